This design comes from an exercise in tuning for small area and a short achievable clock period on the open sky130 flow, not from production work.
At most, simulation tests tie the RTL to the original design; equivalence was not proved.
Runs are listed by start time; runs that overlapped did not see each other's results, and the first one shown may already differ from the original design.
Not every run is shown, and edits may drop behaviour that the tests do not exercise.
Function not checked in runs 7, 10 to 16, 18 to 21 and 24: the RTL went through the layout flow alone.

==> flow/design.v <==
module hb1dec (
    input  wire        clk,
    input  wire        rst,         
    input  wire        in_valid,
    input  wire [31:0] in_data,
    output reg         out_valid,
    output reg  [31:0] out_data
);
    localparam integer NTAP = 19;
    function automatic signed [31:0] coef(input integer i);
        case (i)
            9:        coef = 32'sd536870912;
            8, 10:    coef = 32'sd325140480;
            6, 12:    coef = -32'sd72253440;
            4, 14:    coef = 32'sd18579456;
            2, 16:    coef = -32'sd3317760;
            0, 18:    coef = 32'sd286720;
            default:  coef = 32'sd0;
        endcase
    endfunction
    reg signed [31:0] hist [0:NTAP-1];    
    reg               phase;              
    reg signed [31:0] win [0:NTAP-1];
    reg signed [67:0] acc;
    integer i;
    always @(*) begin
        win[0] = in_data;
        for (i = 1; i < NTAP; i = i + 1)
            win[i] = hist[i-1];
        acc = 68'sd0;
        for (i = 0; i < NTAP; i = i + 1)
            acc = acc + win[i] * coef(i);
    end
    wire               neg   = acc[67];
    wire        [67:0] mag   = neg ? -acc : acc;
    wire        [67:0] rmag  = (mag + (68'd1 << 29)) >> 30;
    wire signed [68:0] rnd   = neg ? -$signed({1'b0, rmag}) : $signed({1'b0, rmag});
    wire signed [31:0] y     = (rnd >  69'sd2147483647) ? 32'sd2147483647 :
                               (rnd < -69'sd2147483647) ? -32'sd2147483647 : rnd[31:0];
    always @(posedge clk) begin
        if (rst) begin
            for (i = 0; i < NTAP; i = i + 1)
                hist[i] <= 32'sd0;
            phase     <= 1'b0;
            out_valid <= 1'b0;
            out_data  <= 32'd0;
        end else begin
            out_valid <= 1'b0;
            if (in_valid) begin
                hist[0] <= in_data;
                for (i = 1; i < NTAP; i = i + 1)
                    hist[i] <= hist[i-1];
                phase <= ~phase;
                if (phase) begin
                    out_valid <= 1'b1;
                    out_data  <= y;
                end
            end
        end
    end
endmodule
==> flow/run.sh <==
#!/bin/bash
# synth_recipe.tcl (not shown) runs the flow's synth.tcl, then flattens the netlist and writes it again
# the make line also repeats each setting of config.mk as NAME=value (left out here)
make -C /OpenROAD-flow-scripts/flow DESIGN_CONFIG=/design/flow/config.mk WORK_HOME=/design/flow/orfs CLKGATE_MAP_FILE= SYNTH_SCRIPT=/design/flow/synth_recipe.tcl finish
==> flow/config.mk <==
export PLATFORM = sky130hd
export DESIGN_NAME = hb1dec
export DESIGN_NICKNAME = hb1dec
export VERILOG_FILES = /design/flow/design.v
export SDC_FILE = /design/flow/constraint.sdc
export NUM_CORES = 4
export LEC_CHECK = 0
export CAP_MARGIN = 20
export CORE_MARGIN = 2
export CORE_UTILIZATION = 40
export SLEW_MARGIN = 20
==> flow/constraint.sdc <==
create_clock -name core_clock -period 18.0 [get_ports {clk}]
set_input_delay 3.6000 -clock core_clock [delete_from_list [all_inputs] [get_ports {clk}]]
set_output_delay 3.6000 -clock core_clock [all_outputs]
set_load 0.01 [all_outputs]
==> results.txt, run 1 <==
Status
The run finished with no timing, DRC or antenna violations.

Routing
The post-detailed-route wirelength per cell is 18.23 um. In this run, the number of DRC markers left after iteration 0 of detailed routing was 4,442. The residual antenna-violating net count after detailed routing is 0.

Dividing the detail-routed via count by the number of cells gives 4.902. The routed wire length is 276.8 mm. The pre-antenna-repair detailed-routing pass consisted of 5 iterations. After detailed routing, the number of remaining DRC violations is 0. For this block, the via count after detailed routing is 74,455.

Final layout
The library cell used most frequently in the layout, excluding fill and tap cells, is sky130_fd_sc_hd__inv_1. The area growth from synthesis to layout is 10.11%. The number of filler cells placed in the layout is 25,535.

At the end of the flow the core is filled with cells to 44.26%. In the layout the commonest cells are sky130_fd_sc_hd__inv_1, sky130_fd_sc_hd__ha_1, sky130_fd_sc_hd__fa_1. The post-layout instance count excluding filler cells is 15,188. The share of layout cells above drive strength 1 is 6.186%. For this run, the post-layout net count is 14,978.

Yosys
The compound-gate portion of the synthesized area is 7.405%. The mean instance size in the synthesized netlist is 9.391 um^2. Summing the areas of all fa, ha and maj instances in the mapped netlist gives 51.47% of the synthesized area. Of the synthesized area, sequential elements account for 11.58%. Of the total synthesized cell area, the portion taken by AND, OR, NAND and NOR gates is 8.565%.

Yosys printed 3 warnings. The library cell occupying the most area in the post-synthesis netlist is sky130_fd_sc_hd__fa_1. The post-synthesis cell area is 105,400 um^2. Of all flip-flops after synthesis, the portion carrying an async set or reset was 0%.

The top cell type's share of synthesized area is 31.49%. The parity-gate share of the synthesized area counting xor and xnor cells is 4.021%. Ranked by total cell area, the synthesized netlist is headed by sky130_fd_sc_hd__fa_1, sky130_fd_sc_hd__ha_1, sky130_fd_sc_hd__dfxtp_1, sky130_fd_sc_hd__inv_1, sky130_fd_sc_hd__mux2i_1. After synthesis, the largest family of logic cells by area is adder cells. For this run, the leading register cell type out of synthesis is sky130_fd_sc_hd__dfxtp_1.

Counting flops with a built-in enable in the synthesized netlist gives 0. The synthesis-stage register bit count is 610. Measured against the total synthesized area, the mux share comes to 5.680%. Counting every instance in the synthesized netlist gives 11,226. The number of distinct library cells after synthesis is 111.

CTS
The tree is rooted in a sky130_fd_sc_hd__clkbuf_16. The hold-fix buffer count after cts is 0. No sink is reached through more buffers than the 3 on the longest clock path. The total CTS buffers is 85. The clock tree from TritonCTS is done.

The clock net in this run drives a total of 610 sinks. The H-tree generated during clock tree synthesis spans 3 levels. The clock-pin slew reported for the worst setup and hold paths after clock tree synthesis is 60 ps.

At the later pin of the worst-skew pair, clock insertion delay measures 750 ps.

Placement
The congestion estimate from routability-driven global placement came to 0.9641. The placed cell count is 15,028. Summed over all nets, the half-perimeter wirelength after detailed placement is 236.3 mm.

The count of buffers from port buffering is 67.

Worst setup path
The critical path data required time is 18,580 ps. The worst stage delay on the critical path is 680 ps. The master of the slowest instance on the critical path is sky130_fd_sc_hd__or4b_2.

The nature of the critical path endpoint is a register. The class of the most critical setup path is primary input to register. The worst setup path is launched from a primary input. For the worst setup path, the data arrival time is 17,690 ps. The maximum fanout encountered on the critical timing path is 15.

Timing
The worst max-slew margin expressed relative to the limit is 29.93%. The clock arrives with 41.86 ps of skew. The transition time of the tightest slew-check pin is 1051 ps.

Setup violations remaining at the end of the flow were counted as 0. For the finished layout, the period the worst path requires is 17,120 ps. The hold violation total from the final report is 0. The final number of max-transition violations came to 0. The peak clock frequency supported by timing is 58.42 MHz. After layout, the worst path uses 95.10% of the clock period.

Global routing
The number of antenna violations at the first check in global routing is 4. After global routing the overflow that remains totals 0. The global-route wire length before repair is 442.6 mm.

The via count of the first global-routing pass is 76,150. Across every metal layer, demand over resource in global routing totals 21.55%. The pin count of the biggest net entering global routing is 185.

Floorplan
The total area inside the core boundary comes to 262,300 um^2. The effective utilization at floorplan is 40.19%. The die boundary height is 517.4 um. The number of ports placed on the die boundary is 68. Measured along the x axis, the die boundary spans 517.4 um. The row count is 188. The die area is 267,700 um^2.

Min path
The tightest min-delay check is of the register to register type.

Flow run
Across the run, the number of max-cap violations was 0.
repair_timing:
| action | in CTS | in global routing |
|---|---|---|
| setup endpoints to repair | 0 | 32 |
| setup buffers | 0 | 1 |
| gates resized for setup | 0 | 23 |
worst max-delay path: cells and delay by family:
family	cells	cell delay [ps]
buf+inv	13	2080
simple gates	8	2320
xor+xnor	2	360
fa+ha+maj	10	4100
compound gates	27	5160
cells by family (layout without fill, tap and decap cells):
kind of cell | Yosys count | count (layout)
other | 0 | 2
xor gates and xnor gates | 481 | 481
DFF | 610 | 610
adders and majority gates | 3342 | 3342
AOI/OAI and AO/OA | 1130 | 1130
buffers and inverters | 3139 | 3584
muxes | 598 | 598
and+or+nand+nor | 1926 | 1926
per-layer routing:
metal / track usage [%] / vias to the layer above / routed length [um]
met5: 0 / - / 10
met4: 5.688 / 2 / 7891
met2: 36.24 / 1328 / 130700
met3: 2.877 / 239 / 13460
li1: - / 36320 / -
met1: 29.04 / 36566 / 124700
flip-flops by register name, indices dropped and copies added, names as in the netlist:
signal and flops:
out_valid 1, hist 576, out_data 32, phase 1
area by class of cell:
| class | instances | area (um^2) | area share (%) |
|---|---|---|---|
| inverter | 2940 | 11040 | 9.507 |
| clock inverter | 40 | 503.0 | 0.4333 |
| timing repair buffer | 488 | 3909 | 3.367 |
| clock buffer | 116 | 2499 | 2.153 |
| antenna | 2 | 5.005 | 0.004312 |
| multi-input combinational | 7477 | 81520 | 70.23 |
| sequential | 610 | 12210 | 10.52 |
| tap | 3515 | 4398 | 3.789 |
synth_stat cells, types with 51 or more instances:
cell type and n:
sky130_fd_sc_hd__ha_1 1683, sky130_fd_sc_hd__nor2_1 920, sky130_fd_sc_hd__xor2_1 147, sky130_fd_sc_hd__o21a_1 53
sky130_fd_sc_hd__nor3_1 150, sky130_fd_sc_hd__dfxtp_1 610, sky130_fd_sc_hd__o21ai_0 204, sky130_fd_sc_hd__nand3_1 143
sky130_fd_sc_hd__nand2_1 255, sky130_fd_sc_hd__fa_1 1658, sky130_fd_sc_hd__nand2b_1 62, sky130_fd_sc_hd__clkbuf_1 110
sky130_fd_sc_hd__inv_1 2940, sky130_fd_sc_hd__xnor2_1 332, sky130_fd_sc_hd__mux2i_1 596, sky130_fd_sc_hd__a21oi_1 309
sky130_fd_sc_hd__or3_1 59, sky130_fd_sc_hd__buf_1 60, sky130_fd_sc_hd__nor2b_1 51, sky130_fd_sc_hd__and3_1 63
sky130_fd_sc_hd__a21o_1 88
stage by stage:
stage | instance area (um^2) | setup WS, ps | hold slack, ps | TNS, ps
2_1_floorplan | 105500 | 6.320 | 460.1 | 0
3_3_place_gp | 112900 | -253.7 | 472.5 | -7550
3_5_place_dp | 112900 | -432.6 | 480.5 | -13010
4_1_cts | 115900 | 273.2 | 480.2 | 0
5_1_grt | 116100 | -15.79 | 508.9 | -182.4
6_report | 116100 | 882.1 | 480.5 | 0
worst paths after layout:
kind           startpoint            to  slack [ps]  cells after the start
max reg2reg    hist[1][4]  out_data[29]        1130                     58
min          hist[10][26]  hist[11][26]         480                      2
max            in_data[2]  out_data[29]         880                     60
min reg2reg  hist[10][26]  hist[11][26]         480                      2
Power of run 1 is left out: the tool's default activity adds up to more than one toggle a clock period on the data nets, which glitch-free logic cannot reach.
==> inputs of run 2 (changes only) <==
==> flow/design.v (replaced) <==
module hb1dec (
    input  wire        clk,
    input  wire        rst,         
    input  wire        in_valid,
    input  wire [31:0] in_data,
    output reg         out_valid,
    output reg  [31:0] out_data
);
    reg        phase;    
    reg        a1;       
    reg        ea1;      
    reg        b1;       
    reg        c2, c3, c4;
    reg  [9:0] vo;       
    reg [15:0] hreg;     
    wire oacc = in_valid & phase;
    wire eacc = in_valid & ~phase;
    always @(posedge clk) begin
        hreg <= in_data[31:16];
        if (rst) begin
            phase <= 1'b0;
            a1 <= 1'b0; ea1 <= 1'b0; b1 <= 1'b0;
            c2 <= 1'b0; c3 <= 1'b0; c4 <= 1'b0;
            out_valid <= 1'b0;
            vo <= 10'd0;
        end else begin
            if (in_valid) phase <= ~phase;
            a1 <= oacc; ea1 <= eacc; b1 <= a1;
            c2 <= b1; c3 <= c2; c4 <= c3;
            out_valid <= c4;
            if (oacc) vo <= {vo[8:0], 1'b1};
        end
    end
    reg [15:0] os0, os1, os2, os3, os4, os5, os6, os7, os8, os9, os10, os11, os12, os13, os14, os15, os16, os17, os18;
    always @(posedge clk)
        if (oacc | a1) begin
            os0 <= a1 ? hreg : in_data[15:0];
            os1 <= os0;
            os2 <= os1;
            os3 <= os2;
            os4 <= os3;
            os5 <= os4;
            os6 <= os5;
            os7 <= os6;
            os8 <= os7;
            os9 <= os8;
            os10 <= os9;
            os11 <= os10;
            os12 <= os11;
            os13 <= os12;
            os14 <= os13;
            os15 <= os14;
            os16 <= os15;
            os17 <= os16;
            os18 <= os17;
        end
    reg [15:0] es0, es1, es2, es3, es4, es5, es6, es7, es8, es9;
    always @(posedge clk)
        if (eacc | ea1) begin
            es0 <= ea1 ? hreg : in_data[15:0];
            es1 <= es0;
            es2 <= es1;
            es3 <= es2;
            es4 <= es3;
            es5 <= es4;
            es6 <= es5;
            es7 <= es6;
            es8 <= es7;
            es9 <= es8;
        end
    wire [15:0] wa0 = os0 & {16{vo[0]}};
    wire [15:0] wb0 = os18 & {16{vo[9]}};
    reg         pc0;
    wire [16:0] ps0 = {b1 & wa0[15], wa0} + {b1 & wb0[15], wb0} + {16'd0, b1 & pc0};
    reg  [16:0] pr0;
    wire [16:0] npr0 = ~pr0;
    wire [15:0] wa1 = os2 & {16{vo[1]}};
    wire [15:0] wb1 = os16 & {16{vo[8]}};
    reg         pc1;
    wire [16:0] ps1 = {b1 & wa1[15], wa1} + {b1 & wb1[15], wb1} + {16'd0, b1 & pc1};
    reg  [16:0] pr1;
    wire [16:0] npr1 = ~pr1;
    wire [15:0] wa2 = os4 & {16{vo[2]}};
    wire [15:0] wb2 = os14 & {16{vo[7]}};
    reg         pc2;
    wire [16:0] ps2 = {b1 & wa2[15], wa2} + {b1 & wb2[15], wb2} + {16'd0, b1 & pc2};
    reg  [16:0] pr2;
    wire [16:0] npr2 = ~pr2;
    wire [15:0] wa3 = os6 & {16{vo[3]}};
    wire [15:0] wb3 = os12 & {16{vo[6]}};
    reg         pc3;
    wire [16:0] ps3 = {b1 & wa3[15], wa3} + {b1 & wb3[15], wb3} + {16'd0, b1 & pc3};
    reg  [16:0] pr3;
    wire [16:0] npr3 = ~pr3;
    wire [15:0] wa4 = os8 & {16{vo[4]}};
    wire [15:0] wb4 = os10 & {16{vo[5]}};
    reg         pc4;
    wire [16:0] ps4 = {b1 & wa4[15], wa4} + {b1 & wb4[15], wb4} + {16'd0, b1 & pc4};
    reg  [16:0] pr4;
    wire [16:0] npr4 = ~pr4;
    wire [15:0] esel = ((a1 | ea1) ? es9 : es8) & {16{vo[4]}};
    reg  [16:0] ecr;
    wire [16:0] necr = ~ecr;
    always @(posedge clk) begin
        pc0 <= ps0[16];
        pr0 <= {b1 & ps0[16], ps0[15:0]};
        pc1 <= ps1[16];
        pr1 <= {b1 & ps1[16], ps1[15:0]};
        pc2 <= ps2[16];
        pr2 <= {b1 & ps2[16], ps2[15:0]};
        pc3 <= ps3[16];
        pr3 <= {b1 & ps3[16], ps3[15:0]};
        pc4 <= ps4[16];
        pr4 <= {b1 & ps4[16], ps4[15:0]};
        ecr <= {b1 & esel[15], esel};
    end
    reg  [33:0] rx, ry;
    wire [17:0] fbx = rx[33:16] & {18{c2}};
    wire [17:0] fby = ry[33:16] & {18{c2}};
    wire t1, t2, t3, t4, t5, t6, t7, t8, t9, t10, t11, t12, t13, t14, t15, t16, t17, t18, t19, t20, t21, t22, t23, t24, t25, t26, t27, t28, t29, t30, t31, t32, t33, t34, t35, t36, t37, t38, t39, t40, t41, t42, t43, t44, t45, t46, t47, t48, t49, t50, t51, t52, t53, t54, t55, t56, t57, t58, t59, t60, t61, t62, t63, t64, t65, t66, t67, t68, t69, t70, t71, t72, t73, t74, t75, t76, t77, t78, t79, t80, t81, t82, t83, t84, t85, t86, t87, t88, t89, t90, t91, t92, t93, t94, t95, t96, t97, t98, t99, t100, t101, t102, t103, t104, t105, t106, t107, t108, t109, t110, t111, t112, t113, t114, t115, t116, t117, t118, t119, t120, t121, t122, t123, t124, t125, t126, t127, t128, t129, t130, t131, t132, t133, t134, t135, t136, t137, t138, t139, t140, t141, t142, t143, t144, t145, t146, t147, t148, t149, t150, t151, t152, t153, t154, t155, t156, t157, t158, t159, t160, t161, t162, t163, t164, t165, t166, t167, t168, t169, t170, t171, t172, t173, t174, t175, t176, t177, t178, t179, t180, t181, t182, t183, t184, t185, t186, t187, t188, t189, t190, t191, t192, t193, t194, t195, t196, t197, t198, t199, t200, t201, t202, t203, t204, t205, t206, t207, t208, t209, t210, t211, t212, t213, t214, t215, t216, t217, t218, t219, t220, t221, t222, t223, t224, t225, t226, t227, t228, t229, t230, t231, t232, t233, t234, t235, t236, t237, t238, t239, t240, t241, t242, t243, t244, t245, t246, t247, t248, t249, t250, t251, t252, t253, t254, t255, t256, t257, t258, t259, t260, t261, t262, t263, t264, t265, t266, t267, t268, t269, t270, t271, t272, t273, t274, t275, t276, t277, t278, t279, t280, t281, t282, t283, t284, t285, t286, t287, t288, t289, t290, t291, t292, t293, t294, t295, t296, t297, t298, t299, t300, t301, t302, t303, t304, t305, t306, t307, t308, t309, t310, t311, t312, t313, t314, t315, t316, t317, t318, t319, t320, t321, t322, t323, t324, t325, t326, t327, t328, t329, t330, t331, t332, t333, t334, t335, t336, t337, t338, t339, t340, t341, t342, t343, t344, t345, t346, t347, t348, t349, t350, t351, t352, t353, t354, t355, t356, t357, t358, t359, t360, t361, t362, t363, t364, t365, t366, t367, t368, t369, t370, t371, t372, t373, t374, t375, t376, t377, t378, t379, t380, t381, t382, t383, t384, t385, t386, t387, t388, t389, t390, t391, t392, t393, t394, t395, t396, t397, t398, t399, t400, t401, t402, t403, t404, t405, t406, t407, t408, t409, t410, t411, t412, t413, t414, t415, t416, t417, t418, t419, t420, t421, t422, t423, t424, t425, t426, t427, t428, t429, t430, t431, t432, t433, t434, t435, t436, t437, t438, t439, t440, t441, t442, t443, t444, t445, t446, t447, t448, t449, t450, t451, t452, t453, t454, t455, t456, t457, t458, t459, t460, t461, t462, t463, t464, t465, t466, t467, t468, t469, t470, t471, t472, t473, t474, t475, t476, t477, t478, t479, t480, t481, t482, t483, t484, t485, t486, t487, t488, t489, t490, t491, t492, t493, t494, t495, t496, t497, t498, t499, t500, t501, t502, t503, t504, t505, t506, t507, t508, t509, t510, t511, t512, t513, t514, t515, t516, t517, t518, t519, t520, t521, t522, t523, t524, t525, t526, t527, t528, t529, t530, t531, t532, t533, t534, t535, t536, t537, t538, t539, t540, t541, t542, t543, t544, t545, t546, t547, t548, t549, t550, t551, t552, t553, t554, t555, t556, t557, t558, t559, t560, t561, t562, t563, t564, t565, t566, t567, t568, t569, t570, t571, t572, t573, t574, t575, t576, t577, t578, t579, t580, t581, t582, t583, t584, t585, t586, t587, t588, t589, t590, t591, t592, t593, t594, t595, t596, t597, t598, t599, t600, t601, t602, t603, t604, t605, t606, t607, t608, t609, t610, t611, t612, t613, t614, t615, t616, t617, t618, t619, t620, t621, t622, t623, t624, t625, t626, t627, t628, t629, t630, t631, t632, t633, t634, t635, t636, t637, t638, t639, t640, t641, t642, t643, t644, t645, t646, t647, t648, t649, t650, t651, t652, t653, t654, t655, t656, t657, t658, t659, t660, t661, t662, t663, t664, t665, t666, t667, t668, t669, t670, t671, t672, t673, t674, t675, t676, t677, t678, t679, t680, t681, t682, t683, t684, t685, t686, t687, t688, t689, t690, t691, t692, t693, t694, t695, t696, t697, t698, t699, t700, t701, t702, t703, t704, t705, t706, t707, t708, t709, t710, t711, t712, t713, t714, t715, t716, t717, t718, t719, t720, t721, t722, t723, t724, t725, t726, t727, t728, t729, t730, t731, t732, t733, t734, t735, t736, t737, t738, t739, t740, t741, t742, t743, t744, t745, t746, t747, t748, t749, t750, t751, t752, t753, t754, t755, t756, t757, t758, t759, t760, t761, t762, t763, t764, t765, t766, t767, t768, t769, t770, t771, t772, t773, t774, t775, t776, t777, t778, t779, t780, t781, t782, t783, t784, t785, t786, t787, t788, t789, t790, t791, t792, t793, t794, t795, t796, t797, t798, t799, t800, t801, t802, t803, t804, t805, t806, t807, t808, t809, t810, t811, t812, t813, t814, t815, t816, t817, t818, t819, t820, t821, t822, t823, t824, t825, t826, t827, t828, t829, t830, t831, t832, t833, t834, t835, t836;
    assign t1 = npr0[0] ^ npr1[0] ^ c2;
    assign t2 = (npr0[0] & npr1[0]) | (npr0[0] & c2) | (npr1[0] & c2);
    assign t3 = fbx[0] ^ fby[0];
    assign t4 = fbx[0] & fby[0];
    assign t5 = npr0[1] ^ npr1[1] ^ pr4[0];
    assign t6 = (npr0[1] & npr1[1]) | (npr0[1] & pr4[0]) | (npr1[1] & pr4[0]);
    assign t7 = 1'b1 ^ fbx[1] ^ fby[1];
    assign t8 = (1'b1 & fbx[1]) | (1'b1 & fby[1]) | (fbx[1] & fby[1]);
    assign t9 = t4 ^ t2 ^ t5;
    assign t10 = (t4 & t2) | (t4 & t5) | (t2 & t5);
    assign t11 = npr0[2] ^ pr0[0] ^ npr1[2];
    assign t12 = (npr0[2] & pr0[0]) | (npr0[2] & npr1[2]) | (pr0[0] & npr1[2]);
    assign t13 = npr1[0] ^ npr2[0] ^ npr3[0];
    assign t14 = (npr1[0] & npr2[0]) | (npr1[0] & npr3[0]) | (npr2[0] & npr3[0]);
    assign t15 = pr4[1] ^ ~c2 ^ fbx[2];
    assign t16 = (pr4[1] & ~c2) | (pr4[1] & fbx[2]) | (~c2 & fbx[2]);
    assign t17 = fby[2] ^ t6 ^ t8;
    assign t18 = (fby[2] & t6) | (fby[2] & t8) | (t6 & t8);
    assign t19 = t11 ^ t13 ^ t15;
    assign t20 = (t11 & t13) | (t11 & t15) | (t13 & t15);
    assign t21 = t10 ^ t17;
    assign t22 = t10 & t17;
    assign t23 = npr0[3] ^ pr0[1] ^ npr1[3];
    assign t24 = (npr0[3] & pr0[1]) | (npr0[3] & npr1[3]) | (pr0[1] & npr1[3]);
    assign t25 = npr1[1] ^ npr2[1] ^ npr3[1];
    assign t26 = (npr1[1] & npr2[1]) | (npr1[1] & npr3[1]) | (npr2[1] & npr3[1]);
    assign t27 = pr4[2] ^ pr4[0] ^ ~c2;
    assign t28 = (pr4[2] & pr4[0]) | (pr4[2] & ~c2) | (pr4[0] & ~c2);
    assign t29 = fbx[3] ^ fby[3] ^ t12;
    assign t30 = (fbx[3] & fby[3]) | (fbx[3] & t12) | (fby[3] & t12);
    assign t31 = t14 ^ t16 ^ t23;
    assign t32 = (t14 & t16) | (t14 & t23) | (t16 & t23);
    assign t33 = t25 ^ t27 ^ t18;
    assign t34 = (t25 & t27) | (t25 & t18) | (t27 & t18);
    assign t35 = t20 ^ t29 ^ t31;
    assign t36 = (t20 & t29) | (t20 & t31) | (t29 & t31);
    assign t37 = t22 ^ t33;
    assign t38 = t22 & t33;
    assign t39 = npr0[4] ^ pr0[2] ^ npr1[4];
    assign t40 = (npr0[4] & pr0[2]) | (npr0[4] & npr1[4]) | (pr0[2] & npr1[4]);
    assign t41 = npr1[2] ^ npr1[0] ^ npr2[2];
    assign t42 = (npr1[2] & npr1[0]) | (npr1[2] & npr2[2]) | (npr1[0] & npr2[2]);
    assign t43 = npr3[2] ^ pr3[0] ^ pr4[3];
    assign t44 = (npr3[2] & pr3[0]) | (npr3[2] & pr4[3]) | (pr3[0] & pr4[3]);
    assign t45 = pr4[1] ^ ~c2 ^ fbx[4];
    assign t46 = (pr4[1] & ~c2) | (pr4[1] & fbx[4]) | (~c2 & fbx[4]);
    assign t47 = fby[4] ^ t24 ^ t26;
    assign t48 = (fby[4] & t24) | (fby[4] & t26) | (t24 & t26);
    assign t49 = t28 ^ t39 ^ t41;
    assign t50 = (t28 & t39) | (t28 & t41) | (t39 & t41);
    assign t51 = t43 ^ t45 ^ t30;
    assign t52 = (t43 & t45) | (t43 & t30) | (t45 & t30);
    assign t53 = t32 ^ t47 ^ t49;
    assign t54 = (t32 & t47) | (t32 & t49) | (t47 & t49);
    assign t55 = t34 ^ t51 ^ t36;
    assign t56 = (t34 & t51) | (t34 & t36) | (t51 & t36);
    assign t57 = t53 ^ t38;
    assign t58 = t53 & t38;
    assign t59 = npr0[5] ^ pr0[3] ^ pr0[0];
    assign t60 = (npr0[5] & pr0[3]) | (npr0[5] & pr0[0]) | (pr0[3] & pr0[0]);
    assign t61 = npr1[5] ^ npr1[3] ^ npr1[1];
    assign t62 = (npr1[5] & npr1[3]) | (npr1[5] & npr1[1]) | (npr1[3] & npr1[1]);
    assign t63 = npr2[3] ^ npr2[0] ^ npr3[3];
    assign t64 = (npr2[3] & npr2[0]) | (npr2[3] & npr3[3]) | (npr2[0] & npr3[3]);
    assign t65 = pr3[1] ^ pr4[4] ^ pr4[2];
    assign t66 = (pr3[1] & pr4[4]) | (pr3[1] & pr4[2]) | (pr4[4] & pr4[2]);
    assign t67 = ~c2 ^ fbx[5] ^ fby[5];
    assign t68 = (~c2 & fbx[5]) | (~c2 & fby[5]) | (fbx[5] & fby[5]);
    assign t69 = t40 ^ t42 ^ t44;
    assign t70 = (t40 & t42) | (t40 & t44) | (t42 & t44);
    assign t71 = t46 ^ t59 ^ t61;
    assign t72 = (t46 & t59) | (t46 & t61) | (t59 & t61);
    assign t73 = t63 ^ t65 ^ t67;
    assign t74 = (t63 & t65) | (t63 & t67) | (t65 & t67);
    assign t75 = t48 ^ t50 ^ t69;
    assign t76 = (t48 & t50) | (t48 & t69) | (t50 & t69);
    assign t77 = t71 ^ t73 ^ t52;
    assign t78 = (t71 & t73) | (t71 & t52) | (t73 & t52);
    assign t79 = t54 ^ t75 ^ t77;
    assign t80 = (t54 & t75) | (t54 & t77) | (t75 & t77);
    assign t81 = t56 ^ t58;
    assign t82 = t56 & t58;
    assign t83 = npr0[6] ^ pr0[4] ^ pr0[1];
    assign t84 = (npr0[6] & pr0[4]) | (npr0[6] & pr0[1]) | (pr0[4] & pr0[1]);
    assign t85 = npr1[6] ^ npr1[4] ^ npr1[2];
    assign t86 = (npr1[6] & npr1[4]) | (npr1[6] & npr1[2]) | (npr1[4] & npr1[2]);
    assign t87 = npr2[4] ^ npr2[1] ^ npr3[4];
    assign t88 = (npr2[4] & npr2[1]) | (npr2[4] & npr3[4]) | (npr2[1] & npr3[4]);
    assign t89 = pr3[2] ^ pr4[5] ^ pr4[3];
    assign t90 = (pr3[2] & pr4[5]) | (pr3[2] & pr4[3]) | (pr4[5] & pr4[3]);
    assign t91 = c2 ^ fbx[6] ^ fby[6];
    assign t92 = (c2 & fbx[6]) | (c2 & fby[6]) | (fbx[6] & fby[6]);
    assign t93 = t60 ^ t62 ^ t64;
    assign t94 = (t60 & t62) | (t60 & t64) | (t62 & t64);
    assign t95 = t66 ^ t68 ^ t83;
    assign t96 = (t66 & t68) | (t66 & t83) | (t68 & t83);
    assign t97 = t85 ^ t87 ^ t89;
    assign t98 = (t85 & t87) | (t85 & t89) | (t87 & t89);
    assign t99 = t91 ^ t70 ^ t72;
    assign t100 = (t91 & t70) | (t91 & t72) | (t70 & t72);
    assign t101 = t74 ^ t93 ^ t95;
    assign t102 = (t74 & t93) | (t74 & t95) | (t93 & t95);
    assign t103 = t97 ^ t76 ^ t99;
    assign t104 = (t97 & t76) | (t97 & t99) | (t76 & t99);
    assign t105 = t101 ^ t78 ^ t103;
    assign t106 = (t101 & t78) | (t101 & t103) | (t78 & t103);
    assign t107 = t82 ^ t80;
    assign t108 = t82 & t80;
    assign t109 = npr0[7] ^ pr0[5] ^ pr0[2];
    assign t110 = (npr0[7] & pr0[5]) | (npr0[7] & pr0[2]) | (pr0[5] & pr0[2]);
    assign t111 = npr1[7] ^ npr1[5] ^ npr1[3];
    assign t112 = (npr1[7] & npr1[5]) | (npr1[7] & npr1[3]) | (npr1[5] & npr1[3]);
    assign t113 = pr1[0] ^ npr2[5] ^ npr2[2];
    assign t114 = (pr1[0] & npr2[5]) | (pr1[0] & npr2[2]) | (npr2[5] & npr2[2]);
    assign t115 = npr3[5] ^ pr3[3] ^ npr3[0];
    assign t116 = (npr3[5] & pr3[3]) | (npr3[5] & npr3[0]) | (pr3[3] & npr3[0]);
    assign t117 = pr4[6] ^ pr4[4] ^ ~c2;
    assign t118 = (pr4[6] & pr4[4]) | (pr4[6] & ~c2) | (pr4[4] & ~c2);
    assign t119 = fbx[7] ^ fby[7] ^ t84;
    assign t120 = (fbx[7] & fby[7]) | (fbx[7] & t84) | (fby[7] & t84);
    assign t121 = t86 ^ t88 ^ t90;
    assign t122 = (t86 & t88) | (t86 & t90) | (t88 & t90);
    assign t123 = t92 ^ t109 ^ t111;
    assign t124 = (t92 & t109) | (t92 & t111) | (t109 & t111);
    assign t125 = t113 ^ t115 ^ t117;
    assign t126 = (t113 & t115) | (t113 & t117) | (t115 & t117);
    assign t127 = t94 ^ t96 ^ t98;
    assign t128 = (t94 & t96) | (t94 & t98) | (t96 & t98);
    assign t129 = t119 ^ t121 ^ t123;
    assign t130 = (t119 & t121) | (t119 & t123) | (t121 & t123);
    assign t131 = t125 ^ t100 ^ t102;
    assign t132 = (t125 & t100) | (t125 & t102) | (t100 & t102);
    assign t133 = t127 ^ t129 ^ t104;
    assign t134 = (t127 & t129) | (t127 & t104) | (t129 & t104);
    assign t135 = t131 ^ t106 ^ t133;
    assign t136 = (t131 & t106) | (t131 & t133) | (t106 & t133);
    assign t137 = npr0[8] ^ pr0[6] ^ pr0[3];
    assign t138 = (npr0[8] & pr0[6]) | (npr0[8] & pr0[3]) | (pr0[6] & pr0[3]);
    assign t139 = npr1[8] ^ npr1[6] ^ npr1[4];
    assign t140 = (npr1[8] & npr1[6]) | (npr1[8] & npr1[4]) | (npr1[6] & npr1[4]);
    assign t141 = pr1[1] ^ npr2[6] ^ npr2[3];
    assign t142 = (pr1[1] & npr2[6]) | (pr1[1] & npr2[3]) | (npr2[6] & npr2[3]);
    assign t143 = pr2[0] ^ npr3[6] ^ pr3[4];
    assign t144 = (pr2[0] & npr3[6]) | (pr2[0] & pr3[4]) | (npr3[6] & pr3[4]);
    assign t145 = npr3[1] ^ pr4[7] ^ pr4[5];
    assign t146 = (npr3[1] & pr4[7]) | (npr3[1] & pr4[5]) | (pr4[7] & pr4[5]);
    assign t147 = npr4[0] ^ ~c2 ^ fbx[8];
    assign t148 = (npr4[0] & ~c2) | (npr4[0] & fbx[8]) | (~c2 & fbx[8]);
    assign t149 = fby[8] ^ t110 ^ t112;
    assign t150 = (fby[8] & t110) | (fby[8] & t112) | (t110 & t112);
    assign t151 = t114 ^ t116 ^ t118;
    assign t152 = (t114 & t116) | (t114 & t118) | (t116 & t118);
    assign t153 = t137 ^ t139 ^ t141;
    assign t154 = (t137 & t139) | (t137 & t141) | (t139 & t141);
    assign t155 = t143 ^ t145 ^ t147;
    assign t156 = (t143 & t145) | (t143 & t147) | (t145 & t147);
    assign t157 = t120 ^ t122 ^ t124;
    assign t158 = (t120 & t122) | (t120 & t124) | (t122 & t124);
    assign t159 = t126 ^ t149 ^ t151;
    assign t160 = (t126 & t149) | (t126 & t151) | (t149 & t151);
    assign t161 = t153 ^ t155 ^ t128;
    assign t162 = (t153 & t155) | (t153 & t128) | (t155 & t128);
    assign t163 = t130 ^ t157 ^ t159;
    assign t164 = (t130 & t157) | (t130 & t159) | (t157 & t159);
    assign t165 = t132 ^ t161 ^ t163;
    assign t166 = (t132 & t161) | (t132 & t163) | (t161 & t163);
    assign t167 = t134 ^ t165;
    assign t168 = t134 & t165;
    assign t169 = npr0[9] ^ pr0[7] ^ pr0[4];
    assign t170 = (npr0[9] & pr0[7]) | (npr0[9] & pr0[4]) | (pr0[7] & pr0[4]);
    assign t171 = npr1[9] ^ npr1[7] ^ npr1[5];
    assign t172 = (npr1[9] & npr1[7]) | (npr1[9] & npr1[5]) | (npr1[7] & npr1[5]);
    assign t173 = pr1[2] ^ npr1[0] ^ npr2[7];
    assign t174 = (pr1[2] & npr1[0]) | (pr1[2] & npr2[7]) | (npr1[0] & npr2[7]);
    assign t175 = npr2[4] ^ pr2[1] ^ npr3[7];
    assign t176 = (npr2[4] & pr2[1]) | (npr2[4] & npr3[7]) | (pr2[1] & npr3[7]);
    assign t177 = pr3[5] ^ npr3[2] ^ npr3[0];
    assign t178 = (pr3[5] & npr3[2]) | (pr3[5] & npr3[0]) | (npr3[2] & npr3[0]);
    assign t179 = pr4[8] ^ pr4[6] ^ npr4[1];
    assign t180 = (pr4[8] & pr4[6]) | (pr4[8] & npr4[1]) | (pr4[6] & npr4[1]);
    assign t181 = c2 ^ fbx[9] ^ fby[9];
    assign t182 = (c2 & fbx[9]) | (c2 & fby[9]) | (fbx[9] & fby[9]);
    assign t183 = t138 ^ t140 ^ t142;
    assign t184 = (t138 & t140) | (t138 & t142) | (t140 & t142);
    assign t185 = t144 ^ t146 ^ t148;
    assign t186 = (t144 & t146) | (t144 & t148) | (t146 & t148);
    assign t187 = t169 ^ t171 ^ t173;
    assign t188 = (t169 & t171) | (t169 & t173) | (t171 & t173);
    assign t189 = t175 ^ t177 ^ t179;
    assign t190 = (t175 & t177) | (t175 & t179) | (t177 & t179);
    assign t191 = t181 ^ t150 ^ t152;
    assign t192 = (t181 & t150) | (t181 & t152) | (t150 & t152);
    assign t193 = t154 ^ t156 ^ t183;
    assign t194 = (t154 & t156) | (t154 & t183) | (t156 & t183);
    assign t195 = t185 ^ t187 ^ t189;
    assign t196 = (t185 & t187) | (t185 & t189) | (t187 & t189);
    assign t197 = t158 ^ t160 ^ t191;
    assign t198 = (t158 & t160) | (t158 & t191) | (t160 & t191);
    assign t199 = t193 ^ t195 ^ t162;
    assign t200 = (t193 & t195) | (t193 & t162) | (t195 & t162);
    assign t201 = t164 ^ t197 ^ t199;
    assign t202 = (t164 & t197) | (t164 & t199) | (t197 & t199);
    assign t203 = t166 ^ t168;
    assign t204 = t166 & t168;
    assign t205 = npr0[10] ^ pr0[8] ^ pr0[5];
    assign t206 = (npr0[10] & pr0[8]) | (npr0[10] & pr0[5]) | (pr0[8] & pr0[5]);
    assign t207 = npr1[10] ^ npr1[8] ^ npr1[6];
    assign t208 = (npr1[10] & npr1[8]) | (npr1[10] & npr1[6]) | (npr1[8] & npr1[6]);
    assign t209 = pr1[3] ^ npr1[1] ^ npr2[8];
    assign t210 = (pr1[3] & npr1[1]) | (pr1[3] & npr2[8]) | (npr1[1] & npr2[8]);
    assign t211 = npr2[5] ^ pr2[2] ^ npr3[8];
    assign t212 = (npr2[5] & pr2[2]) | (npr2[5] & npr3[8]) | (pr2[2] & npr3[8]);
    assign t213 = pr3[6] ^ npr3[3] ^ npr3[1];
    assign t214 = (pr3[6] & npr3[3]) | (pr3[6] & npr3[1]) | (npr3[3] & npr3[1]);
    assign t215 = pr4[9] ^ pr4[7] ^ npr4[2];
    assign t216 = (pr4[9] & pr4[7]) | (pr4[9] & npr4[2]) | (pr4[7] & npr4[2]);
    assign t217 = npr4[0] ^ c2 ^ fbx[10];
    assign t218 = (npr4[0] & c2) | (npr4[0] & fbx[10]) | (c2 & fbx[10]);
    assign t219 = fby[10] ^ t170 ^ t172;
    assign t220 = (fby[10] & t170) | (fby[10] & t172) | (t170 & t172);
    assign t221 = t174 ^ t176 ^ t178;
    assign t222 = (t174 & t176) | (t174 & t178) | (t176 & t178);
    assign t223 = t180 ^ t182 ^ t205;
    assign t224 = (t180 & t182) | (t180 & t205) | (t182 & t205);
    assign t225 = t207 ^ t209 ^ t211;
    assign t226 = (t207 & t209) | (t207 & t211) | (t209 & t211);
    assign t227 = t213 ^ t215 ^ t217;
    assign t228 = (t213 & t215) | (t213 & t217) | (t215 & t217);
    assign t229 = t184 ^ t186 ^ t188;
    assign t230 = (t184 & t186) | (t184 & t188) | (t186 & t188);
    assign t231 = t190 ^ t219 ^ t221;
    assign t232 = (t190 & t219) | (t190 & t221) | (t219 & t221);
    assign t233 = t223 ^ t225 ^ t227;
    assign t234 = (t223 & t225) | (t223 & t227) | (t225 & t227);
    assign t235 = t192 ^ t194 ^ t196;
    assign t236 = (t192 & t194) | (t192 & t196) | (t194 & t196);
    assign t237 = t229 ^ t231 ^ t233;
    assign t238 = (t229 & t231) | (t229 & t233) | (t231 & t233);
    assign t239 = t198 ^ t235 ^ t237;
    assign t240 = (t198 & t235) | (t198 & t237) | (t235 & t237);
    assign t241 = t200 ^ t239 ^ t202;
    assign t242 = (t200 & t239) | (t200 & t202) | (t239 & t202);
    assign t243 = npr0[11] ^ pr0[9] ^ pr0[6];
    assign t244 = (npr0[11] & pr0[9]) | (npr0[11] & pr0[6]) | (pr0[9] & pr0[6]);
    assign t245 = npr1[11] ^ npr1[9] ^ npr1[7];
    assign t246 = (npr1[11] & npr1[9]) | (npr1[11] & npr1[7]) | (npr1[9] & npr1[7]);
    assign t247 = pr1[4] ^ npr1[2] ^ npr2[9];
    assign t248 = (pr1[4] & npr1[2]) | (pr1[4] & npr2[9]) | (npr1[2] & npr2[9]);
    assign t249 = npr2[6] ^ pr2[3] ^ pr2[0];
    assign t250 = (npr2[6] & pr2[3]) | (npr2[6] & pr2[0]) | (pr2[3] & pr2[0]);
    assign t251 = npr3[9] ^ pr3[7] ^ npr3[4];
    assign t252 = (npr3[9] & pr3[7]) | (npr3[9] & npr3[4]) | (pr3[7] & npr3[4]);
    assign t253 = npr3[2] ^ pr4[10] ^ pr4[8];
    assign t254 = (npr3[2] & pr4[10]) | (npr3[2] & pr4[8]) | (pr4[10] & pr4[8]);
    assign t255 = npr4[3] ^ npr4[1] ^ ~c2;
    assign t256 = (npr4[3] & npr4[1]) | (npr4[3] & ~c2) | (npr4[1] & ~c2);
    assign t257 = fbx[11] ^ fby[11] ^ t206;
    assign t258 = (fbx[11] & fby[11]) | (fbx[11] & t206) | (fby[11] & t206);
    assign t259 = t208 ^ t210 ^ t212;
    assign t260 = (t208 & t210) | (t208 & t212) | (t210 & t212);
    assign t261 = t214 ^ t216 ^ t218;
    assign t262 = (t214 & t216) | (t214 & t218) | (t216 & t218);
    assign t263 = t243 ^ t245 ^ t247;
    assign t264 = (t243 & t245) | (t243 & t247) | (t245 & t247);
    assign t265 = t249 ^ t251 ^ t253;
    assign t266 = (t249 & t251) | (t249 & t253) | (t251 & t253);
    assign t267 = t255 ^ t220 ^ t222;
    assign t268 = (t255 & t220) | (t255 & t222) | (t220 & t222);
    assign t269 = t224 ^ t226 ^ t228;
    assign t270 = (t224 & t226) | (t224 & t228) | (t226 & t228);
    assign t271 = t257 ^ t259 ^ t261;
    assign t272 = (t257 & t259) | (t257 & t261) | (t259 & t261);
    assign t273 = t263 ^ t265 ^ t230;
    assign t274 = (t263 & t265) | (t263 & t230) | (t265 & t230);
    assign t275 = t232 ^ t267 ^ t234;
    assign t276 = (t232 & t267) | (t232 & t234) | (t267 & t234);
    assign t277 = t269 ^ t271 ^ t236;
    assign t278 = (t269 & t271) | (t269 & t236) | (t271 & t236);
    assign t279 = t273 ^ t238 ^ t275;
    assign t280 = (t273 & t238) | (t273 & t275) | (t238 & t275);
    assign t281 = t277 ^ t240 ^ t279;
    assign t282 = (t277 & t240) | (t277 & t279) | (t240 & t279);
    assign t283 = npr0[12] ^ pr0[10] ^ pr0[7];
    assign t284 = (npr0[12] & pr0[10]) | (npr0[12] & pr0[7]) | (pr0[10] & pr0[7]);
    assign t285 = npr1[12] ^ npr1[10] ^ npr1[8];
    assign t286 = (npr1[12] & npr1[10]) | (npr1[12] & npr1[8]) | (npr1[10] & npr1[8]);
    assign t287 = pr1[5] ^ npr1[3] ^ npr2[10];
    assign t288 = (pr1[5] & npr1[3]) | (pr1[5] & npr2[10]) | (npr1[3] & npr2[10]);
    assign t289 = npr2[7] ^ pr2[4] ^ pr2[1];
    assign t290 = (npr2[7] & pr2[4]) | (npr2[7] & pr2[1]) | (pr2[4] & pr2[1]);
    assign t291 = npr3[10] ^ pr3[8] ^ npr3[5];
    assign t292 = (npr3[10] & pr3[8]) | (npr3[10] & npr3[5]) | (pr3[8] & npr3[5]);
    assign t293 = npr3[3] ^ pr4[11] ^ pr4[9];
    assign t294 = (npr3[3] & pr4[11]) | (npr3[3] & pr4[9]) | (pr4[11] & pr4[9]);
    assign t295 = npr4[4] ^ npr4[2] ^ c2;
    assign t296 = (npr4[4] & npr4[2]) | (npr4[4] & c2) | (npr4[2] & c2);
    assign t297 = fbx[12] ^ fby[12] ^ t244;
    assign t298 = (fbx[12] & fby[12]) | (fbx[12] & t244) | (fby[12] & t244);
    assign t299 = t246 ^ t248 ^ t250;
    assign t300 = (t246 & t248) | (t246 & t250) | (t248 & t250);
    assign t301 = t252 ^ t254 ^ t256;
    assign t302 = (t252 & t254) | (t252 & t256) | (t254 & t256);
    assign t303 = t283 ^ t285 ^ t287;
    assign t304 = (t283 & t285) | (t283 & t287) | (t285 & t287);
    assign t305 = t289 ^ t291 ^ t293;
    assign t306 = (t289 & t291) | (t289 & t293) | (t291 & t293);
    assign t307 = t295 ^ t258 ^ t260;
    assign t308 = (t295 & t258) | (t295 & t260) | (t258 & t260);
    assign t309 = t262 ^ t264 ^ t266;
    assign t310 = (t262 & t264) | (t262 & t266) | (t264 & t266);
    assign t311 = t297 ^ t299 ^ t301;
    assign t312 = (t297 & t299) | (t297 & t301) | (t299 & t301);
    assign t313 = t303 ^ t305 ^ t268;
    assign t314 = (t303 & t305) | (t303 & t268) | (t305 & t268);
    assign t315 = t270 ^ t272 ^ t307;
    assign t316 = (t270 & t272) | (t270 & t307) | (t272 & t307);
    assign t317 = t309 ^ t311 ^ t274;
    assign t318 = (t309 & t311) | (t309 & t274) | (t311 & t274);
    assign t319 = t313 ^ t276 ^ t315;
    assign t320 = (t313 & t276) | (t313 & t315) | (t276 & t315);
    assign t321 = t278 ^ t317 ^ t280;
    assign t322 = (t278 & t317) | (t278 & t280) | (t317 & t280);
    assign t323 = t319 ^ t282;
    assign t324 = t319 & t282;
    assign t325 = npr0[13] ^ pr0[11] ^ pr0[8];
    assign t326 = (npr0[13] & pr0[11]) | (npr0[13] & pr0[8]) | (pr0[11] & pr0[8]);
    assign t327 = npr1[13] ^ npr1[11] ^ npr1[9];
    assign t328 = (npr1[13] & npr1[11]) | (npr1[13] & npr1[9]) | (npr1[11] & npr1[9]);
    assign t329 = pr1[6] ^ npr1[4] ^ npr2[11];
    assign t330 = (pr1[6] & npr1[4]) | (pr1[6] & npr2[11]) | (npr1[4] & npr2[11]);
    assign t331 = npr2[8] ^ pr2[5] ^ pr2[2];
    assign t332 = (npr2[8] & pr2[5]) | (npr2[8] & pr2[2]) | (pr2[5] & pr2[2]);
    assign t333 = npr3[11] ^ pr3[9] ^ npr3[6];
    assign t334 = (npr3[11] & pr3[9]) | (npr3[11] & npr3[6]) | (pr3[9] & npr3[6]);
    assign t335 = npr3[4] ^ npr3[0] ^ pr4[12];
    assign t336 = (npr3[4] & npr3[0]) | (npr3[4] & pr4[12]) | (npr3[0] & pr4[12]);
    assign t337 = pr4[10] ^ npr4[5] ^ npr4[3];
    assign t338 = (pr4[10] & npr4[5]) | (pr4[10] & npr4[3]) | (npr4[5] & npr4[3]);
    assign t339 = pr4[0] ^ ~c2 ^ fbx[13];
    assign t340 = (pr4[0] & ~c2) | (pr4[0] & fbx[13]) | (~c2 & fbx[13]);
    assign t341 = fby[13] ^ t284 ^ t286;
    assign t342 = (fby[13] & t284) | (fby[13] & t286) | (t284 & t286);
    assign t343 = t288 ^ t290 ^ t292;
    assign t344 = (t288 & t290) | (t288 & t292) | (t290 & t292);
    assign t345 = t294 ^ t296 ^ t325;
    assign t346 = (t294 & t296) | (t294 & t325) | (t296 & t325);
    assign t347 = t327 ^ t329 ^ t331;
    assign t348 = (t327 & t329) | (t327 & t331) | (t329 & t331);
    assign t349 = t333 ^ t335 ^ t337;
    assign t350 = (t333 & t335) | (t333 & t337) | (t335 & t337);
    assign t351 = t339 ^ t298 ^ t300;
    assign t352 = (t339 & t298) | (t339 & t300) | (t298 & t300);
    assign t353 = t302 ^ t304 ^ t306;
    assign t354 = (t302 & t304) | (t302 & t306) | (t304 & t306);
    assign t355 = t341 ^ t343 ^ t345;
    assign t356 = (t341 & t343) | (t341 & t345) | (t343 & t345);
    assign t357 = t347 ^ t349 ^ t308;
    assign t358 = (t347 & t349) | (t347 & t308) | (t349 & t308);
    assign t359 = t310 ^ t312 ^ t351;
    assign t360 = (t310 & t312) | (t310 & t351) | (t312 & t351);
    assign t361 = t353 ^ t355 ^ t314;
    assign t362 = (t353 & t355) | (t353 & t314) | (t355 & t314);
    assign t363 = t316 ^ t357 ^ t359;
    assign t364 = (t316 & t357) | (t316 & t359) | (t357 & t359);
    assign t365 = t318 ^ t361 ^ t320;
    assign t366 = (t318 & t361) | (t318 & t320) | (t361 & t320);
    assign t367 = t363 ^ t322 ^ t365;
    assign t368 = (t363 & t322) | (t363 & t365) | (t322 & t365);
    assign t369 = npr0[14] ^ pr0[12] ^ pr0[9];
    assign t370 = (npr0[14] & pr0[12]) | (npr0[14] & pr0[9]) | (pr0[12] & pr0[9]);
    assign t371 = npr1[14] ^ npr1[12] ^ npr1[10];
    assign t372 = (npr1[14] & npr1[12]) | (npr1[14] & npr1[10]) | (npr1[12] & npr1[10]);
    assign t373 = pr1[7] ^ npr1[5] ^ npr2[12];
    assign t374 = (pr1[7] & npr1[5]) | (pr1[7] & npr2[12]) | (npr1[5] & npr2[12]);
    assign t375 = npr2[9] ^ pr2[6] ^ pr2[3];
    assign t376 = (npr2[9] & pr2[6]) | (npr2[9] & pr2[3]) | (pr2[6] & pr2[3]);
    assign t377 = npr3[12] ^ pr3[10] ^ npr3[7];
    assign t378 = (npr3[12] & pr3[10]) | (npr3[12] & npr3[7]) | (pr3[10] & npr3[7]);
    assign t379 = npr3[5] ^ npr3[1] ^ pr4[13];
    assign t380 = (npr3[5] & npr3[1]) | (npr3[5] & pr4[13]) | (npr3[1] & pr4[13]);
    assign t381 = pr4[11] ^ npr4[6] ^ npr4[4];
    assign t382 = (pr4[11] & npr4[6]) | (pr4[11] & npr4[4]) | (npr4[6] & npr4[4]);
    assign t383 = pr4[1] ^ c2 ^ fbx[14];
    assign t384 = (pr4[1] & c2) | (pr4[1] & fbx[14]) | (c2 & fbx[14]);
    assign t385 = fby[14] ^ t326 ^ t328;
    assign t386 = (fby[14] & t326) | (fby[14] & t328) | (t326 & t328);
    assign t387 = t330 ^ t332 ^ t334;
    assign t388 = (t330 & t332) | (t330 & t334) | (t332 & t334);
    assign t389 = t336 ^ t338 ^ t340;
    assign t390 = (t336 & t338) | (t336 & t340) | (t338 & t340);
    assign t391 = t369 ^ t371 ^ t373;
    assign t392 = (t369 & t371) | (t369 & t373) | (t371 & t373);
    assign t393 = t375 ^ t377 ^ t379;
    assign t394 = (t375 & t377) | (t375 & t379) | (t377 & t379);
    assign t395 = t381 ^ t383 ^ t342;
    assign t396 = (t381 & t383) | (t381 & t342) | (t383 & t342);
    assign t397 = t344 ^ t346 ^ t348;
    assign t398 = (t344 & t346) | (t344 & t348) | (t346 & t348);
    assign t399 = t350 ^ t385 ^ t387;
    assign t400 = (t350 & t385) | (t350 & t387) | (t385 & t387);
    assign t401 = t389 ^ t391 ^ t393;
    assign t402 = (t389 & t391) | (t389 & t393) | (t391 & t393);
    assign t403 = t352 ^ t354 ^ t395;
    assign t404 = (t352 & t354) | (t352 & t395) | (t354 & t395);
    assign t405 = t356 ^ t397 ^ t399;
    assign t406 = (t356 & t397) | (t356 & t399) | (t397 & t399);
    assign t407 = t401 ^ t358 ^ t360;
    assign t408 = (t401 & t358) | (t401 & t360) | (t358 & t360);
    assign t409 = t403 ^ t405 ^ t362;
    assign t410 = (t403 & t405) | (t403 & t362) | (t405 & t362);
    assign t411 = t364 ^ t407 ^ t409;
    assign t412 = (t364 & t407) | (t364 & t409) | (t407 & t409);
    assign t413 = t366 ^ t411;
    assign t414 = t366 & t411;
    assign t415 = npr0[15] ^ pr0[13] ^ pr0[10];
    assign t416 = (npr0[15] & pr0[13]) | (npr0[15] & pr0[10]) | (pr0[13] & pr0[10]);
    assign t417 = npr1[15] ^ npr1[13] ^ npr1[11];
    assign t418 = (npr1[15] & npr1[13]) | (npr1[15] & npr1[11]) | (npr1[13] & npr1[11]);
    assign t419 = pr1[8] ^ npr1[6] ^ npr2[13];
    assign t420 = (pr1[8] & npr1[6]) | (pr1[8] & npr2[13]) | (npr1[6] & npr2[13]);
    assign t421 = npr2[10] ^ pr2[7] ^ pr2[4];
    assign t422 = (npr2[10] & pr2[7]) | (npr2[10] & pr2[4]) | (pr2[7] & pr2[4]);
    assign t423 = npr3[13] ^ pr3[11] ^ npr3[8];
    assign t424 = (npr3[13] & pr3[11]) | (npr3[13] & npr3[8]) | (pr3[11] & npr3[8]);
    assign t425 = npr3[6] ^ npr3[2] ^ pr4[14];
    assign t426 = (npr3[6] & npr3[2]) | (npr3[6] & pr4[14]) | (npr3[2] & pr4[14]);
    assign t427 = pr4[12] ^ npr4[7] ^ npr4[5];
    assign t428 = (pr4[12] & npr4[7]) | (pr4[12] & npr4[5]) | (npr4[7] & npr4[5]);
    assign t429 = pr4[2] ^ pr4[0] ^ fbx[15];
    assign t430 = (pr4[2] & pr4[0]) | (pr4[2] & fbx[15]) | (pr4[0] & fbx[15]);
    assign t431 = fby[15] ^ t370 ^ t372;
    assign t432 = (fby[15] & t370) | (fby[15] & t372) | (t370 & t372);
    assign t433 = t374 ^ t376 ^ t378;
    assign t434 = (t374 & t376) | (t374 & t378) | (t376 & t378);
    assign t435 = t380 ^ t382 ^ t384;
    assign t436 = (t380 & t382) | (t380 & t384) | (t382 & t384);
    assign t437 = t415 ^ t417 ^ t419;
    assign t438 = (t415 & t417) | (t415 & t419) | (t417 & t419);
    assign t439 = t421 ^ t423 ^ t425;
    assign t440 = (t421 & t423) | (t421 & t425) | (t423 & t425);
    assign t441 = t427 ^ t429 ^ t386;
    assign t442 = (t427 & t429) | (t427 & t386) | (t429 & t386);
    assign t443 = t388 ^ t390 ^ t392;
    assign t444 = (t388 & t390) | (t388 & t392) | (t390 & t392);
    assign t445 = t394 ^ t431 ^ t433;
    assign t446 = (t394 & t431) | (t394 & t433) | (t431 & t433);
    assign t447 = t435 ^ t437 ^ t439;
    assign t448 = (t435 & t437) | (t435 & t439) | (t437 & t439);
    assign t449 = t396 ^ t398 ^ t400;
    assign t450 = (t396 & t398) | (t396 & t400) | (t398 & t400);
    assign t451 = t441 ^ t402 ^ t443;
    assign t452 = (t441 & t402) | (t441 & t443) | (t402 & t443);
    assign t453 = t445 ^ t447 ^ t404;
    assign t454 = (t445 & t447) | (t445 & t404) | (t447 & t404);
    assign t455 = t406 ^ t449 ^ t451;
    assign t456 = (t406 & t449) | (t406 & t451) | (t449 & t451);
    assign t457 = t408 ^ t453 ^ t410;
    assign t458 = (t408 & t453) | (t408 & t410) | (t453 & t410);
    assign t459 = t455 ^ t412 ^ t457;
    assign t460 = (t455 & t412) | (t455 & t457) | (t412 & t457);
    assign t461 = pr0[16] ^ pr0[14] ^ pr0[11];
    assign t462 = (pr0[16] & pr0[14]) | (pr0[16] & pr0[11]) | (pr0[14] & pr0[11]);
    assign t463 = pr1[16] ^ npr1[14] ^ npr1[12];
    assign t464 = (pr1[16] & npr1[14]) | (pr1[16] & npr1[12]) | (npr1[14] & npr1[12]);
    assign t465 = pr1[9] ^ npr1[7] ^ npr2[14];
    assign t466 = (pr1[9] & npr1[7]) | (pr1[9] & npr2[14]) | (npr1[7] & npr2[14]);
    assign t467 = npr2[11] ^ pr2[8] ^ pr2[5];
    assign t468 = (npr2[11] & pr2[8]) | (npr2[11] & pr2[5]) | (pr2[8] & pr2[5]);
    assign t469 = npr3[14] ^ pr3[12] ^ npr3[9];
    assign t470 = (npr3[14] & pr3[12]) | (npr3[14] & npr3[9]) | (pr3[12] & npr3[9]);
    assign t471 = npr3[7] ^ npr3[3] ^ pr4[15];
    assign t472 = (npr3[7] & npr3[3]) | (npr3[7] & pr4[15]) | (npr3[3] & pr4[15]);
    assign t473 = pr4[13] ^ npr4[8] ^ npr4[6];
    assign t474 = (pr4[13] & npr4[8]) | (pr4[13] & npr4[6]) | (npr4[8] & npr4[6]);
    assign t475 = pr4[3] ^ pr4[1] ^ ecr[0];
    assign t476 = (pr4[3] & pr4[1]) | (pr4[3] & ecr[0]) | (pr4[1] & ecr[0]);
    assign t477 = fbx[16] ^ fby[16] ^ t416;
    assign t478 = (fbx[16] & fby[16]) | (fbx[16] & t416) | (fby[16] & t416);
    assign t479 = t418 ^ t420 ^ t422;
    assign t480 = (t418 & t420) | (t418 & t422) | (t420 & t422);
    assign t481 = t424 ^ t426 ^ t428;
    assign t482 = (t424 & t426) | (t424 & t428) | (t426 & t428);
    assign t483 = t430 ^ t461 ^ t463;
    assign t484 = (t430 & t461) | (t430 & t463) | (t461 & t463);
    assign t485 = t465 ^ t467 ^ t469;
    assign t486 = (t465 & t467) | (t465 & t469) | (t467 & t469);
    assign t487 = t471 ^ t473 ^ t475;
    assign t488 = (t471 & t473) | (t471 & t475) | (t473 & t475);
    assign t489 = t432 ^ t434 ^ t436;
    assign t490 = (t432 & t434) | (t432 & t436) | (t434 & t436);
    assign t491 = t438 ^ t440 ^ t477;
    assign t492 = (t438 & t440) | (t438 & t477) | (t440 & t477);
    assign t493 = t479 ^ t481 ^ t483;
    assign t494 = (t479 & t481) | (t479 & t483) | (t481 & t483);
    assign t495 = t485 ^ t487 ^ t442;
    assign t496 = (t485 & t487) | (t485 & t442) | (t487 & t442);
    assign t497 = t444 ^ t446 ^ t489;
    assign t498 = (t444 & t446) | (t444 & t489) | (t446 & t489);
    assign t499 = t448 ^ t491 ^ t493;
    assign t500 = (t448 & t491) | (t448 & t493) | (t491 & t493);
    assign t501 = t450 ^ t495 ^ t452;
    assign t502 = (t450 & t495) | (t450 & t452) | (t495 & t452);
    assign t503 = t497 ^ t499 ^ t454;
    assign t504 = (t497 & t499) | (t497 & t454) | (t499 & t454);
    assign t505 = t456 ^ t501 ^ t503;
    assign t506 = (t456 & t501) | (t456 & t503) | (t501 & t503);
    assign t507 = t458 ^ t505;
    assign t508 = t458 & t505;
    assign t509 = pr0[15] ^ pr0[12] ^ npr1[15];
    assign t510 = (pr0[15] & pr0[12]) | (pr0[15] & npr1[15]) | (pr0[12] & npr1[15]);
    assign t511 = npr1[13] ^ pr1[10] ^ npr1[8];
    assign t512 = (npr1[13] & pr1[10]) | (npr1[13] & npr1[8]) | (pr1[10] & npr1[8]);
    assign t513 = npr2[15] ^ npr2[12] ^ pr2[9];
    assign t514 = (npr2[15] & npr2[12]) | (npr2[15] & pr2[9]) | (npr2[12] & pr2[9]);
    assign t515 = pr2[6] ^ npr3[15] ^ pr3[13];
    assign t516 = (pr2[6] & npr3[15]) | (pr2[6] & pr3[13]) | (npr3[15] & pr3[13]);
    assign t517 = npr3[10] ^ npr3[8] ^ npr3[4];
    assign t518 = (npr3[10] & npr3[8]) | (npr3[10] & npr3[4]) | (npr3[8] & npr3[4]);
    assign t519 = npr4[16] ^ pr4[14] ^ npr4[9];
    assign t520 = (npr4[16] & pr4[14]) | (npr4[16] & npr4[9]) | (pr4[14] & npr4[9]);
    assign t521 = npr4[7] ^ pr4[4] ^ pr4[2];
    assign t522 = (npr4[7] & pr4[4]) | (npr4[7] & pr4[2]) | (pr4[4] & pr4[2]);
    assign t523 = ecr[1] ^ c2 ^ fbx[17];
    assign t524 = (ecr[1] & c2) | (ecr[1] & fbx[17]) | (c2 & fbx[17]);
    assign t525 = fby[17] ^ t462 ^ t464;
    assign t526 = (fby[17] & t462) | (fby[17] & t464) | (t462 & t464);
    assign t527 = t466 ^ t468 ^ t470;
    assign t528 = (t466 & t468) | (t466 & t470) | (t468 & t470);
    assign t529 = t472 ^ t474 ^ t476;
    assign t530 = (t472 & t474) | (t472 & t476) | (t474 & t476);
    assign t531 = t509 ^ t511 ^ t513;
    assign t532 = (t509 & t511) | (t509 & t513) | (t511 & t513);
    assign t533 = t515 ^ t517 ^ t519;
    assign t534 = (t515 & t517) | (t515 & t519) | (t517 & t519);
    assign t535 = t521 ^ t523 ^ t478;
    assign t536 = (t521 & t523) | (t521 & t478) | (t523 & t478);
    assign t537 = t480 ^ t482 ^ t484;
    assign t538 = (t480 & t482) | (t480 & t484) | (t482 & t484);
    assign t539 = t486 ^ t488 ^ t525;
    assign t540 = (t486 & t488) | (t486 & t525) | (t488 & t525);
    assign t541 = t527 ^ t529 ^ t531;
    assign t542 = (t527 & t529) | (t527 & t531) | (t529 & t531);
    assign t543 = t533 ^ t490 ^ t492;
    assign t544 = (t533 & t490) | (t533 & t492) | (t490 & t492);
    assign t545 = t535 ^ t494 ^ t537;
    assign t546 = (t535 & t494) | (t535 & t537) | (t494 & t537);
    assign t547 = t539 ^ t541 ^ t496;
    assign t548 = (t539 & t541) | (t539 & t496) | (t541 & t496);
    assign t549 = t498 ^ t543 ^ t500;
    assign t550 = (t498 & t543) | (t498 & t500) | (t543 & t500);
    assign t551 = t545 ^ t547 ^ t502;
    assign t552 = (t545 & t547) | (t545 & t502) | (t547 & t502);
    assign t553 = t549 ^ t504 ^ t551;
    assign t554 = (t549 & t504) | (t549 & t551) | (t504 & t551);
    assign t555 = t506 ^ t553;
    assign t556 = t506 & t553;
    assign t557 = npr0[16] ^ pr0[13] ^ pr1[16];
    assign t558 = (npr0[16] & pr0[13]) | (npr0[16] & pr1[16]) | (pr0[13] & pr1[16]);
    assign t559 = npr1[14] ^ pr1[11] ^ npr1[9];
    assign t560 = (npr1[14] & pr1[11]) | (npr1[14] & npr1[9]) | (pr1[11] & npr1[9]);
    assign t561 = pr2[16] ^ npr2[13] ^ pr2[10];
    assign t562 = (pr2[16] & npr2[13]) | (pr2[16] & pr2[10]) | (npr2[13] & pr2[10]);
    assign t563 = pr2[7] ^ pr3[16] ^ pr3[14];
    assign t564 = (pr2[7] & pr3[16]) | (pr2[7] & pr3[14]) | (pr3[16] & pr3[14]);
    assign t565 = npr3[11] ^ npr3[9] ^ npr3[5];
    assign t566 = (npr3[11] & npr3[9]) | (npr3[11] & npr3[5]) | (npr3[9] & npr3[5]);
    assign t567 = pr4[15] ^ npr4[10] ^ npr4[8];
    assign t568 = (pr4[15] & npr4[10]) | (pr4[15] & npr4[8]) | (npr4[10] & npr4[8]);
    assign t569 = pr4[5] ^ pr4[3] ^ ecr[2];
    assign t570 = (pr4[5] & pr4[3]) | (pr4[5] & ecr[2]) | (pr4[3] & ecr[2]);
    assign t571 = t510 ^ t512 ^ t514;
    assign t572 = (t510 & t512) | (t510 & t514) | (t512 & t514);
    assign t573 = t516 ^ t518 ^ t520;
    assign t574 = (t516 & t518) | (t516 & t520) | (t518 & t520);
    assign t575 = t522 ^ t524 ^ t557;
    assign t576 = (t522 & t524) | (t522 & t557) | (t524 & t557);
    assign t577 = t559 ^ t561 ^ t563;
    assign t578 = (t559 & t561) | (t559 & t563) | (t561 & t563);
    assign t579 = t565 ^ t567 ^ t569;
    assign t580 = (t565 & t567) | (t565 & t569) | (t567 & t569);
    assign t581 = t526 ^ t528 ^ t530;
    assign t582 = (t526 & t528) | (t526 & t530) | (t528 & t530);
    assign t583 = t532 ^ t534 ^ t571;
    assign t584 = (t532 & t534) | (t532 & t571) | (t534 & t571);
    assign t585 = t573 ^ t575 ^ t577;
    assign t586 = (t573 & t575) | (t573 & t577) | (t575 & t577);
    assign t587 = t579 ^ t536 ^ t538;
    assign t588 = (t579 & t536) | (t579 & t538) | (t536 & t538);
    assign t589 = t540 ^ t581 ^ t542;
    assign t590 = (t540 & t581) | (t540 & t542) | (t581 & t542);
    assign t591 = t583 ^ t585 ^ t544;
    assign t592 = (t583 & t585) | (t583 & t544) | (t585 & t544);
    assign t593 = t546 ^ t587 ^ t589;
    assign t594 = (t546 & t587) | (t546 & t589) | (t587 & t589);
    assign t595 = t548 ^ t591 ^ t550;
    assign t596 = (t548 & t591) | (t548 & t550) | (t591 & t550);
    assign t597 = t593 ^ t552 ^ t595;
    assign t598 = (t593 & t552) | (t593 & t595) | (t552 & t595);
    assign t599 = t554 ^ t597;
    assign t600 = t554 & t597;
    assign t601 = pr0[14] ^ npr1[15] ^ pr1[12];
    assign t602 = (pr0[14] & npr1[15]) | (pr0[14] & pr1[12]) | (npr1[15] & pr1[12]);
    assign t603 = npr1[10] ^ npr2[14] ^ pr2[11];
    assign t604 = (npr1[10] & npr2[14]) | (npr1[10] & pr2[11]) | (npr2[14] & pr2[11]);
    assign t605 = pr2[8] ^ pr3[15] ^ npr3[12];
    assign t606 = (pr2[8] & pr3[15]) | (pr2[8] & npr3[12]) | (pr3[15] & npr3[12]);
    assign t607 = npr3[10] ^ npr3[6] ^ npr4[16];
    assign t608 = (npr3[10] & npr3[6]) | (npr3[10] & npr4[16]) | (npr3[6] & npr4[16]);
    assign t609 = npr4[11] ^ npr4[9] ^ pr4[6];
    assign t610 = (npr4[11] & npr4[9]) | (npr4[11] & pr4[6]) | (npr4[9] & pr4[6]);
    assign t611 = pr4[4] ^ ecr[3] ^ t558;
    assign t612 = (pr4[4] & ecr[3]) | (pr4[4] & t558) | (ecr[3] & t558);
    assign t613 = t560 ^ t562 ^ t564;
    assign t614 = (t560 & t562) | (t560 & t564) | (t562 & t564);
    assign t615 = t566 ^ t568 ^ t570;
    assign t616 = (t566 & t568) | (t566 & t570) | (t568 & t570);
    assign t617 = t601 ^ t603 ^ t605;
    assign t618 = (t601 & t603) | (t601 & t605) | (t603 & t605);
    assign t619 = t607 ^ t609 ^ t572;
    assign t620 = (t607 & t609) | (t607 & t572) | (t609 & t572);
    assign t621 = t574 ^ t576 ^ t578;
    assign t622 = (t574 & t576) | (t574 & t578) | (t576 & t578);
    assign t623 = t580 ^ t611 ^ t613;
    assign t624 = (t580 & t611) | (t580 & t613) | (t611 & t613);
    assign t625 = t615 ^ t617 ^ t582;
    assign t626 = (t615 & t617) | (t615 & t582) | (t617 & t582);
    assign t627 = t584 ^ t619 ^ t586;
    assign t628 = (t584 & t619) | (t584 & t586) | (t619 & t586);
    assign t629 = t621 ^ t623 ^ t588;
    assign t630 = (t621 & t623) | (t621 & t588) | (t623 & t588);
    assign t631 = t625 ^ t590 ^ t627;
    assign t632 = (t625 & t590) | (t625 & t627) | (t590 & t627);
    assign t633 = t592 ^ t629 ^ t594;
    assign t634 = (t592 & t629) | (t592 & t594) | (t629 & t594);
    assign t635 = t631 ^ t596 ^ t633;
    assign t636 = (t631 & t596) | (t631 & t633) | (t596 & t633);
    assign t637 = t598 ^ t635;
    assign t638 = t598 & t635;
    assign t639 = pr0[15] ^ pr1[16] ^ pr1[13];
    assign t640 = (pr0[15] & pr1[16]) | (pr0[15] & pr1[13]) | (pr1[16] & pr1[13]);
    assign t641 = npr1[11] ^ npr2[15] ^ pr2[12];
    assign t642 = (npr1[11] & npr2[15]) | (npr1[11] & pr2[12]) | (npr2[15] & pr2[12]);
    assign t643 = pr2[9] ^ npr3[16] ^ npr3[13];
    assign t644 = (pr2[9] & npr3[16]) | (pr2[9] & npr3[13]) | (npr3[16] & npr3[13]);
    assign t645 = npr3[11] ^ npr3[7] ^ npr4[12];
    assign t646 = (npr3[11] & npr3[7]) | (npr3[11] & npr4[12]) | (npr3[7] & npr4[12]);
    assign t647 = npr4[10] ^ pr4[7] ^ pr4[5];
    assign t648 = (npr4[10] & pr4[7]) | (npr4[10] & pr4[5]) | (pr4[7] & pr4[5]);
    assign t649 = ecr[4] ^ t602 ^ t604;
    assign t650 = (ecr[4] & t602) | (ecr[4] & t604) | (t602 & t604);
    assign t651 = t606 ^ t608 ^ t610;
    assign t652 = (t606 & t608) | (t606 & t610) | (t608 & t610);
    assign t653 = t639 ^ t641 ^ t643;
    assign t654 = (t639 & t641) | (t639 & t643) | (t641 & t643);
    assign t655 = t645 ^ t647 ^ t612;
    assign t656 = (t645 & t647) | (t645 & t612) | (t647 & t612);
    assign t657 = t614 ^ t616 ^ t618;
    assign t658 = (t614 & t616) | (t614 & t618) | (t616 & t618);
    assign t659 = t649 ^ t651 ^ t653;
    assign t660 = (t649 & t651) | (t649 & t653) | (t651 & t653);
    assign t661 = t620 ^ t622 ^ t624;
    assign t662 = (t620 & t622) | (t620 & t624) | (t622 & t624);
    assign t663 = t655 ^ t657 ^ t659;
    assign t664 = (t655 & t657) | (t655 & t659) | (t657 & t659);
    assign t665 = t626 ^ t628 ^ t661;
    assign t666 = (t626 & t628) | (t626 & t661) | (t628 & t661);
    assign t667 = t663 ^ t630 ^ t632;
    assign t668 = (t663 & t630) | (t663 & t632) | (t630 & t632);
    assign t669 = t665 ^ t634 ^ t667;
    assign t670 = (t665 & t634) | (t665 & t667) | (t634 & t667);
    assign t671 = t636 ^ t669;
    assign t672 = t636 & t669;
    assign t673 = npr0[16] ^ pr1[14] ^ npr1[12];
    assign t674 = (npr0[16] & pr1[14]) | (npr0[16] & npr1[12]) | (pr1[14] & npr1[12]);
    assign t675 = pr2[16] ^ pr2[13] ^ pr2[10];
    assign t676 = (pr2[16] & pr2[13]) | (pr2[16] & pr2[10]) | (pr2[13] & pr2[10]);
    assign t677 = npr3[14] ^ npr3[12] ^ npr3[8];
    assign t678 = (npr3[14] & npr3[12]) | (npr3[14] & npr3[8]) | (npr3[12] & npr3[8]);
    assign t679 = npr4[13] ^ npr4[11] ^ pr4[8];
    assign t680 = (npr4[13] & npr4[11]) | (npr4[13] & pr4[8]) | (npr4[11] & pr4[8]);
    assign t681 = pr4[6] ^ ecr[5] ^ t640;
    assign t682 = (pr4[6] & ecr[5]) | (pr4[6] & t640) | (ecr[5] & t640);
    assign t683 = t642 ^ t644 ^ t646;
    assign t684 = (t642 & t644) | (t642 & t646) | (t644 & t646);
    assign t685 = t648 ^ t673 ^ t675;
    assign t686 = (t648 & t673) | (t648 & t675) | (t673 & t675);
    assign t687 = t677 ^ t679 ^ t650;
    assign t688 = (t677 & t679) | (t677 & t650) | (t679 & t650);
    assign t689 = t652 ^ t654 ^ t681;
    assign t690 = (t652 & t654) | (t652 & t681) | (t654 & t681);
    assign t691 = t683 ^ t685 ^ t656;
    assign t692 = (t683 & t685) | (t683 & t656) | (t685 & t656);
    assign t693 = t658 ^ t687 ^ t660;
    assign t694 = (t658 & t687) | (t658 & t660) | (t687 & t660);
    assign t695 = t689 ^ t662 ^ t691;
    assign t696 = (t689 & t662) | (t689 & t691) | (t662 & t691);
    assign t697 = t664 ^ t693 ^ t666;
    assign t698 = (t664 & t693) | (t664 & t666) | (t693 & t666);
    assign t699 = t695 ^ t668 ^ t697;
    assign t700 = (t695 & t668) | (t695 & t697) | (t668 & t697);
    assign t701 = t670 ^ t699;
    assign t702 = t670 & t699;
    assign t703 = pr1[15] ^ npr1[13] ^ pr2[14];
    assign t704 = (pr1[15] & npr1[13]) | (pr1[15] & pr2[14]) | (npr1[13] & pr2[14]);
    assign t705 = pr2[11] ^ npr3[15] ^ npr3[13];
    assign t706 = (pr2[11] & npr3[15]) | (pr2[11] & npr3[13]) | (npr3[15] & npr3[13]);
    assign t707 = npr3[9] ^ npr4[14] ^ npr4[12];
    assign t708 = (npr3[9] & npr4[14]) | (npr3[9] & npr4[12]) | (npr4[14] & npr4[12]);
    assign t709 = pr4[9] ^ pr4[7] ^ ecr[6];
    assign t710 = (pr4[9] & pr4[7]) | (pr4[9] & ecr[6]) | (pr4[7] & ecr[6]);
    assign t711 = t674 ^ t676 ^ t678;
    assign t712 = (t674 & t676) | (t674 & t678) | (t676 & t678);
    assign t713 = t680 ^ t703 ^ t705;
    assign t714 = (t680 & t703) | (t680 & t705) | (t703 & t705);
    assign t715 = t707 ^ t709 ^ t682;
    assign t716 = (t707 & t709) | (t707 & t682) | (t709 & t682);
    assign t717 = t684 ^ t686 ^ t711;
    assign t718 = (t684 & t686) | (t684 & t711) | (t686 & t711);
    assign t719 = t713 ^ t688 ^ t690;
    assign t720 = (t713 & t688) | (t713 & t690) | (t688 & t690);
    assign t721 = t715 ^ t717 ^ t692;
    assign t722 = (t715 & t717) | (t715 & t692) | (t717 & t692);
    assign t723 = t694 ^ t719 ^ t696;
    assign t724 = (t694 & t719) | (t694 & t696) | (t719 & t696);
    assign t725 = t721 ^ t698 ^ t723;
    assign t726 = (t721 & t698) | (t721 & t723) | (t698 & t723);
    assign t727 = t700 ^ t725;
    assign t728 = t700 & t725;
    assign t729 = npr1[16] ^ npr1[14] ^ pr2[15];
    assign t730 = (npr1[16] & npr1[14]) | (npr1[16] & pr2[15]) | (npr1[14] & pr2[15]);
    assign t731 = pr2[12] ^ pr3[16] ^ npr3[14];
    assign t732 = (pr2[12] & pr3[16]) | (pr2[12] & npr3[14]) | (pr3[16] & npr3[14]);
    assign t733 = npr3[10] ^ npr4[15] ^ npr4[13];
    assign t734 = (npr3[10] & npr4[15]) | (npr3[10] & npr4[13]) | (npr4[15] & npr4[13]);
    assign t735 = pr4[10] ^ pr4[8] ^ ecr[7];
    assign t736 = (pr4[10] & pr4[8]) | (pr4[10] & ecr[7]) | (pr4[8] & ecr[7]);
    assign t737 = c2 ^ t704 ^ t706;
    assign t738 = (c2 & t704) | (c2 & t706) | (t704 & t706);
    assign t739 = t708 ^ t710 ^ t729;
    assign t740 = (t708 & t710) | (t708 & t729) | (t710 & t729);
    assign t741 = t731 ^ t733 ^ t735;
    assign t742 = (t731 & t733) | (t731 & t735) | (t733 & t735);
    assign t743 = t712 ^ t714 ^ t737;
    assign t744 = (t712 & t714) | (t712 & t737) | (t714 & t737);
    assign t745 = t739 ^ t741 ^ t716;
    assign t746 = (t739 & t741) | (t739 & t716) | (t741 & t716);
    assign t747 = t718 ^ t743 ^ t720;
    assign t748 = (t718 & t743) | (t718 & t720) | (t743 & t720);
    assign t749 = t745 ^ t722 ^ t747;
    assign t750 = (t745 & t722) | (t745 & t747) | (t722 & t747);
    assign t751 = t724 ^ t749 ^ t726;
    assign t752 = (t724 & t749) | (t724 & t726) | (t749 & t726);
    assign t753 = npr1[15] ^ npr2[16] ^ pr2[13];
    assign t754 = (npr1[15] & npr2[16]) | (npr1[15] & pr2[13]) | (npr2[16] & pr2[13]);
    assign t755 = npr3[15] ^ npr3[11] ^ pr4[16];
    assign t756 = (npr3[15] & npr3[11]) | (npr3[15] & pr4[16]) | (npr3[11] & pr4[16]);
    assign t757 = npr4[14] ^ pr4[11] ^ pr4[9];
    assign t758 = (npr4[14] & pr4[11]) | (npr4[14] & pr4[9]) | (pr4[11] & pr4[9]);
    assign t759 = ecr[8] ^ t730 ^ t732;
    assign t760 = (ecr[8] & t730) | (ecr[8] & t732) | (t730 & t732);
    assign t761 = t734 ^ t736 ^ t753;
    assign t762 = (t734 & t736) | (t734 & t753) | (t736 & t753);
    assign t763 = t755 ^ t757 ^ t738;
    assign t764 = (t755 & t757) | (t755 & t738) | (t757 & t738);
    assign t765 = t740 ^ t742 ^ t759;
    assign t766 = (t740 & t742) | (t740 & t759) | (t742 & t759);
    assign t767 = t761 ^ t744 ^ t763;
    assign t768 = (t761 & t744) | (t761 & t763) | (t744 & t763);
    assign t769 = t765 ^ t746 ^ t767;
    assign t770 = (t765 & t746) | (t765 & t767) | (t746 & t767);
    assign t771 = t748 ^ t769 ^ t750;
    assign t772 = (t748 & t769) | (t748 & t750) | (t769 & t750);
    assign t773 = pr1[16] ^ pr2[14] ^ pr3[16];
    assign t774 = (pr1[16] & pr2[14]) | (pr1[16] & pr3[16]) | (pr2[14] & pr3[16]);
    assign t775 = npr3[12] ^ npr4[15] ^ pr4[12];
    assign t776 = (npr3[12] & npr4[15]) | (npr3[12] & pr4[12]) | (npr4[15] & pr4[12]);
    assign t777 = pr4[10] ^ ecr[9] ^ t754;
    assign t778 = (pr4[10] & ecr[9]) | (pr4[10] & t754) | (ecr[9] & t754);
    assign t779 = t756 ^ t758 ^ t773;
    assign t780 = (t756 & t758) | (t756 & t773) | (t758 & t773);
    assign t781 = t775 ^ t760 ^ t762;
    assign t782 = (t775 & t760) | (t775 & t762) | (t760 & t762);
    assign t783 = t777 ^ t779 ^ t764;
    assign t784 = (t777 & t779) | (t777 & t764) | (t779 & t764);
    assign t785 = t766 ^ t781 ^ t768;
    assign t786 = (t766 & t781) | (t766 & t768) | (t781 & t768);
    assign t787 = t783 ^ t770 ^ t785;
    assign t788 = (t783 & t770) | (t783 & t785) | (t770 & t785);
    assign t789 = pr2[15] ^ npr3[13] ^ pr4[16];
    assign t790 = (pr2[15] & npr3[13]) | (pr2[15] & pr4[16]) | (npr3[13] & pr4[16]);
    assign t791 = pr4[13] ^ pr4[11] ^ ecr[10];
    assign t792 = (pr4[13] & pr4[11]) | (pr4[13] & ecr[10]) | (pr4[11] & ecr[10]);
    assign t793 = c2 ^ t774 ^ t776;
    assign t794 = (c2 & t774) | (c2 & t776) | (t774 & t776);
    assign t795 = t789 ^ t791 ^ t778;
    assign t796 = (t789 & t791) | (t789 & t778) | (t791 & t778);
    assign t797 = t780 ^ t793 ^ t782;
    assign t798 = (t780 & t793) | (t780 & t782) | (t793 & t782);
    assign t799 = t795 ^ t784 ^ t797;
    assign t800 = (t795 & t784) | (t795 & t797) | (t784 & t797);
    assign t801 = t786 ^ t799;
    assign t802 = t786 & t799;
    assign t803 = npr2[16] ^ npr3[14] ^ pr4[14];
    assign t804 = (npr2[16] & npr3[14]) | (npr2[16] & pr4[14]) | (npr3[14] & pr4[14]);
    assign t805 = pr4[12] ^ ecr[11] ^ c2;
    assign t806 = (pr4[12] & ecr[11]) | (pr4[12] & c2) | (ecr[11] & c2);
    assign t807 = t790 ^ t792 ^ t803;
    assign t808 = (t790 & t792) | (t790 & t803) | (t792 & t803);
    assign t809 = t805 ^ t794 ^ t807;
    assign t810 = (t805 & t794) | (t805 & t807) | (t794 & t807);
    assign t811 = t796 ^ t809 ^ t798;
    assign t812 = (t796 & t809) | (t796 & t798) | (t809 & t798);
    assign t813 = t800 ^ t811;
    assign t814 = t800 & t811;
    assign t815 = npr3[15] ^ pr4[15] ^ pr4[13];
    assign t816 = (npr3[15] & pr4[15]) | (npr3[15] & pr4[13]) | (pr4[15] & pr4[13]);
    assign t817 = ecr[12] ^ t804 ^ t806;
    assign t818 = (ecr[12] & t804) | (ecr[12] & t806) | (t804 & t806);
    assign t819 = t815 ^ t808 ^ t817;
    assign t820 = (t815 & t808) | (t815 & t817) | (t808 & t817);
    assign t821 = t810 ^ t819 ^ t812;
    assign t822 = (t810 & t819) | (t810 & t812) | (t819 & t812);
    assign t823 = pr3[16] ^ npr4[16] ^ pr4[14];
    assign t824 = (pr3[16] & npr4[16]) | (pr3[16] & pr4[14]) | (npr4[16] & pr4[14]);
    assign t825 = ecr[13] ^ c2 ^ t816;
    assign t826 = (ecr[13] & c2) | (ecr[13] & t816) | (c2 & t816);
    assign t827 = t823 ^ t818 ^ t825;
    assign t828 = (t823 & t818) | (t823 & t825) | (t818 & t825);
    assign t829 = t820 ^ t827;
    assign t830 = t820 & t827;
    assign t831 = pr4[15] ^ ecr[14] ^ t824;
    assign t832 = (pr4[15] & ecr[14]) | (pr4[15] & t824) | (ecr[14] & t824);
    assign t833 = t826 ^ t831 ^ t828;
    assign t834 = (t826 & t831) | (t826 & t828) | (t831 & t828);
    assign t835 = npr4[16] ^ ecr[15] ^ t832;
    assign t836 = (npr4[16] & ecr[15]) | (npr4[16] & t832) | (ecr[15] & t832);
    wire [33:0] tx = {c2, necr[16], t834, t830, t822, t814, t802, t788, t772, t752, t728, t702, t672, t638, t600, t556, t508, t460, t414, t368, t324, t321, t242, t204, t201, t136, t108, t105, t79, t55, t35, t19, t7, t1};
    wire [33:0] ty = {1'b0, t836, t835, t833, t829, t821, t813, t801, t787, t771, t751, t727, t701, t671, t637, t599, t555, t507, t459, t413, t367, t323, t281, t241, t203, t167, t135, t107, t81, t57, t37, t21, t9, t3};
    wire [16:0] lo  = {1'b0, rx[15:0]} + {1'b0, ry[15:0]};
    reg         c16, nz, nz2;
    reg  [33:0] u1;
    wire        neg  = u1[33] | (u1 == 34'd0);
    wire        dec  = neg & ~nz2 & ~u1[0];
    wire [32:0] y    = u1[33:1] - {32'd0, dec};
    wire        ovp  = ~y[32] & (|y[32:31]);
    wire        ovn  = y[32] & (~(&y[32:31]) | (y[30:0] == 31'd0));
    always @(posedge clk) begin
        rx  <= tx;
        ry  <= ty;
        c16 <= lo[16];
        nz  <= |lo[15:0];
        u1  <= rx + ry + {33'd0, c16};
        nz2 <= nz;
        out_data <= ovp ? 32'h7fffffff : ovn ? 32'h80000001 : y[31:0];
    end
endmodule
==> run 2 against run 1 <==
Count of clock-buffer cells in the layout fell by 10. Global-route usage fell by 2.4 points. Cell area fell by 63%. Critical path depth fell by 46. Flip-flop and latch count rose by 131. Largest cell class is now sequential cells.
==> results.txt, run 2 <==
Routing
The post-detailed-route via-to-cell ratio is 4.833 (-1.4%). The post-detailed-route wirelength per cell is 21.09 um (+16%). The overall via count from detail_route is 21,128 (-72%). The number of search-and-repair iterations in the first detailed-routing pass is 5 (unchanged). The initial detailed-routing violation count came to 1,554 (-65%).

The routed wire length is 92.23 mm (-67%). The residual antenna-violating net count after detailed routing is 0 (unchanged). The DRC violation count after routing is 0 (unchanged).

Yosys
The number of distinct library cells after synthesis is 66 (-41%). The library cell occupying the most area in the post-synthesis netlist is sky130_fd_sc_hd__edfxtp_1. The count of flip-flops with a built-in enable after synthesis is 464 (+464). sky130_fd_sc_hd__inv_1 is the most common cell in the netlist. The total number of yosys warnings is 1 (-2).

The prevailing post-synth register cell is sky130_fd_sc_hd__edfxtp_1. The top cell type's share of synthesized area is 36.41% (+4.9 points). By area the synthesized netlist is led by sky130_fd_sc_hd__edfxtp_1, sky130_fd_sc_hd__fa_1, sky130_fd_sc_hd__dfxtp_1, sky130_fd_sc_hd__inv_1, sky130_fd_sc_hd__ha_1. The synthesis-stage register bit count was 741 (+21%). The fraction of the yosys area taken by sequential cells is 50.90% (+39 points). The number of standard cells after synthesis was 2,940 (-74%). The mean instance size in the synthesized netlist came to 13.02 um^2 (+39%).

The post-synthesis cell area is 38,270 um^2 (-64%). The commonest cells after synthesis are sky130_fd_sc_hd__inv_1, sky130_fd_sc_hd__edfxtp_1, sky130_fd_sc_hd__fa_1, sky130_fd_sc_hd__dfxtp_1, sky130_fd_sc_hd__and2_1. The proportion of synthesized flip-flops having asynchronous set or reset is 0% (unchanged).

CTS
The clock tree from TritonCTS is done. The post-CTS setup buffer count is 0 (unchanged). The count of H-tree levels built during CTS is 3 (unchanged). The clock-pin slew reported for the worst setup and hold paths after clock tree synthesis is 60 ps (about the same). The latest clock arrival within the worst-skew pair is 650 ps (-100 ps). The maximum count of clock buffers along a single path is 3 (unchanged).

The count of instances resized after the clock tree is built is 0 (unchanged). The total CTS buffers was 80 (-5.9%). The tree is rooted in a sky130_fd_sc_hd__clkbuf_16. The hold-fix buffer count after cts is 0 (unchanged). The sink count of the clock tree is 741 (+21%).

Global routing
The global-route wire length before repair was 138.1 mm (-69%). The overall fraction of global-route tracks in use came to 19.11% (-2.4 points). The leftover overflow at the end of global routing came to 0 (unchanged). The number of antenna violations at the first check in global routing is 2 (-2). The pin count of the biggest net entering global routing is 191 (+3.2%). The via count of the first global-routing pass came to 21,763 (-71%).

Placement
The count of buffers from port buffering is 67 (unchanged). The HPWL reported at the end of detailed placement is 72.70 mm (-69%). The final estimated routing congestion in global placement is 0.9862 (+2.3%).

Worst setup path
The critical path data required time was 18,530 ps (-50 ps). The worst stage delay on the critical path is 700 ps (+20 ps). The startpoint identified for the worst register-to-register timing path is u1[23].

The master of the slowest instance on the critical path is sky130_fd_sc_hd__xnor2_1. The signal on the critical path passes through or4_1 -> or4_1 -> nor3_1 -> a21oi_1 -> nor3_1 -> ha_1 -> nor3b_1 -> nand3_1 -> or3_1 -> nor2_1 -> nand2_1 -> xnor2_1 -> nand2_1 -> a21oi_1. The class of the most critical setup path is register to register. The capture point of the worst reg-to-reg path is out_data[3]. The cell count of the worst reg-to-reg path was 14 (-76%). The slack of the worst reg-to-reg path is 12,160 ps (+11,030 ps). The maximum fanout encountered on the critical timing path was 23 (+8). The data arrival at the endpoint of the critical path is 6370 ps (-11,320 ps). The startpoint kind of the worst setup timing path is a register. The nature of the critical path endpoint is a register.

Timing
The peak clock frequency supported by timing is 171.1 MHz (+190%). The hold violation total from the final report is 0 (unchanged). The final number of max-transition violations was 0 (unchanged). The largest clock skew in the final design is 47.01 ps (+5.151 ps). The worst max-slew margin expressed relative to the limit was 26.25% (-3.7 points).

The final-report setup violation count is 0 (unchanged). The transition time of the tightest slew-check pin is 1106 ps (+55.16 ps). The post-route clock period utilization is 32.47% (-63 points). Setup repair after global routing left no endpoint under its margin. The minimum clock period is 5844 ps (-11,270 ps).

The setup TNS after final layout is 0 ps (unchanged).

Min path
The cell depth of the worst hold path is 0 (-2). The startpoint identified for the worst hold timing path is nz. The path class of the tightest hold or removal check is register to register. For hold timing, the worst endpoint is nz2.

Final layout
The flip-flop and latch area came to 19,480 um^2 (+60%). The most frequent standard cell in the layout excluding fill and tap cells is sky130_fd_sc_hd__inv_1. The share of layout cells above drive strength 1 is 5.956% (-0.23 points).

The largest registers in the layout are rx: 34 flops, u1: 34 flops, ry: 33 flops. Compared with the post-synthesis result, the final layout area differs by 12.59%. The area of the multi-input gates is 16,740 um^2 (-79%).

The post-layout net count is 3,619 (-76%). The number of filler cells placed in the layout is 8,532 (-67%). Leaving out fill and tap cells, the most frequent cells in the layout are sky130_fd_sc_hd__inv_1, sky130_fd_sc_hd__edfxtp_1, sky130_fd_sc_hd__fa_1. The final core utilization is 45.42% (+1.2 points).

Floorplan
The die area is 98,170 um^2 (-63%). The die boundary height is 313.3 um (-39%). The die span in x is 313.3 um (-39%). The row count is 113 (-40%).

The core footprint is 94,870 um^2 (-64%). The effective utilization at floorplan came to 40.34% (+0.15 points). The number of ports placed on the die boundary is 68 (unchanged).

Flow run
The number of maximum-capacitance constraint violations is 0 (unchanged).

Status
The flow ran to the end and the layout has no timing, DRC or antenna violations.
## run 2: cell count changes in the layout (fill, tap and decap cells not counted), moves of 117 or more
cell,change
sky130_fd_sc_hd__a21oi_1,-196
sky130_fd_sc_hd__and2_1,+142
sky130_fd_sc_hd__buf_4,-404
sky130_fd_sc_hd__dfxtp_1,-334
sky130_fd_sc_hd__edfxtp_1,+464
sky130_fd_sc_hd__fa_1,-1255
sky130_fd_sc_hd__ha_1,-1545
sky130_fd_sc_hd__inv_1,-2454
sky130_fd_sc_hd__mux2i_1,-593
sky130_fd_sc_hd__nand3_1,-117
sky130_fd_sc_hd__nor2_1,-818
sky130_fd_sc_hd__o21ai_0,-141
sky130_fd_sc_hd__xnor2_1,-231
## run 2: through the flow
step / area, um^2 / hold slack (ps) / cells / setup WS (ps)
global placement: 40410 / 317.4 / 4227 / 11580
floorplan: 38270 / 309.6 / 2940 / 6744
global route: 43090 / 346.2 / 4371 / 11510
finish: 43090 / 328.6 / 4372 / 12160
CTS: 43090 / 337.8 / 4371 / 12150
detailed placement: 40410 / 318.0 / 4227 / 11570
## run 2: worst max path at each step
stage	from	to	slack [ps]	cells after the start
after floorplan	in_valid	os0[0]	6740	2
after global routing	u1[23]	out_data[6]	11510	14
after detailed placement	in_valid	es9[1]	11570	4
after CTS	u1[23]	out_data[3]	12150	14
after global placement	in_valid	es9[13]	11580	4
final	u1[23]	out_data[3]	12160	14
## run 2: final cells by class
cell class,instances,area share (%)
Antenna cell,1,0.005808
Clock buffer,106,4.989
Clock inverter,38,1.220
Inverter,486,4.234
Multi-Input combinational cell,1655,38.86
Sequential cell,741,45.21
Tap cell,1265,3.673
Timing Repair Buffer,80,1.812
## run 2: worst max-delay path: cells and delay by family, from the launching register on
kind / cells / cell delay [ps]
AND/OR/NAND/NOR: 10 / 4040
adder cells (fa/ha/maj): 1 / 220
AO/OA/AOI/OAI: 2 / 420
XOR/XNOR: 1 / 700
flip-flops: 1 / 350
## run 2: kinds of logic (layout without fill, tap and decap cells)
kind of cell | Yosys count | count (layout) | synth area share [%]
fa+ha+maj | 541 | 541 | 25.59
compound gates | 345 | 345 | 5.777
mux | 35 | 35 | 1.020
simple gates | 594 | 594 | 8.121
buf+inv | 544 | 710 | 5.394
other cells | 0 | 1 | 0
flops | 741 | 741 | 50.90
xor+xnor | 140 | 140 | 3.204
## run 2: layer usage
| metal | part of all wire (%) | routed length, um | vias up | GRT usage (%) |
|---|---|---|---|---|
| met1 | 43 | 39530 | 10569 | 25.02 |
| met3 | 4.8 | 4444 | 174 | 3.022 |
| met5 | 0 | 0 | - | 0 |
| li1 | - | - | 9867 | - |
| met4 | 4.4 | 4076 | 0 | 7.949 |
| met2 | 48 | 44170 | 518 | 31.76 |
Power of run 2 is not shown: the default activity estimate is doubtful for this run.
==> inputs of run 3 (changes only) <==
==> flow/design.v (replaced) <==
module hb1dec (
    input  wire        clk,
    input  wire        rst,         
    input  wire        in_valid,
    input  wire [31:0] in_data,
    output reg         out_valid,
    output reg  [31:0] out_data
);
    reg        iv;
    reg [15:0] dlo, dhi;
    reg [15:0] hreg;     
    reg        phase;    
    reg        a1;       
    reg        ea1;      
    reg        b1;       
    reg        nb1;      
    reg        c2, c3, c4;
    reg  [9:0] vo;       
    wire oacc = iv & phase;
    wire eacc = iv & ~phase;
    always @(posedge clk) begin
        dlo  <= in_data[15:0];
        dhi  <= in_data[31:16];
        hreg <= dhi;
        if (rst) begin
            iv <= 1'b0;
            phase <= 1'b0;
            a1 <= 1'b0; ea1 <= 1'b0; b1 <= 1'b0; nb1 <= 1'b1;
            c2 <= 1'b0; c3 <= 1'b0; c4 <= 1'b0;
            out_valid <= 1'b0;
            vo <= 10'd0;
        end else begin
            iv <= in_valid;
            if (iv) phase <= ~phase;
            a1 <= oacc; ea1 <= eacc; b1 <= a1; nb1 <= ~a1;
            c2 <= b1; c3 <= c2; c4 <= c3;
            out_valid <= c4;
            if (oacc) vo <= {vo[8:0], 1'b1};
        end
    end
    reg [15:0] os0, os1, os2, os3, os4, os5, os6, os7, os8, os9, os10, os11, os12, os13, os14, os15, os16, os17, os18;
    always @(posedge clk)
        if (oacc | a1) begin
            os0 <= a1 ? hreg : dlo;
            os1 <= os0;
            os2 <= os1;
            os3 <= os2;
            os4 <= os3;
            os5 <= os4;
            os6 <= os5;
            os7 <= os6;
            os8 <= os7;
            os9 <= os8;
            os10 <= os9;
            os11 <= os10;
            os12 <= os11;
            os13 <= os12;
            os14 <= os13;
            os15 <= os14;
            os16 <= os15;
            os17 <= os16;
            os18 <= os17;
        end
    reg [15:0] es0, es1, es2, es3, es4, es5, es6, es7, es8, es9;
    always @(posedge clk)
        if (eacc | ea1) begin
            es0 <= ea1 ? hreg : dlo;
            es1 <= es0;
            es2 <= es1;
            es3 <= es2;
            es4 <= es3;
            es5 <= es4;
            es6 <= es5;
            es7 <= es6;
            es8 <= es7;
            es9 <= es8;
        end
    wire [15:0] wa0 = os0 & {16{vo[0]}};
    wire [15:0] wb0 = os18 & {16{vo[9]}};
    reg         pc0;
    wire [16:0] ps0 = {b1 & wa0[15], wa0} + {b1 & wb0[15], wb0} + {16'd0, b1 & pc0};
    reg  [16:0] pr0;
    wire [15:0] wa1 = os2 & {16{vo[1]}};
    wire [15:0] wb1 = os16 & {16{vo[8]}};
    reg         pc1;
    wire [16:0] ps1 = {b1 & wa1[15], wa1} + {b1 & wb1[15], wb1} + {16'd0, b1 & pc1};
    reg  [16:0] pr1;
    wire [15:0] wa2 = os4 & {16{vo[2]}};
    wire [15:0] wb2 = os14 & {16{vo[7]}};
    reg         pc2;
    wire [16:0] ps2 = {b1 & wa2[15], wa2} + {b1 & wb2[15], wb2} + {16'd0, b1 & pc2};
    reg  [16:0] pr2;
    wire [15:0] wa3 = os6 & {16{vo[3]}};
    wire [15:0] wb3 = os12 & {16{vo[6]}};
    reg         pc3;
    wire [16:0] ps3 = {b1 & wa3[15], wa3} + {b1 & wb3[15], wb3} + {16'd0, b1 & pc3};
    reg  [16:0] pr3;
    wire [15:0] wa4 = os8 & {16{vo[4]}};
    wire [15:0] wb4 = os10 & {16{vo[5]}};
    reg         pc4;
    wire [16:0] ps4 = {b1 & wa4[15], wa4} + {b1 & wb4[15], wb4} + {16'd0, b1 & pc4};
    reg  [16:0] pr4;
    wire [15:0] esel = ((a1 | ea1) ? es9 : es8) & {16{vo[4]}};
    reg  [16:0] ecr;
    always @(posedge clk) begin
        pc0 <= ps0[16];
        pr0 <= {b1 & ps0[16], ps0[15:0]};
        pc1 <= ps1[16];
        pr1 <= {b1 & ps1[16], ps1[15:0]};
        pc2 <= ps2[16];
        pr2 <= {b1 & ps2[16], ps2[15:0]};
        pc3 <= ps3[16];
        pr3 <= {b1 & ps3[16], ps3[15:0]};
        pc4 <= ps4[16];
        pr4 <= {b1 & ps4[16], ps4[15:0]};
        ecr <= {b1 & esel[15], esel};
    end
    reg  [33:0] rx, ry;
    wire [33:0] xt = rx ^ 34'h109888082;
    wire [33:0] yt = ry ^ 34'hdc5e9df;
    wire [17:0] fbx = xt[33:16] & {{9{nb1}}, {9{c2}}};
    wire [17:0] fby = yt[33:16] & {{9{c2}}, {9{nb1}}};
    wire t1, t2, t3, t4, t5, t6, t7, t8, t9, t10, t11, t12, t13, t14, t15, t16, t17, t18, t19, t20, t21, t22, t23, t24, t25, t26, t27, t28, t29, t30, t31, t32, t33, t34, t35, t36, t37, t38, t39, t40, t41, t42, t43, t44, t45, t46, t47, t48, t49, t50, t51, t52, t53, t54, t55, t56, t57, t58, t59, t60, t61, t62, t63, t64, t65, t66, t67, t68, t69, t70, t71, t72, t73, t74, t75, t76, t77, t78, t79, t80, t81, t82, t83, t84, t85, t86, t87, t88, t89, t90, t91, t92, t93, t94, t95, t96, t97, t98, t99, t100, t101, t102, t103, t104, t105, t106, t107, t108, t109, t110, t111, t112, t113, t114, t115, t116, t117, t118, t119, t120, t121, t122, t123, t124, t125, t126, t127, t128, t129, t130, t131, t132, t133, t134, t135, t136, t137, t138, t139, t140, t141, t142, t143, t144, t145, t146, t147, t148, t149, t150, t151, t152, t153, t154, t155, t156, t157, t158, t159, t160, t161, t162, t163, t164, t165, t166, t167, t168, t169, t170, t171, t172, t173, t174, t175, t176, t177, t178, t179, t180, t181, t182, t183, t184, t185, t186, t187, t188, t189, t190, t191, t192, t193, t194, t195, t196, t197, t198, t199, t200, t201, t202, t203, t204, t205, t206, t207, t208, t209, t210, t211, t212, t213, t214, t215, t216, t217, t218, t219, t220, t221, t222, t223, t224, t225, t226, t227, t228, t229, t230, t231, t232, t233, t234, t235, t236, t237, t238, t239, t240, t241, t242, t243, t244, t245, t246, t247, t248, t249, t250, t251, t252, t253, t254, t255, t256, t257, t258, t259, t260, t261, t262, t263, t264, t265, t266, t267, t268, t269, t270, t271, t272, t273, t274, t275, t276, t277, t278, t279, t280, t281, t282, t283, t284, t285, t286, t287, t288, t289, t290, t291, t292, t293, t294, t295, t296, t297, t298, t299, t300, t301, t302, t303, t304, t305, t306, t307, t308, t309, t310, t311, t312, t313, t314, t315, t316, t317, t318, t319, t320, t321, t322, t323, t324, t325, t326, t327, t328, t329, t330, t331, t332, t333, t334, t335, t336, t337, t338, t339, t340, t341, t342, t343, t344, t345, t346, t347, t348, t349, t350, t351, t352, t353, t354, t355, t356, t357, t358, t359, t360, t361, t362, t363, t364, t365, t366, t367, t368, t369, t370, t371, t372, t373, t374, t375, t376, t377, t378, t379, t380, t381, t382, t383, t384, t385, t386, t387, t388, t389, t390, t391, t392, t393, t394, t395, t396, t397, t398, t399, t400, t401, t402, t403, t404, t405, t406, t407, t408, t409, t410, t411, t412, t413, t414, t415, t416, t417, t418, t419, t420, t421, t422, t423, t424, t425, t426, t427, t428, t429, t430, t431, t432, t433, t434, t435, t436, t437, t438, t439, t440, t441, t442, t443, t444, t445, t446, t447, t448, t449, t450, t451, t452, t453, t454, t455, t456, t457, t458, t459, t460, t461, t462, t463, t464, t465, t466, t467, t468, t469, t470, t471, t472, t473, t474, t475, t476, t477, t478, t479, t480, t481, t482, t483, t484, t485, t486, t487, t488, t489, t490, t491, t492, t493, t494, t495, t496, t497, t498, t499, t500, t501, t502, t503, t504, t505, t506, t507, t508, t509, t510, t511, t512, t513, t514, t515, t516, t517, t518, t519, t520, t521, t522, t523, t524, t525, t526, t527, t528, t529, t530, t531, t532, t533, t534, t535, t536, t537, t538, t539, t540, t541, t542, t543, t544, t545, t546, t547, t548, t549, t550, t551, t552, t553, t554, t555, t556, t557, t558, t559, t560, t561, t562, t563, t564, t565, t566, t567, t568, t569, t570, t571, t572, t573, t574, t575, t576, t577, t578, t579, t580, t581, t582, t583, t584, t585, t586, t587, t588, t589, t590, t591, t592, t593, t594, t595, t596, t597, t598, t599, t600, t601, t602, t603, t604, t605, t606, t607, t608, t609, t610, t611, t612, t613, t614, t615, t616, t617, t618, t619, t620, t621, t622, t623, t624, t625, t626, t627, t628, t629, t630, t631, t632, t633, t634, t635, t636, t637, t638, t639, t640, t641, t642, t643, t644, t645, t646, t647, t648, t649, t650, t651, t652, t653, t654, t655, t656, t657, t658, t659, t660, t661, t662, t663, t664, t665, t666, t667, t668, t669, t670, t671, t672, t673, t674, t675, t676, t677, t678, t679, t680, t681, t682, t683, t684, t685, t686, t687, t688, t689, t690, t691, t692, t693, t694, t695, t696, t697, t698, t699, t700, t701, t702, t703, t704, t705, t706, t707, t708, t709, t710, t711, t712, t713, t714, t715, t716, t717, t718, t719, t720, t721, t722, t723, t724, t725, t726, t727, t728, t729, t730, t731, t732, t733, t734, t735, t736, t737, t738, t739, t740, t741, t742, t743, t744, t745, t746, t747, t748, t749, t750, t751, t752, t753, t754, t755, t756, t757, t758, t759, t760, t761, t762, t763, t764, t765, t766, t767, t768, t769, t770, t771, t772, t773, t774, t775, t776, t777, t778, t779, t780, t781, t782, t783, t784, t785, t786, t787, t788, t789, t790, t791, t792, t793, t794, t795, t796, t797, t798, t799, t800, t801, t802, t803, t804, t805, t806, t807, t808, t809, t810, t811, t812, t813, t814, t815, t816, t817, t818, t819, t820, t821, t822, t823, t824, t825, t826, t827, t828, t829, t830, t831, t832, t833, t834, t835, t836, t837, t838, t839, t840, t841, t842, t843, t844, t845, t846, t847, t848, t849, t850, t851, t852, t853;
    assign t1 = ~fbx[0];
    hb1dec_fa u_t2 (.a(pr0[0]), .b(pr1[0]), .c(t1), .s(t2), .co(t3));
    hb1dec_ha u_t4 (.a(pr0[1]), .b(pr1[1]), .s(t4), .co(t5));
    hb1dec_fa u_t6 (.a(pr4[0]), .b(fbx[1]), .c(fby[1]), .s(t6), .co(t7));
    assign t8 = t4 ^ t6;
    assign t9 = ~t4 & t6;
    hb1dec_fa u_t10 (.a(pr0[2]), .b(pr1[2]), .c(pr1[0]), .s(t10), .co(t11));
    hb1dec_ha u_t12 (.a(pr2[0]), .b(pr3[0]), .s(t12), .co(t13));
    hb1dec_fa u_t14 (.a(pr0[0]), .b(pr4[1]), .c(fbx[2]), .s(t14), .co(t15));
    hb1dec_fa u_t16 (.a(t5), .b(t12), .c(t10), .s(t16), .co(t17));
    hb1dec_fa u_t18 (.a(fby[2]), .b(t7), .c(t14), .s(t18), .co(t19));
    assign t20 = t9 ^ t16;
    assign t21 = t9 & ~t16;
    hb1dec_fa u_t22 (.a(pr0[1]), .b(pr4[2]), .c(pr4[0]), .s(t22), .co(t23));
    hb1dec_fa u_t24 (.a(pr0[3]), .b(pr1[3]), .c(pr1[1]), .s(t24), .co(t25));
    hb1dec_ha u_t26 (.a(pr2[1]), .b(pr3[1]), .s(t26), .co(t27));
    hb1dec_fa u_t28 (.a(t13), .b(t26), .c(t11), .s(t28), .co(t29));
    hb1dec_fa u_t30 (.a(fbx[3]), .b(fby[3]), .c(t22), .s(t30), .co(t31));
    hb1dec_fa u_t32 (.a(t24), .b(t17), .c(t28), .s(t32), .co(t33));
    hb1dec_fa u_t34 (.a(t15), .b(t30), .c(t19), .s(t34), .co(t35));
    assign t36 = t21 ^ t32;
    assign t37 = t21 & ~t32;
    hb1dec_fa u_t38 (.a(pr0[2]), .b(pr3[0]), .c(pr4[3]), .s(t38), .co(t39));
    hb1dec_fa u_t40 (.a(pr0[4]), .b(pr1[4]), .c(pr1[2]), .s(t40), .co(t41));
    hb1dec_fa u_t42 (.a(pr1[0]), .b(pr2[2]), .c(pr3[2]), .s(t42), .co(t43));
    hb1dec_fa u_t44 (.a(pr4[1]), .b(fbx[4]), .c(fby[4]), .s(t44), .co(t45));
    hb1dec_ha u_t46 (.a(t27), .b(t25), .s(t46), .co(t47));
    hb1dec_fa u_t48 (.a(t23), .b(t38), .c(t44), .s(t48), .co(t49));
    hb1dec_fa u_t50 (.a(t40), .b(t42), .c(t46), .s(t50), .co(t51));
    hb1dec_fa u_t52 (.a(t29), .b(t50), .c(t33), .s(t52), .co(t53));
    hb1dec_fa u_t54 (.a(t31), .b(t48), .c(t35), .s(t54), .co(t55));
    assign t56 = t37 ^ t52;
    assign t57 = t37 & ~t52;
    hb1dec_fa u_t58 (.a(pr0[3]), .b(pr0[0]), .c(pr3[1]), .s(t58), .co(t59));
    hb1dec_fa u_t60 (.a(pr0[5]), .b(pr1[5]), .c(pr1[3]), .s(t60), .co(t61));
    hb1dec_fa u_t62 (.a(pr1[1]), .b(pr2[3]), .c(pr2[0]), .s(t62), .co(t63));
    hb1dec_fa u_t64 (.a(pr4[4]), .b(pr4[2]), .c(fbx[5]), .s(t64), .co(t65));
    hb1dec_ha u_t66 (.a(pr3[3]), .b(t41), .s(t66), .co(t67));
    hb1dec_fa u_t68 (.a(fby[5]), .b(t39), .c(t58), .s(t68), .co(t69));
    hb1dec_fa u_t70 (.a(t43), .b(t60), .c(t62), .s(t70), .co(t71));
    assign t72 = ~t47;
    hb1dec_fa u_t73 (.a(t45), .b(t72), .c(t64), .s(t73), .co(t74));
    hb1dec_fa u_t75 (.a(t66), .b(t70), .c(t51), .s(t75), .co(t76));
    hb1dec_fa u_t77 (.a(t68), .b(t49), .c(t73), .s(t77), .co(t78));
    hb1dec_fa u_t79 (.a(t77), .b(t55), .c(t57), .s(t79), .co(t80));
    assign t81 = t75 ^ t53;
    assign t82 = ~t75 & ~t53;
    hb1dec_fa u_t83 (.a(pr0[4]), .b(pr0[1]), .c(pr3[2]), .s(t83), .co(t84));
    hb1dec_fa u_t85 (.a(pr0[6]), .b(pr1[6]), .c(pr1[4]), .s(t85), .co(t86));
    hb1dec_fa u_t87 (.a(pr1[2]), .b(pr2[4]), .c(pr2[1]), .s(t87), .co(t88));
    hb1dec_fa u_t89 (.a(pr4[5]), .b(pr4[3]), .c(fbx[6]), .s(t89), .co(t90));
    hb1dec_fa u_t91 (.a(pr3[4]), .b(t61), .c(t63), .s(t91), .co(t92));
    hb1dec_fa u_t93 (.a(fby[6]), .b(t59), .c(t83), .s(t93), .co(t94));
    hb1dec_fa u_t95 (.a(t85), .b(t87), .c(t67), .s(t95), .co(t96));
    hb1dec_fa u_t97 (.a(t65), .b(t89), .c(t69), .s(t97), .co(t98));
    hb1dec_fa u_t99 (.a(t71), .b(t91), .c(t95), .s(t99), .co(t100));
    hb1dec_fa u_t101 (.a(t93), .b(t74), .c(t97), .s(t101), .co(t102));
    hb1dec_fa u_t103 (.a(t78), .b(t101), .c(t82), .s(t103), .co(t104));
    assign t105 = ~t80;
    hb1dec_fa u_t106 (.a(t76), .b(t99), .c(t105), .s(t106), .co(t107));
    hb1dec_fa u_t108 (.a(pr0[5]), .b(pr0[2]), .c(pr1[0]), .s(t108), .co(t109));
    hb1dec_fa u_t110 (.a(pr3[3]), .b(pr4[6]), .c(pr4[4]), .s(t110), .co(t111));
    hb1dec_fa u_t112 (.a(pr0[7]), .b(pr1[7]), .c(pr1[5]), .s(t112), .co(t113));
    hb1dec_fa u_t114 (.a(pr1[3]), .b(pr2[5]), .c(pr2[2]), .s(t114), .co(t115));
    hb1dec_ha u_t116 (.a(pr3[5]), .b(pr3[0]), .s(t116), .co(t117));
    hb1dec_fa u_t118 (.a(fbx[7]), .b(fby[7]), .c(t84), .s(t118), .co(t119));
    hb1dec_fa u_t120 (.a(t116), .b(t86), .c(t88), .s(t120), .co(t121));
    hb1dec_fa u_t122 (.a(t108), .b(t110), .c(t90), .s(t122), .co(t123));
    hb1dec_fa u_t124 (.a(t112), .b(t114), .c(t92), .s(t124), .co(t125));
    hb1dec_fa u_t126 (.a(t94), .b(t118), .c(t122), .s(t126), .co(t127));
    hb1dec_fa u_t128 (.a(t120), .b(t96), .c(t124), .s(t128), .co(t129));
    hb1dec_fa u_t130 (.a(t98), .b(t126), .c(t102), .s(t130), .co(t131));
    assign t132 = ~t130;
    hb1dec_fa u_t133 (.a(t100), .b(t128), .c(t132), .s(t133), .co(t134));
    assign t135 = t104 ^ t133;
    assign t136 = t104 & ~t133;
    hb1dec_fa u_t137 (.a(pr0[6]), .b(pr0[3]), .c(pr1[1]), .s(t137), .co(t138));
    hb1dec_fa u_t139 (.a(pr2[0]), .b(pr3[4]), .c(pr4[7]), .s(t139), .co(t140));
    hb1dec_fa u_t141 (.a(pr0[8]), .b(pr1[8]), .c(pr1[6]), .s(t141), .co(t142));
    hb1dec_fa u_t143 (.a(pr1[4]), .b(pr2[6]), .c(pr2[3]), .s(t143), .co(t144));
    hb1dec_fa u_t145 (.a(pr3[6]), .b(pr3[1]), .c(pr4[0]), .s(t145), .co(t146));
    hb1dec_fa u_t147 (.a(pr4[5]), .b(fbx[8]), .c(fby[8]), .s(t147), .co(t148));
    hb1dec_ha u_t149 (.a(t117), .b(t113), .s(t149), .co(t150));
    hb1dec_fa u_t151 (.a(t109), .b(t111), .c(t137), .s(t151), .co(t152));
    hb1dec_fa u_t153 (.a(t115), .b(t141), .c(t143), .s(t153), .co(t154));
    hb1dec_fa u_t155 (.a(t139), .b(t147), .c(t119), .s(t155), .co(t156));
    hb1dec_fa u_t157 (.a(t145), .b(t149), .c(t121), .s(t157), .co(t158));
    assign t159 = ~t153;
    hb1dec_fa u_t160 (.a(t123), .b(t151), .c(t159), .s(t160), .co(t161));
    assign t162 = ~t155;
    hb1dec_fa u_t163 (.a(t125), .b(t162), .c(t157), .s(t163), .co(t164));
    assign t165 = ~t129;
    hb1dec_fa u_t166 (.a(t127), .b(t160), .c(t165), .s(t166), .co(t167));
    assign t168 = ~t163;
    hb1dec_fa u_t169 (.a(t168), .b(t131), .c(t166), .s(t169), .co(t170));
    assign t171 = t134 ^ t169;
    assign t172 = ~t134 & t169;
    hb1dec_fa u_t173 (.a(pr0[7]), .b(pr0[4]), .c(pr1[2]), .s(t173), .co(t174));
    hb1dec_fa u_t175 (.a(pr2[1]), .b(pr3[5]), .c(pr4[8]), .s(t175), .co(t176));
    hb1dec_fa u_t177 (.a(pr0[9]), .b(pr1[9]), .c(pr1[7]), .s(t177), .co(t178));
    hb1dec_fa u_t179 (.a(pr1[5]), .b(pr1[0]), .c(pr2[7]), .s(t179), .co(t180));
    hb1dec_fa u_t181 (.a(pr2[4]), .b(pr3[7]), .c(pr3[2]), .s(t181), .co(t182));
    hb1dec_fa u_t183 (.a(pr4[6]), .b(fbx[9]), .c(fby[9]), .s(t183), .co(t184));
    hb1dec_fa u_t185 (.a(pr3[0]), .b(pr4[1]), .c(t142), .s(t185), .co(t186));
    hb1dec_fa u_t187 (.a(t138), .b(t140), .c(t173), .s(t187), .co(t188));
    hb1dec_fa u_t189 (.a(t144), .b(t146), .c(t177), .s(t189), .co(t190));
    hb1dec_fa u_t191 (.a(t175), .b(t148), .c(t183), .s(t191), .co(t192));
    hb1dec_fa u_t193 (.a(t179), .b(t181), .c(t150), .s(t193), .co(t194));
    hb1dec_fa u_t195 (.a(t154), .b(t185), .c(t189), .s(t195), .co(t196));
    hb1dec_fa u_t197 (.a(t152), .b(t187), .c(t191), .s(t197), .co(t198));
    assign t199 = ~t156;
    hb1dec_fa u_t200 (.a(t193), .b(t199), .c(t158), .s(t200), .co(t201));
    hb1dec_fa u_t202 (.a(t195), .b(t164), .c(t200), .s(t202), .co(t203));
    hb1dec_fa u_t204 (.a(t161), .b(t197), .c(t167), .s(t204), .co(t205));
    assign t206 = ~t202;
    hb1dec_fa u_t207 (.a(t206), .b(t170), .c(t204), .s(t207), .co(t208));
    hb1dec_fa u_t209 (.a(pr0[8]), .b(pr0[5]), .c(pr1[3]), .s(t209), .co(t210));
    hb1dec_fa u_t211 (.a(pr2[2]), .b(pr3[6]), .c(pr4[9]), .s(t211), .co(t212));
    hb1dec_fa u_t213 (.a(pr0[10]), .b(pr1[10]), .c(pr1[8]), .s(t213), .co(t214));
    hb1dec_fa u_t215 (.a(pr1[6]), .b(pr1[1]), .c(pr2[8]), .s(t215), .co(t216));
    hb1dec_fa u_t217 (.a(pr2[5]), .b(pr3[8]), .c(pr3[3]), .s(t217), .co(t218));
    hb1dec_fa u_t219 (.a(pr3[1]), .b(pr4[2]), .c(pr4[0]), .s(t219), .co(t220));
    hb1dec_fa u_t221 (.a(pr4[7]), .b(fbx[10]), .c(fby[10]), .s(t221), .co(t222));
    hb1dec_fa u_t223 (.a(t178), .b(t180), .c(t182), .s(t223), .co(t224));
    hb1dec_fa u_t225 (.a(t174), .b(t176), .c(t209), .s(t225), .co(t226));
    hb1dec_fa u_t227 (.a(t213), .b(t215), .c(t217), .s(t227), .co(t228));
    hb1dec_fa u_t229 (.a(t211), .b(t184), .c(t221), .s(t229), .co(t230));
    hb1dec_fa u_t231 (.a(t219), .b(t186), .c(t190), .s(t231), .co(t232));
    hb1dec_fa u_t233 (.a(t188), .b(t225), .c(t192), .s(t233), .co(t234));
    hb1dec_fa u_t235 (.a(t223), .b(t227), .c(t194), .s(t235), .co(t236));
    hb1dec_fa u_t237 (.a(t229), .b(t198), .c(t233), .s(t237), .co(t238));
    hb1dec_fa u_t239 (.a(t196), .b(t231), .c(t235), .s(t239), .co(t240));
    hb1dec_fa u_t241 (.a(t201), .b(t239), .c(t203), .s(t241), .co(t242));
    assign t243 = ~t241;
    hb1dec_fa u_t244 (.a(t237), .b(t205), .c(t243), .s(t244), .co(t245));
    hb1dec_fa u_t246 (.a(pr0[9]), .b(pr0[6]), .c(pr1[4]), .s(t246), .co(t247));
    hb1dec_fa u_t248 (.a(pr2[3]), .b(pr2[0]), .c(pr3[7]), .s(t248), .co(t249));
    hb1dec_fa u_t250 (.a(pr0[11]), .b(pr1[11]), .c(pr1[9]), .s(t250), .co(t251));
    hb1dec_fa u_t252 (.a(pr1[7]), .b(pr1[2]), .c(pr2[9]), .s(t252), .co(t253));
    hb1dec_fa u_t254 (.a(pr2[6]), .b(pr3[9]), .c(pr3[4]), .s(t254), .co(t255));
    hb1dec_fa u_t256 (.a(pr3[2]), .b(pr4[3]), .c(pr4[1]), .s(t256), .co(t257));
    hb1dec_fa u_t258 (.a(pr4[10]), .b(pr4[8]), .c(fbx[11]), .s(t258), .co(t259));
    hb1dec_fa u_t260 (.a(fby[11]), .b(t210), .c(t212), .s(t260), .co(t261));
    hb1dec_ha u_t262 (.a(t214), .b(t216), .s(t262), .co(t263));
    hb1dec_fa u_t264 (.a(t218), .b(t220), .c(t250), .s(t264), .co(t265));
    hb1dec_fa u_t266 (.a(t252), .b(t254), .c(t256), .s(t266), .co(t267));
    hb1dec_fa u_t268 (.a(t246), .b(t248), .c(t222), .s(t268), .co(t269));
    hb1dec_fa u_t270 (.a(t258), .b(t226), .c(t260), .s(t270), .co(t271));
    hb1dec_fa u_t272 (.a(t262), .b(t224), .c(t228), .s(t272), .co(t273));
    hb1dec_fa u_t274 (.a(t264), .b(t266), .c(t232), .s(t274), .co(t275));
    hb1dec_fa u_t276 (.a(t230), .b(t268), .c(t270), .s(t276), .co(t277));
    assign t278 = ~t234;
    hb1dec_fa u_t279 (.a(t272), .b(t278), .c(t236), .s(t279), .co(t280));
    hb1dec_fa u_t281 (.a(t274), .b(t240), .c(t279), .s(t281), .co(t282));
    assign t283 = ~t281;
    hb1dec_fa u_t284 (.a(t276), .b(t238), .c(t283), .s(t284), .co(t285));
    assign t286 = t242 ^ t284;
    assign t287 = ~t242 & t284;
    hb1dec_fa u_t288 (.a(pr0[10]), .b(pr0[7]), .c(pr1[5]), .s(t288), .co(t289));
    hb1dec_fa u_t290 (.a(pr2[4]), .b(pr2[1]), .c(pr3[8]), .s(t290), .co(t291));
    hb1dec_fa u_t292 (.a(pr0[12]), .b(pr1[12]), .c(pr1[10]), .s(t292), .co(t293));
    hb1dec_fa u_t294 (.a(pr1[8]), .b(pr1[3]), .c(pr2[10]), .s(t294), .co(t295));
    hb1dec_fa u_t296 (.a(pr2[7]), .b(pr3[10]), .c(pr3[5]), .s(t296), .co(t297));
    hb1dec_fa u_t298 (.a(pr3[3]), .b(pr4[4]), .c(pr4[2]), .s(t298), .co(t299));
    hb1dec_fa u_t300 (.a(pr4[11]), .b(pr4[9]), .c(fbx[12]), .s(t300), .co(t301));
    hb1dec_fa u_t302 (.a(fby[12]), .b(t247), .c(t249), .s(t302), .co(t303));
    hb1dec_fa u_t304 (.a(t251), .b(t253), .c(t255), .s(t304), .co(t305));
    hb1dec_fa u_t306 (.a(t257), .b(t292), .c(t294), .s(t306), .co(t307));
    hb1dec_fa u_t308 (.a(t288), .b(t290), .c(t259), .s(t308), .co(t309));
    hb1dec_fa u_t310 (.a(t296), .b(t298), .c(t263), .s(t310), .co(t311));
    hb1dec_fa u_t312 (.a(t300), .b(t261), .c(t302), .s(t312), .co(t313));
    hb1dec_fa u_t314 (.a(t265), .b(t267), .c(t304), .s(t314), .co(t315));
    hb1dec_fa u_t316 (.a(t269), .b(t308), .c(t271), .s(t316), .co(t317));
    hb1dec_fa u_t318 (.a(t306), .b(t310), .c(t273), .s(t318), .co(t319));
    hb1dec_fa u_t320 (.a(t312), .b(t277), .c(t316), .s(t320), .co(t321));
    hb1dec_fa u_t322 (.a(t314), .b(t275), .c(t318), .s(t322), .co(t323));
    hb1dec_fa u_t324 (.a(t280), .b(t322), .c(t282), .s(t324), .co(t325));
    assign t326 = ~t324;
    hb1dec_fa u_t327 (.a(t320), .b(t326), .c(t285), .s(t327), .co(t328));
    hb1dec_fa u_t329 (.a(pr0[11]), .b(pr0[8]), .c(pr1[6]), .s(t329), .co(t330));
    hb1dec_fa u_t331 (.a(pr2[5]), .b(pr2[2]), .c(pr3[9]), .s(t331), .co(t332));
    hb1dec_fa u_t333 (.a(pr4[12]), .b(pr4[10]), .c(pr4[0]), .s(t333), .co(t334));
    hb1dec_fa u_t335 (.a(pr0[13]), .b(pr1[13]), .c(pr1[11]), .s(t335), .co(t336));
    hb1dec_fa u_t337 (.a(pr1[9]), .b(pr1[4]), .c(pr2[11]), .s(t337), .co(t338));
    hb1dec_fa u_t339 (.a(pr2[8]), .b(pr3[11]), .c(pr3[6]), .s(t339), .co(t340));
    hb1dec_fa u_t341 (.a(pr3[4]), .b(pr3[0]), .c(pr4[5]), .s(t341), .co(t342));
    hb1dec_fa u_t343 (.a(fbx[13]), .b(fby[13]), .c(t289), .s(t343), .co(t344));
    hb1dec_ha u_t345 (.a(pr4[3]), .b(t293), .s(t345), .co(t346));
    hb1dec_fa u_t347 (.a(t295), .b(t297), .c(t299), .s(t347), .co(t348));
    hb1dec_fa u_t349 (.a(t291), .b(t329), .c(t331), .s(t349), .co(t350));
    hb1dec_fa u_t351 (.a(t335), .b(t337), .c(t339), .s(t351), .co(t352));
    hb1dec_fa u_t353 (.a(t333), .b(t301), .c(t303), .s(t353), .co(t354));
    hb1dec_fa u_t355 (.a(t341), .b(t345), .c(t305), .s(t355), .co(t356));
    hb1dec_fa u_t357 (.a(t343), .b(t309), .c(t349), .s(t357), .co(t358));
    hb1dec_fa u_t359 (.a(t307), .b(t347), .c(t351), .s(t359), .co(t360));
    hb1dec_fa u_t361 (.a(t311), .b(t315), .c(t355), .s(t361), .co(t362));
    hb1dec_fa u_t363 (.a(t313), .b(t353), .c(t357), .s(t363), .co(t364));
    hb1dec_fa u_t365 (.a(t359), .b(t319), .c(t361), .s(t365), .co(t366));
    hb1dec_fa u_t367 (.a(t317), .b(t363), .c(t321), .s(t367), .co(t368));
    hb1dec_fa u_t369 (.a(t323), .b(t365), .c(t325), .s(t369), .co(t370));
    assign t371 = t367 ^ t369;
    assign t372 = t367 & ~t369;
    hb1dec_fa u_t373 (.a(pr0[12]), .b(pr0[9]), .c(pr1[7]), .s(t373), .co(t374));
    hb1dec_fa u_t375 (.a(pr2[6]), .b(pr2[3]), .c(pr3[10]), .s(t375), .co(t376));
    hb1dec_fa u_t377 (.a(pr4[13]), .b(pr4[11]), .c(pr4[1]), .s(t377), .co(t378));
    hb1dec_fa u_t379 (.a(pr0[14]), .b(pr1[14]), .c(pr1[12]), .s(t379), .co(t380));
    hb1dec_fa u_t381 (.a(pr1[10]), .b(pr1[5]), .c(pr2[12]), .s(t381), .co(t382));
    hb1dec_fa u_t383 (.a(pr2[9]), .b(pr3[12]), .c(pr3[7]), .s(t383), .co(t384));
    hb1dec_fa u_t385 (.a(pr3[5]), .b(pr3[1]), .c(pr4[6]), .s(t385), .co(t386));
    hb1dec_fa u_t387 (.a(fbx[14]), .b(fby[14]), .c(t330), .s(t387), .co(t388));
    hb1dec_fa u_t389 (.a(pr4[4]), .b(t336), .c(t338), .s(t389), .co(t390));
    hb1dec_fa u_t391 (.a(t332), .b(t334), .c(t373), .s(t391), .co(t392));
    hb1dec_fa u_t393 (.a(t340), .b(t342), .c(t379), .s(t393), .co(t394));
    hb1dec_fa u_t395 (.a(t381), .b(t383), .c(t385), .s(t395), .co(t396));
    hb1dec_fa u_t397 (.a(t375), .b(t377), .c(t344), .s(t397), .co(t398));
    hb1dec_fa u_t399 (.a(t346), .b(t348), .c(t352), .s(t399), .co(t400));
    hb1dec_fa u_t401 (.a(t350), .b(t387), .c(t391), .s(t401), .co(t402));
    hb1dec_fa u_t403 (.a(t389), .b(t393), .c(t395), .s(t403), .co(t404));
    hb1dec_fa u_t405 (.a(t354), .b(t397), .c(t358), .s(t405), .co(t406));
    hb1dec_fa u_t407 (.a(t356), .b(t360), .c(t399), .s(t407), .co(t408));
    hb1dec_fa u_t409 (.a(t401), .b(t364), .c(t405), .s(t409), .co(t410));
    hb1dec_fa u_t411 (.a(t403), .b(t362), .c(t407), .s(t411), .co(t412));
    assign t413 = ~t409;
    hb1dec_fa u_t414 (.a(t366), .b(t413), .c(t411), .s(t414), .co(t415));
    assign t416 = ~t368;
    hb1dec_fa u_t417 (.a(t416), .b(t414), .c(t370), .s(t417), .co(t418));
    hb1dec_fa u_t419 (.a(pr0[13]), .b(pr0[10]), .c(pr1[8]), .s(t419), .co(t420));
    hb1dec_fa u_t421 (.a(pr2[7]), .b(pr2[4]), .c(pr3[11]), .s(t421), .co(t422));
    hb1dec_fa u_t423 (.a(pr4[14]), .b(pr4[12]), .c(pr4[2]), .s(t423), .co(t424));
    hb1dec_fa u_t425 (.a(pr0[15]), .b(pr1[15]), .c(pr1[13]), .s(t425), .co(t426));
    hb1dec_fa u_t427 (.a(pr1[11]), .b(pr1[6]), .c(pr2[13]), .s(t427), .co(t428));
    hb1dec_fa u_t429 (.a(pr2[10]), .b(pr3[13]), .c(pr3[8]), .s(t429), .co(t430));
    hb1dec_fa u_t431 (.a(pr3[6]), .b(pr3[2]), .c(pr4[7]), .s(t431), .co(t432));
    hb1dec_fa u_t433 (.a(pr4[0]), .b(fbx[15]), .c(fby[15]), .s(t433), .co(t434));
    hb1dec_fa u_t435 (.a(t374), .b(t376), .c(t378), .s(t435), .co(t436));
    hb1dec_fa u_t437 (.a(pr4[5]), .b(t380), .c(t382), .s(t437), .co(t438));
    hb1dec_fa u_t439 (.a(t419), .b(t421), .c(t423), .s(t439), .co(t440));
    hb1dec_fa u_t441 (.a(t384), .b(t386), .c(t425), .s(t441), .co(t442));
    hb1dec_fa u_t443 (.a(t427), .b(t429), .c(t431), .s(t443), .co(t444));
    hb1dec_fa u_t445 (.a(t433), .b(t388), .c(t392), .s(t445), .co(t446));
    hb1dec_fa u_t447 (.a(t390), .b(t394), .c(t396), .s(t447), .co(t448));
    hb1dec_fa u_t449 (.a(t437), .b(t441), .c(t443), .s(t449), .co(t450));
    hb1dec_fa u_t451 (.a(t435), .b(t439), .c(t398), .s(t451), .co(t452));
    hb1dec_fa u_t453 (.a(t400), .b(t404), .c(t447), .s(t453), .co(t454));
    hb1dec_fa u_t455 (.a(t402), .b(t445), .c(t451), .s(t455), .co(t456));
    hb1dec_fa u_t457 (.a(t449), .b(t408), .c(t453), .s(t457), .co(t458));
    hb1dec_fa u_t459 (.a(t406), .b(t455), .c(t410), .s(t459), .co(t460));
    hb1dec_fa u_t461 (.a(t412), .b(t457), .c(t415), .s(t461), .co(t462));
    assign t463 = t459 ^ t461;
    assign t464 = t459 & ~t461;
    hb1dec_fa u_t465 (.a(pr0[16]), .b(pr0[14]), .c(pr0[11]), .s(t465), .co(t466));
    hb1dec_fa u_t467 (.a(pr1[16]), .b(pr1[9]), .c(pr2[8]), .s(t467), .co(t468));
    hb1dec_fa u_t469 (.a(pr2[5]), .b(pr3[12]), .c(pr4[15]), .s(t469), .co(t470));
    hb1dec_fa u_t471 (.a(pr4[13]), .b(pr4[3]), .c(pr4[1]), .s(t471), .co(t472));
    hb1dec_fa u_t473 (.a(pr1[14]), .b(pr1[12]), .c(pr1[7]), .s(t473), .co(t474));
    hb1dec_fa u_t475 (.a(pr2[14]), .b(pr2[11]), .c(pr3[14]), .s(t475), .co(t476));
    hb1dec_fa u_t477 (.a(pr3[9]), .b(pr3[7]), .c(pr3[3]), .s(t477), .co(t478));
    hb1dec_fa u_t479 (.a(ecr[0]), .b(fbx[16]), .c(fby[16]), .s(t479), .co(t480));
    hb1dec_fa u_t481 (.a(t420), .b(t422), .c(t424), .s(t481), .co(t482));
    hb1dec_fa u_t483 (.a(pr4[8]), .b(pr4[6]), .c(t426), .s(t483), .co(t484));
    hb1dec_fa u_t485 (.a(t428), .b(t430), .c(t432), .s(t485), .co(t486));
    hb1dec_fa u_t487 (.a(t465), .b(t467), .c(t469), .s(t487), .co(t488));
    hb1dec_fa u_t489 (.a(t473), .b(t475), .c(t477), .s(t489), .co(t490));
    hb1dec_fa u_t491 (.a(t471), .b(t434), .c(t479), .s(t491), .co(t492));
    hb1dec_fa u_t493 (.a(t436), .b(t440), .c(t481), .s(t493), .co(t494));
    hb1dec_fa u_t495 (.a(t438), .b(t442), .c(t444), .s(t495), .co(t496));
    hb1dec_fa u_t497 (.a(t483), .b(t485), .c(t489), .s(t497), .co(t498));
    hb1dec_fa u_t499 (.a(t487), .b(t491), .c(t446), .s(t499), .co(t500));
    hb1dec_fa u_t501 (.a(t448), .b(t450), .c(t495), .s(t501), .co(t502));
    hb1dec_fa u_t503 (.a(t493), .b(t452), .c(t499), .s(t503), .co(t504));
    hb1dec_fa u_t505 (.a(t497), .b(t454), .c(t501), .s(t505), .co(t506));
    assign t507 = ~t458;
    hb1dec_fa u_t508 (.a(t456), .b(t507), .c(t503), .s(t508), .co(t509));
    assign t510 = ~t505;
    hb1dec_fa u_t511 (.a(t510), .b(t460), .c(t508), .s(t511), .co(t512));
    assign t513 = t462 ^ t511;
    assign t514 = ~t462 & t511;
    hb1dec_fa u_t515 (.a(pr0[15]), .b(pr0[12]), .c(pr1[10]), .s(t515), .co(t516));
    hb1dec_fa u_t517 (.a(pr2[9]), .b(pr2[6]), .c(pr3[13]), .s(t517), .co(t518));
    hb1dec_fa u_t519 (.a(pr4[14]), .b(pr4[4]), .c(pr4[2]), .s(t519), .co(t520));
    hb1dec_fa u_t521 (.a(pr1[15]), .b(pr1[13]), .c(pr1[8]), .s(t521), .co(t522));
    hb1dec_fa u_t523 (.a(pr2[15]), .b(pr2[12]), .c(pr3[15]), .s(t523), .co(t524));
    hb1dec_fa u_t525 (.a(pr3[10]), .b(pr3[8]), .c(pr3[4]), .s(t525), .co(t526));
    hb1dec_fa u_t527 (.a(pr4[16]), .b(pr4[9]), .c(pr4[7]), .s(t527), .co(t528));
    hb1dec_fa u_t529 (.a(ecr[1]), .b(fbx[17]), .c(fby[17]), .s(t529), .co(t530));
    hb1dec_fa u_t531 (.a(t466), .b(t468), .c(t470), .s(t531), .co(t532));
    hb1dec_fa u_t533 (.a(t474), .b(t476), .c(t478), .s(t533), .co(t534));
    hb1dec_fa u_t535 (.a(t472), .b(t515), .c(t517), .s(t535), .co(t536));
    hb1dec_fa u_t537 (.a(t521), .b(t523), .c(t525), .s(t537), .co(t538));
    hb1dec_fa u_t539 (.a(t519), .b(t480), .c(t529), .s(t539), .co(t540));
    hb1dec_fa u_t541 (.a(t527), .b(t484), .c(t486), .s(t541), .co(t542));
    hb1dec_fa u_t543 (.a(t482), .b(t488), .c(t531), .s(t543), .co(t544));
    hb1dec_fa u_t545 (.a(t490), .b(t533), .c(t537), .s(t545), .co(t546));
    hb1dec_fa u_t547 (.a(t535), .b(t492), .c(t539), .s(t547), .co(t548));
    hb1dec_fa u_t549 (.a(t496), .b(t541), .c(t498), .s(t549), .co(t550));
    hb1dec_fa u_t551 (.a(t494), .b(t543), .c(t547), .s(t551), .co(t552));
    hb1dec_fa u_t553 (.a(t545), .b(t502), .c(t549), .s(t553), .co(t554));
    hb1dec_fa u_t555 (.a(t500), .b(t551), .c(t504), .s(t555), .co(t556));
    assign t557 = ~t555;
    hb1dec_fa u_t558 (.a(t506), .b(t553), .c(t557), .s(t558), .co(t559));
    assign t560 = ~t558;
    hb1dec_fa u_t561 (.a(t509), .b(t512), .c(t560), .s(t561), .co(t562));
    hb1dec_fa u_t563 (.a(pr0[13]), .b(pr1[16]), .c(pr1[11]), .s(t563), .co(t564));
    hb1dec_fa u_t565 (.a(pr2[16]), .b(pr2[10]), .c(pr2[7]), .s(t565), .co(t566));
    hb1dec_fa u_t567 (.a(pr3[16]), .b(pr3[14]), .c(pr4[15]), .s(t567), .co(t568));
    hb1dec_fa u_t569 (.a(pr4[5]), .b(pr4[3]), .c(ecr[2]), .s(t569), .co(t570));
    hb1dec_fa u_t571 (.a(pr0[16]), .b(pr1[14]), .c(pr1[9]), .s(t571), .co(t572));
    hb1dec_fa u_t573 (.a(pr2[13]), .b(pr3[11]), .c(pr3[9]), .s(t573), .co(t574));
    hb1dec_fa u_t575 (.a(pr3[5]), .b(pr4[10]), .c(pr4[8]), .s(t575), .co(t576));
    hb1dec_fa u_t577 (.a(t516), .b(t518), .c(t520), .s(t577), .co(t578));
    hb1dec_fa u_t579 (.a(t522), .b(t524), .c(t526), .s(t579), .co(t580));
    hb1dec_fa u_t581 (.a(t563), .b(t565), .c(t567), .s(t581), .co(t582));
    hb1dec_fa u_t583 (.a(t528), .b(t571), .c(t573), .s(t583), .co(t584));
    hb1dec_fa u_t585 (.a(t569), .b(t530), .c(t532), .s(t585), .co(t586));
    hb1dec_fa u_t587 (.a(t575), .b(t534), .c(t538), .s(t587), .co(t588));
    hb1dec_fa u_t589 (.a(t536), .b(t577), .c(t581), .s(t589), .co(t590));
    hb1dec_fa u_t591 (.a(t579), .b(t583), .c(t542), .s(t591), .co(t592));
    hb1dec_fa u_t593 (.a(t540), .b(t544), .c(t585), .s(t593), .co(t594));
    hb1dec_fa u_t595 (.a(t546), .b(t587), .c(t591), .s(t595), .co(t596));
    hb1dec_fa u_t597 (.a(t589), .b(t548), .c(t593), .s(t597), .co(t598));
    hb1dec_fa u_t599 (.a(t550), .b(t595), .c(t554), .s(t599), .co(t600));
    hb1dec_fa u_t601 (.a(t552), .b(t597), .c(t556), .s(t601), .co(t602));
    assign t603 = ~t601;
    hb1dec_fa u_t604 (.a(t599), .b(t603), .c(t559), .s(t604), .co(t605));
    hb1dec_fa u_t606 (.a(pr0[14]), .b(pr1[12]), .c(pr2[11]), .s(t606), .co(t607));
    hb1dec_fa u_t608 (.a(pr2[8]), .b(pr3[15]), .c(pr4[6]), .s(t608), .co(t609));
    hb1dec_fa u_t610 (.a(pr1[15]), .b(pr1[10]), .c(pr2[14]), .s(t610), .co(t611));
    hb1dec_fa u_t612 (.a(pr3[12]), .b(pr3[10]), .c(pr3[6]), .s(t612), .co(t613));
    hb1dec_fa u_t614 (.a(pr4[16]), .b(pr4[11]), .c(pr4[9]), .s(t614), .co(t615));
    hb1dec_fa u_t616 (.a(pr4[4]), .b(ecr[3]), .c(t564), .s(t616), .co(t617));
    hb1dec_fa u_t618 (.a(t566), .b(t568), .c(t570), .s(t618), .co(t619));
    hb1dec_fa u_t620 (.a(t572), .b(t574), .c(t576), .s(t620), .co(t621));
    hb1dec_fa u_t622 (.a(t610), .b(t612), .c(t614), .s(t622), .co(t623));
    hb1dec_fa u_t624 (.a(t606), .b(t608), .c(t578), .s(t624), .co(t625));
    hb1dec_fa u_t626 (.a(t582), .b(t616), .c(t618), .s(t626), .co(t627));
    hb1dec_fa u_t628 (.a(t580), .b(t584), .c(t620), .s(t628), .co(t629));
    hb1dec_fa u_t630 (.a(t586), .b(t624), .c(t590), .s(t630), .co(t631));
    hb1dec_fa u_t632 (.a(t622), .b(t588), .c(t628), .s(t632), .co(t633));
    hb1dec_fa u_t634 (.a(t626), .b(t594), .c(t630), .s(t634), .co(t635));
    hb1dec_fa u_t636 (.a(t592), .b(t632), .c(t596), .s(t636), .co(t637));
    assign t638 = ~t636;
    hb1dec_fa u_t639 (.a(t598), .b(t634), .c(t638), .s(t639), .co(t640));
    assign t641 = ~t600;
    hb1dec_fa u_t642 (.a(t641), .b(t602), .c(t639), .s(t642), .co(t643));
    hb1dec_fa u_t644 (.a(pr0[15]), .b(pr1[16]), .c(pr1[13]), .s(t644), .co(t645));
    hb1dec_fa u_t646 (.a(pr2[12]), .b(pr2[9]), .c(pr4[7]), .s(t646), .co(t647));
    hb1dec_fa u_t648 (.a(pr1[11]), .b(pr2[15]), .c(pr3[16]), .s(t648), .co(t649));
    hb1dec_fa u_t650 (.a(pr3[13]), .b(pr3[11]), .c(pr3[7]), .s(t650), .co(t651));
    assign t652 = ~pr4[5];
    hb1dec_fa u_t653 (.a(pr4[12]), .b(pr4[10]), .c(t652), .s(t653), .co(t654));
    hb1dec_fa u_t655 (.a(ecr[4]), .b(t607), .c(t609), .s(t655), .co(t656));
    hb1dec_fa u_t657 (.a(t611), .b(t613), .c(t615), .s(t657), .co(t658));
    hb1dec_fa u_t659 (.a(t648), .b(t650), .c(t653), .s(t659), .co(t660));
    hb1dec_fa u_t661 (.a(t644), .b(t646), .c(t617), .s(t661), .co(t662));
    hb1dec_fa u_t663 (.a(t621), .b(t623), .c(t657), .s(t663), .co(t664));
    hb1dec_fa u_t665 (.a(t619), .b(t655), .c(t625), .s(t665), .co(t666));
    hb1dec_fa u_t667 (.a(t659), .b(t629), .c(t663), .s(t667), .co(t668));
    hb1dec_fa u_t669 (.a(t627), .b(t661), .c(t665), .s(t669), .co(t670));
    assign t671 = ~t631;
    hb1dec_fa u_t672 (.a(t671), .b(t633), .c(t667), .s(t672), .co(t673));
    assign t674 = ~t672;
    hb1dec_fa u_t675 (.a(t669), .b(t635), .c(t674), .s(t675), .co(t676));
    assign t677 = ~t637;
    hb1dec_fa u_t678 (.a(t677), .b(t675), .c(t640), .s(t678), .co(t679));
    hb1dec_fa u_t680 (.a(pr1[14]), .b(pr2[16]), .c(pr2[13]), .s(t680), .co(t681));
    hb1dec_fa u_t682 (.a(pr2[10]), .b(pr4[8]), .c(pr4[6]), .s(t682), .co(t683));
    hb1dec_fa u_t684 (.a(pr0[16]), .b(pr1[12]), .c(pr3[14]), .s(t684), .co(t685));
    hb1dec_fa u_t686 (.a(pr3[12]), .b(pr3[8]), .c(pr4[13]), .s(t686), .co(t687));
    hb1dec_fa u_t688 (.a(ecr[5]), .b(t645), .c(t647), .s(t688), .co(t689));
    hb1dec_fa u_t690 (.a(pr4[11]), .b(t649), .c(t651), .s(t690), .co(t691));
    hb1dec_fa u_t692 (.a(t684), .b(t686), .c(t654), .s(t692), .co(t693));
    hb1dec_fa u_t694 (.a(t680), .b(t682), .c(t656), .s(t694), .co(t695));
    hb1dec_fa u_t696 (.a(t658), .b(t690), .c(t660), .s(t696), .co(t697));
    hb1dec_fa u_t698 (.a(t688), .b(t662), .c(t694), .s(t698), .co(t699));
    hb1dec_fa u_t700 (.a(t692), .b(t664), .c(t696), .s(t700), .co(t701));
    assign t702 = ~t668;
    hb1dec_fa u_t703 (.a(t666), .b(t702), .c(t698), .s(t703), .co(t704));
    assign t705 = ~t670;
    hb1dec_fa u_t706 (.a(t700), .b(t705), .c(t673), .s(t706), .co(t707));
    assign t708 = ~t706;
    hb1dec_fa u_t709 (.a(t703), .b(t708), .c(t676), .s(t709), .co(t710));
    hb1dec_fa u_t711 (.a(pr1[15]), .b(pr2[14]), .c(pr2[11]), .s(t711), .co(t712));
    hb1dec_fa u_t713 (.a(pr4[9]), .b(pr4[7]), .c(ecr[6]), .s(t713), .co(t714));
    hb1dec_fa u_t715 (.a(pr1[13]), .b(pr3[15]), .c(pr3[13]), .s(t715), .co(t716));
    hb1dec_fa u_t717 (.a(pr3[9]), .b(pr4[14]), .c(pr4[12]), .s(t717), .co(t718));
    hb1dec_fa u_t719 (.a(t681), .b(t683), .c(t711), .s(t719), .co(t720));
    hb1dec_fa u_t721 (.a(t685), .b(t687), .c(t715), .s(t721), .co(t722));
    hb1dec_fa u_t723 (.a(t717), .b(t691), .c(t693), .s(t723), .co(t724));
    hb1dec_fa u_t725 (.a(t713), .b(t689), .c(t719), .s(t725), .co(t726));
    hb1dec_fa u_t727 (.a(t721), .b(t697), .c(t723), .s(t727), .co(t728));
    hb1dec_fa u_t729 (.a(t695), .b(t725), .c(t699), .s(t729), .co(t730));
    assign t731 = ~t729;
    hb1dec_fa u_t732 (.a(t701), .b(t727), .c(t731), .s(t732), .co(t733));
    assign t734 = ~t704;
    hb1dec_fa u_t735 (.a(t734), .b(t707), .c(t732), .s(t735), .co(t736));
    hb1dec_fa u_t737 (.a(pr2[15]), .b(pr2[12]), .c(pr3[16]), .s(t737), .co(t738));
    hb1dec_fa u_t739 (.a(pr4[10]), .b(pr4[8]), .c(ecr[7]), .s(t739), .co(t740));
    hb1dec_fa u_t741 (.a(pr1[16]), .b(pr1[14]), .c(pr3[14]), .s(t741), .co(t742));
    hb1dec_fa u_t743 (.a(pr3[10]), .b(pr4[15]), .c(pr4[13]), .s(t743), .co(t744));
    hb1dec_fa u_t745 (.a(t712), .b(t714), .c(t737), .s(t745), .co(t746));
    hb1dec_fa u_t747 (.a(t716), .b(t718), .c(t741), .s(t747), .co(t748));
    hb1dec_fa u_t749 (.a(t739), .b(t720), .c(t745), .s(t749), .co(t750));
    hb1dec_fa u_t751 (.a(t743), .b(t722), .c(t747), .s(t751), .co(t752));
    assign t753 = ~t724;
    hb1dec_fa u_t754 (.a(t753), .b(t726), .c(t749), .s(t754), .co(t755));
    assign t756 = ~t754;
    hb1dec_fa u_t757 (.a(t751), .b(t728), .c(t756), .s(t757), .co(t758));
    assign t759 = ~t730;
    hb1dec_fa u_t760 (.a(t759), .b(t757), .c(t733), .s(t760), .co(t761));
    hb1dec_fa u_t762 (.a(pr2[13]), .b(pr4[16]), .c(pr4[11]), .s(t762), .co(t763));
    hb1dec_fa u_t764 (.a(pr1[15]), .b(pr2[16]), .c(pr3[15]), .s(t764), .co(t765));
    assign t766 = ~pr4[9];
    hb1dec_fa u_t767 (.a(pr3[11]), .b(pr4[14]), .c(t766), .s(t767), .co(t768));
    hb1dec_fa u_t769 (.a(ecr[8]), .b(t738), .c(t740), .s(t769), .co(t770));
    hb1dec_fa u_t771 (.a(t742), .b(t744), .c(t764), .s(t771), .co(t772));
    hb1dec_fa u_t773 (.a(t762), .b(t746), .c(t769), .s(t773), .co(t774));
    hb1dec_fa u_t775 (.a(t767), .b(t748), .c(t771), .s(t775), .co(t776));
    assign t777 = ~t752;
    hb1dec_fa u_t778 (.a(t750), .b(t777), .c(t773), .s(t778), .co(t779));
    assign t780 = ~t775;
    hb1dec_fa u_t781 (.a(t780), .b(t755), .c(t778), .s(t781), .co(t782));
    assign t783 = t758 ^ t781;
    assign t784 = ~t758 & t781;
    hb1dec_fa u_t785 (.a(pr1[16]), .b(pr2[14]), .c(pr3[16]), .s(t785), .co(t786));
    hb1dec_fa u_t787 (.a(pr4[12]), .b(pr4[10]), .c(ecr[9]), .s(t787), .co(t788));
    hb1dec_fa u_t789 (.a(pr3[12]), .b(pr4[15]), .c(t765), .s(t789), .co(t790));
    hb1dec_fa u_t791 (.a(t763), .b(t785), .c(t787), .s(t791), .co(t792));
    hb1dec_fa u_t793 (.a(t768), .b(t772), .c(t789), .s(t793), .co(t794));
    hb1dec_fa u_t795 (.a(t770), .b(t791), .c(t774), .s(t795), .co(t796));
    assign t797 = ~t795;
    hb1dec_fa u_t798 (.a(t776), .b(t793), .c(t797), .s(t798), .co(t799));
    assign t800 = ~t798;
    hb1dec_fa u_t801 (.a(t779), .b(t782), .c(t800), .s(t801), .co(t802));
    hb1dec_fa u_t803 (.a(pr2[15]), .b(pr4[16]), .c(pr4[13]), .s(t803), .co(t804));
    assign t805 = ~pr3[13];
    hb1dec_fa u_t806 (.a(t805), .b(pr4[11]), .c(ecr[10]), .s(t806), .co(t807));
    hb1dec_fa u_t808 (.a(t786), .b(t788), .c(t803), .s(t808), .co(t809));
    hb1dec_fa u_t810 (.a(t806), .b(t792), .c(t808), .s(t810), .co(t811));
    assign t812 = ~t810;
    hb1dec_fa u_t813 (.a(t790), .b(t794), .c(t812), .s(t813), .co(t814));
    assign t815 = ~t796;
    hb1dec_fa u_t816 (.a(t815), .b(t813), .c(t799), .s(t816), .co(t817));
    hb1dec_fa u_t818 (.a(pr4[14]), .b(pr4[12]), .c(ecr[11]), .s(t818), .co(t819));
    hb1dec_fa u_t820 (.a(t804), .b(t818), .c(t807), .s(t820), .co(t821));
    assign t822 = ~t809;
    hb1dec_fa u_t823 (.a(pr2[16]), .b(pr3[14]), .c(t822), .s(t823), .co(t824));
    assign t825 = ~t823;
    hb1dec_fa u_t826 (.a(t820), .b(t811), .c(t825), .s(t826), .co(t827));
    assign t828 = t814 ^ t826;
    assign t829 = ~t814 & t826;
    hb1dec_fa u_t830 (.a(pr4[15]), .b(pr4[13]), .c(ecr[12]), .s(t830), .co(t831));
    assign t832 = ~pr3[15];
    hb1dec_fa u_t833 (.a(t832), .b(t819), .c(t830), .s(t833), .co(t834));
    assign t835 = ~t824;
    hb1dec_fa u_t836 (.a(t821), .b(t833), .c(t835), .s(t836), .co(t837));
    hb1dec_ha u_t838 (.a(t827), .b(t836), .s(t838), .co(t839));
    hb1dec_fa u_t840 (.a(pr3[16]), .b(pr4[14]), .c(ecr[13]), .s(t840), .co(t841));
    assign t842 = ~pr4[16];
    hb1dec_fa u_t843 (.a(t842), .b(t831), .c(t840), .s(t843), .co(t844));
    hb1dec_fa u_t845 (.a(t834), .b(t843), .c(t837), .s(t845), .co(t846));
    hb1dec_fa u_t847 (.a(pr4[15]), .b(ecr[14]), .c(t841), .s(t847), .co(t848));
    hb1dec_ha u_t849 (.a(t844), .b(t847), .s(t849), .co(t850));
    assign t851 = ~pr4[16];
    hb1dec_fa u_t852 (.a(t851), .b(ecr[15]), .c(t848), .s(t852), .co(t853));
    wire [33:0] tx = {1'b0, ecr[16], t850, t846, t839, t829, t817, t802, t784, t761, t736, t710, t679, t643, t605, t562, t514, t464, t418, t372, t328, t287, t245, t208, t172, t136, t107, t103, t79, t54, t34, t18, t3, fby[0]};
    wire [33:0] ty = {1'b0, t853, t852, t849, t845, t838, t828, t816, t801, t783, t760, t735, t709, t678, t642, t604, t561, t513, t463, t417, t371, t327, t286, t244, t207, t171, t135, t106, t81, t56, t36, t20, t8, t2};
    wire [16:0] lo  = {1'b0, xt[15:0]} + {1'b0, yt[15:0]};
    reg         c16, nz, nz2;
    reg  [33:0] u;
    wire        inc  = u[0] & (~u[33] | nz2);
    wire [32:0] t    = u[33:1];
    wire [31:0] yl   = t[31:0] + {31'd0, inc};
    wire        ovp  = ~t[32] & (t[31] | ((&t[30:0]) & inc));
    wire        ovn  = t[32] & (~t[31] | ((t[30:0] == 31'd0) & ~inc));
    always @(posedge clk) begin
        rx  <= tx;
        ry  <= ty;
        c16 <= lo[16];
        nz  <= |lo[15:0];
        u   <= xt + yt + 34'h22c822c84 + {33'd0, c16};
        nz2 <= nz;
        out_data <= ovp ? 32'h7fffffff : ovn ? 32'h80000001 : yl;
    end
endmodule
module hb1dec_fa (input wire a, input wire b, input wire c, output wire s, output wire co);
    assign s  = a ^ b ^ c;
    assign co = (a & b) | (a & c) | (b & c);
endmodule
module hb1dec_ha (input wire a, input wire b, output wire s, output wire co);
    assign s  = a ^ b;
    assign co = a & b;
endmodule
--- a/flow/config.mk
+++ b/flow/config.mk
@@ -11 +11,3 @@
 export SLEW_MARGIN = 20
+export SYNTH_HIERARCHICAL = 1
+export SYNTH_MINIMUM_KEEP_SIZE = 0
==> run 3 against run 2 <==
First-iteration DRC count increased by 20%. Register-to-register slack improved by 1300 ps. Synthesized cell count decreased by 8.8%. Final cell count decreased by 5.4%. Flip-flop and latch count increased by 33. Setup slack improved by 750 ps. Largest cell class unchanged.
==> results.txt, run 3 <==
Routing
The post-detailed-route via-to-cell ratio is 5.144 (+6.4%). The highest layer used for signal routing is met4. The residual antenna-violating net count after detailed routing is 0 (unchanged). The routed wire length is 94.38 mm (+2.3%). The total met2 wirelength after detailed routing is 47.25 mm (+7.0%). The overall via count from detail_route is 21,266 (+0.65%).

The number of search-and-repair iterations in the first detailed-routing pass was 6 (+1). The post-route met1 wirelength is 38.95 mm (-1.5%). The initial detailed-routing violation count is 1,865 (+20%).

The post-detailed-route wirelength per cell came to 22.83 um (+8.2%). The met3 wire length is 4.590 mm (+3.3%). The DRC violation count after routing came to 0 (unchanged).

Global routing
The via count of the first global-routing pass was 22,369 (+2.8%). The overall fraction of global-route tracks in use is 19.40% (+0.29 points). The leftover overflow at the end of global routing is 0 (unchanged). The global-route wire length before repair is 140.8 mm (+1.9%). The number of antenna violations at the first check in global routing is 4 (+2).

The pin count of the biggest net entering global routing is 175 (-8.4%).

Final layout
The share of layout cells above drive strength 1 came to 6.936% (+0.98 points). The post-layout instance count excluding filler cells is 4,134 (-5.4%). Leaving out fill and tap cells, the most frequent cell in the layout is sky130_fd_sc_hd__edfxtp_1. The number of filler cells placed in the layout is 8,264 (-3.1%). The flip-flop count of the largest register, all copies and words added is 34.

The register with the most flip-flops in the final layout is u. The post-layout net count was 3,409 (-5.8%). Leaving out fill and tap cells, the most frequent cells in the layout are sky130_fd_sc_hd__edfxtp_1, sky130_fd_sc_hd__fa_1, sky130_fd_sc_hd__dfxtp_1. The antenna cell count is 0 (-1). The largest registers in the layout are u: 34 flops, rx: 33 flops, ry: 33 flops. The area growth from synthesis to layout is 13.18%.

The post-layout instance area was 43,340 um^2 (+0.59%).

Floorplan
The number of ports placed on the die boundary is 68 (unchanged). The effective utilization at floorplan is 40.36% (about the same). The die boundary height came to 313.4 um (about the same).

The die span in x is 313.4 um (about the same). The core footprint is 94,870 um^2 (unchanged). The row count is 113 (unchanged). The die area came to 98,220 um^2 (about the same).

Worst setup path
The startpoint kind of the worst setup timing path is a register. The data arrival at the endpoint of the critical path is 1490 ps (-4880 ps). The worst stage delay on the critical path came to 540 ps (-160 ps). The maximum fanout encountered on the critical timing path was 1 (-96%). The critical path goes through clkdlybuf4s50_1. The setup path with the least slack is of type register to primary output. The critical path data required time is 14,400 ps (-4130 ps). The master of the slowest instance on the critical path is sky130_fd_sc_hd__clkdlybuf4s50_1.

The number of buffer and inverter instances along the worst setup path was 1 (+1). The critical path's top delay family is buffers and inverters. STA classifies the critical path endpoint as a primary output.

Yosys
The parity-gate share of the synthesized area counting xor and xnor cells is 3.317% (+0.11 points). The largest family of logic cells by synthesized area is adder cells. The mean instance size in the synthesized netlist is 14.29 um^2 (+9.8%). The fraction of the yosys area taken by sequential cells is 52.59% (+1.7 points).

The total number of yosys warnings is 7 (+6). The compound-gate portion of the synthesized area is 6.529% (+0.75 points). The number of standard cells after synthesis came to 2,680 (-8.8%). The post-synthesis cell area is 38,290 um^2 (about the same). The most frequent cell after synthesis is sky130_fd_sc_hd__edfxtp_1.

The fraction of the mapped netlist area in adder cells was 26.50% (+0.91 points). The top cell type's share of synthesized area is 36.39% (about the same). The synthesis-stage register bit count was 774 (+4.5%).

The proportion of synthesized flip-flops having asynchronous set or reset is 0% (unchanged). The prevailing post-synth register cell is sky130_fd_sc_hd__edfxtp_1. The count of flip-flops with a built-in enable after synthesis is 464 (unchanged). The proportion of synthesized area in mux cells is 0.9966% (-0.023 points). Sorting the synthesized cells by how often they occur yields sky130_fd_sc_hd__edfxtp_1, sky130_fd_sc_hd__fa_1, sky130_fd_sc_hd__dfxtp_1, sky130_fd_sc_hd__and2_1, sky130_fd_sc_hd__inv_1.

The library cell occupying the most area in the post-synthesis netlist is sky130_fd_sc_hd__edfxtp_1. By area the synthesized netlist is led by sky130_fd_sc_hd__edfxtp_1, sky130_fd_sc_hd__fa_1, sky130_fd_sc_hd__dfxtp_1, sky130_fd_sc_hd__ha_1, sky130_fd_sc_hd__and2_1. The number of distinct library cells after synthesis is 70 (+6.1%). The simple-gate share of the synthesized area is 7.855% (-0.27 points).

CTS
The post-CTS setup buffer count was 0 (unchanged). TritonCTS built the clock tree. The clock-pin slew reported for the worst setup and hold paths after clock tree synthesis came to 60 ps (about the same). The count of instances resized after the clock tree is built is 0 (unchanged).

The hold-fix buffer count after cts is 0 (unchanged). The library cell used as clock root buffer is sky130_fd_sc_hd__clkbuf_16. The latest clock arrival within the worst-skew pair came to 650 ps (about the same). The count of H-tree levels built during CTS was 3 (unchanged). The sink count of the clock tree is 774 (+4.5%). The maximum count of clock buffers along a single path is 3 (unchanged).

The total CTS buffers was 83 (+3.8%).

Timing
The final-report setup violation count was 0 (unchanged). The setup TNS after final layout came to 0 ps (unchanged). The final-layout worst hold slack is 321.2 ps (-7.418 ps).

The post-route clock period utilization is 28.29% (-4.2 points). The transition time of the tightest slew-check pin is 1095 ps (-11.60 ps). The largest clock skew in the final design is 20.19 ps (-26.82 ps). The peak clock frequency supported by timing is 196.4 MHz (+15%). Setup repair after global routing left no endpoint under its margin.

The hold violation total from the final report is 0 (unchanged). The final number of max-transition violations is 0 (unchanged). The minimum clock period is 5093 ps (-751.3 ps).

The worst max-slew margin expressed relative to the limit is 27.02% (+0.77 points).

Status
The flow ran to the end and the layout has no timing, DRC or antenna violations.

Placement
The placed cell count is 3,983 (-5.8%). The final estimated routing congestion in global placement was 0.9517 (-3.5%). The count of buffers from port buffering is 67 (unchanged). The HPWL reported at the end of detailed placement is 73.43 mm (+1.0%). The placed instance area is 40,500 um^2 (+0.22%).

Flow run
The number of maximum-capacitance constraint violations is 0 (unchanged).

Min path
The class of the tightest hold or removal check is register to register.
==> run 3: cell count changes in the layout (fill, tap and decap cells not counted), moves of 21 or more <==
cell | before | now
sky130_fd_sc_hd__nor2_1 | 102 | 64
sky130_fd_sc_hd__and3_1 | 5 | 27
sky130_fd_sc_hd__inv_1 | 486 | 176
sky130_fd_sc_hd__ha_1 | 137 | 171
sky130_fd_sc_hd__nand2_1 | 139 | 111
sky130_fd_sc_hd__xor2_1 | 41 | 62
sky130_fd_sc_hd__dfxtp_1 | 276 | 309
sky130_fd_sc_hd__and2_1 | 173 | 197
==> run 3: path summary, 6_finish.rpt <==
| path | from | end | slack, ps | cells past startpoint |
|---|---|---|---|---|
| worst max-delay path | out_data[20] | out_data[20] | 12910 | 1 |
| worst max register to register | pr3[7] | ry[17] | 13410 | 9 |
| worst min-delay path | dhi[7] | hreg[7] | 320 | 0 |
| worst min register to register | dhi[7] | hreg[7] | 320 | 0 |
==> run 3: cells by family after synthesis <==
family          count (synthesis)
compound gates                382
xor+xnor                      145
fa+ha+maj                     571
buf+inv                       218
flops                         774
mux                            34
other cells                     1
simple gates                  555
==> run 3: per-module statistics from Yosys, one instance, submodules excluded <==
module | copies in the design | cell area (um^2) | flops+latches | cells
hb1dec | 1 | 30590 | 774 | 2291
hb1dec_fa | 378 | 20.02 | 0 | 1
hb1dec_ha | 11 | 12.51 | 0 | 1
==> run 3: per-layer routing <==
metal / vias up / track usage [%]
met2: 638 / 33.68
met1: 10910 / 24.61
met4: 0 / 7.155
li1: 9537 / -
met3: 181 / 2.936
met5: - / 0
==> run 3: layout make-up <==
class,count,area (um^2),share of cell area [%]
Inverter,176,660.6,1.524
Clock inverter,50,631.9,1.458
Multi-Input combinational cell,1689,17350,40.03
Sequential cell,774,20140,46.47
Timing Repair Buffer,79,777.0,1.793
Clock buffer,101,2200,5.075
Tap cell,1265,1583,3.652
==> run 3: per-stage QoR <==
| step | setup slack [ps] | utilization (%) |
|---|---|---|
| 3_3_place_gp | 13020 | 42.68 |
| 3_5_place_dp | 12990 | 42.69 |
| 5_1_grt | 12840 | 45.68 |
| 6_report | 12910 | 45.68 |
| 2_1_floorplan | 9000 | - |
| 4_1_cts | 12860 | 45.67 |
Power of run 3 is not shown: the default activity estimate is doubtful for this run.
==> inputs of run 4 (changes only) <==
--- a/flow/config.mk
+++ b/flow/config.mk
@@ -10,2 +10,4 @@
 export CORE_UTILIZATION = 40
+export CTS_BUF_LIST = sky130_fd_sc_hd__clkbuf_8
+export CTS_CLUSTER_SIZE = 25
 export SLEW_MARGIN = 20
==> run 4 against run 3 <==
Final cell count increased by 2.3%. Global-route usage increased by 0.18 points. Non-clock buffer count unchanged. Cell area down 0.34%. Synthesized area unchanged. Routed wire length is 0.74% higher. Flip-flop and latch count is the same. Count of clock-buffer cells in the layout up 46. Synthesized cell count stayed put. Setup slack got worse by 170 ps. Highest routed layer unchanged.
==> results.txt, run 4 <==
Flow run
The number of maximum-capacitance constraint violations is 0 (unchanged).

Routing
The DRC violation count after routing came to 0 (unchanged). The residual antenna-violating net count after detailed routing is 0 (unchanged). The number of search-and-repair iterations in the first detailed-routing pass is 5 (-1). The post-detailed-route via-to-cell ratio came to 5.090 (-1.1%). The overall via count from detail_route is 21,520 (+1.2%). The routed wire length is 95.07 mm (+0.74%).

The initial detailed-routing violation count is 1,708 (-8.4%). The post-detailed-route wirelength per cell came to 22.49 um (-1.5%).

Min path
The class of the tightest hold or removal check is register to register.

Worst setup path
The maximum fanout encountered on the critical timing path is 1 (unchanged). The critical path in this run is classified as register to primary output. The startpoint kind of the worst setup timing path is a register. The worst stage delay on the critical path is 550 ps (about the same). STA classifies the critical path endpoint as a primary output.

The slack of the worst reg-to-reg path is 13,430 ps (+20 ps). The cell family contributing the most delay on the critical path is buffers and inverters. The number of buffer and inverter instances along the worst setup path was 1 (unchanged).

The slowest stage of the critical path belongs to the cell sky130_fd_sc_hd__clkdlybuf4s50_1. The critical path data required time is 14,400 ps (about the same). The data arrival at the endpoint of the critical path is 1660 ps (+170 ps). Traced cell by cell, the critical path runs through clkdlybuf4s50_1.

CTS
The clock tree from TritonCTS is done. The count of H-tree levels built during CTS is 4 (+1). The clock-pin slew reported for the worst setup and hold paths after clock tree synthesis is 60 ps (about the same). The maximum count of clock buffers along a single path was 3 (unchanged). The count of instances resized after the clock tree is built was 0 (unchanged). The library cell used as clock root buffer is sky130_fd_sc_hd__clkbuf_8.

The total CTS buffers came to 131 (+58%). The hold-fix buffer count after cts is 0 (unchanged). The post-CTS setup buffer count came to 0 (unchanged). The sink count of the clock tree is 774 (unchanged). The latest clock arrival within the worst-skew pair is 810 ps (+160 ps).

Floorplan
The die area is 98,220 um^2 (unchanged). The die boundary height is 313.4 um (unchanged). The number of ports placed on the die boundary is 68 (unchanged). The row count is 113 (unchanged).

The die span in x is 313.4 um (unchanged). The core footprint is 94,870 um^2 (unchanged). The effective utilization at floorplan is 40.36% (unchanged).

Final layout
The post-layout net count is 3,457 (+1.4%). The number of filler cells placed in the layout was 8,351 (+1.1%). The final core utilization came to 45.53% (-0.15 points).

More flip-flops sit in one register than any other, and that register is u. The share of layout cells above drive strength 1 came to 8.646% (+1.7 points). The flip-flop count of the largest register, all copies and words added is 34 (unchanged). The area growth from synthesis to layout is 12.80%. Leaving out fill and tap cells, the most frequent cells in the layout are sky130_fd_sc_hd__edfxtp_1, sky130_fd_sc_hd__fa_1, sky130_fd_sc_hd__dfxtp_1.

The library cell used most frequently in the layout, excluding fill and tap cells, is sky130_fd_sc_hd__edfxtp_1. The largest registers in the layout are u: 34 flops, rx: 33 flops, ry: 33 flops.

Status
The flow ran to the end and the layout has no timing, DRC or antenna violations.

Timing
The peak clock frequency supported by timing was 190.1 MHz (-3.2%). The hold violation total from the final report came to 0 (unchanged). The largest clock skew in the final design came to 40.20 ps (+20.01 ps). The final number of max-transition violations is 0 (unchanged). Setup repair after global routing left no endpoint under its margin. The setup TNS after final layout was 0 ps (unchanged). The post-route clock period utilization is 29.22% (+0.93 points). The worst max-slew margin expressed relative to the limit came to 19.91% (-7.1 points). The final-report setup violation count is 0 (unchanged). The final critical-path setup slack is 12,740 ps (-166.8 ps). The final-layout worst hold slack is 325.9 ps (+4.678 ps). The minimum clock period is 5260 ps (+166.8 ps). The transition time of the tightest slew-check pin is 1201 ps (+106.6 ps).

Placement
The final estimated routing congestion in global placement is 0.9517 (unchanged). The HPWL reported at the end of detailed placement is 73.43 mm (unchanged). The count of buffers from port buffering is 67 (unchanged).

The placement-stage worst setup slack is 12,990 ps (unchanged).

Yosys
The mean instance size in the synthesized netlist came to 14.29 um^2 (unchanged). The total number of yosys warnings is 7 (unchanged). The proportion of synthesized flip-flops having asynchronous set or reset is 0% (unchanged).

The synthesis-stage register bit count was 774 (unchanged). By area the synthesized netlist is led by sky130_fd_sc_hd__edfxtp_1, sky130_fd_sc_hd__fa_1, sky130_fd_sc_hd__dfxtp_1, sky130_fd_sc_hd__ha_1, sky130_fd_sc_hd__and2_1. The top cell type's share of synthesized area is 36.39% (unchanged). By count the netlist is led by sky130_fd_sc_hd__edfxtp_1, sky130_fd_sc_hd__fa_1, sky130_fd_sc_hd__dfxtp_1, sky130_fd_sc_hd__and2_1, sky130_fd_sc_hd__inv_1. In the synthesized netlist the dominant register cell turns out to be sky130_fd_sc_hd__edfxtp_1.

The post-synthesis cell area came to 38,290 um^2 (unchanged). The count of flip-flops with a built-in enable after synthesis is 464 (unchanged). The most frequent cell after synthesis is sky130_fd_sc_hd__edfxtp_1. The number of distinct library cells after synthesis is 70 (unchanged).

The fraction of the yosys area taken by sequential cells came to 52.59% (unchanged). The library cell occupying the most area in the post-synthesis netlist is sky130_fd_sc_hd__edfxtp_1. The number of standard cells after synthesis is 2,680 (unchanged).

Global routing
The number of antenna violations at the first check in global routing is 4 (unchanged). The pin count of the biggest net entering global routing is 175 (unchanged). The leftover overflow at the end of global routing was 0 (unchanged). The global-route wire length before repair is 141.5 mm (+0.48%). The via count of the first global-routing pass is 22,740 (+1.7%).

The overall fraction of global-route tracks in use was 19.58% (+0.18 points).
run 4: stage by stage:
stage          instance area, um^2  std cells
2_1_floorplan                38300       2681
3_5_place_dp                 40500       3983
3_3_place_gp                 40490       3983
5_1_grt                      43190       4227
4_1_cts                      43180       4226
6_report                     43190       4228
run 4: worst paths after layout:
kind	start	end	cells past startpoint
min	dhi[8]	hreg[8]	0
min reg2reg	dhi[8]	hreg[8]	0
max	out_data[20]	out_data[20]	1
max reg2reg	pr3[7]	ry[17]	9
run 4: layout make-up:
cell class | instances | area, um^2 | share of cell area, %
Antenna cell | 2 | 5.005 | 0.01159
Clock buffer | 147 | 2023 | 4.684
Clock inverter | 96 | 656.9 | 1.521
Inverter | 176 | 660.6 | 1.529
Multi-Input combinational cell | 1689 | 17350 | 40.16
Sequential cell | 774 | 20140 | 46.63
Tap cell | 1265 | 1583 | 3.664
Timing Repair Buffer | 79 | 777.0 | 1.799
run 4: cell families (layout without fill, tap and decap cells):
logic type                 count (synthesis)  in the layout  share of synthesized area (%)
other                                      1              4                       0.009793
muxes                                     34             34                         0.9966
DFF                                      774            774                          52.59
AOI/OAI and AO/OA                        382            382                          6.529
xor gates and xnor gates                 145            145                          3.317
and+or+nand+nor                          555            555                          7.855
buffers and inverters                    218            498                          2.199
adders and majority gates                571            571                          26.50
run 4: modules after synthesis (local to each module, per instance):
| module | cells | times used |
|---|---|---|
| hb1dec | 2291 | 1 |
| hb1dec_fa | 1 | 378 |
| hb1dec_ha | 1 | 11 |
run 4: metal layers:
metal | vias up | routed length [um] | global-route usage, %
met2 | 616 | 48040 | 33.92
met1 | 11082 | 39770 | 24.51
met4 | 0 | 2930 | 7.188
li1 | 9663 | - | -
met5 | - | 0 | 0
met3 | 159 | 4324 | 3.569
Power of run 4 is not shown: the default activity estimate is doubtful for this run.
==> inputs of run 5 (changes only) <==
==> flow/design.v (replaced) <==
module hb1dec (
    input  wire        clk,
    input  wire        rst,         
    input  wire        in_valid,
    input  wire [31:0] in_data,
    output reg         out_valid,
    output reg  [31:0] out_data
);
    reg        iv;
    reg [15:0] dlo, dhi;
    reg [15:0] hreg;     
    reg        phase;    
    reg        a1;       
    reg        ea1;      
    reg        b1;       
    reg        nb1;      
    reg        c2, c3, c4;
    reg        c2k;      
    reg  [9:0] vo;       
    wire oacc = iv & phase;
    wire eacc = iv & ~phase;
    always @(posedge clk) begin
        c2k  <= b1;
        dlo  <= in_data[15:0];
        dhi  <= in_data[31:16];
        hreg <= dhi;
        if (rst) begin
            iv <= 1'b0;
            phase <= 1'b0;
            a1 <= 1'b0; ea1 <= 1'b0; b1 <= 1'b0; nb1 <= 1'b1;
            c2 <= 1'b0; c3 <= 1'b0; c4 <= 1'b0;
            out_valid <= 1'b0;
            vo <= 10'd0;
        end else begin
            iv <= in_valid;
            if (iv) phase <= ~phase;
            a1 <= oacc; ea1 <= eacc; b1 <= a1; nb1 <= ~a1;
            c2 <= b1; c3 <= c2; c4 <= c3;
            out_valid <= c4;
            if (oacc) vo <= {vo[8:0], 1'b1};
        end
    end
    reg [15:0] os0, os1, os2, os3, os4, os5, os6, os7, os8, os9, os10, os11, os12, os13, os14, os15, os16, os17, os18;
    always @(posedge clk)
        if (oacc | a1) begin
            os0 <= a1 ? hreg : dlo;
            os1 <= os0;
            os2 <= os1;
            os3 <= os2;
            os4 <= os3;
            os5 <= os4;
            os6 <= os5;
            os7 <= os6;
            os8 <= os7;
            os9 <= os8;
            os10 <= os9;
            os11 <= os10;
            os12 <= os11;
            os13 <= os12;
            os14 <= os13;
            os15 <= os14;
            os16 <= os15;
            os17 <= os16;
            os18 <= os17;
        end
    reg [15:0] es0, es1, es2, es3, es4, es5, es6, es7, es8, es9;
    always @(posedge clk)
        if (eacc | ea1) begin
            es0 <= ea1 ? hreg : dlo;
            es1 <= es0;
            es2 <= es1;
            es3 <= es2;
            es4 <= es3;
            es5 <= es4;
            es6 <= es5;
            es7 <= es6;
            es8 <= es7;
            es9 <= es8;
        end
    wire [15:0] wa0 = os0 & {16{vo[0]}};
    wire [15:0] wb0 = os18 & {16{vo[9]}};
    reg         pc0;
    reg  [16:0] pr0;
    reg  [0:0] pr0c;
    wire [16:0] ps0;
    wire [17:0] pk0;
    assign pk0[0] = b1 & pc0;
    hb1dec_fa u_pa0_0 (.a(wa0[0]), .b(wb0[0]), .c(pk0[0]), .s(ps0[0]), .co(pk0[1]));
    hb1dec_fa u_pa0_1 (.a(wa0[1]), .b(wb0[1]), .c(pk0[1]), .s(ps0[1]), .co(pk0[2]));
    hb1dec_fa u_pa0_2 (.a(wa0[2]), .b(wb0[2]), .c(pk0[2]), .s(ps0[2]), .co(pk0[3]));
    hb1dec_fa u_pa0_3 (.a(wa0[3]), .b(wb0[3]), .c(pk0[3]), .s(ps0[3]), .co(pk0[4]));
    hb1dec_fa u_pa0_4 (.a(wa0[4]), .b(wb0[4]), .c(pk0[4]), .s(ps0[4]), .co(pk0[5]));
    hb1dec_fa u_pa0_5 (.a(wa0[5]), .b(wb0[5]), .c(pk0[5]), .s(ps0[5]), .co(pk0[6]));
    hb1dec_fa u_pa0_6 (.a(wa0[6]), .b(wb0[6]), .c(pk0[6]), .s(ps0[6]), .co(pk0[7]));
    hb1dec_fa u_pa0_7 (.a(wa0[7]), .b(wb0[7]), .c(pk0[7]), .s(ps0[7]), .co(pk0[8]));
    hb1dec_ha u_pa0_8 (.a(wa0[8]), .b(wb0[8]), .s(ps0[8]), .co(pk0[9]));
    hb1dec_fa u_pa0_9 (.a(wa0[9]), .b(wb0[9]), .c(pk0[9]), .s(ps0[9]), .co(pk0[10]));
    hb1dec_fa u_pa0_10 (.a(wa0[10]), .b(wb0[10]), .c(pk0[10]), .s(ps0[10]), .co(pk0[11]));
    hb1dec_fa u_pa0_11 (.a(wa0[11]), .b(wb0[11]), .c(pk0[11]), .s(ps0[11]), .co(pk0[12]));
    hb1dec_fa u_pa0_12 (.a(wa0[12]), .b(wb0[12]), .c(pk0[12]), .s(ps0[12]), .co(pk0[13]));
    hb1dec_fa u_pa0_13 (.a(wa0[13]), .b(wb0[13]), .c(pk0[13]), .s(ps0[13]), .co(pk0[14]));
    hb1dec_fa u_pa0_14 (.a(wa0[14]), .b(wb0[14]), .c(pk0[14]), .s(ps0[14]), .co(pk0[15]));
    hb1dec_fa u_pa0_15 (.a(wa0[15]), .b(wb0[15]), .c(pk0[15]), .s(ps0[15]), .co(pk0[16]));
    hb1dec_fa u_pa0_16 (.a(b1 & wa0[15]), .b(b1 & wb0[15]), .c(pk0[16]), .s(ps0[16]), .co(pk0[17]));
    wire [15:0] wa1 = os2 & {16{vo[1]}};
    wire [15:0] wb1 = os16 & {16{vo[8]}};
    reg         pc1;
    reg  [16:0] pr1;
    reg  [0:0] pr1c;
    wire [16:0] ps1;
    wire [17:0] pk1;
    assign pk1[0] = b1 & pc1;
    hb1dec_fa u_pa1_0 (.a(wa1[0]), .b(wb1[0]), .c(pk1[0]), .s(ps1[0]), .co(pk1[1]));
    hb1dec_fa u_pa1_1 (.a(wa1[1]), .b(wb1[1]), .c(pk1[1]), .s(ps1[1]), .co(pk1[2]));
    hb1dec_fa u_pa1_2 (.a(wa1[2]), .b(wb1[2]), .c(pk1[2]), .s(ps1[2]), .co(pk1[3]));
    hb1dec_fa u_pa1_3 (.a(wa1[3]), .b(wb1[3]), .c(pk1[3]), .s(ps1[3]), .co(pk1[4]));
    hb1dec_fa u_pa1_4 (.a(wa1[4]), .b(wb1[4]), .c(pk1[4]), .s(ps1[4]), .co(pk1[5]));
    hb1dec_fa u_pa1_5 (.a(wa1[5]), .b(wb1[5]), .c(pk1[5]), .s(ps1[5]), .co(pk1[6]));
    hb1dec_fa u_pa1_6 (.a(wa1[6]), .b(wb1[6]), .c(pk1[6]), .s(ps1[6]), .co(pk1[7]));
    hb1dec_fa u_pa1_7 (.a(wa1[7]), .b(wb1[7]), .c(pk1[7]), .s(ps1[7]), .co(pk1[8]));
    hb1dec_ha u_pa1_8 (.a(wa1[8]), .b(wb1[8]), .s(ps1[8]), .co(pk1[9]));
    hb1dec_fa u_pa1_9 (.a(wa1[9]), .b(wb1[9]), .c(pk1[9]), .s(ps1[9]), .co(pk1[10]));
    hb1dec_fa u_pa1_10 (.a(wa1[10]), .b(wb1[10]), .c(pk1[10]), .s(ps1[10]), .co(pk1[11]));
    hb1dec_fa u_pa1_11 (.a(wa1[11]), .b(wb1[11]), .c(pk1[11]), .s(ps1[11]), .co(pk1[12]));
    hb1dec_fa u_pa1_12 (.a(wa1[12]), .b(wb1[12]), .c(pk1[12]), .s(ps1[12]), .co(pk1[13]));
    hb1dec_fa u_pa1_13 (.a(wa1[13]), .b(wb1[13]), .c(pk1[13]), .s(ps1[13]), .co(pk1[14]));
    hb1dec_fa u_pa1_14 (.a(wa1[14]), .b(wb1[14]), .c(pk1[14]), .s(ps1[14]), .co(pk1[15]));
    hb1dec_fa u_pa1_15 (.a(wa1[15]), .b(wb1[15]), .c(pk1[15]), .s(ps1[15]), .co(pk1[16]));
    hb1dec_fa u_pa1_16 (.a(b1 & wa1[15]), .b(b1 & wb1[15]), .c(pk1[16]), .s(ps1[16]), .co(pk1[17]));
    wire [15:0] wa2 = os4 & {16{vo[2]}};
    wire [15:0] wb2 = os14 & {16{vo[7]}};
    reg         pc2;
    reg  [16:0] pr2;
    reg  [0:0] pr2c;
    wire [16:0] ps2;
    wire [17:0] pk2;
    assign pk2[0] = b1 & pc2;
    hb1dec_fa u_pa2_0 (.a(wa2[0]), .b(wb2[0]), .c(pk2[0]), .s(ps2[0]), .co(pk2[1]));
    hb1dec_fa u_pa2_1 (.a(wa2[1]), .b(wb2[1]), .c(pk2[1]), .s(ps2[1]), .co(pk2[2]));
    hb1dec_fa u_pa2_2 (.a(wa2[2]), .b(wb2[2]), .c(pk2[2]), .s(ps2[2]), .co(pk2[3]));
    hb1dec_fa u_pa2_3 (.a(wa2[3]), .b(wb2[3]), .c(pk2[3]), .s(ps2[3]), .co(pk2[4]));
    hb1dec_fa u_pa2_4 (.a(wa2[4]), .b(wb2[4]), .c(pk2[4]), .s(ps2[4]), .co(pk2[5]));
    hb1dec_fa u_pa2_5 (.a(wa2[5]), .b(wb2[5]), .c(pk2[5]), .s(ps2[5]), .co(pk2[6]));
    hb1dec_fa u_pa2_6 (.a(wa2[6]), .b(wb2[6]), .c(pk2[6]), .s(ps2[6]), .co(pk2[7]));
    hb1dec_fa u_pa2_7 (.a(wa2[7]), .b(wb2[7]), .c(pk2[7]), .s(ps2[7]), .co(pk2[8]));
    hb1dec_ha u_pa2_8 (.a(wa2[8]), .b(wb2[8]), .s(ps2[8]), .co(pk2[9]));
    hb1dec_fa u_pa2_9 (.a(wa2[9]), .b(wb2[9]), .c(pk2[9]), .s(ps2[9]), .co(pk2[10]));
    hb1dec_fa u_pa2_10 (.a(wa2[10]), .b(wb2[10]), .c(pk2[10]), .s(ps2[10]), .co(pk2[11]));
    hb1dec_fa u_pa2_11 (.a(wa2[11]), .b(wb2[11]), .c(pk2[11]), .s(ps2[11]), .co(pk2[12]));
    hb1dec_fa u_pa2_12 (.a(wa2[12]), .b(wb2[12]), .c(pk2[12]), .s(ps2[12]), .co(pk2[13]));
    hb1dec_fa u_pa2_13 (.a(wa2[13]), .b(wb2[13]), .c(pk2[13]), .s(ps2[13]), .co(pk2[14]));
    hb1dec_fa u_pa2_14 (.a(wa2[14]), .b(wb2[14]), .c(pk2[14]), .s(ps2[14]), .co(pk2[15]));
    hb1dec_fa u_pa2_15 (.a(wa2[15]), .b(wb2[15]), .c(pk2[15]), .s(ps2[15]), .co(pk2[16]));
    hb1dec_fa u_pa2_16 (.a(b1 & wa2[15]), .b(b1 & wb2[15]), .c(pk2[16]), .s(ps2[16]), .co(pk2[17]));
    wire [15:0] wa3 = os6 & {16{vo[3]}};
    wire [15:0] wb3 = os12 & {16{vo[6]}};
    reg         pc3;
    reg  [16:0] pr3;
    reg  [0:0] pr3c;
    wire [16:0] ps3;
    wire [17:0] pk3;
    assign pk3[0] = b1 & pc3;
    hb1dec_fa u_pa3_0 (.a(wa3[0]), .b(wb3[0]), .c(pk3[0]), .s(ps3[0]), .co(pk3[1]));
    hb1dec_fa u_pa3_1 (.a(wa3[1]), .b(wb3[1]), .c(pk3[1]), .s(ps3[1]), .co(pk3[2]));
    hb1dec_fa u_pa3_2 (.a(wa3[2]), .b(wb3[2]), .c(pk3[2]), .s(ps3[2]), .co(pk3[3]));
    hb1dec_fa u_pa3_3 (.a(wa3[3]), .b(wb3[3]), .c(pk3[3]), .s(ps3[3]), .co(pk3[4]));
    hb1dec_fa u_pa3_4 (.a(wa3[4]), .b(wb3[4]), .c(pk3[4]), .s(ps3[4]), .co(pk3[5]));
    hb1dec_fa u_pa3_5 (.a(wa3[5]), .b(wb3[5]), .c(pk3[5]), .s(ps3[5]), .co(pk3[6]));
    hb1dec_fa u_pa3_6 (.a(wa3[6]), .b(wb3[6]), .c(pk3[6]), .s(ps3[6]), .co(pk3[7]));
    hb1dec_fa u_pa3_7 (.a(wa3[7]), .b(wb3[7]), .c(pk3[7]), .s(ps3[7]), .co(pk3[8]));
    hb1dec_ha u_pa3_8 (.a(wa3[8]), .b(wb3[8]), .s(ps3[8]), .co(pk3[9]));
    hb1dec_fa u_pa3_9 (.a(wa3[9]), .b(wb3[9]), .c(pk3[9]), .s(ps3[9]), .co(pk3[10]));
    hb1dec_fa u_pa3_10 (.a(wa3[10]), .b(wb3[10]), .c(pk3[10]), .s(ps3[10]), .co(pk3[11]));
    hb1dec_fa u_pa3_11 (.a(wa3[11]), .b(wb3[11]), .c(pk3[11]), .s(ps3[11]), .co(pk3[12]));
    hb1dec_fa u_pa3_12 (.a(wa3[12]), .b(wb3[12]), .c(pk3[12]), .s(ps3[12]), .co(pk3[13]));
    hb1dec_fa u_pa3_13 (.a(wa3[13]), .b(wb3[13]), .c(pk3[13]), .s(ps3[13]), .co(pk3[14]));
    hb1dec_fa u_pa3_14 (.a(wa3[14]), .b(wb3[14]), .c(pk3[14]), .s(ps3[14]), .co(pk3[15]));
    hb1dec_fa u_pa3_15 (.a(wa3[15]), .b(wb3[15]), .c(pk3[15]), .s(ps3[15]), .co(pk3[16]));
    hb1dec_fa u_pa3_16 (.a(b1 & wa3[15]), .b(b1 & wb3[15]), .c(pk3[16]), .s(ps3[16]), .co(pk3[17]));
    wire [15:0] wa4 = os8 & {16{vo[4]}};
    wire [15:0] wb4 = os10 & {16{vo[5]}};
    reg         pc4;
    reg  [16:0] pr4;
    reg  [0:0] pr4c;
    wire [16:0] ps4;
    wire [17:0] pk4;
    assign pk4[0] = b1 & pc4;
    hb1dec_fa u_pa4_0 (.a(wa4[0]), .b(wb4[0]), .c(pk4[0]), .s(ps4[0]), .co(pk4[1]));
    hb1dec_fa u_pa4_1 (.a(wa4[1]), .b(wb4[1]), .c(pk4[1]), .s(ps4[1]), .co(pk4[2]));
    hb1dec_fa u_pa4_2 (.a(wa4[2]), .b(wb4[2]), .c(pk4[2]), .s(ps4[2]), .co(pk4[3]));
    hb1dec_fa u_pa4_3 (.a(wa4[3]), .b(wb4[3]), .c(pk4[3]), .s(ps4[3]), .co(pk4[4]));
    hb1dec_fa u_pa4_4 (.a(wa4[4]), .b(wb4[4]), .c(pk4[4]), .s(ps4[4]), .co(pk4[5]));
    hb1dec_fa u_pa4_5 (.a(wa4[5]), .b(wb4[5]), .c(pk4[5]), .s(ps4[5]), .co(pk4[6]));
    hb1dec_fa u_pa4_6 (.a(wa4[6]), .b(wb4[6]), .c(pk4[6]), .s(ps4[6]), .co(pk4[7]));
    hb1dec_fa u_pa4_7 (.a(wa4[7]), .b(wb4[7]), .c(pk4[7]), .s(ps4[7]), .co(pk4[8]));
    hb1dec_ha u_pa4_8 (.a(wa4[8]), .b(wb4[8]), .s(ps4[8]), .co(pk4[9]));
    hb1dec_fa u_pa4_9 (.a(wa4[9]), .b(wb4[9]), .c(pk4[9]), .s(ps4[9]), .co(pk4[10]));
    hb1dec_fa u_pa4_10 (.a(wa4[10]), .b(wb4[10]), .c(pk4[10]), .s(ps4[10]), .co(pk4[11]));
    hb1dec_fa u_pa4_11 (.a(wa4[11]), .b(wb4[11]), .c(pk4[11]), .s(ps4[11]), .co(pk4[12]));
    hb1dec_fa u_pa4_12 (.a(wa4[12]), .b(wb4[12]), .c(pk4[12]), .s(ps4[12]), .co(pk4[13]));
    hb1dec_fa u_pa4_13 (.a(wa4[13]), .b(wb4[13]), .c(pk4[13]), .s(ps4[13]), .co(pk4[14]));
    hb1dec_fa u_pa4_14 (.a(wa4[14]), .b(wb4[14]), .c(pk4[14]), .s(ps4[14]), .co(pk4[15]));
    hb1dec_fa u_pa4_15 (.a(wa4[15]), .b(wb4[15]), .c(pk4[15]), .s(ps4[15]), .co(pk4[16]));
    hb1dec_fa u_pa4_16 (.a(b1 & wa4[15]), .b(b1 & wb4[15]), .c(pk4[16]), .s(ps4[16]), .co(pk4[17]));
    wire [15:0] esel = ((a1 | ea1) ? es9 : es8) & {16{vo[4]}};
    reg  [16:0] ecr;
    always @(posedge clk) begin
        pc0 <= ps0[16];
        pr0 <= {b1 & ps0[16], ps0[15:0]};
        pr0c <= {pk0[8]};
        pc1 <= ps1[16];
        pr1 <= {b1 & ps1[16], ps1[15:0]};
        pr1c <= {pk1[8]};
        pc2 <= ps2[16];
        pr2 <= {b1 & ps2[16], ps2[15:0]};
        pr2c <= {pk2[8]};
        pc3 <= ps3[16];
        pr3 <= {b1 & ps3[16], ps3[15:0]};
        pr3c <= {pk3[8]};
        pc4 <= ps4[16];
        pr4 <= {b1 & ps4[16], ps4[15:0]};
        pr4c <= {pk4[8]};
        ecr <= {b1 & esel[15], esel};
    end
    reg  [33:0] rx, ry;
    wire [33:0] xt = rx ^ 34'h109550a42;
    wire [33:0] yt = ry ^ 34'h47fdd9f;
    wire [17:0] fbx = xt[33:16] & {{9{nb1}}, {9{c2}}};
    wire [17:0] fby = yt[33:16] & {{9{c2}}, {9{nb1}}};
    wire t1, t2, t3, t4, t5, t6, t7, t8, t9, t10, t11, t12, t13, t14, t15, t16, t17, t18, t19, t20, t21, t22, t23, t24, t25, t26, t27, t28, t29, t30, t31, t32, t33, t34, t35, t36, t37, t38, t39, t40, t41, t42, t43, t44, t45, t46, t47, t48, t49, t50, t51, t52, t53, t54, t55, t56, t57, t58, t59, t60, t61, t62, t63, t64, t65, t66, t67, t68, t69, t70, t71, t72, t73, t74, t75, t76, t77, t78, t79, t80, t81, t82, t83, t84, t85, t86, t87, t88, t89, t90, t91, t92, t93, t94, t95, t96, t97, t98, t99, t100, t101, t102, t103, t104, t105, t106, t107, t108, t109, t110, t111, t112, t113, t114, t115, t116, t117, t118, t119, t120, t121, t122, t123, t124, t125, t126, t127, t128, t129, t130, t131, t132, t133, t134, t135, t136, t137, t138, t139, t140, t141, t142, t143, t144, t145, t146, t147, t148, t149, t150, t151, t152, t153, t154, t155, t156, t157, t158, t159, t160, t161, t162, t163, t164, t165, t166, t167, t168, t169, t170, t171, t172, t173, t174, t175, t176, t177, t178, t179, t180, t181, t182, t183, t184, t185, t186, t187, t188, t189, t190, t191, t192, t193, t194, t195, t196, t197, t198, t199, t200, t201, t202, t203, t204, t205, t206, t207, t208, t209, t210, t211, t212, t213, t214, t215, t216, t217, t218, t219, t220, t221, t222, t223, t224, t225, t226, t227, t228, t229, t230, t231, t232, t233, t234, t235, t236, t237, t238, t239, t240, t241, t242, t243, t244, t245, t246, t247, t248, t249, t250, t251, t252, t253, t254, t255, t256, t257, t258, t259, t260, t261, t262, t263, t264, t265, t266, t267, t268, t269, t270, t271, t272, t273, t274, t275, t276, t277, t278, t279, t280, t281, t282, t283, t284, t285, t286, t287, t288, t289, t290, t291, t292, t293, t294, t295, t296, t297, t298, t299, t300, t301, t302, t303, t304, t305, t306, t307, t308, t309, t310, t311, t312, t313, t314, t315, t316, t317, t318, t319, t320, t321, t322, t323, t324, t325, t326, t327, t328, t329, t330, t331, t332, t333, t334, t335, t336, t337, t338, t339, t340, t341, t342, t343, t344, t345, t346, t347, t348, t349, t350, t351, t352, t353, t354, t355, t356, t357, t358, t359, t360, t361, t362, t363, t364, t365, t366, t367, t368, t369, t370, t371, t372, t373, t374, t375, t376, t377, t378, t379, t380, t381, t382, t383, t384, t385, t386, t387, t388, t389, t390, t391, t392, t393, t394, t395, t396, t397, t398, t399, t400, t401, t402, t403, t404, t405, t406, t407, t408, t409, t410, t411, t412, t413, t414, t415, t416, t417, t418, t419, t420, t421, t422, t423, t424, t425, t426, t427, t428, t429, t430, t431, t432, t433, t434, t435, t436, t437, t438, t439, t440, t441, t442, t443, t444, t445, t446, t447, t448, t449, t450, t451, t452, t453, t454, t455, t456, t457, t458, t459, t460, t461, t462, t463, t464, t465, t466, t467, t468, t469, t470, t471, t472, t473, t474, t475, t476, t477, t478, t479, t480, t481, t482, t483, t484, t485, t486, t487, t488, t489, t490, t491, t492, t493, t494, t495, t496, t497, t498, t499, t500, t501, t502, t503, t504, t505, t506, t507, t508, t509, t510, t511, t512, t513, t514, t515, t516, t517, t518, t519, t520, t521, t522, t523, t524, t525, t526, t527, t528, t529, t530, t531, t532, t533, t534, t535, t536, t537, t538, t539, t540, t541, t542, t543, t544, t545, t546, t547, t548, t549, t550, t551, t552, t553, t554, t555, t556, t557, t558, t559, t560, t561, t562, t563, t564, t565, t566, t567, t568, t569, t570, t571, t572, t573, t574, t575, t576, t577, t578, t579, t580, t581, t582, t583, t584, t585, t586, t587, t588, t589, t590, t591, t592, t593, t594, t595, t596, t597, t598, t599, t600, t601, t602, t603, t604, t605, t606, t607, t608, t609, t610, t611, t612, t613, t614, t615, t616, t617, t618, t619, t620, t621, t622, t623, t624, t625, t626, t627, t628, t629, t630, t631, t632, t633, t634, t635, t636, t637, t638, t639, t640, t641, t642, t643, t644, t645, t646, t647, t648, t649, t650, t651, t652, t653, t654, t655, t656, t657, t658, t659, t660, t661, t662, t663, t664, t665, t666, t667, t668, t669, t670, t671, t672, t673, t674, t675, t676, t677, t678, t679, t680, t681, t682, t683, t684, t685, t686, t687, t688, t689, t690, t691, t692, t693, t694, t695, t696, t697, t698, t699, t700, t701, t702, t703, t704, t705, t706, t707, t708, t709, t710, t711, t712, t713, t714, t715, t716, t717, t718, t719, t720, t721, t722, t723, t724, t725, t726, t727, t728, t729, t730, t731, t732, t733, t734, t735, t736, t737, t738, t739, t740, t741, t742, t743, t744, t745, t746, t747, t748, t749, t750, t751, t752, t753, t754, t755, t756, t757, t758, t759, t760, t761, t762, t763, t764, t765, t766, t767, t768, t769, t770, t771, t772, t773, t774, t775, t776, t777, t778, t779, t780, t781, t782, t783, t784, t785, t786, t787, t788, t789, t790, t791, t792, t793, t794, t795, t796, t797, t798, t799, t800, t801, t802, t803, t804, t805, t806, t807, t808, t809, t810, t811, t812, t813, t814, t815, t816, t817, t818, t819, t820, t821, t822, t823, t824, t825, t826, t827, t828, t829, t830, t831, t832, t833, t834, t835, t836, t837, t838, t839, t840, t841, t842, t843, t844, t845, t846, t847, t848, t849, t850, t851, t852, t853, t854, t855, t856, t857, t858, t859, t860, t861, t862, t863, t864, t865, t866, t867, t868, t869, t870, t871, t872, t873, t874, t875, t876, t877, t878, t879, t880, t881, t882, t883, t884, t885, t886, t887, t888, t889, t890, t891, t892, t893, t894, t895, t896, t897, t898, t899, t900, t901, t902, t903, t904, t905, t906, t907, t908, t909, t910, t911, t912, t913, t914, t915, t916, t917, t918, t919, t920, t921, t922, t923, t924, t925, t926, t927, t928, t929, t930, t931, t932, t933, t934;
    assign t1 = ~fbx[0];
    hb1dec_fa u_t2 (.a(pr0[0]), .b(pr1[0]), .c(t1), .s(t2), .co(t3));
    hb1dec_fa u_t4 (.a(pr0[1]), .b(pr1[1]), .c(c2k), .s(t4), .co(t5));
    hb1dec_fa u_t6 (.a(pr4[0]), .b(fbx[1]), .c(fby[1]), .s(t6), .co(t7));
    assign t8 = t4 ^ t6;
    assign t9 = ~t4 & t6;
    hb1dec_fa u_t10 (.a(pr0[2]), .b(pr1[2]), .c(pr1[0]), .s(t10), .co(t11));
    hb1dec_fa u_t12 (.a(pr2[0]), .b(pr3[0]), .c(c2k), .s(t12), .co(t13));
    hb1dec_fa u_t14 (.a(pr0[0]), .b(pr4[1]), .c(fbx[2]), .s(t14), .co(t15));
    hb1dec_fa u_t16 (.a(t5), .b(t10), .c(t12), .s(t16), .co(t17));
    hb1dec_fa u_t18 (.a(fby[2]), .b(t7), .c(t14), .s(t18), .co(t19));
    assign t20 = t9 ^ t16;
    assign t21 = t9 & ~t16;
    hb1dec_fa u_t22 (.a(pr0[1]), .b(pr4[2]), .c(pr4[0]), .s(t22), .co(t23));
    hb1dec_fa u_t24 (.a(pr0[3]), .b(pr1[3]), .c(pr1[1]), .s(t24), .co(t25));
    hb1dec_ha u_t26 (.a(pr2[1]), .b(pr3[1]), .s(t26), .co(t27));
    hb1dec_fa u_t28 (.a(t26), .b(t11), .c(t13), .s(t28), .co(t29));
    hb1dec_fa u_t30 (.a(fbx[3]), .b(fby[3]), .c(t22), .s(t30), .co(t31));
    hb1dec_fa u_t32 (.a(t24), .b(t17), .c(t28), .s(t32), .co(t33));
    hb1dec_fa u_t34 (.a(t15), .b(t30), .c(t19), .s(t34), .co(t35));
    assign t36 = t21 ^ t32;
    assign t37 = t21 & ~t32;
    hb1dec_fa u_t38 (.a(pr0[2]), .b(pr3[0]), .c(pr4[3]), .s(t38), .co(t39));
    hb1dec_fa u_t40 (.a(pr0[4]), .b(pr1[4]), .c(pr1[2]), .s(t40), .co(t41));
    hb1dec_fa u_t42 (.a(pr1[0]), .b(pr2[2]), .c(pr3[2]), .s(t42), .co(t43));
    hb1dec_fa u_t44 (.a(pr4[1]), .b(fbx[4]), .c(fby[4]), .s(t44), .co(t45));
    hb1dec_ha u_t46 (.a(t27), .b(t25), .s(t46), .co(t47));
    hb1dec_fa u_t48 (.a(t23), .b(t38), .c(t44), .s(t48), .co(t49));
    hb1dec_fa u_t50 (.a(t40), .b(t42), .c(t46), .s(t50), .co(t51));
    hb1dec_fa u_t52 (.a(t29), .b(t50), .c(t33), .s(t52), .co(t53));
    hb1dec_fa u_t54 (.a(t31), .b(t48), .c(t35), .s(t54), .co(t55));
    assign t56 = t37 ^ t52;
    assign t57 = t37 & ~t52;
    hb1dec_fa u_t58 (.a(pr0[3]), .b(pr0[0]), .c(pr3[1]), .s(t58), .co(t59));
    hb1dec_fa u_t60 (.a(pr0[5]), .b(pr1[5]), .c(pr1[3]), .s(t60), .co(t61));
    hb1dec_fa u_t62 (.a(pr1[1]), .b(pr2[3]), .c(pr2[0]), .s(t62), .co(t63));
    hb1dec_fa u_t64 (.a(pr4[4]), .b(pr4[2]), .c(fbx[5]), .s(t64), .co(t65));
    hb1dec_fa u_t66 (.a(pr3[3]), .b(c2k), .c(t41), .s(t66), .co(t67));
    hb1dec_fa u_t68 (.a(fby[5]), .b(t39), .c(t58), .s(t68), .co(t69));
    hb1dec_fa u_t70 (.a(t43), .b(t60), .c(t62), .s(t70), .co(t71));
    assign t72 = ~t47;
    hb1dec_fa u_t73 (.a(t45), .b(t72), .c(t64), .s(t73), .co(t74));
    hb1dec_fa u_t75 (.a(t66), .b(t70), .c(t51), .s(t75), .co(t76));
    hb1dec_fa u_t77 (.a(t68), .b(t49), .c(t73), .s(t77), .co(t78));
    hb1dec_fa u_t79 (.a(t77), .b(t55), .c(t57), .s(t79), .co(t80));
    assign t81 = t75 ^ t53;
    assign t82 = ~t75 & ~t53;
    hb1dec_fa u_t83 (.a(pr0[4]), .b(pr0[1]), .c(pr3[2]), .s(t83), .co(t84));
    hb1dec_fa u_t85 (.a(pr0[6]), .b(pr1[6]), .c(pr1[4]), .s(t85), .co(t86));
    hb1dec_fa u_t87 (.a(pr1[2]), .b(pr2[4]), .c(pr2[1]), .s(t87), .co(t88));
    hb1dec_fa u_t89 (.a(pr4[5]), .b(pr4[3]), .c(fbx[6]), .s(t89), .co(t90));
    hb1dec_fa u_t91 (.a(pr3[4]), .b(t61), .c(t63), .s(t91), .co(t92));
    hb1dec_fa u_t93 (.a(fby[6]), .b(t59), .c(t83), .s(t93), .co(t94));
    hb1dec_fa u_t95 (.a(t85), .b(t87), .c(t67), .s(t95), .co(t96));
    hb1dec_fa u_t97 (.a(t65), .b(t89), .c(t69), .s(t97), .co(t98));
    assign t99 = ~t93;
    hb1dec_fa u_t100 (.a(t71), .b(t91), .c(t99), .s(t100), .co(t101));
    hb1dec_fa u_t102 (.a(t95), .b(t76), .c(t100), .s(t102), .co(t103));
    hb1dec_fa u_t104 (.a(t74), .b(t97), .c(t78), .s(t104), .co(t105));
    hb1dec_fa u_t106 (.a(t82), .b(t104), .c(t80), .s(t106), .co(t107));
    hb1dec_fa u_t108 (.a(pr0[5]), .b(pr0[2]), .c(pr1[0]), .s(t108), .co(t109));
    hb1dec_fa u_t110 (.a(pr3[3]), .b(pr4[6]), .c(pr4[4]), .s(t110), .co(t111));
    hb1dec_fa u_t112 (.a(pr0[7]), .b(pr1[7]), .c(pr1[5]), .s(t112), .co(t113));
    hb1dec_fa u_t114 (.a(pr1[3]), .b(pr2[5]), .c(pr2[2]), .s(t114), .co(t115));
    hb1dec_fa u_t116 (.a(pr3[5]), .b(pr3[0]), .c(c2k), .s(t116), .co(t117));
    hb1dec_fa u_t118 (.a(fbx[7]), .b(fby[7]), .c(t84), .s(t118), .co(t119));
    hb1dec_fa u_t120 (.a(t86), .b(t88), .c(t112), .s(t120), .co(t121));
    hb1dec_fa u_t122 (.a(t108), .b(t110), .c(t90), .s(t122), .co(t123));
    hb1dec_fa u_t124 (.a(t114), .b(t116), .c(t92), .s(t124), .co(t125));
    hb1dec_fa u_t126 (.a(t94), .b(t118), .c(t122), .s(t126), .co(t127));
    hb1dec_fa u_t128 (.a(t120), .b(t96), .c(t124), .s(t128), .co(t129));
    assign t130 = ~t101;
    hb1dec_fa u_t131 (.a(t98), .b(t130), .c(t126), .s(t131), .co(t132));
    assign t133 = ~t105;
    hb1dec_fa u_t134 (.a(t128), .b(t103), .c(t133), .s(t134), .co(t135));
    assign t136 = t131 ^ t134;
    assign t137 = t131 & ~t134;
    hb1dec_fa u_t138 (.a(pr0[6]), .b(pr0[3]), .c(pr1[1]), .s(t138), .co(t139));
    hb1dec_fa u_t140 (.a(pr2[0]), .b(pr3[4]), .c(pr4[7]), .s(t140), .co(t141));
    hb1dec_fa u_t142 (.a(pr0[8]), .b(pr0c[0]), .c(pr1[8]), .s(t142), .co(t143));
    hb1dec_fa u_t144 (.a(pr1c[0]), .b(pr1[6]), .c(pr1[4]), .s(t144), .co(t145));
    hb1dec_fa u_t146 (.a(pr2[6]), .b(pr2[3]), .c(pr3[6]), .s(t146), .co(t147));
    hb1dec_fa u_t148 (.a(pr3[1]), .b(pr4[0]), .c(c2k), .s(t148), .co(t149));
    hb1dec_fa u_t150 (.a(pr4[5]), .b(fbx[8]), .c(fby[8]), .s(t150), .co(t151));
    hb1dec_fa u_t152 (.a(t113), .b(t115), .c(t117), .s(t152), .co(t153));
    hb1dec_fa u_t154 (.a(t109), .b(t111), .c(t138), .s(t154), .co(t155));
    hb1dec_fa u_t156 (.a(t142), .b(t144), .c(t146), .s(t156), .co(t157));
    hb1dec_fa u_t158 (.a(t140), .b(t150), .c(t119), .s(t158), .co(t159));
    hb1dec_fa u_t160 (.a(t148), .b(t121), .c(t152), .s(t160), .co(t161));
    assign t162 = ~t156;
    hb1dec_fa u_t163 (.a(t123), .b(t154), .c(t162), .s(t163), .co(t164));
    hb1dec_fa u_t165 (.a(t158), .b(t127), .c(t163), .s(t165), .co(t166));
    hb1dec_fa u_t167 (.a(t125), .b(t160), .c(t129), .s(t167), .co(t168));
    assign t169 = ~t167;
    hb1dec_fa u_t170 (.a(t132), .b(t165), .c(t169), .s(t170), .co(t171));
    assign t172 = t135 ^ t170;
    assign t173 = ~t135 & t170;
    hb1dec_fa u_t174 (.a(pr0[7]), .b(pr0[4]), .c(pr1[2]), .s(t174), .co(t175));
    hb1dec_fa u_t176 (.a(pr2[1]), .b(pr3[5]), .c(pr4[8]), .s(t176), .co(t177));
    hb1dec_fa u_t178 (.a(pr0[9]), .b(pr1[9]), .c(pr1[7]), .s(t178), .co(t179));
    hb1dec_fa u_t180 (.a(pr1[5]), .b(pr1[0]), .c(pr2[7]), .s(t180), .co(t181));
    hb1dec_fa u_t182 (.a(pr2[4]), .b(pr3[7]), .c(pr3[2]), .s(t182), .co(t183));
    hb1dec_fa u_t184 (.a(pr3[0]), .b(pr4[1]), .c(c2k), .s(t184), .co(t185));
    hb1dec_fa u_t186 (.a(pr4c[0]), .b(pr4[6]), .c(fbx[9]), .s(t186), .co(t187));
    hb1dec_fa u_t188 (.a(fby[9]), .b(t139), .c(t141), .s(t188), .co(t189));
    hb1dec_fa u_t190 (.a(t143), .b(t145), .c(t147), .s(t190), .co(t191));
    hb1dec_fa u_t192 (.a(t149), .b(t178), .c(t180), .s(t192), .co(t193));
    hb1dec_fa u_t194 (.a(t174), .b(t176), .c(t151), .s(t194), .co(t195));
    hb1dec_fa u_t196 (.a(t182), .b(t184), .c(t153), .s(t196), .co(t197));
    hb1dec_fa u_t198 (.a(t186), .b(t155), .c(t188), .s(t198), .co(t199));
    hb1dec_fa u_t200 (.a(t157), .b(t190), .c(t192), .s(t200), .co(t201));
    hb1dec_fa u_t202 (.a(t194), .b(t159), .c(t198), .s(t202), .co(t203));
    hb1dec_fa u_t204 (.a(t161), .b(t196), .c(t200), .s(t204), .co(t205));
    hb1dec_fa u_t206 (.a(t164), .b(t202), .c(t166), .s(t206), .co(t207));
    assign t208 = ~t206;
    hb1dec_fa u_t209 (.a(t204), .b(t168), .c(t208), .s(t209), .co(t210));
    hb1dec_ha u_t211 (.a(t171), .b(t173), .s(t211), .co(t212));
    hb1dec_fa u_t213 (.a(pr0[8]), .b(pr0c[0]), .c(pr0[5]), .s(t213), .co(t214));
    hb1dec_fa u_t215 (.a(pr1[3]), .b(pr2[2]), .c(pr3[6]), .s(t215), .co(t216));
    hb1dec_fa u_t217 (.a(pr0[10]), .b(pr1[10]), .c(pr1[8]), .s(t217), .co(t218));
    hb1dec_fa u_t219 (.a(pr1c[0]), .b(pr1[6]), .c(pr1[1]), .s(t219), .co(t220));
    hb1dec_fa u_t221 (.a(pr2[8]), .b(pr2c[0]), .c(pr2[5]), .s(t221), .co(t222));
    hb1dec_fa u_t223 (.a(pr3[8]), .b(pr3c[0]), .c(pr3[3]), .s(t223), .co(t224));
    hb1dec_fa u_t225 (.a(pr3[1]), .b(pr4[2]), .c(pr4[0]), .s(t225), .co(t226));
    hb1dec_fa u_t227 (.a(pr4[9]), .b(pr4[7]), .c(fbx[10]), .s(t227), .co(t228));
    hb1dec_fa u_t229 (.a(fby[10]), .b(t175), .c(t177), .s(t229), .co(t230));
    hb1dec_fa u_t231 (.a(t179), .b(t181), .c(t183), .s(t231), .co(t232));
    hb1dec_fa u_t233 (.a(t185), .b(t217), .c(t219), .s(t233), .co(t234));
    hb1dec_fa u_t235 (.a(t221), .b(t223), .c(t225), .s(t235), .co(t236));
    hb1dec_fa u_t237 (.a(t213), .b(t215), .c(t187), .s(t237), .co(t238));
    hb1dec_fa u_t239 (.a(t227), .b(t189), .c(t229), .s(t239), .co(t240));
    hb1dec_fa u_t241 (.a(t191), .b(t193), .c(t231), .s(t241), .co(t242));
    hb1dec_fa u_t243 (.a(t233), .b(t235), .c(t197), .s(t243), .co(t244));
    hb1dec_fa u_t245 (.a(t195), .b(t237), .c(t199), .s(t245), .co(t246));
    assign t247 = ~t239;
    hb1dec_fa u_t248 (.a(t201), .b(t247), .c(t241), .s(t248), .co(t249));
    hb1dec_fa u_t250 (.a(t243), .b(t205), .c(t248), .s(t250), .co(t251));
    hb1dec_fa u_t252 (.a(t203), .b(t245), .c(t207), .s(t252), .co(t253));
    assign t254 = ~t252;
    hb1dec_fa u_t255 (.a(t250), .b(t254), .c(t210), .s(t255), .co(t256));
    hb1dec_fa u_t257 (.a(pr0[9]), .b(pr0[6]), .c(pr1[4]), .s(t257), .co(t258));
    hb1dec_fa u_t259 (.a(pr2[3]), .b(pr2[0]), .c(pr3[7]), .s(t259), .co(t260));
    hb1dec_fa u_t261 (.a(pr4[10]), .b(pr4[8]), .c(pr4c[0]), .s(t261), .co(t262));
    hb1dec_fa u_t263 (.a(pr0[11]), .b(pr1[11]), .c(pr1[9]), .s(t263), .co(t264));
    hb1dec_fa u_t265 (.a(pr1[7]), .b(pr1[2]), .c(pr2[9]), .s(t265), .co(t266));
    hb1dec_fa u_t267 (.a(pr2[6]), .b(pr3[9]), .c(pr3[4]), .s(t267), .co(t268));
    hb1dec_fa u_t269 (.a(pr3[2]), .b(pr4[3]), .c(pr4[1]), .s(t269), .co(t270));
    hb1dec_fa u_t271 (.a(fbx[11]), .b(fby[11]), .c(t214), .s(t271), .co(t272));
    hb1dec_ha u_t273 (.a(t218), .b(t220), .s(t273), .co(t274));
    hb1dec_fa u_t275 (.a(t222), .b(t224), .c(t226), .s(t275), .co(t276));
    hb1dec_fa u_t277 (.a(t216), .b(t257), .c(t259), .s(t277), .co(t278));
    hb1dec_fa u_t279 (.a(t263), .b(t265), .c(t267), .s(t279), .co(t280));
    hb1dec_fa u_t281 (.a(t261), .b(t228), .c(t230), .s(t281), .co(t282));
    hb1dec_fa u_t283 (.a(t269), .b(t273), .c(t232), .s(t283), .co(t284));
    hb1dec_fa u_t285 (.a(t234), .b(t236), .c(t275), .s(t285), .co(t286));
    hb1dec_fa u_t287 (.a(t271), .b(t238), .c(t277), .s(t287), .co(t288));
    hb1dec_fa u_t289 (.a(t279), .b(t242), .c(t283), .s(t289), .co(t290));
    hb1dec_fa u_t291 (.a(t240), .b(t281), .c(t287), .s(t291), .co(t292));
    hb1dec_fa u_t293 (.a(t285), .b(t244), .c(t289), .s(t293), .co(t294));
    assign t295 = ~t249;
    hb1dec_fa u_t296 (.a(t246), .b(t295), .c(t291), .s(t296), .co(t297));
    assign t298 = ~t296;
    hb1dec_fa u_t299 (.a(t293), .b(t251), .c(t298), .s(t299), .co(t300));
    assign t301 = t253 ^ t299;
    assign t302 = t253 & ~t299;
    hb1dec_fa u_t303 (.a(pr0[10]), .b(pr0[7]), .c(pr1[5]), .s(t303), .co(t304));
    hb1dec_fa u_t305 (.a(pr2[4]), .b(pr2[1]), .c(pr3[8]), .s(t305), .co(t306));
    hb1dec_fa u_t307 (.a(pr3c[0]), .b(pr4[11]), .c(pr4[9]), .s(t307), .co(t308));
    hb1dec_fa u_t309 (.a(pr0[12]), .b(pr1[12]), .c(pr1[10]), .s(t309), .co(t310));
    hb1dec_fa u_t311 (.a(pr1[8]), .b(pr1c[0]), .c(pr1[3]), .s(t311), .co(t312));
    hb1dec_fa u_t313 (.a(pr2[10]), .b(pr2[7]), .c(pr3[10]), .s(t313), .co(t314));
    hb1dec_fa u_t315 (.a(pr3[5]), .b(pr3[3]), .c(pr4[4]), .s(t315), .co(t316));
    hb1dec_fa u_t317 (.a(c2k), .b(fbx[12]), .c(fby[12]), .s(t317), .co(t318));
    hb1dec_fa u_t319 (.a(t258), .b(t260), .c(t262), .s(t319), .co(t320));
    hb1dec_fa u_t321 (.a(pr4[2]), .b(t264), .c(t266), .s(t321), .co(t322));
    hb1dec_fa u_t323 (.a(t303), .b(t305), .c(t307), .s(t323), .co(t324));
    hb1dec_fa u_t325 (.a(t268), .b(t270), .c(t309), .s(t325), .co(t326));
    hb1dec_fa u_t327 (.a(t311), .b(t313), .c(t315), .s(t327), .co(t328));
    hb1dec_fa u_t329 (.a(t317), .b(t272), .c(t278), .s(t329), .co(t330));
    hb1dec_fa u_t331 (.a(t274), .b(t276), .c(t280), .s(t331), .co(t332));
    hb1dec_fa u_t333 (.a(t321), .b(t325), .c(t327), .s(t333), .co(t334));
    hb1dec_fa u_t335 (.a(t319), .b(t323), .c(t282), .s(t335), .co(t336));
    hb1dec_fa u_t337 (.a(t284), .b(t286), .c(t331), .s(t337), .co(t338));
    hb1dec_fa u_t339 (.a(t288), .b(t329), .c(t335), .s(t339), .co(t340));
    hb1dec_fa u_t341 (.a(t333), .b(t290), .c(t337), .s(t341), .co(t342));
    assign t343 = ~t294;
    hb1dec_fa u_t344 (.a(t292), .b(t343), .c(t339), .s(t344), .co(t345));
    assign t346 = ~t341;
    hb1dec_fa u_t347 (.a(t346), .b(t297), .c(t344), .s(t347), .co(t348));
    assign t349 = t300 ^ t347;
    assign t350 = ~t300 & t347;
    hb1dec_fa u_t351 (.a(pr0[11]), .b(pr0[8]), .c(pr0c[0]), .s(t351), .co(t352));
    hb1dec_fa u_t353 (.a(pr1[6]), .b(pr2[5]), .c(pr2[2]), .s(t353), .co(t354));
    hb1dec_fa u_t355 (.a(pr3[9]), .b(pr4[12]), .c(pr4[10]), .s(t355), .co(t356));
    hb1dec_fa u_t357 (.a(pr0[13]), .b(pr1[13]), .c(pr1[11]), .s(t357), .co(t358));
    hb1dec_fa u_t359 (.a(pr1[9]), .b(pr1[4]), .c(pr2[11]), .s(t359), .co(t360));
    hb1dec_fa u_t361 (.a(pr2[8]), .b(pr2c[0]), .c(pr3[11]), .s(t361), .co(t362));
    hb1dec_fa u_t363 (.a(pr3[6]), .b(pr3[4]), .c(pr3[0]), .s(t363), .co(t364));
    hb1dec_fa u_t365 (.a(pr4[5]), .b(pr4[3]), .c(c2k), .s(t365), .co(t366));
    hb1dec_fa u_t367 (.a(pr4[0]), .b(fbx[13]), .c(fby[13]), .s(t367), .co(t368));
    hb1dec_fa u_t369 (.a(t304), .b(t306), .c(t308), .s(t369), .co(t370));
    hb1dec_fa u_t371 (.a(t310), .b(t312), .c(t314), .s(t371), .co(t372));
    hb1dec_fa u_t373 (.a(t351), .b(t353), .c(t355), .s(t373), .co(t374));
    hb1dec_fa u_t375 (.a(t316), .b(t357), .c(t359), .s(t375), .co(t376));
    hb1dec_fa u_t377 (.a(t361), .b(t363), .c(t365), .s(t377), .co(t378));
    hb1dec_fa u_t379 (.a(t318), .b(t367), .c(t320), .s(t379), .co(t380));
    hb1dec_fa u_t381 (.a(t322), .b(t326), .c(t328), .s(t381), .co(t382));
    hb1dec_fa u_t383 (.a(t324), .b(t369), .c(t373), .s(t383), .co(t384));
    hb1dec_fa u_t385 (.a(t371), .b(t375), .c(t377), .s(t385), .co(t386));
    hb1dec_fa u_t387 (.a(t332), .b(t334), .c(t381), .s(t387), .co(t388));
    hb1dec_fa u_t389 (.a(t330), .b(t379), .c(t383), .s(t389), .co(t390));
    hb1dec_fa u_t391 (.a(t385), .b(t338), .c(t387), .s(t391), .co(t392));
    hb1dec_fa u_t393 (.a(t336), .b(t389), .c(t340), .s(t393), .co(t394));
    assign t395 = ~t393;
    hb1dec_fa u_t396 (.a(t342), .b(t391), .c(t395), .s(t396), .co(t397));
    assign t398 = ~t396;
    hb1dec_fa u_t399 (.a(t345), .b(t348), .c(t398), .s(t399), .co(t400));
    hb1dec_fa u_t401 (.a(pr0[12]), .b(pr0[9]), .c(pr1[7]), .s(t401), .co(t402));
    hb1dec_fa u_t403 (.a(pr2[6]), .b(pr2[3]), .c(pr3[10]), .s(t403), .co(t404));
    hb1dec_fa u_t405 (.a(pr4[13]), .b(pr4[11]), .c(pr4[1]), .s(t405), .co(t406));
    hb1dec_fa u_t407 (.a(pr0[14]), .b(pr1[14]), .c(pr1[12]), .s(t407), .co(t408));
    hb1dec_fa u_t409 (.a(pr1[10]), .b(pr1[5]), .c(pr2[12]), .s(t409), .co(t410));
    hb1dec_fa u_t411 (.a(pr2[9]), .b(pr3[12]), .c(pr3[7]), .s(t411), .co(t412));
    hb1dec_fa u_t413 (.a(pr3[5]), .b(pr3[1]), .c(pr4[6]), .s(t413), .co(t414));
    hb1dec_fa u_t415 (.a(fbx[14]), .b(fby[14]), .c(t352), .s(t415), .co(t416));
    hb1dec_fa u_t417 (.a(pr4[4]), .b(c2k), .c(t358), .s(t417), .co(t418));
    hb1dec_fa u_t419 (.a(t360), .b(t362), .c(t364), .s(t419), .co(t420));
    hb1dec_fa u_t421 (.a(t354), .b(t356), .c(t401), .s(t421), .co(t422));
    hb1dec_fa u_t423 (.a(t366), .b(t407), .c(t409), .s(t423), .co(t424));
    hb1dec_fa u_t425 (.a(t403), .b(t405), .c(t368), .s(t425), .co(t426));
    hb1dec_fa u_t427 (.a(t411), .b(t413), .c(t372), .s(t427), .co(t428));
    hb1dec_fa u_t429 (.a(t370), .b(t374), .c(t415), .s(t429), .co(t430));
    hb1dec_fa u_t431 (.a(t376), .b(t378), .c(t417), .s(t431), .co(t432));
    hb1dec_fa u_t433 (.a(t421), .b(t425), .c(t380), .s(t433), .co(t434));
    hb1dec_fa u_t435 (.a(t419), .b(t423), .c(t382), .s(t435), .co(t436));
    hb1dec_fa u_t437 (.a(t427), .b(t386), .c(t431), .s(t437), .co(t438));
    hb1dec_fa u_t439 (.a(t384), .b(t429), .c(t433), .s(t439), .co(t440));
    hb1dec_fa u_t441 (.a(t388), .b(t435), .c(t437), .s(t441), .co(t442));
    hb1dec_fa u_t443 (.a(t390), .b(t439), .c(t394), .s(t443), .co(t444));
    hb1dec_fa u_t445 (.a(t392), .b(t441), .c(t397), .s(t445), .co(t446));
    assign t447 = t443 ^ t445;
    assign t448 = t443 & ~t445;
    hb1dec_fa u_t449 (.a(pr0[13]), .b(pr0[10]), .c(pr1[8]), .s(t449), .co(t450));
    hb1dec_fa u_t451 (.a(pr1c[0]), .b(pr2[7]), .c(pr2[4]), .s(t451), .co(t452));
    hb1dec_fa u_t453 (.a(pr3[11]), .b(pr4[14]), .c(pr4[12]), .s(t453), .co(t454));
    hb1dec_fa u_t455 (.a(pr4[2]), .b(pr4[0]), .c(c2k), .s(t455), .co(t456));
    hb1dec_fa u_t457 (.a(pr0[15]), .b(pr1[15]), .c(pr1[13]), .s(t457), .co(t458));
    hb1dec_fa u_t459 (.a(pr1[11]), .b(pr1[6]), .c(pr2[13]), .s(t459), .co(t460));
    hb1dec_fa u_t461 (.a(pr2[10]), .b(pr3[13]), .c(pr3[8]), .s(t461), .co(t462));
    hb1dec_fa u_t463 (.a(pr3c[0]), .b(pr3[6]), .c(pr3[2]), .s(t463), .co(t464));
    hb1dec_fa u_t465 (.a(fbx[15]), .b(fby[15]), .c(t402), .s(t465), .co(t466));
    hb1dec_fa u_t467 (.a(pr4[7]), .b(pr4[5]), .c(t408), .s(t467), .co(t468));
    hb1dec_fa u_t469 (.a(t410), .b(t412), .c(t414), .s(t469), .co(t470));
    hb1dec_fa u_t471 (.a(t404), .b(t406), .c(t449), .s(t471), .co(t472));
    hb1dec_fa u_t473 (.a(t451), .b(t453), .c(t455), .s(t473), .co(t474));
    hb1dec_fa u_t475 (.a(t457), .b(t459), .c(t461), .s(t475), .co(t476));
    hb1dec_fa u_t477 (.a(t463), .b(t418), .c(t420), .s(t477), .co(t478));
    hb1dec_fa u_t479 (.a(t416), .b(t422), .c(t465), .s(t479), .co(t480));
    hb1dec_fa u_t481 (.a(t424), .b(t467), .c(t469), .s(t481), .co(t482));
    hb1dec_fa u_t483 (.a(t426), .b(t471), .c(t473), .s(t483), .co(t484));
    hb1dec_fa u_t485 (.a(t475), .b(t428), .c(t432), .s(t485), .co(t486));
    hb1dec_fa u_t487 (.a(t430), .b(t479), .c(t483), .s(t487), .co(t488));
    hb1dec_fa u_t489 (.a(t477), .b(t481), .c(t436), .s(t489), .co(t490));
    assign t491 = ~t434;
    hb1dec_fa u_t492 (.a(t491), .b(t438), .c(t485), .s(t492), .co(t493));
    hb1dec_fa u_t494 (.a(t489), .b(t442), .c(t492), .s(t494), .co(t495));
    hb1dec_fa u_t496 (.a(t487), .b(t440), .c(t444), .s(t496), .co(t497));
    assign t498 = ~t496;
    hb1dec_fa u_t499 (.a(t494), .b(t498), .c(t446), .s(t499), .co(t500));
    hb1dec_fa u_t501 (.a(pr0[16]), .b(pr0[14]), .c(pr0[11]), .s(t501), .co(t502));
    hb1dec_fa u_t503 (.a(pr1[16]), .b(pr1[9]), .c(pr2[8]), .s(t503), .co(t504));
    hb1dec_fa u_t505 (.a(pr2c[0]), .b(pr2[5]), .c(pr3[12]), .s(t505), .co(t506));
    hb1dec_fa u_t507 (.a(pr4[15]), .b(pr4[13]), .c(pr4[3]), .s(t507), .co(t508));
    hb1dec_fa u_t509 (.a(pr1[14]), .b(pr1[12]), .c(pr1[7]), .s(t509), .co(t510));
    hb1dec_fa u_t511 (.a(pr2[14]), .b(pr2[11]), .c(pr3[14]), .s(t511), .co(t512));
    hb1dec_fa u_t513 (.a(pr3[9]), .b(pr3[7]), .c(pr3[3]), .s(t513), .co(t514));
    hb1dec_fa u_t515 (.a(pr4[8]), .b(pr4c[0]), .c(pr4[6]), .s(t515), .co(t516));
    hb1dec_fa u_t517 (.a(pr4[1]), .b(ecr[0]), .c(fbx[16]), .s(t517), .co(t518));
    hb1dec_fa u_t519 (.a(fby[16]), .b(t450), .c(t452), .s(t519), .co(t520));
    hb1dec_fa u_t521 (.a(t458), .b(t460), .c(t462), .s(t521), .co(t522));
    hb1dec_fa u_t523 (.a(t454), .b(t456), .c(t501), .s(t523), .co(t524));
    hb1dec_fa u_t525 (.a(t503), .b(t505), .c(t507), .s(t525), .co(t526));
    hb1dec_fa u_t527 (.a(t464), .b(t509), .c(t511), .s(t527), .co(t528));
    hb1dec_fa u_t529 (.a(t513), .b(t515), .c(t468), .s(t529), .co(t530));
    hb1dec_fa u_t531 (.a(t517), .b(t466), .c(t472), .s(t531), .co(t532));
    hb1dec_fa u_t533 (.a(t470), .b(t476), .c(t521), .s(t533), .co(t534));
    hb1dec_fa u_t535 (.a(t474), .b(t519), .c(t523), .s(t535), .co(t536));
    hb1dec_fa u_t537 (.a(t527), .b(t478), .c(t482), .s(t537), .co(t538));
    hb1dec_fa u_t539 (.a(t525), .b(t480), .c(t484), .s(t539), .co(t540));
    assign t541 = ~t531;
    hb1dec_fa u_t542 (.a(t529), .b(t541), .c(t533), .s(t542), .co(t543));
    hb1dec_fa u_t544 (.a(t535), .b(t488), .c(t539), .s(t544), .co(t545));
    hb1dec_fa u_t546 (.a(t486), .b(t537), .c(t542), .s(t546), .co(t547));
    hb1dec_fa u_t548 (.a(t490), .b(t493), .c(t546), .s(t548), .co(t549));
    assign t550 = ~t544;
    hb1dec_fa u_t551 (.a(t550), .b(t495), .c(t548), .s(t551), .co(t552));
    assign t553 = t497 ^ t551;
    assign t554 = t497 & ~t551;
    hb1dec_fa u_t555 (.a(pr0[15]), .b(pr0[12]), .c(pr1[10]), .s(t555), .co(t556));
    hb1dec_fa u_t557 (.a(pr2[9]), .b(pr2[6]), .c(pr3[13]), .s(t557), .co(t558));
    hb1dec_fa u_t559 (.a(pr4[14]), .b(pr4[4]), .c(pr4[2]), .s(t559), .co(t560));
    hb1dec_fa u_t561 (.a(pr1[15]), .b(pr1[13]), .c(pr1[8]), .s(t561), .co(t562));
    hb1dec_fa u_t563 (.a(pr1c[0]), .b(pr2[15]), .c(pr2[12]), .s(t563), .co(t564));
    hb1dec_fa u_t565 (.a(pr3[15]), .b(pr3[10]), .c(pr3[8]), .s(t565), .co(t566));
    hb1dec_fa u_t567 (.a(pr3c[0]), .b(pr3[4]), .c(pr4[16]), .s(t567), .co(t568));
    hb1dec_fa u_t569 (.a(ecr[1]), .b(fbx[17]), .c(fby[17]), .s(t569), .co(t570));
    hb1dec_fa u_t571 (.a(t502), .b(t504), .c(t506), .s(t571), .co(t572));
    hb1dec_fa u_t573 (.a(pr4[9]), .b(pr4[7]), .c(t510), .s(t573), .co(t574));
    hb1dec_fa u_t575 (.a(t512), .b(t514), .c(t516), .s(t575), .co(t576));
    hb1dec_fa u_t577 (.a(t508), .b(t555), .c(t557), .s(t577), .co(t578));
    hb1dec_fa u_t579 (.a(t561), .b(t563), .c(t565), .s(t579), .co(t580));
    hb1dec_fa u_t581 (.a(t559), .b(t518), .c(t569), .s(t581), .co(t582));
    hb1dec_fa u_t583 (.a(t520), .b(t524), .c(t526), .s(t583), .co(t584));
    hb1dec_fa u_t585 (.a(t567), .b(t522), .c(t528), .s(t585), .co(t586));
    hb1dec_fa u_t587 (.a(t573), .b(t575), .c(t579), .s(t587), .co(t588));
    hb1dec_fa u_t589 (.a(t571), .b(t577), .c(t581), .s(t589), .co(t590));
    hb1dec_fa u_t591 (.a(t532), .b(t536), .c(t583), .s(t591), .co(t592));
    hb1dec_fa u_t593 (.a(t530), .b(t534), .c(t585), .s(t593), .co(t594));
    hb1dec_fa u_t595 (.a(t589), .b(t540), .c(t591), .s(t595), .co(t596));
    hb1dec_fa u_t597 (.a(t587), .b(t538), .c(t593), .s(t597), .co(t598));
    hb1dec_fa u_t599 (.a(t543), .b(t597), .c(t547), .s(t599), .co(t600));
    assign t601 = ~t549;
    hb1dec_fa u_t602 (.a(t545), .b(t595), .c(t601), .s(t602), .co(t603));
    assign t604 = ~t602;
    hb1dec_fa u_t605 (.a(t599), .b(t552), .c(t604), .s(t605), .co(t606));
    hb1dec_fa u_t607 (.a(pr0[13]), .b(pr1[16]), .c(pr1[11]), .s(t607), .co(t608));
    hb1dec_fa u_t609 (.a(pr2[16]), .b(pr2[10]), .c(pr2[7]), .s(t609), .co(t610));
    hb1dec_fa u_t611 (.a(pr3[16]), .b(pr3[14]), .c(pr4[15]), .s(t611), .co(t612));
    hb1dec_fa u_t613 (.a(pr4[5]), .b(pr4[3]), .c(ecr[2]), .s(t613), .co(t614));
    hb1dec_fa u_t615 (.a(pr0[16]), .b(pr1[14]), .c(pr1[9]), .s(t615), .co(t616));
    hb1dec_fa u_t617 (.a(pr2[13]), .b(pr3[11]), .c(pr3[9]), .s(t617), .co(t618));
    hb1dec_fa u_t619 (.a(pr3[5]), .b(pr4[10]), .c(pr4[8]), .s(t619), .co(t620));
    hb1dec_fa u_t621 (.a(t556), .b(t558), .c(t560), .s(t621), .co(t622));
    hb1dec_fa u_t623 (.a(pr4c[0]), .b(t562), .c(t564), .s(t623), .co(t624));
    hb1dec_fa u_t625 (.a(t607), .b(t609), .c(t611), .s(t625), .co(t626));
    hb1dec_fa u_t627 (.a(t566), .b(t568), .c(t615), .s(t627), .co(t628));
    assign t629 = ~t613;
    hb1dec_fa u_t630 (.a(t629), .b(t617), .c(t619), .s(t630), .co(t631));
    hb1dec_fa u_t632 (.a(t570), .b(t572), .c(t578), .s(t632), .co(t633));
    hb1dec_fa u_t634 (.a(t574), .b(t576), .c(t580), .s(t634), .co(t635));
    hb1dec_fa u_t636 (.a(t621), .b(t625), .c(t582), .s(t636), .co(t637));
    hb1dec_fa u_t638 (.a(t623), .b(t627), .c(t630), .s(t638), .co(t639));
    hb1dec_fa u_t640 (.a(t586), .b(t588), .c(t634), .s(t640), .co(t641));
    hb1dec_fa u_t642 (.a(t584), .b(t632), .c(t590), .s(t642), .co(t643));
    hb1dec_fa u_t644 (.a(t638), .b(t594), .c(t640), .s(t644), .co(t645));
    hb1dec_fa u_t646 (.a(t636), .b(t592), .c(t642), .s(t646), .co(t647));
    assign t648 = ~t596;
    hb1dec_fa u_t649 (.a(t648), .b(t598), .c(t644), .s(t649), .co(t650));
    assign t651 = ~t646;
    hb1dec_fa u_t652 (.a(t651), .b(t600), .c(t649), .s(t652), .co(t653));
    assign t654 = t652 ^ t603;
    assign t655 = ~t652 & t603;
    hb1dec_fa u_t656 (.a(pr0[14]), .b(pr1[12]), .c(pr2[11]), .s(t656), .co(t657));
    hb1dec_fa u_t658 (.a(pr2[8]), .b(pr2c[0]), .c(pr3[15]), .s(t658), .co(t659));
    hb1dec_fa u_t660 (.a(pr4[6]), .b(pr4[4]), .c(ecr[3]), .s(t660), .co(t661));
    hb1dec_fa u_t662 (.a(pr1[15]), .b(pr1[10]), .c(pr2[14]), .s(t662), .co(t663));
    hb1dec_fa u_t664 (.a(pr3[12]), .b(pr3[10]), .c(pr3[6]), .s(t664), .co(t665));
    hb1dec_fa u_t666 (.a(pr4[16]), .b(pr4[11]), .c(pr4[9]), .s(t666), .co(t667));
    hb1dec_fa u_t668 (.a(c2k), .b(t608), .c(t610), .s(t668), .co(t669));
    hb1dec_fa u_t670 (.a(t616), .b(t618), .c(t620), .s(t670), .co(t671));
    hb1dec_fa u_t672 (.a(t612), .b(t614), .c(t656), .s(t672), .co(t673));
    hb1dec_fa u_t674 (.a(t662), .b(t664), .c(t666), .s(t674), .co(t675));
    hb1dec_fa u_t676 (.a(t658), .b(t660), .c(t622), .s(t676), .co(t677));
    hb1dec_fa u_t678 (.a(t624), .b(t628), .c(t670), .s(t678), .co(t679));
    hb1dec_fa u_t680 (.a(t626), .b(t668), .c(t672), .s(t680), .co(t681));
    hb1dec_fa u_t682 (.a(t674), .b(t631), .c(t635), .s(t682), .co(t683));
    hb1dec_fa u_t684 (.a(t633), .b(t676), .c(t637), .s(t684), .co(t685));
    hb1dec_fa u_t686 (.a(t678), .b(t639), .c(t641), .s(t686), .co(t687));
    hb1dec_fa u_t688 (.a(t680), .b(t643), .c(t684), .s(t688), .co(t689));
    hb1dec_fa u_t690 (.a(t682), .b(t645), .c(t686), .s(t690), .co(t691));
    assign t692 = ~t690;
    hb1dec_fa u_t693 (.a(t647), .b(t688), .c(t692), .s(t693), .co(t694));
    assign t695 = ~t693;
    hb1dec_fa u_t696 (.a(t650), .b(t653), .c(t695), .s(t696), .co(t697));
    hb1dec_fa u_t698 (.a(pr0[15]), .b(pr1[16]), .c(pr1[13]), .s(t698), .co(t699));
    hb1dec_fa u_t700 (.a(pr2[12]), .b(pr2[9]), .c(pr4[7]), .s(t700), .co(t701));
    hb1dec_fa u_t702 (.a(pr4[5]), .b(ecr[4]), .c(c2k), .s(t702), .co(t703));
    hb1dec_fa u_t704 (.a(pr1[11]), .b(pr2[15]), .c(pr3[16]), .s(t704), .co(t705));
    hb1dec_fa u_t706 (.a(pr3[13]), .b(pr3[11]), .c(pr3[7]), .s(t706), .co(t707));
    hb1dec_fa u_t708 (.a(t657), .b(t659), .c(t661), .s(t708), .co(t709));
    hb1dec_fa u_t710 (.a(pr4[12]), .b(pr4[10]), .c(t663), .s(t710), .co(t711));
    hb1dec_fa u_t712 (.a(t698), .b(t700), .c(t702), .s(t712), .co(t713));
    hb1dec_fa u_t714 (.a(t665), .b(t667), .c(t704), .s(t714), .co(t715));
    hb1dec_fa u_t716 (.a(t669), .b(t673), .c(t708), .s(t716), .co(t717));
    hb1dec_fa u_t718 (.a(t706), .b(t671), .c(t675), .s(t718), .co(t719));
    assign t720 = ~t712;
    hb1dec_fa u_t721 (.a(t710), .b(t720), .c(t714), .s(t721), .co(t722));
    hb1dec_fa u_t723 (.a(t677), .b(t681), .c(t716), .s(t723), .co(t724));
    hb1dec_fa u_t725 (.a(t679), .b(t718), .c(t721), .s(t725), .co(t726));
    assign t727 = ~t683;
    hb1dec_fa u_t728 (.a(t727), .b(t685), .c(t723), .s(t728), .co(t729));
    assign t730 = ~t689;
    hb1dec_fa u_t731 (.a(t725), .b(t687), .c(t730), .s(t731), .co(t732));
    assign t733 = ~t728;
    hb1dec_fa u_t734 (.a(t733), .b(t691), .c(t731), .s(t734), .co(t735));
    assign t736 = t694 ^ t734;
    assign t737 = t694 & ~t734;
    hb1dec_fa u_t738 (.a(pr1[14]), .b(pr2[16]), .c(pr2[13]), .s(t738), .co(t739));
    hb1dec_fa u_t740 (.a(pr2[10]), .b(pr4[8]), .c(pr4c[0]), .s(t740), .co(t741));
    hb1dec_fa u_t742 (.a(pr0[16]), .b(pr1[12]), .c(pr3[14]), .s(t742), .co(t743));
    hb1dec_fa u_t744 (.a(pr3[12]), .b(pr3[8]), .c(pr3c[0]), .s(t744), .co(t745));
    assign t746 = ~pr4[6];
    hb1dec_fa u_t747 (.a(pr4[13]), .b(pr4[11]), .c(t746), .s(t747), .co(t748));
    hb1dec_fa u_t749 (.a(ecr[5]), .b(t699), .c(t701), .s(t749), .co(t750));
    hb1dec_fa u_t751 (.a(t703), .b(t738), .c(t740), .s(t751), .co(t752));
    hb1dec_fa u_t753 (.a(t705), .b(t707), .c(t742), .s(t753), .co(t754));
    hb1dec_fa u_t755 (.a(t744), .b(t747), .c(t711), .s(t755), .co(t756));
    hb1dec_fa u_t757 (.a(t709), .b(t713), .c(t749), .s(t757), .co(t758));
    assign t759 = ~t751;
    hb1dec_fa u_t760 (.a(t715), .b(t759), .c(t753), .s(t760), .co(t761));
    hb1dec_fa u_t762 (.a(t719), .b(t755), .c(t722), .s(t762), .co(t763));
    hb1dec_fa u_t764 (.a(t717), .b(t757), .c(t724), .s(t764), .co(t765));
    hb1dec_fa u_t766 (.a(t760), .b(t726), .c(t762), .s(t766), .co(t767));
    assign t768 = ~t766;
    hb1dec_fa u_t769 (.a(t729), .b(t764), .c(t768), .s(t769), .co(t770));
    assign t771 = ~t769;
    hb1dec_fa u_t772 (.a(t732), .b(t771), .c(t735), .s(t772), .co(t773));
    hb1dec_fa u_t774 (.a(pr1[15]), .b(pr2[14]), .c(pr2[11]), .s(t774), .co(t775));
    hb1dec_fa u_t776 (.a(pr4[9]), .b(pr4[7]), .c(ecr[6]), .s(t776), .co(t777));
    hb1dec_fa u_t778 (.a(pr1[13]), .b(pr3[15]), .c(pr3[13]), .s(t778), .co(t779));
    hb1dec_fa u_t780 (.a(pr3[9]), .b(pr4[14]), .c(pr4[12]), .s(t780), .co(t781));
    hb1dec_fa u_t782 (.a(c2k), .b(t739), .c(t741), .s(t782), .co(t783));
    hb1dec_fa u_t784 (.a(t743), .b(t745), .c(t778), .s(t784), .co(t785));
    assign t786 = ~t780;
    hb1dec_fa u_t787 (.a(t774), .b(t776), .c(t786), .s(t787), .co(t788));
    hb1dec_fa u_t789 (.a(t750), .b(t752), .c(t782), .s(t789), .co(t790));
    hb1dec_fa u_t791 (.a(t748), .b(t754), .c(t784), .s(t791), .co(t792));
    hb1dec_fa u_t793 (.a(t787), .b(t758), .c(t789), .s(t793), .co(t794));
    hb1dec_fa u_t795 (.a(t756), .b(t791), .c(t761), .s(t795), .co(t796));
    assign t797 = ~t793;
    hb1dec_fa u_t798 (.a(t797), .b(t763), .c(t795), .s(t798), .co(t799));
    assign t800 = ~t765;
    hb1dec_fa u_t801 (.a(t800), .b(t767), .c(t798), .s(t801), .co(t802));
    assign t803 = t801 ^ t770;
    assign t804 = ~t801 & t770;
    hb1dec_fa u_t805 (.a(pr2[15]), .b(pr2[12]), .c(pr3[16]), .s(t805), .co(t806));
    hb1dec_fa u_t807 (.a(pr4[10]), .b(pr4[8]), .c(pr4c[0]), .s(t807), .co(t808));
    hb1dec_fa u_t809 (.a(pr1[16]), .b(pr1[14]), .c(pr3[14]), .s(t809), .co(t810));
    hb1dec_fa u_t811 (.a(pr3[10]), .b(pr4[15]), .c(pr4[13]), .s(t811), .co(t812));
    hb1dec_fa u_t813 (.a(ecr[7]), .b(t775), .c(t777), .s(t813), .co(t814));
    hb1dec_fa u_t815 (.a(t779), .b(t781), .c(t809), .s(t815), .co(t816));
    assign t817 = ~t811;
    hb1dec_fa u_t818 (.a(t805), .b(t807), .c(t817), .s(t818), .co(t819));
    hb1dec_fa u_t820 (.a(t783), .b(t813), .c(t788), .s(t820), .co(t821));
    hb1dec_fa u_t822 (.a(t785), .b(t815), .c(t792), .s(t822), .co(t823));
    hb1dec_fa u_t824 (.a(t818), .b(t790), .c(t820), .s(t824), .co(t825));
    assign t826 = ~t794;
    hb1dec_fa u_t827 (.a(t826), .b(t822), .c(t796), .s(t827), .co(t828));
    assign t829 = ~t824;
    hb1dec_fa u_t830 (.a(t829), .b(t799), .c(t827), .s(t830), .co(t831));
    assign t832 = t802 ^ t830;
    assign t833 = ~t802 & ~t830;
    hb1dec_fa u_t834 (.a(pr2[13]), .b(pr4[16]), .c(pr4[11]), .s(t834), .co(t835));
    hb1dec_fa u_t836 (.a(pr1[15]), .b(pr2[16]), .c(pr3[15]), .s(t836), .co(t837));
    assign t838 = ~pr4[9];
    hb1dec_fa u_t839 (.a(pr3[11]), .b(pr4[14]), .c(t838), .s(t839), .co(t840));
    hb1dec_fa u_t841 (.a(ecr[8]), .b(t806), .c(t808), .s(t841), .co(t842));
    hb1dec_fa u_t843 (.a(t810), .b(t812), .c(t836), .s(t843), .co(t844));
    hb1dec_fa u_t845 (.a(t834), .b(t814), .c(t841), .s(t845), .co(t846));
    hb1dec_fa u_t847 (.a(t839), .b(t816), .c(t843), .s(t847), .co(t848));
    hb1dec_fa u_t849 (.a(t819), .b(t845), .c(t821), .s(t849), .co(t850));
    assign t851 = ~t825;
    hb1dec_fa u_t852 (.a(t847), .b(t823), .c(t851), .s(t852), .co(t853));
    hb1dec_fa u_t854 (.a(t828), .b(t852), .c(t831), .s(t854), .co(t855));
    hb1dec_ha u_t856 (.a(t849), .b(t833), .s(t856), .co(t857));
    hb1dec_fa u_t858 (.a(pr1[16]), .b(pr2[14]), .c(pr3[16]), .s(t858), .co(t859));
    hb1dec_fa u_t860 (.a(pr4[12]), .b(pr4[10]), .c(ecr[9]), .s(t860), .co(t861));
    hb1dec_fa u_t862 (.a(pr3[12]), .b(pr4[15]), .c(t837), .s(t862), .co(t863));
    hb1dec_fa u_t864 (.a(t835), .b(t858), .c(t860), .s(t864), .co(t865));
    hb1dec_fa u_t866 (.a(t840), .b(t844), .c(t862), .s(t866), .co(t867));
    hb1dec_fa u_t868 (.a(t842), .b(t864), .c(t846), .s(t868), .co(t869));
    assign t870 = ~t868;
    hb1dec_fa u_t871 (.a(t848), .b(t866), .c(t870), .s(t871), .co(t872));
    assign t873 = ~t850;
    hb1dec_fa u_t874 (.a(t873), .b(t871), .c(t853), .s(t874), .co(t875));
    assign t876 = t874 ^ t855;
    assign t877 = ~t874 & ~t855;
    hb1dec_fa u_t878 (.a(pr2[15]), .b(pr4[16]), .c(pr4[13]), .s(t878), .co(t879));
    hb1dec_fa u_t880 (.a(pr4[11]), .b(ecr[10]), .c(c2k), .s(t880), .co(t881));
    hb1dec_fa u_t882 (.a(t859), .b(t861), .c(t878), .s(t882), .co(t883));
    hb1dec_fa u_t884 (.a(t880), .b(t865), .c(t882), .s(t884), .co(t885));
    hb1dec_fa u_t886 (.a(pr3[13]), .b(t863), .c(t867), .s(t886), .co(t887));
    assign t888 = ~t886;
    hb1dec_fa u_t889 (.a(t884), .b(t869), .c(t888), .s(t889), .co(t890));
    assign t891 = ~t889;
    hb1dec_fa u_t892 (.a(t872), .b(t891), .c(t875), .s(t892), .co(t893));
    hb1dec_fa u_t894 (.a(pr4[14]), .b(pr4[12]), .c(ecr[11]), .s(t894), .co(t895));
    assign t896 = ~c2k;
    hb1dec_fa u_t897 (.a(pr2[16]), .b(pr3[14]), .c(t896), .s(t897), .co(t898));
    hb1dec_fa u_t899 (.a(t879), .b(t881), .c(t894), .s(t899), .co(t900));
    assign t901 = ~t897;
    hb1dec_fa u_t902 (.a(t901), .b(t883), .c(t899), .s(t902), .co(t903));
    assign t904 = ~t887;
    hb1dec_fa u_t905 (.a(t885), .b(t902), .c(t904), .s(t905), .co(t906));
    hb1dec_ha u_t907 (.a(t890), .b(t905), .s(t907), .co(t908));
    hb1dec_fa u_t909 (.a(pr4[15]), .b(pr4[13]), .c(ecr[12]), .s(t909), .co(t910));
    assign t911 = ~pr3[15];
    hb1dec_fa u_t912 (.a(t911), .b(t895), .c(t909), .s(t912), .co(t913));
    assign t914 = ~t898;
    hb1dec_fa u_t915 (.a(t914), .b(t900), .c(t912), .s(t915), .co(t916));
    hb1dec_fa u_t917 (.a(t903), .b(t915), .c(t906), .s(t917), .co(t918));
    hb1dec_fa u_t919 (.a(pr3[16]), .b(pr4[14]), .c(ecr[13]), .s(t919), .co(t920));
    hb1dec_fa u_t921 (.a(c2k), .b(t910), .c(t919), .s(t921), .co(t922));
    assign t923 = ~pr4[16];
    hb1dec_fa u_t924 (.a(t923), .b(t913), .c(t921), .s(t924), .co(t925));
    hb1dec_ha u_t926 (.a(t916), .b(t924), .s(t926), .co(t927));
    hb1dec_fa u_t928 (.a(pr4[15]), .b(ecr[14]), .c(t920), .s(t928), .co(t929));
    hb1dec_fa u_t930 (.a(t922), .b(t928), .c(t925), .s(t930), .co(t931));
    assign t932 = ~pr4[16];
    hb1dec_fa u_t933 (.a(t932), .b(ecr[15]), .c(t929), .s(t933), .co(t934));
    wire [33:0] tx = {c2k, ecr[16], t931, t927, t918, t908, t893, t877, t857, t854, t804, t773, t737, t697, t655, t606, t554, t500, t448, t400, t350, t302, t256, t212, t209, t137, t107, t102, t79, t54, t34, t18, t3, fby[0]};
    wire [33:0] ty = {1'b0, t934, t933, t930, t926, t917, t907, t892, t876, t856, t832, t803, t772, t736, t696, t654, t605, t553, t499, t447, t399, t349, t301, t255, t211, t172, t136, t106, t81, t56, t36, t20, t8, t2};
    wire [16:0] lo  = {1'b0, xt[15:0]} + {1'b0, yt[15:0]};
    reg         c16, nz, nz2;
    reg  [33:0] u;
    wire        inc  = u[0] & (~u[33] | nz2);
    wire [32:0] t    = u[33:1];
    wire [31:0] yl   = t[31:0] + {31'd0, inc};
    wire        ovp  = ~t[32] & (t[31] | ((&t[30:0]) & inc));
    wire        ovn  = t[32] & (~t[31] | ((t[30:0] == 31'd0) & ~inc));
    always @(posedge clk) begin
        rx  <= tx;
        ry  <= ty;
        c16 <= lo[16];
        nz  <= |lo[15:0];
        u   <= xt + yt + {33'd0, c16};
        nz2 <= nz;
        out_data <= ovp ? 32'h7fffffff : ovn ? 32'h80000001 : yl;
    end
endmodule
module hb1dec_fa (input wire a, input wire b, input wire c, output wire s, output wire co);
    assign s  = a ^ b ^ c;
    assign co = (a & b) | (a & c) | (b & c);
endmodule
module hb1dec_ha (input wire a, input wire b, output wire s, output wire co);
    assign s  = a ^ b;
    assign co = a & b;
endmodule
--- a/flow/config.mk
+++ b/flow/config.mk
@@ -10,4 +10,2 @@
 export CORE_UTILIZATION = 40
-export CTS_BUF_LIST = sky130_fd_sc_hd__clkbuf_8
-export CTS_CLUSTER_SIZE = 25
 export SLEW_MARGIN = 20
==> run 5 against run 4 <==
Clock skew rose by 23 ps. Worst hold slack got worse by 4.7 ps. Cell area fell by 4.7%. Routed wire length fell by 15%. Synthesized area fell by 5.0%. Critical endpoint is now out_valid.
==> results.txt, run 5 <==
Worst setup path
The critical path data required time is 14,400 ps (about the same). The master of the slowest instance on the critical path is sky130_fd_sc_hd__clkdlybuf4s50_1. The worst setup path is of the register to primary output kind. STA classifies the critical path endpoint as a primary output. The worst stage delay on the critical path was 530 ps (-20 ps). The kind of cell with the highest combined delay along the critical path is buffers and inverters. The data arrival at the endpoint of the critical path is 1510 ps (-150 ps). Traced cell by cell, the critical path runs through clkdlybuf4s50_1. The slack of the worst reg-to-reg path came to 13,280 ps (-150 ps). The number of buffer and inverter instances along the worst setup path is 1 (unchanged). The maximum fanout encountered on the critical timing path is 1 (unchanged). The worst setup path is launched from a register.

Floorplan
The die boundary height is 305.6 um (-2.5%). The die span in x is 305.6 um (-2.5%). The die area is 93,380 um^2 (-4.9%). The number of ports placed on the die boundary came to 68 (unchanged).

The core footprint came to 90,010 um^2 (-5.1%). The effective utilization at floorplan is 40.42% (+0.053 points). The row count is 110 (-2.7%).

Global routing
The most crowded layer after global routing is met2. The pin count of the biggest net entering global routing is 176 (+0.57%). The overall fraction of global-route tracks in use is 17.76% (-1.8 points). The met3 global-route usage is 2.808% (-0.76 points). The via count of the first global-routing pass is 19,464 (-14%). The leftover overflow at the end of global routing is 0 (unchanged).

The global-route wire length before repair is 122.5 mm (-13%). The number of antenna violations at the first check in global routing is 1 (-3). The met2 layer usage reported by global route is 30.08% (-3.8 points). The global routing usage on met1 is 23.32% (-1.2 points).

Yosys
The count of flip-flops with a built-in enable after synthesis came to 464 (unchanged). The biggest area contributor in the post-synthesis netlist is sky130_fd_sc_hd__edfxtp_1. The number of distinct library cells after synthesis is 58 (-17%).

The most frequent cell after synthesis is sky130_fd_sc_hd__fa_1. The total number of yosys warnings is 7 (unchanged). The fraction of the yosys area taken by sequential cells is 55.75% (+3.2 points). The synthesis-stage register bit count is 781 (+0.90%).

The commonest cells after synthesis are sky130_fd_sc_hd__fa_1, sky130_fd_sc_hd__edfxtp_1, sky130_fd_sc_hd__dfxtp_1, sky130_fd_sc_hd__and2_1, sky130_fd_sc_hd__inv_1. The number of standard cells after synthesis was 2,253 (-16%). The mean instance size in the synthesized netlist was 16.15 um^2 (+13%).

The top cell type's share of synthesized area is 38.30% (+1.9 points). The prevailing post-synth register cell is sky130_fd_sc_hd__edfxtp_1. The post-synthesis cell area is 36,380 um^2 (-5.0%). Sorting the synthesized cells by area gives the leading types as sky130_fd_sc_hd__edfxtp_1, sky130_fd_sc_hd__fa_1, sky130_fd_sc_hd__dfxtp_1, sky130_fd_sc_hd__and2_1, sky130_fd_sc_hd__ha_1. The proportion of synthesized flip-flops having asynchronous set or reset is 0% (unchanged).

Final layout
The library cell used most frequently in the layout, excluding fill and tap cells, is sky130_fd_sc_hd__fa_1. The number of filler cells placed in the layout is 7,816 (-6.4%). The largest registers in the layout are rx: 34 flops, u: 34 flops, ry: 33 flops.

The area growth from synthesis to layout is 13.19%. The share of layout cells above drive strength 1 is 7.398% (-1.2 points). The post-layout net count is 2,963 (-14%). The final core utilization is 45.75% (+0.22 points). Leaving out fill and tap cells, the most frequent cells in the layout are sky130_fd_sc_hd__fa_1, sky130_fd_sc_hd__edfxtp_1, sky130_fd_sc_hd__dfxtp_1.

Status
The run finished with no timing, DRC or antenna violations.

Routing
The number of search-and-repair iterations in the first detailed-routing pass is 5 (unchanged). The residual antenna-violating net count after detailed routing came to 0 (unchanged). The initial detailed-routing violation count is 1,421 (-17%). The post-detailed-route via-to-cell ratio came to 4.943 (-2.9%).

The routed wire length is 81.17 mm (-15%). The DRC violation count after routing is 0 (unchanged). The overall via count from detail_route is 17,848 (-17%). The post-detailed-route wirelength per cell is 22.48 um (about the same).

Timing
The final-report setup violation count is 0 (unchanged). The worst max-slew margin expressed relative to the limit is 22.55% (+2.6 points). The hold violation total from the final report is 0 (unchanged). Setup repair after global routing left no endpoint under its margin. The setup TNS after final layout was 0 ps (unchanged). The minimum clock period came to 5114 ps (-145.9 ps). The largest clock skew in the final design came to 63.22 ps (+23.02 ps). The final number of max-transition violations is 0 (unchanged). The post-route clock period utilization is 28.41% (-0.81 points). The transition time of the tightest slew-check pin is 1162 ps (-39.53 ps). The peak clock frequency supported by timing is 195.6 MHz (+2.9%).

CTS
The maximum count of clock buffers along a single path is 3 (unchanged). The count of instances resized after the clock tree is built is 0 (unchanged). The sink count of the clock tree is 781 (+0.90%).

The root buffer cell chosen for the clock tree is sky130_fd_sc_hd__clkbuf_16. The count of H-tree levels built during CTS came to 3 (-1). The hold-fix buffer count after cts is 0 (unchanged).

The clock-pin slew reported for the worst setup and hold paths after clock tree synthesis was 60 ps (about the same). The latest clock arrival within the worst-skew pair was 670 ps (-140 ps). The total CTS buffers came to 81 (-38%). The post-CTS setup buffer count was 0 (unchanged).

The clock tree from TritonCTS is done.

Placement
The final estimated routing congestion in global placement came to 0.9318 (-2.1%). The count of buffers from port buffering is 67 (unchanged). The HPWL reported at the end of detailed placement is 62.31 mm (-15%).

Min path
The class of the tightest hold or removal check is register to register.

Flow run
The number of maximum-capacitance constraint violations is 0 (unchanged).
==> run 5: cell count changes in the layout (fill, tap and decap cells not counted), moves of 60 or more <==
cell / previous run / this run
sky130_fd_sc_hd__a21oi_1: 114 / 54
sky130_fd_sc_hd__clkbuf_16: 0 / 82
sky130_fd_sc_hd__clkbuf_8: 147 / 8
sky130_fd_sc_hd__fa_1: 400 / 500
sky130_fd_sc_hd__ha_1: 171 / 63
sky130_fd_sc_hd__inv_1: 221 / 127
==> run 5: Yosys stat by module (local to each module, per instance) <==
| module | copies in the design | cells inside |
|---|---|---|
| hb1dec | 1 | 1744 |
| hb1dec_fa | 497 | 1 |
| hb1dec_ha | 12 | 1 |
==> run 5: layout make-up <==
cell class,count,area [um^2],area share (%)
clock buffers,115,2256,5.478
inverters,127,476.7,1.158
well taps,1176,1471,3.573
diodes,2,5.005,0.01215
repair buffers,80,780.7,1.896
clock inverters,36,479.2,1.164
flip-flops and latches,781,20280,49.25
multi-input cells,1294,15430,37.47
==> run 5: cells by family after synthesis <==
| logic type | share of synthesized area (%) |
|---|---|
| compound gates | 3.278 |
| xor+xnor | 1.733 |
| fa+ha+maj | 29.68 |
| buf+inv | 1.916 |
| flops | 55.75 |
| mux | 0.9906 |
| other cells | 0.01031 |
| simple gates | 6.645 |
==> run 5: layer usage <==
layer | vias to the layer above | wire (um)
li1 | 7828 | -
met1 | 9368 | 34360
met2 | 515 | 40460
met3 | 137 | 3836
met4 | 0 | 2511
met5 | - | 0
==> run 5: stage by stage <==
step / cells / hold slack, ps / area (um^2) / setup WS [ps]
finish: 3611 / 321.1 / 41180 / 12890
global route: 3609 / 325.1 / 41170 / 12830
CTS: 3609 / 323.6 / 41170 / 12850
detailed placement: 3458 / 312.8 / 38430 / 13020
global placement: 3458 / 311.8 / 38430 / 13080
floorplan: 2253 / 309.6 / 36380 / 9000
==> run 5: final timing paths <==
kind	start	cells past startpoint	endpoint
worst min register to register	dhi[8]	0	hreg[8]
worst max register to register	pr1[7]	10	ry[19]
worst max-delay path	out_valid	1	out_valid
worst min-delay path	dhi[8]	0	hreg[8]
Power of run 5 is not shown: the default activity estimate is doubtful for this run.
==> inputs of run 6 (changes only) <==
--- a/flow/config.mk
+++ b/flow/config.mk
@@ -10,2 +10,4 @@
 export CORE_UTILIZATION = 40
+export CTS_CLUSTER_DIAMETER = 100
+export CTS_CLUSTER_SIZE = 24
 export SLEW_MARGIN = 20
==> run 6 against run 5 <==
Still clean on timing, DRC and antenna. Worst hold slack worse by 4.4 ps. Via count decreased by 1.7%. Non-clock buffer count unchanged. Synthesized area unchanged. Clock skew shrank 15 ps. Fmax grew 0.69%. Flip-flop and latch count unchanged. Cell area decreased by 3.8%. Utilization down 1.7 points. Critical path type unchanged. Critical endpoint unchanged.
==> results.txt, run 6 <==
Timing
The worst max-slew margin expressed relative to the limit is 23.71% (+1.2 points). The final number of max-transition violations is 0 (unchanged). The peak clock frequency supported by timing was 196.9 MHz (+0.69%). The minimum clock period is 5079 ps (-34.90 ps). The setup TNS after final layout is 0 ps (unchanged). The post-route clock period utilization is 28.22% (-0.19 points). The final-report setup violation count is 0 (unchanged).

The hold violation total from the final report is 0 (unchanged). Setup repair after global routing left no endpoint under its margin. The largest clock skew in the final design was 48.11 ps (-15.11 ps). The transition time of the tightest slew-check pin is 1144 ps (-17.36 ps).

Routing
The overall via count from detail_route is 17,540 (-1.7%). The DRC violation count after routing came to 0 (unchanged). The initial detailed-routing violation count is 1,402 (-1.3%). The post-detailed-route via-to-cell ratio was 4.972 (+0.59%). The routed wire length is 80.30 mm (-1.1%).

The residual antenna-violating net count after detailed routing is 0 (unchanged). The post-detailed-route wirelength per cell is 22.76 um (+1.3%). The number of search-and-repair iterations in the first detailed-routing pass is 5 (unchanged).

CTS
The clock-pin slew reported for the worst setup and hold paths after clock tree synthesis is 90 ps (+30 ps). The hold-fix buffer count after cts is 0 (unchanged). The library cell used as clock root buffer is sky130_fd_sc_hd__clkbuf_16. The count of instances resized after the clock tree is built was 0 (unchanged). The post-CTS setup buffer count is 0 (unchanged). The count of H-tree levels built during CTS was 2 (-1).

The latest clock arrival within the worst-skew pair came to 630 ps (-40 ps). The clock tree from TritonCTS is done. The sink count of the clock tree is 781 (unchanged).

The maximum count of clock buffers along a single path came to 3 (unchanged). The total CTS buffers came to 39 (-52%).

Worst setup path
The signal on the critical path passes through clkdlybuf4s50_1. The maximum fanout encountered on the critical timing path is 1 (unchanged). The total number of cells along the worst setup path is 1 (unchanged). The critical path data required time is 14,400 ps (about the same). On the critical path, the stage with the largest delay is an instance of sky130_fd_sc_hd__clkdlybuf4s50_1. The worst stage delay on the critical path is 530 ps (about the same). The slack of the worst reg-to-reg path was 13,280 ps (about the same).

The data arrival at the endpoint of the critical path is 1480 ps (-30 ps). The worst register-to-register path ends at ry[17]. In this run the critical register-to-register path is launched from pr4[3]. The number of buffer and inverter instances along the worst setup path was 1 (unchanged). The class of the most critical setup path is register to primary output.

The worst setup path is launched from a register. The critical path's top delay family is buffers and inverters. The cell count of the worst reg-to-reg path is 8 (-2). The nature of the critical path endpoint is a primary output.

Yosys
The prevailing post-synth register cell is sky130_fd_sc_hd__edfxtp_1. The number of distinct library cells after synthesis is 58 (unchanged). Ranked by total cell area, the synthesized netlist is headed by sky130_fd_sc_hd__edfxtp_1, sky130_fd_sc_hd__fa_1, sky130_fd_sc_hd__dfxtp_1, sky130_fd_sc_hd__and2_1, sky130_fd_sc_hd__ha_1. The synthesis-stage register bit count is 781 (unchanged). The top cell type's share of synthesized area is 38.30% (unchanged).

sky130_fd_sc_hd__edfxtp_1 takes more of the synthesized area than any other cell. The number of standard cells after synthesis is 2,253 (unchanged). The most frequent cell after synthesis is sky130_fd_sc_hd__fa_1. The commonest cells after synthesis are sky130_fd_sc_hd__fa_1, sky130_fd_sc_hd__edfxtp_1, sky130_fd_sc_hd__dfxtp_1, sky130_fd_sc_hd__and2_1, sky130_fd_sc_hd__inv_1. The mean instance size in the synthesized netlist is 16.15 um^2 (unchanged). The total number of yosys warnings is 7 (unchanged).

The post-synthesis cell area is 36,380 um^2 (unchanged). The proportion of synthesized flip-flops having asynchronous set or reset was 0% (unchanged). The fraction of the yosys area taken by sequential cells was 55.75% (unchanged). The count of flip-flops with a built-in enable after synthesis is 464 (unchanged).

Floorplan
The number of ports placed on the die boundary came to 68 (unchanged). The die span in x is 305.6 um (unchanged). The effective utilization at floorplan is 40.42% (unchanged).

The row count was 110 (unchanged). The core footprint is 90,010 um^2 (unchanged). The die area was 93,380 um^2 (unchanged). The die boundary height is 305.6 um (unchanged).

Final layout
The most frequent standard cell in the layout excluding fill and tap cells is sky130_fd_sc_hd__fa_1. The final core utilization is 44.01% (-1.7 points). The share of layout cells above drive strength 1 is 4.594% (-2.8 points).

The post-layout net count is 2,921 (-1.4%). The library cells used most frequently in the layout, excluding fill and tap cells, are sky130_fd_sc_hd__fa_1, sky130_fd_sc_hd__edfxtp_1, sky130_fd_sc_hd__dfxtp_1. The largest registers in the layout are rx: 34 flops, u: 34 flops, ry: 33 flops. From synthesis to final layout, the design area changed by 8.905%.

Placement
The final estimated routing congestion in global placement came to 0.9318 (unchanged). The HPWL reported at the end of detailed placement is 62.31 mm (unchanged). The count of buffers from port buffering is 67 (unchanged).

Global routing
The leftover overflow at the end of global routing is 0 (unchanged). The global-route wire length before repair came to 120.8 mm (-1.4%). The pin count of the biggest net entering global routing came to 176 (unchanged). The via count of the first global-routing pass is 18,949 (-2.6%). The number of antenna violations at the first check in global routing is 1 (unchanged). The overall fraction of global-route tracks in use is 17.43% (-0.33 points).

Status
The flow ran to the end and the layout has no timing, DRC or antenna violations.

Min path
The worst-case hold path end point is hreg[12]. The cell depth of the worst hold path is 0 (unchanged). The start point of the worst hold path is dhi[12]. The path class of the tightest hold or removal check is register to register.

Flow run
The number of maximum-capacitance constraint violations is 0 (unchanged).
[run 6: cell counts after synthesis]
Identical to the previous run, type by type.
[run 6: kinds of logic (layout without fill, tap and decap cells)]
logic type	after synthesis	in the layout	share of synthesized area [%]
buffers and inverters	178	276	1.916
AOI/OAI and AO/OA	186	186	3.278
other	1	2	0.01031
and+or+nand+nor	440	440	6.645
adders and majority gates	563	563	29.68
DFF	781	781	55.75
xor gates and xnor gates	72	72	1.733
muxes	32	32	0.9906
[run 6: Yosys stat by module, one instance, submodules excluded]
module	area [um^2]	cells	copies in the design
hb1dec_ha	12.51	1	12
hb1dec	26280	1744	1
hb1dec_fa	20.02	1	497
[run 6: per-layer routing]
layer / global-route usage (%) / share of wire, % / vias to the layer above
met3: 2.385 / 4.6 / 106
met1: 23.32 / 43 / 9242
met2: 29.69 / 50 / 488
met5: 0 / 0 / -
li1: - / - / 7704
met4: 5.178 / 3.0 / 0
[run 6: stage by stage]
stage | hold WS [ps] | setup WS [ps] | area, um^2 | std cells
final | 316.8 | 12920 | 39620 | 3528
after floorplan | 309.6 | 9000 | 36380 | 2253
after global placement | 311.8 | 13080 | 38430 | 3458
after global routing | 325.2 | 12860 | 39620 | 3527
after CTS | 320.5 | 12870 | 39610 | 3527
after detailed placement | 312.8 | 13020 | 38430 | 3458
[run 6: final cells by class]
class | instances | area, um^2
inverters | 127 | 476.7
diodes | 1 | 2.502
well taps | 1176 | 1471
repair buffers | 80 | 780.7
clock buffers | 62 | 1062
multi-input cells | 1294 | 15430
flip-flops and latches | 781 | 20280
clock inverters | 7 | 115.1
fillers | 7985 | 50390
[run 6: worst max path at each step]
stage | start | end | slack [ps]
finish | out_valid | out_valid | 12920
global route | out_valid | out_valid | 12860
CTS | out_data[17] | out_data[17] | 12870
detailed placement | rst | b1 | 13020
global placement | rst | b1 | 13080
floorplan | a1 | os0[0] | 9000
Power of run 6 is not shown: the default activity estimate is doubtful for this run.
==> run 7: too many edits to list; what changed since run 6 <==
flow/design.v: 768 -> 788 lines; modules unchanged: 2
  hb1dec: edited, 760 -> 780 lines, shown in part
==> module hb1dec, changes in run 7, first 31 of 1166 lines <==
@@ -83,3 +83,3 @@
     reg  [16:0] pr0;
-    reg  [0:0] pr0c;
+    reg  [1:0] pr0c;
     wire [16:0] ps0;
@@ -93,5 +93,5 @@
     hb1dec_fa u_pa0_5 (.a(wa0[5]), .b(wb0[5]), .c(pk0[5]), .s(ps0[5]), .co(pk0[6]));
-    hb1dec_fa u_pa0_6 (.a(wa0[6]), .b(wb0[6]), .c(pk0[6]), .s(ps0[6]), .co(pk0[7]));
+    hb1dec_ha u_pa0_6 (.a(wa0[6]), .b(wb0[6]), .s(ps0[6]), .co(pk0[7]));
     hb1dec_fa u_pa0_7 (.a(wa0[7]), .b(wb0[7]), .c(pk0[7]), .s(ps0[7]), .co(pk0[8]));
-    hb1dec_ha u_pa0_8 (.a(wa0[8]), .b(wb0[8]), .s(ps0[8]), .co(pk0[9]));
+    hb1dec_fa u_pa0_8 (.a(wa0[8]), .b(wb0[8]), .c(pk0[8]), .s(ps0[8]), .co(pk0[9]));
     hb1dec_fa u_pa0_9 (.a(wa0[9]), .b(wb0[9]), .c(pk0[9]), .s(ps0[9]), .co(pk0[10]));
@@ -99,3 +99,3 @@
     hb1dec_fa u_pa0_11 (.a(wa0[11]), .b(wb0[11]), .c(pk0[11]), .s(ps0[11]), .co(pk0[12]));
-    hb1dec_fa u_pa0_12 (.a(wa0[12]), .b(wb0[12]), .c(pk0[12]), .s(ps0[12]), .co(pk0[13]));
+    hb1dec_ha u_pa0_12 (.a(wa0[12]), .b(wb0[12]), .s(ps0[12]), .co(pk0[13]));
     hb1dec_fa u_pa0_13 (.a(wa0[13]), .b(wb0[13]), .c(pk0[13]), .s(ps0[13]), .co(pk0[14]));
@@ -108,3 +108,3 @@
     reg  [16:0] pr1;
-    reg  [0:0] pr1c;
+    reg  [1:0] pr1c;
     wire [16:0] ps1;
@@ -118,5 +118,5 @@
     hb1dec_fa u_pa1_5 (.a(wa1[5]), .b(wb1[5]), .c(pk1[5]), .s(ps1[5]), .co(pk1[6]));
-    hb1dec_fa u_pa1_6 (.a(wa1[6]), .b(wb1[6]), .c(pk1[6]), .s(ps1[6]), .co(pk1[7]));
+    hb1dec_ha u_pa1_6 (.a(wa1[6]), .b(wb1[6]), .s(ps1[6]), .co(pk1[7]));
     hb1dec_fa u_pa1_7 (.a(wa1[7]), .b(wb1[7]), .c(pk1[7]), .s(ps1[7]), .co(pk1[8]));
-    hb1dec_ha u_pa1_8 (.a(wa1[8]), .b(wb1[8]), .s(ps1[8]), .co(pk1[9]));
+    hb1dec_fa u_pa1_8 (.a(wa1[8]), .b(wb1[8]), .c(pk1[8]), .s(ps1[8]), .co(pk1[9]));
     hb1dec_fa u_pa1_9 (.a(wa1[9]), .b(wb1[9]), .c(pk1[9]), .s(ps1[9]), .co(pk1[10]));
removed: flow/run.sh
==> flow/flow/run.sh (new file) <==
#!/bin/bash
# The standard layout (standard.sh), with the port buffers made of
# buf_2 cells instead of the cell buffer_ports picks by default.
set -euo pipefail
export BUFFER_PORTS_ARGS="-buffer_cell sky130_fd_sc_hd__buf_2"
bash standard.sh > standard.log 2>&1
==> flow/standard.sh (new file) <==
#!/bin/bash
# synth_recipe.tcl (not shown) runs the flow's synth.tcl, then flattens the netlist and writes it again
# the make line also repeats each setting of config.mk as NAME=value (left out here)
make -C /OpenROAD-flow-scripts/flow DESIGN_CONFIG=/design/flow/config.mk WORK_HOME=/design/flow/orfs CLKGATE_MAP_FILE= SYNTH_SCRIPT=/design/flow/synth_recipe.tcl "${@:-finish}"
==> run 7 against run 6 <==
Sequential share of layout area down 0.075 points. Final cell count rose by 1.2%. Global-route usage up 1.5 points. Die area rose by 1.2%. Highest routed layer unchanged. Still clean. Synthesized area increased by 1.2%. Utilization fell by 0.39 points. Register-to-register slack worse by 280 ps.
==> results.txt, run 7 <==
Timing
The minimum clock period was 5004 ps (-74.50 ps). The hold violation total from the final report is 0 (unchanged). The worst max-slew margin expressed relative to the limit is 35.27% (+12 points). The final number of max-transition violations is 0 (unchanged). The peak clock frequency supported by timing is 199.8 MHz (+1.5%). The final-report setup violation count is 0 (unchanged).

The transition time of the tightest slew-check pin is 970.9 ps (-173.5 ps). Setup repair after global routing left no endpoint under its margin. The setup TNS after final layout is 0 ps (unchanged). The largest clock skew in the final design is 56.65 ps (+8.542 ps). The post-route clock period utilization is 27.80% (-0.41 points).

Floorplan
The core footprint is 91,390 um^2 (+1.5%). The die span in x was 307.4 um (+0.61%). The number of ports placed on the die boundary is 68 (unchanged). The row count is 111 (+0.91%). The effective utilization at floorplan is 40.30% (-0.11 points). The die area was 94,520 um^2 (+1.2%). The die boundary height is 307.4 um (+0.61%).

Yosys
By count the netlist is led by sky130_fd_sc_hd__fa_1, sky130_fd_sc_hd__edfxtp_1, sky130_fd_sc_hd__dfxtp_1, sky130_fd_sc_hd__and2_1, sky130_fd_sc_hd__inv_1. The proportion of synthesized flip-flops having asynchronous set or reset is 0% (unchanged). The total number of yosys warnings is 7 (unchanged). The synthesis-stage register bit count is 786 (+0.64%).

The top cell type's share of synthesized area is 37.83% (-0.47 points). The post-synthesis cell area is 36,830 um^2 (+1.2%). The number of standard cells after synthesis is 2,278 (+1.1%). The count of flip-flops with a built-in enable after synthesis came to 464 (unchanged). The mean instance size in the synthesized netlist was 16.17 um^2 (+0.13%). In the post-synthesis netlist, the biggest area contributors are sky130_fd_sc_hd__edfxtp_1, sky130_fd_sc_hd__fa_1, sky130_fd_sc_hd__dfxtp_1, sky130_fd_sc_hd__and2_1, sky130_fd_sc_hd__ha_1. The most frequent cell after synthesis is sky130_fd_sc_hd__fa_1. The prevailing post-synth register cell is sky130_fd_sc_hd__edfxtp_1. The fraction of the yosys area taken by sequential cells is 55.34% (-0.41 points). The number of distinct library cells after synthesis is 58 (unchanged). Of all cell types, the one taking the most synthesized area is sky130_fd_sc_hd__edfxtp_1.

Worst setup path
The critical path data required time is 18,460 ps (+4060 ps). The worst setup path is launched from a register. The data arrival at the endpoint of the critical path is 5460 ps (+3980 ps). The cell count of the worst reg-to-reg path is 9 (+1). The capture point of the worst reg-to-reg path is ry[17]. The maximum fanout encountered on the critical timing path was 5 (+4). The slack of the worst reg-to-reg path is 13,000 ps (-280 ps). The nature of the critical path endpoint is a register.

The worst reg2reg path startpoint is pr1[11]. By startpoint and endpoint, the worst setup path is classified as register to register.

Final layout
The post-layout net count is 2,970 (+1.7%). The largest registers in the layout are rx: 34 flops, u: 34 flops, ry: 33 flops. The antenna cell count came to 0 (-1). The area growth from synthesis to layout is 8.256%. The share of layout cells above drive strength 1 is 7.547% (+3.0 points). The library cell used most frequently in the layout, excluding fill and tap cells, is sky130_fd_sc_hd__fa_1. The final core utilization came to 43.63% (-0.39 points).

The number of filler cells placed in the layout was 8,117 (+1.7%). Leaving out fill and tap cells, the most frequent cells in the layout are sky130_fd_sc_hd__fa_1, sky130_fd_sc_hd__edfxtp_1, sky130_fd_sc_hd__dfxtp_1.

Min path
For hold timing, the worst endpoint is hreg[12]. The cell depth of the worst hold path is 0 (unchanged). The start point of the worst hold path is dhi[12]. The min-delay analysis places its worst path in the category register to register.

Routing
The routed wire length is 87.43 mm (+8.9%). The post-detailed-route via-to-cell ratio is 4.909 (-1.3%). The overall via count from detail_route came to 17,530 (-0.057%). The DRC violation count after routing is 0 (unchanged). The initial detailed-routing violation count is 1,331 (-5.1%). The number of search-and-repair iterations in the first detailed-routing pass was 5 (unchanged). The post-detailed-route wirelength per cell was 24.48 um (+7.6%). The residual antenna-violating net count after detailed routing is 0 (unchanged).

CTS
The sink count of the clock tree is 786 (+0.64%). The hold-fix buffer count after cts is 0 (unchanged). The post-CTS setup buffer count came to 0 (unchanged). CTS placed an instance of sky130_fd_sc_hd__clkbuf_16 at the clock tree root. The clock-pin slew reported for the worst setup and hold paths after clock tree synthesis is 90 ps (about the same). The total CTS buffers came to 41 (+5.1%).

The latest clock arrival within the worst-skew pair came to 630 ps (about the same). The maximum count of clock buffers along a single path is 3 (unchanged). The count of instances resized after the clock tree is built is 0 (unchanged). The count of H-tree levels built during CTS is 2 (unchanged). The clock tree from TritonCTS is done.

Placement
The count of buffers from port buffering is 67 (unchanged). The HPWL reported at the end of detailed placement came to 69.71 mm (+12%). The final estimated routing congestion in global placement was 0.8981 (-3.6%).

Global routing
The pin count of the biggest net entering global routing is 175 (-0.57%). The overall fraction of global-route tracks in use was 18.95% (+1.5 points). The via count of the first global-routing pass was 19,306 (+1.9%). The leftover overflow at the end of global routing is 0 (unchanged). The number of antenna violations at the first check in global routing came to 9 (+8). The global-route wire length before repair is 128.1 mm (+6.1%).

Flow run
The number of maximum-capacitance constraint violations is 0 (unchanged).

Status
The flow ran to the end and the layout has no timing, DRC or antenna violations.
==> run 7: changes by cell type in the layout (fill, tap and decap cells not counted), moves of 6 or more <==
cell	previous run	this run
sky130_fd_sc_hd__and2_1	193	201
sky130_fd_sc_hd__buf_2	0	67
sky130_fd_sc_hd__clkdlybuf4s50_1	67	0
sky130_fd_sc_hd__dfxtp_1	316	322
sky130_fd_sc_hd__fa_1	500	519
sky130_fd_sc_hd__nand3_1	18	24
sky130_fd_sc_hd__nand4_1	19	25
sky130_fd_sc_hd__nor2_1	37	52
sky130_fd_sc_hd__nor2b_1	23	16
sky130_fd_sc_hd__xnor2_1	35	41
==> run 7: how the worst max path moves through the flow <==
stage,start,to,slack [ps],depth (start not counted)
after floorplan,a1,os0[0],9010,3
after global placement,pr1[11],ry[17],13020,9
after detailed placement,pr1[11],ry[17],13010,9
after CTS,pr1[11],ry[17],12950,9
after global routing,pr1[10],ry[17],12890,9
final,pr1[11],ry[17],13000,9
==> run 7: area by class of cell <==
cell class	instances	area (um^2)	share of cell area, %
sequential	786	20380	51.12
multi-input combinational	1316	15750	39.51
tap	1186	1484	3.722
clock buffer	65	1159	2.906
timing repair buffer	85	503.0	1.262
inverter	123	461.7	1.158
clock inverter	10	131.4	0.3295
==> run 7: worst max-delay path, cell delays in order (launching register included) <==
cell	delay [ps]
sky130_fd_sc_hd__dfxtp_1	760
sky130_fd_sc_hd__fa_1	560
sky130_fd_sc_hd__fa_1	500
sky130_fd_sc_hd__fa_1	410
sky130_fd_sc_hd__fa_1	450
sky130_fd_sc_hd__fa_1	460
sky130_fd_sc_hd__fa_1	490
sky130_fd_sc_hd__fa_1	410
sky130_fd_sc_hd__fa_1	390
sky130_fd_sc_hd__fa_1	420
==> run 7: cell families after synthesis <==
kind of cell	Yosys count	share of synthesized area, %
flip-flops	786	55.34
adder cells (fa/ha/maj)	582	30.35
AND/OR/NAND/NOR	460	6.771
buffers and inverters	176	1.967
AO/OA/AOI/OAI	167	2.823
XOR/XNOR	73	1.736
multiplexers	33	1.006
other	1	0.01018
==> run 7: per-module statistics from Yosys, one instance, submodules excluded <==
module | cell area [um^2] | copies in the design | flops+latches | cells
hb1dec_fa | 20.02 | 516 | 0 | 1
hb1dec_ha | 12.51 | 18 | 0 | 1
hb1dec | 26270 | 1 | 786 | 1744
==> run 7: routing by layer <==
layer / global-route usage, % / wire, um / share of wire, %
met1: 25.26 / 37810 / 43
met2: 32.76 / 44050 / 50
met3: 2.725 / 3576 / 4.1
met5: 0 / 0 / 0
met4: 4.663 / 1985 / 2.3
==> run 7: per-stage QoR <==
| stage | worst slack, ps | hold WS [ps] | cells | cell area (um^2) |
|---|---|---|---|---|
| after global placement | 13020 | 311.0 | 3495 | 38540 |
| final | 13000 | 331.4 | 3571 | 39870 |
| after floorplan | 9012 | 309.6 | 2278 | 36830 |
| after global routing | 12890 | 336.5 | 3571 | 39870 |
| after detailed placement | 13010 | 312.1 | 3495 | 38540 |
| after CTS | 12950 | 332.8 | 3570 | 39830 |
Power of run 7 is not shown: the default activity estimate is doubtful for this run.
==> inputs of run 8 (changes only) <==
==> flow/design.v: back to that of run 5 <==
--- a/flow/config.mk
+++ b/flow/config.mk
@@ -10,4 +10,4 @@
 export CORE_UTILIZATION = 40
-export CTS_CLUSTER_DIAMETER = 100
-export CTS_CLUSTER_SIZE = 24
+export CTS_CLUSTER_DIAMETER = 60
+export CTS_CLUSTER_SIZE = 32
 export SLEW_MARGIN = 20
==> run 8 against run 7 <==
Still clean. Critical path depth up 2. Cell area up 0.45%. Setup slack better by 220 ps. Final cell count down 0.59%. Worst hold slack worse by 2.6 ps. Count of clock-buffer cells in the layout down 12. Utilization up 0.87 points. Flip-flop and latch count down 5. Global-route usage down 1.0 points. Critical path type unchanged.
==> results.txt, run 8 <==
Global routing
The overall fraction of global-route tracks in use came to 17.91% (-1.0 points). The leftover overflow at the end of global routing is 0 (unchanged). The pin count of the biggest net entering global routing is 175 (unchanged). The via count of the first global-routing pass came to 19,046 (-1.3%). The global-route wire length before repair came to 122.8 mm (-4.1%). The number of antenna violations at the first check in global routing came to 3 (-6).

Worst setup path
The number of buffer and inverter instances along the worst setup path was 0 (unchanged). The data arrival at the endpoint of the critical path is 5300 ps (-160 ps). In this design, the largest share of critical-path delay is due to adder cells.

The master of the slowest instance on the critical path is sky130_fd_sc_hd__dfxtp_1. The most numerous cell type found on the critical path is sky130_fd_sc_hd__fa_1. The critical path data required time is 18,520 ps (+60 ps).

The slack of the worst reg-to-reg path came to 13,210 ps (+220 ps). The maximum fanout encountered on the critical timing path is 19 (+14). The nature of the critical path endpoint is a register.

The class of the most critical setup path is register to register. Walking the worst path, the cells encountered are and2_1 -> ha_1 -> fa_1 -> fa_1 -> fa_1 -> fa_1 -> fa_1 -> fa_1 -> fa_1 -> fa_1 -> and2_1. The startpoint kind of the worst setup timing path is a register.

The worst stage delay on the critical path is 610 ps (-150 ps).

Routing
The initial detailed-routing violation count is 1,338 (+0.53%). The number of search-and-repair iterations in the first detailed-routing pass is 5 (unchanged). The post-detailed-route via-to-cell ratio is 4.968 (+1.2%). The routed wire length is 82.41 mm (-5.7%). The overall via count from detail_route is 17,636 (+0.60%). The residual antenna-violating net count after detailed routing is 0 (unchanged).

The DRC violation count after routing is 0 (unchanged). The post-detailed-route wirelength per cell came to 23.22 um (-5.2%).

Yosys
The total number of yosys warnings is 7 (unchanged). The proportion of synthesized flip-flops having asynchronous set or reset is 0% (unchanged). The largest family of logic cells by synthesized area is adder cells. The synthesis-stage register bit count is 781 (-0.64%). The simple-gate share of the synthesized area came to 6.645% (-0.13 points). The number of distinct library cells after synthesis came to 58 (unchanged). The count of flip-flops with a built-in enable after synthesis came to 464 (unchanged). In the synthesized netlist the dominant register cell turns out to be sky130_fd_sc_hd__edfxtp_1. The mean instance size in the synthesized netlist is 16.15 um^2 (-0.13%). Counting instances in the post-synthesis netlist gives the leading cell types as sky130_fd_sc_hd__fa_1, sky130_fd_sc_hd__edfxtp_1, sky130_fd_sc_hd__dfxtp_1, sky130_fd_sc_hd__and2_1, sky130_fd_sc_hd__inv_1. The synthesized design spends more area on one cell type than any other, namely sky130_fd_sc_hd__edfxtp_1. The fraction of the yosys area taken by sequential cells is 55.75% (+0.41 points). The top cell type's share of synthesized area is 38.30% (+0.47 points). The fraction of the mapped netlist area in adder cells came to 29.68% (-0.67 points). The post-synthesis cell area is 36,380 um^2 (-1.2%). In the post-synthesis netlist, the biggest area contributors are sky130_fd_sc_hd__edfxtp_1, sky130_fd_sc_hd__fa_1, sky130_fd_sc_hd__dfxtp_1, sky130_fd_sc_hd__and2_1, sky130_fd_sc_hd__ha_1. The proportion of synthesized area in mux cells was 0.9905% (-0.015 points). The most frequent cell after synthesis is sky130_fd_sc_hd__fa_1. The parity-gate share of the synthesized area counting xor and xnor cells is 1.733% (-0.0026 points). The compound-gate portion of the synthesized area is 3.278% (+0.45 points).

The number of standard cells after synthesis is 2,253 (-1.1%).

Floorplan
The core footprint is 90,010 um^2 (-1.5%). The die area was 93,380 um^2 (-1.2%). The effective utilization at floorplan is 40.42% (+0.11 points). The die boundary height is 305.6 um (-0.61%). The row count is 110 (-0.90%). The die span in x is 305.6 um (-0.61%).

The number of ports placed on the die boundary is 68 (unchanged).

Timing
The setup TNS after final layout is 0 ps (unchanged). Setup repair after global routing left no endpoint under its margin. The final critical-path setup slack is 13,210 ps (+216.6 ps). The largest clock skew in the final design is 67.18 ps (+10.53 ps).

The hold violation total from the final report is 0 (unchanged). The transition time of the tightest slew-check pin is 1044 ps (+73.03 ps). The post-route clock period utilization is 26.60% (-1.2 points). The minimum clock period was 4788 ps (-216.6 ps). The final number of max-transition violations is 0 (unchanged). The final-report setup violation count is 0 (unchanged). The peak clock frequency supported by timing is 208.9 MHz (+4.5%). The worst max-slew margin expressed relative to the limit is 30.41% (-4.9 points).

CTS
TritonCTS built the clock tree. The count of instances resized after the clock tree is built is 0 (unchanged). The total CTS buffers was 50 (+22%). The clock-pin slew reported for the worst setup and hold paths after clock tree synthesis was 100 ps (about the same). The sink count of the clock tree is 781 (-0.64%). The latest clock arrival within the worst-skew pair is 670 ps (+40 ps). The root buffer cell chosen for the clock tree is sky130_fd_sc_hd__clkbuf_16. The maximum count of clock buffers along a single path is 3 (unchanged).

The post-CTS setup buffer count is 0 (unchanged). The count of H-tree levels built during CTS was 2 (unchanged). The hold-fix buffer count after cts is 0 (unchanged).

Final layout
The post-layout instance area came to 40,050 um^2 (+0.45%). The final core utilization is 44.50% (+0.87 points). The largest registers in the layout are rx: 34 flops, u: 34 flops, ry: 33 flops. The number of filler cells placed in the layout came to 7,891 (-2.8%). The area growth from synthesis to layout is 10.09%. The antenna cell count is 0 (unchanged). Leaving out fill and tap cells, the most frequent cell in the layout is sky130_fd_sc_hd__fa_1.

In the layout the commonest cells are sky130_fd_sc_hd__fa_1, sky130_fd_sc_hd__edfxtp_1, sky130_fd_sc_hd__dfxtp_1. The post-layout net count is 2,930 (-1.3%). The share of layout cells above drive strength 1 came to 9.225% (+1.7 points).

Placement
The placement-stage worst setup slack is 13,270 ps (+269.2 ps). The final estimated routing congestion in global placement is 0.9356 (+4.2%). The count of buffers from port buffering was 67 (unchanged). The placed instance area is 38,080 um^2 (-1.2%). The HPWL reported at the end of detailed placement is 64.26 mm (-7.8%).

Status
The run finished with no timing, DRC or antenna violations.

Flow run
The number of maximum-capacitance constraint violations was 0 (unchanged).

Min path
The class of the tightest hold or removal check is register to register.
## run 8: per-layer routing
metal	share of wire, %	vias to the layer above	wire (um)	global-route usage (%)
met2	49	455	40440	30.04
met1	44	9335	36020	24.43
met4	2.5	2	2075	5.006
met3	4.7	104	3864	2.558
met5	0.016	-	13	0
li1	-	7740	-	-
## run 8: logic make-up (layout without fill, tap and decap cells)
kind of cell,count (synthesis),count (layout)
AO/OA/AOI/OAI,186,186
other,1,1
multiplexers,32,32
XOR/XNOR,72,72
flip-flops,781,781
AND/OR/NAND/NOR,440,440
adder cells (fa/ha/maj),563,563
buffers and inverters,178,299
## run 8: worst paths after layout
kind | depth (start not counted) | endpoint | startpoint
worst max-delay path | 11 | pr4[16] | vo[5]
worst max register to register | 11 | pr4[16] | vo[5]
worst min register to register | 0 | hreg[12] | dhi[12]
worst min-delay path | 0 | hreg[12] | dhi[12]
## run 8: through the flow
| stage | hold WS [ps] | cells |
|---|---|---|
| floorplan | 309.6 | 2253 |
| detailed placement | 313.2 | 3456 |
| CTS | 316.8 | 3550 |
| global route | 329.8 | 3550 |
| finish | 328.8 | 3550 |
| global placement | 310.6 | 3456 |
## run 8: Yosys stat by module, one instance, submodules excluded
module	cells	times used
hb1dec	1744	1
hb1dec_ha	1	12
hb1dec_fa	1	497
## run 8: area by class of cell
cell class	count	area [um^2]	area share, %
repair buffers	78	430.4	1.075
flip-flops and latches	781	20280	50.63
inverters	127	476.7	1.190
clock inverters	41	670.6	1.674
well taps	1176	1471	3.674
multi-input cells	1294	15430	38.52
clock buffers	53	1294	3.230
Power of run 8 is not shown: the default activity estimate is doubtful for this run.
==> inputs of run 9 (changes only) <==
--- a/flow/config.mk
+++ b/flow/config.mk
@@ -10,4 +10,4 @@
 export CORE_UTILIZATION = 40
-export CTS_CLUSTER_DIAMETER = 60
-export CTS_CLUSTER_SIZE = 32
+export CTS_CLUSTER_DIAMETER = 100
+export CTS_CLUSTER_SIZE = 24
 export SLEW_MARGIN = 20
==> run 9 against run 8 <==
Clock skew down 9.0 ps. Global-route usage down 0.052 points. Sequential share of layout area up 0.89 points. Routed wire length about the same. Register-to-register slack better by 20 ps. First-iteration DRC count down 1.3%. Count of clock-buffer cells in the layout up 11. Critical path depth unchanged. Utilization down 0.77 points. Via count down 0.14%. Setup slack better by 25 ps. Critical path type unchanged.
==> results.txt, run 9 <==
Status
The flow ran to the end and the layout has no timing, DRC or antenna violations.

Global routing
The pin count of the biggest net entering global routing is 175 (unchanged). The via count of the first global-routing pass was 18,931 (-0.60%). The overall fraction of global-route tracks in use is 17.85% (-0.052 points). The number of antenna violations at the first check in global routing is 3 (unchanged). The leftover overflow at the end of global routing came to 0 (unchanged).

The global-route wire length before repair was 122.7 mm (-0.12%).

Placement
The HPWL reported at the end of detailed placement is 64.26 mm (unchanged). The placement-stage worst setup slack came to 13,270 ps (unchanged). The final estimated routing congestion in global placement is 0.9356 (unchanged). The count of buffers from port buffering was 67 (unchanged).

Yosys
After synthesis, the largest family of logic cells by area is adder cells. By instance count, the leading cell after synthesis is sky130_fd_sc_hd__fa_1. The number of distinct library cells after synthesis was 58 (unchanged). The top cell type's share of synthesized area is 38.30% (unchanged).

The mean instance size in the synthesized netlist came to 16.15 um^2 (unchanged). The number of standard cells after synthesis is 2,253 (unchanged). The compound-gate portion of the synthesized area came to 3.278% (unchanged). The synthesis-stage register bit count is 781 (unchanged).

The parity-gate share of the synthesized area counting xor and xnor cells is 1.733% (unchanged). The simple-gate share of the synthesized area is 6.645% (unchanged). The fraction of the yosys area taken by sequential cells came to 55.75% (unchanged). The biggest area contributor in the post-synthesis netlist is sky130_fd_sc_hd__edfxtp_1. The total number of yosys warnings came to 7 (unchanged).

The proportion of synthesized area in mux cells came to 0.9905% (unchanged). The count of flip-flops with a built-in enable after synthesis is 464 (unchanged). The prevailing post-synth register cell is sky130_fd_sc_hd__edfxtp_1. The proportion of synthesized flip-flops having asynchronous set or reset came to 0% (unchanged). Counting instances in the post-synthesis netlist gives the leading cell types as sky130_fd_sc_hd__fa_1, sky130_fd_sc_hd__edfxtp_1, sky130_fd_sc_hd__dfxtp_1, sky130_fd_sc_hd__and2_1, sky130_fd_sc_hd__inv_1. The fraction of the mapped netlist area in adder cells is 29.68% (unchanged).

Yosys attributes the largest share of cell area to sky130_fd_sc_hd__edfxtp_1, sky130_fd_sc_hd__fa_1, sky130_fd_sc_hd__dfxtp_1, sky130_fd_sc_hd__and2_1, sky130_fd_sc_hd__ha_1. The post-synthesis cell area is 36,380 um^2 (unchanged).

CTS
The latest clock arrival within the worst-skew pair is 640 ps (-30 ps). The total CTS buffers is 40 (-20%). The clock-pin slew reported for the worst setup and hold paths after clock tree synthesis is 100 ps (about the same). The hold-fix buffer count after cts is 0 (unchanged). The library cell used as clock root buffer is sky130_fd_sc_hd__clkbuf_16. The sink count of the clock tree is 781 (unchanged). The maximum count of clock buffers along a single path was 3 (unchanged).

The post-CTS setup buffer count is 0 (unchanged). The count of instances resized after the clock tree is built is 0 (unchanged). The count of H-tree levels built during CTS is 2 (unchanged). The clock tree from TritonCTS is done.

Min path
The worst hold path begins at dhi[10]. The cell depth of the worst hold path is 0 (unchanged). The path with the worst hold slack has its endpoint at hreg[10].

In this run the worst hold path is classified as register to register.

Final layout
The share of layout cells above drive strength 1 is 7.398% (-1.8 points). The final core utilization was 43.73% (-0.77 points). The top cell types in the final layout, fill and taps aside, are sky130_fd_sc_hd__fa_1, sky130_fd_sc_hd__edfxtp_1, sky130_fd_sc_hd__dfxtp_1. The area growth from synthesis to layout is 8.193%.

The largest registers in the layout are rx: 34 flops, u: 34 flops, ry: 33 flops. The post-layout net count is 2,920 (-0.34%). The library cell used most frequently in the layout, excluding fill and tap cells, is sky130_fd_sc_hd__fa_1.

Routing
The post-detailed-route via-to-cell ratio was 4.990 (+0.45%). The initial detailed-routing violation count is 1,321 (-1.3%). The routed wire length is 82.46 mm (about the same).

The residual antenna-violating net count after detailed routing is 0 (unchanged). The number of search-and-repair iterations in the first detailed-routing pass is 5 (unchanged). The post-detailed-route wirelength per cell is 23.37 um (+0.65%).

The overall via count from detail_route is 17,611 (-0.14%). The DRC violation count after routing is 0 (unchanged).

Floorplan
The die boundary height is 305.6 um (unchanged). The die area came to 93,380 um^2 (unchanged). The core footprint came to 90,010 um^2 (unchanged). The row count is 110 (unchanged). The die span in x was 305.6 um (unchanged). The effective utilization at floorplan is 40.42% (unchanged). The number of ports placed on the die boundary is 68 (unchanged).

Timing
The minimum clock period is 4763 ps (-25.00 ps). The final number of max-transition violations is 0 (unchanged). Setup repair after global routing left no endpoint under its margin. The worst max-slew margin expressed relative to the limit is 21.83% (-8.6 points). The peak clock frequency supported by timing is 210.0 MHz (+0.53%). The setup TNS after final layout is 0 ps (unchanged). The final critical-path setup slack is 13,240 ps (+25.00 ps).

The final-layout worst hold slack was 324.1 ps (-4.732 ps). The final-report setup violation count came to 0 (unchanged). The largest clock skew in the final design is 58.15 ps (-9.036 ps). The post-route clock period utilization is 26.46% (-0.14 points). The transition time of the tightest slew-check pin is 1173 ps (+128.7 ps). The hold violation total from the final report is 0 (unchanged).

Flow run
The number of maximum-capacitance constraint violations is 0 (unchanged).

Worst setup path
The dominant cell type by count on the critical path is sky130_fd_sc_hd__fa_1. The maximum fanout encountered on the critical timing path is 19 (unchanged). The class of the most critical setup path is register to register.

The master of the slowest instance on the critical path is sky130_fd_sc_hd__dfxtp_1. The cell count of the worst reg-to-reg path is 11 (unchanged). The worst stage delay on the critical path was 620 ps (about the same). The startpoint kind of the worst setup timing path is a register. In this run the critical register-to-register path is captured at pr4[16]. The data arrival at the endpoint of the critical path is 5290 ps (about the same). The slack of the worst reg-to-reg path came to 13,240 ps (+20 ps). The critical path goes through and2_1 -> ha_1 -> fa_1 -> fa_1 -> fa_1 -> fa_1 -> fa_1 -> fa_1 -> fa_1 -> fa_1 -> and2_1. The critical path data required time was 18,530 ps (about the same). The nature of the critical path endpoint is a register.

The worst reg2reg path startpoint is vo[5].
==> run 9: cell counts after synthesis <==
No cell type changed its count.
==> run 9: worst max path at each step <==
| stage | slack (ps) | endpoint | cells past startpoint | startpoint |
|---|---|---|---|---|
| 2_1_floorplan | 9000 | os0[0] | 3 | a1 |
| 3_5_place_dp | 13270 | pr4[16] | 11 | vo[5] |
| 4_1_cts | 13240 | pr4[16] | 11 | vo[5] |
| 3_3_place_gp | 13310 | pr4[16] | 11 | vo[5] |
| 5_1_grt | 13110 | pr4[16] | 11 | vo[5] |
| 6_report | 13240 | pr4[16] | 11 | vo[5] |
==> run 9: routing by layer <==
layer	share of wire, %	track usage (%)
met4	2.4	4.743
met3	4.9	2.142
met2	49	30.06
met1	44	24.64
met5	0.0085	0
==> run 9: stage by stage <==
step	cell area, um^2	cells
6_report	39360	3529
5_1_grt	39360	3528
4_1_cts	39350	3528
3_5_place_dp	38080	3456
3_3_place_gp	38080	3456
2_1_floorplan	36380	2253
==> run 9: cells by family after synthesis <==
group	count (synthesis)
flip-flops	781
adder cells (fa/ha/maj)	563
AND/OR/NAND/NOR	440
AO/OA/AOI/OAI	186
buffers and inverters	178
XOR/XNOR	72
multiplexers	32
other	1
==> run 9: per-module statistics from Yosys, one instance, submodules excluded <==
module     flops+latches  cell area [um^2]
hb1dec_ha              0             12.51
hb1dec               781             26280
hb1dec_fa              0             20.02
==> run 9: worst max-delay path: cells and delay by family (launching register included) <==
family	cells	cell delay, ps
simple gates	2	450
fa+ha+maj	9	3570
flops	1	620
==> run 9: layout make-up <==
| type | count | area, um^2 |
|---|---|---|
| clock buffers | 64 | 1091 |
| fillers | 7953 | 50650 |
| multi-input cells | 1294 | 15430 |
| well taps | 1176 | 1471 |
| clock inverters | 8 | 178.9 |
| diodes | 1 | 2.502 |
| repair buffers | 78 | 430.4 |
| inverters | 127 | 476.7 |
| flip-flops and latches | 781 | 20280 |
Power of run 9 is not shown: the default activity estimate is doubtful for this run.
## Run 10: large edit since run 9, in outline
flow/design.v: 768 -> 805 lines; modules unchanged: 2
  hb1dec: edited, 760 -> 797 lines, shown in part
==> module hb1dec, changes in run 10, first 38 of 1192 lines <==
@@ -18,2 +18,4 @@
     reg        c2k;      
+    reg        nc2k;     
+    reg        nnb;      
     reg  [9:0] vo;       
@@ -23,2 +25,4 @@
         c2k  <= b1;
+        nc2k <= ~b1;
+        nnb  <= nb1;
         dlo  <= in_data[15:0];
@@ -83,3 +87,3 @@
     reg  [16:0] pr0;
-    reg  [0:0] pr0c;
+    reg  [1:0] pr0c;
     wire [16:0] ps0;
@@ -93,5 +97,5 @@
     hb1dec_fa u_pa0_5 (.a(wa0[5]), .b(wb0[5]), .c(pk0[5]), .s(ps0[5]), .co(pk0[6]));
-    hb1dec_fa u_pa0_6 (.a(wa0[6]), .b(wb0[6]), .c(pk0[6]), .s(ps0[6]), .co(pk0[7]));
+    hb1dec_ha u_pa0_6 (.a(wa0[6]), .b(wb0[6]), .s(ps0[6]), .co(pk0[7]));
     hb1dec_fa u_pa0_7 (.a(wa0[7]), .b(wb0[7]), .c(pk0[7]), .s(ps0[7]), .co(pk0[8]));
-    hb1dec_ha u_pa0_8 (.a(wa0[8]), .b(wb0[8]), .s(ps0[8]), .co(pk0[9]));
+    hb1dec_fa u_pa0_8 (.a(wa0[8]), .b(wb0[8]), .c(pk0[8]), .s(ps0[8]), .co(pk0[9]));
     hb1dec_fa u_pa0_9 (.a(wa0[9]), .b(wb0[9]), .c(pk0[9]), .s(ps0[9]), .co(pk0[10]));
@@ -99,3 +103,3 @@
     hb1dec_fa u_pa0_11 (.a(wa0[11]), .b(wb0[11]), .c(pk0[11]), .s(ps0[11]), .co(pk0[12]));
-    hb1dec_fa u_pa0_12 (.a(wa0[12]), .b(wb0[12]), .c(pk0[12]), .s(ps0[12]), .co(pk0[13]));
+    hb1dec_ha u_pa0_12 (.a(wa0[12]), .b(wb0[12]), .s(ps0[12]), .co(pk0[13]));
     hb1dec_fa u_pa0_13 (.a(wa0[13]), .b(wb0[13]), .c(pk0[13]), .s(ps0[13]), .co(pk0[14]));
@@ -108,3 +112,3 @@
     reg  [16:0] pr1;
-    reg  [0:0] pr1c;
+    reg  [1:0] pr1c;
     wire [16:0] ps1;
@@ -118,5 +122,5 @@
     hb1dec_fa u_pa1_5 (.a(wa1[5]), .b(wb1[5]), .c(pk1[5]), .s(ps1[5]), .co(pk1[6]));
-    hb1dec_fa u_pa1_6 (.a(wa1[6]), .b(wb1[6]), .c(pk1[6]), .s(ps1[6]), .co(pk1[7]));
+    hb1dec_ha u_pa1_6 (.a(wa1[6]), .b(wb1[6]), .s(ps1[6]), .co(pk1[7]));
     hb1dec_fa u_pa1_7 (.a(wa1[7]), .b(wb1[7]), .c(pk1[7]), .s(ps1[7]), .co(pk1[8]));
==> run 10 against run 9 <==
Synthesized area increased by 1.3%. Final cell count increased by 1.1%. Highest routed layer is now met4. Synthesized cell count increased by 1.1%. Routed wire length increased by 8.2%. Setup slack got worse by 250 ps. Utilization decreased by 0.13 points. Non-clock buffer count increased by 5. Cell area increased by 1.4%. Count of clock-buffer cells in the layout increased by 4. Still clean on timing, DRC and antenna. Clock skew decreased by 20 ps. Fmax decreased by 5.0%. Largest cell class unchanged.
==> results.txt, run 10 <==
Worst setup path
The maximum fanout encountered on the critical timing path is 5 (-14). STA classifies the critical path startpoint as a register. The data arrival at the endpoint of the critical path is 5480 ps (+190 ps). The critical path data required time is 18,460 ps (-70 ps).

The nature of the critical path endpoint is a register. The class of the most critical setup path is register to register.

Global routing
The overall fraction of global-route tracks in use is 19.26% (+1.4 points). The via count of the first global-routing pass is 19,581 (+3.4%). The leftover overflow at the end of global routing is 0 (unchanged).

The global-route wire length before repair is 131.3 mm (+7.0%). The pin count of the biggest net entering global routing is 87 (-50%). The number of antenna violations at the first check in global routing is 1 (-2).

Yosys
The proportion of synthesized flip-flops having asynchronous set or reset was 0% (unchanged). The library cell occupying the most area in the post-synthesis netlist is sky130_fd_sc_hd__edfxtp_1. Sorting the synthesized cells by how often they occur yields sky130_fd_sc_hd__fa_1, sky130_fd_sc_hd__edfxtp_1, sky130_fd_sc_hd__dfxtp_1, sky130_fd_sc_hd__and2_1, sky130_fd_sc_hd__inv_1. The top cell type's share of synthesized area is 37.80% (-0.50 points).

The total number of yosys warnings was 7 (unchanged). By area the synthesized netlist is led by sky130_fd_sc_hd__edfxtp_1, sky130_fd_sc_hd__fa_1, sky130_fd_sc_hd__dfxtp_1, sky130_fd_sc_hd__and2_1, sky130_fd_sc_hd__ha_1. The number of standard cells after synthesis is 2,277 (+1.1%). The post-synthesis cell area was 36,860 um^2 (+1.3%). The fraction of the yosys area taken by sequential cells is 55.39% (-0.35 points). The mean instance size in the synthesized netlist is 16.19 um^2 (+0.27%). sky130_fd_sc_hd__fa_1 is the most common cell in the netlist. The count of flip-flops with a built-in enable after synthesis is 464 (unchanged). The number of distinct library cells after synthesis is 55 (-5.2%).

The prevailing post-synth register cell is sky130_fd_sc_hd__edfxtp_1. The synthesis-stage register bit count is 788 (+0.90%).

Floorplan
The die boundary height is 307.6 um (+0.66%). The core footprint is 91,520 um^2 (+1.7%). The effective utilization at floorplan is 40.28% (-0.14 points). The die area is 94,610 um^2 (+1.3%).

The row count is 111 (+0.91%). The die span in x came to 307.6 um (+0.66%). The number of ports placed on the die boundary is 68 (unchanged).

Routing
The routed wire length is 89.25 mm (+8.2%). The post-detailed-route wirelength per cell is 25.01 um (+7.1%). The DRC violation count after routing came to 0 (unchanged). The post-detailed-route via-to-cell ratio is 5.059 (+1.4%). The residual antenna-violating net count after detailed routing is 0 (unchanged). The overall via count from detail_route is 18,051 (+2.5%). The initial detailed-routing violation count came to 1,350 (+2.2%).

The number of search-and-repair iterations in the first detailed-routing pass is 5 (unchanged).

Timing
Setup repair after global routing left no endpoint under its margin. The final-report setup violation count was 0 (unchanged). The transition time of the tightest slew-check pin is 1056 ps (-116.1 ps). The post-route clock period utilization is 27.85% (+1.4 points). The hold violation total from the final report is 0 (unchanged). The setup TNS after final layout is 0 ps (unchanged). The worst max-slew margin expressed relative to the limit was 29.57% (+7.7 points). The minimum clock period is 5014 ps (+250.9 ps). The final number of max-transition violations is 0 (unchanged).

The peak clock frequency supported by timing is 199.5 MHz (-5.0%). The largest clock skew in the final design is 38.13 ps (-20.01 ps).

CTS
The hold-fix buffer count after cts came to 0 (unchanged). The count of H-tree levels built during CTS is 2 (unchanged). The post-CTS setup buffer count is 0 (unchanged). The count of instances resized after the clock tree is built is 0 (unchanged). The library cell used as clock root buffer is sky130_fd_sc_hd__clkbuf_16. The latest clock arrival within the worst-skew pair was 610 ps (-30 ps). The maximum count of clock buffers along a single path is 3 (unchanged). The total CTS buffers was 41 (+2.5%).

The sink count of the clock tree is 788 (+0.90%). The clock-pin slew reported for the worst setup and hold paths after clock tree synthesis is 100 ps (about the same). The clock tree from TritonCTS is done.

Final layout
The area of the multi-input gates came to 15,770 um^2 (+2.2%). The post-layout net count is 2,966 (+1.6%). The largest registers in the layout are rx: 34 flops, u: 34 flops, ry: 33 flops.

The number of filler cells placed in the layout was 8,022 (+0.87%). In the layout the commonest cells are sky130_fd_sc_hd__fa_1, sky130_fd_sc_hd__edfxtp_1, sky130_fd_sc_hd__dfxtp_1. The flip-flop and latch area is 20,420 um^2 (+0.69%). The share of layout cells above drive strength 1 is 7.518% (+0.12 points). The most frequent standard cell in the layout excluding fill and tap cells is sky130_fd_sc_hd__fa_1. The area growth from synthesis to layout is 8.248% (about the same).

Placement
The count of buffers from port buffering is 67 (unchanged). The final estimated routing congestion in global placement was 0.9598 (+2.6%). The HPWL reported at the end of detailed placement was 70.44 mm (+9.6%).

Status
The flow ran to the end and the layout has no timing, DRC or antenna violations.

Min path
The worst hold path belongs to the class register to register.

Flow run
The number of maximum-capacitance constraint violations is 0 (unchanged).
## run 10: area by class of cell
cell class,count,area share (%)
well taps,1186,3.719
diodes,1,0.006271
repair buffers,83,1.141
multi-input cells,1308,39.52
inverters,127,1.195
flip-flops and latches,788,51.17
clock buffers,68,2.957
clock inverters,7,0.2885
## run 10: cells by family (layout without fill, tap and decap cells)
family | count (synthesis) | after routing | synth area share, %
AO/OA/AOI/OAI | 186 | 186 | 3.224
multiplexers | 33 | 33 | 1.008
adder cells (fa/ha/maj) | 582 | 582 | 30.32
flip-flops | 788 | 788 | 55.39
other | 1 | 2 | 0.01017
AND/OR/NAND/NOR | 436 | 436 | 6.483
buffers and inverters | 181 | 285 | 1.897
XOR/XNOR | 70 | 70 | 1.663
## run 10: final timing paths
check	startpoint	end	slack [ps]	cells past startpoint
hold reg to reg	dhi[2]	hreg[2]	330	0
hold / removal	dhi[2]	hreg[2]	330	0
setup reg to reg	pr1[6]	ry[15]	12990	8
setup / recovery	pr1[6]	ry[15]	12990	8
## run 10: layer usage
layer	GRT usage, %	up-vias	share of wire [%]
li1	-	7772	-
met3	2.849	137	4.9
met2	33.09	532	50
met5	0	-	0
met4	6.353	0	3.4
met1	25.10	9610	42
## run 10: critical path, stage by stage (launching register included)
cell and delay [ps]:
sky130_fd_sc_hd__dfxtp_1 940, sky130_fd_sc_hd__fa_1 620, sky130_fd_sc_hd__fa_1 540, sky130_fd_sc_hd__fa_1 470, sky130_fd_sc_hd__fa_1 530, sky130_fd_sc_hd__fa_1 440
sky130_fd_sc_hd__fa_1 470, sky130_fd_sc_hd__fa_1 410, sky130_fd_sc_hd__fa_1 450
## run 10: per-stage QoR
step | instances | utilization (%) | setup WS (ps) | cell area, um^2 | hold slack [ps]
floorplan | 2277 | - | 9000 | 36860 | 309.6
global placement | 3492 | 42.17 | 13100 | 38600 | 311.5
detailed placement | 3492 | 42.17 | 13030 | 38600 | 312.1
CTS | 3567 | 43.59 | 13000 | 39890 | 332.4
global route | 3567 | 43.60 | 12910 | 39900 | 332.8
finish | 3568 | 43.60 | 12990 | 39900 | 330.9
## run 10: per-module statistics from Yosys (local to each module, per instance)
module     copies in the design  flip-flops and latches  cells inside
hb1dec                        1                     788          1742
hb1dec_fa                   516                       0             1
hb1dec_ha                    19                       0             1
Power of run 10 is not shown: the default activity estimate is doubtful for this run.
==> inputs of run 11 (changes only) <==
--- a/flow/config.mk
+++ b/flow/config.mk
@@ -9,3 +9,3 @@
 export CORE_MARGIN = 2
-export CORE_UTILIZATION = 40
+export CORE_UTILIZATION = 60
 export CTS_CLUSTER_DIAMETER = 100
==> run 11 against run 10 <==
Still clean on timing, DRC and antenna. Sequential share of layout area up 0.72 points. Synthesized cell count did not move. Worst hold slack got worse by 7.6 ps. Die area shrank 33%. Non-clock buffer count up 1. First-iteration DRC count up 7.0%. Cell area decreased by 1.4%. Utilization increased by 21 points. Register-to-register slack improved by 310 ps.
==> results.txt, run 11 <==
CTS
The count of instances resized after the clock tree is built is 0 (unchanged). The latest clock arrival within the worst-skew pair came to 610 ps (about the same). The count of H-tree levels built during CTS came to 2 (unchanged). The sink count of the clock tree was 788 (unchanged). The total CTS buffers is 40 (-2.4%). The maximum count of clock buffers along a single path came to 3 (unchanged). The library cell used as clock root buffer is sky130_fd_sc_hd__clkbuf_16. The hold-fix buffer count after cts is 0 (unchanged). The post-CTS setup buffer count is 0 (unchanged). TritonCTS built the clock tree. The clock-pin slew reported for the worst setup and hold paths after clock tree synthesis was 90 ps (about the same).

Worst setup path
The critical path's top delay family is flip-flops. The number of buffer and inverter instances along the worst setup path came to 1 (+1). The critical path goes through buf_2. The cell count of the worst reg-to-reg path is 8 (unchanged). The data arrival at the endpoint of the critical path is 1140 ps (-4340 ps).

The class of the most critical setup path is register to primary output. For this design, the slowest cell found on the critical path is sky130_fd_sc_hd__dfxtp_1. The worst reg2reg path startpoint is pr4[12]. The maximum fanout encountered on the critical timing path is 1 (-4).

The capture point of the worst reg-to-reg path is ry[18]. The total number of cells along the worst setup path is 1 (-7). STA classifies the critical path startpoint as a register. The slack of the worst reg-to-reg path is 13,300 ps (+310 ps). The worst stage delay on the critical path is 390 ps (-550 ps). The critical path data required time was 14,400 ps (-4060 ps). The termination of the worst setup path is out_valid. The nature of the critical path endpoint is a primary output. The launch point of the critical path is out_valid.

Final layout
Leaving out fill and tap cells, the most frequent cells in the layout are sky130_fd_sc_hd__fa_1, sky130_fd_sc_hd__edfxtp_1, sky130_fd_sc_hd__dfxtp_1. The post-layout instance area is 39,350 um^2 (-1.4%). The post-layout net count is 2,966 (unchanged). Leaving out fill and tap cells, the most frequent cell in the layout is sky130_fd_sc_hd__fa_1. The share of layout cells above drive strength 1 was 7.353% (-0.16 points). The area growth from synthesis to layout is 6.751%.

The largest registers in the layout are rx: 34 flops, u: 34 flops, ry: 33 flops. The number of filler cells placed in the layout is 4,351 (-46%).

Yosys
The count of flip-flops with a built-in enable after synthesis came to 464 (unchanged). Yosys attributes the largest share of cell area to sky130_fd_sc_hd__edfxtp_1, sky130_fd_sc_hd__fa_1, sky130_fd_sc_hd__dfxtp_1, sky130_fd_sc_hd__and2_1, sky130_fd_sc_hd__ha_1. The mean instance size in the synthesized netlist is 16.19 um^2 (unchanged). The library cell occupying the most area in the post-synthesis netlist is sky130_fd_sc_hd__edfxtp_1. The total number of yosys warnings came to 7 (unchanged). The top cell type's share of synthesized area came to 37.80% (unchanged). The most frequent cell after synthesis is sky130_fd_sc_hd__fa_1. Among all flip-flop cells after synthesis, the most frequent one is sky130_fd_sc_hd__edfxtp_1. The proportion of synthesized flip-flops having asynchronous set or reset is 0% (unchanged). The fraction of the yosys area taken by sequential cells is 55.39% (unchanged). The number of standard cells after synthesis was 2,277 (unchanged). The post-synthesis cell area is 36,860 um^2 (unchanged). Counting instances in the post-synthesis netlist gives the leading cell types as sky130_fd_sc_hd__fa_1, sky130_fd_sc_hd__edfxtp_1, sky130_fd_sc_hd__dfxtp_1, sky130_fd_sc_hd__and2_1, sky130_fd_sc_hd__inv_1. The synthesis-stage register bit count is 788 (unchanged). The number of distinct library cells after synthesis is 55 (unchanged).

Min path
In this run the worst hold path is classified as register to register.

Floorplan
The number of ports placed on the die boundary is 68 (unchanged). The die boundary height came to 251.9 um (-18%). The die area is 63,440 um^2 (-33%). The effective utilization at floorplan is 60.85% (+21 points). The row count is 90 (-19%).

The die span in x was 251.9 um (-18%). The core footprint is 60,580 um^2 (-34%).

Routing
The post-route met1 wirelength is 33.49 mm (-10%). The met3 wire length is 4.974 mm (+15%). The post-detailed-route via-to-cell ratio was 5.657 (+12%). The overall via count from detail_route was 17,899 (-0.84%). The post-detailed-route wirelength per cell is 26.09 um (+4.3%). The initial detailed-routing violation count is 1,445 (+7.0%).

The routed wire length is 82.54 mm (-7.5%). The DRC violation count after routing is 0 (unchanged). The residual antenna-violating net count after detailed routing is 0 (unchanged).

The total met2 wirelength after detailed routing is 40.36 mm (-9.4%). Routed signal wires occupy layers up through met4. The number of search-and-repair iterations in the first detailed-routing pass is 5 (unchanged).

Global routing
The number of antenna violations at the first check in global routing came to 2 (+1). The global-route wire length before repair came to 120.7 mm (-8.0%). The via count of the first global-routing pass is 19,372 (-1.1%). The overall fraction of global-route tracks in use is 26.85% (+7.6 points).

The leftover overflow at the end of global routing is 0 (unchanged). The pin count of the biggest net entering global routing came to 182 (+110%).

Placement
The count of buffers from port buffering is 67 (unchanged). The HPWL reported at the end of detailed placement is 64.82 mm (-8.0%). The placed instance area came to 38,110 um^2 (-1.3%).

The final estimated routing congestion in global placement is 0.9316 (-2.9%).

Timing
The hold violation total from the final report came to 0 (unchanged). The minimum clock period was 4735 ps (-278.5 ps). The peak clock frequency supported by timing is 211.2 MHz (+5.9%). The post-route clock period utilization is 26.31% (-1.5 points). The transition time of the tightest slew-check pin is 1112 ps (+55.67 ps). The worst max-slew margin expressed relative to the limit is 25.86% (-3.7 points). The final-report setup violation count came to 0 (unchanged).

The final number of max-transition violations was 0 (unchanged). The setup TNS after final layout is 0 ps (unchanged). The largest clock skew in the final design was 34.25 ps (-3.888 ps). Setup repair after global routing left no endpoint under its margin.

Status
The flow ran to the end and the layout has no timing, DRC or antenna violations.

Flow run
The number of maximum-capacitance constraint violations was 0 (unchanged).
run 11: changes by cell type in the layout (fill, tap and decap cells not counted), sizes merged:
| cell | before | now |
|---|---|---|
| buf | 83 | 84 |
| clkbuf | 68 | 67 |
| clkinv | 2 | 5 |
| diode | 1 | 2 |
| inv | 132 | 128 |
run 11: worst min-delay path by stage:
stage	from	endpoint	slack (ps)	cells past startpoint
finish	dhi[7]	hreg[7]	320	0
CTS	dhi[0]	hreg[0]	330	0
global placement	dhi[4]	hreg[4]	310	0
floorplan	dhi[0]	hreg[0]	310	0
global route	dhi[7]	hreg[7]	330	0
detailed placement	dhi[0]	hreg[0]	310	0
run 11: cell type report:
cell class                 count  area [um^2]  share of cell area (%)
antenna                        2        5.005                 0.01272
clock buffer                  67         1124                   2.855
clock inverter                 6        112.6                  0.2862
inverter                     127        476.7                   1.211
multi-input combinational   1308        15760                   40.05
sequential                   788        20420                   51.89
tap                          782        978.4                   2.486
timing repair buffer          84        475.5                   1.208
run 11: modules after synthesis (local to each module, per instance):
module / cells inside / area (um^2) / flops+latches
hb1dec_ha: 1 / 12.51 / 0
hb1dec_fa: 1 / 20.02 / 0
hb1dec: 1742 / 26300 / 788
run 11: per-stage QoR:
step                std cells  util (%)  setup slack [ps]  hold WS (ps)
floorplan                2277         -              9000         309.6
global placement         3089     62.91             13380         310.5
detailed placement       3089     62.91             13310         312.1
CTS                      3162     64.95             13200         332.7
global route             3162     64.95             13200         334.0
finish                   3164     64.96             13260         323.3
run 11: cells by family after synthesis:
family | share of synthesized area, %
xor+xnor | 1.663
simple gates | 6.483
other cells | 0.01017
mux | 1.008
compound gates | 3.224
fa+ha+maj | 30.32
flops | 55.39
buf+inv | 1.897
run 11: worst reg2reg max path, cell delays in order (launching register included):
cell and delay [ps]:
sky130_fd_sc_hd__dfxtp_1 910, sky130_fd_sc_hd__fa_1 580, sky130_fd_sc_hd__fa_1 420, sky130_fd_sc_hd__fa_1 390
sky130_fd_sc_hd__fa_1 520, sky130_fd_sc_hd__fa_1 440, sky130_fd_sc_hd__fa_1 400, sky130_fd_sc_hd__fa_1 510
sky130_fd_sc_hd__fa_1 400
run 11: routing by layer:
metal  GRT usage, %  vias to the layer above
li1               -                     7772
met1          35.68                     9483
met2          43.80                      492
met3          5.715                      152
met4          10.90                        0
met5              0                        -
Power of run 11 is not shown: the default activity estimate is doubtful for this run.
==> inputs of run 12 (changes only) <==
--- a/flow/config.mk
+++ b/flow/config.mk
@@ -9,6 +9,6 @@
 export CORE_MARGIN = 2
-export CORE_UTILIZATION = 60
+export CORE_UTILIZATION = 40
 export CTS_CLUSTER_DIAMETER = 100
 export CTS_CLUSTER_SIZE = 24
-export SLEW_MARGIN = 20
+export SLEW_MARGIN = 75
 export SYNTH_HIERARCHICAL = 1
==> run 12 against run 11 <==
Still clean on timing, DRC and antenna. Cell area is 3.3% higher. Count of clock-buffer cells in the layout stayed put. Worst hold slack better by 8.3 ps. Synthesized cell count stayed put. Synthesized area stayed put. Global-route usage is 7.5 points lower. Register-to-register slack better by 100 ps. Utilization is 21 points lower. Sequential share of layout area is 1.2 points lower. Critical path type unchanged. Critical endpoint is now out_data[5].
==> results.txt, run 12 <==
Min path
The cell depth of the worst hold path is 0 (unchanged). For hold timing, the worst endpoint is hreg[5]. The min-delay analysis places its worst path in the category register to register. The start point of the worst hold path is dhi[5].

Worst setup path
The capture point of the worst reg-to-reg path is ry[15]. The critical path's top delay family is flip-flops. The maximum fanout encountered on the critical timing path is 1 (unchanged). The class of the most critical setup path is register to primary output. The worst register-to-register path begins at pr0c[1].

The number of buffer and inverter instances along the worst setup path is 1 (unchanged). The cell count of the worst reg-to-reg path is 9 (+1). The master of the slowest instance on the critical path is sky130_fd_sc_hd__dfxtp_1.

The data arrival at the endpoint of the critical path came to 1100 ps (-40 ps). The slack of the worst reg-to-reg path came to 13,400 ps (+100 ps). The signal on the critical path passes through buf_2. The startpoint kind of the worst setup timing path is a register. The critical path data required time is 14,400 ps (about the same). The worst stage delay on the critical path is 350 ps (-40 ps). The nature of the critical path endpoint is a primary output.

CTS
The post-CTS setup buffer count is 0 (unchanged). The latest clock arrival within the worst-skew pair came to 630 ps (+20 ps). The count of H-tree levels built during CTS is 2 (unchanged). The clock tree from TritonCTS is done. The clock-pin slew reported for the worst setup and hold paths after clock tree synthesis is 90 ps (about the same). The hold-fix buffer count after cts is 0 (unchanged). The library cell used as clock root buffer is sky130_fd_sc_hd__clkbuf_16.

The count of instances resized after the clock tree is built is 0 (unchanged). The total CTS buffers is 42 (+5.0%). The maximum count of clock buffers along a single path is 3 (unchanged). The sink count of the clock tree is 788 (unchanged).

Yosys
The mean instance size in the synthesized netlist came to 16.19 um^2 (unchanged). By area the synthesized netlist is led by sky130_fd_sc_hd__edfxtp_1, sky130_fd_sc_hd__fa_1, sky130_fd_sc_hd__dfxtp_1, sky130_fd_sc_hd__and2_1, sky130_fd_sc_hd__ha_1. The total number of yosys warnings was 7 (unchanged). The post-synthesis cell area is 36,860 um^2 (unchanged). The count of flip-flops with a built-in enable after synthesis came to 464 (unchanged). The number of standard cells after synthesis is 2,277 (unchanged). The most used flip-flop cell after synthesis is sky130_fd_sc_hd__edfxtp_1.

By count the netlist is led by sky130_fd_sc_hd__fa_1, sky130_fd_sc_hd__edfxtp_1, sky130_fd_sc_hd__dfxtp_1, sky130_fd_sc_hd__and2_1, sky130_fd_sc_hd__inv_1. The proportion of synthesized flip-flops having asynchronous set or reset came to 0% (unchanged). The most common cell in the synthesized netlist is sky130_fd_sc_hd__fa_1. The fraction of the yosys area taken by sequential cells was 55.39% (unchanged). The library cell occupying the most area in the post-synthesis netlist is sky130_fd_sc_hd__edfxtp_1. The synthesis-stage register bit count was 788 (unchanged).

The number of distinct library cells after synthesis is 55 (unchanged). The top cell type's share of synthesized area came to 37.80% (unchanged).

Timing
The setup TNS after final layout is 0 ps (unchanged). Setup repair after global routing left no endpoint under its margin. The peak clock frequency supported by timing came to 212.7 MHz (+0.71%). The final-report setup violation count is 0 (unchanged).

The post-route clock period utilization was 26.12% (-0.18 points). The final number of max-transition violations was 0 (unchanged). The hold violation total from the final report is 0 (unchanged). The minimum clock period is 4702 ps (-33.20 ps). The largest clock skew in the final design is 33.29 ps (-0.9545 ps).

Floorplan
The die span in x is 307.6 um (+22%). The row count came to 111 (+23%). The number of ports placed on the die boundary came to 68 (unchanged). The die area is 94,610 um^2 (+49%). The core footprint is 91,520 um^2 (+51%). The die boundary height was 307.6 um (+22%).

The effective utilization at floorplan is 40.28% (-21 points).

Final layout
The share of layout cells above drive strength 1 is 13.33% (+6.0 points). The library cell used most frequently in the layout, excluding fill and tap cells, is sky130_fd_sc_hd__fa_1. The post-layout net count was 2,992 (+0.88%). In the layout the commonest cells are sky130_fd_sc_hd__fa_1, sky130_fd_sc_hd__edfxtp_1, sky130_fd_sc_hd__dfxtp_1. The largest registers in the layout are rx: 34 flops, u: 34 flops, ry: 33 flops. The area growth from synthesis to layout is 10.31%.

Placement
The count of buffers from port buffering is 67 (unchanged). The final estimated routing congestion in global placement is 0.9598 (+3.0%). The HPWL reported at the end of detailed placement was 71.46 mm (+10%).

Global routing
The overall fraction of global-route tracks in use is 19.36% (-7.5 points). The via count of the first global-routing pass was 19,794 (+2.2%). The number of antenna violations at the first check in global routing is 2 (unchanged).

The pin count of the biggest net entering global routing came to 37 (-80%). The leftover overflow at the end of global routing came to 0 (unchanged). The global-route wire length before repair is 132.0 mm (+9.4%).

Routing
The overall via count from detail_route is 18,109 (+1.2%). The number of search-and-repair iterations in the first detailed-routing pass is 5 (unchanged). The initial detailed-routing violation count came to 1,414 (-2.1%). The DRC violation count after routing is 0 (unchanged). The post-detailed-route wirelength per cell was 24.89 um (-4.6%). The routed wire length was 89.50 mm (+8.4%). The residual antenna-violating net count after detailed routing is 0 (unchanged).

The post-detailed-route via-to-cell ratio was 5.037 (-11%).

Flow run
The number of maximum-capacitance constraint violations is 0 (unchanged).

Status
The flow ran to the end and the layout has no timing, DRC or antenna violations.
## run 12: cell counts after synthesis
Identical to the previous run, type by type.
## run 12: modules after synthesis (local to each module, per instance)
module | cells | flip-flops and latches
hb1dec_ha | 1 | 0
hb1dec | 1742 | 788
hb1dec_fa | 1 | 0
## run 12: kinds of logic (layout without fill, tap and decap cells)
kind of cell / after synthesis / after routing / share of synthesized area, %
AO/OA/AOI/OAI: 186 / 186 / 3.224
flip-flops: 788 / 788 / 55.39
XOR/XNOR: 70 / 70 / 1.663
other: 1 / 2 / 0.01017
buffers and inverters: 181 / 312 / 1.897
multiplexers: 33 / 33 / 1.008
adder cells (fa/ha/maj): 582 / 582 / 30.32
AND/OR/NAND/NOR: 436 / 436 / 6.483
## run 12: area by class of cell
class                      count  area (um^2)
sequential                   788        20600
tap                         1186         1484
timing repair buffer         108        857.1
antenna                        1        2.502
inverter                     127        476.7
clock inverter                10        171.4
clock buffer                  67         1166
fill                        7968        50860
multi-input combinational   1308        15910
## run 12: metal layers
| layer | GRT usage (%) | vias to the layer above | share of wire (%) | wire length, um |
|---|---|---|---|---|
| met2 | 33.30 | 531 | 50 | 44720 |
| met4 | 5.922 | 0 | 3.2 | 2853 |
| met5 | 0 | - | 0 | 0 |
| met3 | 3.283 | 129 | 5.1 | 4582 |
| li1 | - | 7840 | - | - |
| met1 | 25.11 | 9609 | 42 | 37340 |
## run 12: worst max path at each step
stage	start	end	slack, ps	cells past startpoint
after floorplan	a1	os0[0]	9000	3
after global placement	pr1[6]	ry[15]	13100	8
after detailed placement	pr2[10]	ry[15]	13410	9
after CTS	out_data[5]	out_data[5]	13250	1
after global routing	out_data[5]	out_data[5]	13240	1
final	out_data[5]	out_data[5]	13300	1
## run 12: through the flow
stage / cells / hold slack (ps) / setup slack (ps) / area [um^2] / utilization (%)
after floorplan: 2277 / 309.6 / 9000 / 36860 / -
after global placement: 3492 / 311.5 / 13100 / 38600 / 42.17
after detailed placement: 3514 / 312.1 / 13410 / 39250 / 42.88
after CTS: 3591 / 333.1 / 13250 / 40590 / 44.35
after global routing: 3594 / 337.5 / 13240 / 40660 / 44.43
final: 3595 / 331.6 / 13300 / 40670 / 44.43
Power of run 12 is not shown: the default activity estimate is doubtful for this run.
==> inputs of run 13 (changes only) <==
==> flow/flow/run.sh (replaced) <==
#!/bin/bash
# The standard layout (standard.sh), with the port buffers made of
# buf_2 cells instead of the cell buffer_ports picks by default, and clock
# tree synthesis without dummy loads.
set -euo pipefail
export BUFFER_PORTS_ARGS="-buffer_cell sky130_fd_sc_hd__buf_2"
export CTS_ARGS="-sink_clustering_enable -repair_clock_nets -sink_clustering_size 24 -sink_clustering_max_diameter 100 -dont_use_dummy_load"
bash standard.sh > standard.log 2>&1
--- a/flow/config.mk
+++ b/flow/config.mk
@@ -9,5 +9,3 @@
 export CORE_MARGIN = 2
-export CORE_UTILIZATION = 40
-export CTS_CLUSTER_DIAMETER = 100
-export CTS_CLUSTER_SIZE = 24
+export CORE_UTILIZATION = 70
 export SLEW_MARGIN = 75
==> run 13 against run 12 <==
Sequential share of layout area increased by 1.3 points. Via count rose by 6.3%. Final cell count shrank 15%. Global-route usage grew 16 points. Non-clock buffer count shrank 6. Setup slack worse by 24 ps. Critical endpoint is now out_valid. First-iteration DRC count is 53% higher. Still clean. Register-to-register slack better by 30 ps.
==> results.txt, run 13 <==
Floorplan
The die span in x is 233.5 um (-24%). The row count is 84 (-24%). The effective utilization at floorplan is 70.43% (+30 points). The die area is 54,520 um^2 (-42%).

The core footprint came to 52,340 um^2 (-43%). The number of ports placed on the die boundary was 68 (unchanged). The die boundary height is 233.5 um (-24%).

Worst setup path
The startpoint kind of the worst setup timing path is a register. The critical path data required time came to 14,400 ps (about the same). The critical path's top delay family is flip-flops.

The slowest stage of the critical path belongs to the cell sky130_fd_sc_hd__dfxtp_1. By startpoint and endpoint, the worst setup path is classified as register to primary output. The data arrival at the endpoint of the critical path is 1130 ps (+30 ps). The worst stage delay on the critical path is 380 ps (+30 ps). The nature of the critical path endpoint is a primary output.

The signal on the critical path passes through buf_2. The maximum fanout encountered on the critical timing path is 1 (unchanged). The number of buffer and inverter instances along the worst setup path is 1 (unchanged).

CTS
The clock-pin slew reported for the worst setup and hold paths after clock tree synthesis was 90 ps (about the same). TritonCTS built the clock tree. The hold-fix buffer count after cts is 0 (unchanged).

The maximum count of clock buffers along a single path is 3 (unchanged). The total CTS buffers is 40 (-4.8%). The post-CTS setup buffer count is 0 (unchanged).

The sink count of the clock tree is 788 (unchanged). The library cell used as clock root buffer is sky130_fd_sc_hd__clkbuf_16. The count of instances resized after the clock tree is built came to 0 (unchanged). The count of H-tree levels built during CTS came to 2 (unchanged).

The latest clock arrival within the worst-skew pair is 600 ps (-30 ps).

Timing
The final-layout worst hold slack came to 328.7 ps (-2.970 ps). Setup repair after global routing left no endpoint under its margin. The final-report setup violation count was 0 (unchanged). The peak clock frequency supported by timing is 211.6 MHz (-0.51%).

The post-route clock period utilization is 26.26% (+0.14 points). The setup TNS after final layout was 0 ps (unchanged). The minimum clock period came to 4726 ps (+24.30 ps).

The hold violation total from the final report is 0 (unchanged). The final number of max-transition violations was 0 (unchanged). The largest clock skew in the final design is 75.90 ps (+42.61 ps).

Yosys
The fraction of the yosys area taken by sequential cells is 55.39% (unchanged). The post-synthesis cell area is 36,860 um^2 (unchanged). By area the synthesized netlist is led by sky130_fd_sc_hd__edfxtp_1, sky130_fd_sc_hd__fa_1, sky130_fd_sc_hd__dfxtp_1, sky130_fd_sc_hd__and2_1, sky130_fd_sc_hd__ha_1. The prevailing post-synth register cell is sky130_fd_sc_hd__edfxtp_1. The mean instance size in the synthesized netlist came to 16.19 um^2 (unchanged). The simple-gate share of the synthesized area is 6.483% (unchanged). The fraction of the mapped netlist area in adder cells came to 30.32% (unchanged). sky130_fd_sc_hd__fa_1 is the most common cell in the netlist.

The number of standard cells after synthesis is 2,277 (unchanged). The parity-gate share of the synthesized area counting xor and xnor cells was 1.663% (unchanged). The proportion of synthesized area in mux cells is 1.008% (unchanged). The top cell type's share of synthesized area is 37.80% (unchanged). The number of distinct library cells after synthesis is 55 (unchanged). The count of flip-flops with a built-in enable after synthesis was 464 (unchanged).

Sorting the synthesized cells by how often they occur yields sky130_fd_sc_hd__fa_1, sky130_fd_sc_hd__edfxtp_1, sky130_fd_sc_hd__dfxtp_1, sky130_fd_sc_hd__and2_1, sky130_fd_sc_hd__inv_1. The library cell occupying the most area in the post-synthesis netlist is sky130_fd_sc_hd__edfxtp_1. The total number of yosys warnings is 7 (unchanged). The compound-gate portion of the synthesized area is 3.224% (unchanged).

The synthesis-stage register bit count was 788 (unchanged). The proportion of synthesized flip-flops having asynchronous set or reset is 0% (unchanged). The largest family of logic cells by synthesized area is adder cells.

Final layout
The post-layout instance count excluding filler cells is 3,053 (-15%). The largest registers in the layout are rx: 34 flops, u: 34 flops, ry: 33 flops. The most frequent standard cell in the layout excluding fill and tap cells is sky130_fd_sc_hd__fa_1.

Compared with the post-synthesis result, the final layout area differs by 7.392%. The post-layout instance area was 39,590 um^2 (-2.6%). The library cells used most frequently in the layout, excluding fill and tap cells, are sky130_fd_sc_hd__fa_1, sky130_fd_sc_hd__edfxtp_1, sky130_fd_sc_hd__dfxtp_1.

The post-layout net count came to 2,984 (-0.27%). The antenna cell count is 0 (-1). The share of layout cells above drive strength 1 is 12.64% (-0.69 points). The number of filler cells placed in the layout is 2,857 (-64%).

Placement
The HPWL reported at the end of detailed placement came to 69.54 mm (-2.7%). The placed cell count was 3,012 (-14%). The final estimated routing congestion in global placement is 0.9623 (+0.26%). The placed instance area is 38,500 um^2 (-1.9%). The count of buffers from port buffering is 67 (unchanged).

Status
The flow ran to the end and the layout has no timing, DRC or antenna violations.

Flow run
The number of maximum-capacitance constraint violations is 0 (unchanged).

Routing
The number of search-and-repair iterations in the first detailed-routing pass is 5 (unchanged). The post-detailed-route wirelength per cell came to 30.32 um (+22%). The overall via count from detail_route came to 19,253 (+6.3%). The DRC violation count after routing is 0 (unchanged). The initial detailed-routing violation count was 2,169 (+53%).

The residual antenna-violating net count after detailed routing came to 0 (unchanged). The routed wire length is 92.58 mm (+3.4%). The post-detailed-route via-to-cell ratio is 6.306 (+25%).

Global routing
The pin count of the biggest net entering global routing was 51 (+38%). The via count of the first global-routing pass is 20,109 (+1.6%). The overall fraction of global-route tracks in use is 35.30% (+16 points). The number of antenna violations at the first check in global routing was 4 (+2). The global-route wire length before repair was 133.0 mm (+0.74%). The leftover overflow at the end of global routing is 0 (unchanged).

Min path
The class of the tightest hold or removal check is register to register.
## run 13: cell counts after synthesis
Identical to the previous run, type by type.
## run 13: modules after synthesis (local to each module, per instance)
module	area [um^2]	flip-flops and latches	copies in the design
hb1dec	26300	788	1
hb1dec_fa	20.02	0	516
hb1dec_ha	12.51	0	19
## run 13: layout make-up
| cell class | count | area (um^2) | share of cell area [%] |
|---|---|---|---|
| Multi-Input combinational cell | 1308 | 15860 | 40.07 |
| Timing Repair Buffer | 102 | 809.5 | 2.045 |
| Clock buffer | 40 | 1001 | 2.528 |
| Inverter | 127 | 476.7 | 1.204 |
| Tap cell | 688 | 860.8 | 2.174 |
| Sequential cell | 788 | 20580 | 51.98 |
## run 13: kinds of logic after synthesis
| family | count (synthesis) |
|---|---|
| AOI/OAI and AO/OA | 186 |
| xor gates and xnor gates | 70 |
| adders and majority gates | 582 |
| buffers and inverters | 181 |
| DFF | 788 |
| muxes | 33 |
| other | 1 |
| and+or+nand+nor | 436 |
## run 13: per-stage QoR
step	setup WS, ps	utilization, %
final	13270	75.64
after global routing	13250	75.64
after CTS	13270	75.47
after detailed placement	13480	73.56
after global placement	13300	72.56
after floorplan	9000	-
## run 13: final timing paths
kind                                start   endpoint  slack, ps  depth (start not counted)
worst max-delay path            out_valid  out_valid      13270                          1
worst min register to register    ecr[16]     rx[32]        330                          0
worst max register to register    pr0[14]     ry[17]      13430                          9
worst min-delay path              ecr[16]     rx[32]        330                          0
## run 13: layer usage
metal,up-vias,share of wire (%),global-route usage [%]
met2,1087,50,58.61
met5,-,0.014,0
met1,10184,38,48.48
li1,7776,-,-
met3,204,7.9,5.139
met4,2,4.5,12.92
## run 13: worst register-to-register path: cells and delay by family (launching register included)
| family | cells | cell delay [ps] |
|---|---|---|
| fa+ha+maj | 8 | 3820 |
| flops | 1 | 540 |
| buf+inv | 1 | 70 |
Power of run 13 is not shown: the default activity estimate is doubtful for this run.
==> inputs of run 14 (changes only) <==
--- a/flow/config.mk
+++ b/flow/config.mk
@@ -10,3 +10,3 @@
 export CORE_UTILIZATION = 70
-export SLEW_MARGIN = 75
+export SLEW_MARGIN = 20
 export SYNTH_HIERARCHICAL = 1
==> run 14 against run 13 <==
Still clean on timing, DRC and antenna. Die area is the same. Sequential share of layout area is 0.36 points higher. Count of clock-buffer cells in the layout stayed put. Cell area down 1.5%. Critical path type is now register to register.
==> results.txt, run 14 <==
Global routing
After global routing, the most crowded layer is met2. The met2 layer usage reported by global route was 55.96% (-2.7 points). The number of antenna violations at the first check in global routing is 8 (+4). The global routing usage on met1 is 47.10% (-1.4 points). The leftover overflow at the end of global routing was 0 (unchanged). The global-route wire length before repair is 129.6 mm (-2.6%). The via count of the first global-routing pass was 19,855 (-1.3%). The pin count of the biggest net entering global routing is 88 (+73%). The met3 global-route usage came to 5.310% (+0.17 points).

The overall fraction of global-route tracks in use is 34.07% (-1.2 points).

CTS
The maximum count of clock buffers along a single path is 3 (unchanged). The clock-pin slew reported for the worst setup and hold paths after clock tree synthesis is 90 ps (about the same). The total CTS buffers was 40 (unchanged). The latest clock arrival within the worst-skew pair came to 600 ps (about the same). The sink count of the clock tree is 788 (unchanged). The hold-fix buffer count after cts came to 0 (unchanged). The count of H-tree levels built during CTS is 2 (unchanged). The post-CTS setup buffer count is 0 (unchanged). TritonCTS built the clock tree. In this run the clock root is driven by a sky130_fd_sc_hd__clkbuf_16. The count of instances resized after the clock tree is built is 0 (unchanged).

Routing
The post-detailed-route wirelength per cell is 29.10 um (-4.1%). The residual antenna-violating net count after detailed routing came to 0 (unchanged). The routed wire length is 88.39 mm (-4.5%). The overall via count from detail_route is 18,817 (-2.3%). The DRC violation count after routing is 0 (unchanged).

The number of search-and-repair iterations in the first detailed-routing pass came to 5 (unchanged). The initial detailed-routing violation count is 2,071 (-4.5%). The post-detailed-route via-to-cell ratio came to 6.194 (-1.8%).

Floorplan
The die area is 54,520 um^2 (unchanged). The die span in x is 233.5 um (unchanged). The number of ports placed on the die boundary is 68 (unchanged). The die boundary height was 233.5 um (unchanged). The row count is 84 (unchanged). The effective utilization at floorplan came to 70.43% (unchanged). The core footprint is 52,340 um^2 (unchanged).

Yosys
The fraction of the yosys area taken by sequential cells is 55.39% (unchanged). The total number of yosys warnings is 7 (unchanged). The number of distinct library cells after synthesis is 55 (unchanged). Sorting the synthesized cells by area gives the leading types as sky130_fd_sc_hd__edfxtp_1, sky130_fd_sc_hd__fa_1, sky130_fd_sc_hd__dfxtp_1, sky130_fd_sc_hd__and2_1, sky130_fd_sc_hd__ha_1.

The mean instance size in the synthesized netlist is 16.19 um^2 (unchanged). The count of flip-flops with a built-in enable after synthesis came to 464 (unchanged). The most frequent cell after synthesis is sky130_fd_sc_hd__fa_1. The number of standard cells after synthesis is 2,277 (unchanged).

The post-synthesis cell area came to 36,860 um^2 (unchanged). The prevailing post-synth register cell is sky130_fd_sc_hd__edfxtp_1. The top cell type's share of synthesized area is 37.80% (unchanged). The proportion of synthesized flip-flops having asynchronous set or reset is 0% (unchanged). The largest total area in the synthesized netlist belongs to sky130_fd_sc_hd__edfxtp_1. Ranked by instance count, the synthesized netlist is headed by sky130_fd_sc_hd__fa_1, sky130_fd_sc_hd__edfxtp_1, sky130_fd_sc_hd__dfxtp_1, sky130_fd_sc_hd__and2_1, sky130_fd_sc_hd__inv_1. The synthesis-stage register bit count is 788 (unchanged).

Worst setup path
The number of buffer and inverter instances along the worst setup path is 1 (unchanged). The signal on the critical path passes through fa_1 -> fa_1 -> fa_1 -> fa_1 -> inv_1 -> fa_1 -> fa_1 -> fa_1 -> fa_1. The class of the most critical setup path is register to register.

The critical path data required time is 18,390 ps (+3990 ps). The nature of the critical path endpoint is a register. The maximum fanout encountered on the critical timing path is 5 (+4). The total number of cells along the worst setup path is 9 (+8).

STA classifies the critical path startpoint as a register. The dominant cell type by count on the critical path is sky130_fd_sc_hd__fa_1. The critical path's top delay family is adder cells. The slowest stage of the critical path belongs to the cell sky130_fd_sc_hd__dfxtp_1. The cell count of the worst reg-to-reg path is 9 (unchanged). The worst stage delay on the critical path is 770 ps (+390 ps). The data arrival at the endpoint of the critical path is 5150 ps (+4020 ps).

Placement
The count of buffers from port buffering is 67 (unchanged). The placement-stage worst setup slack is 13,320 ps (-161.8 ps). The HPWL reported at the end of detailed placement is 67.07 mm (-3.6%). The final estimated routing congestion in global placement is 0.9623 (unchanged).

Status
The flow ran to the end and the layout has no timing, DRC or antenna violations.

Timing
The transition time of the tightest slew-check pin is 1054 ps. The peak clock frequency supported by timing was 210.3 MHz (-0.61%). Setup repair after global routing left no endpoint under its margin.

The hold violation total from the final report is 0 (unchanged). The final number of max-transition violations is 0 (unchanged). The final critical-path setup slack is 13,240 ps (-29.00 ps). The setup TNS after final layout is 0 ps (unchanged). The worst max-slew margin expressed relative to the limit is 29.60%. The final-report setup violation count is 0 (unchanged). The minimum clock period is 4755 ps (+29.00 ps). The largest clock skew in the final design was 81.60 ps (+5.697 ps). The post-route clock period utilization was 26.42% (+0.16 points).

Min path
The min-delay analysis places its worst path in the category register to register. The cell depth of the worst hold path was 0 (unchanged).

Final layout
In the layout the commonest cells are sky130_fd_sc_hd__fa_1, sky130_fd_sc_hd__edfxtp_1, sky130_fd_sc_hd__dfxtp_1. The share of layout cells above drive strength 1 is 7.198% (-5.4 points). The post-layout net count came to 2,967 (-0.57%). The largest registers in the layout are rx: 34 flops, u: 34 flops, ry: 33 flops. Compared with the post-synthesis result, the final layout area differs by 5.831%. The most frequent standard cell in the layout excluding fill and tap cells is sky130_fd_sc_hd__fa_1.

Flow run
The number of maximum-capacitance constraint violations is 0 (unchanged).
[run 14: cell counts after synthesis]
No cell type changed its count.
[run 14: stage by stage]
| step | hold WS (ps) | area [um^2] | std cells | util [%] |
|---|---|---|---|---|
| after CTS | 328.5 | 38980 | 3035 | 74.48 |
| after global placement | 309.6 | 37980 | 2995 | 72.56 |
| after global routing | 337.2 | 39010 | 3036 | 74.53 |
| after detailed placement | 312.1 | 37980 | 2995 | 72.56 |
| after floorplan | 309.6 | 36860 | 2277 | - |
| final | 331.5 | 39010 | 3038 | 74.54 |
[run 14: modules after synthesis (local to each module, per instance)]
module	cells	times used	area, um^2
hb1dec	1742	1	26300
hb1dec_fa	1	516	20.02
hb1dec_ha	1	19	12.51
[run 14: layer usage]
layer / share of wire (%) / wire length [um]
met5: 0.042 / 37
met4: 4.2 / 3700
met3: 7.3 / 6419
met2: 49 / 43750
met1: 39 / 34490
[run 14: cells by family after synthesis]
family,Yosys count,share of synthesized area (%)
flip-flops,788,55.39
adder cells (fa/ha/maj),582,30.32
AND/OR/NAND/NOR,436,6.483
AO/OA/AOI/OAI,186,3.224
buffers and inverters,181,1.897
XOR/XNOR,70,1.663
multiplexers,33,1.008
other,1,0.01017
[run 14: final timing paths]
check                 to  slack, ps     from
hold / removal    rx[32]        330  ecr[16]
setup reg to reg  ry[18]      13240  pr1[14]
setup / recovery  ry[18]      13240  pr1[14]
hold reg to reg   rx[32]        330  ecr[16]
[run 14: area by class of cell]
cell class,count,area [um^2]
clock buffer,40,1001
timing repair buffer,85,490.5
sequential,788,20420
antenna,2,5.005
tap,688,860.8
multi-input combinational,1308,15760
fill,3004,13330
inverter,127,476.7
Power of run 14 is not shown: the default activity estimate is doubtful for this run.
## Run 15: large edit since run 14, in outline
flow/design.v: 805 -> 805 lines; modules unchanged: 2
  hb1dec: edited, 797 -> 797 lines, shown in part
==> module hb1dec, changes in run 15, first 53 of 1411 lines <==
@@ -8,4 +8,2 @@
 );
-    reg        iv;
-    reg [15:0] dlo, dhi;
     reg [15:0] hreg;     
@@ -21,4 +19,4 @@
     reg  [9:0] vo;       
-    wire oacc = iv & phase;
-    wire eacc = iv & ~phase;
+    wire oacc = in_valid & phase;
+    wire eacc = in_valid & ~phase;
     always @(posedge clk) begin
@@ -27,7 +25,4 @@
         nnb  <= nb1;
-        dlo  <= in_data[15:0];
-        dhi  <= in_data[31:16];
-        hreg <= dhi;
+        hreg <= in_data[31:16];
         if (rst) begin
-            iv <= 1'b0;
             phase <= 1'b0;
@@ -38,4 +33,3 @@
         end else begin
-            iv <= in_valid;
-            if (iv) phase <= ~phase;
+            if (in_valid) phase <= ~phase;
             a1 <= oacc; ea1 <= eacc; b1 <= a1; nb1 <= ~a1;
@@ -49,3 +43,3 @@
         if (oacc | a1) begin
-            os0 <= a1 ? hreg : dlo;
+            os0 <= a1 ? hreg : in_data[15:0];
             os1 <= os0;
@@ -72,3 +66,3 @@
         if (eacc | ea1) begin
-            es0 <= ea1 ? hreg : dlo;
+            es0 <= ea1 ? hreg : in_data[15:0];
             es1 <= es0;
@@ -83,4 +77,4 @@
         end
-    wire [15:0] wa0 = os0 & {16{vo[0]}};
-    wire [15:0] wb0 = os18 & {16{vo[9]}};
+    wire [15:0] wan0 = ~(os0 & {16{vo[0]}});
+    wire [15:0] wbn0 = ~(os18 & {16{vo[9]}});
     reg         pc0;
@@ -88,24 +82,24 @@
     reg  [1:0] pr0c;
-    wire [16:0] ps0;
-    wire [17:0] pk0;
-    assign pk0[0] = b1 & pc0;
-    hb1dec_fa u_pa0_0 (.a(wa0[0]), .b(wb0[0]), .c(pk0[0]), .s(ps0[0]), .co(pk0[1]));
-    hb1dec_fa u_pa0_1 (.a(wa0[1]), .b(wb0[1]), .c(pk0[1]), .s(ps0[1]), .co(pk0[2]));
-    hb1dec_fa u_pa0_2 (.a(wa0[2]), .b(wb0[2]), .c(pk0[2]), .s(ps0[2]), .co(pk0[3]));
-    hb1dec_fa u_pa0_3 (.a(wa0[3]), .b(wb0[3]), .c(pk0[3]), .s(ps0[3]), .co(pk0[4]));
--- a/flow/config.mk
+++ b/flow/config.mk
@@ -9,3 +9,3 @@
 export CORE_MARGIN = 2
-export CORE_UTILIZATION = 70
+export CORE_UTILIZATION = 60
 export SLEW_MARGIN = 20
==> run 15 against run 14 <==
Synthesized area is 1.7% lower. First-iteration DRC count is 31% lower. Register-to-register slack worse by 130 ps. Die area is 14% higher. Critical endpoint is now os10[8]. Routed wire length is 3.8% lower. Worst hold slack better by 3.4 ps. Fmax is 26% lower.
==> results.txt, run 15 <==
Routing
The overall via count from detail_route is 18,244 (-3.0%). The initial detailed-routing violation count is 1,436 (-31%). The post-detailed-route wirelength per cell is 27.07 um (-7.0%).

The highest layer used for signal routing is met5. The post-detailed-route via-to-cell ratio is 5.808 (-6.2%). The number of search-and-repair iterations in the first detailed-routing pass is 5 (unchanged). The total met2 wirelength after detailed routing is 40.25 mm (-8.0%).

The post-route met1 wirelength is 35.26 mm (+2.2%). The residual antenna-violating net count after detailed routing is 0 (unchanged). The DRC violation count after routing is 0 (unchanged). The routed wire length is 85.03 mm (-3.8%). The met3 wire length was 5.003 mm (-22%).

Final layout
The largest registers in the layout are rx: 34 flops, u: 34 flops, ry: 33 flops. The most frequent standard cell in the layout excluding fill and tap cells is sky130_fd_sc_hd__fa_1. Leaving out fill and tap cells, the most frequent cells in the layout are sky130_fd_sc_hd__fa_1, sky130_fd_sc_hd__edfxtp_1, sky130_fd_sc_hd__dfxtp_1.

From synthesis to final layout, the design area changed by 6.043%. The antenna cell count is 0 (-2). The number of filler cells placed in the layout came to 4,347 (+45%).

The post-layout net count is 2,978 (+0.37%). The share of layout cells above drive strength 1 is 7.461% (+0.26 points).

Floorplan
The die span in x came to 249.7 um (+7.0%). The number of ports placed on the die boundary is 68 (unchanged). The die boundary height is 249.7 um (+7.0%). The effective utilization at floorplan is 60.37% (-10 points). The die area is 62,370 um^2 (+14%). The core footprint is 60,020 um^2 (+15%). The row count is 90 (+7.1%).

Yosys
The synthesis-stage register bit count came to 755 (-4.2%). The number of standard cells after synthesis is 2,295 (+0.79%). The library cell occupying the most area in the post-synthesis netlist is sky130_fd_sc_hd__edfxtp_1.

The prevailing post-synth register cell is sky130_fd_sc_hd__edfxtp_1. The count of flip-flops with a built-in enable after synthesis is 464 (unchanged). The total number of yosys warnings is 7 (unchanged). The post-synthesis cell area is 36,230 um^2 (-1.7%). Ranked by total cell area, the synthesized netlist is headed by sky130_fd_sc_hd__edfxtp_1, sky130_fd_sc_hd__fa_1, sky130_fd_sc_hd__dfxtp_1, sky130_fd_sc_hd__nand2_1, sky130_fd_sc_hd__ha_1.

The simple-gate share of the synthesized area is 5.808% (-0.67 points). The fraction of the mapped netlist area in adder cells is 31.06% (+0.74 points). The most frequent cell after synthesis is sky130_fd_sc_hd__fa_1. The commonest cells after synthesis are sky130_fd_sc_hd__fa_1, sky130_fd_sc_hd__edfxtp_1, sky130_fd_sc_hd__dfxtp_1, sky130_fd_sc_hd__nand2_1, sky130_fd_sc_hd__inv_1.

The proportion of synthesized area in mux cells was 1.115% (+0.11 points). The proportion of synthesized flip-flops having asynchronous set or reset came to 0% (unchanged). The number of distinct library cells after synthesis was 66 (+20%).

The parity-gate share of the synthesized area counting xor and xnor cells was 1.620% (-0.044 points). The top cell type's share of synthesized area came to 38.46% (+0.66 points). The mean instance size in the synthesized netlist is 15.79 um^2 (-2.5%). The fraction of the yosys area taken by sequential cells is 54.53% (-0.86 points). The compound-gate portion of the synthesized area is 3.799% (+0.57 points). By area, the combinational part of the netlist is dominated by adder cells.

Timing
The final-report setup violation count came to 0 (unchanged). The post-route clock period utilization is 35.86% (+9.4 points). The transition time of the tightest slew-check pin is 1126 ps (+71.55 ps). The minimum clock period came to 6454 ps (+1699 ps). The largest clock skew in the final design is 57.71 ps (-23.89 ps).

The worst max-slew margin expressed relative to the limit came to 24.83% (-4.8 points). The hold violation total from the final report is 0 (unchanged). The peak clock frequency supported by timing came to 154.9 MHz (-26%).

The setup TNS after final layout is 0 ps (unchanged). The final number of max-transition violations is 0 (unchanged). Setup repair after global routing left no endpoint under its margin.

Worst setup path
Traced cell by cell, the critical path runs through buf_2 -> nand2_1 -> nand2b_4 -> buf_4 -> buf_4. The data arrival at the endpoint of the critical path is 6670 ps (+1520 ps). The worst stage delay on the critical path came to 930 ps (+160 ps). Broken down by cell family, the worst path's largest delay share belongs to buffers and inverters. The critical path data required time is 18,220 ps (-170 ps). The worst setup path is launched from a primary input.

The maximum fanout encountered on the critical timing path is 84 (+79). The master of the slowest instance on the critical path is sky130_fd_sc_hd__buf_4. The number of buffer and inverter instances along the worst setup path is 3 (+2). The worst setup path is captured at a register. The class of the most critical setup path is primary input to register. By instance count, the cell type seen most on the critical path is sky130_fd_sc_hd__buf_4.

CTS
The count of instances resized after the clock tree is built was 0 (unchanged). The clock tree from TritonCTS is done. The total CTS buffers is 40 (unchanged). The sink count of the clock tree was 755 (-4.2%). The count of H-tree levels built during CTS is 2 (unchanged).

The library cell used as clock root buffer is sky130_fd_sc_hd__clkbuf_16. The post-CTS setup buffer count is 0 (unchanged). The hold-fix buffer count after cts is 0 (unchanged). The latest clock arrival within the worst-skew pair is 610 ps (about the same).

The clock-pin slew reported for the worst setup and hold paths after clock tree synthesis is 100 ps (about the same). The maximum count of clock buffers along a single path was 3 (unchanged).

Status
The run finished with no timing, DRC or antenna violations.

Global routing
The via count of the first global-routing pass is 19,393 (-2.3%). The pin count of the biggest net entering global routing came to 85 (-3.4%). The global-route wire length before repair was 125.7 mm (-3.0%).

The overall fraction of global-route tracks in use was 28.27% (-5.8 points). The number of antenna violations at the first check in global routing is 4 (-4). The leftover overflow at the end of global routing was 0 (unchanged).

Placement
The count of buffers from port buffering was 67 (unchanged). The final estimated routing congestion in global placement is 0.9880 (+2.7%). The HPWL reported at the end of detailed placement was 66.47 mm (-0.88%).

Flow run
The number of maximum-capacitance constraint violations came to 0 (unchanged).

Min path
The worst hold path belongs to the class register to register.
-- run 15: kinds of logic (layout without fill, tap and decap cells) --
logic type / after synthesis / count (layout)
other: 2 / 11
muxes: 36 / 36
buffers and inverters: 192 / 247
AOI/OAI and AO/OA: 198 / 198
xor gates and xnor gates: 67 / 67
and+or+nand+nor: 463 / 463
DFF: 755 / 755
adders and majority gates: 582 / 582
-- run 15: layout make-up --
type / count / area (um^2) / area share [%]
flip-flops and latches: 755 / 19760 / 51.43
repair buffers: 78 / 417.9 / 1.088
clock buffers: 40 / 1001 / 2.605
inverters: 129 / 484.2 / 1.260
multi-input cells: 1357 / 15780 / 41.07
well taps: 782 / 978.4 / 2.547
-- run 15: modules after synthesis (local to each module, per instance) --
module     area [um^2]  flip-flops and latches  copies in the design  cells inside
hb1dec_fa        20.02                       0                   526             1
hb1dec_ha        12.51                       0                     9             1
hb1dec           25590                     755                     1          1760
-- run 15: through the flow --
step           hold WS, ps  std cells  utilization [%]  setup slack [ps]  area [um^2]
6_report             334.9       3141            64.02             11550        38420
2_1_floorplan        309.6       2304                -              6744        36270
3_5_place_dp         312.1       3101            62.35             10920        37420
3_3_place_gp         313.4       3101            62.35             11030        37420
4_1_cts              334.9       3141            64.02             11590        38420
5_1_grt              353.2       3141            64.02             11230        38420
-- run 15: final timing paths --
check	end	from	depth (start not counted)	slack, ps
max	os10[8]	in_valid	5	11550
min	rx[32]	ecr[16]	0	330
max reg2reg	ry[22]	pr3c[0]	8	13110
min reg2reg	rx[32]	ecr[16]	0	330
-- run 15: worst register-to-register path, delay by kind of cell, from the launching register on --
kind	cells	cell delay [ps]
DFF	1	870
adders and majority gates	8	3880
-- run 15: layer usage --
layer / vias up / GRT usage [%]
met3: 166 / 3.723
li1: 7781 / -
met1: 9674 / 39.92
met2: 621 / 44.63
met5: - / 0
met4: 2 / 13.08
Power of run 15 is not shown: the default activity estimate is doubtful for this run.
==> inputs of run 16 (changes only) <==
--- a/flow/config.mk
+++ b/flow/config.mk
@@ -10,3 +10,3 @@
 export CORE_UTILIZATION = 60
-export SLEW_MARGIN = 20
+export SLEW_MARGIN = 75
 export SYNTH_HIERARCHICAL = 1
==> run 16 against run 15 <==
Setup slack gained 1000 ps. Worst hold slack improved by 0.79 ps. Routed wire length increased by 0.31%. Still clean. Die area unchanged. Non-clock buffer count grew 23. Critical endpoint is now os7[13].
==> results.txt, run 16 <==
Worst setup path
The dominant cell type by count on the critical path is sky130_fd_sc_hd__buf_8. The master of the slowest instance on the critical path is sky130_fd_sc_hd__nand2b_4. The critical path data required time is 18,300 ps (+80 ps). Traced cell by cell, the critical path runs through buf_2 -> nand2_2 -> nand2b_4 -> buf_8 -> buf_8 -> buf_8 -> buf_12 -> buf_12 -> buf_8 -> buf_12. The nature of the critical path endpoint is a register.

The worst stage delay on the critical path came to 250 ps (-680 ps). The data arrival at the endpoint of the critical path is 5750 ps (-920 ps). STA classifies the critical path startpoint as a primary input. The class of the most critical setup path is primary input to register. The maximum fanout encountered on the critical timing path was 36 (-57%).

Status
The flow ran to the end and the layout has no timing, DRC or antenna violations.

Floorplan
The die boundary height is 249.7 um (unchanged). The row count is 90 (unchanged). The core footprint came to 60,020 um^2 (unchanged).

The die span in x is 249.7 um (unchanged). The effective utilization at floorplan is 60.37% (unchanged). The die area was 62,370 um^2 (unchanged).

The number of ports placed on the die boundary is 68 (unchanged).

Timing
The minimum clock period is 5455 ps (-999.8 ps). The final-report setup violation count was 0 (unchanged). The setup TNS after final layout was 0 ps (unchanged). The post-route clock period utilization came to 30.30% (-5.6 points). The peak clock frequency supported by timing came to 183.3 MHz (+18%). The final number of max-transition violations came to 0 (unchanged). Setup repair after global routing left no endpoint under its margin. The hold violation total from the final report is 0 (unchanged).

The largest clock skew in the final design was 74.37 ps (+16.66 ps).

CTS
The maximum count of clock buffers along a single path came to 3 (unchanged). The sink count of the clock tree is 755 (unchanged). The count of H-tree levels built during CTS came to 2 (unchanged). The post-CTS setup buffer count is 0 (unchanged). The clock tree from TritonCTS is done. The latest clock arrival within the worst-skew pair is 620 ps (about the same). The tree is rooted in a sky130_fd_sc_hd__clkbuf_16.

The hold-fix buffer count after cts is 0 (unchanged). The clock-pin slew reported for the worst setup and hold paths after clock tree synthesis is 100 ps (about the same). The count of instances resized after the clock tree is built came to 0 (unchanged). The total CTS buffers came to 40 (unchanged).

Routing
The initial detailed-routing violation count was 1,515 (+5.5%). The post-detailed-route wirelength per cell is 26.96 um (-0.42%). The residual antenna-violating net count after detailed routing was 0 (unchanged). The routed wire length came to 85.30 mm (+0.31%).

The DRC violation count after routing was 0 (unchanged). The overall via count from detail_route is 18,322 (+0.43%). The number of search-and-repair iterations in the first detailed-routing pass is 7 (+2).

The post-detailed-route via-to-cell ratio is 5.791 (-0.30%).

Yosys
The prevailing post-synth register cell is sky130_fd_sc_hd__edfxtp_1. Sorting the synthesized cells by area gives the leading types as sky130_fd_sc_hd__edfxtp_1, sky130_fd_sc_hd__fa_1, sky130_fd_sc_hd__dfxtp_1, sky130_fd_sc_hd__nand2_1, sky130_fd_sc_hd__ha_1. The post-synthesis cell area was 36,230 um^2 (unchanged). The top cell type's share of synthesized area came to 38.46% (unchanged).

The synthesis-stage register bit count came to 755 (unchanged). The total number of yosys warnings is 7 (unchanged). The count of flip-flops with a built-in enable after synthesis is 464 (unchanged). The number of distinct library cells after synthesis is 66 (unchanged).

The proportion of synthesized area in mux cells is 1.115% (unchanged). The proportion of synthesized flip-flops having asynchronous set or reset was 0% (unchanged). The simple-gate share of the synthesized area was 5.808% (unchanged). sky130_fd_sc_hd__fa_1 is the most common cell in the netlist.

The parity-gate share of the synthesized area counting xor and xnor cells came to 1.620% (unchanged). The compound-gate portion of the synthesized area is 3.799% (unchanged). The mean instance size in the synthesized netlist came to 15.79 um^2 (unchanged). The largest total area in the synthesized netlist belongs to sky130_fd_sc_hd__edfxtp_1. By area, the combinational part of the netlist is dominated by adder cells.

The fraction of the mapped netlist area in adder cells is 31.06% (unchanged). The fraction of the yosys area taken by sequential cells is 54.53% (unchanged). The number of standard cells after synthesis is 2,295 (unchanged).

The commonest cells after synthesis are sky130_fd_sc_hd__fa_1, sky130_fd_sc_hd__edfxtp_1, sky130_fd_sc_hd__dfxtp_1, sky130_fd_sc_hd__nand2_1, sky130_fd_sc_hd__inv_1.

Final layout
The largest registers in the layout are rx: 34 flops, u: 34 flops, ry: 33 flops. The number of filler cells placed in the layout is 4,268 (-1.8%). The library cell used most frequently in the layout, excluding fill and tap cells, is sky130_fd_sc_hd__fa_1. The share of layout cells above drive strength 1 came to 13.90% (+6.4 points).

In the layout the commonest cells are sky130_fd_sc_hd__fa_1, sky130_fd_sc_hd__edfxtp_1, sky130_fd_sc_hd__nand2_1. The area growth from synthesis to layout is 8.136%. The post-layout instance area is 39,180 um^2 (+2.0%). The post-layout net count is 3,001 (+0.77%). The antenna cell count is 0 (unchanged).

Global routing
The global routing stage identified its most utilized layer as met2. The number of antenna violations at the first check in global routing was 3 (-1). The via count of the first global-routing pass came to 19,392 (-0.0052%). The met2 layer usage reported by global route is 45.00% (+0.37 points). The global-route wire length before repair was 125.9 mm (+0.17%).

The met3 global-route usage is 3.703% (-0.021 points). The pin count of the biggest net entering global routing is 38 (-55%). The overall fraction of global-route tracks in use is 28.34% (+0.066 points).

The global routing usage on met1 came to 40.11% (+0.19 points). The leftover overflow at the end of global routing is 0 (unchanged).

Flow run
The number of maximum-capacitance constraint violations is 0 (unchanged).

Placement
The placed instance area is 38,080 um^2 (+1.8%). The HPWL reported at the end of detailed placement is 67.44 mm (+1.5%). The final estimated routing congestion in global placement was 0.9880 (unchanged). The count of buffers from port buffering is 67 (unchanged).

Min path
The class of the tightest hold or removal check is register to register.
## run 16: cell types whose count changed in the layout (fill, tap and decap cells not counted), moves of 8 or more
cell and change:
sky130_fd_sc_hd__buf_8 +12, sky130_fd_sc_hd__dfxtp_1 -99, sky130_fd_sc_hd__dfxtp_4 +29, sky130_fd_sc_hd__dfxtp_2 +70, sky130_fd_sc_hd__ha_2 +8, sky130_fd_sc_hd__ha_1 -8
## run 16: path summary, 6_finish.rpt
path / startpoint / end / slack (ps) / depth (start not counted)
max reg2reg: pr2[6] / ry[13] / 13410 / 9
min reg2reg: ecr[16] / rx[32] / 340 / 0
max: in_valid / os7[13] / 12550 / 10
min: ecr[16] / rx[32] / 340 / 0
## run 16: area by class of cell
cell class,count,area [um^2],area share (%)
flip-flops and latches,755,19960,50.93
multi-input cells,1357,15950,40.71
clock buffers,40,1001,2.555
well taps,782,978.4,2.497
repair buffers,101,812.0,2.073
inverters,129,484.2,1.236
## run 16: cells by family after synthesis
group | count (synthesis)
AOI/OAI and AO/OA | 198
xor gates and xnor gates | 67
adders and majority gates | 582
buffers and inverters | 192
DFF | 755
muxes | 36
other | 2
and+or+nand+nor | 463
## run 16: layer usage
metal	wire length, um	part of all wire [%]
met1	35800	42
met2	40720	48
met3	4621	5.4
met4	4153	4.9
met5	0	0
## run 16: critical path: cells and delay by family
family / cells / cell delay (ps)
buffers and inverters: 8 / 1670
AND/OR/NAND/NOR: 2 / 410
## run 16: per-module statistics from Yosys (local to each module, per instance)
module     cells  cell area (um^2)
hb1dec_ha      1             12.51
hb1dec_fa      1             20.02
hb1dec      1760             25590
## run 16: through the flow
step / hold slack [ps] / util, % / setup WS, ps / instances
finish: 335.7 / 65.28 / 12550 / 3164
detailed placement: 312.1 / 63.44 / 11770 / 3118
CTS: 335.2 / 65.11 / 12420 / 3158
global placement: 313.4 / 62.35 / 11030 / 3101
global route: 352.1 / 65.28 / 12390 / 3164
floorplan: 309.6 / - / 6744 / 2304
Power of run 16 is not shown: the default activity estimate is doubtful for this run.
==> inputs of run 17 (changes only) <==
--- a/flow/design.v
+++ b/flow/design.v
@@ -8,2 +8,4 @@
 );
+    reg        iv;
+    reg [15:0] dlo, dhi;
     reg [15:0] hreg;     
@@ -19,4 +21,4 @@
     reg  [9:0] vo;       
-    wire oacc = in_valid & phase;
-    wire eacc = in_valid & ~phase;
+    wire oacc = iv & phase;
+    wire eacc = iv & ~phase;
     always @(posedge clk) begin
@@ -25,4 +27,7 @@
         nnb  <= nb1;
-        hreg <= in_data[31:16];
+        dlo  <= in_data[15:0];
+        dhi  <= in_data[31:16];
+        hreg <= dhi;
         if (rst) begin
+            iv <= 1'b0;
             phase <= 1'b0;
@@ -33,3 +38,4 @@
         end else begin
-            if (in_valid) phase <= ~phase;
+            iv <= in_valid;
+            if (iv) phase <= ~phase;
             a1 <= oacc; ea1 <= eacc; b1 <= a1; nb1 <= ~a1;
@@ -43,3 +49,3 @@
         if (oacc | a1) begin
-            os0 <= a1 ? hreg : in_data[15:0];
+            os0 <= a1 ? hreg : dlo;
             os1 <= os0;
@@ -66,3 +72,3 @@
         if (eacc | ea1) begin
-            es0 <= ea1 ? hreg : in_data[15:0];
+            es0 <= ea1 ? hreg : dlo;
             es1 <= es0;
--- a/flow/config.mk
+++ b/flow/config.mk
@@ -10,3 +10,3 @@
 export CORE_UTILIZATION = 60
-export SLEW_MARGIN = 75
+export SLEW_MARGIN = 20
 export SYNTH_HIERARCHICAL = 1
==> run 17 against run 16 <==
Worst hold slack lost 12 ps. Synthesized area grew 1.4%. Final cell count is essentially flat. First-iteration DRC count grew 3.4%. Count of clock-buffer cells in the layout shrank 1. Synthesized cell count grew 0.61%. Flip-flop and latch count grew 33.
==> results.txt, run 17 <==
Global routing
The number of antenna violations at the first check in global routing came to 5 (+2). The overall fraction of global-route tracks in use is 27.27% (-1.1 points). The global-route wire length before repair is 123.2 mm (-2.1%).

The pin count of the biggest net entering global routing was 96 (+150%). The via count of the first global-routing pass is 19,212 (-0.93%). The leftover overflow at the end of global routing is 0 (unchanged).

Timing
Setup repair after global routing left no endpoint under its margin. The largest clock skew in the final design is 57.27 ps (-17.10 ps). Headroom to the max-slew limit came out at 29.51%. The minimum clock period came to 4675 ps (-780.0 ps). The transition time of the tightest slew-check pin is 1056 ps. The final number of max-transition violations is 0 (unchanged).

The final-report setup violation count is 0 (unchanged). The setup TNS after final layout was 0 ps (unchanged). The post-route clock period utilization came to 25.97% (-4.3 points). The hold violation total from the final report is 0 (unchanged). The peak clock frequency supported by timing came to 213.9 MHz (+17%).

CTS
The count of H-tree levels built during CTS is 2 (unchanged). The sink count of the clock tree is 788 (+4.4%). The total CTS buffers is 39 (-2.5%). The hold-fix buffer count after cts came to 0 (unchanged). The clock tree from TritonCTS is done. The post-CTS setup buffer count was 0 (unchanged). The latest clock arrival within the worst-skew pair is 600 ps (-20 ps). The maximum count of clock buffers along a single path is 3 (unchanged). The count of instances resized after the clock tree is built is 0 (unchanged). The root buffer cell chosen for the clock tree is sky130_fd_sc_hd__clkbuf_16. The clock-pin slew reported for the worst setup and hold paths after clock tree synthesis is 90 ps (about the same).

Yosys
Counting instances in the post-synthesis netlist gives the leading cell types as sky130_fd_sc_hd__fa_1, sky130_fd_sc_hd__edfxtp_1, sky130_fd_sc_hd__dfxtp_1, sky130_fd_sc_hd__nand2_1, sky130_fd_sc_hd__inv_1. The top cell type's share of synthesized area is 37.91% (-0.54 points). The synthesis-stage register bit count is 788 (+4.4%). The mean instance size in the synthesized netlist is 15.92 um^2 (+0.82%).

The total number of yosys warnings is 7 (unchanged). The count of flip-flops with a built-in enable after synthesis is 464 (unchanged). Among all flip-flop cells after synthesis, the most frequent one is sky130_fd_sc_hd__edfxtp_1. The post-synthesis cell area was 36,750 um^2 (+1.4%). The proportion of synthesized flip-flops having asynchronous set or reset is 0% (unchanged). The fraction of the yosys area taken by sequential cells came to 55.56% (+1.0 points). The number of standard cells after synthesis came to 2,309 (+0.61%). The number of distinct library cells after synthesis is 66 (unchanged). Of all cell types, the one taking the most synthesized area is sky130_fd_sc_hd__edfxtp_1. Ranked by total cell area, the synthesized netlist is headed by sky130_fd_sc_hd__edfxtp_1, sky130_fd_sc_hd__fa_1, sky130_fd_sc_hd__dfxtp_1, sky130_fd_sc_hd__nand2_1, sky130_fd_sc_hd__ha_1. The most frequent cell after synthesis is sky130_fd_sc_hd__fa_1.

Floorplan
The die boundary height is 251.5 um (+0.70%). The die span in x is 251.5 um (+0.70%). The core footprint is 60,470 um^2 (+0.75%).

The die area is 63,250 um^2 (+1.4%). The effective utilization at floorplan is 60.78% (+0.41 points). The number of ports placed on the die boundary came to 68 (unchanged). The row count is 90 (unchanged).

Placement
The HPWL reported at the end of detailed placement is 65.91 mm (-2.3%). The count of buffers from port buffering came to 67 (unchanged). The final estimated routing congestion in global placement was 0.9663 (-2.2%).

Worst setup path
The worst reg2reg path startpoint is pr1[11]. The data arrival at the endpoint of the critical path was 5100 ps (-650 ps). The critical path is of the register to register type.

The critical path starts at pr1[11]. The worst setup path is captured at a register. The critical path data required time is 18,430 ps (+130 ps).

The maximum fanout encountered on the critical timing path is 5 (-86%). The startpoint kind of the worst setup timing path is a register.

Routing
The residual antenna-violating net count after detailed routing is 0 (unchanged). The initial detailed-routing violation count is 1,566 (+3.4%). The number of search-and-repair iterations in the first detailed-routing pass was 5 (-2). The overall via count from detail_route is 18,170 (-0.83%). The post-detailed-route wirelength per cell is 26.33 um (-2.3%). The DRC violation count after routing is 0 (unchanged). The post-detailed-route via-to-cell ratio was 5.746 (-0.77%). The routed wire length is 83.25 mm (-2.4%).

Final layout
The post-layout net count is 2,999 (-0.067%). The area of the multi-input gates is 15,620 um^2 (-2.1%). The share of layout cells above drive strength 1 was 7.521% (-6.4 points).

In the layout the commonest cells are sky130_fd_sc_hd__fa_1, sky130_fd_sc_hd__edfxtp_1, sky130_fd_sc_hd__dfxtp_1. The area growth from synthesis to layout is 5.948%. The antenna cell count is 0 (unchanged). In the final layout, the registers with the most flip-flops are rx: 34 flops, u: 34 flops, ry: 33 flops. The number of filler cells placed in the layout came to 4,328 (+1.4%). The flip-flop and latch area is 20,420 um^2 (+2.3%). The library cell used most frequently in the layout, excluding fill and tap cells, is sky130_fd_sc_hd__fa_1.

Min path
The worst hold path begins at dhi[11]. The class of the tightest hold or removal check is register to register.

Status
The flow ran to the end and the layout has no timing, DRC or antenna violations.

Flow run
The number of maximum-capacitance constraint violations is 0 (unchanged).
==> run 17: through the flow <==
stage | std cells | utilization, % | hold slack (ps) | setup WS (ps) | instance area (um^2)
after global placement | 3123 | 62.77 | 309.8 | 13400 | 37960
after floorplan | 2318 | - | 309.6 | 9000 | 36790
final | 3162 | 64.39 | 323.7 | 13330 | 38940
after CTS | 3162 | 64.38 | 326.3 | 13330 | 38930
after detailed placement | 3123 | 62.77 | 312.1 | 13340 | 37960
after global routing | 3162 | 64.39 | 337.9 | 13210 | 38940
==> run 17: cell type report <==
| type | instances | area share (%) |
|---|---|---|
| Sequential cell | 788 | 52.44 |
| Multi-Input combinational cell | 1339 | 40.11 |
| Inverter | 132 | 1.272 |
| Timing Repair Buffer | 82 | 1.160 |
| Tap cell | 782 | 2.513 |
| Clock buffer | 39 | 2.506 |
==> run 17: per-module statistics from Yosys (local to each module, per instance) <==
module	cell area [um^2]	flops+latches	cells	copies in the design
hb1dec	26110	788	1774	1
hb1dec_fa	20.02	0	1	526
hb1dec_ha	12.51	0	1	9
==> run 17: per-layer routing <==
layer	GRT usage [%]	share of wire, %	routed length, um
met1	37.87	41	34180
met2	44.68	49	40980
met3	4.240	6.0	4972
met4	9.541	3.7	3113
met5	0	0	0
==> run 17: path summary, 6_finish.rpt <==
kind	endpoint	slack [ps]	cells past startpoint
setup / recovery	ry[22]	13330	9
hold / removal	hreg[11]	320	0
setup reg to reg	ry[22]	13330	9
hold reg to reg	hreg[11]	320	0
==> run 17: kinds of logic (layout without fill, tap and decap cells) <==
logic type	Yosys count	after routing	share of synthesized area, %
compound gates	180	180	3.193
xor+xnor	72	72	1.716
fa+ha+maj	582	582	30.62
buf+inv	191	253	2.080
flops	788	788	55.56
mux	35	35	1.066
other cells	2	11	0.02043
simple gates	459	459	5.743
==> run 17: worst max-delay path, stage by stage, from the launching register on <==
cell,delay [ps]
sky130_fd_sc_hd__dfxtp_1,720
sky130_fd_sc_hd__fa_1,560
sky130_fd_sc_hd__fa_1,400
sky130_fd_sc_hd__fa_1,480
sky130_fd_sc_hd__fa_1,530
sky130_fd_sc_hd__inv_1,60
sky130_fd_sc_hd__fa_1,480
sky130_fd_sc_hd__fa_1,400
sky130_fd_sc_hd__fa_1,420
sky130_fd_sc_hd__fa_1,430
Power of run 17 is not shown: the default activity estimate is doubtful for this run.
==> inputs of run 18 (changes only) <==
--- a/flow/design.v
+++ b/flow/design.v
@@ -8,4 +8,2 @@
 );
-    reg        iv;
-    reg [15:0] dlo, dhi;
     reg [15:0] hreg;     
@@ -21,4 +19,22 @@
     reg  [9:0] vo;       
-    wire oacc = iv & phase;
-    wire eacc = iv & ~phase;
+    wire oacc = in_valid & phase;
+    wire eacc = in_valid & ~phase;
+    reg        ph1, ph2, ph3;            
+    reg        a1g1, a1g2, a1g3, ea1g1, ea1g2, ea1g3;
+    wire       og1 = in_valid & ph1,  eg1 = in_valid & ~ph1;
+    wire       og2 = in_valid & ~ph2, eg2 = in_valid & ph2;
+    wire       og3 = in_valid & ~ph3, eg3 = in_valid & ph3;
+    always @(posedge clk) begin
+        if (rst) begin
+            ph1 <= 1'b0; ph2 <= 1'b1; ph3 <= 1'b1;
+            a1g1 <= 1'b0; a1g2 <= 1'b0; a1g3 <= 1'b0;
+            ea1g1 <= 1'b0; ea1g2 <= 1'b0; ea1g3 <= 1'b0;
+        end else begin
+            ph1 <= ph1 ^ in_valid;
+            if (in_valid) ph2 <= ~ph2;
+            ph3 <= ph3 ^ in_valid;
+            a1g1 <= og1; a1g2 <= og2; a1g3 <= og3;
+            ea1g1 <= eg1; ea1g2 <= eg2; ea1g3 <= eg3;
+        end
+    end
     always @(posedge clk) begin
@@ -27,7 +43,4 @@
         nnb  <= nb1;
-        dlo  <= in_data[15:0];
-        dhi  <= in_data[31:16];
-        hreg <= dhi;
+        hreg <= in_data[31:16];
         if (rst) begin
-            iv <= 1'b0;
             phase <= 1'b0;
@@ -38,4 +51,3 @@
         end else begin
-            iv <= in_valid;
-            if (iv) phase <= ~phase;
+            if (in_valid) phase <= ~phase;
             a1 <= oacc; ea1 <= eacc; b1 <= a1; nb1 <= ~a1;
@@ -49,3 +61,3 @@
         if (oacc | a1) begin
-            os0 <= a1 ? hreg : dlo;
+            os0 <= a1 ? hreg : in_data[15:0];
             os1 <= os0;
@@ -54,2 +66,5 @@
             os4 <= os3;
+        end
+    always @(posedge clk)
+        if (og1 | a1g1) begin
             os5 <= os4;
@@ -59,2 +74,5 @@
             os9 <= os8;
+        end
+    always @(posedge clk)
+        if (og2 | a1g2) begin
             os10 <= os9;
@@ -64,2 +82,5 @@
             os14 <= os13;
+        end
+    always @(posedge clk)
+        if (og3 | a1g3) begin
             os15 <= os14;
@@ -72,5 +93,8 @@
         if (eacc | ea1) begin
-            es0 <= ea1 ? hreg : dlo;
+            es0 <= ea1 ? hreg : in_data[15:0];
             es1 <= es0;
             es2 <= es1;
+        end
+    always @(posedge clk)
+        if (eg1 | ea1g1) begin
             es3 <= es2;
@@ -78,4 +102,10 @@
             es5 <= es4;
+        end
+    always @(posedge clk)
+        if (eg2 | ea1g2) begin
             es6 <= es5;
             es7 <= es6;
+        end
+    always @(posedge clk)
+        if (eg3 | ea1g3) begin
             es8 <= es7;
==> run 18 against run 17 <==
Flip-flop and latch count shrank 24. Clock skew is 4.2 ps lower. Synthesized area is 0.96% lower. First-iteration DRC count up 14%. Setup slack worse by 140 ps. Final cell count is 0.16% higher. Critical path depth decreased by 5. Register-to-register slack lost 90 ps. Cell area down 0.71%. Via count increased by 1.5%. Fmax is 2.9% lower. Largest cell class unchanged. Highest routed layer unchanged.
==> results.txt, run 18 <==
CTS
The clock-pin slew reported for the worst setup and hold paths after clock tree synthesis is 100 ps (about the same). The sink count of the clock tree came to 764 (-3.0%). The total CTS buffers came to 39 (unchanged). TritonCTS built the clock tree.

The maximum count of clock buffers along a single path is 3 (unchanged). The latest clock arrival within the worst-skew pair is 590 ps (about the same). The hold-fix buffer count after cts is 0 (unchanged). The post-CTS setup buffer count was 0 (unchanged).

The count of H-tree levels built during CTS is 2 (unchanged). The count of instances resized after the clock tree is built is 0 (unchanged). The library cell used as clock root buffer is sky130_fd_sc_hd__clkbuf_16.

Min path
The cell depth of the worst hold path was 0 (unchanged). The class of the tightest hold or removal check is register to register. The start point of the worst hold path is ecr[16].

Worst setup path
The startpoint kind of the worst setup timing path is a primary input. The nature of the critical path endpoint is a register. The slack of the worst reg-to-reg path is 13,240 ps (-90 ps). The data arrival at the endpoint of the critical path is 5020 ps (-80 ps).

The critical path data required time was 18,210 ps (-220 ps). The class of the most critical setup path is primary input to register. The most critical setup path has its startpoint at in_valid.

The cell count of the worst reg-to-reg path was 8 (-1). In this run the critical register-to-register path is launched from pr3[6]. The maximum fanout encountered on the critical timing path is 80 (+75).

Timing
The transition time of the tightest slew-check pin is 1016 ps (-40.34 ps). The final number of max-transition violations is 0 (unchanged). The post-route clock period utilization is 26.76% (+0.79 points). The final-report setup violation count is 0 (unchanged). The worst max-slew margin expressed relative to the limit is 32.29% (+2.8 points). The peak clock frequency supported by timing is 207.6 MHz (-2.9%).

Setup repair after global routing left no endpoint under its margin. The minimum clock period is 4816 ps (+141.4 ps). The largest clock skew in the final design came to 53.03 ps (-4.236 ps). The hold violation total from the final report came to 0 (unchanged). The setup TNS after final layout came to 0 ps (unchanged).

Final layout
Compared with the post-synthesis result, the final layout area differs by 6.222%. The number of filler cells placed in the layout is 4,405 (+1.8%). The share of layout cells above drive strength 1 came to 7.505% (-0.016 points). The largest registers in the layout are rx: 34 flops, u: 34 flops, ry: 33 flops. The post-layout net count is 3,008 (+0.30%). The most frequent standard cell in the layout excluding fill and tap cells is sky130_fd_sc_hd__fa_1.

Leaving out fill and tap cells, the most frequent cells in the layout are sky130_fd_sc_hd__fa_1, sky130_fd_sc_hd__edfxtp_1, sky130_fd_sc_hd__dfxtp_1. The antenna cell count was 0 (unchanged). The flip-flop and latch area was 19,940 um^2 (-2.4%). The area of the multi-input gates is 15,750 um^2 (+0.87%).

Routing
The post-detailed-route via-to-cell ratio is 5.825 (+1.4%). The residual antenna-violating net count after detailed routing is 0 (unchanged). The overall via count from detail_route is 18,448 (+1.5%). The routed wire length is 89.07 mm (+7.0%).

The DRC violation count after routing is 0 (unchanged). The post-detailed-route wirelength per cell came to 28.13 um (+6.8%). The number of search-and-repair iterations in the first detailed-routing pass is 5 (unchanged). The initial detailed-routing violation count is 1,783 (+14%).

Yosys
Sorting the synthesized cells by how often they occur yields sky130_fd_sc_hd__fa_1, sky130_fd_sc_hd__edfxtp_1, sky130_fd_sc_hd__dfxtp_1, sky130_fd_sc_hd__nand2_1, sky130_fd_sc_hd__inv_1. The number of distinct library cells after synthesis is 61 (-7.6%). The number of standard cells after synthesis is 2,314 (+0.22%). The fraction of the yosys area taken by sequential cells came to 54.78% (-0.78 points). The count of flip-flops with a built-in enable after synthesis is 464 (unchanged). The synthesis-stage register bit count is 764 (-3.0%). sky130_fd_sc_hd__fa_1 is the most common cell in the netlist.

The total number of yosys warnings is 7 (unchanged). The proportion of synthesized flip-flops having asynchronous set or reset is 0% (unchanged). The most used flip-flop cell after synthesis is sky130_fd_sc_hd__edfxtp_1. The mean instance size in the synthesized netlist was 15.73 um^2 (-1.2%). The top cell type's share of synthesized area is 38.28% (+0.37 points). In the post-synthesis netlist, the biggest area contributors are sky130_fd_sc_hd__edfxtp_1, sky130_fd_sc_hd__fa_1, sky130_fd_sc_hd__dfxtp_1, sky130_fd_sc_hd__nand2_1, sky130_fd_sc_hd__ha_1. The library cell occupying the most area in the post-synthesis netlist is sky130_fd_sc_hd__edfxtp_1. The post-synthesis cell area is 36,400 um^2 (-0.96%).

Floorplan
The die boundary height is 250.3 um (-0.48%). The core footprint was 60,130 um^2 (-0.56%). The die area came to 62,650 um^2 (-0.95%). The row count is 90 (unchanged).

The die span in x is 250.3 um (-0.48%). The effective utilization at floorplan was 60.53% (-0.25 points). The number of ports placed on the die boundary is 68 (unchanged).

Global routing
The number of antenna violations at the first check in global routing is 1 (-4). The leftover overflow at the end of global routing came to 0 (unchanged). The global-route wire length before repair is 128.8 mm (+4.5%). The overall fraction of global-route tracks in use is 29.12% (+1.8 points). The pin count of the biggest net entering global routing was 81 (-16%).

The via count of the first global-routing pass is 19,365 (+0.80%).

Placement
The final estimated routing congestion in global placement is 0.9993 (+3.4%). The HPWL reported at the end of detailed placement is 70.42 mm (+6.8%). The count of buffers from port buffering was 67 (unchanged).

Flow run
The number of maximum-capacitance constraint violations is 0 (unchanged).

Status
The flow ran to the end and the layout has no timing, DRC or antenna violations.
==> run 18: final timing paths <==
check / end
min: rx[32]
max: os6[10]
min reg2reg: rx[32]
max reg2reg: ry[18]
==> run 18: logic make-up (layout without fill, tap and decap cells) <==
kind of cell | count (synthesis) | in the layout | synth area share [%]
simple gates | 465 | 465 | 5.896
fa+ha+maj | 586 | 586 | 31.06
flops | 764 | 764 | 54.78
other cells | 2 | 11 | 0.02063
mux | 33 | 33 | 1.021
compound gates | 187 | 187 | 3.328
xor+xnor | 74 | 74 | 1.781
buf+inv | 203 | 265 | 2.118
==> run 18: metrics by stage <==
| stage | std cells | util (%) | setup slack, ps | hold slack [ps] | instance area (um^2) |
|---|---|---|---|---|---|
| 6_report | 3167 | 64.29 | 13180 | 337.3 | 38660 |
| 5_1_grt | 3167 | 64.29 | 13090 | 347.8 | 38660 |
| 4_1_cts | 3166 | 64.23 | 13070 | 337.4 | 38620 |
| 3_5_place_dp | 3127 | 62.61 | 12430 | 312.8 | 37650 |
| 3_3_place_gp | 3127 | 62.61 | 12490 | 317.0 | 37650 |
| 2_1_floorplan | 2323 | - | 11760 | 309.6 | 36430 |
==> run 18: routing by layer <==
layer	up-vias	global-route usage [%]	routed length, um
met2	755	46.17	41980
met1	9748	41.59	36980
met3	149	5.726	7078
li1	7796	-	-
met5	-	0	0
met4	0	8.879	3043
==> run 18: area by class of cell <==
type	count	share of cell area, %
Inverter	142	1.379
Timing Repair Buffer	84	1.249
Sequential cell	764	51.57
Tap cell	782	2.531
Multi-Input combinational cell	1356	40.74
Clock buffer	39	2.524
==> run 18: worst max-delay path, stage by stage <==
cell and delay [ps]:
sky130_fd_sc_hd__buf_2 270, sky130_fd_sc_hd__ha_1 240, sky130_fd_sc_hd__or2_4 120, sky130_fd_sc_hd__buf_4 700
==> run 18: Yosys stat by module, one instance, submodules excluded <==
module     copies in the design  area, um^2  cells inside  flip-flops and latches
hb1dec_ha                     9       12.51             1                       0
hb1dec                        1       25750          1779                     764
hb1dec_fa                   526       20.02             1                       0
Power of run 18 is not shown: the default activity estimate is doubtful for this run.
==> inputs of run 19 (changes only) <==
--- a/flow/config.mk
+++ b/flow/config.mk
@@ -10,3 +10,3 @@
 export CORE_UTILIZATION = 60
-export SLEW_MARGIN = 20
+export SLEW_MARGIN = 60
 export SYNTH_HIERARCHICAL = 1
==> run 19 against run 18 <==
Cell area rose by 0.63%. Flip-flop and latch count did not move. Critical endpoint is now ry[18]. Routed wire length rose by 0.10%. Die area did not move. Largest cell class unchanged. Highest routed layer is now met5. Critical path type is now register to register.
==> results.txt, run 19 <==
Floorplan
The die area is 62,650 um^2 (unchanged). The die boundary height is 250.3 um (unchanged). The row count was 90 (unchanged).

The number of ports placed on the die boundary is 68 (unchanged). The die span in x is 250.3 um (unchanged). The core footprint is 60,130 um^2 (unchanged). The effective utilization at floorplan is 60.53% (unchanged).

Min path
The min-delay analysis places its worst path in the category register to register.

Routing
The number of search-and-repair iterations in the first detailed-routing pass is 5 (unchanged). The initial detailed-routing violation count is 1,634 (-8.4%). The routed wire length is 89.17 mm (+0.10%). The overall via count from detail_route was 18,478 (+0.16%). The residual antenna-violating net count after detailed routing was 0 (unchanged). The post-detailed-route wirelength per cell is 28.08 um (-0.15%). The DRC violation count after routing is 0 (unchanged). The post-detailed-route via-to-cell ratio came to 5.820 (about the same).

Final layout
Leaving out fill and tap cells, the most frequent cells in the layout are sky130_fd_sc_hd__fa_1, sky130_fd_sc_hd__edfxtp_1, sky130_fd_sc_hd__dfxtp_1. The largest registers in the layout are rx: 34 flops, u: 34 flops, ry: 33 flops. Relative to the synthesized area, the layout overhead comes to 6.896%. The share of layout cells above drive strength 1 was 9.406% (+1.9 points). The post-layout net count is 3,015 (+0.23%). The number of filler cells placed in the layout is 4,329 (-1.7%). The library cell used most frequently in the layout, excluding fill and tap cells, is sky130_fd_sc_hd__fa_1.

Placement
The final estimated routing congestion in global placement is 0.9993 (unchanged). The HPWL reported at the end of detailed placement is 70.91 mm (+0.70%). The count of buffers from port buffering is 67 (unchanged).

Flow run
The number of maximum-capacitance constraint violations is 0 (unchanged).

Yosys
The mean instance size in the synthesized netlist is 15.73 um^2 (unchanged). Yosys attributes the largest share of cell area to sky130_fd_sc_hd__edfxtp_1, sky130_fd_sc_hd__fa_1, sky130_fd_sc_hd__dfxtp_1, sky130_fd_sc_hd__nand2_1, sky130_fd_sc_hd__ha_1. The count of flip-flops with a built-in enable after synthesis is 464 (unchanged). The synthesis-stage register bit count is 764 (unchanged). The total number of yosys warnings is 7 (unchanged). Among all flip-flop cells after synthesis, the most frequent one is sky130_fd_sc_hd__edfxtp_1. The number of standard cells after synthesis was 2,314 (unchanged). The number of distinct library cells after synthesis is 61 (unchanged).

The fraction of the yosys area taken by sequential cells is 54.78% (unchanged). The commonest cells after synthesis are sky130_fd_sc_hd__fa_1, sky130_fd_sc_hd__edfxtp_1, sky130_fd_sc_hd__dfxtp_1, sky130_fd_sc_hd__nand2_1, sky130_fd_sc_hd__inv_1. The post-synthesis cell area is 36,400 um^2 (unchanged). The proportion of synthesized flip-flops having asynchronous set or reset is 0% (unchanged). The library cell occupying the most area in the post-synthesis netlist is sky130_fd_sc_hd__edfxtp_1. The most common cell in the synthesized netlist is sky130_fd_sc_hd__fa_1. The top cell type's share of synthesized area came to 38.28% (unchanged).

Timing
The largest clock skew in the final design is 57.19 ps (+4.155 ps). The final-report setup violation count was 0 (unchanged). Setup repair after global routing left no endpoint under its margin. The peak clock frequency supported by timing came to 211.9 MHz (+2.0%). The final number of max-transition violations came to 0 (unchanged). The transition time of the tightest slew-check pin is 599.9 ps (-415.7 ps). The minimum clock period was 4720 ps (-95.90 ps). The hold violation total from the final report is 0 (unchanged). The post-route clock period utilization is 26.22% (-0.53 points).

The worst max-slew margin expressed relative to the limit is 59.95% (+28 points). The setup TNS after final layout came to 0 ps (unchanged).

Worst setup path
STA classifies the critical path endpoint as a register. The class of the most critical setup path is register to register. The startpoint kind of the worst setup timing path is a register. The maximum fanout encountered on the critical timing path is 5 (-94%).

The data arrival at the endpoint of the critical path came to 5130 ps (+110 ps). The critical path data required time came to 18,410 ps (+200 ps).

CTS
The total CTS buffers is 39 (unchanged). The hold-fix buffer count after cts is 0 (unchanged). The count of H-tree levels built during CTS is 2 (unchanged). The tree is rooted in a sky130_fd_sc_hd__clkbuf_16. TritonCTS built the clock tree.

The count of instances resized after the clock tree is built came to 0 (unchanged). The sink count of the clock tree is 764 (unchanged). The latest clock arrival within the worst-skew pair came to 590 ps (about the same). The post-CTS setup buffer count was 0 (unchanged). The maximum count of clock buffers along a single path was 3 (unchanged). The clock-pin slew reported for the worst setup and hold paths after clock tree synthesis is 100 ps (about the same).

Global routing
The global-route wire length before repair is 130.3 mm (+1.2%). The via count of the first global-routing pass came to 19,615 (+1.3%). The overall fraction of global-route tracks in use is 29.43% (+0.31 points). The leftover overflow at the end of global routing is 0 (unchanged).

The pin count of the biggest net entering global routing is 81 (unchanged). The number of antenna violations at the first check in global routing is 4 (+3).

Status
The run finished with no timing, DRC or antenna violations.
==> run 19: logic make-up after synthesis <==
logic type	synth area share, %
compound gates	3.328
xor+xnor	1.781
fa+ha+maj	31.06
buf+inv	2.118
flops	54.78
mux	1.021
other cells	0.02063
simple gates	5.896
==> run 19: final cells by class <==
type	count	area, um^2	share of cell area [%]
diodes	1	2.502	0.006432
flip-flops and latches	764	19990	51.37
multi-input cells	1356	15780	40.55
clock buffers	39	975.9	2.508
well taps	782	978.4	2.515
repair buffers	91	654.4	1.682
inverters	142	533.0	1.370
==> run 19: stage by stage <==
stage	instances	hold WS, ps	cell area (um^2)	utilization [%]	setup slack (ps)
global placement	3127	317.0	37650	62.61	12490
global route	3174	340.9	38900	64.70	13210
finish	3175	336.1	38910	64.70	13280
detailed placement	3133	312.1	37870	62.97	12720
CTS	3172	337.1	38840	64.60	13260
floorplan	2323	309.6	36430	-	11760
==> run 19: per-module statistics from Yosys, one instance, submodules excluded <==
module	flops+latches	area, um^2	times used
hb1dec	764	25750	1
hb1dec_fa	0	20.02	526
hb1dec_ha	0	12.51	9
==> run 19: layer usage <==
| layer | global-route usage (%) | part of all wire (%) | vias to the layer above | wire [um] |
|---|---|---|---|---|
| li1 | - | - | 7825 | - |
| met4 | 8.315 | 3.2 | 2 | 2810 |
| met3 | 6.370 | 7.7 | 137 | 6879 |
| met5 | 0 | 0.015 | - | 13 |
| met2 | 47.23 | 48 | 745 | 42620 |
| met1 | 41.38 | 41 | 9769 | 36840 |
==> run 19: critical path, stage by stage, from the launching register on <==
cell and delay (ps):
sky130_fd_sc_hd__dfxtp_1 690, sky130_fd_sc_hd__fa_1 550, sky130_fd_sc_hd__fa_1 460, sky130_fd_sc_hd__fa_1 460
sky130_fd_sc_hd__fa_1 480, sky130_fd_sc_hd__fa_1 510, sky130_fd_sc_hd__fa_1 460, sky130_fd_sc_hd__fa_1 530
sky130_fd_sc_hd__fa_1 410
==> run 19: worst paths after layout <==
kind,slack (ps),cells past startpoint,endpoint,startpoint
hold / removal,340,0,rx[32],ecr[16]
hold reg to reg,340,0,rx[32],ecr[16]
setup / recovery,13280,8,ry[18],pr1[13]
setup reg to reg,13280,8,ry[18],pr1[13]
Power of run 19 is not shown: the default activity estimate is doubtful for this run.
--- run 20: outline of the changes from run 19 ---
flow/design.v: 841 -> 847 lines; modules unchanged: 2
  hb1dec: edited, 833 -> 839 lines, shown in part
==> module hb1dec as of run 20, first 53 of 839 lines <==
module hb1dec (
    input  wire        clk,
    input  wire        rst,         
    input  wire        in_valid,
    input  wire [31:0] in_data,
    output reg         out_valid,
    output reg  [31:0] out_data
);
    reg [15:0] hreg;     
    reg        phase;    
    reg        a1;       
    reg        ea1;      
    reg        b1;       
    reg        nb1;      
    reg        c2, c3, c4;
    reg        c2k;      
    reg        nc2k;     
    reg        nnb;      
    reg  [9:0] vo;       
    wire oacc = in_valid & phase;
    wire eacc = in_valid & ~phase;
    reg        ph1, ph2, ph3;            
    reg        a1g1, a1g2, a1g3, ea1g1, ea1g2, ea1g3;
    wire       og1 = in_valid & ph1,  eg1 = in_valid & ~ph1;
    wire       og2 = in_valid & ~ph2, eg2 = in_valid & ph2;
    wire       og3 = in_valid & ~ph3, eg3 = in_valid & ph3;
    always @(posedge clk) begin
        if (rst) begin
            ph1 <= 1'b0; ph2 <= 1'b1; ph3 <= 1'b1;
            a1g1 <= 1'b0; a1g2 <= 1'b0; a1g3 <= 1'b0;
            ea1g1 <= 1'b0; ea1g2 <= 1'b0; ea1g3 <= 1'b0;
        end else begin
            ph1 <= ph1 ^ in_valid;
            if (in_valid) ph2 <= ~ph2;
            ph3 <= ph3 ^ in_valid;
            a1g1 <= og1; a1g2 <= og2; a1g3 <= og3;
            ea1g1 <= eg1; ea1g2 <= eg2; ea1g3 <= eg3;
        end
    end
    always @(posedge clk) begin
        c2k  <= b1;
        nc2k <= ~b1;
        nnb  <= nb1;
        hreg <= in_data[31:16];
        if (rst) begin
            phase <= 1'b0;
            a1 <= 1'b0; ea1 <= 1'b0; b1 <= 1'b0; nb1 <= 1'b1;
            c2 <= 1'b0; c3 <= 1'b0; c4 <= 1'b0;
            out_valid <= 1'b0;
            vo <= 10'd0;
        end else begin
            if (in_valid) phase <= ~phase;
            a1 <= oacc; ea1 <= eacc; b1 <= a1; nb1 <= ~a1;
--- a/flow/config.mk
+++ b/flow/config.mk
@@ -10,3 +10,3 @@
 export CORE_UTILIZATION = 60
-export SLEW_MARGIN = 60
+export SLEW_MARGIN = 20
 export SYNTH_HIERARCHICAL = 1
==> run 20 against run 19 <==
Die area rose by 1.1%. Synthesized cell count rose by 2.2%. Setup slack got worse by 99 ps. Clock skew rose by 8.3 ps. Cell area rose by 0.23%. Count of clock-buffer cells in the layout rose by 1. Non-clock buffer count fell by 9. Critical path depth fell by 4. Flip-flop and latch count did not move. First-iteration DRC count rose by 23%. Register-to-register slack got worse by 20 ps. Synthesized area rose by 1.1%.
==> results.txt, run 20 <==
Timing
The peak clock frequency supported by timing was 207.5 MHz (-2.1%). The hold violation total from the final report is 0 (unchanged). The setup TNS after final layout is 0 ps (unchanged). The transition time of the tightest slew-check pin is 1058 ps (+457.6 ps). The final number of max-transition violations is 0 (unchanged). The minimum clock period is 4820 ps (+99.30 ps).

The worst max-slew margin expressed relative to the limit is 29.49% (-30 points). The largest clock skew in the final design came to 65.48 ps (+8.286 ps). Setup repair after global routing left no endpoint under its margin.

The final-report setup violation count came to 0 (unchanged). The post-route clock period utilization is 26.78% (+0.55 points).

Worst setup path
The endpoint identified for the worst register-to-register timing path is ry[18]. The worst setup path is captured at a register. The worst reg2reg path startpoint is pr3[6]. The maximum fanout encountered on the critical timing path is 80 (+75).

The data arrival at the endpoint of the critical path is 5010 ps (-120 ps). The critical path data required time came to 18,190 ps (-220 ps). The worst stage delay on the critical path was 730 ps (+40 ps).

The cell count of the worst reg-to-reg path came to 8 (unchanged). Among all stages on the critical path, the largest delay is contributed by sky130_fd_sc_hd__buf_4. The launch point of the critical path is in_valid. The termination of the worst setup path is os7[10]. Traced cell by cell, the critical path runs through buf_2 -> ha_1 -> or2_4 -> buf_4.

The class of the most critical setup path is primary input to register. The startpoint kind of the worst setup timing path is a primary input. The slack of the worst reg-to-reg path is 13,260 ps (-20 ps).

Global routing
The pin count of the biggest net entering global routing is 81 (unchanged). The number of antenna violations at the first check in global routing is 1 (-3). The overall fraction of global-route tracks in use is 29.12% (-0.31 points).

The leftover overflow at the end of global routing was 0 (unchanged). The global-route wire length before repair is 130.4 mm (about the same). The via count of the first global-routing pass came to 19,942 (+1.7%).

Yosys
The prevailing post-synth register cell is sky130_fd_sc_hd__edfxtp_1. The proportion of synthesized flip-flops having asynchronous set or reset is 0% (unchanged). The total number of yosys warnings is 7 (unchanged).

Yosys attributes the largest share of cell area to sky130_fd_sc_hd__edfxtp_1, sky130_fd_sc_hd__fa_1, sky130_fd_sc_hd__dfxtp_1, sky130_fd_sc_hd__nand2_1, sky130_fd_sc_hd__ha_1. The post-synthesis cell area is 36,800 um^2 (+1.1%). The top cell type's share of synthesized area is 37.86% (-0.42 points). The synthesis-stage register bit count came to 764 (unchanged).

The mean instance size in the synthesized netlist was 15.57 um^2 (-1.0%). The number of standard cells after synthesis is 2,364 (+2.2%). By count the netlist is led by sky130_fd_sc_hd__fa_1, sky130_fd_sc_hd__edfxtp_1, sky130_fd_sc_hd__dfxtp_1, sky130_fd_sc_hd__nand2_1, sky130_fd_sc_hd__inv_1. Among all cell types in the netlist, the one instantiated most often is sky130_fd_sc_hd__fa_1. The number of distinct library cells after synthesis came to 72 (+18%). The fraction of the yosys area taken by sequential cells is 54.18% (-0.60 points). The library cell occupying the most area in the post-synthesis netlist is sky130_fd_sc_hd__edfxtp_1.

The count of flip-flops with a built-in enable after synthesis was 464 (unchanged).

Routing
The post-detailed-route via-to-cell ratio is 5.886 (+1.1%). The number of search-and-repair iterations in the first detailed-routing pass is 5 (unchanged). The residual antenna-violating net count after detailed routing is 0 (unchanged). The overall via count from detail_route came to 18,900 (+2.3%). The initial detailed-routing violation count is 2,006 (+23%). The DRC violation count after routing is 0 (unchanged).

The routed wire length was 89.27 mm (+0.12%). The post-detailed-route wirelength per cell was 27.80 um (-1.0%).

Floorplan
The row count is 90 (unchanged). The core footprint is 60,470 um^2 (+0.56%). The die area is 63,340 um^2 (+1.1%). The die span in x is 251.7 um (+0.55%). The effective utilization at floorplan came to 60.86% (+0.33 points). The number of ports placed on the die boundary was 68 (unchanged). The die boundary height was 251.7 um (+0.55%).

Status
The flow ran to the end and the layout has no timing, DRC or antenna violations.

Final layout
Leaving out fill and tap cells, the most frequent cell in the layout is sky130_fd_sc_hd__fa_1. The flip-flop and latch area is 19,940 um^2 (-0.24%). Leaving out fill and tap cells, the most frequent cells in the layout are sky130_fd_sc_hd__fa_1, sky130_fd_sc_hd__edfxtp_1, sky130_fd_sc_hd__dfxtp_1. The largest registers in the layout are rx: 34 flops, u: 34 flops, ry: 33 flops. The antenna cell count came to 0 (-1). The share of layout cells above drive strength 1 was 7.534% (-1.9 points). The final core utilization came to 64.49% (-0.21 points). The area of the multi-input gates was 16,040 um^2 (+1.7%).

Compared with the post-synthesis result, the final layout area differs by 5.960%. The number of filler cells placed in the layout is 4,354 (+0.58%). The post-layout net count is 3,052 (+1.2%).

CTS
The post-CTS setup buffer count is 0 (unchanged). The maximum count of clock buffers along a single path is 3 (unchanged). In this run the clock root is driven by a sky130_fd_sc_hd__clkbuf_16. TritonCTS built the clock tree. The total CTS buffers is 40 (+2.6%). The count of instances resized after the clock tree is built is 0 (unchanged). The latest clock arrival within the worst-skew pair is 600 ps (about the same).

The hold-fix buffer count after cts came to 0 (unchanged). The count of H-tree levels built during CTS is 2 (unchanged). The clock-pin slew reported for the worst setup and hold paths after clock tree synthesis is 90 ps (about the same). The sink count of the clock tree was 764 (unchanged).

Placement
The HPWL reported at the end of detailed placement came to 70.91 mm (about the same). The final estimated routing congestion in global placement is 1.006 (+0.71%). The count of buffers from port buffering came to 67 (unchanged).

Flow run
The number of maximum-capacitance constraint violations came to 0 (unchanged).

Min path
The class of the tightest hold or removal check is register to register.
## run 20: cell types whose count changed in the layout (fill, tap and decap cells not counted), moves of 6 or more
cell | before | now
sky130_fd_sc_hd__a21boi_1 | 9 | 0
sky130_fd_sc_hd__inv_1 | 142 | 153
sky130_fd_sc_hd__dfxtp_1 | 263 | 300
sky130_fd_sc_hd__and3_1 | 6 | 14
sky130_fd_sc_hd__dfxtp_2 | 36 | 0
sky130_fd_sc_hd__nor2_1 | 53 | 40
sky130_fd_sc_hd__o21bai_1 | 13 | 5
sky130_fd_sc_hd__nand2_1 | 244 | 253
sky130_fd_sc_hd__xnor2_1 | 39 | 33
sky130_fd_sc_hd__a21boi_0 | 6 | 17
sky130_fd_sc_hd__o31ai_1 | 1 | 8
## run 20: how the worst min path moves through the flow
stage / slack [ps] / to / depth (start not counted) / from
4_1_cts: 330 / rx[32] / 0 / ecr[16]
5_1_grt: 340 / rx[32] / 0 / ecr[16]
3_5_place_dp: 310 / rx[32] / 0 / ecr[16]
6_report: 330 / rx[32] / 0 / ecr[16]
2_1_floorplan: 310 / nz2 / 0 / nz
3_3_place_gp: 310 / rx[32] / 0 / ecr[16]
## run 20: per-stage QoR
step           cell area [um^2]  hold WS [ps]  instances  worst slack [ps]
6_report                  39000         333.0       3211             13180
5_1_grt                   39000         342.2       3211             13060
2_1_floorplan             36840         309.6       2373             11760
3_3_place_gp              37970         312.8       3170             12460
3_5_place_dp              37970         312.1       3170             12400
4_1_cts                   38970         333.0       3210             13050
## run 20: layout make-up
cell class	instances	area share, %
clock buffer	40	2.567
inverter	153	1.473
multi-input combinational	1390	41.12
sequential	764	51.13
tap	782	2.509
timing repair buffer	82	1.200
## run 20: routing by layer
layer	GRT usage (%)	vias up	part of all wire, %
met1	41.04	9945	41
li1	-	8039	-
met2	46.24	780	47
met5	0	-	0
met4	10.44	0	4.0
met3	5.427	136	7.5
## run 20: logic make-up (layout without fill, tap and decap cells)
logic type | after synthesis | in the layout | synth area share [%]
flops | 764 | 764 | 54.18
fa+ha+maj | 586 | 586 | 30.71
simple gates | 476 | 476 | 6.079
buf+inv | 219 | 275 | 2.397
compound gates | 215 | 215 | 3.937
xor+xnor | 63 | 63 | 1.499
mux | 39 | 39 | 1.176
other cells | 2 | 11 | 0.02041
## run 20: critical path: cells and delay by family
kind / cells / cell delay [ps]
and+or+nand+nor: 1 / 110
buffers and inverters: 2 / 1000
adders and majority gates: 1 / 220
## run 20: modules after synthesis, one instance, submodules excluded
module	flops+latches	cell area [um^2]	copies in the design
hb1dec_ha	0	12.51	9
hb1dec_fa	0	20.02	526
hb1dec	764	26160	1
Power of run 20 is not shown: the default activity estimate is doubtful for this run.
==> inputs of run 21 (changes only) <==
==> flow/flow/run.sh (replaced) <==
#!/bin/bash
# The standard layout (standard.sh), with the port buffers made of
# buf_2 cells instead of the cell buffer_ports picks by default.
set -euo pipefail
export BUFFER_PORTS_ARGS="-buffer_cell sky130_fd_sc_hd__buf_2"
bash standard.sh > standard.log 2>&1
--- a/flow/config.mk
+++ b/flow/config.mk
@@ -10,2 +10,4 @@
 export CORE_UTILIZATION = 60
+export CTS_CLUSTER_DIAMETER = 100
+export CTS_CLUSTER_SIZE = 24
 export SLEW_MARGIN = 20
==> run 21 against run 20 <==
Global-route usage barely moved. Fmax rose by 0.61%. Setup slack improved by 29 ps. Synthesized area did not move. Still clean on timing, DRC and antenna. Highest routed layer is now met5. First-iteration DRC count fell by 5.5%. Routed wire length barely moved.
==> results.txt, run 21 <==
CTS
The count of instances resized after the clock tree is built is 0 (unchanged). The post-CTS setup buffer count came to 0 (unchanged). The clock-pin slew reported for the worst setup and hold paths after clock tree synthesis came to 90 ps (about the same). The sink count of the clock tree is 764 (unchanged). The total CTS buffers came to 40 (unchanged).

The library cell used as clock root buffer is sky130_fd_sc_hd__clkbuf_16. The latest clock arrival within the worst-skew pair is 620 ps (+20 ps). The count of H-tree levels built during CTS is 2 (unchanged). The maximum count of clock buffers along a single path is 3 (unchanged). The hold-fix buffer count after cts was 0 (unchanged). TritonCTS built the clock tree.

Flow run
The number of maximum-capacitance constraint violations is 0 (unchanged).

Routing
The number of search-and-repair iterations in the first detailed-routing pass is 5 (unchanged). The DRC violation count after routing is 0 (unchanged). The routed wire length is 89.33 mm (about the same). The initial detailed-routing violation count was 1,896 (-5.5%). The post-detailed-route wirelength per cell came to 27.56 um (-0.89%).

The residual antenna-violating net count after detailed routing is 0 (unchanged). The post-detailed-route via-to-cell ratio was 5.848 (-0.65%). The overall via count from detail_route is 18,958 (+0.31%).

Global routing
The global-route wire length before repair is 130.7 mm (+0.22%). The via count of the first global-routing pass is 19,990 (+0.24%). The number of antenna violations at the first check in global routing is 2 (+1). The overall fraction of global-route tracks in use is 29.16% (+0.047 points). The leftover overflow at the end of global routing is 0 (unchanged). The pin count of the biggest net entering global routing is 81 (unchanged).

Yosys
The number of distinct library cells after synthesis is 72 (unchanged). The synthesis-stage register bit count came to 764 (unchanged). The prevailing post-synth register cell is sky130_fd_sc_hd__edfxtp_1. The number of standard cells after synthesis is 2,364 (unchanged).

The fraction of the yosys area taken by sequential cells is 54.18% (unchanged). By area the synthesized netlist is led by sky130_fd_sc_hd__edfxtp_1, sky130_fd_sc_hd__fa_1, sky130_fd_sc_hd__dfxtp_1, sky130_fd_sc_hd__nand2_1, sky130_fd_sc_hd__ha_1. The proportion of synthesized flip-flops having asynchronous set or reset is 0% (unchanged). The top cell type's share of synthesized area was 37.86% (unchanged).

By count the netlist is led by sky130_fd_sc_hd__fa_1, sky130_fd_sc_hd__edfxtp_1, sky130_fd_sc_hd__dfxtp_1, sky130_fd_sc_hd__nand2_1, sky130_fd_sc_hd__inv_1. The count of flip-flops with a built-in enable after synthesis is 464 (unchanged). The total number of yosys warnings was 7 (unchanged).

The post-synthesis cell area is 36,800 um^2 (unchanged). The biggest area contributor in the post-synthesis netlist is sky130_fd_sc_hd__edfxtp_1. By instance count, the leading cell after synthesis is sky130_fd_sc_hd__fa_1. The mean instance size in the synthesized netlist is 15.57 um^2 (unchanged).

Worst setup path
The critical path in this run is classified as primary input to register. The critical path data required time is 18,230 ps (+40 ps). The nature of the critical path endpoint is a register. The critical path's top delay family is buffers and inverters. The critical path goes through buf_2 -> ha_1 -> or2_4 -> buf_4. The maximum fanout encountered on the critical timing path came to 80 (unchanged).

The worst stage delay on the critical path is 730 ps (about the same). The number of buffer and inverter instances along the worst setup path is 2 (unchanged). The data arrival at the endpoint of the critical path is 5020 ps (about the same).

The master of the slowest instance on the critical path is sky130_fd_sc_hd__buf_4. The worst setup path is launched from a primary input.

Status
The flow ran to the end and the layout has no timing, DRC or antenna violations.

Timing
The largest clock skew in the final design is 30.50 ps (-34.98 ps). The setup TNS after final layout is 0 ps (unchanged). The minimum clock period was 4790 ps (-29.20 ps). The hold violation total from the final report came to 0 (unchanged).

The peak clock frequency supported by timing is 208.8 MHz (+0.61%). Setup repair after global routing left no endpoint under its margin. The final number of max-transition violations is 0 (unchanged). The transition time of the tightest slew-check pin came to 1070 ps (+12.48 ps). The post-route clock period utilization is 26.61% (-0.16 points). The final-report setup violation count is 0 (unchanged). The worst max-slew margin expressed relative to the limit is 28.02% (-1.5 points).

Placement
The HPWL reported at the end of detailed placement is 70.91 mm (unchanged). The count of buffers from port buffering is 67 (unchanged). The final estimated routing congestion in global placement came to 1.006 (unchanged).

Min path
The class of the tightest hold or removal check is register to register.

Floorplan
The row count was 90 (unchanged). The core footprint is 60,470 um^2 (unchanged). The die span in x is 251.7 um (unchanged).

The die area is 63,340 um^2 (unchanged). The number of ports placed on the die boundary came to 68 (unchanged). The die boundary height is 251.7 um (unchanged).

The effective utilization at floorplan came to 60.86% (unchanged).

Final layout
The share of layout cells above drive strength 1 is 7.808% (+0.27 points). The most frequent standard cell in the layout excluding fill and tap cells is sky130_fd_sc_hd__fa_1. The post-layout net count is 3,052 (unchanged). The area growth from synthesis to layout is 6.626%. The number of filler cells placed in the layout is 4,351 (-0.069%).

In the final layout, the registers with the most flip-flops are rx: 34 flops, u: 34 flops, ry: 33 flops. The library cells used most frequently in the layout, excluding fill and tap cells, are sky130_fd_sc_hd__fa_1, sky130_fd_sc_hd__edfxtp_1, sky130_fd_sc_hd__dfxtp_1.
-- run 21: cell count changes in the layout (fill, tap and decap cells not counted), sizes merged --
cell,before,now
clkbuf,40,62
clkinv,0,5
diode,0,1
inv,153,156
-- run 21: modules after synthesis, one instance, submodules excluded --
module	copies in the design	flops+latches	cells
hb1dec	1	764	1829
hb1dec_ha	9	0	1
hb1dec_fa	526	0	1
-- run 21: cells by family (layout without fill, tap and decap cells) --
family | after synthesis | count (layout) | share of synthesized area (%)
muxes | 39 | 39 | 1.176
adders and majority gates | 586 | 586 | 30.71
AOI/OAI and AO/OA | 215 | 215 | 3.937
DFF | 764 | 764 | 54.18
buffers and inverters | 219 | 305 | 2.397
other | 2 | 12 | 0.02041
and+or+nand+nor | 476 | 476 | 6.079
xor gates and xnor gates | 63 | 63 | 1.499
-- run 21: area by class of cell --
class | count | area, um^2 | area share, %
antenna | 1 | 2.502 | 0.006377
clock buffer | 62 | 1105 | 2.815
clock inverter | 8 | 138.9 | 0.3539
inverter | 153 | 574.3 | 1.464
multi-input combinational | 1390 | 16040 | 40.86
sequential | 764 | 19940 | 50.81
tap | 782 | 978.4 | 2.493
timing repair buffer | 82 | 467.9 | 1.192
-- run 21: worst reg2reg max path, delay by kind of cell (launching register included) --
| kind | cells | cell delay (ps) |
|---|---|---|
| adder cells (fa/ha/maj) | 8 | 3820 |
| flip-flops | 1 | 780 |
-- run 21: worst paths after layout --
| path | slack [ps] | startpoint | to | cells after the start |
|---|---|---|---|---|
| hold reg to reg | 330 | ecr[16] | rx[32] | 0 |
| setup reg to reg | 13290 | pr3[6] | ry[18] | 8 |
| hold / removal | 330 | ecr[16] | rx[32] | 0 |
| setup / recovery | 13210 | in_valid | os6[7] | 4 |
-- run 21: per-stage QoR --
stage                     cell area, um^2  util [%]  hold slack [ps]  cells  worst slack (ps)
final                               39240     64.89            334.2   3242             13210
after global routing                39240     64.89            342.3   3241             13100
after CTS                           39210     64.84            333.2   3240             13060
after detailed placement            37970     62.79            312.1   3170             12400
after global placement              37970     62.79            312.8   3170             12460
after floorplan                     36840         -            309.6   2373             11760
-- run 21: per-layer routing --
layer | track usage (%) | wire length, um | up-vias
met4 | 10.58 | 3600 | 2
met2 | 46.25 | 42170 | 786
met1 | 40.82 | 36440 | 9945
li1 | - | - | 8082
met5 | 0 | 10 | -
met3 | 5.839 | 7114 | 143
Power of run 21 is not shown: the default activity estimate is doubtful for this run.
==> inputs of run 22 (changes only) <==
--- a/flow/design.v
+++ b/flow/design.v
@@ -8,2 +8,4 @@
 );
+    reg        iv;
+    reg [15:0] dlo, dhi;
     reg [15:0] hreg;     
@@ -19,22 +21,4 @@
     reg  [9:0] vo;       
-    wire oacc = in_valid & phase;
-    wire eacc = in_valid & ~phase;
-    reg        ph1, ph2, ph3;            
-    reg        a1g1, a1g2, a1g3, ea1g1, ea1g2, ea1g3;
-    wire       og1 = in_valid & ph1,  eg1 = in_valid & ~ph1;
-    wire       og2 = in_valid & ~ph2, eg2 = in_valid & ph2;
-    wire       og3 = in_valid & ~ph3, eg3 = in_valid & ph3;
-    always @(posedge clk) begin
-        if (rst) begin
-            ph1 <= 1'b0; ph2 <= 1'b1; ph3 <= 1'b1;
-            a1g1 <= 1'b0; a1g2 <= 1'b0; a1g3 <= 1'b0;
-            ea1g1 <= 1'b0; ea1g2 <= 1'b0; ea1g3 <= 1'b0;
-        end else begin
-            ph1 <= ph1 ^ in_valid;
-            if (in_valid) ph2 <= ~ph2;
-            ph3 <= ph3 ^ in_valid;
-            a1g1 <= og1; a1g2 <= og2; a1g3 <= og3;
-            ea1g1 <= eg1; ea1g2 <= eg2; ea1g3 <= eg3;
-        end
-    end
+    wire oacc = iv & phase;
+    wire eacc = iv & ~phase;
     always @(posedge clk) begin
@@ -43,4 +27,7 @@
         nnb  <= nb1;
-        hreg <= in_data[31:16];
+        dlo  <= in_data[15:0];
+        dhi  <= in_data[31:16];
+        hreg <= dhi;
         if (rst) begin
+            iv <= 1'b0;
             phase <= 1'b0;
@@ -51,3 +38,4 @@
         end else begin
-            if (in_valid) phase <= ~phase;
+            iv <= in_valid;
+            if (iv) phase <= ~phase;
             a1 <= oacc; ea1 <= eacc; b1 <= a1; nb1 <= ~a1;
@@ -61,3 +49,3 @@
         if (oacc | a1) begin
-            os0 <= a1 ? hreg : in_data[15:0];
+            os0 <= a1 ? hreg : dlo;
             os1 <= os0;
@@ -66,5 +54,2 @@
             os4 <= os3;
-        end
-    always @(posedge clk)
-        if (og1 | a1g1) begin
             os5 <= os4;
@@ -74,5 +59,2 @@
             os9 <= os8;
-        end
-    always @(posedge clk)
-        if (og2 | a1g2) begin
             os10 <= os9;
@@ -82,5 +64,2 @@
             os14 <= os13;
-        end
-    always @(posedge clk)
-        if (og3 | a1g3) begin
             os15 <= os14;
@@ -93,8 +72,5 @@
         if (eacc | ea1) begin
-            es0 <= ea1 ? hreg : in_data[15:0];
+            es0 <= ea1 ? hreg : dlo;
             es1 <= es0;
             es2 <= es1;
-        end
-    always @(posedge clk)
-        if (eg1 | ea1g1) begin
             es3 <= es2;
@@ -102,10 +78,4 @@
             es5 <= es4;
-        end
-    always @(posedge clk)
-        if (eg2 | ea1g2) begin
             es6 <= es5;
             es7 <= es6;
-        end
-    always @(posedge clk)
-        if (eg3 | ea1g3) begin
             es8 <= es7;
@@ -127,3 +97,3 @@
     hb1dec_fa u_pa0_5 (.a(wan0[5]), .b(wbn0[5]), .c(pkn0[5]), .s(psn0[5]), .co(pkn0[6]));
-    hb1dec_fa u_pa0_6 (.a(wan0[6]), .b(wbn0[6]), .c(1'b1), .s(psn0[6]), .co(pkn0[7]));
+    hb1dec_han u_pa0_6 (.a(wan0[6]), .b(wbn0[6]), .s(psn0[6]), .co(pkn0[7]));
     hb1dec_fa u_pa0_7 (.a(wan0[7]), .b(wbn0[7]), .c(pkn0[7]), .s(psn0[7]), .co(pkn0[8]));
@@ -133,3 +103,3 @@
     hb1dec_fa u_pa0_11 (.a(wan0[11]), .b(wbn0[11]), .c(pkn0[11]), .s(psn0[11]), .co(pkn0[12]));
-    hb1dec_fa u_pa0_12 (.a(wan0[12]), .b(wbn0[12]), .c(1'b1), .s(psn0[12]), .co(pkn0[13]));
+    hb1dec_han u_pa0_12 (.a(wan0[12]), .b(wbn0[12]), .s(psn0[12]), .co(pkn0[13]));
     hb1dec_fa u_pa0_13 (.a(wan0[13]), .b(wbn0[13]), .c(pkn0[13]), .s(psn0[13]), .co(pkn0[14]));
@@ -152,3 +122,3 @@
     hb1dec_fa u_pa1_5 (.a(wan1[5]), .b(wbn1[5]), .c(pkn1[5]), .s(psn1[5]), .co(pkn1[6]));
-    hb1dec_fa u_pa1_6 (.a(wan1[6]), .b(wbn1[6]), .c(1'b1), .s(psn1[6]), .co(pkn1[7]));
+    hb1dec_han u_pa1_6 (.a(wan1[6]), .b(wbn1[6]), .s(psn1[6]), .co(pkn1[7]));
     hb1dec_fa u_pa1_7 (.a(wan1[7]), .b(wbn1[7]), .c(pkn1[7]), .s(psn1[7]), .co(pkn1[8]));
@@ -158,3 +128,3 @@
     hb1dec_fa u_pa1_11 (.a(wan1[11]), .b(wbn1[11]), .c(pkn1[11]), .s(psn1[11]), .co(pkn1[12]));
-    hb1dec_fa u_pa1_12 (.a(wan1[12]), .b(wbn1[12]), .c(1'b1), .s(psn1[12]), .co(pkn1[13]));
+    hb1dec_han u_pa1_12 (.a(wan1[12]), .b(wbn1[12]), .s(psn1[12]), .co(pkn1[13]));
     hb1dec_fa u_pa1_13 (.a(wan1[13]), .b(wbn1[13]), .c(pkn1[13]), .s(psn1[13]), .co(pkn1[14]));
@@ -177,3 +147,3 @@
     hb1dec_fa u_pa2_5 (.a(wan2[5]), .b(wbn2[5]), .c(pkn2[5]), .s(psn2[5]), .co(pkn2[6]));
-    hb1dec_fa u_pa2_6 (.a(wan2[6]), .b(wbn2[6]), .c(1'b1), .s(psn2[6]), .co(pkn2[7]));
+    hb1dec_han u_pa2_6 (.a(wan2[6]), .b(wbn2[6]), .s(psn2[6]), .co(pkn2[7]));
     hb1dec_fa u_pa2_7 (.a(wan2[7]), .b(wbn2[7]), .c(pkn2[7]), .s(psn2[7]), .co(pkn2[8]));
@@ -183,3 +153,3 @@
     hb1dec_fa u_pa2_11 (.a(wan2[11]), .b(wbn2[11]), .c(pkn2[11]), .s(psn2[11]), .co(pkn2[12]));
-    hb1dec_fa u_pa2_12 (.a(wan2[12]), .b(wbn2[12]), .c(1'b1), .s(psn2[12]), .co(pkn2[13]));
+    hb1dec_han u_pa2_12 (.a(wan2[12]), .b(wbn2[12]), .s(psn2[12]), .co(pkn2[13]));
     hb1dec_fa u_pa2_13 (.a(wan2[13]), .b(wbn2[13]), .c(pkn2[13]), .s(psn2[13]), .co(pkn2[14]));
@@ -202,3 +172,3 @@
     hb1dec_fa u_pa3_5 (.a(wan3[5]), .b(wbn3[5]), .c(pkn3[5]), .s(psn3[5]), .co(pkn3[6]));
-    hb1dec_fa u_pa3_6 (.a(wan3[6]), .b(wbn3[6]), .c(1'b1), .s(psn3[6]), .co(pkn3[7]));
+    hb1dec_han u_pa3_6 (.a(wan3[6]), .b(wbn3[6]), .s(psn3[6]), .co(pkn3[7]));
     hb1dec_fa u_pa3_7 (.a(wan3[7]), .b(wbn3[7]), .c(pkn3[7]), .s(psn3[7]), .co(pkn3[8]));
@@ -208,3 +178,3 @@
     hb1dec_fa u_pa3_11 (.a(wan3[11]), .b(wbn3[11]), .c(pkn3[11]), .s(psn3[11]), .co(pkn3[12]));
-    hb1dec_fa u_pa3_12 (.a(wan3[12]), .b(wbn3[12]), .c(1'b1), .s(psn3[12]), .co(pkn3[13]));
+    hb1dec_han u_pa3_12 (.a(wan3[12]), .b(wbn3[12]), .s(psn3[12]), .co(pkn3[13]));
     hb1dec_fa u_pa3_13 (.a(wan3[13]), .b(wbn3[13]), .c(pkn3[13]), .s(psn3[13]), .co(pkn3[14]));
@@ -227,3 +197,3 @@
     hb1dec_fa u_pa4_5 (.a(wan4[5]), .b(wbn4[5]), .c(pkn4[5]), .s(psn4[5]), .co(pkn4[6]));
-    hb1dec_fa u_pa4_6 (.a(wan4[6]), .b(wbn4[6]), .c(1'b1), .s(psn4[6]), .co(pkn4[7]));
+    hb1dec_han u_pa4_6 (.a(wan4[6]), .b(wbn4[6]), .s(psn4[6]), .co(pkn4[7]));
     hb1dec_fa u_pa4_7 (.a(wan4[7]), .b(wbn4[7]), .c(pkn4[7]), .s(psn4[7]), .co(pkn4[8]));
@@ -233,3 +203,3 @@
     hb1dec_fa u_pa4_11 (.a(wan4[11]), .b(wbn4[11]), .c(pkn4[11]), .s(psn4[11]), .co(pkn4[12]));
-    hb1dec_fa u_pa4_12 (.a(wan4[12]), .b(wbn4[12]), .c(1'b1), .s(psn4[12]), .co(pkn4[13]));
+    hb1dec_han u_pa4_12 (.a(wan4[12]), .b(wbn4[12]), .s(psn4[12]), .co(pkn4[13]));
     hb1dec_fa u_pa4_13 (.a(wan4[13]), .b(wbn4[13]), .c(pkn4[13]), .s(psn4[13]), .co(pkn4[14]));
@@ -847 +817,5 @@
 endmodule
+module hb1dec_han (input wire a, input wire b, output wire s, output wire co);
+    assign s  = ~(a ^ b);
+    assign co = a | b;
+endmodule
==> flow/flow/run.sh (replaced) <==
#!/bin/bash
# The standard layout (standard.sh), with the port buffers made of
# buf_2 cells instead of the cell buffer_ports picks by default, and clock
# tree synthesis without dummy loads.
set -euo pipefail
export BUFFER_PORTS_ARGS="-buffer_cell sky130_fd_sc_hd__buf_2"
export CTS_ARGS="-sink_clustering_enable -repair_clock_nets -sink_clustering_size 24 -sink_clustering_max_diameter 100 -dont_use_dummy_load"
bash standard.sh > standard.log 2>&1
--- a/flow/config.mk
+++ b/flow/config.mk
@@ -10,4 +10,2 @@
 export CORE_UTILIZATION = 60
-export CTS_CLUSTER_DIAMETER = 100
-export CTS_CLUSTER_SIZE = 24
 export SLEW_MARGIN = 20
==> run 22 against run 21 <==
Final cell count is 1.9% lower. Die area fell by 0.15%. Worst hold slack lost 24 ps. Synthesized area decreased by 0.15%. Critical endpoint is now ry[18]. Largest cell class unchanged.
==> results.txt, run 22 <==
Status
The run finished with no timing, DRC or antenna violations.

Global routing
met2 is the most crowded layer. The leftover overflow at the end of global routing is 0 (unchanged). The number of antenna violations at the first check in global routing is 4 (+2).

The global routing usage on met1 is 40.41% (-0.42 points). The met3 global-route usage was 4.746% (-1.1 points). The via count of the first global-routing pass came to 19,624 (-1.8%). The global-route wire length before repair came to 127.8 mm (-2.2%).

The met2 layer usage reported by global route was 45.19% (-1.1 points). The overall fraction of global-route tracks in use is 28.56% (-0.60 points). The pin count of the biggest net entering global routing is 215 (+170%).

CTS
The count of instances resized after the clock tree is built came to 0 (unchanged). The post-CTS setup buffer count is 0 (unchanged). The maximum count of clock buffers along a single path is 3 (unchanged).

The sink count of the clock tree was 788 (+3.1%). The latest clock arrival within the worst-skew pair is 600 ps (-20 ps). The hold-fix buffer count after cts came to 0 (unchanged). The count of H-tree levels built during CTS is 2 (unchanged). The root buffer cell chosen for the clock tree is sky130_fd_sc_hd__clkbuf_16. The clock-pin slew reported for the worst setup and hold paths after clock tree synthesis came to 90 ps (about the same). The total CTS buffers is 41 (+2.5%).

The clock tree from TritonCTS is done.

Floorplan
The core footprint was 60,470 um^2 (unchanged). The die area was 63,240 um^2 (-0.15%). The die boundary height is 251.5 um (about the same). The number of ports placed on the die boundary was 68 (unchanged).

The row count is 90 (unchanged). The effective utilization at floorplan came to 60.77% (-0.091 points). The die span in x is 251.5 um (about the same).

Timing
The post-route clock period utilization was 26.33% (-0.28 points). The minimum clock period is 4739 ps (-51.20 ps). The worst max-slew margin expressed relative to the limit is 26.87% (-1.1 points). The hold violation total from the final report is 0 (unchanged). The transition time of the tightest slew-check pin is 1097 ps (+26.83 ps). The setup TNS after final layout is 0 ps (unchanged). The final-layout worst hold slack is 309.8 ps (-24.42 ps). The largest clock skew in the final design is 69.82 ps (+39.32 ps). The final number of max-transition violations was 0 (unchanged).

The final-report setup violation count is 0 (unchanged). Setup repair after global routing left no endpoint under its margin. The peak clock frequency supported by timing is 211.0 MHz (+1.1%).

Worst setup path
The maximum fanout encountered on the critical timing path is 5 (-94%). The startpoint kind of the worst setup timing path is a register. The critical path goes through fa_1 -> fa_1 -> fa_1 -> fa_1 -> fa_1 -> fa_1 -> fa_1 -> fa_1. The worst stage delay on the critical path is 870 ps (+140 ps). The dominant cell type by count on the critical path is sky130_fd_sc_hd__fa_1. The nature of the critical path endpoint is a register. The number of buffer and inverter instances along the worst setup path is 0 (-2). The class of the most critical setup path is register to register. The cell family contributing the most delay on the critical path is adder cells.

The critical path data required time came to 18,440 ps (+210 ps). The data arrival at the endpoint of the critical path is 5180 ps (+160 ps). The slowest stage of the critical path is the sky130_fd_sc_hd__dfxtp_1 cell.

Yosys
The number of distinct library cells after synthesis is 71 (-1.4%). Sorting the synthesized cells by how often they occur yields sky130_fd_sc_hd__fa_1, sky130_fd_sc_hd__edfxtp_1, sky130_fd_sc_hd__dfxtp_1, sky130_fd_sc_hd__nand2_1, sky130_fd_sc_hd__inv_1. The most frequent cell after synthesis is sky130_fd_sc_hd__fa_1.

Of all cell types, the one taking the most synthesized area is sky130_fd_sc_hd__edfxtp_1. The mean instance size in the synthesized netlist was 15.76 um^2 (+1.2%). After synthesis, the cell types taking the most area are sky130_fd_sc_hd__edfxtp_1, sky130_fd_sc_hd__fa_1, sky130_fd_sc_hd__dfxtp_1, sky130_fd_sc_hd__nand2_1, sky130_fd_sc_hd__ha_1. The top cell type's share of synthesized area is 37.92% (+0.057 points).

The count of flip-flops with a built-in enable after synthesis is 464 (unchanged). The post-synthesis cell area was 36,750 um^2 (-0.15%). The synthesis-stage register bit count was 788 (+3.1%). The proportion of synthesized flip-flops having asynchronous set or reset is 0% (unchanged). The number of standard cells after synthesis came to 2,332 (-1.4%). The total number of yosys warnings was 7 (unchanged).

The fraction of the yosys area taken by sequential cells is 55.57% (+1.4 points). The prevailing post-synth register cell is sky130_fd_sc_hd__edfxtp_1.

Flow run
The number of maximum-capacitance constraint violations is 0 (unchanged).

Routing
The post-detailed-route via-to-cell ratio was 5.786 (-1.1%). The number of search-and-repair iterations in the first detailed-routing pass is 6 (+1). The overall via count from detail_route was 18,405 (-2.9%). The residual antenna-violating net count after detailed routing is 0 (unchanged). The post-detailed-route wirelength per cell is 27.32 um (-0.84%). The initial detailed-routing violation count was 1,717 (-9.4%).

The DRC violation count after routing is 0 (unchanged). The routed wire length was 86.92 mm (-2.7%).

Min path
The class of the tightest hold or removal check is register to register.

Placement
The count of buffers from port buffering came to 67 (unchanged). The final estimated routing congestion in global placement is 0.9980 (-0.83%). The HPWL reported at the end of detailed placement came to 67.91 mm (-4.2%).

Final layout
The largest registers in the layout are rx: 34 flops, u: 34 flops, ry: 33 flops. The share of layout cells above drive strength 1 is 7.545% (-0.26 points). The area growth from synthesis to layout is 6.057%. The post-layout net count is 3,018 (-1.1%). The library cell used most frequently in the layout, excluding fill and tap cells, is sky130_fd_sc_hd__fa_1.

The antenna cell count is 0 (-1). The library cells used most frequently in the layout, excluding fill and tap cells, are sky130_fd_sc_hd__fa_1, sky130_fd_sc_hd__edfxtp_1, sky130_fd_sc_hd__dfxtp_1.
==> run 22: changes by cell type in the layout (fill, tap and decap cells not counted), moves of 9 or more <==
cell,previous run,this run
sky130_fd_sc_hd__inv_1,153,180
sky130_fd_sc_hd__dfxtp_1,300,324
sky130_fd_sc_hd__clkbuf_1,21,0
sky130_fd_sc_hd__conb_1,11,1
sky130_fd_sc_hd__fa_1,529,519
sky130_fd_sc_hd__xor2_1,30,40
sky130_fd_sc_hd__and3_1,14,5
sky130_fd_sc_hd__nand3_1,34,25
==> run 22: area by class of cell <==
| type | instances | area, um^2 |
|---|---|---|
| fillers | 4285 | 21500 |
| flip-flops and latches | 788 | 20420 |
| multi-input cells | 1308 | 15410 |
| clock buffers | 41 | 1026 |
| well taps | 782 | 978.4 |
| inverters | 180 | 675.6 |
| repair buffers | 82 | 467.9 |
==> run 22: logic make-up (layout without fill, tap and decap cells) <==
| kind of cell | Yosys count | after routing | synth area share, % |
|---|---|---|---|
| AOI/OAI and AO/OA | 179 | 179 | 3.238 |
| xor gates and xnor gates | 71 | 71 | 1.692 |
| adders and majority gates | 582 | 582 | 30.42 |
| buffers and inverters | 236 | 303 | 2.550 |
| DFF | 788 | 788 | 55.57 |
| muxes | 34 | 34 | 1.038 |
| other | 1 | 1 | 0.01020 |
| and+or+nand+nor | 441 | 441 | 5.485 |
==> run 22: per-layer routing <==
metal	vias to the layer above	share of wire [%]
li1	7838	-
met1	9797	42
met2	627	47
met3	141	6.3
met4	2	4.4
met5	-	0.010
==> run 22: worst paths after layout <==
| check | startpoint | end | slack [ps] | cells after the start |
|---|---|---|---|---|
| max reg2reg | pr3[8] | ry[18] | 13260 | 8 |
| min reg2reg | dhi[3] | hreg[3] | 310 | 0 |
| min | dhi[3] | hreg[3] | 310 | 0 |
| max | pr3[8] | ry[18] | 13260 | 8 |
==> run 22: metrics by stage <==
stage | instances | util, % | setup WS, ps | area, um^2
after floorplan | 2332 | - | 9000 | 36750
after global placement | 3140 | 62.74 | 13280 | 37940
after detailed placement | 3140 | 62.74 | 13310 | 37940
after CTS | 3181 | 64.44 | 13270 | 38970
after global routing | 3181 | 64.45 | 13150 | 38970
final | 3181 | 64.45 | 13260 | 38970
==> run 22: modules after synthesis, one instance, submodules excluded <==
module | cells | copies in the design | cell area (um^2) | flip-flops and latches
hb1dec_han | 5 | 10 | 27.53 | 0
hb1dec_fa | 1 | 516 | 20.02 | 0
hb1dec_ha | 1 | 9 | 12.51 | 0
hb1dec | 1757 | 1 | 26030 | 788
Power of run 22 is not shown: the default activity estimate is doubtful for this run.
==> inputs of run 23 (changes only) <==
--- a/flow/config.mk
+++ b/flow/config.mk
@@ -10,3 +10,3 @@
 export CORE_UTILIZATION = 60
-export SLEW_MARGIN = 20
+export SLEW_MARGIN = 60
 export SYNTH_HIERARCHICAL = 1
==> run 23 against run 22 <==
Cell area grew 0.62%. Utilization grew 0.40 points. Global-route usage grew 0.12 points. Clock skew shrank 4.2 ps. Still clean on timing, DRC and antenna. Worst hold slack gained 5.7 ps. Final cell count grew 0.22%.
==> results.txt, run 23 <==
Timing
The largest clock skew in the final design is 65.59 ps (-4.232 ps). The final number of max-transition violations came to 0 (unchanged). The setup TNS after final layout is 0 ps (unchanged). The peak clock frequency supported by timing is 215.3 MHz (+2.0%). The minimum clock period is 4645 ps (-94.40 ps).

The post-route clock period utilization came to 25.80% (-0.52 points). The final-layout worst hold slack was 315.5 ps (+5.747 ps). The transition time of the tightest slew-check pin came to 610.0 ps (-486.9 ps).

The hold violation total from the final report is 0 (unchanged). Setup repair after global routing left no endpoint under its margin. The worst max-slew margin expressed relative to the limit was 59.28% (+32 points). The final-report setup violation count came to 0 (unchanged).

Worst setup path
The class of the most critical setup path is register to primary output. Grouping stages by cell kind, the critical path spends the most delay in flip-flops. The maximum fanout encountered on the critical timing path is 1 (-4). The signal on the critical path passes through buf_2. The critical path data required time is 14,400 ps (-4040 ps). The worst stage delay on the critical path came to 340 ps (-530 ps). The data arrival at the endpoint of the critical path was 1040 ps (-4140 ps). The worst setup path is launched from a register. The master of the slowest instance on the critical path is sky130_fd_sc_hd__dfxtp_1. STA classifies the critical path endpoint as a primary output. The number of buffer and inverter instances along the worst setup path was 1 (+1).

Routing
The residual antenna-violating net count after detailed routing is 0 (unchanged). The number of search-and-repair iterations in the first detailed-routing pass came to 5 (-1). The routed wire length was 87.04 mm (+0.15%). The overall via count from detail_route came to 18,374 (-0.17%). The initial detailed-routing violation count is 1,934 (+13%). The DRC violation count after routing is 0 (unchanged). The post-detailed-route wirelength per cell is 27.30 um (about the same). The post-detailed-route via-to-cell ratio is 5.763 (-0.39%).

Global routing
The overall fraction of global-route tracks in use is 28.68% (+0.12 points). The via count of the first global-routing pass is 19,672 (+0.24%). The number of antenna violations at the first check in global routing is 3 (-1). The leftover overflow at the end of global routing is 0 (unchanged). The global-route wire length before repair came to 128.4 mm (+0.46%).

The pin count of the biggest net entering global routing was 83 (-61%).

Final layout
The share of layout cells above drive strength 1 is 10.10% (+2.6 points). Leaving out fill and tap cells, the most frequent cell in the layout is sky130_fd_sc_hd__fa_1. In the final layout, the registers with the most flip-flops are rx: 34 flops, u: 34 flops, ry: 33 flops. The top cell types in the final layout, fill and taps aside, are sky130_fd_sc_hd__fa_1, sky130_fd_sc_hd__edfxtp_1, sky130_fd_sc_hd__dfxtp_1.

The antenna cell count is 0 (unchanged). The post-layout net count is 3,025 (+0.23%). From synthesis to final layout, the design area changed by 6.718%.

Yosys
The prevailing post-synth register cell is sky130_fd_sc_hd__edfxtp_1. The largest family of logic cells by synthesized area is adder cells. Yosys attributes the largest share of cell area to sky130_fd_sc_hd__edfxtp_1, sky130_fd_sc_hd__fa_1, sky130_fd_sc_hd__dfxtp_1, sky130_fd_sc_hd__nand2_1, sky130_fd_sc_hd__ha_1. The simple-gate share of the synthesized area is 5.485% (unchanged). The fraction of the yosys area taken by sequential cells is 55.57% (unchanged).

The synthesis-stage register bit count came to 788 (unchanged). The fraction of the mapped netlist area in adder cells is 30.42% (unchanged). The number of distinct library cells after synthesis was 71 (unchanged). The post-synthesis cell area was 36,750 um^2 (unchanged). The count of flip-flops with a built-in enable after synthesis is 464 (unchanged).

The library cell occupying the most area in the post-synthesis netlist is sky130_fd_sc_hd__edfxtp_1. The compound-gate portion of the synthesized area is 3.238% (unchanged). The top cell type's share of synthesized area is 37.92% (unchanged). The most frequent cell after synthesis is sky130_fd_sc_hd__fa_1. The mean instance size in the synthesized netlist came to 15.76 um^2 (unchanged). The number of standard cells after synthesis is 2,332 (unchanged). The proportion of synthesized flip-flops having asynchronous set or reset came to 0% (unchanged). The total number of yosys warnings is 7 (unchanged).

By count the netlist is led by sky130_fd_sc_hd__fa_1, sky130_fd_sc_hd__edfxtp_1, sky130_fd_sc_hd__dfxtp_1, sky130_fd_sc_hd__nand2_1, sky130_fd_sc_hd__inv_1. The parity-gate share of the synthesized area counting xor and xnor cells is 1.692% (unchanged). The proportion of synthesized area in mux cells came to 1.038% (unchanged).

CTS
TritonCTS built the clock tree. The latest clock arrival within the worst-skew pair is 600 ps (about the same). The tree is rooted in a sky130_fd_sc_hd__clkbuf_16. The post-CTS setup buffer count is 0 (unchanged). The count of instances resized after the clock tree is built is 0 (unchanged). The clock-pin slew reported for the worst setup and hold paths after clock tree synthesis was 90 ps (about the same).

The sink count of the clock tree is 788 (unchanged). The count of H-tree levels built during CTS is 2 (unchanged). The total CTS buffers came to 41 (unchanged). The maximum count of clock buffers along a single path is 3 (unchanged). The hold-fix buffer count after cts is 0 (unchanged).

Min path
The worst hold path belongs to the class register to register.

Floorplan
The die span in x is 251.5 um (unchanged). The row count is 90 (unchanged). The effective utilization at floorplan is 60.77% (unchanged). The number of ports placed on the die boundary was 68 (unchanged). The core footprint is 60,470 um^2 (unchanged). The die area came to 63,240 um^2 (unchanged). The die boundary height is 251.5 um (unchanged).

Flow run
The number of maximum-capacitance constraint violations is 0 (unchanged).

Status
The run finished with no timing, DRC or antenna violations.

Placement
The count of buffers from port buffering is 67 (unchanged). The HPWL reported at the end of detailed placement is 68.43 mm (+0.76%). The final estimated routing congestion in global placement is 0.9980 (unchanged).
[run 23: cell types whose count changed in the layout (fill, tap and decap cells not counted), sizes merged]
cell  change
buf       +7
[run 23: layout make-up]
class                      count  area [um^2]
tap                          782        978.4
inverter                     180        675.6
multi-input combinational   1308        15420
sequential                   788        20490
timing repair buffer          89        629.4
clock buffer                  41         1026
fill                        4244        21250
[run 23: worst paths after layout]
check        startpoint         to  slack (ps)  cells after the start
max reg2reg     pr2[12]     ry[17]       13420                      8
max           out_valid  out_valid       13360                      1
min              dhi[5]    hreg[5]         320                      0
min reg2reg      dhi[5]    hreg[5]         320                      0
[run 23: cell families after synthesis]
logic type / count (synthesis)
AOI/OAI and AO/OA: 179
xor gates and xnor gates: 71
adders and majority gates: 582
buffers and inverters: 236
DFF: 788
muxes: 34
other: 1
and+or+nand+nor: 441
[run 23: Yosys stat by module, one instance, submodules excluded]
module,cells inside,flip-flops and latches
hb1dec,1757,788
hb1dec_fa,1,0
hb1dec_ha,1,0
hb1dec_han,5,0
[run 23: metrics by stage]
| step | setup slack [ps] | utilization, % | cells | area [um^2] |
|---|---|---|---|---|
| finish | 13360 | 64.85 | 3188 | 39220 |
| floorplan | 9000 | - | 2332 | 36750 |
| detailed placement | 13390 | 63.12 | 3146 | 38170 |
| CTS | 13310 | 64.81 | 3187 | 39190 |
| global placement | 13280 | 62.74 | 3140 | 37940 |
| global route | 13300 | 64.85 | 3188 | 39220 |
[run 23: layer usage]
metal / track usage (%) / part of all wire, % / vias up
met2: 46.16 / 48 / 633
met1: 40.28 / 41 / 9768
met3: 4.859 / 6.6 / 124
met5: 0 / 0 / -
li1: - / - / 7849
met4: 10.07 / 3.9 / 0
Power of run 23 is not shown: the default activity estimate is doubtful for this run.
==> inputs of run 24 (changes only) <==
--- a/flow/design.v
+++ b/flow/design.v
@@ -8,4 +8,2 @@
 );
-    reg        iv;
-    reg [15:0] dlo, dhi;
     reg [15:0] hreg;     
@@ -21,4 +19,22 @@
     reg  [9:0] vo;       
-    wire oacc = iv & phase;
-    wire eacc = iv & ~phase;
+    wire oacc = in_valid & phase;
+    wire eacc = in_valid & ~phase;
+    reg        ph1, ph2, ph3;            
+    reg        a1g1, a1g2, a1g3, ea1g1, ea1g2, ea1g3;
+    wire       og1 = in_valid & ph1,  eg1 = in_valid & ~ph1;
+    wire       og2 = in_valid & ~ph2, eg2 = in_valid & ph2;
+    wire       og3 = in_valid & ~ph3, eg3 = in_valid & ph3;
+    always @(posedge clk) begin
+        if (rst) begin
+            ph1 <= 1'b0; ph2 <= 1'b1; ph3 <= 1'b1;
+            a1g1 <= 1'b0; a1g2 <= 1'b0; a1g3 <= 1'b0;
+            ea1g1 <= 1'b0; ea1g2 <= 1'b0; ea1g3 <= 1'b0;
+        end else begin
+            ph1 <= ph1 ^ in_valid;
+            if (in_valid) ph2 <= ~ph2;
+            ph3 <= ph3 ^ in_valid;
+            a1g1 <= og1; a1g2 <= og2; a1g3 <= og3;
+            ea1g1 <= eg1; ea1g2 <= eg2; ea1g3 <= eg3;
+        end
+    end
     always @(posedge clk) begin
@@ -27,7 +43,4 @@
         nnb  <= nb1;
-        dlo  <= in_data[15:0];
-        dhi  <= in_data[31:16];
-        hreg <= dhi;
+        hreg <= in_data[31:16];
         if (rst) begin
-            iv <= 1'b0;
             phase <= 1'b0;
@@ -38,4 +51,3 @@
         end else begin
-            iv <= in_valid;
-            if (iv) phase <= ~phase;
+            if (in_valid) phase <= ~phase;
             a1 <= oacc; ea1 <= eacc; b1 <= a1; nb1 <= ~a1;
@@ -49,3 +61,3 @@
         if (oacc | a1) begin
-            os0 <= a1 ? hreg : dlo;
+            os0 <= a1 ? hreg : in_data[15:0];
             os1 <= os0;
@@ -54,2 +66,5 @@
             os4 <= os3;
+        end
+    always @(posedge clk)
+        if (og1 | a1g1) begin
             os5 <= os4;
@@ -59,2 +74,5 @@
             os9 <= os8;
+        end
+    always @(posedge clk)
+        if (og2 | a1g2) begin
             os10 <= os9;
@@ -64,2 +82,5 @@
             os14 <= os13;
+        end
+    always @(posedge clk)
+        if (og3 | a1g3) begin
             os15 <= os14;
@@ -72,5 +93,8 @@
         if (eacc | ea1) begin
-            es0 <= ea1 ? hreg : dlo;
+            es0 <= ea1 ? hreg : in_data[15:0];
             es1 <= es0;
             es2 <= es1;
+        end
+    always @(posedge clk)
+        if (eg1 | ea1g1) begin
             es3 <= es2;
@@ -78,4 +102,10 @@
             es5 <= es4;
+        end
+    always @(posedge clk)
+        if (eg2 | ea1g2) begin
             es6 <= es5;
             es7 <= es6;
+        end
+    always @(posedge clk)
+        if (eg3 | ea1g3) begin
             es8 <= es7;
==> run 24 against run 23 <==
Still clean on timing, DRC and antenna. Critical path depth is the same. Via count grew 3.5%. Final cell count grew 1.9%. Global-route usage grew 0.98 points. Worst hold slack gained 30 ps. Synthesized cell count grew 3.0%. Synthesized area grew 0.34%. Flip-flop and latch count shrank 24. Clock skew grew 9.3 ps. Routed wire length grew 4.6%. Count of clock-buffer cells in the layout shrank 1. Cell area grew 0.19%. Critical path type unchanged.
==> results.txt, run 24 <==
Routing
The residual antenna-violating net count after detailed routing was 0 (unchanged). The number of search-and-repair iterations in the first detailed-routing pass is 5 (unchanged). The routed wire length is 91.08 mm (+4.6%). The post-detailed-route wirelength per cell is 28.05 um (+2.7%).

The initial detailed-routing violation count is 1,822 (-5.8%). The post-detailed-route via-to-cell ratio is 5.859 (+1.7%). The DRC violation count after routing is 0 (unchanged). The overall via count from detail_route is 19,024 (+3.5%).

Worst setup path
Among all stages on the critical path, the largest delay is contributed by sky130_fd_sc_hd__dfxtp_1. The maximum fanout encountered on the critical timing path is 1 (unchanged). The setup path with the least slack is of type register to primary output. The nature of the critical path endpoint is a primary output.

The total number of cells along the worst setup path is 1 (unchanged). The worst stage delay on the critical path is 340 ps (about the same). The cell count of the worst reg-to-reg path is 9 (+1). The worst setup path is launched from a register. The critical path data required time is 14,400 ps (about the same).

The data arrival at the endpoint of the critical path was 1060 ps (+20 ps). Walking the worst path, the cells encountered are buf_2. The number of buffer and inverter instances along the worst setup path is 1 (unchanged). In this design, the largest share of critical-path delay is due to flip-flops.

Global routing
The pin count of the biggest net entering global routing came to 81 (-2.4%). The via count of the first global-routing pass is 20,123 (+2.3%). The number of antenna violations at the first check in global routing came to 2 (-1).

The global-route wire length before repair was 132.8 mm (+3.4%). The overall fraction of global-route tracks in use is 29.66% (+0.98 points). The leftover overflow at the end of global routing was 0 (unchanged).

CTS
The clock tree from TritonCTS is done. The post-CTS setup buffer count is 0 (unchanged). The clock-pin slew reported for the worst setup and hold paths after clock tree synthesis is 90 ps (about the same). The maximum count of clock buffers along a single path is 3 (unchanged).

The hold-fix buffer count after cts is 0 (unchanged). The sink count of the clock tree is 764 (-3.0%). The latest clock arrival within the worst-skew pair is 620 ps (+20 ps). The count of instances resized after the clock tree is built is 0 (unchanged). The count of H-tree levels built during CTS is 2 (unchanged). The total CTS buffers is 40 (-2.4%).

The library cell used as clock root buffer is sky130_fd_sc_hd__clkbuf_16.

Yosys
The number of standard cells after synthesis is 2,403 (+3.0%). The mean instance size in the synthesized netlist is 15.35 um^2 (-2.6%). The compound-gate portion of the synthesized area is 3.929% (+0.69 points). The parity-gate share of the synthesized area counting xor and xnor cells came to 1.496% (-0.20 points). The library cell occupying the most area in the post-synthesis netlist is sky130_fd_sc_hd__edfxtp_1.

The count of flip-flops with a built-in enable after synthesis is 464 (unchanged). The proportion of synthesized area in mux cells is 1.174% (+0.14 points). The fraction of the yosys area taken by sequential cells is 54.07% (-1.5 points). The total number of yosys warnings is 7 (unchanged). By count the netlist is led by sky130_fd_sc_hd__fa_1, sky130_fd_sc_hd__edfxtp_1, sky130_fd_sc_hd__dfxtp_1, sky130_fd_sc_hd__nand2_1, sky130_fd_sc_hd__inv_1. The proportion of synthesized flip-flops having asynchronous set or reset was 0% (unchanged). The top cell type's share of synthesized area is 37.79% (-0.13 points). The synthesis-stage register bit count came to 764 (-3.0%). In the post-synthesis netlist, the biggest area contributors are sky130_fd_sc_hd__edfxtp_1, sky130_fd_sc_hd__fa_1, sky130_fd_sc_hd__dfxtp_1, sky130_fd_sc_hd__nand2_1, sky130_fd_sc_hd__ha_1. The post-synthesis cell area is 36,870 um^2 (+0.34%). The fraction of the mapped netlist area in adder cells is 30.45% (+0.031 points).

The simple-gate share of the synthesized area was 6.067% (+0.58 points). The number of distinct library cells after synthesis is 72 (+1.4%). The most frequent cell after synthesis is sky130_fd_sc_hd__fa_1.

The prevailing post-synth register cell is sky130_fd_sc_hd__edfxtp_1. By area, the combinational part of the netlist is dominated by adder cells.

Timing
The setup TNS after final layout is 0 ps (unchanged). The largest clock skew in the final design is 74.90 ps (+9.310 ps). The worst max-slew margin expressed relative to the limit is 58.71% (-0.57 points).

The peak clock frequency supported by timing is 214.5 MHz (-0.37%). The final number of max-transition violations was 0 (unchanged). Setup repair after global routing left no endpoint under its margin. The post-route clock period utilization is 25.90% (+0.096 points).

The hold violation total from the final report is 0 (unchanged). The minimum clock period is 4662 ps (+17.20 ps). The final-report setup violation count came to 0 (unchanged).

The transition time of the tightest slew-check pin is 613.9 ps (+3.879 ps).

Floorplan
The die span in x is 251.9 um (+0.17%). The die area is 63,460 um^2 (+0.34%). The number of ports placed on the die boundary is 68 (unchanged). The effective utilization at floorplan is 60.87% (+0.096 points). The core footprint is 60,580 um^2 (+0.19%). The die boundary height is 251.9 um (+0.17%). The row count is 90 (unchanged).

Final layout
Leaving out fill and tap cells, the most frequent cells in the layout are sky130_fd_sc_hd__fa_1, sky130_fd_sc_hd__edfxtp_1, sky130_fd_sc_hd__dfxtp_1. The largest registers in the layout are rx: 34 flops, u: 34 flops, ry: 33 flops. The area growth from synthesis to layout is 6.559%. The most frequent standard cell in the layout excluding fill and tap cells is sky130_fd_sc_hd__fa_1. The share of layout cells above drive strength 1 is 9.371% (-0.73 points). The antenna cell count is 0 (unchanged).

The number of filler cells placed in the layout is 4,374 (+3.1%). The post-layout net count was 3,088 (+2.1%).

Min path
The cell depth of the worst hold path came to 0 (unchanged). In this run the worst hold path is classified as register to register.

Flow run
The number of maximum-capacitance constraint violations is 0 (unchanged).

Status
The flow ran to the end and the layout has no timing, DRC or antenna violations.

Placement
The count of buffers from port buffering is 67 (unchanged). The HPWL reported at the end of detailed placement is 72.39 mm (+5.8%). The final estimated routing congestion in global placement is 1.007 (+0.86%).
==> run 24: changes by cell type in the layout (fill, tap and decap cells not counted), sizes merged, moves of 8 or more <==
cell | before | now
dfxtp | 324 | 300
xor2 | 40 | 30
and3 | 5 | 14
a21oi | 47 | 59
nand3 | 26 | 34
inv | 180 | 193
==> run 24: final cells by class <==
cell class	count	area [um^2]	share of cell area, %
inverters	193	724.4	1.844
clock buffers	40	1001	2.547
well taps	782	978.4	2.490
multi-input cells	1380	15950	40.59
repair buffers	88	651.9	1.659
flip-flops and latches	764	19990	50.87
==> run 24: per-module statistics from Yosys (local to each module, per instance) <==
module | cell area [um^2] | copies in the design
hb1dec_fa | 20.02 | 516
hb1dec | 26160 | 1
hb1dec_ha | 12.51 | 9
hb1dec_han | 27.53 | 10
==> run 24: per-layer routing <==
layer / global-route usage [%] / vias up / part of all wire [%] / wire [um]
li1: - / 8125 / - / -
met1: 40.10 / 9952 / 40 / 36640
met2: 47.38 / 788 / 47 / 43040
met3: 7.263 / 159 / 8.3 / 7518
met4: 11.09 / 0 / 4.3 / 3886
met5: 0 / - / 0 / 0
==> run 24: worst register-to-register path, cell delays in order, from the launching register on <==
cell                      delay (ps)
sky130_fd_sc_hd__dfxtp_1         650
sky130_fd_sc_hd__fa_1            530
sky130_fd_sc_hd__fa_1            410
sky130_fd_sc_hd__fa_1            550
sky130_fd_sc_hd__fa_1            560
sky130_fd_sc_hd__inv_1            50
sky130_fd_sc_hd__fa_1            470
sky130_fd_sc_hd__fa_1            400
sky130_fd_sc_hd__fa_1            420
sky130_fd_sc_hd__fa_1            430
==> run 24: final timing paths <==
check / endpoint / slack, ps / from
worst max-delay path: out_data[23] / 13340 / out_data[23]
worst min-delay path: rx[32] / 350 / ecr[16]
worst max register to register: ry[22] / 13350 / pr1[16]
worst min register to register: rx[32] / 350 / ecr[16]
==> run 24: kinds of logic after synthesis <==
logic type | Yosys count
other cells | 1
flops | 764
compound gates | 215
fa+ha+maj | 586
buf+inv | 259
mux | 39
xor+xnor | 63
simple gates | 476
==> run 24: stage by stage <==
step / hold WS (ps) / utilization [%] / std cells / cell area (um^2) / worst slack, ps
2_1_floorplan: 309.6 / - / 2403 / 36870 / 11760
3_3_place_gp: 312.3 / 62.71 / 3198 / 37990 / 12600
3_5_place_dp: 321.6 / 63.11 / 3205 / 38230 / 12820
4_1_cts: 339.8 / 64.76 / 3245 / 39230 / 13290
5_1_grt: 351.0 / 64.86 / 3247 / 39290 / 13190
6_report: 345.7 / 64.86 / 3247 / 39290 / 13340
Power of run 24 is not shown: the default activity estimate is doubtful for this run.
==> run 25: too many edits to list; what changed since run 24 <==
flow/design.v: 851 -> 802 lines; modules unchanged: 3
  hb1dec: edited, 839 -> 790 lines, shown in part
==> module hb1dec, changes in run 25, first 55 of 1303 lines <==
@@ -8,2 +8,4 @@
 );
+    reg        iv;
+    reg [15:0] dlo, dhi;
     reg [15:0] hreg;     
@@ -19,22 +21,4 @@
     reg  [9:0] vo;       
-    wire oacc = in_valid & phase;
-    wire eacc = in_valid & ~phase;
-    reg        ph1, ph2, ph3;            
-    reg        a1g1, a1g2, a1g3, ea1g1, ea1g2, ea1g3;
-    wire       og1 = in_valid & ph1,  eg1 = in_valid & ~ph1;
-    wire       og2 = in_valid & ~ph2, eg2 = in_valid & ph2;
-    wire       og3 = in_valid & ~ph3, eg3 = in_valid & ph3;
-    always @(posedge clk) begin
-        if (rst) begin
-            ph1 <= 1'b0; ph2 <= 1'b1; ph3 <= 1'b1;
-            a1g1 <= 1'b0; a1g2 <= 1'b0; a1g3 <= 1'b0;
-            ea1g1 <= 1'b0; ea1g2 <= 1'b0; ea1g3 <= 1'b0;
-        end else begin
-            ph1 <= ph1 ^ in_valid;
-            if (in_valid) ph2 <= ~ph2;
-            ph3 <= ph3 ^ in_valid;
-            a1g1 <= og1; a1g2 <= og2; a1g3 <= og3;
-            ea1g1 <= eg1; ea1g2 <= eg2; ea1g3 <= eg3;
-        end
-    end
+    wire oacc = iv & phase;
+    wire eacc = iv & ~phase;
     always @(posedge clk) begin
@@ -43,4 +27,7 @@
         nnb  <= nb1;
-        hreg <= in_data[31:16];
+        dlo  <= in_data[15:0];
+        dhi  <= in_data[31:16];
+        hreg <= dhi;
         if (rst) begin
+            iv <= 1'b0;
             phase <= 1'b0;
@@ -51,3 +38,4 @@
         end else begin
-            if (in_valid) phase <= ~phase;
+            iv <= in_valid;
+            if (iv) phase <= ~phase;
             a1 <= oacc; ea1 <= eacc; b1 <= a1; nb1 <= ~a1;
@@ -61,3 +49,3 @@
         if (oacc | a1) begin
-            os0 <= a1 ? hreg : in_data[15:0];
+            os0 <= a1 ? hreg : dlo;
             os1 <= os0;
@@ -66,5 +54,2 @@
             os4 <= os3;
-        end
-    always @(posedge clk)
-        if (og1 | a1g1) begin
==> run 25 against run 24 <==
Still clean on timing, DRC and antenna. Fmax rose by 0.47%. Routed wire length shrank 7.4%. Flip-flop and latch count is 19 higher. Non-clock buffer count shrank 1. Cell area decreased by 1.8%. Global-route usage shrank 1.7 points. Final cell count is 3.1% lower. Synthesized area fell by 2.0%. Die area down 1.9%. Critical endpoint is now ry[14]. Highest routed layer is now met5.
==> results.txt, run 25 <==
Status
The flow ran to the end and the layout has no timing, DRC or antenna violations.

Timing
The worst max-slew margin expressed relative to the limit is 59.79% (+1.1 points). The setup TNS after final layout came to 0 ps (unchanged). The post-route clock period utilization was 25.78% (-0.12 points). The minimum clock period was 4640 ps (-21.90 ps).

The largest clock skew in the final design came to 37.55 ps (-37.35 ps). The final number of max-transition violations is 0 (unchanged). Setup repair after global routing left no endpoint under its margin. The final-report setup violation count came to 0 (unchanged).

The transition time of the tightest slew-check pin is 602.4 ps (-11.51 ps). The peak clock frequency supported by timing came to 215.5 MHz (+0.47%). The hold violation total from the final report is 0 (unchanged).

Final layout
The largest registers in the layout are rx: 34 flops, u: 34 flops, ry: 33 flops. The final core utilization is 65.11% (+0.25 points). In the layout the commonest cells are sky130_fd_sc_hd__fa_1, sky130_fd_sc_hd__edfxtp_1, sky130_fd_sc_hd__dfxtp_1. The post-layout instance count excluding filler cells is 3,146 (-3.1%). The post-layout net count came to 2,972 (-3.8%). The share of layout cells above drive strength 1 is 9.022% (-0.35 points). The most frequent standard cell in the layout excluding fill and tap cells is sky130_fd_sc_hd__fa_1. The area growth from synthesis to layout is 6.704%. The number of filler cells placed in the layout is 4,240 (-3.1%).

CTS
The count of H-tree levels built during CTS is 2 (unchanged). The post-CTS setup buffer count came to 0 (unchanged). The library cell used as clock root buffer is sky130_fd_sc_hd__clkbuf_16. The maximum count of clock buffers along a single path came to 3 (unchanged). The sink count of the clock tree is 783 (+2.5%). The clock-pin slew reported for the worst setup and hold paths after clock tree synthesis is 100 ps (about the same).

The latest clock arrival within the worst-skew pair is 590 ps (-30 ps). The hold-fix buffer count after cts is 0 (unchanged). The count of instances resized after the clock tree is built is 0 (unchanged). TritonCTS built the clock tree. The total CTS buffers is 39 (-2.5%).

Global routing
The pin count of the biggest net entering global routing is 78 (-3.7%). The global-route wire length before repair is 124.7 mm (-6.1%). The overall fraction of global-route tracks in use was 27.91% (-1.7 points). The via count of the first global-routing pass is 19,369 (-3.7%). The number of antenna violations at the first check in global routing is 4 (+2). The leftover overflow at the end of global routing is 0 (unchanged).

Worst setup path
The class of the most critical setup path is register to register. The nature of the critical path endpoint is a register. The critical path data required time is 18,490 ps (+4090 ps). The worst setup path is launched from a register. The data arrival at the endpoint of the critical path is 5130 ps (+4070 ps). The maximum fanout encountered on the critical timing path is 5 (+4). The worst reg2reg path startpoint is pr1[10].

Tracing the worst setup path back leads to its startpoint at pr1[10].

Yosys
The top cell type's share of synthesized area came to 38.54% (+0.76 points). Sorting the synthesized cells by area gives the leading types as sky130_fd_sc_hd__edfxtp_1, sky130_fd_sc_hd__fa_1, sky130_fd_sc_hd__dfxtp_1, sky130_fd_sc_hd__nand2_1, sky130_fd_sc_hd__ha_1. In the synthesized netlist the dominant register cell turns out to be sky130_fd_sc_hd__edfxtp_1. The mean instance size in the synthesized netlist is 15.70 um^2 (+2.3%).

The count of flip-flops with a built-in enable after synthesis is 464 (unchanged). The synthesis-stage register bit count is 783 (+2.5%). By instance count, the leading cell after synthesis is sky130_fd_sc_hd__fa_1. The proportion of synthesized flip-flops having asynchronous set or reset is 0% (unchanged).

The number of standard cells after synthesis is 2,303 (-4.2%). The number of distinct library cells after synthesis came to 56 (-22%). The fraction of the yosys area taken by sequential cells is 56.21% (+2.1 points). The total number of yosys warnings is 7 (unchanged). The biggest area contributor in the post-synthesis netlist is sky130_fd_sc_hd__edfxtp_1. The post-synthesis cell area came to 36,150 um^2 (-2.0%). The commonest cells after synthesis are sky130_fd_sc_hd__fa_1, sky130_fd_sc_hd__edfxtp_1, sky130_fd_sc_hd__dfxtp_1, sky130_fd_sc_hd__nand2_1, sky130_fd_sc_hd__inv_1.

Floorplan
The core footprint is 59,240 um^2 (-2.2%). The number of ports placed on the die boundary came to 68 (unchanged). The die area is 62,230 um^2 (-1.9%). The die span in x is 249.5 um (-0.97%). The die boundary height is 249.5 um (-0.97%). The effective utilization at floorplan is 61.02% (+0.16 points).

The row count came to 89 (-1.1%).

Routing
The overall via count from detail_route was 18,338 (-3.6%). The number of search-and-repair iterations in the first detailed-routing pass is 5 (unchanged). The DRC violation count after routing is 0 (unchanged). The post-detailed-route wirelength per cell is 26.82 um (-4.4%). The routed wire length is 84.37 mm (-7.4%).

The residual antenna-violating net count after detailed routing is 0 (unchanged). The post-detailed-route via-to-cell ratio is 5.829 (-0.51%). The initial detailed-routing violation count is 1,548 (-15%).

Placement
The count of buffers from port buffering is 67 (unchanged). The HPWL reported at the end of detailed placement was 67.03 mm (-7.4%). The placed cell count came to 3,104 (-3.2%).

The final estimated routing congestion in global placement is 1.039 (+3.2%).

Flow run
The number of maximum-capacitance constraint violations came to 0 (unchanged).

Min path
The class of the tightest hold or removal check is register to register. The startpoint identified for the worst hold timing path is dhi[10].
[run 25: cell types whose count changed after synthesis, moves of 8 or more]
| cell | before | now |
|---|---|---|
| sky130_fd_sc_hd__a21oi_1 | 52 | 63 |
| sky130_fd_sc_hd__fa_1 | 519 | 500 |
| sky130_fd_sc_hd__nor2_1 | 40 | 48 |
| sky130_fd_sc_hd__dfxtp_1 | 300 | 319 |
| sky130_fd_sc_hd__nand2_1 | 253 | 243 |
| sky130_fd_sc_hd__inv_1 | 193 | 169 |
[run 25: cell families (layout without fill, tap and decap cells)]
logic type | count (synthesis) | after routing | share of synthesized area, %
AOI/OAI and AO/OA | 191 | 191 | 3.281
xor gates and xnor gates | 72 | 72 | 1.744
adders and majority gates | 563 | 563 | 29.87
buffers and inverters | 226 | 295 | 2.433
DFF | 783 | 783 | 56.21
muxes | 33 | 33 | 1.025
other | 1 | 2 | 0.01037
and+or+nand+nor | 434 | 434 | 5.427
[run 25: final timing paths]
| path | endpoint | slack, ps | cells after the start |
|---|---|---|---|
| setup / recovery | ry[14] | 13360 | 11 |
| hold / removal | hreg[10] | 330 | 0 |
| setup reg to reg | ry[14] | 13360 | 11 |
| hold reg to reg | hreg[10] | 330 | 0 |
[run 25: stage by stage]
| stage | cell area, um^2 | worst slack [ps] | hold slack, ps |
|---|---|---|---|
| 3_5_place_dp | 37510 | 13370 | 313.2 |
| 4_1_cts | 38480 | 13320 | 333.1 |
| 3_3_place_gp | 37310 | 13300 | 311.2 |
| 6_report | 38570 | 13360 | 331.0 |
| 2_1_floorplan | 36150 | 9000 | 309.6 |
| 5_1_grt | 38570 | 13280 | 340.9 |
[run 25: Yosys stat by module, one instance, submodules excluded]
module	flip-flops and latches	times used
hb1dec	783	1
hb1dec_fa	0	497
hb1dec_ha	0	12
hb1dec_han	0	5
[run 25: final cells by class]
type	count	area [um^2]	share of cell area, %
Antenna cell	1	2.502	0.006487
Sequential cell	783	20360	52.79
Tap cell	773	967.2	2.507
Clock buffer	39	975.9	2.530
Multi-Input combinational cell	1294	15000	38.89
Timing Repair Buffer	87	630.6	1.635
Inverter	169	634.4	1.645
[run 25: routing by layer]
metal | vias to the layer above | track usage [%] | part of all wire, %
met5 | - | 0 | 0.015
met4 | 2 | 12.86 | 5.0
met3 | 184 | 4.370 | 6.3
met2 | 706 | 44.17 | 47
met1 | 9679 | 38.84 | 41
li1 | 7767 | - | -
[run 25: critical path, cell delays in order, from the launching register on]
cell,delay (ps)
sky130_fd_sc_hd__dfxtp_1,690
sky130_fd_sc_hd__fa_1,560
sky130_fd_sc_hd__fa_1,470
sky130_fd_sc_hd__fa_1,540
sky130_fd_sc_hd__fa_1,430
sky130_fd_sc_hd__fa_1,500
sky130_fd_sc_hd__inv_1,60
sky130_fd_sc_hd__fa_1,440
sky130_fd_sc_hd__fa_1,500
sky130_fd_sc_hd__inv_1,40
sky130_fd_sc_hd__ha_1,270
sky130_fd_sc_hd__inv_1,30
Power of run 25 is not shown: the default activity estimate is doubtful for this run.
==> inputs of run 26 (changes only) <==
--- a/flow/flow/run.sh
+++ b/flow/flow/run.sh
@@ -6,3 +6,3 @@
 export BUFFER_PORTS_ARGS="-buffer_cell sky130_fd_sc_hd__buf_2"
-export CTS_ARGS="-sink_clustering_enable -repair_clock_nets -sink_clustering_size 24 -sink_clustering_max_diameter 100 -dont_use_dummy_load"
+export CTS_ARGS="-sink_clustering_enable -repair_clock_nets -sink_clustering_size 30 -sink_clustering_max_diameter 80 -dont_use_dummy_load"
 bash standard.sh > standard.log 2>&1
--- a/flow/config.mk
+++ b/flow/config.mk
@@ -9,3 +9,3 @@
 export CORE_MARGIN = 2
-export CORE_UTILIZATION = 60
+export CORE_UTILIZATION = 65
 export SLEW_MARGIN = 60
==> run 26 against run 25 <==
Register-to-register slack got worse by 95 ps. Highest routed layer is now met4. Count of clock-buffer cells in the layout grew 1. Critical endpoint is now ry[19]. Still clean. Fmax decreased by 2.0%. First-iteration DRC count is 10% lower. Critical path depth down 1. Cell area fell by 0.15%. Sequential share of layout area up 0.13 points. Clock skew up 63 ps. Die area down 7.6%. Routed wire length fell by 0.22%. Largest cell class unchanged. Setup slack lost 95 ps. Via count hardly changed.
==> results.txt, run 26 <==
Routing
The residual antenna-violating net count after detailed routing is 0 (unchanged). The routed wire length is 84.18 mm (-0.22%). The DRC violation count after routing came to 0 (unchanged).

The highest layer used for signal routing is met4. The number of search-and-repair iterations in the first detailed-routing pass is 5 (unchanged). The post-route met1 wirelength came to 32.49 mm (-7.0%). The overall via count from detail_route is 18,343 (+0.027%). The post-detailed-route wirelength per cell was 27.01 um (+0.71%). The total met2 wirelength after detailed routing is 41.14 mm (+3.3%). The post-detailed-route via-to-cell ratio is 5.885 (+0.96%).

The met3 wire length is 6.278 mm (+18%). The initial detailed-routing violation count was 1,390 (-10%).

CTS
The latest clock arrival within the worst-skew pair is 620 ps (+30 ps). The hold-fix buffer count after cts is 0 (unchanged). The post-CTS setup buffer count is 0 (unchanged). The root buffer cell chosen for the clock tree is sky130_fd_sc_hd__clkbuf_16.

The total CTS buffers is 40 (+2.6%). The sink count of the clock tree is 783 (unchanged). The clock-pin slew reported for the worst setup and hold paths after clock tree synthesis is 100 ps (about the same). The count of instances resized after the clock tree is built came to 0 (unchanged).

The maximum count of clock buffers along a single path is 3 (unchanged). The count of H-tree levels built during CTS is 2 (unchanged). The clock tree from TritonCTS is done.

Floorplan
The row count is 86 (-3.4%). The core footprint is 55,090 um^2 (-7.0%). The effective utilization at floorplan was 65.62% (+4.6 points).

The die boundary height is 239.8 um (-3.9%). The die span in x is 239.8 um (-3.9%). The die area is 57,520 um^2 (-7.6%). The number of ports placed on the die boundary came to 68 (unchanged).

Yosys
The fraction of the yosys area taken by sequential cells is 56.21% (unchanged). Yosys attributes the largest share of cell area to sky130_fd_sc_hd__edfxtp_1, sky130_fd_sc_hd__fa_1, sky130_fd_sc_hd__dfxtp_1, sky130_fd_sc_hd__nand2_1, sky130_fd_sc_hd__ha_1. The post-synthesis cell area is 36,150 um^2 (unchanged). The compound-gate portion of the synthesized area is 3.281% (unchanged). The simple-gate share of the synthesized area is 5.427% (unchanged). The proportion of synthesized area in mux cells is 1.025% (unchanged). The proportion of synthesized flip-flops having asynchronous set or reset was 0% (unchanged). The top cell type's share of synthesized area is 38.54% (unchanged). The commonest cells after synthesis are sky130_fd_sc_hd__fa_1, sky130_fd_sc_hd__edfxtp_1, sky130_fd_sc_hd__dfxtp_1, sky130_fd_sc_hd__nand2_1, sky130_fd_sc_hd__inv_1.

For this run, the leading register cell type out of synthesis is sky130_fd_sc_hd__edfxtp_1. The library cell occupying the most area in the post-synthesis netlist is sky130_fd_sc_hd__edfxtp_1. The most frequent cell after synthesis is sky130_fd_sc_hd__fa_1. The largest family of logic cells by synthesized area is adder cells.

The fraction of the mapped netlist area in adder cells is 29.87% (unchanged). The parity-gate share of the synthesized area counting xor and xnor cells is 1.744% (unchanged). The total number of yosys warnings is 7 (unchanged).

The synthesis-stage register bit count is 783 (unchanged). The count of flip-flops with a built-in enable after synthesis came to 464 (unchanged). The mean instance size in the synthesized netlist came to 15.70 um^2 (unchanged). The number of standard cells after synthesis is 2,303 (unchanged). The number of distinct library cells after synthesis came to 56 (unchanged).

Global routing
The number of antenna violations at the first check in global routing is 2 (-2). The leftover overflow at the end of global routing came to 0 (unchanged). The pin count of the biggest net entering global routing is 76 (-2.6%). The global-route wire length before repair is 123.4 mm (-1.1%). The via count of the first global-routing pass is 19,328 (-0.21%). The overall fraction of global-route tracks in use is 30.58% (+2.7 points).

Placement
The count of buffers from port buffering was 67 (unchanged). The HPWL reported at the end of detailed placement is 66.81 mm (-0.32%). The final estimated routing congestion in global placement was 0.9973 (-4.0%).

The placed cell count is 3,075 (-0.93%). The placed instance area came to 37,480 um^2 (about the same).

Final layout
The post-layout instance count excluding filler cells is 3,117 (-0.92%). Relative to the synthesized area, the layout overhead comes to 6.545%. In the final layout, the registers with the most flip-flops are rx: 34 flops, u: 34 flops, ry: 33 flops. The library cells used most frequently in the layout, excluding fill and tap cells, are sky130_fd_sc_hd__fa_1, sky130_fd_sc_hd__edfxtp_1, sky130_fd_sc_hd__dfxtp_1. The number of filler cells placed in the layout is 3,662 (-14%). The post-layout instance area is 38,520 um^2 (-0.15%). The post-layout net count is 2,968 (-0.13%). The share of layout cells above drive strength 1 is 9.333% (+0.31 points).

Leaving out fill and tap cells, the most frequent cell in the layout is sky130_fd_sc_hd__fa_1.

Timing
The final-report setup violation count was 0 (unchanged). The minimum clock period was 4735 ps (+95.20 ps). The hold violation total from the final report is 0 (unchanged). The largest clock skew in the final design is 100.5 ps (+62.91 ps).

The worst max-slew margin expressed relative to the limit is 58.23% (-1.6 points). Setup repair after global routing left no endpoint under its margin. The final number of max-transition violations is 0 (unchanged). The peak clock frequency supported by timing came to 211.2 MHz (-2.0%). The transition time of the tightest slew-check pin is 625.7 ps (+23.33 ps). The setup TNS after final layout is 0 ps (unchanged). The post-route clock period utilization is 26.31% (+0.53 points).

Status
The flow ran to the end and the layout has no timing, DRC or antenna violations.

Worst setup path
The startpoint kind of the worst setup timing path is a register. The number of buffer and inverter instances along the worst setup path was 2 (-1). The class of the most critical setup path is register to register. STA classifies the critical path endpoint as a register.

The master of the slowest instance on the critical path is sky130_fd_sc_hd__dfxtp_1. The data arrival at the endpoint of the critical path is 5140 ps (about the same). The critical path data required time is 18,410 ps (-80 ps). The most numerous cell type found on the critical path is sky130_fd_sc_hd__fa_1. The maximum fanout encountered on the critical timing path came to 4 (-1). The critical path goes through fa_1 -> fa_1 -> fa_1 -> inv_1 -> fa_1 -> fa_1 -> fa_1 -> inv_1 -> fa_1 -> fa_1.

The worst stage delay on the critical path is 670 ps (-20 ps). The critical path's top delay family is adder cells.

Min path
The tightest min-delay check is of the register to register type.

Flow run
The number of maximum-capacitance constraint violations is 0 (unchanged).
==> run 26: cell count changes in the layout (fill, tap and decap cells not counted), sizes merged <==
cell / previous run / this run
buf: 87 / 81
clkbuf: 39 / 41
==> run 26: final cells by class <==
type | instances | area [um^2] | share of cell area, %
repair buffers | 82 | 581.8 | 1.511
diodes | 1 | 2.502 | 0.006497
multi-input cells | 1294 | 14980 | 38.89
inverters | 169 | 634.4 | 1.647
well taps | 748 | 935.9 | 2.430
flip-flops and latches | 783 | 20380 | 52.92
clock buffers | 40 | 1001 | 2.599
==> run 26: cell families (layout without fill, tap and decap cells) <==
family | count (synthesis) | after routing
flip-flops | 783 | 783
adder cells (fa/ha/maj) | 563 | 563
AND/OR/NAND/NOR | 434 | 434
buffers and inverters | 226 | 291
AO/OA/AOI/OAI | 191 | 191
XOR/XNOR | 72 | 72
multiplexers | 33 | 33
other | 1 | 2
==> run 26: worst paths after layout <==
kind,cells after the start,endpoint,slack (ps),startpoint
setup / recovery,10,ry[19],13260,pr2[14]
hold / removal,0,hreg[0],330,dhi[0]
setup reg to reg,10,ry[19],13260,pr2[14]
hold reg to reg,0,hreg[0],330,dhi[0]
==> run 26: routing by layer <==
| metal | vias to the layer above | GRT usage (%) |
|---|---|---|
| met5 | - | 0 |
| met4 | 0 | 13.65 |
| met3 | 151 | 6.039 |
| met2 | 720 | 49.95 |
| met1 | 9725 | 40.42 |
| li1 | 7747 | - |
==> run 26: stage by stage <==
| stage | setup WS [ps] | utilization [%] | hold slack, ps |
|---|---|---|---|
| after floorplan | 9000 | - | 309.6 |
| after CTS | 13280 | 69.85 | 334.8 |
| after global routing | 13120 | 69.91 | 335.0 |
| after detailed placement | 13370 | 68.03 | 312.1 |
| after global placement | 13140 | 67.65 | 311.3 |
| final | 13260 | 69.91 | 330.0 |
==> run 26: worst register-to-register path, stage by stage, from the launching register on <==
cell and delay, ps:
sky130_fd_sc_hd__dfxtp_1 670, sky130_fd_sc_hd__fa_1 540, sky130_fd_sc_hd__fa_1 400, sky130_fd_sc_hd__fa_1 560
sky130_fd_sc_hd__inv_1 80, sky130_fd_sc_hd__fa_1 470, sky130_fd_sc_hd__fa_1 420, sky130_fd_sc_hd__fa_1 530
sky130_fd_sc_hd__inv_1 60, sky130_fd_sc_hd__fa_1 400, sky130_fd_sc_hd__fa_1 420
==> run 26: modules after synthesis (local to each module, per instance) <==
module / times used / flip-flops and latches / cells inside / area [um^2]
hb1dec_ha: 12 / 0 / 1 / 12.51
hb1dec: 1 / 783 / 1769 / 25910
hb1dec_fa: 497 / 0 / 1 / 20.02
hb1dec_han: 5 / 0 / 5 / 27.53
Power of run 26 is not shown: the default activity estimate is doubtful for this run.
==> inputs of run 27 (changes only) <==
--- a/flow/flow/run.sh
+++ b/flow/flow/run.sh
@@ -6,3 +6,3 @@
 export BUFFER_PORTS_ARGS="-buffer_cell sky130_fd_sc_hd__buf_2"
-export CTS_ARGS="-sink_clustering_enable -repair_clock_nets -sink_clustering_size 30 -sink_clustering_max_diameter 80 -dont_use_dummy_load"
+export CTS_ARGS="-sink_clustering_enable -repair_clock_nets -sink_clustering_size 24 -sink_clustering_max_diameter 100 -dont_use_dummy_load"
 bash standard.sh > standard.log 2>&1
--- a/flow/config.mk
+++ b/flow/config.mk
@@ -7,5 +7,5 @@
 export LEC_CHECK = 0
-export CAP_MARGIN = 20
+export CAP_MARGIN = 50
 export CORE_MARGIN = 2
-export CORE_UTILIZATION = 65
+export CORE_UTILIZATION = 60
 export SLEW_MARGIN = 60
==> run 27 against run 26 <==
Highest routed layer is now met5. Cell area is 0.15% higher. Critical endpoint is now ry[14]. Critical path depth rose by 1. Worst hold slack improved by 0.99 ps. Non-clock buffer count increased by 5. Global-route usage shrank 2.7 points. Count of clock-buffer cells in the layout down 1. Synthesized area is the same. Flip-flop and latch count unchanged. Fmax rose by 2.1%. Utilization is 4.8 points lower. Register-to-register slack gained 95 ps. Critical path type unchanged.
==> results.txt, run 27 <==
Status
The run finished with no timing, DRC or antenna violations.

Worst setup path
The startpoint kind of the worst setup timing path is a register. The worst setup path is captured at a register. Among cell families on the critical path, the largest total delay comes from adder cells. The critical path data required time is 18,490 ps (+80 ps). The master of the slowest instance on the critical path is sky130_fd_sc_hd__dfxtp_1.

The maximum fanout encountered on the critical timing path is 5 (+1). Among the stages of the critical path, the cell type that occurs most often is sky130_fd_sc_hd__fa_1. The worst stage delay on the critical path is 690 ps (+20 ps). The data arrival at the endpoint of the critical path is 5130 ps (about the same).

By startpoint and endpoint, the worst setup path is classified as register to register. The cell count of the worst reg-to-reg path is 11 (+1). The number of buffer and inverter instances along the worst setup path is 3 (+1).

The critical path goes through fa_1 -> fa_1 -> fa_1 -> fa_1 -> fa_1 -> inv_1 -> fa_1 -> fa_1 -> inv_1 -> ha_1 -> inv_1. The total number of cells along the worst setup path is 11 (+1).

CTS
The latest clock arrival within the worst-skew pair came to 590 ps (-30 ps). The library cell used as clock root buffer is sky130_fd_sc_hd__clkbuf_16. The total CTS buffers is 39 (-2.5%).

The post-CTS setup buffer count came to 0 (unchanged). The count of instances resized after the clock tree is built is 0 (unchanged). The clock-pin slew reported for the worst setup and hold paths after clock tree synthesis is 100 ps (about the same).

The hold-fix buffer count after cts came to 0 (unchanged). The clock tree from TritonCTS is done. The maximum count of clock buffers along a single path is 3 (unchanged). The sink count of the clock tree is 783 (unchanged). The count of H-tree levels built during CTS came to 2 (unchanged).

Global routing
The overall fraction of global-route tracks in use is 27.91% (-2.7 points). The met2 layer usage reported by global route is 44.17% (-5.8 points). The via count of the first global-routing pass is 19,369 (+0.21%).

The met3 global-route usage is 4.370% (-1.7 points). The leftover overflow at the end of global routing was 0 (unchanged). The pin count of the biggest net entering global routing is 78 (+2.6%). The global routing usage on met1 is 38.84% (-1.6 points). The number of antenna violations at the first check in global routing was 4 (+2).

The layer flagged by global routing as most heavily used is met2. The global-route wire length before repair is 124.7 mm (+1.1%).

Yosys
The number of distinct library cells after synthesis is 56 (unchanged). The proportion of synthesized flip-flops having asynchronous set or reset is 0% (unchanged). The mean instance size in the synthesized netlist is 15.70 um^2 (unchanged). The top cell type's share of synthesized area is 38.54% (unchanged). The biggest area contributor in the post-synthesis netlist is sky130_fd_sc_hd__edfxtp_1. The synthesis-stage register bit count is 783 (unchanged). The prevailing post-synth register cell is sky130_fd_sc_hd__edfxtp_1. The fraction of the yosys area taken by sequential cells is 56.21% (unchanged). The count of flip-flops with a built-in enable after synthesis is 464 (unchanged). Ranked by total cell area, the synthesized netlist is headed by sky130_fd_sc_hd__edfxtp_1, sky130_fd_sc_hd__fa_1, sky130_fd_sc_hd__dfxtp_1, sky130_fd_sc_hd__nand2_1, sky130_fd_sc_hd__ha_1. In the synthesized netlist, the cells that appear most often are sky130_fd_sc_hd__fa_1, sky130_fd_sc_hd__edfxtp_1, sky130_fd_sc_hd__dfxtp_1, sky130_fd_sc_hd__nand2_1, sky130_fd_sc_hd__inv_1. The number of standard cells after synthesis came to 2,303 (unchanged). The total number of yosys warnings is 7 (unchanged).

The post-synthesis cell area came to 36,150 um^2 (unchanged). The most frequent cell after synthesis is sky130_fd_sc_hd__fa_1.

Floorplan
The number of ports placed on the die boundary is 68 (unchanged). The die span in x was 249.5 um (+4.0%). The effective utilization at floorplan is 61.02% (-4.6 points). The die boundary height was 249.5 um (+4.0%). The core footprint is 59,240 um^2 (+7.5%).

The die area came to 62,230 um^2 (+8.2%). The row count is 89 (+3.5%).

Timing
Setup repair after global routing left no endpoint under its margin. The worst max-slew margin expressed relative to the limit is 59.79% (+1.6 points). The hold violation total from the final report was 0 (unchanged). The transition time of the tightest slew-check pin is 602.4 ps (-23.33 ps). The final number of max-transition violations is 0 (unchanged). The minimum clock period is 4640 ps (-95.20 ps). The final-report setup violation count is 0 (unchanged). The setup TNS after final layout came to 0 ps (unchanged). The peak clock frequency supported by timing came to 215.5 MHz (+2.1%).

The post-route clock period utilization came to 25.78% (-0.53 points). The largest clock skew in the final design came to 37.55 ps (-62.91 ps).

Routing
The initial detailed-routing violation count is 1,548 (+11%). The post-detailed-route via-to-cell ratio came to 5.829 (-0.95%). The DRC violation count after routing came to 0 (unchanged). The post-detailed-route wirelength per cell is 26.82 um (-0.71%).

The routed wire length is 84.37 mm (+0.22%). The overall via count from detail_route came to 18,338 (-0.027%). The number of search-and-repair iterations in the first detailed-routing pass is 5 (unchanged).

The residual antenna-violating net count after detailed routing came to 0 (unchanged).

Final layout
The largest registers in the layout are rx: 34 flops, u: 34 flops, ry: 33 flops. In the layout the commonest cells are sky130_fd_sc_hd__fa_1, sky130_fd_sc_hd__edfxtp_1, sky130_fd_sc_hd__dfxtp_1. Relative to the synthesized area, the layout overhead comes to 6.704%. The post-layout net count is 2,972 (+0.13%). The share of layout cells above drive strength 1 is 9.022% (-0.31 points). The number of filler cells placed in the layout was 4,240 (+16%).

The library cell used most frequently in the layout, excluding fill and tap cells, is sky130_fd_sc_hd__fa_1.

Min path
The class of the tightest hold or removal check is register to register. The cell depth of the worst hold path is 0 (unchanged).

Placement
The final estimated routing congestion in global placement is 1.039 (+4.2%). The HPWL reported at the end of detailed placement is 67.03 mm (+0.32%). The count of buffers from port buffering came to 67 (unchanged).

Flow run
The number of maximum-capacitance constraint violations is 0 (unchanged).
[run 27: changes by cell type in the layout (fill, tap and decap cells not counted), moves of 2 or more]
cell	before	now
sky130_fd_sc_hd__dfxtp_1	271	284
sky130_fd_sc_hd__dfxtp_2	47	35
sky130_fd_sc_hd__buf_12	2	6
sky130_fd_sc_hd__buf_4	5	8
sky130_fd_sc_hd__buf_16	4	2
[run 27: stage by stage]
| stage | setup slack [ps] | instances | util [%] | hold slack, ps | instance area, um^2 |
|---|---|---|---|---|---|
| after global routing | 13280 | 3145 | 65.11 | 340.9 | 38570 |
| after global placement | 13300 | 3098 | 62.98 | 311.2 | 37310 |
| after floorplan | 9000 | 2303 | - | 309.6 | 36150 |
| final | 13360 | 3146 | 65.11 | 331.0 | 38570 |
| after CTS | 13320 | 3143 | 64.96 | 333.1 | 38480 |
| after detailed placement | 13370 | 3104 | 63.31 | 313.2 | 37510 |
[run 27: cells by family (layout without fill, tap and decap cells)]
| family | count (synthesis) | after routing | share of synthesized area, % |
|---|---|---|---|
| simple gates | 434 | 434 | 5.427 |
| buf+inv | 226 | 295 | 2.433 |
| flops | 783 | 783 | 56.21 |
| compound gates | 191 | 191 | 3.281 |
| mux | 33 | 33 | 1.025 |
| fa+ha+maj | 563 | 563 | 29.87 |
| xor+xnor | 72 | 72 | 1.744 |
| other cells | 1 | 2 | 0.01037 |
[run 27: metal layers]
layer  routed length, um  share of wire (%)
met5                  13              0.015
met4                4251                5.0
met3                5326                6.3
met2               39840                 47
met1               34940                 41
[run 27: layout make-up]
cell class              count  area, um^2  share of cell area (%)
multi-input cells        1294       15000                   38.89
inverters                 169       634.4                   1.645
repair buffers             87       630.6                   1.635
clock buffers              39       975.9                   2.530
well taps                 773       967.2                   2.507
flip-flops and latches    783       20360                   52.79
diodes                      1       2.502                0.006487
[run 27: modules after synthesis (local to each module, per instance)]
module,flip-flops and latches,copies in the design
hb1dec_ha,0,12
hb1dec_fa,0,497
hb1dec,783,1
hb1dec_han,0,5
[run 27: path summary, 6_finish.rpt]
kind	from	end	slack, ps
setup reg to reg	pr1[10]	ry[14]	13360
hold / removal	dhi[10]	hreg[10]	330
setup / recovery	pr1[10]	ry[14]	13360
hold reg to reg	dhi[10]	hreg[10]	330
Power of run 27 is not shown: the default activity estimate is doubtful for this run.
==> inputs of run 28 (changes only) <==
==> flow/flow/run.sh (replaced) <==
#!/bin/bash
# The standard layout (standard.sh), with the port buffers made of
# buf_2 cells instead of the cell buffer_ports picks by default, and clock
# tree synthesis without dummy loads and with clkbuf_8 leaf buffers.
set -euo pipefail
export BUFFER_PORTS_ARGS="-buffer_cell sky130_fd_sc_hd__buf_2"
export CTS_ARGS="-sink_clustering_enable -repair_clock_nets -sink_clustering_size 16 -sink_clustering_max_diameter 80 -dont_use_dummy_load -sink_clustering_buffer sky130_fd_sc_hd__clkbuf_8"
bash standard.sh > standard.log 2>&1
--- a/flow/config.mk
+++ b/flow/config.mk
@@ -7,3 +7,3 @@
 export LEC_CHECK = 0
-export CAP_MARGIN = 50
+export CAP_MARGIN = 20
 export CORE_MARGIN = 2
==> run 28 against run 27 <==
Still clean. Fmax decreased by 0.81%. Flip-flop and latch count unchanged. Cell area decreased by 0.42%. Final cell count grew 0.51%. Via count grew 0.38%. Non-clock buffer count stayed put. Register-to-register slack worse by 40 ps. Die area stayed put. Routed wire length about the same. Sequential share of layout area is 0.21 points higher. Critical endpoint unchanged.
==> results.txt, run 28 <==
Status
The flow ran to the end and the layout has no timing, DRC or antenna violations.

Yosys
The number of standard cells after synthesis is 2,303 (unchanged). The number of distinct library cells after synthesis is 56 (unchanged). The mean instance size in the synthesized netlist is 15.70 um^2 (unchanged). The post-synthesis cell area is 36,150 um^2 (unchanged).

The top cell type's share of synthesized area is 38.54% (unchanged). The proportion of synthesized flip-flops having asynchronous set or reset was 0% (unchanged). After synthesis, the cell types taking the most area are sky130_fd_sc_hd__edfxtp_1, sky130_fd_sc_hd__fa_1, sky130_fd_sc_hd__dfxtp_1, sky130_fd_sc_hd__nand2_1, sky130_fd_sc_hd__ha_1. The count of flip-flops with a built-in enable after synthesis is 464 (unchanged). In the post-synthesis netlist, the cell with the most instances is sky130_fd_sc_hd__fa_1.

The fraction of the yosys area taken by sequential cells came to 56.21% (unchanged). For this run, the leading register cell type out of synthesis is sky130_fd_sc_hd__edfxtp_1. The synthesis-stage register bit count is 783 (unchanged). The total number of yosys warnings came to 7 (unchanged).

The synthesized design spends more area on one cell type than any other, namely sky130_fd_sc_hd__edfxtp_1. The commonest cells after synthesis are sky130_fd_sc_hd__fa_1, sky130_fd_sc_hd__edfxtp_1, sky130_fd_sc_hd__dfxtp_1, sky130_fd_sc_hd__nand2_1, sky130_fd_sc_hd__inv_1.

CTS
The post-CTS setup buffer count came to 0 (unchanged). The clock-pin slew reported for the worst setup and hold paths after clock tree synthesis came to 110 ps (about the same). The maximum count of clock buffers along a single path is 3 (unchanged).

The count of instances resized after the clock tree is built is 0 (unchanged). The hold-fix buffer count after cts was 0 (unchanged). The latest clock arrival within the worst-skew pair is 600 ps (about the same). The library cell used as clock root buffer is sky130_fd_sc_hd__clkbuf_16.

The sink count of the clock tree is 783 (unchanged). The total CTS buffers came to 56 (+44%). The count of H-tree levels built during CTS is 2 (unchanged). The clock tree from TritonCTS is done.

Placement
The HPWL reported at the end of detailed placement is 67.03 mm (unchanged). The placed instance area is 37,510 um^2 (unchanged). The final estimated routing congestion in global placement is 1.039 (unchanged).

The count of buffers from port buffering is 67 (unchanged).

Global routing
The global-route wire length before repair was 125.1 mm (+0.32%). The via count of the first global-routing pass is 19,465 (+0.50%). The global routing usage on met1 is 39.31% (+0.47 points).

The layer flagged by global routing as most heavily used is met2. The number of antenna violations at the first check in global routing is 4 (unchanged). The met2 layer usage reported by global route came to 44.11% (-0.056 points). The pin count of the biggest net entering global routing is 78 (unchanged). The leftover overflow at the end of global routing is 0 (unchanged). The met3 global-route usage is 3.922% (-0.45 points). The overall fraction of global-route tracks in use is 28.03% (+0.11 points).

Min path
The cell depth of the worst hold path was 0 (unchanged). The start point of the worst hold path is ecr[16]. The class of the tightest hold or removal check is register to register.

The worst hold path terminates at rx[32].

Timing
The minimum clock period is 4678 ps (+37.80 ps). The hold violation total from the final report is 0 (unchanged). The largest clock skew in the final design is 54.62 ps (+17.07 ps). The peak clock frequency supported by timing is 213.8 MHz (-0.81%). Setup repair after global routing left no endpoint under its margin.

The setup TNS after final layout is 0 ps (unchanged). The worst max-slew margin expressed relative to the limit is 58.86% (-0.92 points). The final number of max-transition violations is 0 (unchanged). The post-route clock period utilization is 25.99% (+0.21 points).

The transition time of the tightest slew-check pin is 616.2 ps (+13.80 ps). The final-report setup violation count came to 0 (unchanged).

Routing
The post-detailed-route wirelength per cell was 26.69 um (-0.47%). The number of search-and-repair iterations in the first detailed-routing pass was 5 (unchanged). The initial detailed-routing violation count came to 1,608 (+3.9%).

The overall via count from detail_route is 18,407 (+0.38%). The residual antenna-violating net count after detailed routing is 0 (unchanged). The DRC violation count after routing is 0 (unchanged). The routed wire length came to 84.40 mm (about the same).

The post-detailed-route via-to-cell ratio is 5.821 (-0.13%).

Worst setup path
The startpoint identified for the worst register-to-register timing path is pr1[10]. The nature of the critical path endpoint is a register. The worst setup path is of the register to register kind. The maximum fanout encountered on the critical timing path was 5 (unchanged).

The critical path data required time is 18,480 ps (about the same). The worst stage delay on the critical path came to 700 ps (about the same). The critical path goes through fa_1 -> fa_1 -> fa_1 -> fa_1 -> fa_1 -> inv_1 -> fa_1 -> fa_1 -> inv_1 -> ha_1 -> inv_1. In this run the critical register-to-register path is captured at ry[14]. The cell count of the worst reg-to-reg path came to 11 (unchanged). The data arrival at the endpoint of the critical path is 5160 ps (+30 ps). The dominant cell type by count on the critical path is sky130_fd_sc_hd__fa_1. The master of the slowest instance on the critical path is sky130_fd_sc_hd__dfxtp_1. The slack of the worst reg-to-reg path came to 13,320 ps (-40 ps). The startpoint kind of the worst setup timing path is a register.

Final layout
The area growth from synthesis to layout is 6.254%. The largest registers in the layout are rx: 34 flops, u: 34 flops, ry: 33 flops. The library cells used most frequently in the layout, excluding fill and tap cells, are sky130_fd_sc_hd__fa_1, sky130_fd_sc_hd__edfxtp_1, sky130_fd_sc_hd__dfxtp_1.

The flip-flop and latch area is 20,360 um^2 (about the same). The library cell used most frequently in the layout, excluding fill and tap cells, is sky130_fd_sc_hd__fa_1. The post-layout instance area came to 38,410 um^2 (-0.42%).

The post-layout net count is 2,989 (+0.57%). The share of layout cells above drive strength 1 is 9.544% (+0.52 points). The antenna cell count is 0 (-1). The number of filler cells placed in the layout is 4,273 (+0.78%). The area of the multi-input gates is 15,000 um^2 (unchanged).

Floorplan
The die boundary height is 249.5 um (unchanged). The effective utilization at floorplan is 61.02% (unchanged). The die span in x was 249.5 um (unchanged).

The core footprint is 59,240 um^2 (unchanged). The row count is 89 (unchanged). The number of ports placed on the die boundary came to 68 (unchanged). The die area is 62,230 um^2 (unchanged).

Flow run
The number of maximum-capacitance constraint violations was 0 (unchanged).
[run 28: cell counts after synthesis]
Identical to the previous run, type by type.
[run 28: layer usage]
| metal | routed length, um | vias up |
|---|---|---|
| li1 | - | 7794 |
| met1 | 35120 | 9650 |
| met2 | 39540 | 747 |
| met3 | 5132 | 216 |
| met4 | 4598 | 0 |
| met5 | 0 | - |
[run 28: logic make-up after synthesis]
| group | synth area share [%] |
|---|---|
| mux | 1.025 |
| fa+ha+maj | 29.87 |
| simple gates | 5.427 |
| buf+inv | 2.433 |
| other cells | 0.01037 |
| compound gates | 3.281 |
| xor+xnor | 1.744 |
| flops | 56.21 |
[run 28: cell type report]
class / instances / share of cell area [%]
repair buffers: 87 / 1.622
well taps: 773 / 2.518
inverters: 169 / 1.652
flip-flops and latches: 783 / 53.00
clock buffers: 56 / 2.153
multi-input cells: 1294 / 39.05
[run 28: worst max-delay path by stage]
| stage | startpoint | end | slack (ps) | cells after the start |
|---|---|---|---|---|
| 6_report | pr1[10] | ry[14] | 13320 | 11 |
| 5_1_grt | pr2[11] | ry[19] | 13260 | 10 |
| 4_1_cts | out_data[29] | out_data[29] | 13320 | 1 |
| 2_1_floorplan | a1 | os0[0] | 9000 | 3 |
| 3_3_place_gp | vo[1] | pr1[16] | 13300 | 13 |
| 3_5_place_dp | c2 | ry[17] | 13370 | 9 |
[run 28: metrics by stage]
stage | instances | worst slack, ps | hold WS [ps] | utilization, %
final | 3162 | 13320 | 328.6 | 64.84
after global routing | 3162 | 13260 | 339.1 | 64.84
after CTS | 3160 | 13320 | 332.5 | 64.71
after detailed placement | 3104 | 13370 | 313.2 | 63.31
after global placement | 3098 | 13300 | 311.2 | 62.98
after floorplan | 2303 | 9000 | 309.6 | -
[run 28: critical path, delay by kind of cell, from the launching register on]
kind | cells | cell delay (ps)
DFF | 1 | 700
buffers and inverters | 3 | 130
adders and majority gates | 8 | 3710
[run 28: per-module statistics from Yosys (local to each module, per instance)]
| module | cell area, um^2 | flops+latches |
|---|---|---|
| hb1dec_ha | 12.51 | 0 |
| hb1dec | 25910 | 783 |
| hb1dec_han | 27.53 | 0 |
| hb1dec_fa | 20.02 | 0 |
Power of run 28 is not shown: the default activity estimate is doubtful for this run.
==> inputs of run 29 (changes only) <==
==> flow/flow/run.sh (replaced) <==
#!/bin/bash
# The standard layout (standard.sh), with the port buffers made of
# buf_2 cells instead of the cell buffer_ports picks by default, and clock
# tree synthesis without dummy loads.
set -euo pipefail
export BUFFER_PORTS_ARGS="-buffer_cell sky130_fd_sc_hd__buf_2"
export CTS_ARGS="-sink_clustering_enable -repair_clock_nets -sink_clustering_size 24 -sink_clustering_max_diameter 100 -dont_use_dummy_load"
bash standard.sh > standard.log 2>&1
--- a/flow/config.mk
+++ b/flow/config.mk
@@ -10,3 +10,3 @@
 export CORE_UTILIZATION = 60
-export SLEW_MARGIN = 60
+export SLEW_MARGIN = 85
 export SYNTH_HIERARCHICAL = 1
==> run 29 against run 28 <==
Clock skew is 8.1 ps higher. Synthesized cell count unchanged. Utilization grew 3.7 points. Via count grew 1.9%. Flip-flop and latch count is the same. Cell area increased by 5.7%. Final cell count increased by 2.4%. Largest cell class unchanged.
==> results.txt, run 29 <==
Floorplan
The core footprint is 59,240 um^2 (unchanged). The row count was 89 (unchanged). The effective utilization at floorplan is 61.02% (unchanged). The die area came to 62,230 um^2 (unchanged). The die boundary height is 249.5 um (unchanged). The die span in x is 249.5 um (unchanged). The number of ports placed on the die boundary is 68 (unchanged).

Final layout
The area growth from synthesis to layout is 12.34%. The antenna cell count is 0 (unchanged). Leaving out fill and tap cells, the most frequent cells in the layout are sky130_fd_sc_hd__fa_1, sky130_fd_sc_hd__edfxtp_1, sky130_fd_sc_hd__nand2_1. The largest registers in the layout are rx: 34 flops, u: 34 flops, ry: 33 flops. The post-layout net count is 3,065 (+2.5%).

The post-layout instance count excluding filler cells is 3,238 (+2.4%). The share of layout cells above drive strength 1 came to 20.45% (+11 points). The library cell used most frequently in the layout, excluding fill and tap cells, is sky130_fd_sc_hd__fa_1. The number of filler cells placed in the layout is 4,066 (-4.8%).

Worst setup path
The slack of the worst reg-to-reg path is 7450 ps (-5870 ps). The class of the most critical setup path is register to register. The number of buffer and inverter instances along the worst setup path is 19 (+16). The maximum fanout encountered on the critical timing path is 3 (-2). The capture point of the worst reg-to-reg path is nz. The data arrival at the endpoint of the critical path came to 11,060 ps (+5900 ps). Among all stages on the critical path, the largest delay is contributed by sky130_fd_sc_hd__clkdlybuf4s50_1. The critical path data required time was 18,510 ps (+30 ps). The dominant cell type by count on the critical path is sky130_fd_sc_hd__clkdlybuf4s50_1.

The nature of the critical path endpoint is a register. The worst register-to-register path begins at rx[1]. The worst setup path is launched from a register. In this design, the largest share of critical-path delay is due to buffers and inverters. The cell count of the worst reg-to-reg path came to 28 (+17). The worst stage delay on the critical path is 520 ps (-180 ps).

Routing
The routed wire length came to 86.38 mm (+2.4%). The overall via count from detail_route came to 18,749 (+1.9%). The post-detailed-route wirelength per cell is 26.68 um (about the same). The residual antenna-violating net count after detailed routing was 0 (unchanged). The post-detailed-route via-to-cell ratio was 5.790 (-0.53%).

The number of search-and-repair iterations in the first detailed-routing pass is 7 (+2). The initial detailed-routing violation count was 1,419 (-12%). The DRC violation count after routing is 0 (unchanged).

Timing
The final critical-path setup slack was 7454 ps (-5868 ps). The post-route clock period utilization was 58.59% (+33 points). Setup repair after global routing left no endpoint under its margin. The hold violation total from the final report came to 0 (unchanged). The final-layout worst hold slack was 304.3 ps (-24.35 ps). The minimum clock period is 10,550 ps (+5868 ps). The setup TNS after final layout is 0 ps (unchanged). The peak clock frequency supported by timing is 94.82 MHz (-56%). The final number of max-transition violations is 0 (unchanged).

The final-report setup violation count is 0 (unchanged). The largest clock skew in the final design was 62.70 ps (+8.080 ps).

Yosys
The largest family of logic cells by synthesized area is adder cells. Sorting the synthesized cells by area gives the leading types as sky130_fd_sc_hd__edfxtp_1, sky130_fd_sc_hd__fa_1, sky130_fd_sc_hd__dfxtp_1, sky130_fd_sc_hd__nand2_1, sky130_fd_sc_hd__ha_1. The library cell occupying the most area in the post-synthesis netlist is sky130_fd_sc_hd__edfxtp_1. The number of standard cells after synthesis came to 2,303 (unchanged).

The compound-gate portion of the synthesized area is 3.281% (unchanged). The prevailing post-synth register cell is sky130_fd_sc_hd__edfxtp_1. The simple-gate share of the synthesized area is 5.427% (unchanged). The fraction of the mapped netlist area in adder cells came to 29.87% (unchanged). The parity-gate share of the synthesized area counting xor and xnor cells is 1.744% (unchanged).

The number of distinct library cells after synthesis is 56 (unchanged). The fraction of the yosys area taken by sequential cells is 56.21% (unchanged). The commonest cells after synthesis are sky130_fd_sc_hd__fa_1, sky130_fd_sc_hd__edfxtp_1, sky130_fd_sc_hd__dfxtp_1, sky130_fd_sc_hd__nand2_1, sky130_fd_sc_hd__inv_1. The most frequent cell after synthesis is sky130_fd_sc_hd__fa_1. The total number of yosys warnings was 7 (unchanged). The post-synthesis cell area is 36,150 um^2 (unchanged). The top cell type's share of synthesized area came to 38.54% (unchanged). The proportion of synthesized flip-flops having asynchronous set or reset is 0% (unchanged). The synthesis-stage register bit count is 783 (unchanged). The mean instance size in the synthesized netlist was 15.70 um^2 (unchanged). The proportion of synthesized area in mux cells is 1.025% (unchanged). The count of flip-flops with a built-in enable after synthesis is 464 (unchanged).

CTS
The maximum count of clock buffers along a single path is 3 (unchanged). The post-CTS setup buffer count is 0 (unchanged). The count of instances resized after the clock tree is built is 0 (unchanged). The sink count of the clock tree is 783 (unchanged). The library cell used as clock root buffer is sky130_fd_sc_hd__clkbuf_16. The clock tree from TritonCTS is done. The total CTS buffers is 39 (-30%). The latest clock arrival within the worst-skew pair is 620 ps (+20 ps). The hold-fix buffer count after cts is 0 (unchanged). The count of H-tree levels built during CTS is 2 (unchanged). The clock-pin slew reported for the worst setup and hold paths after clock tree synthesis is 90 ps (-20 ps).

Global routing
The number of antenna violations at the first check in global routing is 2 (-2). The overall fraction of global-route tracks in use is 28.55% (+0.53 points). The via count of the first global-routing pass is 19,825 (+1.8%). The pin count of the biggest net entering global routing was 33 (-58%). The leftover overflow at the end of global routing is 0 (unchanged).

The global-route wire length before repair is 127.6 mm (+2.0%).

Min path
The start point of the worst hold path is dhi[15]. The worst-case hold path end point is hreg[15]. The cell depth of the worst hold path is 0 (unchanged). The worst hold path belongs to the class register to register.

Status
The flow ran to the end and the layout has no timing, DRC or antenna violations.

Placement
The HPWL reported at the end of detailed placement is 69.48 mm (+3.6%). The count of buffers from port buffering is 67 (unchanged). The final estimated routing congestion in global placement was 1.039 (unchanged). The placed cell count is 3,184 (+2.6%).

The placement-stage worst setup slack is 7537 ps (-5832 ps).

Flow run
The number of maximum-capacitance constraint violations is 0 (unchanged).
==> run 29: cell counts after synthesis <==
No cell type changed its count.
==> run 29: layout make-up <==
cell class | instances | area (um^2) | share of cell area (%)
well taps | 773 | 967.2 | 2.382
clock buffers | 39 | 975.9 | 2.403
repair buffers | 180 | 1525 | 3.756
flip-flops and latches | 783 | 20720 | 51.03
multi-input cells | 1294 | 15790 | 38.87
inverters | 169 | 634.4 | 1.562
==> run 29: cell families after synthesis <==
kind of cell	count (synthesis)
simple gates	434
buf+inv	226
fa+ha+maj	563
other cells	1
mux	33
flops	783
xor+xnor	72
compound gates	191
==> run 29: through the flow <==
step                area (um^2)  util, %
floorplan                 36150        -
global placement          37310    62.98
CTS                       40140    67.76
global route              40610    68.55
finish                    40610    68.55
detailed placement        39170    66.11
==> run 29: worst max path at each step <==
stage,from,to,cells past startpoint
after global routing,rx[1],nz,28
final,rx[1],nz,28
after CTS,rx[1],nz,28
after floorplan,a1,os0[0],3
after global placement,vo[1],pr1[16],13
after detailed placement,rx[1],nz,28
==> run 29: per-module statistics from Yosys, one instance, submodules excluded <==
module,times used,cell area (um^2)
hb1dec_han,5,27.53
hb1dec_ha,12,12.51
hb1dec,1,25910
hb1dec_fa,497,20.02
==> run 29: worst register-to-register path, delay by kind of cell, from the launching register on <==
| kind | cells | cell delay [ps] |
|---|---|---|
| buffers and inverters | 19 | 8780 |
| AO/OA/AOI/OAI | 6 | 820 |
| flip-flops | 1 | 360 |
| adder cells (fa/ha/maj) | 1 | 350 |
| AND/OR/NAND/NOR | 2 | 170 |
==> run 29: routing by layer <==
layer / vias up / global-route usage, % / wire [um]
met2: 682 / 45.42 / 40960
met5: - / 0 / 26
met3: 184 / 4.401 / 5538
li1: 7943 / - / -
met1: 9936 / 39.71 / 35460
met4: 4 / 12.81 / 4388
Power of run 29 is not shown: the default activity estimate is doubtful for this run.
==> inputs of run 30 (changes only) <==
--- a/flow/config.mk
+++ b/flow/config.mk
@@ -10,3 +10,3 @@
 export CORE_UTILIZATION = 60
-export SLEW_MARGIN = 85
+export SLEW_MARGIN = 75
 export SYNTH_HIERARCHICAL = 1
==> run 30 against run 29 <==
Routed wire length shrank 1.4%. Die area is the same. Via count shrank 2.2%. Non-clock buffer count shrank 79. First-iteration DRC count grew 17%. Critical path type is now register to primary output.
==> results.txt, run 30 <==
Status
The run finished with no timing, DRC or antenna violations.

Worst setup path
The endpoint identified for the worst register-to-register timing path is pr3[16]. The nature of the critical path endpoint is a primary output. The termination of the worst setup path is out_data[29]. The data arrival at the endpoint of the critical path was 1020 ps (-10,040 ps). The critical path in this run is classified as register to primary output.

The cell count of the worst reg-to-reg path is 14 (-50%). The maximum fanout encountered on the critical timing path is 1 (-2). The number of buffer and inverter instances along the worst setup path is 1 (-18).

The signal on the critical path passes through buf_2. The total number of cells along the worst setup path came to 1 (-96%). The worst register-to-register path begins at vo[3]. The slack of the worst reg-to-reg path was 13,450 ps (+6000 ps). The worst stage delay on the critical path was 320 ps (-200 ps). The cell family contributing the most delay on the critical path is flip-flops. The launch point of the critical path is out_data[29].

The master of the slowest instance on the critical path is sky130_fd_sc_hd__dfxtp_1. The critical path data required time was 14,400 ps (-4110 ps). STA classifies the critical path startpoint as a register.

Yosys
The post-synthesis cell area came to 36,150 um^2 (unchanged). The count of flip-flops with a built-in enable after synthesis is 464 (unchanged). The fraction of the yosys area taken by sequential cells is 56.21% (unchanged).

The synthesis-stage register bit count is 783 (unchanged). The number of distinct library cells after synthesis was 56 (unchanged). The top cell type's share of synthesized area came to 38.54% (unchanged). Counting instances in the post-synthesis netlist gives the leading cell types as sky130_fd_sc_hd__fa_1, sky130_fd_sc_hd__edfxtp_1, sky130_fd_sc_hd__dfxtp_1, sky130_fd_sc_hd__nand2_1, sky130_fd_sc_hd__inv_1. Among all cell types in the netlist, the one instantiated most often is sky130_fd_sc_hd__fa_1. The most used flip-flop cell after synthesis is sky130_fd_sc_hd__edfxtp_1. The number of standard cells after synthesis was 2,303 (unchanged).

The library cell occupying the most area in the post-synthesis netlist is sky130_fd_sc_hd__edfxtp_1. The mean instance size in the synthesized netlist is 15.70 um^2 (unchanged). Sorting the synthesized cells by area gives the leading types as sky130_fd_sc_hd__edfxtp_1, sky130_fd_sc_hd__fa_1, sky130_fd_sc_hd__dfxtp_1, sky130_fd_sc_hd__nand2_1, sky130_fd_sc_hd__ha_1. The proportion of synthesized flip-flops having asynchronous set or reset is 0% (unchanged). The total number of yosys warnings is 7 (unchanged).

Floorplan
The die span in x is 249.5 um (unchanged). The number of ports placed on the die boundary is 68 (unchanged). The die area is 62,230 um^2 (unchanged). The core footprint is 59,240 um^2 (unchanged).

The effective utilization at floorplan came to 61.02% (unchanged). The row count is 89 (unchanged). The die boundary height is 249.5 um (unchanged).

Final layout
The largest registers in the layout are rx: 34 flops, u: 34 flops, ry: 33 flops. The area growth from synthesis to layout is 7.763%. The share of layout cells above drive strength 1 is 12.48% (-8.0 points). In the layout the commonest cells are sky130_fd_sc_hd__fa_1, sky130_fd_sc_hd__edfxtp_1, sky130_fd_sc_hd__nand2_1.

The post-layout net count is 2,987 (-2.5%). The most frequent standard cell in the layout excluding fill and tap cells is sky130_fd_sc_hd__fa_1.

Placement
The count of buffers from port buffering is 67 (unchanged). The HPWL reported at the end of detailed placement is 68.04 mm (-2.1%). The final estimated routing congestion in global placement is 1.039 (unchanged).

Global routing
The number of antenna violations at the first check in global routing is 6 (+4). The via count of the first global-routing pass is 19,418 (-2.1%). The global-route wire length before repair is 125.5 mm (-1.7%). The pin count of the biggest net entering global routing was 36 (+9.1%). The overall fraction of global-route tracks in use is 28.09% (-0.46 points). The leftover overflow at the end of global routing is 0 (unchanged).

CTS
The clock-pin slew reported for the worst setup and hold paths after clock tree synthesis is 90 ps (about the same). The post-CTS setup buffer count was 0 (unchanged). The maximum count of clock buffers along a single path is 3 (unchanged).

The root buffer cell chosen for the clock tree is sky130_fd_sc_hd__clkbuf_16. The total CTS buffers was 40 (+2.6%). The latest clock arrival within the worst-skew pair came to 610 ps (about the same). The sink count of the clock tree is 783 (unchanged).

The count of H-tree levels built during CTS was 2 (unchanged). The count of instances resized after the clock tree is built is 0 (unchanged). TritonCTS built the clock tree. The hold-fix buffer count after cts is 0 (unchanged).

Timing
The setup TNS after final layout is 0 ps (unchanged). The hold violation total from the final report came to 0 (unchanged). Setup repair after global routing left no endpoint under its margin. The minimum clock period is 4623 ps (-5923 ps). The peak clock frequency supported by timing was 216.3 MHz (+130%). The final-layout worst hold slack is 331.1 ps (+26.86 ps).

The largest clock skew in the final design came to 82.14 ps (+19.45 ps). The final number of max-transition violations is 0 (unchanged). The final-report setup violation count came to 0 (unchanged). The post-route clock period utilization came to 25.68% (-33 points).

Routing
The post-detailed-route wirelength per cell is 26.93 um (+0.96%). The routed wire length was 85.16 mm (-1.4%). The overall via count from detail_route is 18,341 (-2.2%).

The number of search-and-repair iterations in the first detailed-routing pass was 6 (-1). The post-detailed-route via-to-cell ratio is 5.800 (+0.18%). The initial detailed-routing violation count was 1,657 (+17%). The DRC violation count after routing came to 0 (unchanged).

The residual antenna-violating net count after detailed routing is 0 (unchanged).

Min path
In this run the worst hold path is classified as register to register.

Flow run
The number of maximum-capacitance constraint violations was 0 (unchanged).
[run 30: kinds of logic (layout without fill, tap and decap cells)]
group,Yosys count,in the layout,share of synthesized area [%]
muxes,33,33,1.025
adders and majority gates,563,563,29.87
other,1,3,0.01037
DFF,783,783,56.21
xor gates and xnor gates,72,72,1.744
AOI/OAI and AO/OA,191,191,3.281
buffers and inverters,226,310,2.433
and+or+nand+nor,434,434,5.427
[run 30: through the flow]
step,util (%),worst slack [ps],instances,instance area (um^2)
floorplan,-,9000,2303,36150
global placement,62.98,13300,3098,37310
detailed placement,63.94,13500,3119,37880
CTS,65.62,13350,3159,38880
global route,65.75,13290,3160,38950
finish,65.76,13380,3162,38960
[run 30: worst min-delay path by stage]
stage,start,to,slack [ps],cells after the start
CTS,dhi[10],hreg[10],330,0
global placement,dhi[10],hreg[10],310,0
floorplan,dhi[0],hreg[0],310,0
finish,dhi[2],hreg[2],330,0
global route,dhi[2],hreg[2],340,0
detailed placement,dhi[10],hreg[10],310,0
[run 30: modules after synthesis (local to each module, per instance)]
module      cells inside  times used
hb1dec              1769           1
hb1dec_han             5           5
hb1dec_fa              1         497
hb1dec_ha              1          12
[run 30: final cells by class]
cell class | count | area (um^2)
Clock buffer | 40 | 1001
Tap cell | 773 | 967.2
Sequential cell | 783 | 20470
Multi-Input combinational cell | 1294 | 15050
Timing Repair Buffer | 101 | 823.3
Antenna cell | 2 | 5.005
Inverter | 169 | 634.4
Fill cell | 4246 | 20290
[run 30: per-layer routing]
| metal | part of all wire [%] | track usage (%) | up-vias | wire, um |
|---|---|---|---|---|
| met5 | 0 | 0 | - | 0 |
| met4 | 4.6 | 11.82 | 0 | 3895 |
| met3 | 6.9 | 4.704 | 164 | 5910 |
| met2 | 47 | 44.69 | 721 | 40440 |
| met1 | 41 | 39.13 | 9662 | 34910 |
| li1 | - | - | 7794 | - |
Power of run 30 is not shown: the default activity estimate is doubtful for this run.

## afterwards: timing with drivers on the ports
The flow's constraints put no driver on any port. The routed layouts listed below were extracted and timed again, unchanged, in two steps.
Step 1 sets driving cells, clkbuf_16 on the clock port and buf_2 on the other inputs (assumed; they add their load-dependent delay and slew).
Step 2 adds t to the input delays and takes it off the output delays; t is the mean of the earliest and latest rising clock arrival at the registers after step 1. Input paths then give back, and output paths get back, about the clock's delay inside the block.
Slacks: ideal ports / drivers / drivers and shift; pairs: ideal ports / drivers.
run | t, ns | slack for setup (ns) | clock arrival spread, ns | worst slew at a driven data input, ns | pins driven straight from the clock port
run 1 | 0.819 | 0.882 / 0.952 / 0.133 | 0.043 / 0.042 | 0.08 | 1
run 2 | 0.696 | 12.156 / 12.156 / 11.610 | 0.047 / 0.047 | 0.05 | 1
run 3 | 0.709 | 12.907 / 12.843 / 13.004 | 0.024 / 0.024 | 0.04 | 1
run 4 | 0.856 | 12.740 / 12.679 / 13.018 | 0.052 / 0.052 | 0.04 | 1
run 5 | 0.700 | 12.886 / 12.822 / 13.073 | 0.065 / 0.064 | 0.05 | 1
run 6 | 0.670 | 12.921 / 12.856 / 13.051 | 0.050 / 0.050 | 0.04 | 1
run 7 | 0.659 | 12.996 / 12.996 / 12.996 | 0.062 / 0.062 | 0.04 | 1
run 8 | 0.701 | 13.212 / 13.212 / 13.212 | 0.068 / 0.067 | 0.05 | 1
run 9 | 0.674 | 13.237 / 13.237 / 13.237 | 0.060 / 0.061 | 0.05 | 1
run 10 | 0.655 | 12.986 / 12.986 / 12.986 | 0.038 / 0.038 | 0.04 | 1
run 11 | 0.657 | 13.265 / 13.199 / 13.299 | 0.036 / 0.035 | 0.03 | 1
run 12 | 0.675 | 13.298 / 13.237 / 13.399 | 0.035 / 0.035 | 0.04 | 1
run 13 | 0.625 | 13.274 / 13.210 / 13.434 | 0.077 / 0.077 | 0.05 | 1
run 14 | 0.620 | 13.245 / 13.238 / 13.245 | 0.084 / 0.084 | 0.05 | 1
run 15 | 0.638 | 11.545 / 11.579 / 10.941 | 0.064 / 0.064 | 0.03 | 1
run 16 | 0.645 | 12.545 / 12.579 / 11.934 | 0.083 / 0.083 | 0.03 | 1
run 17 | 0.636 | 13.325 / 13.304 / 13.325 | 0.058 / 0.058 | 0.03 | 1
run 18 | 0.631 | 13.184 / 13.230 / 12.599 | 0.056 / 0.056 | 0.05 | 1
run 19 | 0.629 | 13.280 / 13.280 / 12.752 | 0.059 / 0.059 | 0.05 | 1
run 20 | 0.634 | 13.181 / 13.223 / 12.589 | 0.065 / 0.066 | 0.04 | 1
run 21 | 0.662 | 13.210 / 13.252 / 12.590 | 0.035 / 0.036 | 0.04 | 1
run 22 | 0.628 | 13.261 / 13.261 / 13.261 | 0.070 / 0.070 | 0.04 | 1
run 23 | 0.631 | 13.355 / 13.290 / 13.422 | 0.066 / 0.065 | 0.04 | 1
run 24 | 0.645 | 13.338 / 13.274 / 12.757 | 0.076 / 0.077 | 0.09 | 1
run 25 | 0.641 | 13.360 / 13.306 / 13.360 | 0.038 / 0.039 | 0.03 | 1
run 26 | 0.629 | 13.265 / 13.263 / 13.265 | 0.101 / 0.101 | 0.04 | 1
run 27 | 0.641 | 13.360 / 13.306 / 13.360 | 0.038 / 0.039 | 0.03 | 1
run 28 | 0.635 | 13.322 / 13.300 / 13.322 | 0.055 / 0.055 | 0.04 | 1
run 29 | 0.645 | 7.454 / 7.454 / 7.454 | 0.074 / 0.075 | 0.05 | 1
run 30 | 0.633 | 13.377 / 13.312 / 13.449 | 0.085 / 0.085 | 0.03 | 1
After both steps setup and hold are still met in every run listed. The setup slack of run 1, which loses most, moves by +0.070 ns with the drivers and by -0.749 ns with both steps.
